This design comes from an exercise in tuning for small area, a short achievable clock period and few clock cycles per item on the open sky130 flow, not from production work.
At most, simulation tests tie the RTL to the original design; equivalence was not proved.
Order is by start time. A run may have started before the one above it ended, and the first run may already hold edits.
Not every run is shown, and edits may drop behaviour that the tests do not exercise.
Only the layout flow was run in runs 2 to 10, 14, 18 to 23, 26 to 30 and 32; the RTL was not checked for function there.
Power and IR drop assume default switching activity.

File: flow/design.v
module w40_add (
    input  wire [39:0] a,
    input  wire [39:0] b,
    output reg  [39:0] sum,
    output wire [1:0]  flags
);
    localparam [39:0] CANON_NAN = 40'h7F_E000_0000;
    wire       sa = a[39];
    wire       sb = b[39];
    wire [8:0] ea = a[38:30];
    wire [8:0] eb = b[38:30];
    wire [29:0] fa = a[29:0];
    wire [29:0] fb = b[29:0];
    wire a_nan = (ea == 9'h1FF) && (fa != 30'd0);
    wire b_nan = (eb == 9'h1FF) && (fb != 30'd0);
    wire a_inf = (ea == 9'h1FF) && (fa == 30'd0);
    wire b_inf = (eb == 9'h1FF) && (fb == 30'd0);
    wire a_big = (a[38:0] >= b[38:0]);
    wire        s_l = a_big ? sa : sb;
    wire        s_s = a_big ? sb : sa;
    wire [8:0]  e_l = a_big ? ea : eb;
    wire [8:0]  e_s = a_big ? eb : ea;
    wire [29:0] f_l = a_big ? fa : fb;
    wire [29:0] f_s = a_big ? fb : fa;
    wire [8:0]  x_l = (e_l == 9'd0) ? 9'd1 : e_l;
    wire [8:0]  x_s = (e_s == 9'd0) ? 9'd1 : e_s;
    wire [30:0] m_l = {e_l != 9'd0, f_l};
    wire [30:0] m_s = {e_s != 9'd0, f_s};
    wire [8:0]  diff = x_l - x_s;
    wire [5:0]  dsh  = (diff > 9'd35) ? 6'd35 : diff[5:0];
    wire [67:0] ext  = {m_s, 3'b000, 34'd0} >> dsh;
    wire [33:0] m_s_al = {ext[67:35], ext[34] | (|ext[33:0])};
    wire [33:0] m_l_x  = {m_l, 3'b000};
    wire        eff_sub = s_l ^ s_s;
    wire [34:0] raw = eff_sub ? ({1'b0, m_l_x} - {1'b0, m_s_al})
                              : ({1'b0, m_l_x} + {1'b0, m_s_al});
    reg  [5:0]  lz;
    integer     i;
    always @(*) begin
        lz = 6'd34;
        for (i = 0; i <= 33; i = i + 1)
            if (raw[i]) lz = 6'd33 - i[5:0];
    end
    wire [8:0]  lim = x_l - 9'd1;
    reg  [33:0] norm;
    reg  [9:0]  e_n;
    reg  [5:0]  lsh;
    always @(*) begin
        if (raw[34]) begin
            norm = {raw[34:2], raw[1] | raw[0]};
            e_n  = {1'b0, x_l} + 10'd1;
            lsh  = 6'd0;
        end else begin
            lsh  = ({3'd0, lz} > lim) ? lim[5:0] : lz;
            norm = raw[33:0] << lsh;
            e_n  = {1'b0, x_l} - {4'd0, lsh};
        end
    end
    wire [30:0] mant   = norm[33:3];
    wire        guard  = norm[2];
    wire        sticky = norm[1] | norm[0];
    wire        rnd_up = guard & (sticky | mant[0]);
    wire [31:0] mant_r = {1'b0, mant} + {31'd0, rnd_up};
    wire [30:0] mant_f = mant_r[31] ? mant_r[31:1] : mant_r[30:0];
    wire [9:0]  e_f    = mant_r[31] ? e_n + 10'd1 : e_n;
    wire        ovf      = (e_f >= 10'd511);
    wire        is_zero  = (raw == 35'd0);
    wire [8:0]  e_field  = mant_f[30] ? e_f[8:0] : 9'd0;
    wire res_nan = a_nan | b_nan | (a_inf & b_inf & (sa ^ sb));
    wire res_inf = ~res_nan & (a_inf | b_inf | ovf);
    always @(*) begin
        if (res_nan)
            sum = CANON_NAN;
        else if (a_inf | b_inf)
            sum = {a_inf ? sa : sb, 9'h1FF, 30'd0};
        else if (ovf)
            sum = {s_l, 9'h1FF, 30'd0};
        else if (is_zero)
            sum = {sa & sb, 39'd0};
        else
            sum = {s_l, e_field, mant_f[29:0]};
    end
    assign flags = {res_nan, res_inf | a_inf | b_inf};
endmodule
module red_combine (
    input  wire        clk,
    input  wire        rst,
    input  wire        in_valid,
    input  wire        in_int,
    input  wire [63:0] in_a,
    input  wire [63:0] in_b,
    output reg         out_valid,
    output reg  [63:0] out_sum,
    output reg  [1:0]  out_flags
);
    reg        s1_valid;
    reg        s1_int;
    reg [63:0] s1_a;
    reg [63:0] s1_b;
    always @(posedge clk) begin
        if (rst) s1_valid <= 1'b0;
        else     s1_valid <= in_valid;
        s1_int <= in_int;
        s1_a   <= in_a;
        s1_b   <= in_b;
    end
    wire [39:0] w40_sum;
    wire [1:0]  w40_flags;
    w40_add u_add (
        .a     (s1_a[39:0]),
        .b     (s1_b[39:0]),
        .sum   (w40_sum),
        .flags (w40_flags)
    );
    wire [63:0] int_sum = s1_a + s1_b;
    always @(posedge clk) begin
        if (rst) out_valid <= 1'b0;
        else     out_valid <= s1_valid;
        if (s1_int) begin
            out_sum   <= int_sum;
            out_flags <= 2'b00;
        end else begin
            out_sum   <= {24'd0, w40_sum};
            out_flags <= w40_flags;
        end
    end
endmodule
File: flow/run.sh
#!/bin/bash
# synth_recipe.tcl (not shown) runs the flow's synth.tcl, then flattens the netlist and writes it again
# the make line also repeats each setting of config.mk as NAME=value (left out here)
make -C /OpenROAD-flow-scripts/flow DESIGN_CONFIG=/design/flow/config.mk WORK_HOME=/design/flow/orfs CLKGATE_MAP_FILE= SYNTH_SCRIPT=/design/flow/synth_recipe.tcl finish
File: flow/config.mk
export PLATFORM = sky130hd
export DESIGN_NAME = red_combine
export DESIGN_NICKNAME = red_combine
export VERILOG_FILES = /design/flow/design.v
export SDC_FILE = /design/flow/constraint.sdc
export NUM_CORES = 4
export LEC_CHECK = 0
export CAP_MARGIN = 20
export CORE_MARGIN = 2
export CORE_UTILIZATION = 40
export SLEW_MARGIN = 20
File: flow/constraint.sdc
create_clock -name core_clock -period 18.0 [get_ports {clk}]
set_input_delay 3.6000 -clock core_clock [delete_from_list [all_inputs] [get_ports {clk}]]
set_output_delay 3.6000 -clock core_clock [all_outputs]
set_load 0.01 [all_outputs]
==> results of run 1 <==
[path summary, 6_finish.rpt]
path	to	slack, ns	from
setup reg to reg	out_sum[29]	0.51	s1_b[8]
hold / removal	out_valid	0.47	s1_valid
setup / recovery	out_sum[29]	0.51	s1_b[8]
hold reg to reg	out_valid	0.47	s1_valid
[per-stage QoR]
stage,total power [mW],hold WS [ns],TNS (ns)
global placement,3.31,0.454,-0.475
finish,4.00,0.465,0
detailed placement,3.31,0.451,-3.23
CTS,3.73,0.466,0
floorplan,2.15,0.414,0
global route,4.15,0.495,-1.73
[cells by family (layout without fill, tap and decap cells)]
family,Yosys count,count (layout)
flip-flops,197,197
adder cells (fa/ha/maj),195,195
multiplexers,60,60
other,0,2
AO/OA/AOI/OAI,1106,1106
AND/OR/NAND/NOR,1096,1099
XOR/XNOR,137,137
buffers and inverters,349,728
[synth_stat cells, types with 15 or more instances]
cell type  number  area (sq um)
clkbuf_1      106           398
mux2i_1        47           470
ha_1          189          2360
xnor2_1        92           806
xor2_1         44           385
o31ai_1        33           248
o21bai_1       25           188
nand2_1       270          1010
nand4_1        46           288
o22ai_1        42           263
a21oi_1       288          1440
o221ai_1       21           184
o21ai_0       170           851
a31oi_1        49           307
nand2b_1       33           206
o21a_1         26           195
a211o_1        15           131
a21o_1         61           458
nor2b_1        24           150
dfxtp_1       197          3940
and3_1         26           163
o211ai_1       38           285
nor4_1         42           263
o21ai_1        16          80.1
buf_2          32           160
nand3_1        88           440
or3_1          17           106
inv_1         178           668
nor2_1        299          1120
nor3_1        130           651
a211oi_1       72           541
a22oi_1        37           278
and2_1         33           206
[power groups by stage]
stage               Sequential [mW]  Clock, mW  Combinational [mW]
floorplan                     0.565          0                1.58
detailed placement            0.563          0                2.74
global placement              0.563          0                2.75
CTS                           0.553      0.409                2.77
global route                  0.557      0.425                3.17
finish                        0.556      0.404                3.04
[layer usage]
layer	GRT usage	routed length (microns)
met2	0.580	50800
met1	0.513	50200
met3	0.110	14100
met5	0.0196	297
met4	0.153	5710
[worst max-delay path, delay by kind of cell, from the launching register on]
| kind | cells | cell delay, ns |
|---|---|---|
| AOI/OAI and AO/OA | 43 | 8.58 |
| adders and majority gates | 5 | 1.25 |
| buffers and inverters | 16 | 2.54 |
| DFF | 1 | 0.42 |
| muxes | 3 | 0.87 |
| and+or+nand+nor | 22 | 3.59 |
[cell usage in the layout, fill, tap and decap left out, types with 12 or more instances in the layout]
cell / n
o21ai_1: 23
o22ai_1: 39
a21o_1: 61
and3_1: 26
ha_1: 182
clkdlybuf4s50_1: 198
nor2b_1: 24
nand4_1: 46
xor2_1: 42
nor3_2: 12
nor3_1: 120
mux2i_1: 44
nor2_1: 290
or2_2: 13
o211ai_1: 38
xnor2_1: 90
nor4_1: 39
a211oi_1: 65
o21a_1: 25
a21oi_1: 275
nand2b_1: 32
o21ai_0: 158
nand3_1: 81
a211o_1: 15
a21oi_2: 16
o21bai_1: 25
or3_1: 14
and2_1: 33
clkbuf_16: 22
o221ai_1: 20
nand2_1: 266
dfxtp_1: 189
a22oi_1: 36
inv_1: 176
buf_4: 295
a31oi_1: 46
o31ai_1: 32
[state kept, by name, indices dropped and copies added, names as in the netlist]
name and cells:
s1_b 64, s1_a 64, out_sum 64, s1_int 1, out_flags 2, out_valid 1, s1_valid 1
[repair_timing]
| action | 4_1_cts | 5_1_grt |
|---|---|---|
| setup endpoints to repair | 41 | 41 |
| setup buffers | 2 | 37 |
| gates cloned | 0 | 8 |
| pin swaps | 1 | 44 |
| resized for setup | 9 | 152 |
[layout make-up]
class	instances	area, sq um	area share
Tap cell	756	946	0.0328
Timing Repair Buffer	513	4560	0.158
Sequential cell	197	3950	0.137
Antenna cell	2	5.00	0.000174
Inverter	183	689	0.0239
Multi-Input combinational cell	2597	18000	0.626
Clock buffer	19	433	0.0150
Clock inverter	13	185	0.00643
==> results.cfg, run 1 <==
[synthesis]
synthSimpleGateAreaFrac = 0.239
synthCells = 3140
synthArstFlopShare = 0
synth_ff_type = dfxtp_1
synth_nets = 3465
yosysUniqueCellTypes = 127
yosys_warnings = 2
syn_area_per_cell_sq_um = 7.24
synth_edf_count = 0
synth_compound_area_frac = 0.335
yosys.area_share.adder = 0.108
synth_comb_area_leader = compound AO/OA/AOI/OAI gates
ys_seq_elements = 197
syn-cell-area_sq_mm = 0.0227
synth.mux.area_fraction = 0.0286
seq_area_frac_synth = 0.174
synth-xor-area-share = 0.0531

[clocking]
clock_path_buffers = 2
numClockSinks = 197
cts_tree = done
cts_buffers = 17
clock_latency_ns = 0.46
hold_buffers = 0
path_clk_slew_ns = 0.08
clock-root-buffer = clkbuf_16
htreeDepth = 4

[floorplanning]
start_util = 0.404
core_sq_mm = 0.0563
num_rows = 87
die_area_sq_mm = 0.0587
die_h_microns = 242
fp.dieW_microns = 242
pin_count = 199

[worst_setup_path]
crit_path_start_kind = flip-flop
slowest_delay_ns = 0.83
critPathCaptureType = flip-flop
cp_slowest_cell = a2111oi_0
cp.required_ns = 18.32
path_max_fanout = 23
arrival_ns = 17.80
critPathKind = reg -> reg
crit_path_frequent_cell = a21oi_1
r2r_cells = 89

[global_route]
grtUsageTotal = 0.385
overflow = 0
grt_pass1_vias = 26000
antenna_found_initial = 2
grt_max_degree = 69
grt_first_pass_wirelength_microns = 171000

[place]
placedCellCount = 4199
gp_congestion = 1.08
dpl_cell_area_sq_mm = 0.0270
portBuffers = 198
place_ws_ns = -0.194
dpl.hpwl_microns = 97400

[cells_and_area]
nFillCells = 5509
fin_nets = 3834
final_cells = 4280
post-route-util = 0.512
area_growth_pct = 26.8
fin_area_sq_mm = 0.0288
drive_gt1_frac = 0.162

[flow_run]
maxCapViolations = 0

[route]
drt-total-wl_microns = 121000
post_drt_wl_per_cell_microns = 28.3
drt_pass1_iterations = 9
ant_nets = 0
drt-vias-per-instance = 6.57
vias = 28100
drt-initial-drc-count = 3580
drc = 0

[power]
ir_worst_vdd_mv = 0.0917
p_seq_frac = 0.139
p_per_area_mw_per_mm2 = 139
power_leakage_nw = 12.0
internal_power_mw = 1.85
switchingPower_mw = 2.15
switching_share = 0.538
pwr-share-comb = 0.760
p_clk_frac = 0.101

[timing]
max_freq_ghz = 0.0572
finalCriticalPeriod_ns = 17.49
final_hold_viol_count = 0
setup_slack_ns = 0.515
finClkSkew_ns = 0.0201
tightest_slew_ns = 1.27
setup_viol = 0
relSlewSlack = 0.145
slew_violations = 0
period_share = 0.971

[min_path]
hold_path_depth = 1
hold_path.class = reg -> reg

[outcome]
status = finished clean
Testbench counts, summed over its fixed seeds: cycles 24,016, items 24,000.
==> inputs of run 2 (changes only) <==
==> flow/design.v (replaced) <==
module pfx_add #(parameter N = 8, parameter KIND = 1) (
    input  wire [N-1:0] x,
    input  wire [N-1:0] y,
    input  wire         ci,
    output wire [N-1:0] s,
    output wire         co
);
    localparam LG = $clog2(N);
    reg [N-1:0] g, p;
    integer l, i, j;
    always @(*) begin
        g = x & y;
        p = x ^ y;
        if (KIND == 0) begin
            for (i = 1; i < N; i = i + 1) begin
                g[i] = g[i] | p[i] & g[i-1];
                p[i] = p[i] & p[i-1];
            end
        end else if (KIND == 1) begin
            for (l = 0; l < LG; l = l + 1)
                for (i = 0; i < N; i = i + 1)
                    if (((i + 1) % (2 << l)) == 0) begin
                        j = i - (1 << l);
                        g[i] = g[i] | p[i] & g[j];
                        p[i] = p[i] & p[j];
                    end
            for (l = LG - 2; l >= 0; l = l - 1)
                for (i = 0; i < N; i = i + 1)
                    if (i >= (2 << l) && ((i + 1) % (2 << l)) == (1 << l)) begin
                        j = i - (1 << l);
                        g[i] = g[i] | p[i] & g[j];
                        p[i] = p[i] & p[j];
                    end
        end else begin
            for (l = 0; l < LG; l = l + 1)
                for (i = 0; i < N; i = i + 1)
                    if ((i >> l) & 1) begin
                        j = ((i >> l) << l) - 1;
                        g[i] = g[i] | p[i] & g[j];
                        p[i] = p[i] & p[j];
                    end
        end
    end
    wire [N:0] c = {g | p & {N{ci}}, ci};
    assign s  = x ^ y ^ c[N-1:0];
    assign co = c[N];
endmodule
module pfx_inc #(parameter N = 8) (
    input  wire [N-1:0] x,
    input  wire         ci,
    output wire [N-1:0] s,
    output wire         co
);
    localparam LG = $clog2(N);
    reg [N-1:0] p;
    integer l, i;
    always @(*) begin
        p = x;
        for (l = 0; l < LG; l = l + 1)
            for (i = N - 1; i >= 0; i = i - 1)
                if ((i >> l) & 1)
                    p[i] = p[i] & p[((i >> l) << l) - 1];
    end
    wire [N:0] c = {p & {N{ci}}, ci};
    assign s  = x ^ c[N-1:0];
    assign co = c[N];
endmodule
module lzc64 (
    input  wire [63:0] v,
    output wire [5:0]  n,
    output wire        z
);
    reg [7*64-1:0]   zz;
    reg [7*64*6-1:0] cc;
    integer k, i;
    always @(*) begin
        zz = 0;
        cc = 0;
        for (i = 0; i < 64; i = i + 1)
            zz[i] = ~v[i];
        for (k = 1; k <= 6; k = k + 1)
            for (i = 0; i < (64 >> k); i = i + 1) begin
                zz[k*64+i] = zz[(k-1)*64+2*i+1] & zz[(k-1)*64+2*i];
                if (zz[(k-1)*64+2*i+1])
                    cc[(k*64+i)*6 +: 6] = cc[((k-1)*64+2*i)*6 +: 6] | (6'd1 << (k - 1));
                else
                    cc[(k*64+i)*6 +: 6] = cc[((k-1)*64+2*i+1)*6 +: 6];
            end
    end
    assign n = cc[(6*64)*6 +: 6];
    assign z = zz[6*64];
endmodule
module w40_pre #(parameter AK = 1, parameter CK = 1) (
    input  wire        is_int,
    input  wire [63:0] a,
    input  wire [63:0] b,
    output wire [66:0] sum,      
    output wire [8:0]  x_l,      
    output wire        s_l,      
    output wire        z,        
    output wire        z_s,      
    output wire        sp,       
    output wire        sp_nan,   
    output wire        sp_s,     
    output wire        of_op     
);
    wire        sa = a[39];
    wire        sb = b[39];
    wire [8:0]  ea = a[38:30];
    wire [8:0]  eb = b[38:30];
    wire [29:0] fa = a[29:0];
    wire [29:0] fb = b[29:0];
    wire a_max = &ea;
    wire b_max = &eb;
    wire a_fz  = ~|fa;
    wire b_fz  = ~|fb;
    wire a_nan = a_max & ~a_fz;
    wire b_nan = b_max & ~b_fz;
    wire a_inf = a_max & a_fz;
    wire b_inf = b_max & b_fz;
    assign sp_nan = a_nan | b_nan | (a_inf & b_inf & (sa ^ sb));
    assign sp     = a_max | b_max;
    assign sp_s   = a_inf ? sa : sb;
    assign of_op  = a_inf | b_inf;
    wire a_ez = ~|ea;
    wire b_ez = ~|eb;
    wire [8:0] xa = {ea[8:1], ea[0] | a_ez};
    wire [8:0] xb = {eb[8:1], eb[0] | b_ez};
    wire ge;
    pfx_add #(.N(39), .KIND(CK)) u_cmp (
        .x(a[38:0]), .y(~b[38:0]), .ci(1'b1), .s(), .co(ge));
    wire eq    = &(a[38:0] ~^ b[38:0]);
    wire a_big = is_int | ge;
    wire sub   = ~is_int & (sa ^ sb);
    assign z   = eq & (sub | a_ez & a_fz);
    assign z_s = sa & sb;
    assign s_l = a_big ? sa : sb;
    assign x_l = a_big ? xa : xb;
    wire [8:0] dab, dba;
    pfx_add #(.N(9), .KIND(2)) u_dab (.x(xa), .y(~xb), .ci(1'b1), .s(dab), .co());
    pfx_add #(.N(9), .KIND(2)) u_dba (.x(xb), .y(~xa), .ci(1'b1), .s(dba), .co());
    wire [8:0] d   = is_int ? 9'd0 : (a_big ? dab : dba);
    wire       big = |d[8:6];
    wire [30:0] m_l = a_big ? {is_int ? a[30] : ~a_ez, fa} : {~b_ez, fb};
    wire [30:0] m_s = a_big ? {is_int ? b[30] : ~b_ez, fb} : {~a_ez, fa};
    reg  [30:0] lost;
    integer j;
    always @(*)
        for (j = 0; j < 31; j = j + 1)
            lost[j] = big | (d[5:0] >= j + 3);
    wire        sticky = |(m_s & lost);
    wire [33:0] shr    = big ? 34'd0 : ({m_s, 3'b000} >> d[5:0]);
    wire [33:0] s_al   = {shr[33:1], sticky};
    wire [66:0] x = {a[63:32], is_int & a[31], m_l, 3'b000};
    wire [66:0] y = {b[63:32], is_int ? b[31] : sub, s_al ^ {34{sub}}};
    pfx_add #(.N(67), .KIND(AK)) u_add (.x(x), .y(y), .ci(sub), .s(sum), .co());
endmodule
module w40_post (
    input  wire        is_int,
    input  wire [66:0] sum,
    input  wire [8:0]  x_l,
    input  wire        s_l,
    input  wire        z,
    input  wire        z_s,
    input  wire        sp,
    input  wire        sp_nan,
    input  wire        sp_s,
    input  wire        of_op,
    output wire [63:0] out_sum,
    output wire [1:0]  out_flags
);
    wire [34:0] raw = sum[34:0];
    reg  [34:0] stop;
    integer j;
    always @(*)
        for (j = 0; j < 35; j = j + 1)
            stop[j] = (x_l == 9'd34 - j);
    wire [5:0]  s;
    lzc64 u_lzc (.v({raw | stop, 1'b1, 28'd0}), .n(s), .z());
    wire [34:0] sh = raw << s;
    wire [9:0]  e_n = {1'b0, x_l} + 10'd1 - {4'd0, s};
    wire [30:0] mant   = sh[34:4];
    wire        rnd_up = sh[3] & (|sh[2:0] | mant[0]);
    wire [30:0] mant_r;
    wire        c_r;
    pfx_inc #(.N(31)) u_rnd (.x(mant), .ci(rnd_up), .s(mant_r), .co(c_r));
    wire        hid    = mant_r[30] | c_r;
    wire [9:0]  e_f    = e_n + {9'd0, c_r};
    wire        ovf     = e_f[9] | (&e_f[8:0]);
    wire [8:0]  e_field = hid ? e_f[8:0] : 9'd0;
    wire        inf_like = sp | ovf;
    wire        nan      = sp & sp_nan;
    wire [39:0] f = inf_like ? {~nan & (sp ? sp_s : s_l), 9'h1FF, nan, 29'd0}
                             : {z ? z_s : s_l, e_field, mant_r[29:0]};
    assign out_sum   = is_int ? sum[66:3] : {24'd0, f};
    assign out_flags = is_int ? 2'b00 : {nan, of_op | (~sp & ovf)};
endmodule
module red_combine (
    input  wire        clk,
    input  wire        rst,
    input  wire        in_valid,
    input  wire        in_int,
    input  wire [63:0] in_a,
    input  wire [63:0] in_b,
    output reg         out_valid,
    output wire [63:0] out_sum,
    output wire [1:0]  out_flags
);
    wire [66:0] sum;
    wire [8:0]  x_l;
    wire        s_l, z, z_s, sp, sp_nan, sp_s, of_op;
    w40_pre u_pre (
        .is_int(in_int), .a(in_a), .b(in_b),
        .sum(sum), .x_l(x_l), .s_l(s_l), .z(z), .z_s(z_s),
        .sp(sp), .sp_nan(sp_nan), .sp_s(sp_s), .of_op(of_op)
    );
    reg        r_int;
    reg [66:0] r_sum;
    reg [8:0]  r_x_l;
    reg        r_s_l, r_z, r_z_s, r_sp, r_sp_nan, r_sp_s, r_of_op;
    always @(posedge clk) begin
        if (rst) out_valid <= 1'b0;
        else     out_valid <= in_valid;
        r_int    <= in_int;
        r_sum    <= sum;
        r_x_l    <= x_l;
        r_s_l    <= s_l;
        r_z      <= z;
        r_z_s    <= z_s;
        r_sp     <= sp;
        r_sp_nan <= sp_nan;
        r_sp_s   <= sp_s;
        r_of_op  <= of_op;
    end
    w40_post u_post (
        .is_int(r_int), .sum(r_sum), .x_l(r_x_l), .s_l(r_s_l), .z(r_z),
        .z_s(r_z_s), .sp(r_sp), .sp_nan(r_sp_nan), .sp_s(r_sp_s),
        .of_op(r_of_op), .out_sum(out_sum), .out_flags(out_flags)
    );
endmodule
--- a/flow/config.mk
+++ b/flow/config.mk
@@ -7,2 +7,3 @@
 export LEC_CHECK = 0
+export ABC_AREA = 1
 export CAP_MARGIN = 20
==> run 2 against run 1 <==
  * Via count shrank 35%
  * Sequential power shrank 43%
  * Clock power shrank 47%
  * Wire length shrank 46%
  * Sequential cell count shrank 112
  * Final cell count shrank 24%
  * Design area shrank 39%
  * Maximum frequency grew 25%
  * Critical path type is now reg -> out
  * Critical endpoint is now out_sum[15]
  * Largest cell class unchanged
==> results.cfg, run 2 <==
[floorplanning]
pin_count = 199
num_rows = 70
fp.dieW_microns = 197
start_util = 0.406
die_h_microns = 197
die_area_sq_mm = 0.0387
core_sq_mm = 0.0366

[timing]
rsz0062_at_grt = no
finalCriticalPeriod_ns = 13.98
max_freq_ghz = 0.0715
final_hold_viol_count = 0
setup_viol = 0
setup_tns_ns = 0
slew_violations = 0
relSlewSlack = 0.335
period_share = 0.776
tightest_slew_ns = 0.988

[synthesis]
synth_compound_area_frac = 0.163
synth_comb_area_leader = simple AND/OR/NAND/NOR gates
synthSimpleGateAreaFrac = 0.433
yosys_warnings = 8
yosys.area_share.adder = 0.110
synth_nets = 2917
syn_area_per_cell_sq_um = 5.60
synth_ff_type = dfxtp_1
synthCells = 2655
synth_top_area_frac = 0.197
yosysUniqueCellTypes = 65
yosysMostFrequentCell = nand2_1
netlist_top_cells_count = nand2_1 (782), inv_1 (332), nand3_1 (299), nor2_1 (221), o21ai_0 (162)
synth_edf_count = 0
yosys.area.top_type = nand2_1
synth.mux.area_fraction = 0.00135
synth-xor-area-share = 0.0554
ys_top_cells_by_area = nand2_1 (20%), dfxtp_1 (11%), ha_1 (11%)
ys_seq_elements = 85
synthArstFlopShare = 0
seq_area_frac_synth = 0.114
syn-cell-area_sq_mm = 0.0149

[route]
dr_wl_met2_microns = 30400
wl_met1_microns = 28100
met3_length_microns = 3740
vias = 18200
drt-initial-drc-count = 1689
drt_pass1_iterations = 6
post_drt_wl_per_cell_microns = 20.2
drc = 0
drt-vias-per-instance = 5.59
dr.max_layer_used = met4
ant_nets = 0
drt-total-wl_microns = 65900

[cells_and_area]
mostFrequentLayoutCell = nand2_1
largest_reg_flops = 67
top_regs = r_sum (67), r_x_l (9)
final_cells = 3264
largest-register = r_sum
area_growth_pct = 17.3
layout_common_cells = nand2_1 (782), inv_1 (332), nand3_1 (299)
fin_nets = 3053
drive_gt1_frac = 0.0372
antenna_cells = 0
post-route-util = 0.476
fin_area_sq_mm = 0.0174

[worst_setup_path]
cp.required_ns = 14.40
crit_path_start_kind = flip-flop
critPathKind = reg -> out
cp_slowest_cell = o21ai_4
path_max_fanout = 34
cp-startpoint = r_x_l[6]
slowest_delay_ns = 0.74
crit_path_frequent_cell = nor2_1
arrival_ns = 10.38
critPathCaptureType = primary output

[global_route]
grt_pass1_vias = 17300
overflow = 0
grt_first_pass_wirelength_microns = 101000
grt_max_degree = 102
grtUsageTotal = 0.339
antenna_found_initial = 0

[clocking]
hold_buffers = 0
post_cts_resized = 0
postCtsSetupBuffers = 0
clock_path_buffers = 2
numClockSinks = 85
path_clk_slew_ns = 0.07
htreeDepth = 3
cts_tree = done
cts_buffers = 9
clock-root-buffer = clkbuf_16

[place]
dpl.hpwl_microns = 55200
placedCellCount = 3248
dpl_cell_area_sq_mm = 0.0171
portBuffers = 198
gp_congestion = 1.03

[flow_run]
maxCapViolations = 0

[min_path]
hold_path.class = in -> reg
hp-start = in_valid

[power]
ir_worst_vdd_mv = 0.0524
p_per_area_mw_per_mm2 = 133
finalPower_mw = 2.32
power_leakage_nw = 8.95

[outcome]
status = finished clean
==> run 2: cell count changes in the layout (fill, tap and decap cells not counted), sizes merged, moves of 85 or more <==
cell / delta
nand2: +515
buf: -291
nand3: +216
a21oi: -169
inv: +165
dfxtp: -112
nor3: -92
xnor2: -85
==> run 2: where the power goes <==
group          leakage [nW]  internal, mW  switching (mW)
combinational          8.07         0.574            1.22
sequential            0.715         0.249          0.0695
clock                 0.162         0.124          0.0900
total                  8.95         0.946            1.38
==> run 2: cells by family after synthesis <==
group,after synthesis
buf+inv,445
fa+ha+maj,130
compound gates,425
xor+xnor,94
flops,85
simple gates,1474
mux,2
==> run 2: stage by stage <==
step,hold slack [ns],worst slack [ns]
after global placement,4.12,4.68
final,3.75,4.02
after CTS,3.74,4.05
after global routing,3.75,3.02
after detailed placement,4.13,4.50
after floorplan,3.63,7.92
==> run 2: path summary, 6_finish.rpt <==
path	slack, ns	cells after the start	to
min	3.75	3	out_valid
max	4.02	50	out_sum[15]
==> run 2: layer usage <==
layer / vias up / global-route usage
met1: 8387 / 0.432
met3: 139 / 0.0293
li1: 9022 / -
met2: 682 / 0.570
met4: 0 / 0.176
met5: - / 0
==> run 2: area by class of cell <==
| class | count | area [sq um] |
|---|---|---|
| Clock buffer | 9 | 225 |
| Timing Repair Buffer | 217 | 2120 |
| Inverter | 353 | 1330 |
| Fill cell | 4056 | 19200 |
| Multi-Input combinational cell | 2125 | 11400 |
| Tap cell | 468 | 586 |
| Clock inverter | 7 | 103 |
| Sequential cell | 85 | 1700 |
==> run 2: worst max-delay path: cells and delay by family (launching register included) <==
family | cells | cell delay [ns]
AND/OR/NAND/NOR | 27 | 4.12
buffers and inverters | 9 | 2.26
AO/OA/AOI/OAI | 9 | 1.99
adder cells (fa/ha/maj) | 4 | 1.11
flip-flops | 1 | 0.36
XOR/XNOR | 1 | 0.13
==> inputs of run 3 (changes only) <==
--- a/flow/design.v
+++ b/flow/design.v
@@ -92,3 +92,3 @@
 endmodule
-module w40_pre #(parameter AK = 1, parameter CK = 1) (
+module w40_s1 #(parameter CK = 1) (
     input  wire        is_int,
@@ -96,10 +96,14 @@
     input  wire [63:0] b,
-    output wire [66:0] sum,      
+    output wire [30:0] m_l,      
+    output wire [30:0] m_s,      
+    output wire        x34,      
+    output wire        y34,
+    output wire        sub,      
+    output wire [5:0]  d,        
+    output wire        big,      
+    output wire [31:0] hs,       
     output wire [8:0]  x_l,      
-    output wire        s_l,      
-    output wire        z,        
-    output wire        z_s,      
+    output wire        sgn,      
     output wire        sp,       
-    output wire        sp_nan,   
-    output wire        sp_s,     
+    output wire        nan,      
     output wire        of_op     
@@ -120,6 +124,5 @@
     wire b_inf = b_max & b_fz;
-    assign sp_nan = a_nan | b_nan | (a_inf & b_inf & (sa ^ sb));
-    assign sp     = a_max | b_max;
-    assign sp_s   = a_inf ? sa : sb;
-    assign of_op  = a_inf | b_inf;
+    assign sp    = a_max | b_max;
+    assign nan   = a_nan | b_nan | (a_inf & b_inf & (sa ^ sb));
+    assign of_op = a_inf | b_inf;
     wire a_ez = ~|ea;
@@ -133,6 +136,6 @@
     wire a_big = is_int | ge;
-    wire sub   = ~is_int & (sa ^ sb);
-    assign z   = eq & (sub | a_ez & a_fz);
-    assign z_s = sa & sb;
-    assign s_l = a_big ? sa : sb;
+    assign sub = ~is_int & (sa ^ sb);
+    wire z   = eq & (sub | a_ez & a_fz);
+    wire s_l = a_big ? sa : sb;
+    assign sgn = sp ? (a_inf ? sa : sb) : z ? (sa & sb) : s_l;
     assign x_l = a_big ? xa : xb;
@@ -141,6 +144,22 @@
     pfx_add #(.N(9), .KIND(2)) u_dba (.x(xb), .y(~xa), .ci(1'b1), .s(dba), .co());
-    wire [8:0] d   = is_int ? 9'd0 : (a_big ? dab : dba);
-    wire       big = |d[8:6];
-    wire [30:0] m_l = a_big ? {is_int ? a[30] : ~a_ez, fa} : {~b_ez, fb};
-    wire [30:0] m_s = a_big ? {is_int ? b[30] : ~b_ez, fb} : {~a_ez, fa};
+    wire [8:0] dd = is_int ? 9'd0 : (a_big ? dab : dba);
+    assign d   = dd[5:0];
+    assign big = |dd[8:6];
+    assign m_l = a_big ? {is_int ? a[30] : ~a_ez, fa} : {~b_ez, fb};
+    assign m_s = a_big ? {is_int ? b[30] : ~b_ez, fb} : {~a_ez, fa};
+    assign x34 = is_int & a[31];
+    assign y34 = is_int ? b[31] : sub;
+    pfx_add #(.N(32), .KIND(2)) u_hi (.x(a[63:32]), .y(b[63:32]), .ci(1'b0), .s(hs), .co());
+endmodule
+module w40_s2 #(parameter AK = 1) (
+    input  wire [30:0] m_l,
+    input  wire [30:0] m_s,
+    input  wire        x34,
+    input  wire        y34,
+    input  wire        sub,
+    input  wire [5:0]  d,
+    input  wire        big,
+    input  wire [31:0] hs,
+    output wire [66:0] sum
+);
     reg  [30:0] lost;
@@ -149,11 +168,13 @@
         for (j = 0; j < 31; j = j + 1)
-            lost[j] = big | (d[5:0] >= j + 3);
+            lost[j] = big | (d >= j + 3);
     wire        sticky = |(m_s & lost);
-    wire [33:0] shr    = big ? 34'd0 : ({m_s, 3'b000} >> d[5:0]);
+    wire [33:0] shr    = big ? 34'd0 : ({m_s, 3'b000} >> d);
     wire [33:0] s_al   = {shr[33:1], sticky};
-    wire [66:0] x = {a[63:32], is_int & a[31], m_l, 3'b000};
-    wire [66:0] y = {b[63:32], is_int ? b[31] : sub, s_al ^ {34{sub}}};
-    pfx_add #(.N(67), .KIND(AK)) u_add (.x(x), .y(y), .ci(sub), .s(sum), .co());
-endmodule
-module w40_post (
+    wire c35;
+    pfx_add #(.N(35), .KIND(AK)) u_add (
+        .x({x34, m_l, 3'b000}), .y({y34, s_al ^ {34{sub}}}), .ci(sub),
+        .s(sum[34:0]), .co(c35));
+    pfx_inc #(.N(32)) u_inc (.x(hs), .ci(c35), .s(sum[66:35]), .co());
+endmodule
+module w40_s3 (
     input  wire        is_int,
@@ -161,8 +182,5 @@
     input  wire [8:0]  x_l,
-    input  wire        s_l,
-    input  wire        z,
-    input  wire        z_s,
+    input  wire        sgn,
     input  wire        sp,
-    input  wire        sp_nan,
-    input  wire        sp_s,
+    input  wire        nan,
     input  wire        of_op,
@@ -181,2 +199,3 @@
     wire [9:0]  e_n = {1'b0, x_l} + 10'd1 - {4'd0, s};
+    wire [9:0]  e_n1 = {1'b0, x_l} + 10'd2 - {4'd0, s};
     wire [30:0] mant   = sh[34:4];
@@ -186,10 +205,10 @@
     pfx_inc #(.N(31)) u_rnd (.x(mant), .ci(rnd_up), .s(mant_r), .co(c_r));
-    wire        hid    = mant_r[30] | c_r;
-    wire [9:0]  e_f    = e_n + {9'd0, c_r};
-    wire        ovf     = e_f[9] | (&e_f[8:0]);
+    wire        c_r_q  = rnd_up & (&mant);
+    wire        hid    = mant[30] | rnd_up & (&mant[29:0]);
+    wire [9:0]  e_f    = c_r_q ? e_n1 : e_n;
+    wire        ovf     = c_r_q ? (e_n1[9] | (&e_n1[8:0])) : (e_n[9] | (&e_n[8:0]));
     wire [8:0]  e_field = hid ? e_f[8:0] : 9'd0;
     wire        inf_like = sp | ovf;
-    wire        nan      = sp & sp_nan;
-    wire [39:0] f = inf_like ? {~nan & (sp ? sp_s : s_l), 9'h1FF, nan, 29'd0}
-                             : {z ? z_s : s_l, e_field, mant_r[29:0]};
+    wire [39:0] f = inf_like ? {sgn & ~nan, 9'h1FF, nan, 29'd0}
+                             : {sgn, e_field, mant_r[29:0]};
     assign out_sum   = is_int ? sum[66:3] : {24'd0, f};
@@ -205,36 +224,70 @@
     output reg         out_valid,
-    output wire [63:0] out_sum,
-    output wire [1:0]  out_flags
-);
+    output reg  [63:0] out_sum,
+    output reg  [1:0]  out_flags
+);
+    wire [30:0] m_l, m_s;
+    wire        x34, y34, sub, big, sgn, sp, nan, of_op;
+    wire [5:0]  d;
+    wire [31:0] hs;
+    wire [8:0]  x_l;
+    w40_s1 u_s1 (
+        .is_int(in_int), .a(in_a), .b(in_b),
+        .m_l(m_l), .m_s(m_s), .x34(x34), .y34(y34), .sub(sub), .d(d),
+        .big(big), .hs(hs), .x_l(x_l), .sgn(sgn), .sp(sp), .nan(nan),
+        .of_op(of_op)
+    );
+    reg        v1, int1, x34_1, y34_1, sub1, big1, sgn1, sp1, nan1, of1;
+    reg [30:0] m_l1, m_s1;
+    reg [5:0]  d1;
+    reg [31:0] hs1;
+    reg [8:0]  x_l1;
+    always @(posedge clk) begin
+        if (rst) v1 <= 1'b0;
+        else     v1 <= in_valid;
+        int1  <= in_int;
+        m_l1  <= m_l;
+        m_s1  <= m_s;
+        x34_1 <= x34;
+        y34_1 <= y34;
+        sub1  <= sub;
+        d1    <= d;
+        big1  <= big;
+        hs1   <= hs;
+        x_l1  <= x_l;
+        sgn1  <= sgn;
+        sp1   <= sp;
+        nan1  <= nan;
+        of1   <= of_op;
+    end
     wire [66:0] sum;
-    wire [8:0]  x_l;
-    wire        s_l, z, z_s, sp, sp_nan, sp_s, of_op;
-    w40_pre u_pre (
-        .is_int(in_int), .a(in_a), .b(in_b),
-        .sum(sum), .x_l(x_l), .s_l(s_l), .z(z), .z_s(z_s),
-        .sp(sp), .sp_nan(sp_nan), .sp_s(sp_s), .of_op(of_op)
+    w40_s2 u_s2 (
+        .m_l(m_l1), .m_s(m_s1), .x34(x34_1), .y34(y34_1), .sub(sub1),
+        .d(d1), .big(big1), .hs(hs1), .sum(sum)
     );
-    reg        r_int;
-    reg [66:0] r_sum;
-    reg [8:0]  r_x_l;
-    reg        r_s_l, r_z, r_z_s, r_sp, r_sp_nan, r_sp_s, r_of_op;
+    reg        v2, int2, sgn2, sp2, nan2, of2;
+    reg [66:0] sum2;
+    reg [8:0]  x_l2;
+    always @(posedge clk) begin
+        if (rst) v2 <= 1'b0;
+        else     v2 <= v1;
+        int2 <= int1;
+        sum2 <= sum;
+        x_l2 <= x_l1;
+        sgn2 <= sgn1;
+        sp2  <= sp1;
+        nan2 <= nan1;
+        of2  <= of1;
+    end
+    wire [63:0] res;
+    wire [1:0]  flg;
+    w40_s3 u_s3 (
+        .is_int(int2), .sum(sum2), .x_l(x_l2), .sgn(sgn2), .sp(sp2),
+        .nan(nan2), .of_op(of2), .out_sum(res), .out_flags(flg)
+    );
     always @(posedge clk) begin
         if (rst) out_valid <= 1'b0;
-        else     out_valid <= in_valid;
-        r_int    <= in_int;
-        r_sum    <= sum;
-        r_x_l    <= x_l;
-        r_s_l    <= s_l;
-        r_z      <= z;
-        r_z_s    <= z_s;
-        r_sp     <= sp;
-        r_sp_nan <= sp_nan;
-        r_sp_s   <= sp_s;
-        r_of_op  <= of_op;
-    end
-    w40_post u_post (
-        .is_int(r_int), .sum(r_sum), .x_l(r_x_l), .s_l(r_s_l), .z(r_z),
-        .z_s(r_z_s), .sp(r_sp), .sp_nan(r_sp_nan), .sp_s(r_sp_s),
-        .of_op(r_of_op), .out_sum(out_sum), .out_flags(out_flags)
-    );
-endmodule
+        else     out_valid <= v2;
+        out_sum   <= res;
+        out_flags <= flg;
+    end
+endmodule
==> run 3 against run 2 <==
  * Still clean
  * Die area increased by 26%
  * Synthesized cell count grew 3.2%
  * Critical path depth is 26 lower
  * Power rose by 41%
  * Maximum frequency up 88%
  * Via count rose by 3.6%
  * Final cell count rose by 8.0%
  * Sequential power grew to 2.6 times the previous value
  * Sequential share of layout area up 14 points
  * Count of clock-buffer cells in the layout rose by 36
  * Global-route usage down 6.0 points
  * Utilization increased by 0.30 points
  * Critical path type is now in -> reg
  * Critical endpoint is now hs1[31]
==> results.cfg, run 3 <==
[cells_and_area]
post-route-util = 0.479
drive_gt1_frac = 0.0569
largest-register = sum2
largest_reg_flops = 67
final_cells = 3526
fin_nets = 3166
antenna_cells = 0
nFillCells = 4831
top_regs = sum2 (67), out_sum (64), hs1 (32)
mostFrequentLayoutCell = nand2_1
fin_area_sq_mm = 0.0223
layout_common_cells = nand2_1 (678), inv_1 (308), dfxtp_1 (268)
area_growth_pct = 18.7

[timing]
setup_slack_ns = 10.58
final_hold_viol_count = 0
max_freq_ghz = 0.135
setup_viol = 0
tightest_slew_ns = 1.04
rsz0062_at_grt = no
period_share = 0.412
slew_violations = 0
setup_tns_ns = 0
finClkSkew_ns = 0.0328
finalCriticalPeriod_ns = 7.42
relSlewSlack = 0.302

[route]
post_drt_wl_per_cell_microns = 19.3
drt-initial-drc-count = 1584
drt_pass1_iterations = 6
drt-total-wl_microns = 68100
vias = 18900
drt-vias-per-instance = 5.36
ant_nets = 0
drc = 0

[worst_setup_path]
r2r_end = sum2[36]
cp-startpoint = in_a[32]
r2r_cells = 19
cp.required_ns = 18.46
path_cells = clkdlybuf4s50_1 -> ha_1 -> inv_1 -> fa_1 -> o31ai_1 -> nand3_1 -> nand2_1 -> a21oi_1 -> o21bai_1 -> nand2_1 -> nand2_1 -> a21oi_1 -> o21bai_1 -> a21oi_1 -> o21bai_1 -> a21oi_1 -> o21bai_1 -> nand2_1 -> nand2_1 -> nand2_1 -> o21ai_0 -> nand2_1 -> nand3_1 -> nand2_1
path_max_fanout = 4
critPathKind = in -> reg
slowest_delay_ns = 0.54
arrival_ns = 7.88
cp_slowest_cell = clkdlybuf4s50_1
crit_end = hs1[31]
path_delay_family = compound AO/OA/AOI/OAI gates
r2r-start = d1[5]
path_buf_inv = 2
cp.depth = 24
crit_path_start_kind = input port
ff2ff_setup_slack_ns = 11.14
critPathCaptureType = flip-flop
crit_path_frequent_cell = nand2_1

[clocking]
clock-root-buffer = clkbuf_16
numClockSinks = 268
hold_buffers = 0
cts_buffers = 34
postCtsSetupBuffers = 0
clock_path_buffers = 3
clock_latency_ns = 0.56
htreeDepth = 2
post_cts_resized = 0
path_clk_slew_ns = 0.06
cts_tree = done

[power]
pwr-share-comb = 0.537
p_clk_frac = 0.208
internal_power_mw = 1.75
switching_share = 0.466
switchingPower_mw = 1.53
power_leakage_nw = 10.4
p_seq_frac = 0.255
p_per_area_mw_per_mm2 = 147
ir_worst_vdd_mv = 0.0960

[global_route]
grtUsageTotal = 0.279
grt_max_degree = 92
antenna_found_initial = 2
grt_pass1_vias = 18000
grt_first_pass_wirelength_microns = 104000
overflow = 0

[min_path]
hold_path.class = reg -> reg

[place]
portBuffers = 198
dpl_cell_area_sq_mm = 0.0211
dpl.hpwl_microns = 54900
place_ws_ns = 10.00
placedCellCount = 3465
gp_congestion = 0.959

[floorplanning]
num_rows = 79
start_util = 0.404
die_area_sq_mm = 0.0486
pin_count = 199
die_h_microns = 221
fp.dieW_microns = 221
core_sq_mm = 0.0465

[synthesis]
yosys.area.top_type = dfxtp_1
yosysMostFrequentCell = nand2_1
yosysUniqueCellTypes = 62
seq_area_frac_synth = 0.286
synth_edf_count = 0
synth_top_area_frac = 0.286
ys_seq_elements = 268
syn_area_per_cell_sq_um = 6.84
synthCells = 2740
syn-cell-area_sq_mm = 0.0188
synth_ff_type = dfxtp_1
netlist_top_cells_count = nand2_1 (679), inv_1 (308), dfxtp_1 (268), nand3_1 (243), o21ai_0 (207)
synthArstFlopShare = 0
ys_top_cells_by_area = dfxtp_1 (29%), nand2_1 (14%), ha_1 (8.9%)
yosys_warnings = 10
synth_nets = 3012

[flow_run]
maxCapViolations = 0

[outcome]
status = finished clean
[run 3: how the worst min path moves through the flow]
stage / start / to / slack (ns) / depth (start not counted)
6_report: x_l1[7] / x_l2[7] / 0.31 / 0
5_1_grt: x_l1[0] / x_l2[0] / 0.33 / 0
4_1_cts: x_l1[7] / x_l2[7] / 0.31 / 0
3_5_place_dp: int1 / int2 / 0.31 / 0
3_3_place_gp: x_l1[6] / x_l2[6] / 0.31 / 0
2_1_floorplan: int1 / int2 / 0.31 / 0
[run 3: power groups by stage]
stage / registers [mW] / logic (mW) / clock network [mW]
2_1_floorplan: 0.831 / 1.20 / 0
3_3_place_gp: 0.847 / 1.73 / 0
3_5_place_dp: 0.847 / 1.74 / 0
4_1_cts: 0.836 / 1.74 / 0.700
5_1_grt: 0.849 / 1.96 / 0.726
6_report: 0.836 / 1.76 / 0.681
[run 3: worst register-to-register path: cells and delay by family (launching register included)]
family | cells | cell delay, ns
XOR/XNOR | 1 | 0.17
AND/OR/NAND/NOR | 9 | 2.62
buffers and inverters | 2 | 0.59
AO/OA/AOI/OAI | 5 | 2.30
flip-flops | 1 | 0.41
adder cells (fa/ha/maj) | 2 | 0.69
[run 3: layer usage]
layer	wire length (microns)	vias up	global-route usage	part of all wire
li1	-	9370	-	-
met1	31700	8757	0.396	0.47
met2	29700	653	0.431	0.44
met3	4560	112	0.0400	0.067
met4	2130	0	0.0938	0.031
met5	0	-	0	0
[run 3: cell families (layout without fill, tap and decap cells)]
group                      Yosys count  after routing  synth area share
AOI/OAI and AO/OA                  443            443             0.140
xor gates and xnor gates           156            156            0.0729
adders and majority gates          140            140            0.0962
buffers and inverters              420            599            0.0915
DFF                                268            268             0.286
muxes                               10             10           0.00534
and+or+nand+nor                   1303           1303             0.308
[run 3: through the flow]
stage,hold slack [ns],power (mW)
2_1_floorplan,0.310,2.04
3_3_place_gp,0.312,2.57
3_5_place_dp,0.312,2.58
4_1_cts,0.308,3.28
5_1_grt,0.326,3.54
6_report,0.307,3.28
[run 3: area by class of cell]
class	count	area, sq um	share of cell area
Multi-Input combinational cell	2052	11700	0.525
Clock inverter	16	178	0.00798
Tap cell	607	759	0.0341
Clock buffer	45	962	0.0432
Inverter	325	1220	0.0550
Timing Repair Buffer	213	2090	0.0941
Sequential cell	268	5370	0.241
==> inputs of run 4 (changes only) <==
==> flow/design.v: back to that of run 2 <==
==> flow/flow/run.sh (new file) <==
#!/bin/bash
# The standard layout (standard.sh: ORFS synthesis through finish), with
# one change: the input and output ports get sky130_fd_sc_hd__buf_2 port
# buffers in place of the cell buffer_ports picks by default.  make's full
# output goes to std_flow.log here; ORFS keeps each step's log under orfs/logs.
set -euo pipefail
bash standard.sh "BUFFER_PORTS_ARGS=-buffer_cell sky130_fd_sc_hd__buf_2" finish > std_flow.log 2>&1
==> flow/standard.sh (new file) <==
#!/bin/bash
# synth_recipe.tcl (not shown) runs the flow's synth.tcl, then flattens the netlist and writes it again
# the make line also repeats each setting of config.mk as NAME=value (left out here)
make -C /OpenROAD-flow-scripts/flow DESIGN_CONFIG=/design/flow/config.mk WORK_HOME=/design/flow/orfs CLKGATE_MAP_FILE= SYNTH_SCRIPT=/design/flow/synth_recipe.tcl "${@:-finish}"
removed: flow/run.sh
==> run 4 against run 3 <==
  * Power shrank 33%
  * Via count shrank 3.2%
  * Design area decreased by 26%
  * Setup slack got worse by 6.0 ns
  * Largest cell class unchanged
  * Largest power group unchanged
  * First-iteration DRC count is 11% higher
  * Hold slack better by 3.1 ns
  * Wire length decreased by 5.9%
  * Sequential cell count is 183 lower
  * Maximum frequency fell by 45%
  * Combinational power down 3%
==> results.cfg, run 4 <==
[power]
ir_worst_vdd_mv = 0.0609
power_leakage_nw = 9.00
p_per_area_mw_per_mm2 = 134
finalPower_mw = 2.20

[global_route]
grt_max_degree = 69
met3_usage = 0.0332
overflow = 0
grt-busiest-layer = met2
grt.met2_usage = 0.557
grt_first_pass_wirelength_microns = 97200
grt_util_met1 = 0.397
grtUsageTotal = 0.324
antenna_found_initial = 0
grt_pass1_vias = 17100

[synthesis]
synth_top_area_frac = 0.197
synthArstFlopShare = 0
yosysUniqueCellTypes = 65
synth_ff_type = dfxtp_1
syn_area_per_cell_sq_um = 5.60
syn-cell-area_sq_mm = 0.0149
ys_top_cells_by_area = nand2_1 (20%), dfxtp_1 (11%), ha_1 (11%)
yosysMostFrequentCell = nand2_1
netlist_top_cells_count = nand2_1 (782), inv_1 (332), nand3_1 (299), nor2_1 (221), o21ai_0 (162)
yosys_warnings = 8
synth_nets = 2917
ys_seq_elements = 85
synth_edf_count = 0
seq_area_frac_synth = 0.114
yosys.area.top_type = nand2_1
synthCells = 2655

[cells_and_area]
top_regs = r_sum (67), r_x_l (9)
drive_gt1_frac = 0.108
largest-register = r_sum
mostFrequentLayoutCell = nand2_1
post-route-util = 0.449
layout_common_cells = nand2_1 (782), inv_1 (332), nand3_1 (299)
fin_nets = 3053
antenna_cells = 0
largest_reg_flops = 67
area_growth_pct = 10.7

[floorplanning]
core_sq_mm = 0.0366
fp.dieW_microns = 197
die_h_microns = 197
pin_count = 199
start_util = 0.406
die_area_sq_mm = 0.0387
num_rows = 70

[timing]
hold_slack_ns = 3.39
max_freq_ghz = 0.0745
setup_tns_ns = 0
relSlewSlack = 0.286
finalCriticalPeriod_ns = 13.42
slew_violations = 0
final_hold_viol_count = 0
rsz0062_at_grt = no
setup_slack_ns = 4.58
tightest_slew_ns = 1.06
period_share = 0.745
setup_viol = 0

[outcome]
status = finished clean

[flow_run]
maxCapViolations = 0

[place]
portBuffers = 198
dpl.hpwl_microns = 53800
place_ws_ns = 4.93
gp_congestion = 1.04

[clocking]
numClockSinks = 85
path_clk_slew_ns = 0.07
htreeDepth = 3
post_cts_resized = 0
clock-root-buffer = clkbuf_16
clock_path_buffers = 2
cts_buffers = 9
postCtsSetupBuffers = 0
cts_tree = done
hold_buffers = 0

[min_path]
hold_path.class = in -> reg
hold_path_depth = 2

[route]
post_drt_wl_per_cell_microns = 19.6
drt_pass1_iterations = 6
ant_nets = 0
drt-initial-drc-count = 1765
vias = 18300
drt-total-wl_microns = 64000
drt-vias-per-instance = 5.60
drc = 0

[worst_setup_path]
crit_path_frequent_cell = nor2_1
cp_slowest_cell = fa_1
slowest_delay_ns = 0.50
critPathKind = reg -> out
path_max_fanout = 34
arrival_ns = 9.82
critPathCaptureType = primary output
cp.required_ns = 14.40
crit_path_start_kind = flip-flop
[run 4: critical path, delay by kind of cell (launching register included)]
family | cells | cell delay (ns)
DFF | 1 | 0.33
buffers and inverters | 11 | 2.26
adders and majority gates | 4 | 1.19
AOI/OAI and AO/OA | 9 | 1.66
and+or+nand+nor | 25 | 3.76
xor gates and xnor gates | 1 | 0.13
[run 4: power by group]
group | internal (mW) | switching, mW
Clock | 0.103 | 0.0833
Combinational | 0.513 | 1.18
Sequential | 0.249 | 0.0673
Total | 0.865 | 1.33
[run 4: final cells by class]
type                    count  area [sq um]
repair buffers            217          1180
multi-input cells        2125         11400
clock buffers              11           253
fillers                  4112         20200
well taps                 468           586
flip-flops and latches     85          1700
clock inverters             5          41.3
inverters                 353          1330
[run 4: logic make-up after synthesis]
kind of cell / synth area share
AND/OR/NAND/NOR: 0.433
buffers and inverters: 0.122
XOR/XNOR: 0.0554
flip-flops: 0.114
AO/OA/AOI/OAI: 0.163
adder cells (fa/ha/maj): 0.110
multiplexers: 0.00135
[run 4: path summary, 6_finish.rpt]
path / slack, ns / startpoint / end
setup / recovery: 4.58 / r_x_l[6] / out_sum[30]
hold / removal: 3.39 / rst / out_valid
[run 4: per-layer routing]
layer,wire [microns],up-vias
met4,4060,0
met3,4170,183
li1,-,9023
met5,0,-
met1,26200,8272
met2,29600,807
[run 4: stage by stage]
stage / cells / area, sq um
after floorplan: 2655 / 14900
after global routing: 3264 / 16500
final: 3264 / 16500
after CTS: 3261 / 16400
after global placement: 3245 / 16100
after detailed placement: 3245 / 16100
==> inputs of run 5 (changes only) <==
--- a/flow/design.v
+++ b/flow/design.v
@@ -92,3 +92,3 @@
 endmodule
-module w40_pre #(parameter AK = 1, parameter CK = 1) (
+module w40_s1 #(parameter CK = 1) (
     input  wire        is_int,
@@ -96,11 +96,9 @@
     input  wire [63:0] b,
-    output wire [66:0] sum,      
-    output wire [8:0]  x_l,      
-    output wire        s_l,      
-    output wire        z,        
-    output wire        z_s,      
-    output wire        sp,       
-    output wire        sp_nan,   
-    output wire        sp_s,     
-    output wire        of_op     
+    output wire [30:0] m_a,      
+    output wire [30:0] m_b,      
+    output wire        x34,      
+    output wire        y34,
+    output wire        a_big,    
+    output wire [31:0] hs,       
+    output wire        c48       
 );
@@ -120,6 +118,5 @@
     wire b_inf = b_max & b_fz;
-    assign sp_nan = a_nan | b_nan | (a_inf & b_inf & (sa ^ sb));
-    assign sp     = a_max | b_max;
-    assign sp_s   = a_inf ? sa : sb;
-    assign of_op  = a_inf | b_inf;
+    wire sp    = a_max | b_max;
+    wire nan   = a_nan | b_nan | (a_inf & b_inf & (sa ^ sb));
+    wire of_op = a_inf | b_inf;
     wire a_ez = ~|ea;
@@ -131,9 +128,9 @@
         .x(a[38:0]), .y(~b[38:0]), .ci(1'b1), .s(), .co(ge));
-    wire eq    = &(a[38:0] ~^ b[38:0]);
-    wire a_big = is_int | ge;
-    wire sub   = ~is_int & (sa ^ sb);
-    assign z   = eq & (sub | a_ez & a_fz);
-    assign z_s = sa & sb;
-    assign s_l = a_big ? sa : sb;
-    assign x_l = a_big ? xa : xb;
+    wire eq  = &(a[38:0] ~^ b[38:0]);
+    wire sub = sa ^ sb;
+    assign a_big = is_int | ge;
+    wire z   = eq & (sub | a_ez & a_fz);
+    wire s_l = ge ? sa : sb;
+    wire sgn = sp ? (a_inf ? sa : sb) : z ? (sa & sb) : s_l;
+    wire [8:0] x_l = ge ? xa : xb;
     wire [8:0] dab, dba;
@@ -141,6 +138,32 @@
     pfx_add #(.N(9), .KIND(2)) u_dba (.x(xb), .y(~xa), .ci(1'b1), .s(dba), .co());
-    wire [8:0] d   = is_int ? 9'd0 : (a_big ? dab : dba);
-    wire       big = |d[8:6];
-    wire [30:0] m_l = a_big ? {is_int ? a[30] : ~a_ez, fa} : {~b_ez, fb};
-    wire [30:0] m_s = a_big ? {is_int ? b[30] : ~b_ez, fb} : {~a_ez, fa};
+    wire [8:0] dd  = ge ? dab : dba;
+    wire       big = |dd[8:6];
+    assign m_a = {is_int ? a[30] : ~a_ez, fa};
+    assign m_b = {is_int ? b[30] : ~b_ez, fb};
+    assign x34 = is_int & a[31];
+    assign y34 = is_int & b[31];
+    wire [15:0] hl, hh;
+    wire        cl;
+    pfx_add #(.N(16), .KIND(2)) u_hl (.x(a[47:32]), .y(b[47:32]), .ci(1'b0), .s(hl), .co(cl));
+    pfx_add #(.N(16), .KIND(2)) u_hh (.x(a[63:48]), .y(b[63:48]), .ci(1'b0), .s(hh), .co());
+    assign c48 = is_int & cl;
+    assign hs = is_int ? {hh, hl}
+                       : {11'd0, of_op, nan, sp, sgn, x_l, sub, big, dd[5:0]};
+endmodule
+module w40_s2 #(parameter AK = 1) (
+    input  wire        is_int,
+    input  wire [30:0] m_a,
+    input  wire [30:0] m_b,
+    input  wire        x34,
+    input  wire        y34,
+    input  wire        a_big,
+    input  wire [31:0] hs,
+    input  wire        c48,
+    output wire [66:0] sum
+);
+    wire [5:0] d   = hs[5:0] & {6{~is_int}};
+    wire       big = hs[6] & ~is_int;
+    wire       sub = hs[7] & ~is_int;
+    wire [30:0] m_l = a_big ? m_a : m_b;
+    wire [30:0] m_s = a_big ? m_b : m_a;
     reg  [30:0] lost;
@@ -149,21 +172,17 @@
         for (j = 0; j < 31; j = j + 1)
-            lost[j] = big | (d[5:0] >= j + 3);
+            lost[j] = big | (d >= j + 3);
     wire        sticky = |(m_s & lost);
-    wire [33:0] shr    = big ? 34'd0 : ({m_s, 3'b000} >> d[5:0]);
+    wire [33:0] shr    = big ? 34'd0 : ({m_s, 3'b000} >> d);
     wire [33:0] s_al   = {shr[33:1], sticky};
-    wire [66:0] x = {a[63:32], is_int & a[31], m_l, 3'b000};
-    wire [66:0] y = {b[63:32], is_int ? b[31] : sub, s_al ^ {34{sub}}};
-    pfx_add #(.N(67), .KIND(AK)) u_add (.x(x), .y(y), .ci(sub), .s(sum), .co());
-endmodule
-module w40_post (
+    wire c35;
+    pfx_add #(.N(35), .KIND(AK)) u_add (
+        .x({x34, m_l, 3'b000}), .y({y34, s_al ^ {34{sub}}}), .ci(sub),
+        .s(sum[34:0]), .co(c35));
+    wire c51;
+    pfx_inc #(.N(16)) u_inc_l (.x(hs[15:0]), .ci(c35), .s(sum[50:35]), .co(c51));
+    pfx_inc #(.N(16)) u_inc_h (.x(hs[31:16]), .ci(c48 | c51), .s(sum[66:51]), .co());
+endmodule
+module w40_s3 (
     input  wire        is_int,
     input  wire [66:0] sum,
-    input  wire [8:0]  x_l,
-    input  wire        s_l,
-    input  wire        z,
-    input  wire        z_s,
-    input  wire        sp,
-    input  wire        sp_nan,
-    input  wire        sp_s,
-    input  wire        of_op,
     output wire [63:0] out_sum,
@@ -171,3 +190,9 @@
 );
-    wire [34:0] raw = sum[34:0];
+    wire        sub   = sum[42];
+    wire [8:0]  x_l   = sum[51:43];
+    wire        sgn   = sum[52];
+    wire        sp    = sum[53];
+    wire        nan   = sum[54];
+    wire        of_op = sum[55];
+    wire [34:0] raw   = {sum[34] ^ sub, sum[33:0]};
     reg  [34:0] stop;
@@ -181,2 +206,3 @@
     wire [9:0]  e_n = {1'b0, x_l} + 10'd1 - {4'd0, s};
+    wire [9:0]  e_n1 = {1'b0, x_l} + 10'd2 - {4'd0, s};
     wire [30:0] mant   = sh[34:4];
@@ -186,10 +212,10 @@
     pfx_inc #(.N(31)) u_rnd (.x(mant), .ci(rnd_up), .s(mant_r), .co(c_r));
-    wire        hid    = mant_r[30] | c_r;
-    wire [9:0]  e_f    = e_n + {9'd0, c_r};
-    wire        ovf     = e_f[9] | (&e_f[8:0]);
+    wire        c_r_q  = rnd_up & (&mant);
+    wire        hid    = mant[30] | rnd_up & (&mant[29:0]);
+    wire [9:0]  e_f    = c_r_q ? e_n1 : e_n;
+    wire        ovf     = c_r_q ? (e_n1[9] | (&e_n1[8:0])) : (e_n[9] | (&e_n[8:0]));
     wire [8:0]  e_field = hid ? e_f[8:0] : 9'd0;
     wire        inf_like = sp | ovf;
-    wire        nan      = sp & sp_nan;
-    wire [39:0] f = inf_like ? {~nan & (sp ? sp_s : s_l), 9'h1FF, nan, 29'd0}
-                             : {z ? z_s : s_l, e_field, mant_r[29:0]};
+    wire [39:0] f = inf_like ? {sgn & ~nan, 9'h1FF, nan, 29'd0}
+                             : {sgn, e_field, mant_r[29:0]};
     assign out_sum   = is_int ? sum[66:3] : {24'd0, f};
@@ -205,36 +231,49 @@
     output reg         out_valid,
-    output wire [63:0] out_sum,
-    output wire [1:0]  out_flags
-);
+    output reg  [63:0] out_sum,
+    output reg  [1:0]  out_flags
+);
+    wire [30:0] m_a, m_b;
+    wire        x34, y34, a_big, c48;
+    wire [31:0] hs;
+    w40_s1 u_s1 (
+        .is_int(in_int), .a(in_a), .b(in_b), .m_a(m_a), .m_b(m_b),
+        .x34(x34), .y34(y34), .a_big(a_big), .hs(hs), .c48(c48)
+    );
+    reg        v1, int1, x34_1, y34_1, a_big1, c48_1;
+    reg [30:0] m_a1, m_b1;
+    reg [31:0] hs1;
+    always @(posedge clk) begin
+        if (rst) v1 <= 1'b0;
+        else     v1 <= in_valid;
+        int1   <= in_int;
+        m_a1   <= m_a;
+        m_b1   <= m_b;
+        x34_1  <= x34;
+        y34_1  <= y34;
+        a_big1 <= a_big;
+        hs1    <= hs;
+        c48_1  <= c48;
+    end
     wire [66:0] sum;
-    wire [8:0]  x_l;
-    wire        s_l, z, z_s, sp, sp_nan, sp_s, of_op;
-    w40_pre u_pre (
-        .is_int(in_int), .a(in_a), .b(in_b),
-        .sum(sum), .x_l(x_l), .s_l(s_l), .z(z), .z_s(z_s),
-        .sp(sp), .sp_nan(sp_nan), .sp_s(sp_s), .of_op(of_op)
+    w40_s2 u_s2 (
+        .is_int(int1), .m_a(m_a1), .m_b(m_b1), .x34(x34_1), .y34(y34_1),
+        .a_big(a_big1), .hs(hs1), .c48(c48_1), .sum(sum)
     );
-    reg        r_int;
-    reg [66:0] r_sum;
-    reg [8:0]  r_x_l;
-    reg        r_s_l, r_z, r_z_s, r_sp, r_sp_nan, r_sp_s, r_of_op;
+    reg        v2, int2;
+    reg [66:0] sum2;
+    always @(posedge clk) begin
+        if (rst) v2 <= 1'b0;
+        else     v2 <= v1;
+        int2 <= int1;
+        sum2 <= sum;
+    end
+    wire [63:0] res;
+    wire [1:0]  flg;
+    w40_s3 u_s3 (.is_int(int2), .sum(sum2), .out_sum(res), .out_flags(flg));
     always @(posedge clk) begin
         if (rst) out_valid <= 1'b0;
-        else     out_valid <= in_valid;
-        r_int    <= in_int;
-        r_sum    <= sum;
-        r_x_l    <= x_l;
-        r_s_l    <= s_l;
-        r_z      <= z;
-        r_z_s    <= z_s;
-        r_sp     <= sp;
-        r_sp_nan <= sp_nan;
-        r_sp_s   <= sp_s;
-        r_of_op  <= of_op;
-    end
-    w40_post u_post (
-        .is_int(r_int), .sum(r_sum), .x_l(r_x_l), .s_l(r_s_l), .z(r_z),
-        .z_s(r_z_s), .sp(r_sp), .sp_nan(r_sp_nan), .sp_s(r_sp_s),
-        .of_op(r_of_op), .out_sum(out_sum), .out_flags(out_flags)
-    );
-endmodule
+        else     out_valid <= v2;
+        out_sum   <= res;
+        out_flags <= flg;
+    end
+endmodule
==> flow/flow/run.sh (replaced) <==
#!/bin/bash
# The standard layout (standard.sh: ORFS synthesis through finish), with
# two changes:
#  - synthesis maps with flow/abc_area.script (ABC_AREA=1) in place of ORFS's
#    area script: the same ABC mapping, given a delay target (map -D) so that
#    it recovers area only off the critical paths.  The ORFS scripts are
#    copied to scripts/ here with that one file replaced; registers, the
#    synthesis passes and everything after synthesis are unchanged;
#  - the input and output ports get sky130_fd_sc_hd__buf_2 port buffers in
#    place of the cell buffer_ports picks by default.
# make's full output goes to std_flow.log here; ORFS keeps each step's log
# under orfs/logs.
set -euo pipefail
rm -rf scripts
cp -r "$FLOW_HOME/scripts" scripts
cp flow/abc_area.script scripts/abc_area.script
bash standard.sh "SCRIPTS_DIR=$PWD/scripts" \
    "BUFFER_PORTS_ARGS=-buffer_cell sky130_fd_sc_hd__buf_2" finish > std_flow.log 2>&1
==> flow/flow/abc_area.script (new file) <==
strash
dch
map -D 4000
topo
stime -c
buffer -c
upsize -c
dnsize -c
==> run 5 against run 4 <==
  * Clock power rose to 3.2 times the previous value
  * Final cell count increased by 0.83%
  * Utilization rose by 0.76 points
  * Wire length fell by 5.2%
  * Maximum frequency increased by 83%
  * Global-route usage is 5.8 points lower
  * Setup slack improved by 6.1 ns
  * Synthesized cell count shrank 3.1%
  * Non-clock buffer count shrank 2
  * Critical path type is now reg -> reg
==> results.cfg, run 5 <==
[global_route]
grt.met2_usage = 0.456
grt_max_degree = 125
antenna_found_initial = 0
grt_pass1_vias = 16400
grt_util_met1 = 0.342
grt_first_pass_wirelength_microns = 92100
grtUsageTotal = 0.266
overflow = 0
met3_usage = 0.0294
grt-busiest-layer = met2

[worst_setup_path]
arrival_ns = 7.80
cp.required_ns = 18.48
path_delay_family = simple AND/OR/NAND/NOR gates
critPathCaptureType = flip-flop
path_max_fanout = 30
crit_path_start_kind = flip-flop
cp_slowest_cell = nor2_4
crit_path_frequent_cell = inv_2
slowest_delay_ns = 0.64
critPathKind = reg -> reg
path_buf_inv = 13

[cells_and_area]
top_regs = sum2 (67), out_sum (64), hs1 (32)
largest_reg_flops = 67
layout_common_cells = nand2_1 (489), inv_1 (350), nor2_1 (297)
largest-register = sum2
antenna_cells = 0
fin_nets = 3000
area_growth_pct = 13.6
nFillCells = 4565
drive_gt1_frac = 0.127
mostFrequentLayoutCell = nand2_1
final_cells = 3291

[power]
switching_share = 0.482
pwr-share-comb = 0.564
p_per_area_mw_per_mm2 = 154
switchingPower_mw = 1.45
ir_worst_vdd_mv = 0.0864
p_clk_frac = 0.197
internal_power_mw = 1.56
power_leakage_nw = 9.75
p_seq_frac = 0.239

[synthesis]
ys_seq_elements = 236
yosys.area.top_type = dfxtp_1
synth_top_area_frac = 0.274
netlist_top_cells_count = nand2_1 (489), inv_1 (350), nor2_1 (298), o21ai_0 (269), dfxtp_1 (236)
synth_nets = 2848
yosysMostFrequentCell = nand2_1
seq_area_frac_synth = 0.274
synth_ff_type = dfxtp_1
synth_edf_count = 0
syn-cell-area_sq_mm = 0.0172
yosysUniqueCellTypes = 68
synthCells = 2572
yosys_warnings = 10
syn_area_per_cell_sq_um = 6.70
ys_top_cells_by_area = dfxtp_1 (27%), nand2_1 (11%), ha_1 (9.7%)
synthArstFlopShare = 0

[clocking]
postCtsSetupBuffers = 0
clock-root-buffer = clkbuf_16
path_clk_slew_ns = 0.06
cts_tree = done
htreeDepth = 1
post_cts_resized = 0
clock_latency_ns = 0.58
numClockSinks = 236
hold_buffers = 0
clock_path_buffers = 3
cts_buffers = 27

[timing]
finalCriticalPeriod_ns = 7.32
setup_viol = 0
rsz0062_at_grt = no
relSlewSlack = 0.333
max_freq_ghz = 0.137
period_share = 0.407
setup_tns_ns = 0
tightest_slew_ns = 0.999
final_hold_viol_count = 0
slew_violations = 0
finClkSkew_ns = 0.0329

[place]
portBuffers = 198
dpl.hpwl_microns = 50500
placedCellCount = 3240
gp_congestion = 1.00

[route]
drt-total-wl_microns = 60700
vias = 17300
ant_nets = 0
drt-vias-per-instance = 5.25
drt-initial-drc-count = 1075
post_drt_wl_per_cell_microns = 18.5
drt_pass1_iterations = 6
drc = 0

[floorplanning]
core_sq_mm = 0.0428
die_h_microns = 212
start_util = 0.403
die_area_sq_mm = 0.0447
fp.dieW_microns = 212
num_rows = 76
pin_count = 199

[flow_run]
maxCapViolations = 0

[min_path]
hold_path.class = reg -> reg

[outcome]
status = finished clean
## run 5: cell types whose count changed in the layout (fill, tap and decap cells not counted), moves of 11 or more
cell and change:
nand3_1 -230, a21oi_1 +21, o21ai_0 +107, a31oi_1 +12, xnor2_1 +16, nor2_1 +79
inv_2 +11, clkbuf_16 +17, nor3_1 -11, nand2_1 -293, and2_1 -11, inv_1 +18
dfxtp_1 +150, nand4_1 -19
## run 5: worst reg2reg max path, delay by kind of cell (launching register included)
family / cells / cell delay (ns)
fa+ha+maj: 1 / 0.23
compound gates: 4 / 0.83
flops: 1 / 0.33
simple gates: 24 / 3.85
buf+inv: 13 / 1.98
## run 5: final timing paths
kind                                from          end  slack [ns]  cells past startpoint
worst max-delay path            sum2[49]  out_sum[10]       10.68                     42
worst min-delay path            sum2[65]  out_sum[62]        0.40                      2
worst max register to register  sum2[49]  out_sum[10]       10.68                     42
worst min register to register  sum2[65]  out_sum[62]        0.40                      2
## run 5: layout make-up
type	count	area [sq um]	share of cell area
timing repair buffer	215	1120	0.0574
clock inverter	15	241	0.0123
clock buffer	35	746	0.0381
inverter	382	1430	0.0733
sequential	236	4730	0.242
multi-input combinational	1862	10600	0.542
tap	546	683	0.0349
## run 5: metrics by stage
step                area, sq um   util  hold WS, ns  power [mW]  worst slack (ns)
finish                    19600  0.457        0.404        3.02             10.68
global route              19600  0.457        0.424        3.27              10.0
CTS                       19500  0.457        0.406        3.02             10.69
detailed placement        18600  0.434        0.398        2.41             10.72
global placement          18600  0.434        0.393        2.42             10.58
floorplan                 17200      -        0.351        1.91             11.64
## run 5: logic make-up after synthesis
| logic type | synth area share |
|---|---|
| and+or+nand+nor | 0.246 |
| AOI/OAI and AO/OA | 0.201 |
| xor gates and xnor gates | 0.0559 |
| adders and majority gates | 0.109 |
| DFF | 0.274 |
| muxes | 0.00291 |
| buffers and inverters | 0.110 |
## run 5: metal layers
metal	vias up	wire (microns)
met5	-	0
li1	8750	-
met4	0	2720
met1	7875	26700
met2	520	28400
met3	134	2980
## run 5: power groups by stage
stage / clock network (mW) / registers [mW] / logic (mW)
after CTS: 0.610 / 0.723 / 1.69
after global routing: 0.627 / 0.735 / 1.91
after floorplan: 0 / 0.724 / 1.19
final: 0.593 / 0.722 / 1.70
after detailed placement: 0 / 0.734 / 1.68
after global placement: 0 / 0.734 / 1.68
==> inputs of run 6 (changes only) <==
==> flow/flow/run.sh (replaced) <==
#!/bin/bash
# The standard layout (standard.sh: ORFS synthesis through finish), with
# two changes:
#  - the input and output ports get sky130_fd_sc_hd__buf_2 port buffers in
#    place of the cell buffer_ports picks by default;
#  - ORFS's timing repair (after floorplan, CTS and global routing) aims for
#    a setup slack of SETUP_SLACK_MARGIN ns below, not 0: the constraints and
#    clock period stay the design's, the repair only works harder.
# make's full output goes to std_flow.log here; ORFS keeps each step's log
# under orfs/logs.
set -euo pipefail
MARGIN=12
bash standard.sh "SETUP_SLACK_MARGIN=$MARGIN" \
    "BUFFER_PORTS_ARGS=-buffer_cell sky130_fd_sc_hd__buf_2" finish > std_flow.log 2>&1
removed: flow/flow/abc_area.script
==> run 6 against run 5 <==
  * Still clean
  * Via count is 15% higher
  * Area after synthesis up 8.7%
  * Sequential cell count is the same
  * Utilization is 1.8 points higher
  * Critical path depth decreased by 20
  * Combinational power is 24% higher
  * Count of clock-buffer cells in the layout unchanged
  * Power grew 13%
  * Wire length is 14% higher
  * Global-route usage increased by 0.91 points
  * Largest cell class unchanged
  * Highest routed layer unchanged
==> results.cfg, run 6 <==
[synthesis]
synth_compound_area_frac = 0.147
synth.mux.area_fraction = 0.00374
synthCells = 2893
yosysMostFrequentCell = nand2_1
yosys.area_share.adder = 0.100
synth_comb_area_leader = simple AND/OR/NAND/NOR gates
netlist_top_cells_count = nand2_1 (786), inv_1 (339), nand3_1 (252), nor2_1 (241), dfxtp_1 (236)
synth-xor-area-share = 0.0524
synth_nets = 3169
ys_top_cells_by_area = dfxtp_1 (25%), nand2_1 (16%), ha_1 (9.0%)
synthSimpleGateAreaFrac = 0.344
syn-cell-area_sq_mm = 0.0187
yosys_warnings = 10
seq_area_frac_synth = 0.252
synth_top_area_frac = 0.252
synth_ff_type = dfxtp_1
yosysUniqueCellTypes = 65
synth_edf_count = 0
synthArstFlopShare = 0
syn_area_per_cell_sq_um = 6.47
yosys.area.top_type = dfxtp_1
ys_seq_elements = 236

[global_route]
grt_pass1_vias = 18300
grtUsageTotal = 0.275
overflow = 0
antenna_found_initial = 0
grt_max_degree = 60
grt_first_pass_wirelength_microns = 104000

[timing]
setup_viol = 0
finalCriticalPeriod_ns = 5.98
relSlewSlack = 0.347
rsz0062_at_grt = yes
finClkSkew_ns = 0.0334
period_share = 0.332
final_hold_viol_count = 0
slew_violations = 0
max_freq_ghz = 0.167
setup_tns_ns = 0
hold_slack_ns = 0.397
tightest_slew_ns = 0.973

[clocking]
numClockSinks = 236
clock-root-buffer = clkbuf_16
clock_latency_ns = 0.57
path_clk_slew_ns = 0.06
cts_buffers = 27
cts_tree = done
htreeDepth = 1
clock_path_buffers = 3

[worst_setup_path]
arrival_ns = 6.46
path_delay_family = compound AO/OA/AOI/OAI gates
ff2ff_setup_slack_ns = 12.33
r2r-start = sum2[46]
critPathCaptureType = flip-flop
crit_path_frequent_cell = nor2_2
r2r_end = out_sum[0]
slowest_delay_ns = 0.36
cp.required_ns = 18.48
path_max_fanout = 3
path_cells = buf_8 -> ha_4 -> inv_2 -> fa_2 -> o31ai_4 -> a21oi_2 -> o21bai_2 -> a21oi_2 -> o21bai_1 -> nand3_1 -> nand2_2 -> and2_4 -> nor2_4 -> nor2_2 -> o21a_1 -> nor2_2 -> nor2_2 -> o21a_1 -> nor2_2 -> xnor2_1 -> nand2_1 -> o21ai_1
path_buf_inv = 2
r2r_cells = 27
critPathKind = in -> reg
crit_path_start_kind = input port
cp_slowest_cell = fa_2

[cells_and_area]
fin_nets = 3360
antenna_cells = 0
drive_gt1_frac = 0.158
final_cells = 3710
fin_area_sq_mm = 0.0220
largest-register = sum2
area_growth_pct = 17.6
top_regs = sum2 (67), out_sum (64), hs1 (32)
largest_reg_flops = 67
mostFrequentLayoutCell = nand2_1
layout_common_cells = nand2_1 (779), inv_1 (321), nand3_1 (250)

[route]
drc = 0
post_drt_wl_per_cell_microns = 18.7
vias = 19900
drt-vias-per-instance = 5.36
drt-total-wl_microns = 69500
drt_pass1_iterations = 5
ant_nets = 0
drt-initial-drc-count = 1451

[floorplanning]
die_h_microns = 220
core_sq_mm = 0.0464
pin_count = 199
start_util = 0.404
die_area_sq_mm = 0.0485
fp.dieW_microns = 220
num_rows = 79

[min_path]
hp-start = sum2[57]
hold_path.class = reg -> reg
hold_path_depth = 2
min_to = out_sum[54]

[place]
dpl_cell_area_sq_mm = 0.0201
portBuffers = 198
dpl.hpwl_microns = 54400
gp_congestion = 1.00
placedCellCount = 3607

[power]
power_leakage_nw = 11.0
ir_worst_vdd_mv = 0.118
p_per_area_mw_per_mm2 = 155

[flow_run]
maxCapViolations = 0

[outcome]
status = finished clean
-- run 6: changes by cell type after synthesis, moves of 9 or more --
cell and change:
a21oi_1 -34, a31oi_1 -19, buf_2 +9, inv_1 -11, inv_2 -14, nand2_1 +297
nand3_1 +183, nand4_1 +37, nor2_1 -57, o21ai_0 -55, o21ai_1 -32, o22ai_1 -10
o22ai_2 +20
-- run 6: cells by family after synthesis --
logic type / after synthesis
XOR/XNOR: 112
buffers and inverters: 462
AO/OA/AOI/OAI: 458
multiplexers: 7
flip-flops: 236
AND/OR/NAND/NOR: 1474
adder cells (fa/ha/maj): 144
-- run 6: per-layer routing --
metal / global-route usage / up-vias / share of wire
li1: - / 9912 / -
met1: 0.361 / 9170 / 0.43
met2: 0.469 / 667 / 0.48
met3: 0.0227 / 147 / 0.046
met4: 0.107 / 0 / 0.043
met5: 0 / - / 0
-- run 6: how the worst max path moves through the flow --
stage	from	endpoint	slack [ns]	depth (start not counted)
final	in_b[32]	hs1[15]	12.02	22
after global routing	in_b[48]	hs1[31]	11.78	38
after CTS	in_a[36]	hs1[5]	11.99	15
after detailed placement	in_a[34]	hs1[5]	10.35	16
after global placement	in_a[34]	hs1[5]	10.44	16
after floorplan	in_a[32]	hs1[15]	11.74	21
-- run 6: report_power, final --
part | total [mW] | internal, mW | switching (mW)
logic | 2.11 | 0.694 | 1.41
registers | 0.733 | 0.646 | 0.0867
clock network | 0.571 | 0.340 | 0.230
total | 3.41 | 1.68 | 1.73
-- run 6: layout make-up --
type,instances,area [sq um]
clock inverter,13,169
fill,4747,24300
sequential,236,4730
inverter,355,1370
timing repair inverter,3,17.5
clock buffer,35,756
tap,607,759
timing repair buffer,262,1630
multi-input combinational,2199,12600
-- run 6: worst register-to-register path, cell delays in order (launching register included) --
cell and delay [ns]:
dfxtp_1 0.60, nor2_1 0.20, nand3_2 0.16, nor2_1 0.06, nor2_1 0.11, nand3_1 0.10
o21ai_0 0.66, nand3_4 0.29, nand3_2 0.19, buf_12 0.23, inv_1 0.27, ha_1 0.25
inv_1 0.05, ha_1 0.17, inv_1 0.07, fa_1 0.43, o21ai_1 0.25, xor2_1 0.24
nand2_1 0.10, nor3b_2 0.24, a31oi_1 0.14, inv_1 0.07, nand4_1 0.12, nand3_2 0.17
nor2_4 0.06, buf_4 0.16, nand2_1 0.05, o21ai_0 0.09
-- run 6: metrics by stage --
| step | util | power (mW) | setup slack, ns |
|---|---|---|---|
| after floorplan | - | 2.21 | 11.74 |
| after global placement | 0.434 | 2.73 | 10.44 |
| after detailed placement | 0.434 | 2.75 | 10.35 |
| after CTS | 0.461 | 3.36 | 11.99 |
| after global routing | 0.475 | 3.69 | 11.78 |
| final | 0.475 | 3.41 | 12.02 |
-- run 6: repair_timing --
item / 4_1_cts / 5_1_grt
setup buffers: 18 / 30
gates cloned: 5 / 2
hold buffers: 0 / 0
resized for setup: 40 / 113
setup endpoints to repair: 91 / 76
pin swaps: 12 / 41
==> inputs of run 7 (changes only) <==
==> flow/flow/run.sh (replaced) <==
#!/bin/bash
# The standard layout (standard.sh: ORFS synthesis through finish), with
# three changes:
#  - synthesis maps with flow/abc_area.script (ABC_AREA=1) in place of ORFS's
#    area script: the same ABC mapping, given a delay target (map -D) so that
#    it recovers area only off the critical paths.  The ORFS scripts are
#    copied to scripts/ here with that one file replaced; registers and the
#    other synthesis passes are unchanged;
#  - the input and output ports get sky130_fd_sc_hd__buf_2 port buffers in
#    place of the cell buffer_ports picks by default;
#  - ORFS's timing repair (after floorplan, CTS and global routing) aims for
#    a setup slack of MARGIN ns, not 0: the constraints and clock period stay
#    the design's, the repair only works harder.
# make's full output goes to std_flow.log here; ORFS keeps each step's log
# under orfs/logs.
set -euo pipefail
MARGIN=12
rm -rf scripts
cp -r "$FLOW_HOME/scripts" scripts
cp flow/abc_area.script scripts/abc_area.script
bash standard.sh "SCRIPTS_DIR=$PWD/scripts" "SETUP_SLACK_MARGIN=$MARGIN" \
    "BUFFER_PORTS_ARGS=-buffer_cell sky130_fd_sc_hd__buf_2" finish > std_flow.log 2>&1
==> flow/flow/abc_area.script (new file) <==
strash
dch
map -D 4000
topo
stime -c
buffer -c
upsize -c
dnsize -c
==> run 7 against run 6 <==
  * Highest routed layer unchanged
  * Maximum frequency down 4.9%
  * Largest power group unchanged
  * Die area down 7.8%
  * Combinational power down 5%
  * Critical path depth up 8
  * Utilization up 3.8 points
  * Count of clock-buffer cells in the layout down 4
  * Critical path type unchanged
  * Via count down 7.6%
==> results.cfg, run 7 <==
[global_route]
grtUsageTotal = 0.263
grt_pass1_vias = 16700
overflow = 0
grt_first_pass_wirelength_microns = 91700
antenna_found_initial = 0
grt_max_degree = 125

[synthesis]
synth.mux.area_fraction = 0.00291
synth_comb_area_leader = simple AND/OR/NAND/NOR gates
synth_compound_area_frac = 0.201
syn_area_per_cell_sq_um = 6.70
yosys_warnings = 10
seq_area_frac_synth = 0.274
synth_edf_count = 0
yosysMostFrequentCell = nand2_1
yosysUniqueCellTypes = 68
synth-xor-area-share = 0.0559
netlist_top_cells_count = nand2_1 (489), inv_1 (350), nor2_1 (298), o21ai_0 (269), dfxtp_1 (236)
syn-cell-area_sq_mm = 0.0172
synthArstFlopShare = 0
ys_top_cells_by_area = dfxtp_1 (27%), nand2_1 (11%), ha_1 (9.7%)
synth_top_area_frac = 0.274
synthCells = 2572
synth_nets = 2848
yosys.area.top_type = dfxtp_1
synthSimpleGateAreaFrac = 0.246
yosys.area_share.adder = 0.109
ys_seq_elements = 236
synth_ff_type = dfxtp_1

[clocking]
cts_tree = done
path_clk_slew_ns = 0.07
clock_latency_ns = 0.58
numClockSinks = 236
clock_path_buffers = 3
cts_buffers = 26
hold_buffers = 0
clock-root-buffer = clkbuf_16
htreeDepth = 1

[route]
vias = 18400
drt-vias-per-instance = 5.39
post_drt_wl_per_cell_microns = 18.8
ant_nets = 0
drt-total-wl_microns = 64200
drt_pass1_iterations = 5
drt-initial-drc-count = 1281
drc = 0

[power]
switchingPower_mw = 1.58
p_clk_frac = 0.177
ir_worst_vdd_mv = 0.0832
p_per_area_mw_per_mm2 = 151
power_leakage_nw = 10.6
switching_share = 0.477
pwr-share-comb = 0.603
internal_power_mw = 1.73
p_seq_frac = 0.221

[timing]
setup_viol = 0
hold_slack_ns = 0.400
slew_violations = 0
period_share = 0.349
finalCriticalPeriod_ns = 6.29
max_freq_ghz = 0.159
finClkSkew_ns = 0.0362
relSlewSlack = 0.274
final_hold_viol_count = 0
tightest_slew_ns = 1.09
rsz0062_at_grt = yes
setup_tns_ns = 0

[outcome]
status = finished clean

[worst_setup_path]
slowest_delay_ns = 0.41
r2r_end = out_sum[3]
critPathCaptureType = flip-flop
path_max_fanout = 6
cp_slowest_cell = ha_1
cp.required_ns = 18.41
r2r-start = sum2[50]
crit_path_frequent_cell = nor2_1
r2r_cells = 41
critPathKind = in -> reg
crit_path_start_kind = input port
arrival_ns = 6.70
ff2ff_setup_slack_ns = 12.10

[min_path]
hp-start = sum2[60]
min_to = out_sum[57]
hold_path_depth = 2
hold_path.class = reg -> reg

[cells_and_area]
largest-register = sum2
top_regs = sum2 (67), out_sum (64), hs1 (32)
final_cells = 3411
nFillCells = 4308
fin_nets = 3125
drive_gt1_frac = 0.230
antenna_cells = 0
area_growth_pct = 27.4
layout_common_cells = nand2_1 (478), inv_1 (309), nor2_1 (261)
fin_area_sq_mm = 0.0219
largest_reg_flops = 67
mostFrequentLayoutCell = nand2_1

[place]
dpl_cell_area_sq_mm = 0.0186
placedCellCount = 3238
dpl.hpwl_microns = 49200
gp_congestion = 1.04
portBuffers = 198

[floorplanning]
num_rows = 76
fp.dieW_microns = 212
die_h_microns = 212
core_sq_mm = 0.0428
pin_count = 199
start_util = 0.403
die_area_sq_mm = 0.0447

[flow_run]
maxCapViolations = 0
## run 7: final cells by class
| type | instances | area [sq um] | share of cell area |
|---|---|---|---|
| inverters | 382 | 1500 | 0.0684 |
| multi-input cells | 1865 | 11500 | 0.525 |
| repair buffers | 334 | 2530 | 0.115 |
| clock buffers | 31 | 699 | 0.0319 |
| well taps | 546 | 683 | 0.0311 |
| repair inverters | 4 | 25.0 | 0.00114 |
| flip-flops and latches | 236 | 4740 | 0.216 |
| clock inverters | 13 | 245 | 0.0112 |
## run 7: logic make-up after synthesis
logic type                 count (synthesis)
AOI/OAI and AO/OA                        606
xor gates and xnor gates                 110
adders and majority gates                144
buffers and inverters                    474
DFF                                      236
muxes                                      5
and+or+nand+nor                          997
## run 7: worst max-delay path by stage
stage                             end  slack, ns      from
after floorplan               hs1[31]      11.70  in_a[48]
after CTS                     hs1[31]      11.83  in_a[48]
after detailed placement  out_sum[12]      10.80  sum2[49]
after global placement         hs1[6]      10.85   in_b[3]
final                         hs1[15]      11.71  in_a[35]
after global routing          hs1[31]      11.36  in_a[48]
## run 7: worst max-delay path: cells and delay by family
family,cells,cell delay (ns)
buffers and inverters,9,0.61
and+or+nand+nor,15,1.46
adders and majority gates,1,0.41
AOI/OAI and AO/OA,5,0.62
## run 7: what timing repair did
item | 4_1_cts | 5_1_grt
endpoints found under the setup margin | 81 | 81
pin swaps | 22 | 83
gates cloned | 4 | 15
resized for setup | 106 | 255
setup buffers | 57 | 53
## run 7: routing by layer
metal | vias to the layer above | share of wire | track usage
li1 | 8999 | - | -
met2 | 740 | 0.47 | 0.443
met4 | 0 | 0.055 | 0.122
met5 | - | 0 | 0
met1 | 8448 | 0.42 | 0.339
met3 | 202 | 0.060 | 0.0276
## run 7: power groups by stage
stage | combinational (mW) | sequential [mW] | clock, mW
after floorplan | 1.19 | 0.724 | 0
after global placement | 1.66 | 0.738 | 0
after detailed placement | 1.66 | 0.737 | 0
after CTS | 1.72 | 0.727 | 0.600
after global routing | 2.18 | 0.742 | 0.617
final | 2.00 | 0.731 | 0.585
## run 7: stage by stage
| step | power, mW | worst slack, ns | utilization |
|---|---|---|---|
| floorplan | 1.91 | 11.70 | - |
| global placement | 2.39 | 10.85 | 0.434 |
| detailed placement | 2.40 | 10.80 | 0.434 |
| CTS | 3.05 | 11.83 | 0.477 |
| global route | 3.54 | 11.36 | 0.513 |
| finish | 3.31 | 11.71 | 0.513 |
==> inputs of run 8 (changes only) <==
--- a/flow/design.v
+++ b/flow/design.v
@@ -187,4 +187,5 @@
     input  wire [66:0] sum,
-    output wire [63:0] out_sum,
-    output wire [1:0]  out_flags
+    output wire [63:0] res,      
+    output wire        inf,      
+    output wire [1:0]  flags
 );
@@ -197,3 +198,12 @@
     wire [34:0] raw   = {sum[34] ^ sub, sum[33:0]};
-    reg  [34:0] stop;
+    wire [7:0] xh, xo;
+    genvar k;
+    generate
+        for (k = 0; k < 8; k = k + 1) begin : g_dec
+            assign xh[k] = (x_l[5:3] == k);
+            assign xo[k] = (x_l[2:0] == k);
+        end
+    endgenerate
+    wire       x_lo = ~|x_l[8:6];
+    reg [34:0] stop;
     integer j;
@@ -201,7 +211,12 @@
         for (j = 0; j < 35; j = j + 1)
-            stop[j] = (x_l == 9'd34 - j);
+            stop[j] = x_lo & xh[(34 - j) >> 3] & xo[(34 - j) & 7];
     wire [5:0]  s;
     lzc64 u_lzc (.v({raw | stop, 1'b1, 28'd0}), .n(s), .z());
-    wire [34:0] sh = raw << s;
-    wire [9:0]  e_n = {1'b0, x_l} + 10'd1 - {4'd0, s};
+    wire [34:0] t5 = s[5] ? {raw[2:0], 32'd0} : raw;
+    wire [34:0] t4 = s[4] ? {t5[18:0], 16'd0} : t5;
+    wire [34:0] t3 = s[3] ? {t4[26:0], 8'd0}  : t4;
+    wire [34:0] t2 = s[2] ? {t3[30:0], 4'd0}  : t3;
+    wire [34:0] t1 = s[1] ? {t2[32:0], 2'd0}  : t2;
+    wire [34:0] sh = s[0] ? {t1[33:0], 1'd0}  : t1;
+    wire [9:0]  e_n  = {1'b0, x_l} + 10'd1 - {4'd0, s};
     wire [9:0]  e_n1 = {1'b0, x_l} + 10'd2 - {4'd0, s};
@@ -217,7 +232,5 @@
     wire [8:0]  e_field = hid ? e_f[8:0] : 9'd0;
-    wire        inf_like = sp | ovf;
-    wire [39:0] f = inf_like ? {sgn & ~nan, 9'h1FF, nan, 29'd0}
-                             : {sgn, e_field, mant_r[29:0]};
-    assign out_sum   = is_int ? sum[66:3] : {24'd0, f};
-    assign out_flags = is_int ? 2'b00 : {nan, of_op | (~sp & ovf)};
+    assign res   = is_int ? sum[66:3] : {24'd0, sgn & ~nan, e_field, mant_r[29:0]};
+    assign inf   = ~is_int & (sp | ovf);
+    assign flags = is_int ? 2'b00 : {nan, of_op | (~sp & ovf)};
 endmodule
@@ -231,3 +244,3 @@
     output reg         out_valid,
-    output reg  [63:0] out_sum,
+    output wire [63:0] out_sum,
     output reg  [1:0]  out_flags
@@ -270,4 +283,9 @@
     wire [63:0] res;
+    wire        inf;
     wire [1:0]  flg;
-    w40_s3 u_s3 (.is_int(int2), .sum(sum2), .out_sum(res), .out_flags(flg));
+    w40_s3 u_s3 (
+        .is_int(int2), .sum(sum2), .res(res), .inf(inf), .flags(flg)
+    );
+    reg [63:0] res3;
+    reg        inf3;
     always @(posedge clk) begin
@@ -275,5 +293,8 @@
         else     out_valid <= v2;
-        out_sum   <= res;
+        res3      <= res;
+        inf3      <= inf;
         out_flags <= flg;
     end
-endmodule
+    assign out_sum = {res3[63:39], res3[38:30] | {9{inf3}},
+                      inf3 ? out_flags[1] : res3[29], res3[28:0] & {29{~inf3}}};
+endmodule
==> run 8 against run 7 <==
  * Still clean
  * Design area down 2.4%
  * Final cell count is 3.0% higher
  * Global-route usage decreased by 0.66 points
  * Non-clock buffer count down 28
  * Sequential power rose by 3.4%
  * Hold slack improved by 0.0026 ns
  * Sequential cell count is 1 higher
  * Utilization is 2.6 points lower
  * Clock power shrank 3.4%
  * Area after synthesis increased by 3.3%
  * Wire length decreased by 2.2%
  * Critical endpoint is now hs1[31]
  * Highest routed layer unchanged
==> results.cfg, run 8 <==
[outcome]
status = finished clean

[timing]
finClkSkew_ns = 0.0167
max_freq_ghz = 0.159
rsz0062_at_grt = yes
finalCriticalPeriod_ns = 6.29
setup_viol = 0
tightest_slew_ns = 1.03
period_share = 0.350
setup_tns_ns = 0
relSlewSlack = 0.310
final_hold_viol_count = 0
slew_violations = 0

[worst_setup_path]
path_delay_family = buffers and inverters
path_max_fanout = 2
path_buf_inv = 19
crit_path_frequent_cell = inv_1
slowest_delay_ns = 0.18
arrival_ns = 6.78
cp_slowest_cell = fa_2
crit_path_start_kind = input port
critPathCaptureType = flip-flop
cp.required_ns = 18.49
critPathKind = in -> reg

[synthesis]
yosys.area_share.adder = 0.104
ys_top_cells_by_area = dfxtp_1 (27%), nand2_1 (11%), ha_1 (9.3%)
yosysMostFrequentCell = nand2_1
synth_compound_area_frac = 0.198
syn-cell-area_sq_mm = 0.0178
ys_seq_elements = 237
synth_nets = 2959
synth_top_area_frac = 0.267
yosys_warnings = 10
synth-xor-area-share = 0.0507
synth_edf_count = 0
synth_comb_area_leader = simple AND/OR/NAND/NOR gates
synth.mux.area_fraction = 0.00513
synthCells = 2685
netlist_top_cells_count = nand2_1 (515), inv_1 (379), nor2_1 (358), o21ai_0 (247), dfxtp_1 (237)
syn_area_per_cell_sq_um = 6.63
synthSimpleGateAreaFrac = 0.248
yosys.area.top_type = dfxtp_1
seq_area_frac_synth = 0.267
synth_ff_type = dfxtp_1
synthArstFlopShare = 0
yosysUniqueCellTypes = 77

[flow_run]
maxCapViolations = 0

[global_route]
overflow = 0
grt_max_degree = 125
grt_util_met1 = 0.325
grt_pass1_vias = 17300
met3_usage = 0.0262
antenna_found_initial = 0
grt-busiest-layer = met2
grt.met2_usage = 0.444
grt_first_pass_wirelength_microns = 94200
grtUsageTotal = 0.257

[clocking]
clock_latency_ns = 0.57
cts_buffers = 26
path_clk_slew_ns = 0.06
hold_buffers = 0
htreeDepth = 1
clock-root-buffer = clkbuf_16
numClockSinks = 237
clock_path_buffers = 3
cts_tree = done

[place]
gp_congestion = 1.01
dpl.hpwl_microns = 49300
portBuffers = 198

[min_path]
hold_path.class = reg -> reg

[floorplanning]
pin_count = 199
fp.dieW_microns = 215
die_h_microns = 215
core_sq_mm = 0.0440
die_area_sq_mm = 0.0462
start_util = 0.404
num_rows = 77

[cells_and_area]
area_growth_pct = 20.4
fin_nets = 3176
drive_gt1_frac = 0.197
layout_common_cells = nand2_1 (512), inv_1 (348), nor2_1 (322)
largest-register = sum2
mostFrequentLayoutCell = nand2_1
largest_reg_flops = 67
antenna_cells = 0
top_regs = sum2 (67), res3 (64), hs1 (32)

[route]
ant_nets = 0
drt_pass1_iterations = 6
vias = 18200
post_drt_wl_per_cell_microns = 17.9
drt-initial-drc-count = 1173
drc = 0
drt-vias-per-instance = 5.19
drt-total-wl_microns = 62800

[power]
power_leakage_nw = 10.6
p_per_area_mw_per_mm2 = 137
finalPower_mw = 2.93
ir_worst_vdd_mv = 0.0770
## run 8: per-layer routing
| metal | wire [microns] | part of all wire |
|---|---|---|
| met5 | 0 | 0 |
| met4 | 2900 | 0.046 |
| met3 | 3000 | 0.048 |
| met2 | 29500 | 0.47 |
| met1 | 27500 | 0.44 |
## run 8: logic make-up after synthesis
logic type                 Yosys count
buffers and inverters              531
AOI/OAI and AO/OA                  619
muxes                                9
and+or+nand+nor                   1044
DFF                                237
xor gates and xnor gates           103
adders and majority gates          142
## run 8: timing repair
item | in CTS | in global routing
setup buffers | 62 | 28
resized for setup | 70 | 189
gates cloned | 2 | 3
pin swaps | 30 | 49
setup endpoints to repair | 49 | 77
## run 8: final cells by class
type	instances	area, sq um
inverters	412	1600
multi-input cells	1919	11400
clock inverters	15	223
well taps	592	741
fillers	4501	22600
repair buffers	306	2030
clock buffers	31	679
flip-flops and latches	237	4760
## run 8: report_power, final
part	switching [mW]	total, mW	internal, mW	leakage [nW]
registers	0.101	0.756	0.655	1.99
logic	1.04	1.61	0.567	8.17
clock network	0.224	0.565	0.342	0.447
total	1.37	2.93	1.56	10.6
## run 8: path summary, 6_finish.rpt
check | depth (start not counted) | start | to | slack (ns)
min reg2reg | 2 | v2 | out_valid | 0.40
max reg2reg | 30 | sum2[50] | res3[31] | 12.39
max | 41 | in_a[48] | hs1[31] | 11.71
min | 2 | v2 | out_valid | 0.40
## run 8: through the flow
step / hold WS [ns] / setup slack [ns] / util / instance area (sq um) / instances
final: 0.403 / 11.71 / 0.487 / 21400 / 3512
after global routing: 0.414 / 11.40 / 0.487 / 21400 / 3512
after CTS: 0.405 / 11.91 / 0.467 / 20600 / 3481
after detailed placement: 0.397 / 10.98 / 0.431 / 19000 / 3371
after global placement: 0.395 / 11.05 / 0.431 / 19000 / 3371
after floorplan: 0.332 / 11.69 / - / 17800 / 2685
## run 8: worst min-delay path, cell delays in order, from the launching register on
cell and delay [ns]:
dfxtp_1 0.29, inv_1 0.04, nor2_1 0.03
==> inputs of run 9 (changes only) <==
--- a/flow/design.v
+++ b/flow/design.v
@@ -102,3 +102,3 @@
     output wire [31:0] hs,       
-    output wire        c48       
+    output wire [2:0]  hcy       
 );
@@ -144,8 +144,10 @@
     assign y34 = is_int & b[31];
-    wire [15:0] hl, hh;
-    wire        cl;
-    pfx_add #(.N(16), .KIND(2)) u_hl (.x(a[47:32]), .y(b[47:32]), .ci(1'b0), .s(hl), .co(cl));
-    pfx_add #(.N(16), .KIND(2)) u_hh (.x(a[63:48]), .y(b[63:48]), .ci(1'b0), .s(hh), .co());
-    assign c48 = is_int & cl;
-    assign hs = is_int ? {hh, hl}
+    wire [7:0] h0, h1, h2, h3;
+    wire [2:0] hc;
+    pfx_add #(.N(8), .KIND(2)) u_h0 (.x(a[39:32]), .y(b[39:32]), .ci(1'b0), .s(h0), .co(hc[0]));
+    pfx_add #(.N(8), .KIND(2)) u_h1 (.x(a[47:40]), .y(b[47:40]), .ci(1'b0), .s(h1), .co(hc[1]));
+    pfx_add #(.N(8), .KIND(2)) u_h2 (.x(a[55:48]), .y(b[55:48]), .ci(1'b0), .s(h2), .co(hc[2]));
+    pfx_add #(.N(8), .KIND(2)) u_h3 (.x(a[63:56]), .y(b[63:56]), .ci(1'b0), .s(h3), .co());
+    assign hcy = hc & {3{is_int}};
+    assign hs = is_int ? {h3, h2, h1, h0}
                        : {11'd0, of_op, nan, sp, sgn, x_l, sub, big, dd[5:0]};
@@ -160,3 +162,3 @@
     input  wire [31:0] hs,
-    input  wire        c48,
+    input  wire [2:0]  hcy,
     output wire [66:0] sum
@@ -180,5 +182,10 @@
         .s(sum[34:0]), .co(c35));
-    wire c51;
-    pfx_inc #(.N(16)) u_inc_l (.x(hs[15:0]), .ci(c35), .s(sum[50:35]), .co(c51));
-    pfx_inc #(.N(16)) u_inc_h (.x(hs[31:16]), .ci(c48 | c51), .s(sum[66:51]), .co());
+    wire ci0 = c35;
+    wire ci1 = hcy[0] | ci0 & (&hs[7:0]);
+    wire ci2 = hcy[1] | ci1 & (&hs[15:8]);
+    wire ci3 = hcy[2] | ci2 & (&hs[23:16]);
+    pfx_inc #(.N(8)) u_i0 (.x(hs[7:0]),   .ci(ci0), .s(sum[42:35]), .co());
+    pfx_inc #(.N(8)) u_i1 (.x(hs[15:8]),  .ci(ci1), .s(sum[50:43]), .co());
+    pfx_inc #(.N(8)) u_i2 (.x(hs[23:16]), .ci(ci2), .s(sum[58:51]), .co());
+    pfx_inc #(.N(8)) u_i3 (.x(hs[31:24]), .ci(ci3), .s(sum[66:59]), .co());
 endmodule
@@ -248,3 +255,4 @@
     wire [30:0] m_a, m_b;
-    wire        x34, y34, a_big, c48;
+    wire        x34, y34, a_big;
+    wire [2:0]  hcy;
     wire [31:0] hs;
@@ -252,5 +260,6 @@
         .is_int(in_int), .a(in_a), .b(in_b), .m_a(m_a), .m_b(m_b),
-        .x34(x34), .y34(y34), .a_big(a_big), .hs(hs), .c48(c48)
+        .x34(x34), .y34(y34), .a_big(a_big), .hs(hs), .hcy(hcy)
     );
-    reg        v1, int1, x34_1, y34_1, a_big1, c48_1;
+    reg        v1, int1, x34_1, y34_1, a_big1;
+    reg [2:0]  hcy1;
     reg [30:0] m_a1, m_b1;
@@ -267,3 +276,3 @@
         hs1    <= hs;
-        c48_1  <= c48;
+        hcy1   <= hcy;
     end
@@ -272,3 +281,3 @@
         .is_int(int1), .m_a(m_a1), .m_b(m_b1), .x34(x34_1), .y34(y34_1),
-        .a_big(a_big1), .hs(hs1), .c48(c48_1), .sum(sum)
+        .a_big(a_big1), .hs(hs1), .hcy(hcy1), .sum(sum)
     );
==> flow/flow/run.sh (replaced) <==
#!/bin/bash
# The standard layout (standard.sh: ORFS synthesis through finish), with
# two changes:
#  - the input and output ports get sky130_fd_sc_hd__buf_2 port buffers in
#    place of the cell buffer_ports picks by default;
#  - ORFS's timing repair (after floorplan, CTS and global routing) aims for
#    a setup slack of SETUP_SLACK_MARGIN ns below, not 0: the constraints and
#    clock period stay the design's, the repair only works harder.
# make's full output goes to std_flow.log here; ORFS keeps each step's log
# under orfs/logs.
set -euo pipefail
MARGIN=12
bash standard.sh "SETUP_SLACK_MARGIN=$MARGIN" \
    "BUFFER_PORTS_ARGS=-buffer_cell sky130_fd_sc_hd__buf_2" finish > std_flow.log 2>&1
--- a/flow/config.mk
+++ b/flow/config.mk
@@ -7,3 +7,2 @@
 export LEC_CHECK = 0
-export ABC_AREA = 1
 export CAP_MARGIN = 20
removed: flow/flow/abc_area.script
==> run 9 against run 8 <==
  * Area after synthesis up 8.3%
  * Critical path depth shrank 25
  * Clock power grew 8.0%
  * Combinational power is about 20% higher
  * First-iteration DRC count is 53% higher
  * Count of clock-buffer cells in the layout is 4 higher
  * Maximum frequency grew 2.1%
  * Clock skew increased by 0.022 ns
  * Power grew 16%
  * Setup slack improved by 0.13 ns
  * Critical path type unchanged
  * Largest cell class unchanged
==> results.cfg, run 9 <==
[outcome]
status = finished clean

[floorplanning]
fp.dieW_microns = 223
start_util = 0.404
core_sq_mm = 0.0476
die_h_microns = 223
pin_count = 199
num_rows = 80
die_area_sq_mm = 0.0499

[place]
portBuffers = 198
gp_congestion = 0.994
dpl.hpwl_microns = 54200
placedCellCount = 3044
place_ws_ns = 10.67

[min_path]
hold_path.class = reg -> reg
min_to = res3[60]
hp-start = sum2[63]
hold_path_depth = 1

[global_route]
grt_util_met1 = 0.352
antenna_found_initial = 1
grtUsageTotal = 0.273
grt_first_pass_wirelength_microns = 107000
overflow = 0
grt_max_degree = 77
grt_pass1_vias = 18300
grt.met2_usage = 0.453
grt-busiest-layer = met2
met3_usage = 0.0435

[cells_and_area]
largest-register = sum2
top_regs = sum2 (67), res3 (64), hs1 (32)
layout_common_cells = dfxtp_1 (236), buf_2 (195), nand2_1 (194)
mostFrequentLayoutCell = dfxtp_1
area_growth_pct = 14.8
largest_reg_flops = 67
final_cells = 3115
drive_gt1_frac = 0.192
fin_nets = 2756

[timing]
setup_tns_ns = 0
hold_slack_ns = 0.434
setup_slack_ns = 11.84
rsz0062_at_grt = yes
tightest_slew_ns = 0.962
finalCriticalPeriod_ns = 6.16
final_hold_viol_count = 0
relSlewSlack = 0.358
period_share = 0.342
max_freq_ghz = 0.162
setup_viol = 0
slew_violations = 0
finClkSkew_ns = 0.0390

[worst_setup_path]
path_max_fanout = 7
crit_path_start_kind = input port
ff2ff_setup_slack_ns = 12.08
r2r-start = a_big1
crit_path_frequent_cell = a21o_1
critPathKind = in -> reg
path_cells = buf_12 -> inv_12 -> ha_4 -> a21o_1 -> a21o_1 -> a21o_1 -> a21o_1 -> a21o_1 -> a21o_1 -> a211o_4 -> a21oi_4 -> mux2_4 -> a211o_1 -> o21ai_1 -> xnor2_1 -> o31ai_1
cp_slowest_cell = a211o_4
critPathCaptureType = flip-flop
cp.required_ns = 18.41
r2r_cells = 24
path_buf_inv = 2
arrival_ns = 6.58
slowest_delay_ns = 0.35
path_delay_family = compound AO/OA/AOI/OAI gates
r2r_end = sum2[30]

[synthesis]
synth_compound_area_frac = 0.230
yosys_warnings = 10
ys_seq_elements = 239
netlist_top_cells_count = dfxtp_1 (239), nand2_1 (200), nor2_1 (185), a21oi_1 (152), ha_1 (133)
synth_ff_type = dfxtp_1
ys_top_cells_by_area = dfxtp_1 (25%), ha_1 (8.6%), xnor2_1 (4.4%)
yosys.area_share.adder = 0.101
syn-cell-area_sq_mm = 0.0193
syn_area_per_cell_sq_um = 8.15
synth_comb_area_leader = compound AO/OA/AOI/OAI gates
synth_top_area_frac = 0.248
synthSimpleGateAreaFrac = 0.195
synth_nets = 2644
synth_edf_count = 0
synthCells = 2365
seq_area_frac_synth = 0.248
synth.mux.area_fraction = 0.0936
yosysMostFrequentCell = dfxtp_1
yosys.area.top_type = dfxtp_1
synth-xor-area-share = 0.0714
synthArstFlopShare = 0
yosysUniqueCellTypes = 106

[power]
p_per_area_mw_per_mm2 = 154
finalPower_mw = 3.41
ir_worst_vdd_mv = 0.0731
power_leakage_nw = 9.57

[route]
drt-vias-per-instance = 6.02
ant_nets = 0
drt-total-wl_microns = 70400
drt-initial-drc-count = 1791
vias = 18800
post_drt_wl_per_cell_microns = 22.6
drc = 0
drt_pass1_iterations = 8

[clocking]
numClockSinks = 239
cts_tree = done
path_clk_slew_ns = 0.06
htreeDepth = 1
clock_latency_ns = 0.59
cts_buffers = 28
clock-root-buffer = clkbuf_16
clock_path_buffers = 3

[flow_run]
maxCapViolations = 0
[run 9: final cells by class]
| cell class | count | area (sq um) |
|---|---|---|
| flip-flops and latches | 239 | 4790 |
| well taps | 615 | 769 |
| repair buffers | 242 | 1420 |
| multi-input cells | 1859 | 13700 |
| clock buffers | 35 | 767 |
| inverters | 107 | 419 |
| clock inverters | 17 | 234 |
| fillers | 4669 | 25500 |
| diodes | 1 | 2.50 |
[run 9: repair_timing]
item / in CTS / in global routing
setup endpoints to repair: 67 / 56
pin swaps: 13 / 12
gates resized for setup: 52 / 40
gates cloned: 1 / 1
hold buffers: 0 / 0
setup buffers: 9 / 7
[run 9: layer usage]
metal / wire [microns] / part of all wire
met4: 3150 / 0.045
met2: 32600 / 0.46
met5: 0 / 0
met1: 29800 / 0.42
met3: 4860 / 0.069
[run 9: how the worst max path moves through the flow]
stage,end,start,cells after the start,slack (ns)
final,hs1[6],in_b[1],16,11.84
after global routing,hs1[6],in_b[27],16,11.73
after CTS,hs1[6],in_b[1],16,11.82
after detailed placement,hs1[6],in_b[17],16,10.67
after global placement,hs1[5],in_b[17],16,10.73
after floorplan,hs1[5],in_b[1],15,11.65
[run 9: stage by stage]
stage | instance area [sq um] | util
3_3_place_gp | 20600 | 0.431
6_report | 22100 | 0.464
2_1_floorplan | 19300 | -
5_1_grt | 22100 | 0.464
4_1_cts | 21900 | 0.459
3_5_place_dp | 20600 | 0.431
[run 9: power breakdown]
group	total [mW]	switching (mW)	internal [mW]	leakage (nW)
registers	0.870	0.206	0.663	2.01
logic	1.93	1.17	0.758	7.07
clock network	0.610	0.246	0.365	0.491
[run 9: kinds of logic after synthesis]
family,after synthesis
XOR/XNOR,157
AND/OR/NAND/NOR,747
buffers and inverters,268
flip-flops,239
multiplexers,158
AO/OA/AOI/OAI,649
adder cells (fa/ha/maj),147
==> inputs of run 10 (changes only) <==
--- a/flow/config.mk
+++ b/flow/config.mk
@@ -7,2 +7,3 @@
 export LEC_CHECK = 0
+export ABC_AREA = 1
 export CAP_MARGIN = 20
==> run 10 against run 9 <==
  * Count of clock-buffer cells in the layout rose by 3
  * Via count rose by 0.41%
  * Wire length fell by 9.6%
  * Highest routed layer unchanged
==> results.cfg, run 10 <==
[outcome]
status = finished clean

[cells_and_area]
largest_reg_flops = 67
drive_gt1_frac = 0.140
fin_nets = 3298
area_growth_pct = 13.6
mostFrequentLayoutCell = nand2_1
nFillCells = 4932
top_regs = sum2 (67), res3 (64), hs1 (32)
fin_area_sq_mm = 0.0212
antenna_cells = 0
layout_common_cells = nand2_1 (785), inv_1 (356), nand3_1 (255)
largest-register = sum2
final_cells = 3648

[route]
ant_nets = 0
drc = 0
post_drt_wl_per_cell_microns = 17.4
drt-total-wl_microns = 63600
drt-initial-drc-count = 1154
vias = 18800
drt_pass1_iterations = 6
drt-vias-per-instance = 5.16

[worst_setup_path]
critPathKind = in -> reg
arrival_ns = 6.21
path_max_fanout = 7
cp.required_ns = 18.42
cp-startpoint = in_a[31]
crit_path_start_kind = input port
path_cells = buf_2 -> inv_1 -> ha_2 -> nand4_1 -> nor3_2 -> nor4b_4 -> nand2_1 -> a21o_4 -> nand2_4 -> buf_4 -> nor2_1 -> nor2_1 -> inv_1 -> nand2_1 -> o211ai_1 -> o21ai_0 -> a32oi_1
slowest_delay_ns = 0.39
cp_slowest_cell = ha_2
critPathCaptureType = flip-flop
r2r-start = hs1[4]
path_buf_inv = 4
path_delay_family = simple AND/OR/NAND/NOR gates

[global_route]
grt_pass1_vias = 17700
antenna_found_initial = 0
grt_max_degree = 53
overflow = 0
grtUsageTotal = 0.257
grt_first_pass_wirelength_microns = 96700

[timing]
setup_viol = 0
relSlewSlack = 0.422
rsz0062_at_grt = no
setup_slack_ns = 12.21
finalCriticalPeriod_ns = 5.79
slew_violations = 0
setup_tns_ns = 0
final_hold_viol_count = 0
max_freq_ghz = 0.173
finClkSkew_ns = 0.0405
tightest_slew_ns = 0.860
period_share = 0.322

[synthesis]
ys_seq_elements = 239
netlist_top_cells_count = nand2_1 (787), inv_1 (357), nand3_1 (255), dfxtp_1 (239), nor2_1 (209)
ys_top_cells_by_area = dfxtp_1 (26%), nand2_1 (16%), ha_1 (8.9%)
yosys_warnings = 10
synth_ff_type = dfxtp_1
yosysMostFrequentCell = nand2_1
synth_edf_count = 0
yosysUniqueCellTypes = 62
seq_area_frac_synth = 0.257
synth_nets = 3158
syn-cell-area_sq_mm = 0.0187
yosys.area.top_type = dfxtp_1
synthCells = 2879
syn_area_per_cell_sq_um = 6.48
synthArstFlopShare = 0
synth_top_area_frac = 0.257

[power]
power_leakage_nw = 10.8
switching_share = 0.483
pwr-share-comb = 0.558
switchingPower_mw = 1.51
p_per_area_mw_per_mm2 = 147
ir_worst_vdd_mv = 0.0965
p_clk_frac = 0.198
internal_power_mw = 1.61
finalPower_mw = 3.12
p_seq_frac = 0.245

[place]
placedCellCount = 3582
dpl_cell_area_sq_mm = 0.0199
dpl.hpwl_microns = 52600
place_ws_ns = 10.47
gp_congestion = 0.974
portBuffers = 198

[floorplanning]
die_h_microns = 220
core_sq_mm = 0.0463
start_util = 0.403
die_area_sq_mm = 0.0484
num_rows = 79
pin_count = 199
fp.dieW_microns = 220

[clocking]
clock_path_buffers = 3
clock_latency_ns = 0.61
clock-root-buffer = clkbuf_16
cts_buffers = 29
htreeDepth = 1
cts_tree = done
path_clk_slew_ns = 0.06
numClockSinks = 239

[flow_run]
maxCapViolations = 0

[min_path]
hold_path.class = reg -> reg
hp-start = sum2[57]
[run 10: layout make-up]
cell class                      count  area (sq um)  share of cell area
Clock buffer                       38           800              0.0378
Clock inverter                     15           216              0.0102
Inverter                          379          1440              0.0679
Multi-Input combinational cell   2143         11900               0.564
Sequential cell                   239          4790               0.226
Tap cell                          607           759              0.0359
Timing Repair Buffer              227          1230              0.0583
[run 10: metrics by stage]
| stage | hold slack, ns | utilization |
|---|---|---|
| after floorplan | 0.326 | - |
| after global placement | 0.391 | 0.430 |
| after detailed placement | 0.401 | 0.430 |
| after CTS | 0.367 | 0.454 |
| after global routing | 0.398 | 0.458 |
| final | 0.389 | 0.458 |
[run 10: worst reg2reg max path, delay by kind of cell (launching register included)]
kind	cells	cell delay, ns
AOI/OAI and AO/OA	5	0.86
xor gates and xnor gates	2	0.29
adders and majority gates	2	0.56
buffers and inverters	3	0.72
DFF	1	0.49
and+or+nand+nor	18	2.59
[run 10: final timing paths]
check,end,slack (ns),cells past startpoint
worst max-delay path,hs1[6],12.21,17
worst min-delay path,res3[54],0.39,2
worst max register to register,sum2[60],12.42,30
worst min register to register,res3[54],0.39,2
[run 10: per-layer routing]
metal | GRT usage | wire, microns | up-vias
li1 | - | - | 9561
met1 | 0.329 | 28800 | 8652
met2 | 0.452 | 29900 | 497
met3 | 0.0217 | 2410 | 130
met4 | 0.0893 | 2480 | 0
met5 | 0 | 0 | -
[run 10: cell families (layout without fill, tap and decap cells)]
logic type / after synthesis / count (layout) / synth area share
AO/OA/AOI/OAI: 434 / 434 / 0.129
buffers and inverters: 498 / 659 / 0.111
AND/OR/NAND/NOR: 1438 / 1439 / 0.341
adder cells (fa/ha/maj): 147 / 147 / 0.104
XOR/XNOR: 118 / 118 / 0.0554
flip-flops: 239 / 239 / 0.257
multiplexers: 5 / 5 / 0.00275
[run 10: what timing repair did]
action	4_1_cts	5_1_grt
pin swaps	1	3
endpoints found under the setup margin	32	30
hold buffers	0	0
setup buffers	5	7
gates cloned	0	1
gates resized for setup	18	54
[run 10: power by group through the flow]
stage                     Combinational [mW]  Sequential (mW)  Clock, mW
after floorplan                         1.30            0.718          0
after global routing                    1.96            0.775      0.653
after detailed placement                1.71            0.774          0
after CTS                               1.72            0.763      0.630
final                                   1.74            0.764      0.617
after global placement                  1.70            0.775          0
==> inputs of run 11 (changes only) <==
--- a/flow/design.v
+++ b/flow/design.v
@@ -7,3 +7,11 @@
 );
-    localparam LG = $clog2(N);
+    function integer lg2(input integer n);
+        integer k;
+        begin
+            lg2 = 0;
+            for (k = 1; k < n; k = k * 2)
+                lg2 = lg2 + 1;
+        end
+    endfunction
+    localparam LG = lg2(N);
     reg [N-1:0] g, p;
@@ -53,3 +61,11 @@
 );
-    localparam LG = $clog2(N);
+    function integer lg2(input integer n);
+        integer k;
+        begin
+            lg2 = 0;
+            for (k = 1; k < n; k = k * 2)
+                lg2 = lg2 + 1;
+        end
+    endfunction
+    localparam LG = lg2(N);
     reg [N-1:0] p;
==> run 11 against run 10 <==
  * Still clean
  * Critical path depth is the same
  * Global-route usage stayed put
  * Power did not move
  * Area after synthesis stayed put
  * Sequential power barely moved
  * Design area unchanged
  * First-iteration DRC count is the same
  * Clock power barely moved
  * Clock skew unchanged
==> results.cfg, run 11 <==
[power]
ir_worst_vdd_mv = 0.0965
switching_share = 0.483
p_clk_frac = 0.198
switchingPower_mw = 1.51
power_leakage_nw = 10.8
pwr-share-comb = 0.558
finalPower_mw = 3.12
p_per_area_mw_per_mm2 = 147
internal_power_mw = 1.61
p_seq_frac = 0.245

[timing]
final_hold_viol_count = 0
setup_tns_ns = 0
relSlewSlack = 0.422
max_freq_ghz = 0.173
finClkSkew_ns = 0.0405
tightest_slew_ns = 0.860
slew_violations = 0
rsz0062_at_grt = no
setup_viol = 0
setup_slack_ns = 12.21
period_share = 0.322
finalCriticalPeriod_ns = 5.79
hold_slack_ns = 0.389

[cells_and_area]
final_cells = 3648
largest-register = sum2
nFillCells = 4932
post-route-util = 0.458
drive_gt1_frac = 0.140
mostFrequentLayoutCell = nand2_1
area_growth_pct = 13.6
layout_common_cells = nand2_1 (785), inv_1 (356), nand3_1 (255)
fin_nets = 3298
fin_area_sq_mm = 0.0212
top_regs = sum2 (67), res3 (64), hs1 (32)
largest_reg_flops = 67
antenna_cells = 0

[synthesis]
yosys.area.top_type = dfxtp_1
ys_seq_elements = 239
synth_top_area_frac = 0.257
synthArstFlopShare = 0
synthCells = 2879
synth_nets = 3158
syn_area_per_cell_sq_um = 6.48
netlist_top_cells_count = nand2_1 (787), inv_1 (357), nand3_1 (255), dfxtp_1 (239), nor2_1 (209)
synth_ff_type = dfxtp_1
yosysUniqueCellTypes = 62
ys_top_cells_by_area = dfxtp_1 (26%), nand2_1 (16%), ha_1 (8.9%)
seq_area_frac_synth = 0.257
synth_edf_count = 0
yosys_warnings = 10
syn-cell-area_sq_mm = 0.0187
yosysMostFrequentCell = nand2_1

[worst_setup_path]
critPathKind = in -> reg
critPathCaptureType = flip-flop
crit_path_start_kind = input port
arrival_ns = 6.21
r2r_cells = 30
path_max_fanout = 7
cp.required_ns = 18.42
ff2ff_setup_slack_ns = 12.42

[route]
post_drt_wl_per_cell_microns = 17.4
drt_pass1_iterations = 6
drc = 0
ant_nets = 0
drt-vias-per-instance = 5.16
drt-initial-drc-count = 1154
vias = 18800
drt-total-wl_microns = 63600

[place]
placedCellCount = 3582
place_ws_ns = 10.47
dpl.hpwl_microns = 52600
gp_congestion = 0.974
portBuffers = 198
dpl_cell_area_sq_mm = 0.0199

[clocking]
numClockSinks = 239
clock-root-buffer = clkbuf_16
cts_buffers = 29
clock_latency_ns = 0.61
path_clk_slew_ns = 0.06
clock_path_buffers = 3
htreeDepth = 1
cts_tree = done

[min_path]
hold_path.class = reg -> reg
hold_path_depth = 2

[global_route]
antenna_found_initial = 0
grt_first_pass_wirelength_microns = 96700
grt_pass1_vias = 17700
overflow = 0
grt_max_degree = 53
grtUsageTotal = 0.257

[floorplanning]
core_sq_mm = 0.0463
die_area_sq_mm = 0.0484
die_h_microns = 220
fp.dieW_microns = 220
num_rows = 79
start_util = 0.403
pin_count = 199

[outcome]
status = finished clean

[flow_run]
maxCapViolations = 0
run 11: cell counts in the layout (fill, tap and decap cells not counted):
Identical to the previous run, type by type.
run 11: critical path, cell delays in order:
cell	delay, ns
buf_2	0.13
inv_1	0.07
ha_2	0.39
nand4_1	0.16
nor3_2	0.26
nor4b_4	0.28
nand2_1	0.15
a21o_4	0.25
nand2_4	0.10
buf_4	0.13
nor2_1	0.04
nor2_1	0.10
inv_1	0.08
nand2_1	0.06
o211ai_1	0.11
o21ai_0	0.17
a32oi_1	0.11
run 11: path summary, 6_finish.rpt:
path                   end     start
setup / recovery    hs1[6]  in_a[31]
hold reg to reg   res3[54]  sum2[57]
setup reg to reg  sum2[60]    hs1[4]
hold / removal    res3[54]  sum2[57]
run 11: metal layers:
metal,GRT usage,part of all wire,vias to the layer above
met5,0,0,-
met4,0.0893,0.039,0
met3,0.0217,0.038,130
met2,0.452,0.47,497
met1,0.329,0.45,8652
li1,-,-,9561
run 11: logic make-up (layout without fill, tap and decap cells):
group,Yosys count,after routing,synth area share
and+or+nand+nor,1438,1439,0.341
AOI/OAI and AO/OA,434,434,0.129
xor gates and xnor gates,118,118,0.0554
adders and majority gates,147,147,0.104
DFF,239,239,0.257
muxes,5,5,0.00275
buffers and inverters,498,659,0.111
run 11: power by group through the flow:
stage / Sequential (mW) / Clock (mW) / Combinational, mW
2_1_floorplan: 0.718 / 0 / 1.30
5_1_grt: 0.775 / 0.653 / 1.96
6_report: 0.764 / 0.617 / 1.74
4_1_cts: 0.763 / 0.630 / 1.72
3_5_place_dp: 0.774 / 0 / 1.71
3_3_place_gp: 0.775 / 0 / 1.70
run 11: final cells by class:
class / count / area, sq um / area share
Tap cell: 607 / 759 / 0.0359
Multi-Input combinational cell: 2143 / 11900 / 0.564
Sequential cell: 239 / 4790 / 0.226
Clock inverter: 15 / 216 / 0.0102
Clock buffer: 38 / 800 / 0.0378
Timing Repair Buffer: 227 / 1230 / 0.0583
Inverter: 379 / 1440 / 0.0679
run 11: timing repair:
item	4_1_cts	5_1_grt
pin swaps	1	3
cloned	0	1
resized for setup	18	54
hold buffers	0	0
setup buffers	5	7
endpoints found under the setup margin	32	30
Testbench counts for the RTL of run 11, summed over its fixed seeds: cycles 24,024, items 24,000.
==> inputs of run 12 (changes only) <==
--- a/flow/config.mk
+++ b/flow/config.mk
@@ -11,2 +11,3 @@
 export CORE_UTILIZATION = 40
+export CTS_BUF_LIST = sky130_fd_sc_hd__clkbuf_4 sky130_fd_sc_hd__clkbuf_8
 export SLEW_MARGIN = 20
==> run 12 against run 11 <==
  * Wire length shrank 0.28%
  * Combinational power is essentially flat
  * Global-route usage grew 0.11 points
  * Register-to-register slack lost 0.05 ns
  * Area after synthesis is the same
  * Maximum frequency shrank 0.29%
  * Non-clock buffer count shrank 2
  * Setup slack lost 0.017 ns
  * Still clean
==> results.cfg, run 12 <==
[synthesis]
synthArstFlopShare = 0
synth_top_area_frac = 0.257
synthCells = 2879
ys_seq_elements = 239
yosys.area.top_type = dfxtp_1
netlist_top_cells_count = nand2_1 (787), inv_1 (357), nand3_1 (255), dfxtp_1 (239), nor2_1 (209)
seq_area_frac_synth = 0.257
yosysMostFrequentCell = nand2_1
synth_nets = 3158
yosysUniqueCellTypes = 62
synth_ff_type = dfxtp_1
yosys_warnings = 10
syn_area_per_cell_sq_um = 6.48
synth_edf_count = 0
syn-cell-area_sq_mm = 0.0187
ys_top_cells_by_area = dfxtp_1 (26%), nand2_1 (16%), ha_1 (8.9%)

[timing]
tightest_slew_ns = 0.894
finalCriticalPeriod_ns = 5.80
setup_tns_ns = 0
slew_violations = 0
period_share = 0.322
rsz0062_at_grt = yes
finClkSkew_ns = 0.0360
final_hold_viol_count = 0
relSlewSlack = 0.398
setup_viol = 0
max_freq_ghz = 0.172

[route]
vias = 18900
drt-vias-per-instance = 5.15
ant_nets = 0
drt-total-wl_microns = 63400
drc = 0
drt-initial-drc-count = 1064
drt_pass1_iterations = 7
post_drt_wl_per_cell_microns = 17.3

[worst_setup_path]
slowest_delay_ns = 0.40
crit_end = hs1[6]
path_cells = buf_2 -> inv_1 -> ha_1 -> a21oi_1 -> nor2_1 -> a211oi_1 -> a21oi_1 -> nor3_2 -> nand2_4 -> buf_4 -> buf_4 -> nor2_1 -> nor3_1 -> nor3_1 -> a32oi_1
ff2ff_setup_slack_ns = 12.37
critPathCaptureType = flip-flop
r2r-start = a_big1
crit_path_start_kind = input port
critPathKind = in -> reg
r2r_end = sum2[60]
cp_slowest_cell = ha_1
r2r_cells = 33
cp-startpoint = in_a[35]
path_max_fanout = 7
arrival_ns = 6.27
cp.required_ns = 18.46

[cells_and_area]
largest_reg_flops = 67
fin_nets = 3309
largest-register = sum2
layout_common_cells = nand2_1 (785), inv_1 (356), nand3_1 (255)
antenna_cells = 0
fin_area_sq_mm = 0.0210
drive_gt1_frac = 0.144
mostFrequentLayoutCell = nand2_1
area_growth_pct = 12.5
post-route-util = 0.454
top_regs = sum2 (67), res3 (64), hs1 (32)

[clocking]
path_clk_slew_ns = 0.06
clock-root-buffer = clkbuf_8
cts_buffers = 42
clock_path_buffers = 3
htreeDepth = 2
clock_latency_ns = 0.62
cts_tree = done
hold_buffers = 0
numClockSinks = 239

[floorplanning]
die_area_sq_mm = 0.0484
die_h_microns = 220
start_util = 0.403
core_sq_mm = 0.0463
fp.dieW_microns = 220
num_rows = 79
pin_count = 199

[place]
portBuffers = 198
dpl_cell_area_sq_mm = 0.0199
gp_congestion = 0.974
dpl.hpwl_microns = 52600

[global_route]
overflow = 0
grt_pass1_vias = 17700
grt_max_degree = 53
grtUsageTotal = 0.258
grt_first_pass_wirelength_microns = 96500
antenna_found_initial = 0

[min_path]
hold_path.class = reg -> reg

[power]
ir_worst_vdd_mv = 0.118
p_per_area_mw_per_mm2 = 144
power_leakage_nw = 10.8

[flow_run]
maxCapViolations = 0

[outcome]
status = finished clean
[run 12: cell counts after synthesis]
No cell type changed its count.
[run 12: where the power goes]
group	total, mW	leakage [nW]	internal [mW]	switching [mW]
registers	0.764	2.01	0.661	0.103
logic	1.74	8.32	0.578	1.16
clock network	0.521	0.462	0.297	0.224
[run 12: worst max-delay path, delay by kind of cell]
kind            cells  cell delay, ns
simple gates        6            0.99
fa+ha+maj           1            0.40
buf+inv             4            0.51
compound gates      4            0.75
[run 12: stage by stage]
stage,hold WS (ns),power (mW),setup WS (ns),instances
after CTS,0.405,3.02,11.99,3656
after detailed placement,0.401,2.48,10.47,3582
final,0.407,3.02,12.20,3662
after floorplan,0.326,2.02,12.05,2879
after global routing,0.427,3.29,11.94,3662
after global placement,0.391,2.47,10.42,3582
[run 12: cell type report]
cell class                      instances  area [sq um]
Multi-Input combinational cell       2143         11900
Timing Repair Buffer                  225          1210
Clock inverter                          6          73.8
Inverter                              379          1440
Tap cell                              607           759
Fill cell                            4929         25300
Clock buffer                           63           798
Sequential cell                       239          4790
[run 12: how the worst min path moves through the flow]
stage          slack [ns]  cells past startpoint        to      from
6_report             0.41                      2  res3[58]  sum2[61]
5_1_grt              0.43                      2  res3[58]  sum2[61]
4_1_cts              0.40                      2  res3[58]  sum2[61]
3_5_place_dp         0.40                      2  res3[58]  sum2[61]
3_3_place_gp         0.39                      2        v2        v1
2_1_floorplan        0.33                      0      int2      int1
[run 12: logic make-up after synthesis]
kind of cell / count (synthesis) / share of synthesized area
simple gates: 1438 / 0.341
flops: 239 / 0.257
buf+inv: 498 / 0.111
mux: 5 / 0.00275
xor+xnor: 118 / 0.0554
compound gates: 434 / 0.129
fa+ha+maj: 147 / 0.104
[run 12: layer usage]
layer	global-route usage	up-vias	part of all wire
met5	0	-	0
met4	0.0922	0	0.035
met3	0.0265	123	0.040
met2	0.454	511	0.48
met1	0.327	8666	0.45
li1	-	9572	-
[run 12: what timing repair did]
action                                  CTS  global route
pin swaps                                 1             2
resized for setup                        17            46
endpoints found under the setup margin   34            34
hold endpoints to repair                  0             0
setup buffers                             5             5
cloned                                    0             1
==> inputs of run 13 (changes only) <==
--- a/flow/flow/run.sh
+++ b/flow/flow/run.sh
@@ -11,3 +11,3 @@
 set -euo pipefail
-MARGIN=12
+MARGIN=12.5
 bash standard.sh "SETUP_SLACK_MARGIN=$MARGIN" \
--- a/flow/config.mk
+++ b/flow/config.mk
@@ -11,3 +11,2 @@
 export CORE_UTILIZATION = 40
-export CTS_BUF_LIST = sky130_fd_sc_hd__clkbuf_4 sky130_fd_sc_hd__clkbuf_8
 export SLEW_MARGIN = 20
==> run 13 against run 12 <==
  * Area after synthesis unchanged
  * Hold slack lost 0.026 ns
  * Final cell count up 0.93%
  * Sequential cell count unchanged
  * Power up 4.1%
  * Via count grew 2.6%
  * Non-clock buffer count is 49 higher
  * Register-to-register slack gained 0.38 ns
  * Highest routed layer unchanged
  * Maximum frequency rose by 4.0%
  * Wire length rose by 5.8%
  * Die area unchanged
  * Sequential share of layout area decreased by 1.3 points
==> results.cfg, run 13 <==
[power]
p_per_area_mw_per_mm2 = 141
switching_share = 0.489
pwr-share-comb = 0.580
switchingPower_mw = 1.54
ir_worst_vdd_mv = 0.110
p_seq_frac = 0.244
power_leakage_nw = 11.2
internal_power_mw = 1.61
p_clk_frac = 0.176

[clocking]
hold_buffers = 0
htreeDepth = 1
clock-root-buffer = clkbuf_16
cts_tree = done
path_clk_slew_ns = 0.06
cts_buffers = 27
clock_latency_ns = 0.57
numClockSinks = 239
clock_path_buffers = 3

[cells_and_area]
nFillCells = 4820
drive_gt1_frac = 0.189
mostFrequentLayoutCell = nand2_1
area_growth_pct = 19.8
antenna_cells = 0
seq_area_sq_mm = 0.00480
fin_nets = 3347
final_cells = 3696
largest_reg_flops = 67
layout_common_cells = nand2_1 (771), inv_1 (331), nand3_1 (253)
top_regs = sum2 (67), res3 (64), hs1 (32)
largest-register = sum2
multi_input_area_sq_mm = 0.0125

[synthesis]
synth_ff_type = dfxtp_1
yosysMostFrequentCell = nand2_1
synthCells = 2879
synth_top_area_frac = 0.257
ys_top_cells_by_area = dfxtp_1 (26%), nand2_1 (16%), ha_1 (8.9%)
synth_edf_count = 0
netlist_top_cells_count = nand2_1 (787), inv_1 (357), nand3_1 (255), dfxtp_1 (239), nor2_1 (209)
syn-cell-area_sq_mm = 0.0187
synthArstFlopShare = 0
syn_area_per_cell_sq_um = 6.48
synth_nets = 3158
seq_area_frac_synth = 0.257
ys_seq_elements = 239
yosys.area.top_type = dfxtp_1
yosysUniqueCellTypes = 62
yosys_warnings = 10

[timing]
period_share = 0.310
relSlewSlack = 0.357
slew_violations = 0
finClkSkew_ns = 0.0410
setup_tns_ns = 0
setup_viol = 0
tightest_slew_ns = 0.956
max_freq_ghz = 0.179
rsz0062_at_grt = yes
final_hold_viol_count = 0
finalCriticalPeriod_ns = 5.58

[route]
drt-initial-drc-count = 1288
drt-vias-per-instance = 5.24
drc = 0
drt-total-wl_microns = 67100
drt_pass1_iterations = 5
post_drt_wl_per_cell_microns = 18.2
vias = 19400
ant_nets = 0

[place]
placedCellCount = 3582
gp_congestion = 0.971
portBuffers = 198
dpl.hpwl_microns = 53400

[floorplanning]
die_area_sq_mm = 0.0484
pin_count = 199
die_h_microns = 220
num_rows = 79
fp.dieW_microns = 220
core_sq_mm = 0.0463
start_util = 0.403

[worst_setup_path]
r2r_cells = 28
critPathCaptureType = flip-flop
path_max_fanout = 5
cp_slowest_cell = nor4_4
cp.required_ns = 18.41
path_cells = buf_4 -> nor4_4 -> nand4_1 -> inv_2 -> nor2_4 -> inv_2 -> ha_4 -> nand2_4 -> nand2_4 -> a21oi_4 -> inv_2 -> a21oi_4 -> o221ai_2 -> nand2_1 -> nand2_1 -> xor2_1 -> nor3_1 -> a32oi_1
crit_path_frequent_cell = inv_2
critPathKind = in -> reg
crit_path_start_kind = input port
slowest_delay_ns = 0.32
arrival_ns = 5.99

[global_route]
overflow = 0
grt_pass1_vias = 18200
antenna_found_initial = 0
grtUsageTotal = 0.264
grt_first_pass_wirelength_microns = 99700
grt_max_degree = 54

[outcome]
status = finished clean

[min_path]
hold_path.class = reg -> reg
hold_path_depth = 2

[flow_run]
maxCapViolations = 0
-- run 13: cell types whose count changed in the layout (fill, tap and decap cells not counted), moves of 21 or more --
cell | before | now
o21ai_1 | 53 | 74
o21ai_0 | 169 | 133
clkbuf_16 | 0 | 30
buf_4 | 23 | 60
inv_1 | 356 | 331
clkbuf_8 | 53 | 4
-- run 13: layout make-up --
cell class              count  area share
multi-input cells        2146       0.562
clock inverters            18     0.00818
clock buffers              32      0.0329
inverters                 379      0.0674
well taps                 607      0.0340
repair inverters            1    0.000336
flip-flops and latches    239       0.215
repair buffers            274      0.0806
-- run 13: logic make-up after synthesis --
group,Yosys count,share of synthesized area
simple gates,1438,0.341
buf+inv,498,0.111
compound gates,434,0.129
flops,239,0.257
fa+ha+maj,147,0.104
xor+xnor,118,0.0554
mux,5,0.00275
-- run 13: worst paths after layout --
kind            start       end  slack, ns
max reg2reg    hs1[5]  sum2[60]      12.75
min          sum2[58]  res3[55]       0.38
max          in_a[37]    hs1[6]      12.42
min reg2reg  sum2[58]  res3[55]       0.38
-- run 13: critical path, delay by kind of cell --
kind                       cells  cell delay, ns
and+or+nand+nor                8            1.02
AOI/OAI and AO/OA              4            0.60
buffers and inverters          4            0.42
adders and majority gates      1            0.21
xor gates and xnor gates       1            0.14
-- run 13: power by group through the flow --
stage                     Sequential [mW]  Combinational, mW  Clock [mW]
after floorplan                     0.718               1.31           0
after global placement              0.776               1.70           0
after detailed placement            0.774               1.71           0
after CTS                           0.764               1.74       0.568
after global routing                0.777               2.05       0.590
final                               0.766               1.82       0.555
-- run 13: metal layers --
layer	global-route usage	part of all wire	vias up
met4	0.0996	0.041	0
li1	-	-	9678
met5	0	0	-
met1	0.334	0.43	9005
met2	0.465	0.48	545
met3	0.0233	0.041	137
-- run 13: per-stage QoR --
step           utilization  power (mW)  setup WS (ns)  instance area [sq um]  hold WS [ns]
2_1_floorplan            -        2.03          12.37                  18800         0.326
3_3_place_gp         0.432        2.47          10.69                  20000         0.397
3_5_place_dp         0.432        2.48          10.64                  20000         0.399
4_1_cts              0.461        3.07          12.43                  21300         0.375
5_1_grt              0.483        3.41          12.30                  22300         0.405
6_report             0.483        3.15          12.42                  22300         0.381
-- run 13: what timing repair did --
item / CTS / global route
pin swaps: 12 / 54
hold endpoints to repair: 0 / 0
resized for setup: 92 / 192
cloned: 3 / 7
setup buffers: 7 / 47
endpoints found under the setup margin: 63 / 47
==> inputs of run 14 (changes only) <==
--- a/flow/design.v
+++ b/flow/design.v
@@ -210,5 +210,4 @@
     input  wire [66:0] sum,
-    output wire [63:0] res,      
-    output wire        inf,      
-    output wire [1:0]  flags
+    output wire [63:0] out_sum,
+    output wire [1:0]  out_flags
 );
@@ -255,5 +254,7 @@
     wire [8:0]  e_field = hid ? e_f[8:0] : 9'd0;
-    assign res   = is_int ? sum[66:3] : {24'd0, sgn & ~nan, e_field, mant_r[29:0]};
-    assign inf   = ~is_int & (sp | ovf);
-    assign flags = is_int ? 2'b00 : {nan, of_op | (~sp & ovf)};
+    wire        inf_like = sp | ovf;
+    wire [39:0] f = inf_like ? {sgn & ~nan, 9'h1FF, nan, 29'd0}
+                             : {sgn, e_field, mant_r[29:0]};
+    assign out_sum   = is_int ? sum[66:3] : {24'd0, f};
+    assign out_flags = is_int ? 2'b00 : {nan, of_op | (~sp & ovf)};
 endmodule
@@ -267,3 +268,3 @@
     output reg         out_valid,
-    output wire [63:0] out_sum,
+    output reg  [63:0] out_sum,
     output reg  [1:0]  out_flags
@@ -308,9 +309,4 @@
     wire [63:0] res;
-    wire        inf;
     wire [1:0]  flg;
-    w40_s3 u_s3 (
-        .is_int(int2), .sum(sum2), .res(res), .inf(inf), .flags(flg)
-    );
-    reg [63:0] res3;
-    reg        inf3;
+    w40_s3 u_s3 (.is_int(int2), .sum(sum2), .out_sum(res), .out_flags(flg));
     always @(posedge clk) begin
@@ -318,8 +314,5 @@
         else     out_valid <= v2;
-        res3      <= res;
-        inf3      <= inf;
+        out_sum   <= res;
         out_flags <= flg;
     end
-    assign out_sum = {res3[63:39], res3[38:30] | {9{inf3}},
-                      inf3 ? out_flags[1] : res3[29], res3[28:0] & {29{~inf3}}};
 endmodule
--- a/flow/flow/run.sh
+++ b/flow/flow/run.sh
@@ -11,3 +11,3 @@
 set -euo pipefail
-MARGIN=12.5
+MARGIN=12
 bash standard.sh "SETUP_SLACK_MARGIN=$MARGIN" \
==> run 14 against run 13 <==
  * Still clean
  * Sequential cell count decreased by 1
  * Design area decreased by 4.5%
  * Synthesized cell count decreased by 2.4%
  * Clock power increased by 6.7%
  * Via count decreased by 1.2%
  * Count of clock-buffer cells in the layout decreased by 1
  * Sequential share of layout area increased by 0.86 points
  * Area after synthesis decreased by 0.48%
  * Critical endpoint unchanged
  * Largest cell class unchanged
==> results.cfg, run 14 <==
[outcome]
status = finished clean

[min_path]
hold_path_depth = 2
hold_path.class = reg -> reg
hp-start = v1
min_to = v2

[route]
drt_pass1_iterations = 5
drt-vias-per-instance = 5.32
drt-initial-drc-count = 1423
drt-total-wl_microns = 65100
vias = 19100
ant_nets = 0
post_drt_wl_per_cell_microns = 18.1
dr_wl_met2_microns = 30500
drc = 0
wl_met1_microns = 28300
dr.max_layer_used = met5
met3_length_microns = 3080

[global_route]
grt_first_pass_wirelength_microns = 99000
grtUsageTotal = 0.263
antenna_found_initial = 2
overflow = 0
grt_pass1_vias = 18100
grt_max_degree = 58

[timing]
setup_slack_ns = 12.23
setup_tns_ns = 0
finClkSkew_ns = 0.0245
slew_violations = 0
max_freq_ghz = 0.173
hold_slack_ns = 0.402
finalCriticalPeriod_ns = 5.77
final_hold_viol_count = 0
rsz0062_at_grt = no
relSlewSlack = 0.489
setup_viol = 0
tightest_slew_ns = 0.759
period_share = 0.321

[worst_setup_path]
cp.required_ns = 18.42
arrival_ns = 6.19
r2r-start = hs1[1]
crit_path_start_kind = input port
cp-startpoint = in_a[31]
critPathKind = in -> reg
ff2ff_setup_slack_ns = 12.43
r2r_cells = 35
path_max_fanout = 8
r2r_end = sum2[60]
critPathCaptureType = flip-flop

[power]
p_seq_frac = 0.236
p_per_area_mw_per_mm2 = 146
pwr-share-comb = 0.574
power_leakage_nw = 10.7
switchingPower_mw = 1.50
internal_power_mw = 1.62
p_clk_frac = 0.190
ir_worst_vdd_mv = 0.135
switching_share = 0.481

[clocking]
path_clk_slew_ns = 0.06
clock_latency_ns = 0.57
numClockSinks = 238
clock_path_buffers = 3
htreeDepth = 1
cts_tree = done
clock-root-buffer = clkbuf_16
cts_buffers = 27

[synthesis]
synthArstFlopShare = 0
synthCells = 2811
synth_nets = 3090
seq_area_frac_synth = 0.257
yosysMostFrequentCell = nand2_1
ys_seq_elements = 238
synth_edf_count = 0
netlist_top_cells_count = nand2_1 (729), inv_1 (329), nand3_1 (302), dfxtp_1 (238), o21ai_0 (206)
ys_top_cells_by_area = dfxtp_1 (26%), nand2_1 (15%), ha_1 (9.0%)
yosys_warnings = 10
synth_ff_type = dfxtp_1
synth_top_area_frac = 0.257
yosysUniqueCellTypes = 62
yosys.area.top_type = dfxtp_1
syn_area_per_cell_sq_um = 6.60
syn-cell-area_sq_mm = 0.0186

[cells_and_area]
largest_reg_flops = 67
area_growth_pct = 14.9
largest-register = sum2
post-route-util = 0.468
fin_nets = 3259
layout_common_cells = nand2_1 (726), inv_1 (324), nand3_1 (302)
drive_gt1_frac = 0.144
final_cells = 3599
top_regs = sum2 (67), out_sum (64), hs1 (32)
antenna_cells = 0
mostFrequentLayoutCell = nand2_1

[place]
portBuffers = 198
place_ws_ns = 10.60
gp_congestion = 0.975
placedCellCount = 3523
dpl.hpwl_microns = 53200

[floorplanning]
die_h_microns = 219
pin_count = 199
core_sq_mm = 0.0456
start_util = 0.407
fp.dieW_microns = 219
num_rows = 78
die_area_sq_mm = 0.0481

[flow_run]
maxCapViolations = 0
[run 14: cell type report]
| class | instances | area [sq um] |
|---|---|---|
| timing repair buffer | 234 | 1350 |
| multi-input combinational | 2129 | 12200 |
| inverter | 347 | 1330 |
| timing repair inverter | 3 | 22.5 |
| clock inverter | 17 | 229 |
| clock buffer | 31 | 731 |
| fill | 4756 | 24200 |
| tap | 600 | 751 |
| sequential | 238 | 4770 |
[run 14: timing repair]
action,CTS,global route
resized for setup,33,76
setup endpoints to repair,84,80
setup buffers,7,15
gates cloned,2,4
pin swaps,2,6
hold buffers,0,0
[run 14: worst max path at each step]
stage	to	depth (start not counted)
2_1_floorplan	hs1[6]	19
3_3_place_gp	hs1[5]	21
3_5_place_dp	hs1[5]	21
4_1_cts	sum2[60]	37
5_1_grt	sum2[60]	36
6_report	hs1[6]	19
[run 14: power groups by stage]
stage	Sequential, mW	Clock, mW	Combinational (mW)
after global routing	0.748	0.624	2.01
final	0.737	0.592	1.79
after CTS	0.737	0.607	1.74
after floorplan	0.735	0	1.29
after global placement	0.747	0	1.72
after detailed placement	0.748	0	1.73
[run 14: logic make-up after synthesis]
family	Yosys count	synth area share
muxes	8	0.00431
xor gates and xnor gates	124	0.0585
buffers and inverters	446	0.0988
and+or+nand+nor	1384	0.331
AOI/OAI and AO/OA	464	0.146
DFF	238	0.257
adders and majority gates	147	0.105
[run 14: stage by stage]
step	power, mW	cell area [sq um]
5_1_grt	3.38	21300
3_5_place_dp	2.47	19900
4_1_cts	3.09	21000
3_3_place_gp	2.46	19900
2_1_floorplan	2.03	18600
6_report	3.12	21300
[run 14: routing by layer]
metal / track usage / vias to the layer above
met3: 0.0292 / 154
met4: 0.120 / 2
met1: 0.333 / 8795
met2: 0.448 / 602
met5: 0 / -
li1: - / 9580
[run 14: critical path, stage by stage]
cell and delay [ns]:
buf_2 0.14, inv_1 0.07, ha_2 0.40, nand4_1 0.14, nor3_1 0.15, inv_1 0.10, nor4_4 0.19, nand2_1 0.10
nand2_1 0.07, nand2_1 0.06, a21oi_2 0.15, o21ai_2 0.10, nand2_4 0.16, clkinvlp_4 0.16, buf_4 0.19, nand2_1 0.06
nand4_1 0.08, o21ai_0 0.14, o21ai_0 0.11
==> inputs of run 15 (changes only) <==
--- a/flow/design.v
+++ b/flow/design.v
@@ -210,4 +210,5 @@
     input  wire [66:0] sum,
-    output wire [63:0] out_sum,
-    output wire [1:0]  out_flags
+    output wire [63:0] res,      
+    output wire        inf,      
+    output wire [1:0]  flags
 );
@@ -254,7 +255,5 @@
     wire [8:0]  e_field = hid ? e_f[8:0] : 9'd0;
-    wire        inf_like = sp | ovf;
-    wire [39:0] f = inf_like ? {sgn & ~nan, 9'h1FF, nan, 29'd0}
-                             : {sgn, e_field, mant_r[29:0]};
-    assign out_sum   = is_int ? sum[66:3] : {24'd0, f};
-    assign out_flags = is_int ? 2'b00 : {nan, of_op | (~sp & ovf)};
+    assign res   = is_int ? sum[66:3] : {24'd0, sgn & ~nan, e_field, mant_r[29:0]};
+    assign inf   = ~is_int & (sp | ovf);
+    assign flags = is_int ? 2'b00 : {nan, of_op | (~sp & ovf)};
 endmodule
@@ -268,3 +267,3 @@
     output reg         out_valid,
-    output reg  [63:0] out_sum,
+    output wire [63:0] out_sum,
     output reg  [1:0]  out_flags
@@ -309,4 +308,9 @@
     wire [63:0] res;
+    wire        inf;
     wire [1:0]  flg;
-    w40_s3 u_s3 (.is_int(int2), .sum(sum2), .out_sum(res), .out_flags(flg));
+    w40_s3 u_s3 (
+        .is_int(int2), .sum(sum2), .res(res), .inf(inf), .flags(flg)
+    );
+    reg [63:0] res3;
+    reg        inf3;
     always @(posedge clk) begin
@@ -314,5 +318,8 @@
         else     out_valid <= v2;
-        out_sum   <= res;
+        res3      <= res;
+        inf3      <= inf;
         out_flags <= flg;
     end
+    assign out_sum = {res3[63:39], res3[38:30] | {9{inf3}},
+                      inf3 ? out_flags[1] : res3[29], res3[28:0] & {29{~inf3}}};
 endmodule
--- a/flow/flow/run.sh
+++ b/flow/flow/run.sh
@@ -11,3 +11,3 @@
 set -euo pipefail
-MARGIN=12
+MARGIN=11.5
 bash standard.sh "SETUP_SLACK_MARGIN=$MARGIN" \
==> run 15 against run 14 <==
  * Still clean
  * Highest routed layer is now met4
  * Power shrank 0.34%
  * Final cell count grew 1.1%
  * Sequential share of layout area grew 0.47 points
  * Count of clock-buffer cells in the layout grew 7
==> results.cfg, run 15 <==
[place]
portBuffers = 198
place_ws_ns = 10.47
gp_congestion = 0.974
dpl.hpwl_microns = 52600

[cells_and_area]
mostFrequentLayoutCell = nand2_1
fin_nets = 3290
largest_reg_flops = 67
antenna_cells = 0
area_growth_pct = 12.4
top_regs = sum2 (67), res3 (64), hs1 (32)
seq_area_sq_mm = 0.00479
post-route-util = 0.453
multi_input_area_sq_mm = 0.0118
nFillCells = 4958
largest-register = sum2
layout_common_cells = nand2_1 (786), inv_1 (356), nand3_1 (255)
drive_gt1_frac = 0.130

[timing]
rsz0062_at_grt = yes
setup_tns_ns = 0
setup_viol = 0
max_freq_ghz = 0.161
setup_slack_ns = 11.79
relSlewSlack = 0.386
finClkSkew_ns = 0.0408
final_hold_viol_count = 0
period_share = 0.345
tightest_slew_ns = 0.912
slew_violations = 0
finalCriticalPeriod_ns = 6.21

[power]
internal_power_mw = 1.61
p_per_area_mw_per_mm2 = 148
power_leakage_nw = 10.8
finalPower_mw = 3.11
ir_worst_vdd_mv = 0.0965
pwr-share-comb = 0.556
switchingPower_mw = 1.50
p_seq_frac = 0.245
switching_share = 0.483
p_clk_frac = 0.199

[global_route]
grt_pass1_vias = 17700
overflow = 0
grt_first_pass_wirelength_microns = 96700
grt_max_degree = 53
grtUsageTotal = 0.257
antenna_found_initial = 0

[clocking]
clock-root-buffer = clkbuf_16
cts_buffers = 29
path_clk_slew_ns = 0.06
cts_tree = done
clock_path_buffers = 3
htreeDepth = 1
clock_latency_ns = 0.61
numClockSinks = 239

[synthesis]
synthCells = 2879
synth_nets = 3158
synth_edf_count = 0
netlist_top_cells_count = nand2_1 (787), inv_1 (357), nand3_1 (255), dfxtp_1 (239), nor2_1 (209)
yosysUniqueCellTypes = 62
syn-cell-area_sq_mm = 0.0187
yosysMostFrequentCell = nand2_1
yosys_warnings = 10
synthArstFlopShare = 0
syn_area_per_cell_sq_um = 6.48
yosys.area.top_type = dfxtp_1
synth_ff_type = dfxtp_1
seq_area_frac_synth = 0.257
synth_top_area_frac = 0.257
ys_seq_elements = 239
ys_top_cells_by_area = dfxtp_1 (26%), nand2_1 (16%), ha_1 (8.9%)

[worst_setup_path]
critPathCaptureType = flip-flop
ff2ff_setup_slack_ns = 11.79
slowest_delay_ns = 0.61
crit_path_start_kind = flip-flop
path_max_fanout = 13
cp_slowest_cell = nor2_1
arrival_ns = 6.70
cp.required_ns = 18.49
critPathKind = reg -> reg
crit_path_frequent_cell = nand2_1

[flow_run]
maxCapViolations = 0

[floorplanning]
num_rows = 79
die_h_microns = 220
start_util = 0.403
core_sq_mm = 0.0463
die_area_sq_mm = 0.0484
fp.dieW_microns = 220
pin_count = 199

[route]
post_drt_wl_per_cell_microns = 17.4
drt-vias-per-instance = 5.14
drt-initial-drc-count = 1158
drt_pass1_iterations = 5
drt-total-wl_microns = 63200
vias = 18700
ant_nets = 0
drc = 0

[min_path]
hold_path.class = reg -> reg

[outcome]
status = finished clean
[run 15: worst paths after layout]
| path | from | endpoint | depth (start not counted) |
|---|---|---|---|
| max reg2reg | hs1[4] | sum2[60] | 30 |
| max | hs1[4] | sum2[60] | 30 |
| min | sum2[57] | res3[54] | 2 |
| min reg2reg | sum2[57] | res3[54] | 2 |
[run 15: what timing repair did]
action	CTS	global route
hold buffers	0	0
setup buffers	4	0
gates resized for setup	3	10
setup endpoints to repair	7	25
cloned	0	1
[run 15: metal layers]
layer	GRT usage	vias up	routed length [microns]	part of all wire
li1	-	9538	-	-
met1	0.329	8537	28700	0.45
met2	0.451	505	29900	0.47
met3	0.0225	119	2410	0.038
met4	0.0893	0	2280	0.036
met5	0	-	0	0
[run 15: area by class of cell]
type	count	share of cell area
repair buffers	219	0.0550
inverters	379	0.0683
repair inverters	1	0.000239
multi-input cells	2142	0.563
flip-flops and latches	239	0.228
well taps	607	0.0362
clock inverters	15	0.0103
clock buffers	38	0.0381
[run 15: logic make-up (layout without fill, tap and decap cells)]
family / after synthesis / after routing / share of synthesized area
AND/OR/NAND/NOR: 1438 / 1438 / 0.341
multiplexers: 5 / 5 / 0.00275
flip-flops: 239 / 239 / 0.257
buffers and inverters: 498 / 652 / 0.111
AO/OA/AOI/OAI: 434 / 434 / 0.129
XOR/XNOR: 118 / 118 / 0.0554
adder cells (fa/ha/maj): 147 / 147 / 0.104
[run 15: per-stage QoR]
| step | hold slack (ns) | std cells | area, sq um |
|---|---|---|---|
| 2_1_floorplan | 0.326 | 2879 | 18700 |
| 3_3_place_gp | 0.391 | 3582 | 19900 |
| 3_5_place_dp | 0.401 | 3582 | 19900 |
| 4_1_cts | 0.367 | 3639 | 20900 |
| 5_1_grt | 0.398 | 3640 | 21000 |
| 6_report | 0.388 | 3640 | 21000 |
[run 15: critical path: cells and delay by family, from the launching register on]
| kind | cells | cell delay (ns) |
|---|---|---|
| compound gates | 5 | 0.88 |
| xor+xnor | 2 | 0.29 |
| fa+ha+maj | 2 | 0.60 |
| buf+inv | 3 | 0.82 |
| flops | 1 | 0.49 |
| simple gates | 18 | 3.00 |
[run 15: power by group through the flow]
stage                     clock network (mW)  logic, mW  registers, mW
after floorplan                            0       1.30          0.718
after global placement                     0       1.70          0.775
after detailed placement                   0       1.71          0.774
after CTS                              0.630       1.72          0.762
after global routing                   0.653       1.95          0.775
final                                  0.618       1.73          0.763
Testbench counts for the RTL of run 15, summed over its fixed seeds: cycles 24,024, items 24,000.
==> inputs of run 16 (changes only) <==
--- a/flow/flow/run.sh
+++ b/flow/flow/run.sh
@@ -11,3 +11,3 @@
 set -euo pipefail
-MARGIN=11.5
+MARGIN=12
 bash standard.sh "SETUP_SLACK_MARGIN=$MARGIN" \
--- a/flow/config.mk
+++ b/flow/config.mk
@@ -10,3 +10,3 @@
 export CORE_MARGIN = 2
-export CORE_UTILIZATION = 40
+export CORE_UTILIZATION = 55
 export SLEW_MARGIN = 20
==> run 16 against run 15 <==
  * Largest power group unchanged
  * Power shrank 0.40%
  * Die area shrank 27%
  * Sequential cell count is the same
  * Synthesized cell count is the same
  * Still clean
  * Design area shrank 0.32%
  * Wire length grew 0.17%
  * Clock power shrank 9.4%
  * Utilization grew 17 points
  * Global-route usage grew 8.9 points
==> results.cfg, run 16 <==
[outcome]
status = finished clean

[cells_and_area]
seq_area_sq_mm = 0.00479
multi_input_area_sq_mm = 0.0119
antenna_cells = 0
top_regs = sum2 (67), res3 (64), hs1 (32)
mostFrequentLayoutCell = nand2_1
fin_nets = 3297
largest-register = sum2
nFillCells = 3093
largest_reg_flops = 67
layout_common_cells = nand2_1 (785), inv_1 (355), nand3_1 (255)
area_growth_pct = 12.1
drive_gt1_frac = 0.137

[worst_setup_path]
r2r-start = hs1[4]
cp-startpoint = in_a[35]
critPathKind = in -> reg
crit_path_start_kind = input port
ff2ff_setup_slack_ns = 12.29
path_max_fanout = 8
r2r_cells = 28
r2r_end = sum2[60]
arrival_ns = 6.33
critPathCaptureType = flip-flop
cp.required_ns = 18.40

[route]
drt-initial-drc-count = 1658
drt-vias-per-instance = 5.62
drt_pass1_iterations = 7
post_drt_wl_per_cell_microns = 18.2
vias = 19600
drt-total-wl_microns = 63300
drc = 0
ant_nets = 0

[timing]
setup_viol = 0
period_share = 0.330
final_hold_viol_count = 0
finClkSkew_ns = 0.0119
slew_violations = 0
relSlewSlack = 0.309
setup_tns_ns = 0
max_freq_ghz = 0.168
finalCriticalPeriod_ns = 5.94
tightest_slew_ns = 1.03
rsz0062_at_grt = yes

[min_path]
hold_path_depth = 2
hold_path.class = reg -> reg
min_to = res3[61]
hp-start = sum2[64]

[global_route]
antenna_found_initial = 0
grtUsageTotal = 0.347
overflow = 0
grt_first_pass_wirelength_microns = 97500
grt_max_degree = 72
grt_pass1_vias = 18300

[floorplanning]
start_util = 0.558
core_sq_mm = 0.0334
die_h_microns = 188
die_area_sq_mm = 0.0354
fp.dieW_microns = 188
pin_count = 199
num_rows = 67

[synthesis]
synthCells = 2879
yosys_warnings = 10
syn-cell-area_sq_mm = 0.0187
syn_area_per_cell_sq_um = 6.48
ys_seq_elements = 239
yosys.area.top_type = dfxtp_1
synth_top_area_frac = 0.257
synth_ff_type = dfxtp_1
seq_area_frac_synth = 0.257
yosysMostFrequentCell = nand2_1
synthArstFlopShare = 0
yosysUniqueCellTypes = 62
synth_edf_count = 0
ys_top_cells_by_area = dfxtp_1 (26%), nand2_1 (16%), ha_1 (8.9%)
synth_nets = 3158
netlist_top_cells_count = nand2_1 (787), inv_1 (357), nand3_1 (255), dfxtp_1 (239), nor2_1 (209)

[clocking]
path_clk_slew_ns = 0.06
numClockSinks = 239
htreeDepth = 1
clock_latency_ns = 0.56
clock-root-buffer = clkbuf_16
cts_buffers = 26
cts_tree = done
clock_path_buffers = 3

[place]
dpl.hpwl_microns = 50300
gp_congestion = 0.991
portBuffers = 198

[power]
ir_worst_vdd_mv = 0.137
p_per_area_mw_per_mm2 = 148
finalPower_mw = 3.10
power_leakage_nw = 10.8

[flow_run]
maxCapViolations = 0
[run 16: changes by cell type in the layout (fill, tap and decap cells not counted), moves of 4 or more]
cell | before | now
buf_4 | 20 | 25
o21ai_1 | 42 | 49
o21ai_2 | 2 | 6
o21ai_0 | 184 | 173
[run 16: layout make-up]
| class | instances | area share |
|---|---|---|
| sequential | 239 | 0.229 |
| timing repair inverter | 1 | 0.000359 |
| clock inverter | 10 | 0.00724 |
| tap | 448 | 0.0268 |
| timing repair buffer | 228 | 0.0612 |
| multi-input combinational | 2143 | 0.570 |
| inverter | 379 | 0.0688 |
| clock buffer | 36 | 0.0363 |
[run 16: worst max-delay path by stage]
stage,to,slack (ns)
after floorplan,hs1[6],12.05
final,hs1[6],12.06
after global routing,hs1[6],11.92
after global placement,hs1[6],10.54
after CTS,hs1[6],12.00
after detailed placement,hs1[6],10.56
[run 16: per-layer routing]
layer  up-vias  global-route usage  wire length, microns
li1       9562                   -                     -
met4         0               0.158                  2750
met3       155              0.0339                  4440
met2       901               0.598                 30100
met1      8952               0.437                 26100
met5         -                   0                     0
[run 16: repair_timing]
action                                  in CTS  in global routing
resized for setup                           13                 46
hold buffers                                 0                  0
setup buffers                                5                  8
pin swaps                                    1                  2
endpoints found under the setup margin      33                 31
cloned                                       0                  3
[run 16: worst max-delay path, cell delays in order]
cell	delay [ns]
buf_2	0.16
inv_1	0.09
ha_1	0.42
nand2_1	0.11
inv_1	0.11
nand4_1	0.10
buf_4	0.17
nor4_2	0.25
and3_4	0.28
nor3_4	0.07
nand2_4	0.13
buf_12	0.13
nor2_1	0.04
nor2_1	0.11
inv_1	0.07
nand2_1	0.06
o211ai_1	0.11
o21ai_0	0.19
a32oi_1	0.13
[run 16: logic make-up (layout without fill, tap and decap cells)]
family | Yosys count | after routing | share of synthesized area
xor+xnor | 118 | 118 | 0.0554
compound gates | 434 | 434 | 0.129
simple gates | 1438 | 1439 | 0.341
flops | 239 | 239 | 0.257
fa+ha+maj | 147 | 147 | 0.104
mux | 5 | 5 | 0.00275
buf+inv | 498 | 654 | 0.111
[run 16: per-stage QoR]
step                      hold slack (ns)  cells  setup WS (ns)  utilization  area, sq um
after floorplan                     0.326   2879          12.05            -        18700
after global placement              0.395   3422          10.54        0.588        19700
after detailed placement            0.401   3422          10.56        0.588        19700
after CTS                           0.415   3473          12.00        0.618        20700
after global routing                0.430   3484          11.92        0.625        20900
final                               0.416   3484          12.06        0.625        20900
[run 16: power breakdown]
group | switching (mW) | internal (mW)
registers | 0.0942 | 0.661
clock network | 0.222 | 0.338
logic | 1.20 | 0.580
==> inputs of run 17 (changes only) <==
==> flow/flow/run.sh (replaced) <==
#!/bin/bash
# The standard layout (standard.sh: ORFS synthesis through finish), with
# three changes:
#  - synthesis maps with flow/abc_area.script (ABC_AREA=1) in place of ORFS's
#    area script: the same ABC mapping, given a delay target (map -D) so that
#    it recovers area only off the critical paths.  The ORFS scripts are
#    copied to scripts/ here with that one file replaced; registers and the
#    other synthesis passes are unchanged;
#  - the input and output ports get sky130_fd_sc_hd__buf_2 port buffers in
#    place of the cell buffer_ports picks by default;
#  - ORFS's timing repair (after floorplan, CTS and global routing) aims for
#    a setup slack of MARGIN ns, not 0: the constraints and clock period stay
#    the design's, the repair only works harder.
# make's full output goes to std_flow.log here; ORFS keeps each step's log
# under orfs/logs.
set -euo pipefail
MARGIN=12
rm -rf scripts
cp -r "$FLOW_HOME/scripts" scripts
cp flow/abc_area.script scripts/abc_area.script
bash standard.sh "SCRIPTS_DIR=$PWD/scripts" "SETUP_SLACK_MARGIN=$MARGIN" \
    "BUFFER_PORTS_ARGS=-buffer_cell sky130_fd_sc_hd__buf_2" finish > std_flow.log 2>&1
==> flow/flow/abc_area.script (new file) <==
strash
&get -n
&st
&syn2
&if -g -K 6
&synch2
&nf
&put
buffer -c
upsize -c
dnsize -c
--- a/flow/config.mk
+++ b/flow/config.mk
@@ -10,3 +10,3 @@
 export CORE_MARGIN = 2
-export CORE_UTILIZATION = 55
+export CORE_UTILIZATION = 40
 export SLEW_MARGIN = 20
==> run 17 against run 16 <==
  * Still clean
  * Combinational power fell by 4%
  * Clock skew rose by 0.0025 ns
  * Non-clock buffer count rose by 6
  * Count of clock-buffer cells in the layout fell by 3
  * First-iteration DRC count fell by 24%
  * Setup slack improved by 0.033 ns
==> results.cfg, run 17 <==
[timing]
finClkSkew_ns = 0.0145
max_freq_ghz = 0.169
rsz0062_at_grt = yes
setup_slack_ns = 12.10
final_hold_viol_count = 0
setup_tns_ns = 0
slew_violations = 0
finalCriticalPeriod_ns = 5.90
relSlewSlack = 0.326
tightest_slew_ns = 1.01
period_share = 0.328
setup_viol = 0
hold_slack_ns = 0.431

[worst_setup_path]
ff2ff_setup_slack_ns = 12.22
slowest_delay_ns = 0.57
path_cells = buf_2 -> inv_1 -> ha_4 -> nand2_2 -> nor3b_1 -> nand3_1 -> or4_1 -> inv_1 -> nor3_1 -> o31ai_4 -> buf_6 -> mux2i_1 -> xor2_1 -> o31a_1
path_delay_family = simple AND/OR/NAND/NOR gates
critPathKind = in -> reg
path_max_fanout = 10
crit_path_frequent_cell = inv_1
path_buf_inv = 4
cp.required_ns = 18.44
cp_slowest_cell = or4_1
r2r-start = sum2[21]
r2r_cells = 13
r2r_end = res3[34]
arrival_ns = 6.35
critPathCaptureType = flip-flop
crit_path_start_kind = input port

[route]
drt-initial-drc-count = 1267
drt-vias-per-instance = 5.85
ant_nets = 0
post_drt_wl_per_cell_microns = 20.9
vias = 17600
drc = 0
drt_pass1_iterations = 7
drt-total-wl_microns = 63000

[synthesis]
ys_seq_elements = 239
synth_nets = 2567
syn-cell-area_sq_mm = 0.0185
synth_ff_type = dfxtp_1
seq_area_frac_synth = 0.259
ys_top_cells_by_area = dfxtp_1 (26%), ha_1 (9.0%), xnor2_1 (5.3%)
synthCells = 2288
synthArstFlopShare = 0
synth_edf_count = 0
netlist_top_cells_count = dfxtp_1 (239), nand2_1 (239), nor2_1 (159), a21oi_1 (152), ha_1 (133)
yosys.area.top_type = dfxtp_1
syn_area_per_cell_sq_um = 8.06
yosysUniqueCellTypes = 95
synth_top_area_frac = 0.259
yosys_warnings = 10

[cells_and_area]
fin_nets = 2675
mostFrequentLayoutCell = nand2_1
antenna_cells = 0
drive_gt1_frac = 0.193
area_growth_pct = 15.5
layout_common_cells = nand2_1 (236), dfxtp_1 (232), buf_2 (198)
fin_area_sq_mm = 0.0213
largest-register = sum2
post-route-util = 0.469
largest_reg_flops = 67
nFillCells = 4557
top_regs = sum2 (67), res3 (64), hs1 (32)

[global_route]
grt_pass1_vias = 17100
grt_util_met1 = 0.337
met3_usage = 0.0356
grt_first_pass_wirelength_microns = 96400
overflow = 0
grt-busiest-layer = met2
antenna_found_initial = 0
grtUsageTotal = 0.255
grt.met2_usage = 0.419
grt_max_degree = 99

[power]
switching_share = 0.453
internal_power_mw = 1.71
power_leakage_nw = 9.13
ir_worst_vdd_mv = 0.179
p_seq_frac = 0.270
p_per_area_mw_per_mm2 = 146
p_clk_frac = 0.186
pwr-share-comb = 0.544
switchingPower_mw = 1.41

[place]
place_ws_ns = 10.69
dpl.hpwl_microns = 48800
dpl_cell_area_sq_mm = 0.0197
portBuffers = 198
gp_congestion = 1.01

[min_path]
hold_path_depth = 1
hold_path.class = reg -> reg
hp-start = sum2[63]
min_to = res3[60]

[clocking]
clock-root-buffer = clkbuf_16
cts_tree = done
clock_path_buffers = 3
hold_buffers = 0
htreeDepth = 1
clock_latency_ns = 0.57
path_clk_slew_ns = 0.06
numClockSinks = 239
cts_buffers = 28

[floorplanning]
core_sq_mm = 0.0455
die_area_sq_mm = 0.0479
die_h_microns = 219
start_util = 0.406
num_rows = 78
fp.dieW_microns = 219
pin_count = 199

[flow_run]
maxCapViolations = 0

[outcome]
status = finished clean
==> run 17: logic make-up after synthesis <==
logic type | synth area share
AOI/OAI and AO/OA | 0.209
xor gates and xnor gates | 0.0679
adders and majority gates | 0.105
buffers and inverters | 0.0587
DFF | 0.259
muxes | 0.0897
and+or+nand+nor | 0.210
==> run 17: area by class of cell <==
type	count	area [sq um]	area share
inverter	100	378	0.0177
timing repair buffer	234	1360	0.0638
tap	600	751	0.0352
multi-input combinational	1793	13100	0.613
clock buffer	33	729	0.0342
clock inverter	17	226	0.0106
sequential	239	4800	0.225
==> run 17: how the worst max path moves through the flow <==
stage | to | slack, ns | cells after the start | startpoint
2_1_floorplan | hs1[4] | 12.01 | 14 | in_a[31]
3_3_place_gp | hs1[6] | 11.03 | 16 | in_b[1]
3_5_place_dp | sum2[65] | 10.69 | 18 | int1
4_1_cts | sum2[65] | 11.98 | 20 | a_big1
5_1_grt | res3[34] | 11.95 | 18 | sum2[49]
6_report | hs1[6] | 12.10 | 14 | in_a[36]
==> run 17: metrics by stage <==
stage          total power, mW  cells
6_report                  3.12   3016
5_1_grt                   3.35   3016
4_1_cts                   3.07   3004
3_5_place_dp              2.47   2951
3_3_place_gp              2.44   2951
2_1_floorplan             2.01   2288
==> run 17: what timing repair did <==
action	in CTS	in global routing
resized for setup	25	83
cloned	0	3
pin swaps	2	4
setup buffers	3	8
setup endpoints to repair	56	39
==> run 17: routing by layer <==
metal | share of wire | vias up
li1 | - | 8470
met1 | 0.44 | 8332
met2 | 0.46 | 692
met3 | 0.067 | 142
met4 | 0.036 | 0
met5 | 0 | -
==> run 17: power groups by stage <==
stage / Clock (mW) / Combinational, mW / Sequential (mW)
after detailed placement: 0 / 1.62 / 0.843
after CTS: 0.599 / 1.64 / 0.833
after floorplan: 0 / 1.28 / 0.732
after global placement: 0 / 1.60 / 0.843
final: 0.581 / 1.70 / 0.842
after global routing: 0.621 / 1.87 / 0.852
==> inputs of run 18 (changes only) <==
--- a/flow/design.v
+++ b/flow/design.v
@@ -154,4 +154,4 @@
     pfx_add #(.N(9), .KIND(2)) u_dba (.x(xb), .y(~xa), .ci(1'b1), .s(dba), .co());
-    wire [8:0] dd  = ge ? dab : dba;
-    wire       big = |dd[8:6];
+    wire       bab = |dab[8:6];
+    wire       bba = |dba[8:6];
     assign m_a = {is_int ? a[30] : ~a_ez, fa};
@@ -168,3 +168,3 @@
     assign hs = is_int ? {h3, h2, h1, h0}
-                       : {11'd0, of_op, nan, sp, sgn, x_l, sub, big, dd[5:0]};
+                       : {4'd0, bba, dba[5:0], of_op, nan, sp, sgn, x_l, sub, bab, dab[5:0]};
 endmodule
@@ -181,4 +181,4 @@
 );
-    wire [5:0] d   = hs[5:0] & {6{~is_int}};
-    wire       big = hs[6] & ~is_int;
+    wire [5:0] d   = (a_big ? hs[5:0] : hs[26:21]) & {6{~is_int}};
+    wire       big = (a_big ? hs[6] : hs[27]) & ~is_int;
     wire       sub = hs[7] & ~is_int;
@@ -210,5 +210,4 @@
     input  wire [66:0] sum,
-    output wire [63:0] res,      
-    output wire        inf,      
-    output wire [1:0]  flags
+    output wire [63:0] out_sum,
+    output wire [1:0]  out_flags
 );
@@ -255,5 +254,7 @@
     wire [8:0]  e_field = hid ? e_f[8:0] : 9'd0;
-    assign res   = is_int ? sum[66:3] : {24'd0, sgn & ~nan, e_field, mant_r[29:0]};
-    assign inf   = ~is_int & (sp | ovf);
-    assign flags = is_int ? 2'b00 : {nan, of_op | (~sp & ovf)};
+    wire        inf_like = sp | ovf;
+    wire [39:0] f = inf_like ? {sgn & ~nan, 9'h1FF, nan, 29'd0}
+                             : {sgn, e_field, mant_r[29:0]};
+    assign out_sum   = is_int ? sum[66:3] : {24'd0, f};
+    assign out_flags = is_int ? 2'b00 : {nan, of_op | (~sp & ovf)};
 endmodule
@@ -267,3 +268,3 @@
     output reg         out_valid,
-    output wire [63:0] out_sum,
+    output reg  [63:0] out_sum,
     output reg  [1:0]  out_flags
@@ -308,9 +309,4 @@
     wire [63:0] res;
-    wire        inf;
     wire [1:0]  flg;
-    w40_s3 u_s3 (
-        .is_int(int2), .sum(sum2), .res(res), .inf(inf), .flags(flg)
-    );
-    reg [63:0] res3;
-    reg        inf3;
+    w40_s3 u_s3 (.is_int(int2), .sum(sum2), .out_sum(res), .out_flags(flg));
     always @(posedge clk) begin
@@ -318,8 +314,5 @@
         else     out_valid <= v2;
-        res3      <= res;
-        inf3      <= inf;
+        out_sum   <= res;
         out_flags <= flg;
     end
-    assign out_sum = {res3[63:39], res3[38:30] | {9{inf3}},
-                      inf3 ? out_flags[1] : res3[29], res3[28:0] & {29{~inf3}}};
 endmodule
==> flow/flow/run.sh (replaced) <==
#!/bin/bash
# The standard layout (standard.sh: ORFS synthesis through finish), with
# two changes:
#  - the input and output ports get sky130_fd_sc_hd__buf_2 port buffers in
#    place of the cell buffer_ports picks by default;
#  - ORFS's timing repair (after floorplan, CTS and global routing) aims for
#    a setup slack of SETUP_SLACK_MARGIN ns below, not 0: the constraints and
#    clock period stay the design's, the repair only works harder.
# make's full output goes to std_flow.log here; ORFS keeps each step's log
# under orfs/logs.
set -euo pipefail
MARGIN=12
bash standard.sh "SETUP_SLACK_MARGIN=$MARGIN" \
    "BUFFER_PORTS_ARGS=-buffer_cell sky130_fd_sc_hd__buf_2" finish > std_flow.log 2>&1
removed: flow/flow/abc_area.script
==> run 18 against run 17 <==
  * Maximum frequency rose by 1.1%
  * Power grew 1.4%
  * Sequential share of layout area fell by 0.15 points
  * Via count grew 11%
  * Utilization increased by 0.25 points
  * Final cell count grew 20%
==> results.cfg, run 18 <==
[min_path]
hold_path_depth = 2
hold_path.class = reg -> reg

[floorplanning]
start_util = 0.404
fp.dieW_microns = 218
pin_count = 199
die_area_sq_mm = 0.0475
core_sq_mm = 0.0453
num_rows = 78
die_h_microns = 218

[global_route]
grt_pass1_vias = 18200
overflow = 0
grtUsageTotal = 0.276
grt_first_pass_wirelength_microns = 103000
grt_max_degree = 82
antenna_found_initial = 1

[cells_and_area]
drive_gt1_frac = 0.142
nFillCells = 4790
largest-register = sum2
largest_reg_flops = 67
mostFrequentLayoutCell = nand2_1
top_regs = sum2 (67), out_sum (64), hs1 (32)
area_growth_pct = 16.5
seq_area_sq_mm = 0.00477
layout_common_cells = nand2_1 (713), inv_1 (326), nand3_1 (263)
fin_nets = 3267
post-route-util = 0.471
multi_input_area_sq_mm = 0.0120
antenna_cells = 0
fin_area_sq_mm = 0.0213

[synthesis]
synthSimpleGateAreaFrac = 0.319
synth_comb_area_leader = simple AND/OR/NAND/NOR gates
synth_edf_count = 0
syn_area_per_cell_sq_um = 6.52
seq_area_frac_synth = 0.260
netlist_top_cells_count = nand2_1 (722), inv_1 (340), nand3_1 (264), dfxtp_1 (238), o21ai_0 (218)
yosys.area.top_type = dfxtp_1
synthCells = 2809
syn-cell-area_sq_mm = 0.0183
ys_top_cells_by_area = dfxtp_1 (26%), nand2_1 (15%), ha_1 (9.0%)
yosysMostFrequentCell = nand2_1
ys_seq_elements = 238
synth_ff_type = dfxtp_1
synth_compound_area_frac = 0.152
yosys_warnings = 10
synth-xor-area-share = 0.0579
synth_nets = 3087
synth_top_area_frac = 0.260
yosys.area_share.adder = 0.106
synthArstFlopShare = 0
synth.mux.area_fraction = 0.00390
yosysUniqueCellTypes = 65

[timing]
finalCriticalPeriod_ns = 5.84
setup_viol = 0
slew_violations = 0
rsz0062_at_grt = yes
setup_tns_ns = 0
setup_slack_ns = 12.16
period_share = 0.324
relSlewSlack = 0.334
final_hold_viol_count = 0
tightest_slew_ns = 0.998
max_freq_ghz = 0.171
finClkSkew_ns = 0.0198

[route]
drt-vias-per-instance = 5.43
vias = 19600
post_drt_wl_per_cell_microns = 18.9
drc = 0
drt_pass1_iterations = 7
drt-initial-drc-count = 1478
drt-total-wl_microns = 68200
ant_nets = 0

[worst_setup_path]
r2r_cells = 32
crit_path_start_kind = input port
cp.depth = 18
critPathCaptureType = flip-flop
cp.required_ns = 18.37
path_cells = buf_2 -> inv_2 -> nand4_1 -> nor3_2 -> nor2_2 -> buf_4 -> ha_1 -> a21oi_1 -> nand2_1 -> nand2_1 -> nand2_1 -> nand2_1 -> inv_1 -> nor2_1 -> o21ai_0 -> xor2_1 -> o41ai_1 -> o21ai_0
path_buf_inv = 4
path_delay_family = simple AND/OR/NAND/NOR gates
cp_slowest_cell = o41ai_1
path_max_fanout = 5
slowest_delay_ns = 0.38
arrival_ns = 6.21
crit_path_frequent_cell = nand2_1
critPathKind = in -> reg

[flow_run]
maxCapViolations = 0

[power]
power_leakage_nw = 10.7
finalPower_mw = 3.16
ir_worst_vdd_mv = 0.147
p_per_area_mw_per_mm2 = 148

[clocking]
htreeDepth = 1
cts_buffers = 28
clock-root-buffer = clkbuf_16
cts_tree = done
clock_path_buffers = 3
numClockSinks = 238
path_clk_slew_ns = 0.06
clock_latency_ns = 0.57

[place]
place_ws_ns = 10.10
portBuffers = 198
dpl.hpwl_microns = 54400
dpl_cell_area_sq_mm = 0.0197
gp_congestion = 0.991

[outcome]
status = finished clean
[run 18: changes by cell type after synthesis, moves of 37 or more]
cell,delta
o21ai_0,+115
nand3_1,+186
clkbuf_1,-66
inv_1,+246
mux2_2,-48
nor2_1,+52
mux2i_1,-76
xnor2_1,-88
xor2_1,+66
a21o_1,-37
nand2_1,+483
nor2b_1,-54
[run 18: through the flow]
stage,std cells,hold WS [ns]
final,3608,0.403
after global routing,3608,0.412
after CTS,3587,0.404
after detailed placement,3524,0.395
after global placement,3524,0.391
after floorplan,2809,0.326
[run 18: routing by layer]
metal | part of all wire | wire, microns | GRT usage
met5 | 0.00019 | 13 | 0
met4 | 0.048 | 3310 | 0.126
met1 | 0.43 | 29000 | 0.353
met3 | 0.060 | 4090 | 0.0333
met2 | 0.47 | 31800 | 0.464
[run 18: power by group]
group / internal [mW] / switching (mW)
Sequential: 0.655 / 0.0863
Clock: 0.333 / 0.227
Combinational: 0.602 / 1.26
[run 18: worst paths after layout]
check,startpoint,to,slack (ns)
max reg2reg,sum2[49],out_sum[28],12.33
max,in_b[36],hs1[6],12.16
min reg2reg,v1,v2,0.40
min,v1,v2,0.40
[run 18: worst min-delay path, delay by kind of cell (launching register included)]
| kind | cells | cell delay, ns |
|---|---|---|
| buf+inv | 1 | 0.04 |
| simple gates | 1 | 0.03 |
| flops | 1 | 0.29 |
[run 18: cell families (layout without fill, tap and decap cells)]
| logic type | count (synthesis) | in the layout |
|---|---|---|
| fa+ha+maj | 146 | 146 |
| compound gates | 497 | 497 |
| mux | 7 | 7 |
| buf+inv | 457 | 652 |
| simple gates | 1343 | 1347 |
| xor+xnor | 121 | 121 |
| flops | 238 | 238 |
[run 18: area by class of cell]
class                      count  share of cell area
clock buffer                  35              0.0359
clock inverter                14             0.00786
inverter                     360              0.0654
multi-input combinational   2118               0.563
sequential                   238               0.224
tap                          600              0.0352
timing repair buffer         242              0.0685
timing repair inverter         1            0.000528
[run 18: what timing repair did]
action                                  CTS  global route
pin swaps                                 3            18
endpoints found under the setup margin   92            79
setup buffers                            10            15
hold buffers                              0             0
gates cloned                              4             6
resized for setup                        39            82
==> inputs of run 19 (changes only) <==
==> flow/flow/run.sh (replaced) <==
#!/bin/bash
# The standard layout (standard.sh: ORFS synthesis through finish), with
# three changes:
#  - synthesis leaves adders to ABC: ADDER_MAP_FILE is empty, so Yosys does
#    not extract half and full adder cells before ABC maps the logic.  The
#    synthesis script, the registers and everything else are unchanged;
#  - the input and output ports get sky130_fd_sc_hd__buf_2 port buffers in
#    place of the cell buffer_ports picks by default;
#  - ORFS's timing repair (after floorplan, CTS and global routing) aims for
#    a setup slack of MARGIN ns, not 0: the constraints and clock period stay
#    the design's, the repair only works harder.
# make's full output goes to std_flow.log here; ORFS keeps each step's log
# under orfs/logs.
set -euo pipefail
MARGIN=12
bash standard.sh "ADDER_MAP_FILE=" "SETUP_SLACK_MARGIN=$MARGIN" \
    "BUFFER_PORTS_ARGS=-buffer_cell sky130_fd_sc_hd__buf_2" finish > std_flow.log 2>&1
==> run 19 against run 18 <==
  * Global-route usage down 1.9 points
  * Synthesized cell count rose by 16%
  * Highest routed layer is now met4
  * Maximum frequency up 2.2%
  * Utilization is 1.9 points lower
  * Count of clock-buffer cells in the layout shrank 2
  * Sequential share of layout area rose by 0.37 points
  * Power is 10% lower
  * Combinational power is 15% lower
  * Non-clock buffer count fell by 23
==> results.cfg, run 19 <==
[outcome]
status = finished clean

[global_route]
antenna_found_initial = 0
grtUsageTotal = 0.257
grt_first_pass_wirelength_microns = 98900
grt_pass1_vias = 18300
overflow = 0
grt_max_degree = 106

[route]
dr_wl_met2_microns = 28400
drt-initial-drc-count = 1694
ant_nets = 0
drt-total-wl_microns = 63700
drt-vias-per-instance = 5.09
post_drt_wl_per_cell_microns = 15.8
wl_met1_microns = 29600
drt_pass1_iterations = 6
drc = 0
met3_length_microns = 3550
vias = 20500
dr.max_layer_used = met4

[worst_setup_path]
cp_slowest_cell = nor2_1
crit_path_start_kind = input port
critPathCaptureType = flip-flop
path_max_fanout = 7
path_buf_inv = 6
cp.required_ns = 18.43
slowest_delay_ns = 0.19
path_cells = buf_2 -> inv_1 -> nor2_1 -> nor2_1 -> inv_1 -> nor3_4 -> nand3_2 -> nor4_2 -> nand2_1 -> inv_1 -> nand4_1 -> inv_1 -> nand2_1 -> o2111ai_1 -> nand2_1 -> o211ai_1 -> a21o_1 -> nand2_1 -> nand2_4 -> clkinvlp_4 -> nor2_1 -> nor3_1 -> o21ai_0 -> o31ai_1
path_delay_family = simple AND/OR/NAND/NOR gates
critPathKind = in -> reg
arrival_ns = 6.14

[synthesis]
synth_nets = 3393
syn-cell-area_sq_mm = 0.0187
netlist_top_cells_count = nand2_1 (1,041), nand3_1 (466), inv_1 (427), nor2_1 (315), dfxtp_1 (238)
yosys_warnings = 10
yosysUniqueCellTypes = 56
ys_seq_elements = 238
synth_edf_count = 0
synthArstFlopShare = 0
syn_area_per_cell_sq_um = 5.73
ys_top_cells_by_area = dfxtp_1 (25%), nand2_1 (21%), nand3_1 (12%)
synth_top_area_frac = 0.255
synth_ff_type = dfxtp_1
yosys.area.top_type = dfxtp_1
yosysMostFrequentCell = nand2_1
synthCells = 3261
seq_area_frac_synth = 0.255

[place]
place_ws_ns = 11.30
dpl.hpwl_microns = 51200
dpl_cell_area_sq_mm = 0.0200
gp_congestion = 0.975
portBuffers = 198

[clocking]
htreeDepth = 1
cts_buffers = 26
clock-root-buffer = clkbuf_16
path_clk_slew_ns = 0.07
clock_latency_ns = 0.57
clock_path_buffers = 3
hold_buffers = 0
numClockSinks = 238
cts_tree = done

[cells_and_area]
area_growth_pct = 12.2
layout_common_cells = nand2_1 (1,038), nand3_1 (465), inv_1 (426)
antenna_cells = 0
multi_input_area_sq_mm = 0.0118
largest-register = sum2
fin_area_sq_mm = 0.0210
mostFrequentLayoutCell = nand2_1
top_regs = sum2 (67), out_sum (64), hs1 (32)
drive_gt1_frac = 0.109
seq_area_sq_mm = 0.00477
nFillCells = 5131
fin_nets = 3540
largest_reg_flops = 67

[floorplanning]
die_area_sq_mm = 0.0485
start_util = 0.403
core_sq_mm = 0.0464
num_rows = 79
fp.dieW_microns = 220
die_h_microns = 220
pin_count = 199

[timing]
relSlewSlack = 0.318
period_share = 0.318
finalCriticalPeriod_ns = 5.72
slew_violations = 0
setup_tns_ns = 0
rsz0062_at_grt = no
max_freq_ghz = 0.175
setup_slack_ns = 12.28
finClkSkew_ns = 0.0177
final_hold_viol_count = 0
setup_viol = 0
tightest_slew_ns = 1.02

[power]
power_leakage_nw = 11.4
finalPower_mw = 2.85
p_per_area_mw_per_mm2 = 136
ir_worst_vdd_mv = 0.126

[flow_run]
maxCapViolations = 0

[min_path]
hold_path.class = reg -> reg
run 19: per-stage QoR:
| step | hold WS [ns] | cells | utilization |
|---|---|---|---|
| final | 0.403 | 4034 | 0.452 |
| after global routing | 0.420 | 4034 | 0.452 |
| after CTS | 0.403 | 4023 | 0.449 |
| after detailed placement | 0.394 | 3976 | 0.430 |
| after global placement | 0.391 | 3976 | 0.430 |
| after floorplan | 0.326 | 3261 | - |
run 19: worst paths after layout:
check	start	to	slack, ns	depth (start not counted)
hold reg to reg	v1	v2	0.40	2
setup reg to reg	sum2[43]	out_sum[13]	12.48	27
hold / removal	v1	v2	0.40	2
setup / recovery	in_b[31]	hs1[17]	12.28	24
run 19: repair_timing:
action                                  4_1_cts  5_1_grt
endpoints found under the setup margin       39       88
gates resized for setup                       3       24
endpoints found under the hold margin         0        0
pin swaps                                     0        2
gates cloned                                  0        1
setup buffers                                 0       10
run 19: layer usage:
layer | up-vias | GRT usage
met3 | 129 | 0.0264
met1 | 8987 | 0.357
li1 | 10700 | -
met2 | 684 | 0.413
met4 | 0 | 0.0893
met5 | - | 0
run 19: cell type report:
type                    instances  share of cell area
multi-input cells            2481               0.561
flip-flops and latches        238               0.227
inverters                     442              0.0798
repair buffers                219              0.0554
clock inverters                14             0.00668
well taps                     607              0.0362
clock buffers                  33              0.0342
run 19: logic make-up (layout without fill, tap and decap cells):
logic type	Yosys count	after routing	share of synthesized area
simple gates	2015	2016	0.468
mux	3	3	0.00161
buf+inv	543	708	0.120
flops	238	238	0.255
compound gates	364	364	0.107
xor+xnor	98	98	0.0481
run 19: worst min-delay path, delay by kind of cell, from the launching register on:
family	cells	cell delay, ns
buf+inv	1	0.04
flops	1	0.29
simple gates	1	0.03
run 19: power by group:
group / switching, mW / internal, mW
logic: 1.08 / 0.499
registers: 0.0883 / 0.646
clock network: 0.233 / 0.300
==> inputs of run 20 (changes only) <==
--- a/flow/design.v
+++ b/flow/design.v
@@ -154,4 +154,6 @@
     pfx_add #(.N(9), .KIND(2)) u_dba (.x(xb), .y(~xa), .ci(1'b1), .s(dba), .co());
-    wire       bab = |dab[8:6];
-    wire       bba = |dba[8:6];
+    wire       bab = ({1'b0, xa[8:6]} >= {1'b0, xb[8:6]} + 4'd2) |
+                     (xa[8:6] == xb[8:6] + 3'd1) & (xa[5] | ~xb[5]);
+    wire       bba = ({1'b0, xb[8:6]} >= {1'b0, xa[8:6]} + 4'd2) |
+                     (xb[8:6] == xa[8:6] + 3'd1) & (xb[5] | ~xa[5]);
     assign m_a = {is_int ? a[30] : ~a_ez, fa};
==> run 20 against run 19 <==
  * Clock power up 5.8%
  * Synthesized cell count shrank 1.6%
  * Global-route usage grew 0.62 points
  * Maximum frequency shrank 1.2%
  * Critical path depth decreased by 10
  * Count of clock-buffer cells in the layout increased by 1
  * Critical path type unchanged
  * Largest cell class unchanged
  * Via count is 1.6% higher
  * First-iteration DRC count is 8.9% lower
==> results.cfg, run 20 <==
[timing]
finClkSkew_ns = 0.0162
final_hold_viol_count = 0
relSlewSlack = 0.340
max_freq_ghz = 0.173
finalCriticalPeriod_ns = 5.78
tightest_slew_ns = 0.988
rsz0062_at_grt = yes
period_share = 0.321
slew_violations = 0
setup_viol = 0
setup_tns_ns = 0

[synthesis]
synth-xor-area-share = 0.0549
netlist_top_cells_count = nand2_1 (980), nand3_1 (451), inv_1 (424), nor2_1 (299), dfxtp_1 (238)
seq_area_frac_synth = 0.255
ys_top_cells_by_area = dfxtp_1 (26%), nand2_1 (20%), nand3_1 (12%)
yosys.area_share.adder = 0.00107
synthCells = 3208
synth_nets = 3340
synth_top_area_frac = 0.255
yosysUniqueCellTypes = 62
synth_compound_area_frac = 0.119
synth.mux.area_fraction = 0
synth_ff_type = dfxtp_1
yosys.area.top_type = dfxtp_1
synth_comb_area_leader = simple AND/OR/NAND/NOR gates
syn_area_per_cell_sq_um = 5.82
synthSimpleGateAreaFrac = 0.447
synth_edf_count = 0
syn-cell-area_sq_mm = 0.0187
yosys_warnings = 10
synthArstFlopShare = 0
yosysMostFrequentCell = nand2_1
ys_seq_elements = 238

[cells_and_area]
drive_gt1_frac = 0.115
layout_common_cells = nand2_1 (978), nand3_1 (449), inv_1 (421)
mostFrequentLayoutCell = nand2_1
fin_nets = 3485
largest-register = sum2
antenna_cells = 0
final_cells = 3978
area_growth_pct = 12.9
top_regs = sum2 (67), out_sum (64), hs1 (32)
largest_reg_flops = 67
nFillCells = 5025

[worst_setup_path]
path_cells = buf_2 -> nor4_1 -> nand3_1 -> inv_1 -> nor2_1 -> inv_1 -> nand2_1 -> o21ai_0 -> o21ai_0 -> or2_2 -> o21ai_0 -> a21oi_1 -> o21ai_0 -> o21ai_0
crit_path_frequent_cell = o21ai_0
crit_path_start_kind = input port
slowest_delay_ns = 0.51
path_buf_inv = 3
critPathKind = in -> reg
path_max_fanout = 6
path_delay_family = compound AO/OA/AOI/OAI gates
arrival_ns = 6.16
critPathCaptureType = flip-flop
cp.required_ns = 18.38
cp_slowest_cell = o21ai_0

[power]
pwr-share-comb = 0.553
p_clk_frac = 0.196
power_leakage_nw = 11.3
internal_power_mw = 1.50
switchingPower_mw = 1.38
p_seq_frac = 0.251
switching_share = 0.480
p_per_area_mw_per_mm2 = 136
ir_worst_vdd_mv = 0.131

[global_route]
grt_max_degree = 106
grtUsageTotal = 0.263
antenna_found_initial = 1
overflow = 0
grt_first_pass_wirelength_microns = 101000
grt_pass1_vias = 18900

[flow_run]
maxCapViolations = 0

[clocking]
numClockSinks = 238
path_clk_slew_ns = 0.06
clock-root-buffer = clkbuf_16
hold_buffers = 0
cts_tree = done
clock_path_buffers = 3
htreeDepth = 1
clock_latency_ns = 0.56
cts_buffers = 27

[min_path]
hold_path.class = reg -> reg

[floorplanning]
pin_count = 199
die_h_microns = 220
fp.dieW_microns = 220
die_area_sq_mm = 0.0484
start_util = 0.403
core_sq_mm = 0.0464
num_rows = 79

[route]
ant_nets = 0
drt-vias-per-instance = 5.24
drt-initial-drc-count = 1543
post_drt_wl_per_cell_microns = 16.7
drc = 0
vias = 20800
drt-total-wl_microns = 66400
drt_pass1_iterations = 6

[place]
portBuffers = 198
placedCellCount = 3918
gp_congestion = 0.989
dpl.hpwl_microns = 53400

[outcome]
status = finished clean
-- run 20: changes by cell type in the layout (fill, tap and decap cells not counted), sizes merged, moves of 6 or more --
| cell | delta |
|---|---|
| nand3 | -11 |
| o22ai | +27 |
| nor2 | -14 |
| xnor2 | +9 |
| or2 | -6 |
| xor2 | +8 |
| o21ai | -9 |
| nand2 | -69 |
| o211ai | +8 |
-- run 20: path summary, 6_finish.rpt --
kind | startpoint | end | slack (ns) | cells after the start
worst max register to register | sum2[44] | out_sum[30] | 12.43 | 24
worst min register to register | v2 | out_valid | 0.40 | 2
worst min-delay path | v2 | out_valid | 0.40 | 2
worst max-delay path | in_b[34] | hs1[5] | 12.22 | 14
-- run 20: worst register-to-register path, delay by kind of cell, from the launching register on --
kind,cells,cell delay (ns)
DFF,1,0.58
and+or+nand+nor,14,2.74
AOI/OAI and AO/OA,4,0.98
buffers and inverters,6,1.14
-- run 20: logic make-up (layout without fill, tap and decap cells) --
kind of cell | Yosys count | count (layout)
compound gates | 388 | 388
xor+xnor | 114 | 114
fa+ha+maj | 2 | 2
buf+inv | 553 | 715
flops | 238 | 238
simple gates | 1913 | 1914
-- run 20: area by class of cell --
cell class,instances,area [sq um],area share
Multi-Input combinational cell,2418,11800,0.557
Sequential cell,238,4770,0.226
Inverter,444,1690,0.0803
Timing Repair Buffer,223,1210,0.0574
Tap cell,607,759,0.0360
Clock buffer,34,722,0.0342
Clock inverter,13,183,0.00866
Timing Repair inverter,1,7.51,0.000356
-- run 20: metrics by stage --
stage	hold slack (ns)	area (sq um)	setup WS [ns]	power, mW	utilization
floorplan	0.388	18700	12.09	1.89	-
global placement	0.393	19900	11.32	2.27	0.430
detailed placement	0.398	19900	11.26	2.28	0.430
CTS	0.408	20900	11.98	2.86	0.450
global route	0.412	21100	12.00	3.12	0.455
finish	0.403	21100	12.22	2.88	0.455
-- run 20: repair_timing --
action / 4_1_cts / 5_1_grt
gates cloned: 0 / 2
gates resized for setup: 6 / 25
endpoints found under the setup margin: 54 / 86
setup buffers: 0 / 11
pin swaps: 0 / 5
hold endpoints to repair: 0 / 0
-- run 20: power by group through the flow --
stage	combinational (mW)	clock, mW	sequential [mW]
CTS	1.56	0.576	0.723
detailed placement	1.55	0	0.735
global placement	1.53	0	0.733
floorplan	1.16	0	0.726
global route	1.78	0.599	0.736
finish	1.59	0.564	0.723
-- run 20: per-layer routing --
metal,global-route usage,vias up,share of wire
li1,-,10600,-
met1,0.346,9418,0.44
met2,0.437,672,0.46
met3,0.0329,142,0.061
met4,0.101,0,0.041
met5,0,-,0
==> inputs of run 21 (changes only) <==
--- a/flow/design.v
+++ b/flow/design.v
@@ -154,6 +154,4 @@
     pfx_add #(.N(9), .KIND(2)) u_dba (.x(xb), .y(~xa), .ci(1'b1), .s(dba), .co());
-    wire       bab = ({1'b0, xa[8:6]} >= {1'b0, xb[8:6]} + 4'd2) |
-                     (xa[8:6] == xb[8:6] + 3'd1) & (xa[5] | ~xb[5]);
-    wire       bba = ({1'b0, xb[8:6]} >= {1'b0, xa[8:6]} + 4'd2) |
-                     (xb[8:6] == xa[8:6] + 3'd1) & (xb[5] | ~xa[5]);
+    wire       bab = |dab[8:6];
+    wire       bba = |dba[8:6];
     assign m_a = {is_int ? a[30] : ~a_ez, fa};
--- a/flow/flow/run.sh
+++ b/flow/flow/run.sh
@@ -14,3 +14,3 @@
 set -euo pipefail
-MARGIN=12
+MARGIN=12.5
 bash standard.sh "ADDER_MAP_FILE=" "SETUP_SLACK_MARGIN=$MARGIN" \
==> run 21 against run 20 <==
  * Non-clock buffer count up 2
  * Final cell count up 1.7%
  * Maximum frequency up 3.3%
  * Via count about the same
  * Count of clock-buffer cells in the layout down 4
  * Design area up 2.1%
  * Clock power up 3.9%
  * Critical path depth up 6
  * Critical endpoint is now hs1[15]
  * Largest cell class unchanged
  * Largest power group unchanged
  * Highest routed layer unchanged
==> results.cfg, run 21 <==
[synthesis]
ys_top_cells_by_area = dfxtp_1 (25%), nand2_1 (21%), nand3_1 (12%)
yosysUniqueCellTypes = 56
syn_area_per_cell_sq_um = 5.73
netlist_top_cells_count = nand2_1 (1,041), nand3_1 (466), inv_1 (427), nor2_1 (315), dfxtp_1 (238)
synthArstFlopShare = 0
syn-cell-area_sq_mm = 0.0187
synth_top_area_frac = 0.255
yosysMostFrequentCell = nand2_1
yosys.area.top_type = dfxtp_1
synth_nets = 3393
ys_seq_elements = 238
seq_area_frac_synth = 0.255
synth_edf_count = 0
synth_ff_type = dfxtp_1
synthCells = 3261
yosys_warnings = 10

[clocking]
path_clk_slew_ns = 0.07
numClockSinks = 238
clock-root-buffer = clkbuf_16
cts_buffers = 27
cts_tree = done
clock_path_buffers = 3
hold_buffers = 0
htreeDepth = 1
clock_latency_ns = 0.58

[route]
drt_pass1_iterations = 6
drc = 0
ant_nets = 0
drt-vias-per-instance = 5.16
drt-total-wl_microns = 64100
vias = 20900
post_drt_wl_per_cell_microns = 15.8
drt-initial-drc-count = 1928

[timing]
final_hold_viol_count = 0
relSlewSlack = 0.268
finClkSkew_ns = 0.0216
rsz0062_at_grt = yes
setup_tns_ns = 0
period_share = 0.311
finalCriticalPeriod_ns = 5.60
setup_viol = 0
slew_violations = 0
tightest_slew_ns = 1.09
max_freq_ghz = 0.179

[cells_and_area]
area_growth_pct = 15.2
layout_common_cells = nand2_1 (1,034), nand3_1 (465), inv_1 (412)
largest_reg_flops = 67
drive_gt1_frac = 0.130
largest-register = sum2
fin_nets = 3549
mostFrequentLayoutCell = nand2_1
top_regs = sum2 (67), out_sum (64), hs1 (32)
nFillCells = 5090
antenna_cells = 0

[global_route]
grtUsageTotal = 0.256
grt_first_pass_wirelength_microns = 98800
grt_pass1_vias = 18200
overflow = 0
antenna_found_initial = 0
grt_max_degree = 90

[outcome]
status = finished clean

[min_path]
hold_path_depth = 2
hp-start = v2
hold_path.class = reg -> reg
min_to = out_valid

[power]
finalPower_mw = 2.92
power_leakage_nw = 11.5
ir_worst_vdd_mv = 0.135
p_per_area_mw_per_mm2 = 136

[worst_setup_path]
r2r_end = out_sum[22]
arrival_ns = 6.01
path_cells = buf_6 -> inv_6 -> nand2_4 -> inv_4 -> nor2_4 -> a31oi_4 -> nor3_2 -> o31ai_2 -> nand4_1 -> nand2_1 -> o2111ai_2 -> nand2_1 -> o211ai_1 -> a21o_1 -> nand2_2 -> nand2_4 -> buf_4 -> buf_6 -> a21oi_1 -> a31oi_1
slowest_delay_ns = 0.25
r2r_cells = 27
path_delay_family = compound AO/OA/AOI/OAI gates
ff2ff_setup_slack_ns = 12.94
critPathKind = in -> reg
cp_slowest_cell = o31ai_2
path_buf_inv = 5
path_max_fanout = 7
cp.required_ns = 18.41
critPathCaptureType = flip-flop
r2r-start = sum2[43]
crit_path_start_kind = input port

[place]
portBuffers = 198
dpl.hpwl_microns = 51300
gp_congestion = 1.00

[floorplanning]
fp.dieW_microns = 220
die_h_microns = 220
pin_count = 199
core_sq_mm = 0.0464
num_rows = 79
start_util = 0.403
die_area_sq_mm = 0.0485

[flow_run]
maxCapViolations = 0
run 21: cell types whose count changed after synthesis, moves of 8 or more:
cell / before / now
nand2_1: 980 / 1041
o22ai_1: 29 / 12
nor2_1: 299 / 315
nand3_1: 451 / 466
o22ai_2: 10 / 0
xnor2_1: 33 / 24
o211ai_1: 15 / 7
xor2_1: 79 / 71
run 21: how the worst max path moves through the flow:
stage,start,to,depth (start not counted)
2_1_floorplan,in_a[35],hs1[6],16
3_3_place_gp,in_a[2],hs1[17],20
3_5_place_dp,in_a[2],hs1[17],20
4_1_cts,in_a[31],hs1[17],24
5_1_grt,in_b[5],hs1[17],21
6_report,in_b[5],hs1[15],20
run 21: final cells by class:
| type | instances | area (sq um) | area share |
|---|---|---|---|
| Clock buffer | 30 | 707 | 0.0328 |
| Multi-Input combinational cell | 2482 | 12100 | 0.561 |
| Timing Repair inverter | 1 | 5.00 | 0.000232 |
| Clock inverter | 20 | 253 | 0.0117 |
| Inverter | 442 | 1700 | 0.0790 |
| Sequential cell | 238 | 4770 | 0.221 |
| Tap cell | 607 | 759 | 0.0353 |
| Timing Repair Buffer | 225 | 1260 | 0.0585 |
run 21: power breakdown:
part           internal (mW)  switching (mW)
clock network          0.346           0.240
registers              0.646          0.0891
logic                  0.508            1.09
run 21: per-stage QoR:
step	instance area, sq um	util	hold slack [ns]	setup slack, ns	cells
after floorplan	18700	-	0.326	12.37	3261
after global placement	20000	0.431	0.394	11.70	3975
after detailed placement	20000	0.431	0.401	11.68	3975
after CTS	21000	0.454	0.412	12.46	4031
after global routing	21500	0.464	0.438	12.30	4045
final	21500	0.464	0.404	12.40	4045
run 21: cell families (layout without fill, tap and decap cells):
group | count (synthesis) | count (layout) | share of synthesized area
AND/OR/NAND/NOR | 2015 | 2017 | 0.468
buffers and inverters | 543 | 718 | 0.120
AO/OA/AOI/OAI | 364 | 364 | 0.107
flip-flops | 238 | 238 | 0.255
XOR/XNOR | 98 | 98 | 0.0481
multiplexers | 3 | 3 | 0.00161
run 21: metal layers:
layer | vias to the layer above | GRT usage | routed length (microns) | part of all wire
met4 | 0 | 0.0734 | 1800 | 0.028
li1 | 10700 | - | - | -
met3 | 121 | 0.0271 | 4120 | 0.064
met1 | 9259 | 0.359 | 29300 | 0.46
met2 | 740 | 0.414 | 28900 | 0.45
met5 | - | 0 | 0 | 0
run 21: repair_timing:
item,CTS,global route
pin swaps,5,31
cloned,1,2
setup buffers,5,12
gates resized for setup,16,115
endpoints found under the setup margin,49,94
run 21: tightest hold or removal path: cells and delay by family, from the launching register on:
| kind | cells | cell delay, ns |
|---|---|---|
| buf+inv | 1 | 0.04 |
| flops | 1 | 0.30 |
| simple gates | 1 | 0.03 |
==> inputs of run 22 (changes only) <==
--- a/flow/flow/run.sh
+++ b/flow/flow/run.sh
@@ -14,3 +14,3 @@
 set -euo pipefail
-MARGIN=12.5
+MARGIN=13
 bash standard.sh "ADDER_MAP_FILE=" "SETUP_SLACK_MARGIN=$MARGIN" \
==> run 22 against run 21 <==
  * Final cell count is 1.2% higher
  * Non-clock buffer count is 49 higher
  * Register-to-register slack better by 0.11 ns
  * Maximum frequency is 1.4% higher
  * Sequential power is 0.8% higher
  * Die area stayed put
  * Critical path type unchanged
  * Highest routed layer unchanged
==> results.cfg, run 22 <==
[outcome]
status = finished clean

[timing]
rsz0062_at_grt = yes
slew_violations = 0
max_freq_ghz = 0.181
hold_slack_ns = 0.408
setup_tns_ns = 0
setup_slack_ns = 12.48
period_share = 0.307
relSlewSlack = 0.412
finClkSkew_ns = 0.00934
tightest_slew_ns = 0.873
finalCriticalPeriod_ns = 5.52
setup_viol = 0
final_hold_viol_count = 0

[route]
ant_nets = 0
post_drt_wl_per_cell_microns = 17.2
drc = 0
drt-total-wl_microns = 70600
drt-vias-per-instance = 5.29
drt-initial-drc-count = 1717
vias = 21700
drt_pass1_iterations = 7

[worst_setup_path]
slowest_delay_ns = 0.20
cp.required_ns = 18.44
critPathKind = in -> reg
path_delay_family = buffers and inverters
crit_path_frequent_cell = buf_4
path_buf_inv = 9
path_max_fanout = 7
critPathCaptureType = flip-flop
arrival_ns = 5.96
crit_path_start_kind = input port
path_cells = buf_12 -> inv_12 -> nor2_4 -> nor2_4 -> inv_2 -> nor3_4 -> nand3_2 -> buf_6 -> buf_4 -> buf_4 -> buf_4 -> o2111ai_4 -> nand2_1 -> o211ai_1 -> a21o_1 -> nand2_2 -> nand2_4 -> inv_6 -> buf_8 -> nor2_1 -> o32ai_2
cp_slowest_cell = o2111ai_4

[clocking]
cts_buffers = 27
path_clk_slew_ns = 0.06
clock_path_buffers = 3
numClockSinks = 238
htreeDepth = 1
clock_latency_ns = 0.57
cts_tree = done
clock-root-buffer = clkbuf_16

[place]
gp_congestion = 1.02
portBuffers = 198
place_ws_ns = 11.42
dpl.hpwl_microns = 55100
placedCellCount = 3975

[cells_and_area]
largest-register = sum2
area_growth_pct = 20.2
antenna_cells = 0
largest_reg_flops = 67
final_cells = 4094
mostFrequentLayoutCell = nand2_1
top_regs = sum2 (67), out_sum (64), hs1 (32)
fin_nets = 3601
drive_gt1_frac = 0.162
layout_common_cells = nand2_1 (1,028), nand3_1 (462), inv_1 (407)

[global_route]
grtUsageTotal = 0.281
grt_max_degree = 54
met3_usage = 0.0287
grt_pass1_vias = 19600
antenna_found_initial = 0
grt.met2_usage = 0.464
grt_util_met1 = 0.378
grt-busiest-layer = met2
grt_first_pass_wirelength_microns = 107000
overflow = 0

[power]
switchingPower_mw = 1.50
power_leakage_nw = 11.9
switching_share = 0.497
internal_power_mw = 1.51
finalPower_mw = 3.01
p_seq_frac = 0.246
p_clk_frac = 0.187
ir_worst_vdd_mv = 0.134
pwr-share-comb = 0.567
p_per_area_mw_per_mm2 = 134

[floorplanning]
die_h_microns = 220
die_area_sq_mm = 0.0485
num_rows = 79
start_util = 0.403
core_sq_mm = 0.0464
pin_count = 199
fp.dieW_microns = 220

[synthesis]
synth_edf_count = 0
synthArstFlopShare = 0
seq_area_frac_synth = 0.255
yosys_warnings = 10
yosysMostFrequentCell = nand2_1
ys_top_cells_by_area = dfxtp_1 (25%), nand2_1 (21%), nand3_1 (12%)
synth_ff_type = dfxtp_1
synth_top_area_frac = 0.255
syn-cell-area_sq_mm = 0.0187
synth_nets = 3393
yosysUniqueCellTypes = 56
yosys.area.top_type = dfxtp_1
syn_area_per_cell_sq_um = 5.73
netlist_top_cells_count = nand2_1 (1,041), nand3_1 (466), inv_1 (427), nor2_1 (315), dfxtp_1 (238)
ys_seq_elements = 238
synthCells = 3261

[min_path]
hold_path.class = reg -> reg

[flow_run]
maxCapViolations = 0
-- run 22: cell types whose count changed in the layout (fill, tap and decap cells not counted), moves of 7 or more --
cell and change:
o21ai_2 +13, o21ai_0 -18, a21oi_1 -9, a21oi_2 +9, nor2_1 -21, buf_2 -7, buf_4 +40, nor2_4 +17
-- run 22: area by class of cell --
type | instances | area [sq um]
inverter | 442 | 1720
sequential | 238 | 4770
fill | 4930 | 23900
timing repair inverter | 1 | 5.00
tap | 607 | 759
timing repair buffer | 274 | 1820
clock inverter | 15 | 190
multi-input combinational | 2485 | 12500
clock buffer | 32 | 714
-- run 22: worst register-to-register path: cells and delay by family, from the launching register on --
family                    cells  cell delay [ns]
xor gates and xnor gates      1             0.32
and+or+nand+nor              26             2.92
AOI/OAI and AO/OA             1             0.42
DFF                           1             0.49
buffers and inverters         4             0.70
-- run 22: final timing paths --
path	startpoint	cells past startpoint	endpoint	slack [ns]
worst min-delay path	v1	2	v2	0.41
worst max-delay path	in_a[31]	21	hs1[9]	12.48
worst max register to register	a_big1	32	sum2[64]	13.05
worst min register to register	v1	2	v2	0.41
-- run 22: metrics by stage --
step           utilization  instance area (sq um)
2_1_floorplan            -                  18800
3_3_place_gp         0.433                  20100
3_5_place_dp         0.433                  20100
4_1_cts              0.469                  21700
5_1_grt              0.485                  22500
6_report             0.485                  22500
-- run 22: logic make-up after synthesis --
logic type / share of synthesized area
buf+inv: 0.120
mux: 0.00161
simple gates: 0.468
xor+xnor: 0.0481
flops: 0.255
compound gates: 0.107
-- run 22: per-layer routing --
metal	up-vias	wire length [microns]	part of all wire
met5	-	0	0
met4	0	2910	0.041
met3	171	4450	0.063
met2	817	32100	0.46
met1	9827	31100	0.44
li1	10900	-	-
-- run 22: timing repair --
item / CTS / global route
setup buffers: 30 / 34
pin swaps: 41 / 43
gates resized for setup: 119 / 126
gates cloned: 6 / 2
hold buffers: 0 / 0
setup endpoints to repair: 125 / 100
-- run 22: power groups by stage --
stage / clock, mW / combinational (mW) / sequential, mW
floorplan: 0 / 1.16 / 0.726
global placement: 0 / 1.58 / 0.751
detailed placement: 0 / 1.59 / 0.750
CTS: 0.574 / 1.64 / 0.740
global route: 0.595 / 1.91 / 0.749
finish: 0.562 / 1.71 / 0.741
==> inputs of run 23 (changes only) <==
--- a/flow/flow/run.sh
+++ b/flow/flow/run.sh
@@ -2,6 +2,11 @@
 # The standard layout (standard.sh: ORFS synthesis through finish), with
-# three changes:
+# four changes:
 #  - synthesis leaves adders to ABC: ADDER_MAP_FILE is empty, so Yosys does
-#    not extract half and full adder cells before ABC maps the logic.  The
-#    synthesis script, the registers and everything else are unchanged;
+#    not extract half and full adder cells before ABC maps the logic;
+#  - ABC maps with flow/abc_area.script (ABC_AREA=1) in place of ORFS's
+#    area script: Yosys's own default mapping script for a liberty library,
+#    without ABC's buffering and sizing, which the placement and timing
+#    repair below do instead.  The ORFS scripts are copied to scripts/ here
+#    with that one file replaced; registers and the other synthesis passes
+#    are unchanged;
 #  - the input and output ports get sky130_fd_sc_hd__buf_2 port buffers in
@@ -14,4 +19,7 @@
 set -euo pipefail
-MARGIN=13
-bash standard.sh "ADDER_MAP_FILE=" "SETUP_SLACK_MARGIN=$MARGIN" \
+MARGIN=12
+rm -rf scripts
+cp -r "$FLOW_HOME/scripts" scripts
+cp flow/abc_area.script scripts/abc_area.script
+bash standard.sh "SCRIPTS_DIR=$PWD/scripts" "ADDER_MAP_FILE=" "SETUP_SLACK_MARGIN=$MARGIN" \
     "BUFFER_PORTS_ARGS=-buffer_cell sky130_fd_sc_hd__buf_2" finish > std_flow.log 2>&1
==> flow/flow/abc_area.script (new file) <==
strash
&get -n
&fraig -x
&put
scorr
dc2
dretime
strash
&get -n
&dch -f
&nf
&put
==> run 23 against run 22 <==
  * Critical path depth grew 25
  * Register-to-register slack lost 6.2 ns
  * Combinational power is essentially flat
  * Wire length shrank 17%
  * Sequential cell count is the same
  * Still clean on timing, DRC and antenna
  * Non-clock buffer count grew 135
  * Final cell count shrank 28%
  * Setup slack lost 5.6 ns
  * Sequential share of layout area grew 1.0 points
  * Design area shrank 3.8%
  * Count of clock-buffer cells in the layout grew 4
==> results.cfg, run 23 <==
[outcome]
status = finished clean

[timing]
finalCriticalPeriod_ns = 11.15
tightest_slew_ns = 0.814
hold_slack_ns = 0.426
final_hold_viol_count = 0
setup_tns_ns = 0
relSlewSlack = 0.456
setup_viol = 0
slew_violations = 0
rsz0062_at_grt = yes
finClkSkew_ns = 0.0135
period_share = 0.619
max_freq_ghz = 0.0897
setup_slack_ns = 6.85

[cells_and_area]
top_regs = sum2 (67), out_sum (64), hs1 (32)
area_growth_pct = 39.8
nFillCells = 3602
post-route-util = 0.563
layout_common_cells = dfxtp_1 (226), nand2_1 (205), buf_2 (198)
largest_reg_flops = 67
largest-register = sum2
mostFrequentLayoutCell = dfxtp_1
multi_input_area_sq_mm = 0.0119
fin_nets = 2548
seq_area_sq_mm = 0.00480
drive_gt1_frac = 0.287

[route]
drc = 0
dr_wl_met2_microns = 27800
dr.max_layer_used = met4
drt-vias-per-instance = 5.57
ant_nets = 0
drt-initial-drc-count = 1122
drt-total-wl_microns = 58800
vias = 16400
met3_length_microns = 2830
drt_pass1_iterations = 6
wl_met1_microns = 25600
post_drt_wl_per_cell_microns = 19.9

[flow_run]
maxCapViolations = 0

[floorplanning]
fp.dieW_microns = 201
num_rows = 72
pin_count = 199
start_util = 0.403
die_area_sq_mm = 0.0402
die_h_microns = 201
core_sq_mm = 0.0384

[synthesis]
yosysUniqueCellTypes = 60
seq_area_frac_synth = 0.308
netlist_top_cells_count = dfxtp_1 (238), nand2_1 (223), nor2_1 (219), a21oi_1 (160), o21ai_0 (160)
ys_seq_elements = 238
synth_top_area_frac = 0.308
synth_ff_type = dfxtp_1
yosysMostFrequentCell = dfxtp_1
ys_top_cells_by_area = dfxtp_1 (31%), mux2i_1 (9.5%), xnor2_1 (7.8%)
synth_nets = 2104
synthCells = 1972
yosys_warnings = 10
syn-cell-area_sq_mm = 0.0155
synthArstFlopShare = 0
syn_area_per_cell_sq_um = 7.84
synth_edf_count = 0
yosys.area.top_type = dfxtp_1

[clocking]
path_clk_slew_ns = 0.06
clock_latency_ns = 0.56
cts_buffers = 26
clock_path_buffers = 3
numClockSinks = 238
hold_buffers = 0
cts_tree = done
clock-root-buffer = clkbuf_16
htreeDepth = 1

[worst_setup_path]
cp.required_ns = 18.49
crit_path_frequent_cell = maj3_2
critPathCaptureType = flip-flop
path_max_fanout = 16
arrival_ns = 11.64
slowest_delay_ns = 0.41
crit_path_start_kind = flip-flop
critPathKind = reg -> reg
cp_slowest_cell = dfxtp_4

[global_route]
grtUsageTotal = 0.279
antenna_found_initial = 0
overflow = 0
grt_max_degree = 69
grt_pass1_vias = 15700
grt_first_pass_wirelength_microns = 89100

[power]
internal_power_mw = 1.72
p_seq_frac = 0.266
p_per_area_mw_per_mm2 = 140
p_clk_frac = 0.171
switching_share = 0.432
ir_worst_vdd_mv = 0.0841
pwr-share-comb = 0.564
power_leakage_nw = 9.14
switchingPower_mw = 1.30

[place]
place_ws_ns = 4.52
portBuffers = 198
gp_congestion = 0.940
dpl.hpwl_microns = 41300

[min_path]
hold_path.class = reg -> reg
-- run 23: kinds of logic after synthesis --
kind of cell / count (synthesis) / synth area share
XOR/XNOR: 203 / 0.116
multiplexers: 180 / 0.119
flip-flops: 238 / 0.308
AND/OR/NAND/NOR: 748 / 0.226
adder cells (fa/ha/maj): 24 / 0.0155
buffers and inverters: 76 / 0.0184
AO/OA/AOI/OAI: 503 / 0.196
-- run 23: cell type report --
class                   count  share of cell area
flip-flops and latches    238               0.222
inverters                  76              0.0148
diodes                      1            0.000116
clock inverters             9             0.00428
well taps                 518              0.0300
repair buffers            409               0.143
clock buffers              36              0.0337
multi-input cells        1665               0.552
-- run 23: repair_timing --
| item | CTS | global route |
|---|---|---|
| setup buffers | 143 | 48 |
| gates resized for setup | 175 | 163 |
| cloned | 14 | 0 |
| pin swaps | 76 | 75 |
| setup endpoints to repair | 108 | 105 |
-- run 23: worst paths after layout --
check / startpoint / to / slack, ns / depth (start not counted)
worst min-delay path: hs1[31] / sum2[66] / 0.43 / 1
worst max register to register: a_big1 / sum2[66] / 6.85 / 46
worst min register to register: hs1[31] / sum2[66] / 0.43 / 1
worst max-delay path: a_big1 / sum2[66] / 6.85 / 46
-- run 23: through the flow --
step                power, mW  instances  area (sq um)
finish                   3.02       2952         21600
global route             3.20       2951         21600
global placement         2.06       2701         17600
floorplan                1.70       1972         15900
detailed placement       2.07       2701         17600
CTS                      2.84       2903         20600
-- run 23: worst max-delay path: cells and delay by family, from the launching register on --
kind            cells  cell delay (ns)
buf+inv             3             0.52
flops               1             0.41
simple gates       10             2.16
fa+ha+maj           8             2.69
xor+xnor            1             0.15
compound gates     23             4.69
mux                 1             0.41
-- run 23: power by group through the flow --
| stage | sequential [mW] | clock (mW) | combinational, mW |
|---|---|---|---|
| after detailed placement | 0.797 | 0 | 1.27 |
| final | 0.802 | 0.516 | 1.70 |
| after floorplan | 0.765 | 0 | 0.933 |
| after global placement | 0.798 | 0 | 1.26 |
| after global routing | 0.810 | 0.545 | 1.84 |
| after CTS | 0.790 | 0.525 | 1.52 |
-- run 23: metal layers --
metal | GRT usage | vias up
li1 | - | 7967
met1 | 0.364 | 7790
met2 | 0.470 | 536
met3 | 0.0253 | 149
met4 | 0.122 | 0
met5 | 0 | -
==> inputs of run 24 (changes only) <==
--- a/flow/design.v
+++ b/flow/design.v
@@ -148,5 +148,4 @@
     wire z   = eq & (sub | a_ez & a_fz);
-    wire s_l = ge ? sa : sb;
-    wire sgn = sp ? (a_inf ? sa : sb) : z ? (sa & sb) : s_l;
-    wire [8:0] x_l = ge ? xa : xb;
+    wire sgn_a = sp ? (a_inf ? sa : sb) : z ? (sa & sb) : sa;
+    wire sgn_b = sp ? (a_inf ? sa : sb) : z ? (sa & sb) : sb;
     wire [8:0] dab, dba;
@@ -154,8 +153,10 @@
     pfx_add #(.N(9), .KIND(2)) u_dba (.x(xb), .y(~xa), .ci(1'b1), .s(dba), .co());
-    wire       bab = |dab[8:6];
-    wire       bba = |dba[8:6];
+    wire       bab = ({1'b0, xa[8:6]} >= {1'b0, xb[8:6]} + 4'd2) |
+                     (xa[8:6] == xb[8:6] + 3'd1) & (xa[5] | ~xb[5]);
+    wire       bba = ({1'b0, xb[8:6]} >= {1'b0, xa[8:6]} + 4'd2) |
+                     (xb[8:6] == xa[8:6] + 3'd1) & (xb[5] | ~xa[5]);
     assign m_a = {is_int ? a[30] : ~a_ez, fa};
     assign m_b = {is_int ? b[30] : ~b_ez, fb};
-    assign x34 = is_int & a[31];
-    assign y34 = is_int & b[31];
+    assign x34 = is_int ? a[31] : nan;
+    assign y34 = is_int ? b[31] : of_op;
     wire [7:0] h0, h1, h2, h3;
@@ -166,5 +167,5 @@
     pfx_add #(.N(8), .KIND(2)) u_h3 (.x(a[63:56]), .y(b[63:56]), .ci(1'b0), .s(h3), .co());
-    assign hcy = hc & {3{is_int}};
-    assign hs = is_int ? {h3, h2, h1, h0}
-                       : {4'd0, bba, dba[5:0], of_op, nan, sp, sgn, x_l, sub, bab, dab[5:0]};
+    assign hs  = is_int ? {h3, h2, h1, h0}
+                        : {xb[7:0], xa, bba, dba[5:0], sub, bab, dab[5:0]};
+    assign hcy = is_int ? hc : {sgn_b, sgn_a, xb[8]};
 endmodule
@@ -181,5 +182,14 @@
 );
-    wire [5:0] d   = (a_big ? hs[5:0] : hs[26:21]) & {6{~is_int}};
-    wire       big = (a_big ? hs[6] : hs[27]) & ~is_int;
+    wire [5:0] d   = (a_big ? hs[5:0] : hs[13:8]) & {6{~is_int}};
+    wire       big = (a_big ? hs[6] : hs[14]) & ~is_int;
     wire       sub = hs[7] & ~is_int;
+    wire [8:0] xa  = hs[23:15];
+    wire [8:0] xb  = {hcy[0], hs[31:24]};
+    wire [8:0] x_l = a_big ? xa : xb;
+    wire       sgn = a_big ? hcy[1] : hcy[2];
+    wire       sp  = (&xa) | (&xb);
+    wire [31:0] hi  = is_int ? hs : {11'd0, y34, x34, sp, sgn, x_l, sub, 7'd0};
+    wire [2:0]  hc  = hcy & {3{is_int}};
+    wire        x34i = x34 & is_int;
+    wire        y34i = y34 & is_int;
     wire [30:0] m_l = a_big ? m_a : m_b;
@@ -196,12 +206,12 @@
     pfx_add #(.N(35), .KIND(AK)) u_add (
-        .x({x34, m_l, 3'b000}), .y({y34, s_al ^ {34{sub}}}), .ci(sub),
+        .x({x34i, m_l, 3'b000}), .y({y34i, s_al ^ {34{sub}}}), .ci(sub),
         .s(sum[34:0]), .co(c35));
     wire ci0 = c35;
-    wire ci1 = hcy[0] | ci0 & (&hs[7:0]);
-    wire ci2 = hcy[1] | ci1 & (&hs[15:8]);
-    wire ci3 = hcy[2] | ci2 & (&hs[23:16]);
-    pfx_inc #(.N(8)) u_i0 (.x(hs[7:0]),   .ci(ci0), .s(sum[42:35]), .co());
-    pfx_inc #(.N(8)) u_i1 (.x(hs[15:8]),  .ci(ci1), .s(sum[50:43]), .co());
-    pfx_inc #(.N(8)) u_i2 (.x(hs[23:16]), .ci(ci2), .s(sum[58:51]), .co());
-    pfx_inc #(.N(8)) u_i3 (.x(hs[31:24]), .ci(ci3), .s(sum[66:59]), .co());
+    wire ci1 = hc[0] | ci0 & (&hi[7:0]);
+    wire ci2 = hc[1] | ci1 & (&hi[15:8]);
+    wire ci3 = hc[2] | ci2 & (&hi[23:16]);
+    pfx_inc #(.N(8)) u_i0 (.x(hi[7:0]),   .ci(ci0), .s(sum[42:35]), .co());
+    pfx_inc #(.N(8)) u_i1 (.x(hi[15:8]),  .ci(ci1), .s(sum[50:43]), .co());
+    pfx_inc #(.N(8)) u_i2 (.x(hi[23:16]), .ci(ci2), .s(sum[58:51]), .co());
+    pfx_inc #(.N(8)) u_i3 (.x(hi[31:24]), .ci(ci3), .s(sum[66:59]), .co());
 endmodule
==> flow/flow/run.sh (replaced) <==
#!/bin/bash
# The standard layout (standard.sh: ORFS synthesis through finish), with
# three changes:
#  - synthesis leaves adders to ABC: ADDER_MAP_FILE is empty, so Yosys does
#    not extract half and full adder cells before ABC maps the logic.  The
#    synthesis script, the registers and everything else are unchanged;
#  - the input and output ports get sky130_fd_sc_hd__buf_2 port buffers in
#    place of the cell buffer_ports picks by default;
#  - ORFS's timing repair (after floorplan, CTS and global routing) aims for
#    a setup slack of MARGIN ns, not 0: the constraints and clock period stay
#    the design's, the repair only works harder.
# make's full output goes to std_flow.log here; ORFS keeps each step's log
# under orfs/logs.
set -euo pipefail
MARGIN=13
bash standard.sh "ADDER_MAP_FILE=" "SETUP_SLACK_MARGIN=$MARGIN" \
    "BUFFER_PORTS_ARGS=-buffer_cell sky130_fd_sc_hd__buf_2" finish > std_flow.log 2>&1
removed: flow/flow/abc_area.script
==> run 24 against run 23 <==
  * Still clean on timing, DRC and antenna
  * Global-route usage down 0.26 points
  * Sequential cell count unchanged
  * Power down 0.96%
  * Design area grew 5.3%
  * Wire length rose by 21%
  * Largest cell class unchanged
  * Highest routed layer unchanged
==> results.cfg, run 24 <==
[timing]
tightest_slew_ns = 0.810
setup_viol = 0
finClkSkew_ns = 0.0195
relSlewSlack = 0.460
slew_violations = 0
period_share = 0.286
setup_slack_ns = 12.84
rsz0062_at_grt = yes
max_freq_ghz = 0.194
finalCriticalPeriod_ns = 5.16
setup_tns_ns = 0
hold_slack_ns = 0.399
final_hold_viol_count = 0

[cells_and_area]
fin_area_sq_mm = 0.0228
mostFrequentLayoutCell = nand2_1
largest-register = sum2
area_growth_pct = 21.0
largest_reg_flops = 67
layout_common_cells = nand2_1 (992), nand3_1 (400), inv_1 (367)
antenna_cells = 0
fin_nets = 3561
drive_gt1_frac = 0.178
top_regs = sum2 (67), out_sum (64), hs1 (32)

[min_path]
hold_path.class = reg -> reg

[clocking]
clock_latency_ns = 0.57
numClockSinks = 238
clock_path_buffers = 3
path_clk_slew_ns = 0.07
hold_buffers = 0
htreeDepth = 1
cts_buffers = 27
clock-root-buffer = clkbuf_16
cts_tree = done

[synthesis]
netlist_top_cells_count = nand2_1 (1,010), nand3_1 (402), inv_1 (399), nor2_1 (270), dfxtp_1 (238)
ys_seq_elements = 238
syn-cell-area_sq_mm = 0.0188
synth_nets = 3337
yosysMostFrequentCell = nand2_1
yosys.area.top_type = dfxtp_1
synth_edf_count = 0
syn_area_per_cell_sq_um = 5.87
synth_ff_type = dfxtp_1
synth_top_area_frac = 0.253
seq_area_frac_synth = 0.253
yosys_warnings = 10
ys_top_cells_by_area = dfxtp_1 (25%), nand2_1 (20%), nand3_1 (11%)
synthCells = 3205
yosysUniqueCellTypes = 66
synthArstFlopShare = 0

[worst_setup_path]
arrival_ns = 5.63
critPathKind = in -> reg
crit_end = a_big1
path_buf_inv = 2
path_max_fanout = 3
ff2ff_setup_slack_ns = 13.31
r2r_end = out_sum[1]
cp.required_ns = 18.47
r2r-start = sum2[50]
slowest_delay_ns = 0.31
cp_slowest_cell = a2111oi_4
critPathCaptureType = flip-flop
cp.depth = 17
crit_path_frequent_cell = nand2_2
r2r_cells = 27
crit_path_start_kind = input port
path_delay_family = compound AO/OA/AOI/OAI gates
path_cells = buf_2 -> inv_2 -> nor2_2 -> a2111oi_4 -> nor3b_4 -> nand2_1 -> o211ai_1 -> nand2_2 -> nand3_2 -> nand2_2 -> nand3_2 -> nand2_2 -> o211ai_1 -> nand2_1 -> o311ai_2 -> a21oi_1 -> o2111ai_1
cp-startpoint = in_a[7]

[power]
internal_power_mw = 1.54
ir_worst_vdd_mv = 0.106
pwr-share-comb = 0.564
p_per_area_mw_per_mm2 = 131
switching_share = 0.486
power_leakage_nw = 11.8
switchingPower_mw = 1.45
p_clk_frac = 0.196
p_seq_frac = 0.240

[flow_run]
maxCapViolations = 0

[route]
drt_pass1_iterations = 6
ant_nets = 0
drc = 0
post_drt_wl_per_cell_microns = 17.6
drt-vias-per-instance = 5.29
vias = 21500
drt-initial-drc-count = 1585
drt-total-wl_microns = 71400

[floorplanning]
core_sq_mm = 0.0465
start_util = 0.405
die_area_sq_mm = 0.0488
pin_count = 199
die_h_microns = 221
num_rows = 79
fp.dieW_microns = 221

[place]
gp_congestion = 0.975
dpl.hpwl_microns = 55300
portBuffers = 198
dpl_cell_area_sq_mm = 0.0202
place_ws_ns = 11.73

[global_route]
grt_max_degree = 96
antenna_found_initial = 0
grtUsageTotal = 0.276
grt_pass1_vias = 19600
overflow = 0
grt_first_pass_wirelength_microns = 109000

[outcome]
status = finished clean
[run 24: changes by cell type in the layout (fill, tap and decap cells not counted), moves of 37 or more]
cell / previous run / this run
and2_0: 41 / 0
o21ai_0: 108 / 174
buf_4: 141 / 85
a21oi_1: 135 / 77
nand3_1: 54 / 400
xnor2_1: 134 / 24
inv_2: 1 / 38
nand2_1: 205 / 992
nor2_1: 190 / 240
mux2i_1: 135 / 0
clkinv_1: 72 / 0
inv_1: 0 / 367
[run 24: power groups by stage]
| stage | logic (mW) | registers [mW] | clock network [mW] |
|---|---|---|---|
| finish | 1.69 | 0.716 | 0.588 |
| CTS | 1.62 | 0.718 | 0.598 |
| global placement | 1.57 | 0.727 | 0 |
| global route | 1.88 | 0.727 | 0.620 |
| floorplan | 1.17 | 0.721 | 0 |
| detailed placement | 1.58 | 0.729 | 0 |
[run 24: worst min-delay path by stage]
stage / start / end / slack [ns] / cells after the start
2_1_floorplan: int1 / int2 / 0.33 / 0
6_report: sum2[65] / out_sum[62] / 0.40 / 2
5_1_grt: sum2[65] / out_sum[62] / 0.41 / 2
4_1_cts: sum2[65] / out_sum[62] / 0.40 / 2
3_5_place_dp: v1 / v2 / 0.40 / 2
3_3_place_gp: v1 / v2 / 0.39 / 2
[run 24: logic make-up (layout without fill, tap and decap cells)]
logic type               after synthesis  after routing  synth area share
AO/OA/AOI/OAI                        447            447             0.138
XOR/XNOR                             113            113            0.0545
adder cells (fa/ha/maj)                3              3           0.00160
buffers and inverters                532            770             0.118
flip-flops                           238            238             0.253
AND/OR/NAND/NOR                     1872           1877             0.434
[run 24: stage by stage]
stage / util / total power [mW] / instances
floorplan: - / 1.90 / 3205
global placement: 0.436 / 2.30 / 3916
detailed placement: 0.436 / 2.31 / 3916
CTS: 0.472 / 2.93 / 4015
global route: 0.490 / 3.22 / 4055
finish: 0.490 / 2.99 / 4055
[run 24: layout make-up]
| type | instances | area, sq um |
|---|---|---|
| Clock buffer | 34 | 742 |
| Clock inverter | 14 | 193 |
| Fill cell | 4957 | 23700 |
| Inverter | 424 | 1700 |
| Multi-Input combinational cell | 2440 | 12500 |
| Sequential cell | 238 | 4770 |
| Tap cell | 607 | 759 |
| Timing Repair Buffer | 298 | 2060 |
[run 24: repair_timing]
action / 4_1_cts / 5_1_grt
gates cloned: 3 / 4
pin swaps: 37 / 48
setup endpoints to repair: 103 / 110
setup buffers: 48 / 36
resized for setup: 104 / 165
[run 24: metal layers]
layer,wire [microns],global-route usage,vias to the layer above
met5,0,0,-
met4,2340,0.0769,0
met3,4840,0.0364,135
met2,33300,0.467,767
met1,30900,0.368,9757
li1,-,-,10800
[run 24: worst min-delay path, stage by stage, from the launching register on]
cell and delay [ns]:
dfxtp_1 0.30, nand2_1 0.05, inv_1 0.04
Testbench counts for the RTL of run 24, summed over its fixed seeds: cycles 24,024, items 24,000.
==> inputs of run 25 (changes only) <==
--- a/flow/flow/run.sh
+++ b/flow/flow/run.sh
@@ -14,3 +14,3 @@
 set -euo pipefail
-MARGIN=13
+MARGIN=12.5
 bash standard.sh "ADDER_MAP_FILE=" "SETUP_SLACK_MARGIN=$MARGIN" \
==> run 25 against run 24 <==
  * Still clean
  * Wire length decreased by 4.0%
  * Maximum frequency is 3.7% lower
  * Sequential cell count is the same
  * Non-clock buffer count fell by 72
  * Clock power barely moved
==> results.cfg, run 25 <==
[clocking]
path_clk_slew_ns = 0.07
cts_tree = done
clock_path_buffers = 3
cts_buffers = 27
clock_latency_ns = 0.58
numClockSinks = 238
htreeDepth = 1
hold_buffers = 0
clock-root-buffer = clkbuf_16

[worst_setup_path]
arrival_ns = 5.83
cp.required_ns = 18.47
r2r-start = sum2[45]
ff2ff_setup_slack_ns = 12.89
cp_slowest_cell = a2111oi_1
r2r_end = out_sum[13]
slowest_delay_ns = 0.45
r2r_cells = 24
crit_path_start_kind = input port
path_max_fanout = 3
critPathCaptureType = flip-flop
path_cells = buf_2 -> inv_1 -> nor2_1 -> a2111oi_1 -> nor3b_2 -> nand2_1 -> o211ai_1 -> nand2_1 -> nand3_1 -> nand2_1 -> nand3_1 -> nand2_1 -> o211ai_1 -> nand2_1 -> o311ai_0 -> a21oi_1 -> o2111ai_1
critPathKind = in -> reg
crit_path_frequent_cell = nand2_1

[route]
drt-vias-per-instance = 5.27
dr_wl_met2_microns = 31200
vias = 21000
ant_nets = 0
drt-total-wl_microns = 68500
drt_pass1_iterations = 9
drt-initial-drc-count = 1500
drc = 0
post_drt_wl_per_cell_microns = 17.2
met3_length_microns = 4210
wl_met1_microns = 30600
dr.max_layer_used = met5

[cells_and_area]
top_regs = sum2 (67), out_sum (64), hs1 (32)
area_growth_pct = 13.2
drive_gt1_frac = 0.127
nFillCells = 5070
mostFrequentLayoutCell = nand2_1
antenna_cells = 0
largest-register = sum2
final_cells = 3984
fin_nets = 3488
layout_common_cells = nand2_1 (1,010), nand3_1 (402), inv_1 (398)
largest_reg_flops = 67

[synthesis]
synthArstFlopShare = 0
synth_edf_count = 0
syn-cell-area_sq_mm = 0.0188
yosys.area.top_type = dfxtp_1
ys_top_cells_by_area = dfxtp_1 (25%), nand2_1 (20%), nand3_1 (11%)
yosys_warnings = 10
ys_seq_elements = 238
yosysUniqueCellTypes = 66
seq_area_frac_synth = 0.253
netlist_top_cells_count = nand2_1 (1,010), nand3_1 (402), inv_1 (399), nor2_1 (270), dfxtp_1 (238)
yosysMostFrequentCell = nand2_1
synth_ff_type = dfxtp_1
synthCells = 3205
synth_top_area_frac = 0.253
synth_nets = 3337
syn_area_per_cell_sq_um = 5.87

[timing]
setup_tns_ns = 0
finalCriticalPeriod_ns = 5.36
rsz0062_at_grt = no
tightest_slew_ns = 0.853
slew_violations = 0
setup_slack_ns = 12.65
period_share = 0.298
max_freq_ghz = 0.187
finClkSkew_ns = 0.0361
final_hold_viol_count = 0
relSlewSlack = 0.425
setup_viol = 0

[power]
switching_share = 0.489
p_clk_frac = 0.202
switchingPower_mw = 1.43
p_per_area_mw_per_mm2 = 137
internal_power_mw = 1.50
p_seq_frac = 0.244
power_leakage_nw = 11.2
ir_worst_vdd_mv = 0.125
pwr-share-comb = 0.554

[place]
dpl.hpwl_microns = 54600
placedCellCount = 3916
gp_congestion = 0.998
portBuffers = 198
place_ws_ns = 11.51

[global_route]
overflow = 0
antenna_found_initial = 1
grt_pass1_vias = 19300
grt_first_pass_wirelength_microns = 106000
grt_max_degree = 93
grtUsageTotal = 0.269

[floorplanning]
die_area_sq_mm = 0.0488
start_util = 0.405
pin_count = 199
core_sq_mm = 0.0465
fp.dieW_microns = 221
die_h_microns = 221
num_rows = 79

[outcome]
status = finished clean

[min_path]
hp-start = sum2[65]
hold_path_depth = 2
hold_path.class = reg -> reg
min_to = out_sum[62]

[flow_run]
maxCapViolations = 0
## run 25: how the worst max path moves through the flow
| stage | startpoint | endpoint | slack (ns) |
|---|---|---|---|
| 3_3_place_gp | in_b[7] | a_big1 | 11.56 |
| 5_1_grt | in_b[6] | a_big1 | 12.49 |
| 3_5_place_dp | in_b[7] | a_big1 | 11.51 |
| 4_1_cts | in_b[7] | a_big1 | 12.35 |
| 6_report | in_b[7] | a_big1 | 12.65 |
| 2_1_floorplan | in_b[15] | a_big1 | 12.65 |
## run 25: cell type report
type | count | area [sq um] | share of cell area
clock buffers | 30 | 707 | 0.0332
clock inverters | 20 | 235 | 0.0110
inverters | 424 | 1600 | 0.0751
multi-input cells | 2439 | 12000 | 0.565
flip-flops and latches | 238 | 4770 | 0.224
well taps | 607 | 759 | 0.0357
repair buffers | 226 | 1200 | 0.0566
## run 25: cells by family after synthesis
| logic type | Yosys count | share of synthesized area |
|---|---|---|
| adder cells (fa/ha/maj) | 3 | 0.00160 |
| AO/OA/AOI/OAI | 447 | 0.138 |
| XOR/XNOR | 113 | 0.0545 |
| buffers and inverters | 532 | 0.118 |
| flip-flops | 238 | 0.253 |
| AND/OR/NAND/NOR | 1872 | 0.434 |
## run 25: per-stage QoR
stage / instance area, sq um / power, mW / utilization / hold slack (ns)
global placement: 20000 / 2.29 / 0.432 / 0.393
global route: 21300 / 3.16 / 0.459 / 0.406
floorplan: 18800 / 1.89 / - / 0.326
finish: 21300 / 2.93 / 0.459 / 0.383
detailed placement: 20000 / 2.30 / 0.432 / 0.397
CTS: 21100 / 2.90 / 0.454 / 0.394
## run 25: timing repair
item / 4_1_cts / 5_1_grt
setup buffers: 3 / 11
endpoints found under the hold margin: 0 / 0
endpoints found under the setup margin: 50 / 72
cloned: 2 / 2
pin swaps: 3 / 9
resized for setup: 7 / 34
## run 25: routing by layer
layer	vias to the layer above	GRT usage
met5	-	0
met4	2	0.0881
met3	147	0.0305
met2	756	0.449
met1	9445	0.360
li1	10600	-
## run 25: power by group through the flow
stage,registers [mW],clock network [mW],logic [mW]
6_report,0.715,0.591,1.62
5_1_grt,0.726,0.621,1.81
4_1_cts,0.716,0.602,1.58
3_5_place_dp,0.727,0,1.57
3_3_place_gp,0.727,0,1.56
2_1_floorplan,0.721,0,1.17
## run 25: worst max-delay path: cells and delay by family
family | cells | cell delay [ns]
buffers and inverters | 2 | 0.17
and+or+nand+nor | 9 | 0.90
AOI/OAI and AO/OA | 6 | 1.13
==> inputs of run 26 (changes only) <==
--- a/flow/design.v
+++ b/flow/design.v
@@ -118,3 +118,3 @@
     output wire [31:0] hs,       
-    output wire [2:0]  hcy       
+    output wire [6:0]  hcy       
 );
@@ -161,11 +161,17 @@
     assign y34 = is_int ? b[31] : of_op;
-    wire [7:0] h0, h1, h2, h3;
-    wire [2:0] hc;
-    pfx_add #(.N(8), .KIND(2)) u_h0 (.x(a[39:32]), .y(b[39:32]), .ci(1'b0), .s(h0), .co(hc[0]));
-    pfx_add #(.N(8), .KIND(2)) u_h1 (.x(a[47:40]), .y(b[47:40]), .ci(1'b0), .s(h1), .co(hc[1]));
-    pfx_add #(.N(8), .KIND(2)) u_h2 (.x(a[55:48]), .y(b[55:48]), .ci(1'b0), .s(h2), .co(hc[2]));
-    pfx_add #(.N(8), .KIND(2)) u_h3 (.x(a[63:56]), .y(b[63:56]), .ci(1'b0), .s(h3), .co());
-    assign hs  = is_int ? {h3, h2, h1, h0}
+    wire [31:0] hsum;
+    wire [6:0]  hc;
+    genvar q;
+    generate
+        for (q = 0; q < 8; q = q + 1) begin : g_hs
+            wire [4:0] t = {1'b0, a[32+4*q +: 4]} + {1'b0, b[32+4*q +: 4]};
+            assign hsum[4*q +: 4] = t[3:0];
+            if (q < 7) begin : g_c
+                assign hc[q] = t[4];
+            end
+        end
+    endgenerate
+    assign hs  = is_int ? hsum
                         : {xb[7:0], xa, bba, dba[5:0], sub, bab, dab[5:0]};
-    assign hcy = is_int ? hc : {sgn_b, sgn_a, xb[8]};
+    assign hcy = is_int ? hc : {4'd0, sgn_b, sgn_a, xb[8]};
 endmodule
@@ -179,3 +185,3 @@
     input  wire [31:0] hs,
-    input  wire [2:0]  hcy,
+    input  wire [6:0]  hcy,
     output wire [66:0] sum
@@ -191,3 +197,3 @@
     wire [31:0] hi  = is_int ? hs : {11'd0, y34, x34, sp, sgn, x_l, sub, 7'd0};
-    wire [2:0]  hc  = hcy & {3{is_int}};
+    wire [6:0]  hc  = hcy & {7{is_int}};
     wire        x34i = x34 & is_int;
@@ -208,10 +214,19 @@
         .s(sum[34:0]), .co(c35));
-    wire ci0 = c35;
-    wire ci1 = hc[0] | ci0 & (&hi[7:0]);
-    wire ci2 = hc[1] | ci1 & (&hi[15:8]);
-    wire ci3 = hc[2] | ci2 & (&hi[23:16]);
-    pfx_inc #(.N(8)) u_i0 (.x(hi[7:0]),   .ci(ci0), .s(sum[42:35]), .co());
-    pfx_inc #(.N(8)) u_i1 (.x(hi[15:8]),  .ci(ci1), .s(sum[50:43]), .co());
-    pfx_inc #(.N(8)) u_i2 (.x(hi[23:16]), .ci(ci2), .s(sum[58:51]), .co());
-    pfx_inc #(.N(8)) u_i3 (.x(hi[31:24]), .ci(ci3), .s(sum[66:59]), .co());
+    reg  [6:0] gc, pc;
+    integer k;
+    always @(*) begin
+        gc[0] = hc[0];
+        pc[0] = &hi[3:0];
+        for (k = 1; k < 7; k = k + 1) begin
+            gc[k] = hc[k] | (&hi[4*k +: 4]) & gc[k-1];
+            pc[k] = (&hi[4*k +: 4]) & pc[k-1];
+        end
+    end
+    wire [7:0] ci = {gc | pc & {7{c35}}, c35};
+    genvar q;
+    generate
+        for (q = 0; q < 8; q = q + 1) begin : g_inc
+            assign sum[35+4*q +: 4] = hi[4*q +: 4] + {3'd0, ci[q]};
+        end
+    endgenerate
 endmodule
@@ -283,3 +298,3 @@
     wire        x34, y34, a_big;
-    wire [2:0]  hcy;
+    wire [6:0]  hcy;
     wire [31:0] hs;
@@ -290,3 +305,3 @@
     reg        v1, int1, x34_1, y34_1, a_big1;
-    reg [2:0]  hcy1;
+    reg [6:0]  hcy1;
     reg [30:0] m_a1, m_b1;
==> run 26 against run 25 <==
  * Still clean
  * Critical path depth is 3 lower
  * Sequential cell count is 4 higher
  * Utilization is 0.079 points higher
  * Hold slack better by 0.021 ns
  * Combinational power is 5% lower
  * Design area is 0.81% higher
  * Via count is 0.56% higher
==> results.cfg, run 26 <==
[synthesis]
synth.mux.area_fraction = 0
synth_top_area_frac = 0.254
ys_top_cells_by_area = dfxtp_1 (25%), nand2_1 (21%), nand3_1 (11%)
synth_comb_area_leader = simple AND/OR/NAND/NOR gates
syn-cell-area_sq_mm = 0.0190
netlist_top_cells_count = nand2_1 (1,076), inv_1 (426), nand3_1 (412), nor2_1 (287), dfxtp_1 (242)
synth_edf_count = 0
yosys.area_share.adder = 0.00105
yosysMostFrequentCell = nand2_1
seq_area_frac_synth = 0.254
synth_compound_area_frac = 0.139
syn_area_per_cell_sq_um = 5.75
synthArstFlopShare = 0
synthSimpleGateAreaFrac = 0.450
synth_nets = 3443
synthCells = 3311
synth-xor-area-share = 0.0405
yosys_warnings = 8
synth_ff_type = dfxtp_1
ys_seq_elements = 242
yosys.area.top_type = dfxtp_1
yosysUniqueCellTypes = 65

[timing]
finalCriticalPeriod_ns = 5.35
setup_tns_ns = 0
slew_violations = 0
tightest_slew_ns = 0.850
relSlewSlack = 0.434
period_share = 0.297
finClkSkew_ns = 0.0201
final_hold_viol_count = 0
max_freq_ghz = 0.187
setup_viol = 0
rsz0062_at_grt = no

[min_path]
hp-start = v2
hold_path.class = reg -> reg

[worst_setup_path]
arrival_ns = 5.82
r2r-start = sum2[45]
slowest_delay_ns = 0.41
cp_slowest_cell = o21ai_0
path_cells = buf_2 -> inv_1 -> nand4_1 -> nor3_1 -> nor2_1 -> inv_1 -> nand2_1 -> o21ai_0 -> o21ai_0 -> inv_1 -> nor2_1 -> inv_1 -> a21oi_1 -> o32ai_1
cp-startpoint = in_b[37]
crit_path_frequent_cell = inv_1
critPathCaptureType = flip-flop
critPathKind = in -> reg
crit_path_start_kind = input port
path_max_fanout = 5
cp.required_ns = 18.46

[cells_and_area]
final_cells = 4088
area_growth_pct = 12.8
largest-register = sum2
largest_reg_flops = 67
fin_nets = 3597
antenna_cells = 0
drive_gt1_frac = 0.111
mostFrequentLayoutCell = nand2_1
layout_common_cells = nand2_1 (1,076), inv_1 (421), nand3_1 (412)
fin_area_sq_mm = 0.0215
top_regs = sum2 (67), out_sum (64), hs1 (32)

[flow_run]
maxCapViolations = 0

[route]
ant_nets = 0
drt_pass1_iterations = 6
drt-total-wl_microns = 65200
post_drt_wl_per_cell_microns = 16.0
drc = 0
drt-initial-drc-count = 1782
drt-vias-per-instance = 5.16
vias = 21100

[global_route]
grtUsageTotal = 0.253
grt_max_degree = 112
grt_pass1_vias = 19100
grt_first_pass_wirelength_microns = 101000
antenna_found_initial = 1
overflow = 0

[clocking]
numClockSinks = 242
htreeDepth = 1
cts_tree = done
clock_latency_ns = 0.59
clock_path_buffers = 3
clock-root-buffer = clkbuf_16
cts_buffers = 28
hold_buffers = 0
path_clk_slew_ns = 0.06

[place]
placedCellCount = 4024
dpl_cell_area_sq_mm = 0.0204
dpl.hpwl_microns = 51900
portBuffers = 198
gp_congestion = 1.00

[floorplanning]
start_util = 0.407
core_sq_mm = 0.0468
fp.dieW_microns = 222
die_h_microns = 222
pin_count = 199
num_rows = 79
die_area_sq_mm = 0.0494

[power]
power_leakage_nw = 11.5
p_per_area_mw_per_mm2 = 131
ir_worst_vdd_mv = 0.0546

[outcome]
status = finished clean
[run 26: cell count changes in the layout (fill, tap and decap cells not counted), moves of 10 or more]
cell / change
o21ai_1: -15
nand3_1: +10
o22ai_1: +12
nand2_1: +66
xor2_1: -24
o211ai_1: +10
nand4_1: +23
o22ai_2: -10
nor2_1: +19
inv_2: -10
inv_1: +23
[run 26: path summary, 6_finish.rpt]
check	slack [ns]	to	depth (start not counted)
hold / removal	0.40	out_valid	2
setup / recovery	12.65	hs1[5]	14
hold reg to reg	0.40	out_valid	2
setup reg to reg	12.93	out_sum[10]	23
[run 26: through the flow]
stage                     utilization  hold slack [ns]  worst slack [ns]  power (mW)
after global placement          0.436            0.394             11.72        2.26
after global routing            0.459            0.427             12.48        3.06
after detailed placement        0.436            0.395             11.70        2.25
after CTS                       0.455            0.409             12.50        2.80
final                           0.459            0.404             12.65        2.82
after floorplan                     -            0.326             12.56        1.84
[run 26: final cells by class]
class | count | area [sq um]
Timing Repair Buffer | 228 | 1230
Sequential cell | 242 | 4850
Fill cell | 5198 | 25300
Multi-Input combinational cell | 2523 | 12100
Timing Repair inverter | 1 | 5.00
Tap cell | 607 | 759
Clock inverter | 10 | 120
Inverter | 441 | 1670
Clock buffer | 36 | 751
[run 26: cells by family (layout without fill, tap and decap cells)]
family,count (synthesis),in the layout
flops,242,242
compound gates,452,452
simple gates,1979,1981
xor+xnor,88,88
fa+ha+maj,2,2
buf+inv,548,716
[run 26: timing repair]
item / 4_1_cts / 5_1_grt
pin swaps: 4 / 10
resized for setup: 4 / 24
endpoints found under the setup margin: 41 / 91
cloned: 0 / 3
setup buffers: 1 / 14
[run 26: report_power, final]
part	switching, mW	total [mW]	leakage, nW	internal, mW
clock network	0.233	0.543	0.423	0.310
registers	0.0870	0.740	2.03	0.653
logic	1.05	1.54	9.06	0.490
total	1.37	2.82	11.5	1.45
[run 26: layer usage]
layer / vias to the layer above / GRT usage / wire length (microns)
met1: 9301 / 0.351 / 30100
met2: 679 / 0.407 / 28500
met5: - / 0 / 13
met4: 2 / 0.0826 / 2340
li1: 11000 / - / -
met3: 132 / 0.0302 / 4240
[run 26: worst max-delay path, delay by kind of cell]
family	cells	cell delay (ns)
buffers and inverters	5	0.58
AO/OA/AOI/OAI	4	0.93
AND/OR/NAND/NOR	5	0.68
==> inputs of run 27 (changes only) <==
--- a/flow/design.v
+++ b/flow/design.v
@@ -116,3 +116,3 @@
     output wire        y34,
-    output wire        a_big,    
+    output wire        gt2,      
     output wire [31:0] hs,       
@@ -141,8 +141,15 @@
     wire [8:0] xb = {eb[8:1], eb[0] | b_ez};
-    wire ge;
-    pfx_add #(.N(39), .KIND(CK)) u_cmp (
-        .x(a[38:0]), .y(~b[38:0]), .ci(1'b1), .s(), .co(ge));
-    wire eq  = &(a[38:0] ~^ b[38:0]);
+    wire gt2_c, gt1, ge0;
+    pfx_add #(.N(13), .KIND(CK)) u_c2 (
+        .x(a[38:26]), .y(~b[38:26]), .ci(1'b0), .s(), .co(gt2_c));
+    pfx_add #(.N(13), .KIND(CK)) u_c1 (
+        .x(a[25:13]), .y(~b[25:13]), .ci(1'b0), .s(), .co(gt1));
+    pfx_add #(.N(13), .KIND(CK)) u_c0 (
+        .x(a[12:0]), .y(~b[12:0]), .ci(1'b1), .s(), .co(ge0));
+    wire eq2 = &(a[38:26] ~^ b[38:26]);
+    wire eq1 = &(a[25:13] ~^ b[25:13]);
+    wire eq0 = &(a[12:0] ~^ b[12:0]);
+    wire eq  = eq2 & eq1 & eq0;
     wire sub = sa ^ sb;
-    assign a_big = is_int | ge;
+    assign gt2 = ~is_int & gt2_c;
     wire z   = eq & (sub | a_ez & a_fz);
@@ -175,3 +182,3 @@
                         : {xb[7:0], xa, bba, dba[5:0], sub, bab, dab[5:0]};
-    assign hcy = is_int ? hc : {4'd0, sgn_b, sgn_a, xb[8]};
+    assign hcy = is_int ? hc : {1'd0, ge0, eq1, gt1, eq2, sgn_b, sgn_a, xb[8]};
 endmodule
@@ -183,3 +190,3 @@
     input  wire        y34,
-    input  wire        a_big,
+    input  wire        gt2,
     input  wire [31:0] hs,
@@ -188,2 +195,3 @@
 );
+    wire a_big = is_int | gt2 | hcy[3] & (hcy[4] | hcy[5] & hcy[6]);
     wire [5:0] d   = (a_big ? hs[5:0] : hs[13:8]) & {6{~is_int}};
@@ -297,3 +305,3 @@
     wire [30:0] m_a, m_b;
-    wire        x34, y34, a_big;
+    wire        x34, y34, gt2;
     wire [6:0]  hcy;
@@ -302,5 +310,5 @@
         .is_int(in_int), .a(in_a), .b(in_b), .m_a(m_a), .m_b(m_b),
-        .x34(x34), .y34(y34), .a_big(a_big), .hs(hs), .hcy(hcy)
+        .x34(x34), .y34(y34), .gt2(gt2), .hs(hs), .hcy(hcy)
     );
-    reg        v1, int1, x34_1, y34_1, a_big1;
+    reg        v1, int1, x34_1, y34_1, gt2_1;
     reg [6:0]  hcy1;
@@ -316,3 +324,3 @@
         y34_1  <= y34;
-        a_big1 <= a_big;
+        gt2_1 <= gt2;
         hs1    <= hs;
@@ -323,3 +331,3 @@
         .is_int(int1), .m_a(m_a1), .m_b(m_b1), .x34(x34_1), .y34(y34_1),
-        .a_big(a_big1), .hs(hs1), .hcy(hcy1), .sum(sum)
+        .gt2(gt2_1), .hs(hs1), .hcy(hcy1), .sum(sum)
     );
==> run 27 against run 26 <==
  * Area after synthesis increased by 0.72%
  * Synthesized cell count shrank 0.60%
  * Clock skew is 0.0055 ns higher
  * Still clean on timing, DRC and antenna
  * Global-route usage up 0.25 points
  * Power increased by 8.5%
==> results.cfg, run 27 <==
[global_route]
grtUsageTotal = 0.255
grt_max_degree = 95
antenna_found_initial = 0
grt_first_pass_wirelength_microns = 103000
grt_pass1_vias = 19200
overflow = 0

[floorplanning]
num_rows = 80
die_area_sq_mm = 0.0497
fp.dieW_microns = 223
start_util = 0.403
die_h_microns = 223
pin_count = 199
core_sq_mm = 0.0475

[worst_setup_path]
path_max_fanout = 5
cp.required_ns = 18.49
path_cells = buf_2 -> inv_1 -> nand4_1 -> nor4_2 -> nor2_1 -> inv_1 -> nor2_2 -> inv_1 -> o21ai_2 -> nand2_1 -> inv_1 -> nor2_1 -> inv_1 -> o21ai_1 -> or2_2 -> nand2_1 -> o21ai_0 -> o22ai_1
arrival_ns = 5.83
cp_slowest_cell = or2_2
crit_path_start_kind = input port
path_buf_inv = 6
slowest_delay_ns = 0.31
path_delay_family = simple AND/OR/NAND/NOR gates
critPathCaptureType = flip-flop
critPathKind = in -> reg
crit_path_frequent_cell = inv_1

[synthesis]
synthCells = 3291
syn_area_per_cell_sq_um = 5.83
synthArstFlopShare = 0
synth_nets = 3423
seq_area_frac_synth = 0.253
ys_seq_elements = 242
ys_top_cells_by_area = dfxtp_1 (25%), nand2_1 (21%), nand3_1 (12%)
synth_edf_count = 0
yosysUniqueCellTypes = 66
synth_ff_type = dfxtp_1
yosysMostFrequentCell = nand2_1
yosys_warnings = 8
syn-cell-area_sq_mm = 0.0192
yosys.area.top_type = dfxtp_1
netlist_top_cells_count = nand2_1 (1,094), nand3_1 (471), inv_1 (375), dfxtp_1 (242), nor2_1 (237)
synth_top_area_frac = 0.253

[route]
post_drt_wl_per_cell_microns = 16.1
ant_nets = 0
drt-vias-per-instance = 5.23
vias = 21400
drt-initial-drc-count = 1871
drt-total-wl_microns = 65700
drt_pass1_iterations = 6
drc = 0

[clocking]
numClockSinks = 242
path_clk_slew_ns = 0.06
cts_tree = done
cts_buffers = 28
clock_path_buffers = 3
hold_buffers = 0
clock-root-buffer = clkbuf_16
htreeDepth = 1
clock_latency_ns = 0.59

[cells_and_area]
layout_common_cells = nand2_1 (1,091), nand3_1 (471), inv_1 (372)
largest-register = sum2
antenna_cells = 0
largest_reg_flops = 67
drive_gt1_frac = 0.129
fin_nets = 3577
area_growth_pct = 13.9
mostFrequentLayoutCell = nand2_1
top_regs = sum2 (67), out_sum (64), hs1 (32)
final_cells = 4082

[timing]
rsz0062_at_grt = yes
max_freq_ghz = 0.187
tightest_slew_ns = 0.834
finalCriticalPeriod_ns = 5.35
final_hold_viol_count = 0
finClkSkew_ns = 0.0256
slew_violations = 0
period_share = 0.297
setup_viol = 0
relSlewSlack = 0.444
setup_tns_ns = 0

[power]
switching_share = 0.482
p_clk_frac = 0.203
switchingPower_mw = 1.47
ir_worst_vdd_mv = 0.0717
power_leakage_nw = 11.5
p_seq_frac = 0.240
p_per_area_mw_per_mm2 = 140
pwr-share-comb = 0.557
internal_power_mw = 1.59

[place]
gp_congestion = 0.987
portBuffers = 198
placedCellCount = 4006
dpl.hpwl_microns = 51700

[min_path]
hold_path.class = reg -> reg

[outcome]
status = finished clean

[flow_run]
maxCapViolations = 0
-- run 27: changes by cell type in the layout (fill, tap and decap cells not counted), sizes merged, moves of 4 or more --
| cell | before | now |
|---|---|---|
| o211ai | 31 | 10 |
| nand2 | 1104 | 1122 |
| inv | 439 | 400 |
| or2 | 10 | 17 |
| o21ai | 216 | 198 |
| nor3b | 1 | 5 |
| nand3 | 415 | 480 |
| nand3b | 8 | 16 |
| nor2 | 317 | 268 |
| nand4 | 59 | 64 |
| a21o | 10 | 2 |
| a22o | 2 | 6 |
-- run 27: worst reg2reg max path, cell delays in order (launching register included) --
cell,delay (ns)
dfxtp_1,0.56
inv_2,0.12
nor3_2,0.37
inv_2,0.07
o21bai_1,0.23
nor2_2,0.12
nand2_2,0.19
nor2_4,0.08
buf_4,0.15
a21oi_4,0.25
nand3_4,0.28
inv_8,0.27
o21ai_0,0.16
nand2_1,0.11
nand2_1,0.07
o21ai_2,0.18
nand2_1,0.08
nor2_1,0.26
nand2_1,0.15
nor2_4,0.25
nand2_2,0.11
nor2_4,0.18
nand2_2,0.11
nand4_2,0.11
buf_4,0.35
o21ai_1,0.20
-- run 27: cells by family (layout without fill, tap and decap cells) --
logic type                 count (synthesis)  after routing  share of synthesized area
and+or+nand+nor                         2033           2037                      0.467
buffers and inverters                    514            686                      0.110
AOI/OAI and AO/OA                        407            407                      0.127
DFF                                      242            242                      0.253
xor gates and xnor gates                  92             92                     0.0420
muxes                                      2              2                    0.00170
adders and majority gates                  1              1                   0.000522
-- run 27: timing repair --
action                     in CTS  in global routing
setup buffers                   4                 15
setup endpoints to repair     107                 90
resized for setup              17                 35
cloned                          4                  1
pin swaps                       6                  8
-- run 27: metrics by stage --
step	util	setup WS, ns	cell area [sq um]	hold WS (ns)	power [mW]
2_1_floorplan	-	12.53	19200	0.351	1.99
3_3_place_gp	0.430	11.39	20500	0.393	2.38
3_5_place_dp	0.430	11.20	20500	0.397	2.38
4_1_cts	0.455	12.52	21600	0.399	3.03
5_1_grt	0.460	12.43	21900	0.427	3.31
6_report	0.460	12.65	21900	0.399	3.06
-- run 27: final timing paths --
path                               start          end  slack, ns  depth (start not counted)
worst max-delay path            in_b[33]      hs1[13]      12.65                         18
worst min-delay path                  v1           v2       0.40                          2
worst max register to register  sum2[43]  out_sum[12]      12.85                         25
worst min register to register        v1           v2       0.40                          2
-- run 27: power groups by stage --
stage	Sequential [mW]	Clock (mW)	Combinational (mW)
after detailed placement	0.745	0	1.64
after floorplan	0.736	0	1.25
after CTS	0.733	0.635	1.66
final	0.734	0.622	1.70
after global routing	0.744	0.653	1.91
after global placement	0.742	0	1.64
-- run 27: layout make-up --
class                   instances  area, sq um
multi-input cells            2539        12400
repair buffers                230         1240
well taps                     615          769
clock buffers                  38          818
repair inverters                1         5.00
flip-flops and latches        242         4850
fillers                      5169        25700
clock inverters                14          218
inverters                     403         1540
-- run 27: routing by layer --
metal | track usage | wire (microns) | vias up
li1 | - | - | 11000
met1 | 0.352 | 30000 | 9452
met5 | 0 | 0 | -
met4 | 0.0888 | 2270 | 0
met2 | 0.415 | 29300 | 771
met3 | 0.0259 | 4120 | 132
==> inputs of run 28 (changes only) <==
--- a/flow/flow/run.sh
+++ b/flow/flow/run.sh
@@ -14,3 +14,3 @@
 set -euo pipefail
-MARGIN=12.5
+MARGIN=13
 bash standard.sh "ADDER_MAP_FILE=" "SETUP_SLACK_MARGIN=$MARGIN" \
==> run 28 against run 27 <==
  * Still clean
  * Power grew 1.4%
  * Maximum frequency rose by 7.3%
  * Register-to-register slack improved by 0.37 ns
  * Sequential share of layout area shrank 0.82 points
  * Combinational power is 4% higher
  * Critical path depth is 1 lower
  * Non-clock buffer count increased by 46
  * Final cell count grew 1.1%
  * Critical path type unchanged
  * Highest routed layer unchanged
==> results.cfg, run 28 <==
[outcome]
status = finished clean

[floorplanning]
num_rows = 80
die_h_microns = 223
start_util = 0.403
die_area_sq_mm = 0.0497
fp.dieW_microns = 223
pin_count = 199
core_sq_mm = 0.0475

[synthesis]
yosysMostFrequentCell = nand2_1
ys_top_cells_by_area = dfxtp_1 (25%), nand2_1 (21%), nand3_1 (12%)
yosys.area.top_type = dfxtp_1
seq_area_frac_synth = 0.253
synthCells = 3291
synth_ff_type = dfxtp_1
synthArstFlopShare = 0
synth_edf_count = 0
netlist_top_cells_count = nand2_1 (1,094), nand3_1 (471), inv_1 (375), dfxtp_1 (242), nor2_1 (237)
ys_seq_elements = 242
yosysUniqueCellTypes = 66
synth_top_area_frac = 0.253
synth_nets = 3423
syn_area_per_cell_sq_um = 5.83
yosys_warnings = 8
syn-cell-area_sq_mm = 0.0192

[global_route]
grtUsageTotal = 0.258
overflow = 0
grt_pass1_vias = 19500
grt_max_degree = 87
antenna_found_initial = 1
grt_first_pass_wirelength_microns = 104000

[place]
portBuffers = 198
placedCellCount = 4007
dpl.hpwl_microns = 51900
place_ws_ns = 11.23
gp_congestion = 0.965

[worst_setup_path]
crit_path_start_kind = input port
path_cells = buf_2 -> inv_1 -> nand4_1 -> nor4_4 -> nor2_2 -> inv_2 -> nor2_2 -> inv_2 -> o21ai_2 -> nand2_1 -> inv_2 -> nor2_4 -> inv_2 -> o21ai_2 -> or2_4 -> a21oi_2 -> o22ai_1
critPathCaptureType = flip-flop
cp_slowest_cell = or2_4
critPathKind = in -> reg
crit_path_frequent_cell = inv_2
path_max_fanout = 5
slowest_delay_ns = 0.24
arrival_ns = 5.43
cp.required_ns = 18.45

[cells_and_area]
largest_reg_flops = 67
final_cells = 4128
mostFrequentLayoutCell = nand2_1
largest-register = sum2
drive_gt1_frac = 0.159
area_growth_pct = 18.6
layout_common_cells = nand2_1 (1,087), nand3_1 (466), inv_1 (358)
fin_nets = 3623
top_regs = sum2 (67), out_sum (64), hs1 (32)

[route]
drt-vias-per-instance = 5.24
drt_pass1_iterations = 8
drc = 0
ant_nets = 0
vias = 21600
drt-initial-drc-count = 1817
drt-total-wl_microns = 66700
post_drt_wl_per_cell_microns = 16.2

[timing]
tightest_slew_ns = 0.831
finClkSkew_ns = 0.0182
final_hold_viol_count = 0
slew_violations = 0
max_freq_ghz = 0.201
setup_slack_ns = 13.01
setup_viol = 0
setup_tns_ns = 0
finalCriticalPeriod_ns = 4.99
relSlewSlack = 0.440
period_share = 0.277
rsz0062_at_grt = yes

[clocking]
htreeDepth = 1
cts_buffers = 27
clock_path_buffers = 3
path_clk_slew_ns = 0.06
numClockSinks = 242
clock_latency_ns = 0.58
clock-root-buffer = clkbuf_16
cts_tree = done

[power]
finalPower_mw = 3.10
ir_worst_vdd_mv = 0.0622
power_leakage_nw = 11.8
p_per_area_mw_per_mm2 = 136

[flow_run]
maxCapViolations = 0

[min_path]
hold_path.class = reg -> reg
[run 28: cell counts after synthesis]
No cell type changed its count.
[run 28: layout make-up]
class	count	area [sq um]
Multi-Input combinational cell	2540	12800
Timing Repair inverter	1	5.00
Clock buffer	32	734
Tap cell	615	769
Clock inverter	18	268
Sequential cell	242	4860
Timing Repair Buffer	276	1740
Antenna cell	1	2.50
Fill cell	5133	24800
Inverter	403	1590
[run 28: per-layer routing]
layer | track usage | vias up | part of all wire | wire length [microns]
met3 | 0.0307 | 148 | 0.062 | 4130
li1 | - | 11100 | - | -
met2 | 0.421 | 723 | 0.45 | 29900
met1 | 0.352 | 9640 | 0.45 | 30200
met4 | 0.0901 | 0 | 0.036 | 2400
met5 | 0 | - | 0 | 0
[run 28: power breakdown]
| part | internal, mW | total [mW] | switching [mW] |
|---|---|---|---|
| logic | 0.583 | 1.76 | 1.18 |
| clock network | 0.370 | 0.609 | 0.239 |
| registers | 0.657 | 0.734 | 0.0766 |
| total | 1.61 | 3.10 | 1.49 |
[run 28: repair_timing]
action / CTS / global route
cloned: 4 / 2
endpoints found under the hold margin: 0 / 0
pin swaps: 24 / 38
hold buffers: 0 / 0
resized for setup: 57 / 127
setup endpoints to repair: 114 / 95
setup buffers: 36 / 28
[run 28: logic make-up after synthesis]
family,after synthesis,synth area share
xor+xnor,92,0.0420
fa+ha+maj,1,0.000522
flops,242,0.253
buf+inv,514,0.110
simple gates,2033,0.467
compound gates,407,0.127
mux,2,0.00170
[run 28: path summary, 6_finish.rpt]
check	start	endpoint	slack [ns]	cells past startpoint
setup / recovery	in_b[33]	hs1[13]	13.01	17
hold / removal	v1	v2	0.40	2
setup reg to reg	sum2[49]	out_sum[32]	13.22	29
hold reg to reg	v1	v2	0.40	2
[run 28: critical path: cells and delay by family]
kind | cells | cell delay [ns]
and+or+nand+nor | 7 | 0.86
buffers and inverters | 6 | 0.54
AOI/OAI and AO/OA | 4 | 0.43
[run 28: metrics by stage]
step / hold WS [ns] / cell area [sq um] / util
2_1_floorplan: 0.351 / 19300 / -
3_3_place_gp: 0.392 / 20600 / 0.432
3_5_place_dp: 0.400 / 20600 / 0.432
4_1_cts: 0.409 / 22100 / 0.464
5_1_grt: 0.428 / 22700 / 0.478
6_report: 0.403 / 22700 / 0.478
==> inputs of run 29 (changes only) <==
--- a/flow/design.v
+++ b/flow/design.v
@@ -157,5 +157,9 @@
     wire sgn_b = sp ? (a_inf ? sa : sb) : z ? (sa & sb) : sb;
-    wire [8:0] dab, dba;
-    pfx_add #(.N(9), .KIND(2)) u_dab (.x(xa), .y(~xb), .ci(1'b1), .s(dab), .co());
-    pfx_add #(.N(9), .KIND(2)) u_dba (.x(xb), .y(~xa), .ci(1'b1), .s(dba), .co());
+    wire [5:0] eab, eba, ea1, eb1;
+    pfx_add #(.N(6), .KIND(2)) u_eab (.x(ea[5:0]), .y(~eb[5:0]), .ci(1'b1), .s(eab), .co());
+    pfx_add #(.N(6), .KIND(2)) u_eba (.x(eb[5:0]), .y(~ea[5:0]), .ci(1'b1), .s(eba), .co());
+    pfx_add #(.N(6), .KIND(2)) u_ea1 (.x(ea[5:0]), .y(6'h3F), .ci(1'b0), .s(ea1), .co());
+    pfx_add #(.N(6), .KIND(2)) u_eb1 (.x(eb[5:0]), .y(6'h3F), .ci(1'b0), .s(eb1), .co());
+    wire [5:0] dab = a_ez ? 6'd0 : b_ez ? ea1 : eab;
+    wire [5:0] dba = b_ez ? 6'd0 : a_ez ? eb1 : eba;
     wire       bab = ({1'b0, xa[8:6]} >= {1'b0, xb[8:6]} + 4'd2) |
--- a/flow/flow/run.sh
+++ b/flow/flow/run.sh
@@ -14,3 +14,3 @@
 set -euo pipefail
-MARGIN=13
+MARGIN=12.5
 bash standard.sh "ADDER_MAP_FILE=" "SETUP_SLACK_MARGIN=$MARGIN" \
==> run 29 against run 28 <==
  * Via count rose by 0.91%
  * Sequential share of layout area increased by 0.98 points
  * Count of clock-buffer cells in the layout is 3 higher
  * Combinational power decreased by 3%
  * Synthesized cell count shrank 0.91%
  * Clock skew down 0.0068 ns
  * Hold slack gained 0.0020 ns
  * Critical path type unchanged
==> results.cfg, run 29 <==
[timing]
setup_slack_ns = 12.64
relSlewSlack = 0.319
finalCriticalPeriod_ns = 5.36
final_hold_viol_count = 0
setup_viol = 0
period_share = 0.298
rsz0062_at_grt = yes
setup_tns_ns = 0
tightest_slew_ns = 1.02
finClkSkew_ns = 0.0114
slew_violations = 0
max_freq_ghz = 0.186

[route]
drt-initial-drc-count = 2052
post_drt_wl_per_cell_microns = 17.9
drc = 0
vias = 21800
drt-vias-per-instance = 5.39
drt_pass1_iterations = 6
drt-total-wl_microns = 72500
ant_nets = 0

[outcome]
status = finished clean

[worst_setup_path]
crit_path_start_kind = input port
cp_slowest_cell = a2111oi_0
path_delay_family = compound AO/OA/AOI/OAI gates
path_cells = buf_2 -> inv_1 -> nor2_1 -> a2111oi_0 -> nor3b_1 -> nand4_1 -> a2111oi_4 -> nand2_1 -> a31oi_1 -> a31oi_2
path_buf_inv = 2
cp.required_ns = 18.40
critPathCaptureType = flip-flop
arrival_ns = 5.76
critPathKind = in -> reg
path_max_fanout = 3
slowest_delay_ns = 0.44

[synthesis]
ys_seq_elements = 242
synth_edf_count = 0
yosysUniqueCellTypes = 66
synth_ff_type = dfxtp_1
yosys_warnings = 8
yosys.area.top_type = dfxtp_1
synthCells = 3261
synth_top_area_frac = 0.255
synthArstFlopShare = 0
synth_nets = 3393
syn-cell-area_sq_mm = 0.0190
yosysMostFrequentCell = nand2_1
netlist_top_cells_count = nand2_1 (1,094), nand3_1 (434), inv_1 (366), dfxtp_1 (242), nor2_1 (241)
syn_area_per_cell_sq_um = 5.83
seq_area_frac_synth = 0.255
ys_top_cells_by_area = dfxtp_1 (25%), nand2_1 (22%), nand3_1 (11%)

[clocking]
clock_path_buffers = 3
clock-root-buffer = clkbuf_16
numClockSinks = 242
clock_latency_ns = 0.58
cts_tree = done
path_clk_slew_ns = 0.06
cts_buffers = 27
htreeDepth = 1

[cells_and_area]
drive_gt1_frac = 0.127
nFillCells = 5072
mostFrequentLayoutCell = nand2_1
layout_common_cells = nand2_1 (1,089), nand3_1 (434), inv_1 (360)
antenna_cells = 0
fin_nets = 3551
multi_input_area_sq_mm = 0.0123
seq_area_sq_mm = 0.00485
post-route-util = 0.464
largest-register = sum2
area_growth_pct = 14.1
top_regs = sum2 (67), out_sum (64), hs1 (32)
largest_reg_flops = 67

[power]
ir_worst_vdd_mv = 0.0645
switching_share = 0.491
p_clk_frac = 0.186
pwr-share-comb = 0.567
switchingPower_mw = 1.47
power_leakage_nw = 11.4
internal_power_mw = 1.53
p_seq_frac = 0.247
p_per_area_mw_per_mm2 = 138

[global_route]
grt_first_pass_wirelength_microns = 112000
grt-busiest-layer = met2
grt_max_degree = 108
grtUsageTotal = 0.284
met3_usage = 0.0310
grt.met2_usage = 0.470
antenna_found_initial = 0
grt_util_met1 = 0.378
overflow = 0
grt_pass1_vias = 20300

[min_path]
hold_path.class = reg -> reg

[floorplanning]
core_sq_mm = 0.0468
fp.dieW_microns = 222
num_rows = 79
pin_count = 199
die_area_sq_mm = 0.0493
start_util = 0.407
die_h_microns = 222

[place]
dpl.hpwl_microns = 57700
place_ws_ns = 11.52
gp_congestion = 0.978
portBuffers = 198

[flow_run]
maxCapViolations = 0
[run 29: changes by cell type after synthesis, sizes merged, moves of 4 or more]
cell	change
nand4	-7
o211ai	+6
nand3b	+5
o21bai	+9
xor2	+12
o21ai	+4
a31oi	+4
a21oi	-5
nand3	-41
buf	-4
inv	-4
[run 29: logic make-up (layout without fill, tap and decap cells)]
family,Yosys count,count (layout),share of synthesized area
AND/OR/NAND/NOR,1985,1988,0.456
buffers and inverters,506,679,0.108
AO/OA/AOI/OAI,427,427,0.135
flip-flops,242,242,0.255
XOR/XNOR,101,101,0.0465
[run 29: area by class of cell]
type	instances	share of cell area
repair buffers	230	0.0605
clock buffers	35	0.0334
multi-input cells	2516	0.569
repair inverters	1	0.000231
inverters	401	0.0707
flip-flops and latches	242	0.223
well taps	607	0.0350
clock inverters	12	0.00761
[run 29: worst register-to-register path, delay by kind of cell (launching register included)]
kind / cells / cell delay [ns]
compound gates: 2 / 0.49
buf+inv: 7 / 1.31
flops: 1 / 0.58
simple gates: 17 / 2.74
[run 29: through the flow]
| step | area, sq um | hold slack (ns) | std cells | power [mW] |
|---|---|---|---|---|
| after floorplan | 19000 | 0.359 | 3261 | 1.96 |
| after global placement | 20400 | 0.391 | 3975 | 2.38 |
| after detailed placement | 20400 | 0.401 | 3975 | 2.39 |
| after CTS | 21400 | 0.409 | 4029 | 2.97 |
| after global routing | 21700 | 0.412 | 4044 | 3.24 |
| final | 21700 | 0.405 | 4044 | 3.00 |
[run 29: power groups by stage]
stage          combinational, mW  clock, mW  sequential (mW)
2_1_floorplan               1.22          0            0.736
3_3_place_gp                1.63          0            0.750
3_5_place_dp                1.64          0            0.750
4_1_cts                     1.66      0.572            0.739
5_1_grt                     1.90      0.593            0.749
6_report                    1.70      0.558            0.740
[run 29: per-layer routing]
| metal | part of all wire | vias up | routed length, microns |
|---|---|---|---|
| met5 | 0 | - | 0 |
| met4 | 0.037 | 0 | 2690 |
| met3 | 0.059 | 136 | 4260 |
| met2 | 0.46 | 802 | 33000 |
| met1 | 0.45 | 9980 | 32600 |
| li1 | - | 10900 | - |
[run 29: repair_timing]
| action | CTS | global route |
|---|---|---|
| setup endpoints to repair | 107 | 101 |
| pin swaps | 3 | 10 |
| gates cloned | 4 | 1 |
| gates resized for setup | 15 | 49 |
| setup buffers | 3 | 14 |
| hold buffers | 0 | 0 |
[run 29: final timing paths]
| kind | endpoint | slack [ns] | cells past startpoint | start |
|---|---|---|---|---|
| max reg2reg | out_sum[31] | 12.79 | 26 | sum2[43] |
| min | v2 | 0.41 | 2 | v1 |
| min reg2reg | v2 | 0.41 | 2 | v1 |
| max | hcy1[2] | 12.64 | 10 | in_b[18] |
==> inputs of run 30 (changes only) <==
--- a/flow/design.v
+++ b/flow/design.v
@@ -155,4 +155,4 @@
     wire z   = eq & (sub | a_ez & a_fz);
-    wire sgn_a = sp ? (a_inf ? sa : sb) : z ? (sa & sb) : sa;
-    wire sgn_b = sp ? (a_inf ? sa : sb) : z ? (sa & sb) : sb;
+    wire sgn_a = (b_inf & ~a_inf) ? sb : sa & (sb | ~z);
+    wire sgn_b = a_inf ? sa : sb & (sa | ~z);
     wire [5:0] eab, eba, ea1, eb1;
--- a/flow/flow/run.sh
+++ b/flow/flow/run.sh
@@ -14,3 +14,3 @@
 set -euo pipefail
-MARGIN=12.5
+MARGIN=13
 bash standard.sh "ADDER_MAP_FILE=" "SETUP_SLACK_MARGIN=$MARGIN" \
==> run 30 against run 29 <==
  * Clock skew grew 0.0028 ns
  * Global-route usage shrank 2.5 points
  * Sequential power grew 3.4%
  * Sequential cell count is the same
  * Power grew 2.0%
  * Die area grew 0.96%
  * Synthesized cell count grew 1.5%
  * Design area grew 3.6%
  * Wire length shrank 7.3%
  * Hold slack lost 0.0013 ns
  * Area after synthesis grew 0.97%
  * Setup slack gained 0.34 ns
==> results.cfg, run 30 <==
[synthesis]
yosys_warnings = 8
synthCells = 3311
yosys.area.top_type = dfxtp_1
synth_nets = 3443
syn_area_per_cell_sq_um = 5.80
yosysMostFrequentCell = nand2_1
netlist_top_cells_count = nand2_1 (1,116), nand3_1 (450), inv_1 (370), nor2_1 (257), dfxtp_1 (242)
ys_seq_elements = 242
syn-cell-area_sq_mm = 0.0192
synth_edf_count = 0
synthArstFlopShare = 0
synth_ff_type = dfxtp_1
ys_top_cells_by_area = dfxtp_1 (25%), nand2_1 (22%), nand3_1 (12%)
yosysUniqueCellTypes = 64
seq_area_frac_synth = 0.252
synth_top_area_frac = 0.252

[clocking]
clock_latency_ns = 0.57
clock-root-buffer = clkbuf_16
cts_buffers = 27
htreeDepth = 1
clock_path_buffers = 3
numClockSinks = 242
path_clk_slew_ns = 0.07
cts_tree = done

[min_path]
min_to = v2
hp-start = v1
hold_path.class = reg -> reg
hold_path_depth = 2

[timing]
setup_tns_ns = 0
setup_viol = 0
rsz0062_at_grt = yes
final_hold_viol_count = 0
max_freq_ghz = 0.199
finalCriticalPeriod_ns = 5.02
relSlewSlack = 0.482
finClkSkew_ns = 0.0142
period_share = 0.279
hold_slack_ns = 0.404
slew_violations = 0
tightest_slew_ns = 0.777
setup_slack_ns = 12.98

[worst_setup_path]
critPathCaptureType = flip-flop
r2r-start = sum2[45]
crit_path_start_kind = input port
cp.required_ns = 18.41
critPathKind = in -> reg
arrival_ns = 5.44
r2r_end = out_sum[36]
path_max_fanout = 5
ff2ff_setup_slack_ns = 13.36
r2r_cells = 30

[global_route]
grt_pass1_vias = 19300
grtUsageTotal = 0.259
overflow = 0
grt_max_degree = 60
grt_first_pass_wirelength_microns = 104000
antenna_found_initial = 0

[cells_and_area]
top_regs = sum2 (67), out_sum (64), hs1 (32)
drive_gt1_frac = 0.150
fin_nets = 3623
mostFrequentLayoutCell = nand2_1
layout_common_cells = nand2_1 (1,102), nand3_1 (449), inv_1 (355)
fin_area_sq_mm = 0.0225
largest_reg_flops = 67
antenna_cells = 0
area_growth_pct = 17.1
largest-register = sum2

[power]
finalPower_mw = 3.06
power_leakage_nw = 11.7
ir_worst_vdd_mv = 0.0723
p_per_area_mw_per_mm2 = 136

[place]
dpl.hpwl_microns = 52200
gp_congestion = 1.00
portBuffers = 198
place_ws_ns = 11.60
dpl_cell_area_sq_mm = 0.0206

[route]
drt-initial-drc-count = 1714
drc = 0
ant_nets = 0
vias = 21600
post_drt_wl_per_cell_microns = 16.3
drt_pass1_iterations = 6
drt-vias-per-instance = 5.24
drt-total-wl_microns = 67200

[floorplanning]
fp.dieW_microns = 223
pin_count = 199
start_util = 0.404
die_h_microns = 223
core_sq_mm = 0.0475
num_rows = 80
die_area_sq_mm = 0.0498

[outcome]
status = finished clean

[flow_run]
maxCapViolations = 0
[run 30: cell families (layout without fill, tap and decap cells)]
logic type / Yosys count / count (layout) / share of synthesized area
AO/OA/AOI/OAI: 418 / 418 / 0.127
XOR/XNOR: 100 / 100 / 0.0471
adder cells (fa/ha/maj): 1 / 1 / 0.000521
buffers and inverters: 515 / 707 / 0.109
flip-flops: 242 / 242 / 0.252
multiplexers: 2 / 2 / 0.00104
AND/OR/NAND/NOR: 2033 / 2041 / 0.463
[run 30: metal layers]
metal	share of wire	track usage	wire (microns)	vias to the layer above
li1	-	-	-	11100
met4	0.035	0.0786	2330	0
met5	0	0	0	-
met1	0.45	0.353	30300	9651
met2	0.45	0.434	30500	736
met3	0.062	0.0241	4160	124
[run 30: area by class of cell]
cell class,count,area [sq um]
fill,5178,25100
multi-input combinational,2562,12800
sequential,242,4860
inverter,405,1570
timing repair buffer,252,1520
tap,615,769
clock buffer,31,721
clock inverter,18,213
timing repair inverter,1,7.51
[run 30: stage by stage]
stage | util | instances
2_1_floorplan | - | 3311
3_3_place_gp | 0.433 | 4028
3_5_place_dp | 0.433 | 4028
4_1_cts | 0.461 | 4103
5_1_grt | 0.473 | 4126
6_report | 0.473 | 4126
[run 30: power breakdown]
part	total [mW]	leakage, nW	switching [mW]	internal [mW]
Combinational	1.72	9.23	1.15	0.572
Clock	0.573	0.450	0.239	0.335
Sequential	0.765	2.03	0.107	0.659
[run 30: what timing repair did]
| action | CTS | global route |
|---|---|---|
| gates resized for setup | 48 | 101 |
| endpoints found under the hold margin | 0 | 0 |
| cloned | 5 | 4 |
| endpoints found under the setup margin | 117 | 116 |
| hold buffers | 0 | 0 |
| pin swaps | 9 | 24 |
| setup buffers | 21 | 19 |
[run 30: worst max path at each step]
stage                     startpoint  endpoint  slack, ns  depth (start not counted)
after floorplan             in_b[31]   hs1[13]      12.87                         12
after global placement          int1  sum2[66]      11.64                         30
after detailed placement        int1  sum2[66]      11.60                         30
after CTS                   in_b[33]   hs1[13]      13.01                         12
after global routing        in_a[11]   hcy1[1]      12.94                         14
final                       in_b[34]   hcy1[2]      12.98                         12
[run 30: critical path: stages]
cell and delay [ns]:
buf_2 0.15, inv_1 0.13, nand2_1 0.15, inv_1 0.11, nor2_4 0.14, inv_1 0.14
nor3_2 0.24, nand3b_1 0.17, nor3_1 0.20, nand2_1 0.10, a21oi_1 0.14, o32ai_1 0.15
==> inputs of run 31 (changes only) <==
==> flow/design.v: back to that of run 24 <==
--- a/flow/flow/run.sh
+++ b/flow/flow/run.sh
@@ -6,3 +6,3 @@
 #    synthesis script, the registers and everything else are unchanged;
-#  - the input and output ports get sky130_fd_sc_hd__buf_2 port buffers in
+#  - the input and output ports get sky130_fd_sc_hd__buf_1 port buffers in
 #    place of the cell buffer_ports picks by default;
@@ -14,4 +14,4 @@
 set -euo pipefail
-MARGIN=13
+MARGIN=12.5
 bash standard.sh "ADDER_MAP_FILE=" "SETUP_SLACK_MARGIN=$MARGIN" \
-    "BUFFER_PORTS_ARGS=-buffer_cell sky130_fd_sc_hd__buf_2" finish > std_flow.log 2>&1
+    "BUFFER_PORTS_ARGS=-buffer_cell sky130_fd_sc_hd__buf_1" finish > std_flow.log 2>&1
==> run 31 against run 30 <==
  * Still clean
  * Largest cell class unchanged
  * Highest routed layer unchanged
  * Critical path depth rose by 6
  * Hold slack improved by 0.0010 ns
  * Register-to-register slack got worse by 0.47 ns
  * First-iteration DRC count rose by 5.1%
  * Wire length fell by 5.2%
  * Synthesized cell count fell by 3.2%
  * Sequential power fell by 6.1%
  * Critical path type unchanged
  * Clock skew rose by 0.0078 ns
  * Die area fell by 2.0%
==> results.cfg, run 31 <==
[synthesis]
synth_edf_count = 0
yosys_warnings = 10
yosys.area.top_type = dfxtp_1
netlist_top_cells_count = nand2_1 (1,010), nand3_1 (402), inv_1 (399), nor2_1 (270), dfxtp_1 (238)
synth_nets = 3337
syn_area_per_cell_sq_um = 5.87
seq_area_frac_synth = 0.253
syn-cell-area_sq_mm = 0.0188
synthArstFlopShare = 0
synthCells = 3205
ys_top_cells_by_area = dfxtp_1 (25%), nand2_1 (20%), nand3_1 (11%)
synth_ff_type = dfxtp_1
yosysMostFrequentCell = nand2_1
synth_top_area_frac = 0.253
ys_seq_elements = 238
yosysUniqueCellTypes = 66

[route]
drt-total-wl_microns = 63700
drt-vias-per-instance = 5.16
post_drt_wl_per_cell_microns = 16.0
ant_nets = 0
drt-initial-drc-count = 1802
drc = 0
drt_pass1_iterations = 6
vias = 20600

[cells_and_area]
layout_common_cells = nand2_1 (1,010), nand3_1 (402), inv_1 (393)
nFillCells = 5145
multi_input_area_sq_mm = 0.0120
mostFrequentLayoutCell = nand2_1
post-route-util = 0.454
final_cells = 3987
fin_nets = 3490
seq_area_sq_mm = 0.00477
top_regs = sum2 (67), out_sum (64), hs1 (32)
area_growth_pct = 12.0
antenna_cells = 0
largest_reg_flops = 67
drive_gt1_frac = 0.0675
largest-register = sum2

[floorplanning]
pin_count = 199
num_rows = 79
fp.dieW_microns = 221
start_util = 0.405
die_h_microns = 221
core_sq_mm = 0.0465
die_area_sq_mm = 0.0488

[global_route]
grtUsageTotal = 0.249
antenna_found_initial = 0
grt_max_degree = 94
grt_pass1_vias = 18500
grt_first_pass_wirelength_microns = 99400
overflow = 0

[worst_setup_path]
critPathKind = in -> reg
arrival_ns = 5.90
r2r_cells = 24
r2r_end = out_sum[8]
path_max_fanout = 3
critPathCaptureType = flip-flop
ff2ff_setup_slack_ns = 12.89
crit_path_start_kind = input port
r2r-start = sum2[44]
cp.required_ns = 18.47

[timing]
setup_slack_ns = 12.58
max_freq_ghz = 0.184
tightest_slew_ns = 0.915
slew_violations = 0
setup_tns_ns = 0
rsz0062_at_grt = yes
setup_viol = 0
finalCriticalPeriod_ns = 5.42
period_share = 0.301
finClkSkew_ns = 0.0220
hold_slack_ns = 0.405
final_hold_viol_count = 0
relSlewSlack = 0.388

[flow_run]
maxCapViolations = 0

[clocking]
cts_buffers = 28
cts_tree = done
clock_latency_ns = 0.57
hold_buffers = 0
numClockSinks = 238
path_clk_slew_ns = 0.07
htreeDepth = 1
clock_path_buffers = 3
clock-root-buffer = clkbuf_16

[power]
p_per_area_mw_per_mm2 = 137
power_leakage_nw = 10.6
ir_worst_vdd_mv = 0.112

[place]
placedCellCount = 3916
dpl.hpwl_microns = 50900
portBuffers = 198
place_ws_ns = 11.59
gp_congestion = 1.01

[min_path]
hold_path_depth = 2
hp-start = v1
min_to = v2
hold_path.class = reg -> reg

[outcome]
status = finished clean
[run 31: area by class of cell]
type | count | area share
Multi-Input combinational cell | 2439 | 0.568
Sequential cell | 238 | 0.226
Inverter | 424 | 0.0762
Timing Repair Buffer | 226 | 0.0454
Clock buffer | 36 | 0.0371
Tap cell | 607 | 0.0360
Clock inverter | 16 | 0.0105
Timing Repair inverter | 1 | 0.000238
[run 31: critical path, cell delays in order]
cell and delay (ns):
buf_1 0.13, inv_1 0.07, nand2_1 0.08, o21ai_0 0.12, a2111oi_1 0.41, nor3b_2 0.30
nand2_1 0.08, o211ai_1 0.11, nand2_1 0.09, nand3_1 0.10, nand2_1 0.07, nand3_1 0.09
nand2_1 0.07, o211ai_1 0.09, nand2_1 0.08, o311ai_0 0.11, a21oi_1 0.12, o2111ai_1 0.18
[run 31: timing repair]
item | 4_1_cts | 5_1_grt
setup buffers | 6 | 8
resized for setup | 6 | 31
setup endpoints to repair | 43 | 82
pin swaps | 3 | 9
gates cloned | 1 | 4
[run 31: worst max path at each step]
stage               cells after the start         end  startpoint
floorplan                              19      a_big1    in_b[15]
global placement                       12     hcy1[2]    in_b[35]
detailed placement                     12     hcy1[1]    in_b[35]
CTS                                    25  out_sum[7]    sum2[44]
global route                           18      a_big1     in_b[6]
finish                                 18      a_big1     in_b[6]
[run 31: cell families after synthesis]
logic type               count (synthesis)  share of synthesized area
flip-flops                             238                      0.253
XOR/XNOR                               113                     0.0545
adder cells (fa/ha/maj)                  3                    0.00160
AO/OA/AOI/OAI                          447                      0.138
AND/OR/NAND/NOR                       1872                      0.434
buffers and inverters                  532                      0.118
[run 31: power breakdown]
group | switching [mW] | internal [mW] | leakage, nW | total [mW]
Sequential | 0.0722 | 0.645 | 2.00 | 0.718
Clock | 0.233 | 0.366 | 0.483 | 0.599
Combinational | 1.09 | 0.490 | 8.13 | 1.58
Total | 1.39 | 1.50 | 10.6 | 2.90
[run 31: through the flow]
step	power, mW	instance area, sq um
finish	2.90	21100
global route	3.14	21100
CTS	2.87	20900
detailed placement	2.26	19800
global placement	2.26	19800
floorplan	1.89	18800
[run 31: routing by layer]
metal / track usage / vias to the layer above / routed length (microns)
met2: 0.400 / 650 / 28200
met3: 0.0246 / 127 / 3280
li1: - / 10600 / -
met1: 0.352 / 9167 / 30000
met4: 0.0749 / 0 / 2170
met5: 0 / - / 0
Testbench counts for the RTL of run 31, summed over its fixed seeds: cycles 24,024, items 24,000.
==> inputs of run 32 (changes only) <==
==> flow/design.v: back to that of run 30 <==
--- a/flow/flow/run.sh
+++ b/flow/flow/run.sh
@@ -6,3 +6,3 @@
 #    synthesis script, the registers and everything else are unchanged;
-#  - the input and output ports get sky130_fd_sc_hd__buf_1 port buffers in
+#  - the input and output ports get sky130_fd_sc_hd__buf_2 port buffers in
 #    place of the cell buffer_ports picks by default;
@@ -14,4 +14,4 @@
 set -euo pipefail
-MARGIN=12.5
+MARGIN=13
 bash standard.sh "ADDER_MAP_FILE=" "SETUP_SLACK_MARGIN=$MARGIN" \
-    "BUFFER_PORTS_ARGS=-buffer_cell sky130_fd_sc_hd__buf_1" finish > std_flow.log 2>&1
+    "BUFFER_PORTS_ARGS=-buffer_cell sky130_fd_sc_hd__buf_2" finish > std_flow.log 2>&1
--- a/flow/config.mk
+++ b/flow/config.mk
@@ -11,2 +11,3 @@
 export CORE_UTILIZATION = 40
+export CTS_BUF_LIST = sky130_fd_sc_hd__clkbuf_4 sky130_fd_sc_hd__clkbuf_8
 export SLEW_MARGIN = 20
==> run 32 against run 31 <==
  * Utilization up 1.8 points
  * Power increased by 3.9%
  * Count of clock-buffer cells in the layout increased by 28
  * Maximum frequency is 9.7% higher
  * Register-to-register slack improved by 0.47 ns
  * Critical path depth down 6
  * Sequential cell count grew 4
  * Largest cell class unchanged
  * Largest power group unchanged
==> results.cfg, run 32 <==
[outcome]
status = finished clean

[worst_setup_path]
cp_slowest_cell = a221oi_4
cp.depth = 12
critPathCaptureType = flip-flop
arrival_ns = 5.43
crit_path_start_kind = input port
cp.required_ns = 18.49
slowest_delay_ns = 0.39
path_buf_inv = 4
r2r_cells = 26
critPathKind = in -> reg
path_cells = buf_2 -> inv_1 -> nor2_4 -> inv_1 -> nand2_2 -> inv_2 -> a221oi_4 -> nand2_2 -> o21ai_1 -> or2_4 -> nand3_1 -> a32o_1
path_delay_family = compound AO/OA/AOI/OAI gates
path_max_fanout = 6

[timing]
relSlewSlack = 0.468
setup_slack_ns = 13.06
finalCriticalPeriod_ns = 4.94
tightest_slew_ns = 0.797
max_freq_ghz = 0.202
period_share = 0.274
slew_violations = 0
setup_viol = 0
rsz0062_at_grt = no
setup_tns_ns = 0
finClkSkew_ns = 0.0330
final_hold_viol_count = 0

[clocking]
numClockSinks = 242
cts_buffers = 42
clock-root-buffer = clkbuf_8
clock_path_buffers = 3
hold_buffers = 0
path_clk_slew_ns = 0.07
cts_tree = done
htreeDepth = 2
clock_latency_ns = 0.63

[place]
place_ws_ns = 11.60
gp_congestion = 1.00
portBuffers = 198
dpl.hpwl_microns = 52200

[synthesis]
yosysMostFrequentCell = nand2_1
yosys_warnings = 8
ys_top_cells_by_area = dfxtp_1 (25%), nand2_1 (22%), nand3_1 (12%)
seq_area_frac_synth = 0.252
yosys.area.top_type = dfxtp_1
synth_nets = 3443
synth_top_area_frac = 0.252
yosysUniqueCellTypes = 64
synth_ff_type = dfxtp_1
ys_seq_elements = 242
synthCells = 3311
syn-cell-area_sq_mm = 0.0192
synthArstFlopShare = 0
synth_edf_count = 0
syn_area_per_cell_sq_um = 5.80
netlist_top_cells_count = nand2_1 (1,116), nand3_1 (450), inv_1 (370), nor2_1 (257), dfxtp_1 (242)

[route]
drc = 0
ant_nets = 0
vias = 21700
drt-initial-drc-count = 1834
post_drt_wl_per_cell_microns = 16.2
drt-total-wl_microns = 67500
drt-vias-per-instance = 5.22
drt_pass1_iterations = 7

[global_route]
grt_pass1_vias = 19500
overflow = 0
grt_first_pass_wirelength_microns = 105000
antenna_found_initial = 0
grt_max_degree = 60
grtUsageTotal = 0.263

[cells_and_area]
layout_common_cells = nand2_1 (1,102), nand3_1 (448), inv_1 (357)
top_regs = sum2 (67), out_sum (64), hs1 (32)
drive_gt1_frac = 0.156
area_growth_pct = 16.8
largest-register = sum2
nFillCells = 5177
antenna_cells = 0
largest_reg_flops = 67
post-route-util = 0.471
mostFrequentLayoutCell = nand2_1
fin_nets = 3642

[min_path]
hold_path.class = reg -> reg
hold_path_depth = 2

[power]
switching_share = 0.496
p_per_area_mw_per_mm2 = 134
pwr-share-comb = 0.573
switchingPower_mw = 1.49
finalPower_mw = 3.01
power_leakage_nw = 11.8
internal_power_mw = 1.52
ir_worst_vdd_mv = 0.0634
p_clk_frac = 0.172
p_seq_frac = 0.255

[floorplanning]
die_h_microns = 223
num_rows = 80
pin_count = 199
fp.dieW_microns = 223
start_util = 0.404
core_sq_mm = 0.0475
die_area_sq_mm = 0.0498

[flow_run]
maxCapViolations = 0
==> run 32: final timing paths <==
| check | to | slack [ns] | start |
|---|---|---|---|
| min | v2 | 0.40 | v1 |
| max | hs1[13] | 13.06 | in_b[33] |
| min reg2reg | v2 | 0.40 | v1 |
| max reg2reg | out_sum[36] | 13.36 | sum2[45] |
==> run 32: logic make-up after synthesis <==
| group | count (synthesis) | share of synthesized area |
|---|---|---|
| mux | 2 | 0.00104 |
| flops | 242 | 0.252 |
| xor+xnor | 100 | 0.0471 |
| simple gates | 2033 | 0.463 |
| buf+inv | 515 | 0.109 |
| compound gates | 418 | 0.127 |
| fa+ha+maj | 1 | 0.000521 |
==> run 32: stage by stage <==
step                      area, sq um  std cells  hold slack, ns
after floorplan                 19300       3311           0.388
final                           22400       4156           0.404
after detailed placement        20600       4028           0.395
after CTS                       21900       4131           0.404
after global placement          20600       4028           0.390
after global routing            22400       4156           0.428
==> run 32: area by class of cell <==
class | instances | area (sq um) | share of cell area
timing repair buffer | 256 | 1540 | 0.0687
inverter | 405 | 1570 | 0.0702
multi-input combinational | 2562 | 12800 | 0.571
clock inverter | 11 | 67.6 | 0.00301
timing repair inverter | 1 | 7.51 | 0.000335
clock buffer | 64 | 806 | 0.0359
tap | 615 | 769 | 0.0343
sequential | 242 | 4860 | 0.217
==> run 32: repair_timing <==
item,in CTS,in global routing
gates cloned,5,4
endpoints found under the hold margin,0,0
gates resized for setup,44,91
setup endpoints to repair,113,108
setup buffers,23,21
pin swaps,7,21
==> run 32: power by group through the flow <==
stage	logic [mW]	registers, mW	clock network, mW
global placement	1.63	0.774	0
floorplan	1.26	0.741	0
detailed placement	1.63	0.772	0
global route	1.94	0.774	0.559
finish	1.72	0.767	0.519
CTS	1.66	0.761	0.537
==> run 32: worst min-delay path, stage by stage (launching register included) <==
cell	delay, ns
dfxtp_1	0.30
inv_1	0.04
nor2_1	0.03
==> run 32: routing by layer <==
layer  global-route usage  up-vias  wire length (microns)
li1                     -    11100                      -
met1                0.352     9687                  30700
met2                0.432      739                  30400
met3               0.0336      138                   3830
met4               0.0974        0                   2570
met5                    0        -                      0
==> inputs of run 33 (changes only) <==
--- a/flow/design.v
+++ b/flow/design.v
@@ -328,3 +328,3 @@
         y34_1  <= y34;
-        gt2_1 <= gt2;
+        gt2_1  <= gt2;
         hs1    <= hs;
--- a/flow/config.mk
+++ b/flow/config.mk
@@ -11,3 +11,2 @@
 export CORE_UTILIZATION = 40
-export CTS_BUF_LIST = sky130_fd_sc_hd__clkbuf_4 sky130_fd_sc_hd__clkbuf_8
 export SLEW_MARGIN = 20
==> run 33 against run 32 <==
  * Maximum frequency fell by 1.7%
  * Sequential share of layout area fell by 0.053 points
  * Synthesized cell count did not move
  * Sequential power barely moved
  * Setup slack got worse by 0.084 ns
  * Critical path depth did not move
  * Area after synthesis did not move
  * Critical endpoint is now hcy1[2]
==> results.cfg, run 33 <==
[outcome]
status = finished clean

[min_path]
hold_path.class = reg -> reg

[flow_run]
maxCapViolations = 0

[synthesis]
seq_area_frac_synth = 0.252
ys_seq_elements = 242
synth_compound_area_frac = 0.127
synthCells = 3311
synth_comb_area_leader = simple AND/OR/NAND/NOR gates
yosys_warnings = 8
yosysMostFrequentCell = nand2_1
syn-cell-area_sq_mm = 0.0192
yosys.area.top_type = dfxtp_1
yosysUniqueCellTypes = 64
synth-xor-area-share = 0.0471
synthSimpleGateAreaFrac = 0.463
netlist_top_cells_count = nand2_1 (1,116), nand3_1 (450), inv_1 (370), nor2_1 (257), dfxtp_1 (242)
syn_area_per_cell_sq_um = 5.80
yosys.area_share.adder = 0.000521
synth_top_area_frac = 0.252
synth_nets = 3443
synth.mux.area_fraction = 0.00104
ys_top_cells_by_area = dfxtp_1 (25%), nand2_1 (22%), nand3_1 (12%)
synthArstFlopShare = 0
synth_ff_type = dfxtp_1
synth_edf_count = 0

[worst_setup_path]
ff2ff_setup_slack_ns = 13.36
r2r-start = sum2[45]
crit_end = hcy1[2]
crit_path_start_kind = input port
cp.required_ns = 18.41
r2r_end = out_sum[36]
r2r_cells = 30
arrival_ns = 5.44
critPathKind = in -> reg
path_max_fanout = 5
cp-startpoint = in_b[34]
critPathCaptureType = flip-flop

[cells_and_area]
top_regs = sum2 (67), out_sum (64), hs1 (32)
area_growth_pct = 17.1
post-route-util = 0.473
mostFrequentLayoutCell = nand2_1
layout_common_cells = nand2_1 (1,102), nand3_1 (449), inv_1 (355)
nFillCells = 5178
drive_gt1_frac = 0.150
antenna_cells = 0
largest_reg_flops = 67
fin_nets = 3623
largest-register = sum2

[timing]
finalCriticalPeriod_ns = 5.02
final_hold_viol_count = 0
finClkSkew_ns = 0.0142
rsz0062_at_grt = yes
setup_tns_ns = 0
setup_viol = 0
period_share = 0.279
relSlewSlack = 0.482
slew_violations = 0
tightest_slew_ns = 0.777
max_freq_ghz = 0.199

[floorplanning]
core_sq_mm = 0.0475
fp.dieW_microns = 223
start_util = 0.404
pin_count = 199
num_rows = 80
die_h_microns = 223
die_area_sq_mm = 0.0498

[power]
p_per_area_mw_per_mm2 = 136
p_clk_frac = 0.187
power_leakage_nw = 11.7
switchingPower_mw = 1.50
pwr-share-comb = 0.563
internal_power_mw = 1.57
p_seq_frac = 0.250
ir_worst_vdd_mv = 0.0723
switching_share = 0.489

[clocking]
numClockSinks = 242
hold_buffers = 0
htreeDepth = 1
clock_latency_ns = 0.57
cts_buffers = 27
path_clk_slew_ns = 0.07
cts_tree = done
clock_path_buffers = 3
clock-root-buffer = clkbuf_16

[route]
post_drt_wl_per_cell_microns = 16.3
vias = 21600
drc = 0
ant_nets = 0
drt-vias-per-instance = 5.24
drt_pass1_iterations = 6
drt-total-wl_microns = 67200
drt-initial-drc-count = 1714

[global_route]
overflow = 0
grtUsageTotal = 0.259
grt_first_pass_wirelength_microns = 104000
antenna_found_initial = 0
grt_pass1_vias = 19300
grt_max_degree = 60

[place]
portBuffers = 198
dpl.hpwl_microns = 52200
gp_congestion = 1.00
run 33: through the flow:
stage	setup slack [ns]	std cells	hold slack (ns)	total power, mW	cell area (sq um)
floorplan	12.87	3311	0.388	2.00	19300
global placement	11.64	4028	0.390	2.40	20600
detailed placement	11.60	4028	0.395	2.40	20600
CTS	13.01	4103	0.404	3.01	21900
global route	12.94	4126	0.435	3.32	22500
finish	12.98	4126	0.404	3.06	22500
run 33: what timing repair did:
action / in CTS / in global routing
pin swaps: 9 / 24
setup buffers: 21 / 19
gates resized for setup: 48 / 101
setup endpoints to repair: 117 / 116
cloned: 5 / 4
run 33: layer usage:
| metal | wire length [microns] | GRT usage | vias to the layer above |
|---|---|---|---|
| met3 | 4160 | 0.0241 | 124 |
| met4 | 2330 | 0.0786 | 0 |
| met5 | 0 | 0 | - |
| met2 | 30500 | 0.434 | 736 |
| met1 | 30300 | 0.353 | 9651 |
| li1 | - | - | 11100 |
run 33: kinds of logic (layout without fill, tap and decap cells):
logic type,after synthesis,in the layout
multiplexers,2,2
buffers and inverters,515,707
adder cells (fa/ha/maj),1,1
XOR/XNOR,100,100
AND/OR/NAND/NOR,2033,2041
AO/OA/AOI/OAI,418,418
flip-flops,242,242
run 33: worst min path at each step:
stage / cells after the start / slack (ns) / end / start
floorplan: 2 / 0.39 / out_valid / v2
global placement: 2 / 0.39 / v2 / v1
detailed placement: 2 / 0.40 / v2 / v1
CTS: 2 / 0.40 / v2 / v1
global route: 2 / 0.43 / out_sum[62] / sum2[65]
finish: 2 / 0.40 / v2 / v1
run 33: worst max-delay path: stages:
cell,delay [ns]
buf_2,0.15
inv_1,0.13
nand2_1,0.15
inv_1,0.11
nor2_4,0.14
inv_1,0.14
nor3_2,0.24
nand3b_1,0.17
nor3_1,0.20
nand2_1,0.10
a21oi_1,0.14
o32ai_1,0.15
run 33: power by group through the flow:
stage                     sequential (mW)  clock [mW]  combinational, mW
after floorplan                     0.741           0               1.26
after global placement              0.774           0               1.63
after detailed placement            0.772           0               1.63
after CTS                           0.761       0.588               1.66
after global routing                0.774       0.607               1.94
final                               0.765       0.573               1.72
run 33: area by class of cell:
class,count,area (sq um),area share
Multi-Input combinational cell,2562,12800,0.570
Sequential cell,242,4860,0.216
Inverter,405,1570,0.0700
Timing Repair Buffer,252,1520,0.0675
Tap cell,615,769,0.0342
Clock buffer,31,721,0.0321
Clock inverter,18,213,0.00947
Timing Repair inverter,1,7.51,0.000334
Testbench counts for the RTL of run 33, summed over its fixed seeds: cycles 24,024, items 24,000.
==> inputs of run 34 (changes only) <==
--- a/flow/flow/run.sh
+++ b/flow/flow/run.sh
@@ -14,3 +14,3 @@
 set -euo pipefail
-MARGIN=13
+MARGIN=12.75
 bash standard.sh "ADDER_MAP_FILE=" "SETUP_SLACK_MARGIN=$MARGIN" \
--- a/flow/config.mk
+++ b/flow/config.mk
@@ -11,2 +11,3 @@
 export CORE_UTILIZATION = 40
+export CTS_BUF_LIST = sky130_fd_sc_hd__clkbuf_4 sky130_fd_sc_hd__clkbuf_8
 export SLEW_MARGIN = 20
==> run 34 against run 33 <==
  * Non-clock buffer count shrank 11
  * Sequential power is essentially flat
  * Count of clock-buffer cells in the layout grew 27
  * Largest power group unchanged
  * Via count shrank 0.56%
  * Still clean
  * Area after synthesis is the same
  * Combinational power is essentially flat
==> results.cfg, run 34 <==
[synthesis]
synthSimpleGateAreaFrac = 0.463
synth.mux.area_fraction = 0.00104
syn_area_per_cell_sq_um = 5.80
ys_top_cells_by_area = dfxtp_1 (25%), nand2_1 (22%), nand3_1 (12%)
synth_ff_type = dfxtp_1
synth_nets = 3443
yosysMostFrequentCell = nand2_1
yosys_warnings = 8
yosys.area.top_type = dfxtp_1
synth-xor-area-share = 0.0471
synth_top_area_frac = 0.252
synthCells = 3311
yosys.area_share.adder = 0.000521
synth_comb_area_leader = simple AND/OR/NAND/NOR gates
synth_edf_count = 0
seq_area_frac_synth = 0.252
synthArstFlopShare = 0
syn-cell-area_sq_mm = 0.0192
netlist_top_cells_count = nand2_1 (1,116), nand3_1 (450), inv_1 (370), nor2_1 (257), dfxtp_1 (242)
yosysUniqueCellTypes = 64
ys_seq_elements = 242
synth_compound_area_frac = 0.127

[worst_setup_path]
cp.required_ns = 18.46
cp_slowest_cell = nor2_2
critPathCaptureType = flip-flop
path_cells = buf_2 -> inv_1 -> nor2_1 -> nor2_2 -> inv_1 -> nor2_1 -> nand2_1 -> nor2_1 -> nand3b_1 -> nor3_1 -> nand2_1 -> a21oi_1 -> o21ai_0
crit_path_frequent_cell = nor2_1
ff2ff_setup_slack_ns = 13.13
r2r_end = sum2[27]
critPathKind = in -> reg
arrival_ns = 5.59
r2r_cells = 31
slowest_delay_ns = 0.25
r2r-start = int1
path_max_fanout = 5
crit_path_start_kind = input port

[power]
power_leakage_nw = 11.6
ir_worst_vdd_mv = 0.0697
p_per_area_mw_per_mm2 = 136

[clocking]
clock-root-buffer = clkbuf_8
hold_buffers = 0
path_clk_slew_ns = 0.07
numClockSinks = 242
cts_buffers = 42
htreeDepth = 2
cts_tree = done
clock_path_buffers = 3
clock_latency_ns = 0.64

[route]
drt_pass1_iterations = 6
ant_nets = 0
drt-vias-per-instance = 5.19
vias = 21500
drt-initial-drc-count = 1572
drc = 0
drt-total-wl_microns = 66400
post_drt_wl_per_cell_microns = 16.0

[floorplanning]
num_rows = 80
start_util = 0.404
core_sq_mm = 0.0475
die_area_sq_mm = 0.0498
fp.dieW_microns = 223
pin_count = 199
die_h_microns = 223

[cells_and_area]
layout_common_cells = nand2_1 (1,112), nand3_1 (450), inv_1 (365)
final_cells = 4139
area_growth_pct = 14.4
mostFrequentLayoutCell = nand2_1
fin_nets = 3624
top_regs = sum2 (67), out_sum (64), hs1 (32)
largest_reg_flops = 67
largest-register = sum2
drive_gt1_frac = 0.139

[timing]
setup_slack_ns = 12.88
relSlewSlack = 0.448
finClkSkew_ns = 0.0501
finalCriticalPeriod_ns = 5.12
final_hold_viol_count = 0
period_share = 0.285
setup_tns_ns = 0
tightest_slew_ns = 0.819
rsz0062_at_grt = no
slew_violations = 0
max_freq_ghz = 0.195
setup_viol = 0
hold_slack_ns = 0.393

[place]
portBuffers = 198
gp_congestion = 0.966
placedCellCount = 4029
place_ws_ns = 11.57
dpl.hpwl_microns = 51800

[min_path]
hold_path.class = reg -> reg
min_to = out_valid
hp-start = v2
hold_path_depth = 2

[flow_run]
maxCapViolations = 0

[global_route]
antenna_found_initial = 0
grt_pass1_vias = 19200
overflow = 0
grt_max_degree = 60
grt_first_pass_wirelength_microns = 103000
grtUsageTotal = 0.258

[outcome]
status = finished clean
## run 34: cell counts after synthesis
No cell type changed its count.
## run 34: worst max-delay path by stage
| stage | startpoint | to |
|---|---|---|
| CTS | hcy1[5] | sum2[66] |
| floorplan | in_a[31] | hs1[13] |
| global route | in_b[32] | hcy1[1] |
| detailed placement | int1 | sum2[27] |
| global placement | int1 | sum2[65] |
| finish | in_b[32] | hcy1[1] |
## run 34: where the power goes
part | total, mW | internal, mW | switching [mW] | leakage [nW]
Combinational | 1.69 | 0.555 | 1.13 | 9.12
Clock | 0.535 | 0.292 | 0.243 | 0.466
Sequential | 0.766 | 0.658 | 0.107 | 2.03
Total | 2.99 | 1.51 | 1.48 | 11.6
## run 34: layer usage
metal	global-route usage	vias up	share of wire
li1	-	11100	-
met1	0.351	9556	0.46
met2	0.422	705	0.45
met3	0.0279	123	0.056
met4	0.0922	0	0.034
met5	0	-	0
## run 34: critical path: cells and delay by family
kind            cells  cell delay, ns
buf+inv             3            0.37
simple gates        8            1.33
compound gates      2            0.29
## run 34: repair_timing
item                       in CTS  in global routing
setup buffers                   4                 24
pin swaps                       4                  6
resized for setup              18                 59
cloned                          4                  2
setup endpoints to repair     107                110
## run 34: layout make-up
| class | count | area, sq um |
|---|---|---|
| Fill cell | 5296 | 25600 |
| Tap cell | 615 | 769 |
| Timing Repair Buffer | 241 | 1360 |
| Inverter | 405 | 1550 |
| Multi-Input combinational cell | 2559 | 12500 |
| Timing Repair inverter | 1 | 7.51 |
| Clock inverter | 17 | 134 |
| Sequential cell | 242 | 4860 |
| Antenna cell | 1 | 2.50 |
| Clock buffer | 58 | 761 |
## run 34: metrics by stage
stage / utilization / total power, mW / instance area [sq um]
final: 0.462 / 2.99 / 22000
after global routing: 0.462 / 3.25 / 22000
after CTS: 0.453 / 2.95 / 21500
after detailed placement: 0.431 / 2.40 / 20500
after global placement: 0.431 / 2.40 / 20500
after floorplan: - / 1.99 / 19200
## run 34: cell families (layout without fill, tap and decap cells)
family	count (synthesis)	in the layout
xor gates and xnor gates	100	100
buffers and inverters	515	722
DFF	242	242
AOI/OAI and AO/OA	418	418
adders and majority gates	1	1
and+or+nand+nor	2033	2038
muxes	2	2
other	0	1
==> inputs of run 35 (changes only) <==
--- a/flow/flow/run.sh
+++ b/flow/flow/run.sh
@@ -14,3 +14,3 @@
 set -euo pipefail
-MARGIN=12.75
+MARGIN=13
 bash standard.sh "ADDER_MAP_FILE=" "SETUP_SLACK_MARGIN=$MARGIN" \
==> run 35 against run 34 <==
  * Sequential power is essentially flat
  * Synthesized cell count unchanged
  * Still clean on timing, DRC and antenna
  * Critical path depth is 1 lower
  * Non-clock buffer count is 15 higher
==> results.cfg, run 35 <==
[clocking]
path_clk_slew_ns = 0.07
clock_path_buffers = 3
clock-root-buffer = clkbuf_8
clock_latency_ns = 0.63
numClockSinks = 242
cts_tree = done
cts_buffers = 42
htreeDepth = 2

[cells_and_area]
layout_common_cells = nand2_1 (1,102), nand3_1 (448), inv_1 (357)
largest-register = sum2
drive_gt1_frac = 0.156
area_growth_pct = 16.8
antenna_cells = 0
top_regs = sum2 (67), out_sum (64), hs1 (32)
final_cells = 4156
fin_area_sq_mm = 0.0224
largest_reg_flops = 67
fin_nets = 3642
post-route-util = 0.471
mostFrequentLayoutCell = nand2_1

[power]
p_per_area_mw_per_mm2 = 134
internal_power_mw = 1.52
pwr-share-comb = 0.573
p_seq_frac = 0.255
switchingPower_mw = 1.49
p_clk_frac = 0.172
ir_worst_vdd_mv = 0.0634
switching_share = 0.496
power_leakage_nw = 11.8

[global_route]
overflow = 0
grt_max_degree = 60
grt_first_pass_wirelength_microns = 105000
grt_pass1_vias = 19500
grtUsageTotal = 0.263
antenna_found_initial = 0

[worst_setup_path]
arrival_ns = 5.43
path_cells = buf_2 -> inv_1 -> nor2_4 -> inv_1 -> nand2_2 -> inv_2 -> a221oi_4 -> nand2_2 -> o21ai_1 -> or2_4 -> nand3_1 -> a32o_1
cp.required_ns = 18.49
r2r_end = out_sum[36]
path_delay_family = compound AO/OA/AOI/OAI gates
path_buf_inv = 4
path_max_fanout = 6
r2r_cells = 26
critPathKind = in -> reg
slowest_delay_ns = 0.39
cp_slowest_cell = a221oi_4
crit_path_start_kind = input port
cp-startpoint = in_b[33]
critPathCaptureType = flip-flop
cp.depth = 12
r2r-start = sum2[45]
ff2ff_setup_slack_ns = 13.36
crit_end = hs1[13]

[floorplanning]
die_area_sq_mm = 0.0498
fp.dieW_microns = 223
die_h_microns = 223
num_rows = 80
pin_count = 199
core_sq_mm = 0.0475
start_util = 0.404

[synthesis]
synthArstFlopShare = 0
yosysMostFrequentCell = nand2_1
synth_edf_count = 0
seq_area_frac_synth = 0.252
synthCells = 3311
yosys_warnings = 8
netlist_top_cells_count = nand2_1 (1,116), nand3_1 (450), inv_1 (370), nor2_1 (257), dfxtp_1 (242)
syn_area_per_cell_sq_um = 5.80
yosys.area.top_type = dfxtp_1
synth_top_area_frac = 0.252
ys_top_cells_by_area = dfxtp_1 (25%), nand2_1 (22%), nand3_1 (12%)
yosysUniqueCellTypes = 64
syn-cell-area_sq_mm = 0.0192
synth_nets = 3443
synth_ff_type = dfxtp_1
ys_seq_elements = 242

[timing]
tightest_slew_ns = 0.797
setup_tns_ns = 0
rsz0062_at_grt = no
setup_viol = 0
final_hold_viol_count = 0
max_freq_ghz = 0.202
relSlewSlack = 0.468
slew_violations = 0
setup_slack_ns = 13.06
finClkSkew_ns = 0.0330
period_share = 0.274
finalCriticalPeriod_ns = 4.94

[route]
ant_nets = 0
drt_pass1_iterations = 7
drt-total-wl_microns = 67500
drt-vias-per-instance = 5.22
drt-initial-drc-count = 1834
post_drt_wl_per_cell_microns = 16.2
vias = 21700
drc = 0

[place]
dpl.hpwl_microns = 52200
place_ws_ns = 11.60
dpl_cell_area_sq_mm = 0.0206
portBuffers = 198
placedCellCount = 4028
gp_congestion = 1.00

[outcome]
status = finished clean

[min_path]
hold_path.class = reg -> reg

[flow_run]
maxCapViolations = 0
[run 35: cell types whose count changed in the layout (fill, tap and decap cells not counted), sizes merged]
cell      delta
buf         +14
bufinv       -1
clkbuf       +7
clkinv       -2
clkinvlp     -1
diode        -1
inv          -2
nand2        +3
[run 35: cells by family (layout without fill, tap and decap cells)]
logic type / after synthesis / after routing / share of synthesized area
and+or+nand+nor: 2033 / 2041 / 0.463
muxes: 2 / 2 / 0.00104
AOI/OAI and AO/OA: 418 / 418 / 0.127
adders and majority gates: 1 / 1 / 0.000521
xor gates and xnor gates: 100 / 100 / 0.0471
DFF: 242 / 242 / 0.252
buffers and inverters: 515 / 737 / 0.109
[run 35: worst min-delay path by stage]
| stage | from | to | depth (start not counted) |
|---|---|---|---|
| 2_1_floorplan | v2 | out_valid | 2 |
| 3_3_place_gp | v1 | v2 | 2 |
| 3_5_place_dp | v1 | v2 | 2 |
| 4_1_cts | v1 | v2 | 2 |
| 5_1_grt | sum2[64] | out_sum[61] | 2 |
| 6_report | v1 | v2 | 2 |
[run 35: layer usage]
metal | share of wire | track usage
met5 | 0 | 0
met4 | 0.038 | 0.0974
met3 | 0.057 | 0.0336
met2 | 0.45 | 0.432
met1 | 0.45 | 0.352
[run 35: what timing repair did]
action,4_1_cts,5_1_grt
gates resized for setup,44,91
setup buffers,23,21
cloned,5,4
pin swaps,7,21
hold buffers,0,0
setup endpoints to repair,113,108
[run 35: stage by stage]
step | total power, mW | hold WS [ns]
final | 3.01 | 0.404
after global routing | 3.27 | 0.428
after CTS | 2.96 | 0.404
after detailed placement | 2.40 | 0.395
after global placement | 2.40 | 0.390
after floorplan | 2.00 | 0.388
[run 35: worst reg2reg max path: cells and delay by family, from the launching register on]
| family | cells | cell delay [ns] |
|---|---|---|
| and+or+nand+nor | 15 | 2.37 |
| AOI/OAI and AO/OA | 6 | 1.12 |
| buffers and inverters | 5 | 0.63 |
| DFF | 1 | 0.43 |
[run 35: power groups by stage]
stage	Sequential (mW)	Combinational [mW]	Clock, mW
6_report	0.767	1.72	0.519
4_1_cts	0.761	1.66	0.537
2_1_floorplan	0.741	1.26	0
3_5_place_dp	0.772	1.63	0
3_3_place_gp	0.774	1.63	0
5_1_grt	0.774	1.94	0.559
[run 35: cell type report]
class                   count  area, sq um
inverters                 405         1570
clock buffers              64          806
multi-input cells        2562        12800
clock inverters            11         67.6
repair buffers            256         1540
repair inverters            1         7.51
flip-flops and latches    242         4860
well taps                 615          769
fillers                  5177        25100
==> inputs of run 36 (changes only) <==
--- a/flow/flow/run.sh
+++ b/flow/flow/run.sh
@@ -14,3 +14,3 @@
 set -euo pipefail
-MARGIN=13
+MARGIN=13.25
 bash standard.sh "ADDER_MAP_FILE=" "SETUP_SLACK_MARGIN=$MARGIN" \
==> run 36 against run 35 <==
  * Sequential power about the same
  * Combinational power rose by 5%
  * Design area increased by 5.6%
  * Still clean
  * Utilization rose by 2.6 points
  * Setup slack improved by 0.16 ns
  * Clock skew fell by 0.0044 ns
  * Critical path depth fell by 1
  * Global-route usage hardly changed
  * Hold slack lost 0.0061 ns
  * Area after synthesis unchanged
==> results.cfg, run 36 <==
[outcome]
status = finished clean

[synthesis]
yosysMostFrequentCell = nand2_1
netlist_top_cells_count = nand2_1 (1,116), nand3_1 (450), inv_1 (370), nor2_1 (257), dfxtp_1 (242)
synth_top_area_frac = 0.252
syn_area_per_cell_sq_um = 5.80
ys_seq_elements = 242
synth_nets = 3443
yosysUniqueCellTypes = 64
seq_area_frac_synth = 0.252
synthArstFlopShare = 0
ys_top_cells_by_area = dfxtp_1 (25%), nand2_1 (22%), nand3_1 (12%)
synth_edf_count = 0
yosys.area.top_type = dfxtp_1
yosys_warnings = 8
syn-cell-area_sq_mm = 0.0192
synth_ff_type = dfxtp_1
synthCells = 3311

[place]
place_ws_ns = 11.87
gp_congestion = 1.03
placedCellCount = 4028
dpl_cell_area_sq_mm = 0.0206
portBuffers = 198
dpl.hpwl_microns = 52500

[timing]
period_share = 0.265
hold_slack_ns = 0.398
max_freq_ghz = 0.209
setup_tns_ns = 0
tightest_slew_ns = 0.902
finalCriticalPeriod_ns = 4.78
setup_viol = 0
rsz0062_at_grt = yes
final_hold_viol_count = 0
finClkSkew_ns = 0.0286
relSlewSlack = 0.392
setup_slack_ns = 13.22
slew_violations = 0

[route]
drt-total-wl_microns = 69700
drt_pass1_iterations = 6
drt-vias-per-instance = 5.24
post_drt_wl_per_cell_microns = 16.6
drt-initial-drc-count = 1839
ant_nets = 0
drc = 0
vias = 22000

[clocking]
hold_buffers = 0
cts_buffers = 40
numClockSinks = 242
cts_tree = done
clock-root-buffer = clkbuf_8
clock_path_buffers = 3
htreeDepth = 2
clock_latency_ns = 0.61
path_clk_slew_ns = 0.06

[floorplanning]
core_sq_mm = 0.0475
start_util = 0.404
die_h_microns = 223
pin_count = 199
die_area_sq_mm = 0.0498
num_rows = 80
fp.dieW_microns = 223

[worst_setup_path]
cp-startpoint = in_a[37]
r2r_end = sum2[13]
r2r_cells = 23
arrival_ns = 5.23
crit_path_start_kind = input port
path_max_fanout = 10
critPathKind = in -> reg
cp.required_ns = 18.46
ff2ff_setup_slack_ns = 13.47
r2r-start = int1
crit_end = hcy1[2]
critPathCaptureType = flip-flop

[cells_and_area]
top_regs = sum2 (67), out_sum (64), hs1 (32)
fin_nets = 3695
post-route-util = 0.498
mostFrequentLayoutCell = nand2_1
area_growth_pct = 23.3
fin_area_sq_mm = 0.0237
drive_gt1_frac = 0.196
largest_reg_flops = 67
final_cells = 4204
largest-register = sum2
layout_common_cells = nand2_1 (1,087), nand3_1 (430), inv_1 (339)

[global_route]
grt.met2_usage = 0.422
grtUsageTotal = 0.262
grt_util_met1 = 0.355
grt_first_pass_wirelength_microns = 104000
overflow = 0
grt_pass1_vias = 19600
met3_usage = 0.0309
antenna_found_initial = 0
grt_max_degree = 60
grt-busiest-layer = met2

[power]
internal_power_mw = 1.57
p_clk_frac = 0.167
pwr-share-comb = 0.584
power_leakage_nw = 12.2
switching_share = 0.493
ir_worst_vdd_mv = 0.0710
finalPower_mw = 3.10
switchingPower_mw = 1.53
p_seq_frac = 0.248
p_per_area_mw_per_mm2 = 131

[min_path]
hold_path.class = reg -> reg

[flow_run]
maxCapViolations = 0
==> run 36: how the worst min path moves through the flow <==
| stage | startpoint | endpoint | slack, ns | cells after the start |
|---|---|---|---|---|
| 2_1_floorplan | v2 | out_valid | 0.39 | 2 |
| 3_3_place_gp | v1 | v2 | 0.39 | 2 |
| 3_5_place_dp | v2 | out_valid | 0.40 | 2 |
| 4_1_cts | sum2[63] | out_sum[60] | 0.40 | 2 |
| 5_1_grt | sum2[63] | out_sum[60] | 0.42 | 2 |
| 6_report | sum2[63] | out_sum[60] | 0.40 | 2 |
==> run 36: cell type report <==
type / instances / area (sq um)
Inverter: 405 / 1640
Clock inverter: 9 / 108
Clock buffer: 58 / 754
Timing Repair inverter: 1 / 7.51
Sequential cell: 242 / 4870
Multi-Input combinational cell: 2561 / 13300
Timing Repair Buffer: 312 / 2240
Tap cell: 615 / 769
Fill cell: 5003 / 23900
Antenna cell: 1 / 2.50
==> run 36: worst max-delay path, cell delays in order <==
cell and delay [ns]:
buf_2 0.13, inv_1 0.15, nor2_2 0.08, nor2_4 0.19, nand2_1 0.14, nor3_4 0.21
nand3b_1 0.16, nor3_2 0.18, nand2_1 0.12, a21oi_2 0.17, o32ai_2 0.11
==> run 36: cell families (layout without fill, tap and decap cells) <==
kind of cell / after synthesis / after routing / synth area share
other cells: 0 / 1 / 0
xor+xnor: 100 / 100 / 0.0471
simple gates: 2033 / 2040 / 0.463
buf+inv: 515 / 785 / 0.109
mux: 2 / 2 / 0.00104
compound gates: 418 / 418 / 0.127
flops: 242 / 242 / 0.252
fa+ha+maj: 1 / 1 / 0.000521
==> run 36: repair_timing <==
item                       CTS  global route
setup endpoints to repair  126           124
resized for setup           99           220
cloned                       5            11
pin swaps                   24            71
setup buffers               30            62
==> run 36: power groups by stage <==
stage / clock (mW) / combinational [mW] / sequential, mW
2_1_floorplan: 0 / 1.26 / 0.741
3_3_place_gp: 0 / 1.64 / 0.775
3_5_place_dp: 0 / 1.63 / 0.773
4_1_cts: 0.534 / 1.68 / 0.763
5_1_grt: 0.554 / 2.03 / 0.777
6_report: 0.519 / 1.81 / 0.770
==> run 36: per-layer routing <==
| metal | up-vias | wire (microns) |
|---|---|---|
| li1 | 11300 | - |
| met3 | 178 | 4800 |
| met1 | 9740 | 30600 |
| met5 | - | 0 |
| met2 | 863 | 31500 |
| met4 | 0 | 2800 |

[afterwards: timing with drivers on the ports]
Ports are ideal in the flow. The routed layouts listed here were re-timed in OpenROAD.
Step 1 (the two cells are an assumption about what drives the block):
set clk [get_ports {clk}]
set_driving_cell -lib_cell sky130_fd_sc_hd__clkbuf_16 $clk
set_driving_cell -lib_cell sky130_fd_sc_hd__buf_2 [delete_from_list [all_inputs] $clk]
Step 2 moves the port delays by t, midway between the first and last clock arrival at a register: inputs arrive t later, outputs are due t later. That takes back most of the time a late clock gives input paths.
Slacks: no drivers / after step 1 / after step 2; pairs: no drivers / after step 1.
run	t (ns)	slack for setup (ns)	worst hold slack (ns)	clock arrival spread, ns
run 1	0.497	0.515 / 0.515 / 0.515	0.465 / 0.465 / 0.465	0.021 / 0.020
run 2	0.405	4.024 / 3.979 / 4.384	3.747 / 3.725 / 4.130	0.013 / 0.014
run 3	0.603	10.584 / 10.613 / 10.011	0.307 / 0.307 / 0.307	0.033 / 0.033
run 4	0.394	4.583 / 4.537 / 4.931	3.395 / 3.373 / 3.767	0.016 / 0.016
run 5	0.617	10.681 / 10.681 / 10.681	0.404 / 0.404 / 0.404	0.033 / 0.033
run 6	0.616	12.021 / 12.015 / 11.399	0.397 / 0.397 / 0.397	0.034 / 0.034
run 7	0.617	11.710 / 11.726 / 11.109	0.400 / 0.400 / 0.400	0.036 / 0.036
run 8	0.619	11.707 / 11.735 / 11.117	0.403 / 0.403 / 0.403	0.017 / 0.017
run 9	0.630	11.837 / 11.832 / 11.202	0.434 / 0.434 / 0.434	0.040 / 0.040
run 10	0.644	12.212 / 12.248 / 11.604	0.389 / 0.389 / 0.389	0.042 / 0.042
run 11	0.644	12.212 / 12.248 / 11.604	0.389 / 0.389 / 0.389	0.042 / 0.042
run 12	0.661	12.195 / 12.225 / 11.564	0.407 / 0.407 / 0.407	0.037 / 0.037
run 13	0.611	12.420 / 12.456 / 11.844	0.381 / 0.381 / 0.381	0.041 / 0.041
run 14	0.617	12.226 / 12.265 / 11.648	0.402 / 0.402 / 0.402	0.025 / 0.025
run 15	0.643	11.786 / 11.786 / 11.202	0.388 / 0.388 / 0.388	0.041 / 0.041
run 16	0.614	12.064 / 12.104 / 11.490	0.416 / 0.416 / 0.416	0.012 / 0.012
run 17	0.619	12.097 / 12.124 / 11.504	0.431 / 0.431 / 0.431	0.014 / 0.015
run 18	0.610	12.162 / 12.186 / 11.576	0.403 / 0.403 / 0.403	0.020 / 0.020
run 19	0.615	12.285 / 12.321 / 11.706	0.403 / 0.403 / 0.403	0.018 / 0.018
run 20	0.609	12.216 / 12.240 / 11.631	0.403 / 0.403 / 0.403	0.019 / 0.018
run 21	0.623	12.402 / 12.422 / 11.799	0.404 / 0.404 / 0.404	0.021 / 0.022
run 22	0.624	12.479 / 12.490 / 11.866	0.408 / 0.408 / 0.408	0.009 / 0.010
run 23	0.613	6.850 / 6.850 / 6.850	0.426 / 0.426 / 0.426	0.014 / 0.014
run 24	0.615	12.845 / 12.868 / 12.254	0.399 / 0.399 / 0.399	0.019 / 0.019
run 25	0.619	12.645 / 12.646 / 12.026	0.383 / 0.383 / 0.383	0.037 / 0.037
run 26	0.639	12.649 / 12.674 / 12.034	0.404 / 0.404 / 0.404	0.021 / 0.021
run 27	0.635	12.652 / 12.683 / 12.048	0.399 / 0.399 / 0.399	0.027 / 0.026
run 28	0.625	13.015 / 13.038 / 12.414	0.403 / 0.403 / 0.403	0.019 / 0.019
run 29	0.630	12.637 / 12.679 / 12.049	0.405 / 0.405 / 0.405	0.011 / 0.012
run 30	0.623	12.976 / 13.014 / 12.391	0.404 / 0.404 / 0.404	0.017 / 0.017
run 31	0.611	12.580 / 12.612 / 12.000	0.405 / 0.405 / 0.405	0.022 / 0.023
run 32	0.663	13.060 / 13.091 / 12.428	0.404 / 0.404 / 0.404	0.033 / 0.033
run 33	0.623	12.976 / 13.014 / 12.391	0.404 / 0.404 / 0.404	0.017 / 0.017
run 34	0.672	12.878 / 12.913 / 12.241	0.393 / 0.393 / 0.393	0.050 / 0.050
run 35	0.663	13.060 / 13.091 / 12.428	0.404 / 0.404 / 0.404	0.033 / 0.033
run 36	0.651	13.224 / 13.249 / 12.599	0.398 / 0.398 / 0.398	0.029 / 0.029
After both steps setup and hold are still met in every run listed. For run 34, which loses most, drivers alone change the setup slack by +0.035 ns; drivers and shift together by -0.637 ns.
